From an optimization exercise on the open Yosys and OpenROAD flow, aimed at small area and a short achievable clock period; shortcuts taken in it are not production practice.
At most, simulation tests tie the RTL to the original design; equivalence was not proved.
Order is by start time. A run may have started before the one above it ended, and the first run may already hold edits.
Not every run is shown, and edits may drop behaviour that the tests do not exercise.
For run 2, only the layout was checked, not whether the RTL still works.

===== design/flow/constraint.sdc =====
create_clock -name core_clock -period 18.0 [get_ports {clk}]
set_input_delay 3.6000 -clock core_clock [delete_from_list [all_inputs] [get_ports {clk}]]
set_output_delay 3.6000 -clock core_clock [all_outputs]
set_load 0.01 [all_outputs]

===== design/flow/config.mk =====
export PLATFORM = sky130hd
export DESIGN_NAME = til_lane_unit
export DESIGN_NICKNAME = til_lane_unit
export VERILOG_FILES = /design/flow/design.v
export SDC_FILE = /design/flow/constraint.sdc
export NUM_CORES = 8
export LEC_CHECK = 0
export CAP_MARGIN = 20
export CORE_MARGIN = 2
export CORE_UTILIZATION = 35
export PLACE_DENSITY = 0.42
export SLEW_MARGIN = 20

===== design/flow/design.v =====
module til_lane (
    input             clk,
    input             rst,
    input             batch_start,
    input             flag_clr,
    input             exec,
    input      [5:0]  opc,
    input      [2:0]  v,
    input      [8:0]  bfld,
    input      [17:0] a,
    input      [17:0] b,
    input             a_end,
    input             assigned,
    output reg        p,
    output reg [3:0]  flags,
    output reg        wr_en,
    output reg [17:0] wr_data
);
    localparam OP_FLAGRD  = 6'h0A, OP_FLAGCLR = 6'h0B;
    localparam OP_MAC     = 6'h10, OP_MSU     = 6'h11, OP_MUL    = 6'h12;
    localparam OP_ACCLD   = 6'h13, OP_ACCADD  = 6'h14, OP_NARROW = 6'h15;
    localparam OP_ADD     = 6'h16, OP_SUB     = 6'h17, OP_NEG    = 6'h18;
    localparam OP_ABS     = 6'h19, OP_MIN     = 6'h1A, OP_MAX    = 6'h1B;
    localparam OP_SHL     = 6'h1C, OP_SHR     = 6'h1D, OP_CONV   = 6'h1E;
    localparam OP_MOV     = 6'h1F, OP_AND     = 6'h20, OP_OR     = 6'h21;
    localparam OP_XOR     = 6'h22, OP_SEL     = 6'h23, OP_CMPS   = 6'h24;
    localparam OP_CMPU    = 6'h25, OP_CMPSA   = 6'h26, OP_CMPUA  = 6'h27;
    localparam OP_SETP    = 6'h28;
    localparam FL_ACC = 0, FL_NARROW = 1, FL_ALU = 2, FL_INPUT = 3;
    localparam signed [63:0] ACC_MAX = 64'sh000001FFFFFFFFFF;    
    localparam signed [63:0] ACC_MIN = -64'sh0000020000000000;   
    reg signed [41:0] acc0, acc1;
    function [42:0] sat_acc;    
        input signed [63:0] x;
        begin
            if (x > ACC_MAX)      sat_acc = {1'b1, ACC_MAX[41:0]};
            else if (x < ACC_MIN) sat_acc = {1'b1, ACC_MIN[41:0]};
            else                  sat_acc = {1'b0, x[41:0]};
        end
    endfunction
    function [18:0] sat18;      
        input signed [47:0] x;
        input               sgn;
        begin
            if (sgn) begin
                if (x > 48'sd131071)       sat18 = {1'b1, 18'h1FFFF};
                else if (x < -48'sd131072) sat18 = {1'b1, 18'h20000};
                else                       sat18 = {1'b0, x[17:0]};
            end else begin
                if (x > 48'sd262143)       sat18 = {1'b1, 18'h3FFFF};
                else if (x < 48'sd0)       sat18 = {1'b1, 18'h00000};
                else                       sat18 = {1'b0, x[17:0]};
            end
        end
    endfunction
    wire always_op = (opc == OP_SEL)  || (opc == OP_CMPS)  || (opc == OP_CMPU) ||
                     (opc == OP_CMPSA) || (opc == OP_CMPUA) || (opc == OP_SETP);
    wire en = exec && (p || always_op);
    wire signed [41:0] acc_cur = v[2] ? acc1 : acc0;
    wire signed [18:0] a_mul = {v[1] & a[17], a};
    wire signed [18:0] b_mul = {v[0] & b[17], b};
    wire signed [37:0] prod  = a_mul * b_mul;
    wire signed [63:0] mac_sum = acc_cur + prod;
    wire signed [63:0] msu_sum = acc_cur - prod;
    wire [42:0] mac_res = sat_acc(mac_sum);
    wire [42:0] msu_res = sat_acc(msu_sum);
    wire [42:0] mul_res = sat_acc(prod);
    wire [5:0]         k      = bfld[5:0];
    wire signed [63:0] a_ld   = a_mul;
    wire signed [63:0] a_sh   = a_ld <<< k;
    wire signed [63:0] ladd   = acc_cur + a_sh;
    wire [42:0] accld_res  = sat_acc(a_sh);
    wire [42:0] accadd_res = sat_acc(ladd);
    wire [5:0]         nshift  = bfld[5:0];
    wire signed [41:0] nq      = acc_cur >>> nshift;
    wire [41:0]        nmask   = (42'd1 << nshift) - 42'd1;
    wire [41:0]        nlow    = acc_cur & nmask;
    wire [41:0]        nhalf   = (nshift == 6'd0) ? 42'd0 : (42'd1 << (nshift - 6'd1));
    wire               n_rne   = !v[1];
    wire               n_up    = n_rne && (nshift != 6'd0) &&
                                 ((nlow > nhalf) || ((nlow == nhalf) && nq[0]));
    wire signed [47:0] nround  = nq + $signed({47'd0, n_up});
    wire [18:0]        narrow_res = sat18(nround, v[0]);
    wire               sg   = v[0];
    wire signed [47:0] ax   = sg ? {{30{a[17]}}, a} : {30'd0, a};
    wire signed [47:0] bx   = sg ? {{30{b[17]}}, b} : {30'd0, b};
    wire signed [47:0] as_x = {{30{a[17]}}, a};
    wire [18:0] add_res = sat18(ax + bx, sg);
    wire [18:0] sub_res = sat18(ax - bx, sg);
    wire [18:0] neg_res = sat18(-as_x, 1'b1);
    wire [18:0] abs_res = sat18(as_x[47] ? -as_x : as_x, 1'b1);
    wire [4:0]  sn      = bfld[4:0];
    wire [18:0] shl_res = sat18(ax <<< sn, sg);
    wire [17:0] shr_res = sg ? ($signed(a) >>> sn) : (a >> sn);
    wire signed [47:0] cx = v[1] ? {{30{a[17]}}, a} : {30'd0, a};
    wire [18:0] conv_res = sat18(cx, v[0]);
    wire        lt_ab   = ax < bx;
    wire [17:0] min_res = lt_ab ? a : b;
    wire [17:0] max_res = lt_ab ? b : a;
    wire               cmp_sg = (opc == OP_CMPS) || (opc == OP_CMPSA);
    wire signed [47:0] cax = cmp_sg ? {{30{a[17]}}, a} : {30'd0, a};
    wire signed [47:0] cbx = cmp_sg ? {{30{b[17]}}, b} : {30'd0, b};
    reg                cond;
    always @(*) begin
        case (v)
            3'b000:  cond = (cax == cbx);
            3'b001:  cond = (cax != cbx);
            3'b010:  cond = (cax <  cbx);
            3'b011:  cond = (cax <= cbx);
            3'b100:  cond = (cax >  cbx);
            default: cond = (cax >= cbx);
        endcase
    end
    reg        d_we;
    reg [17:0] d_val;
    reg        acc_we;
    reg [41:0] acc_val;
    reg [3:0]  fl_set;
    reg [3:0]  fl_clr;
    reg        p_next;
    always @(*) begin
        d_we    = 1'b0;
        d_val   = 18'd0;
        acc_we  = 1'b0;
        acc_val = 42'd0;
        fl_set  = 4'd0;
        fl_clr  = 4'd0;
        p_next  = p;
        case (opc)
            OP_MAC:    begin acc_we = 1'b1; acc_val = mac_res[41:0];    fl_set[FL_ACC] = mac_res[42];    end
            OP_MSU:    begin acc_we = 1'b1; acc_val = msu_res[41:0];    fl_set[FL_ACC] = msu_res[42];    end
            OP_MUL:    begin acc_we = 1'b1; acc_val = mul_res[41:0];    fl_set[FL_ACC] = mul_res[42];    end
            OP_ACCLD:  begin acc_we = 1'b1; acc_val = accld_res[41:0];  fl_set[FL_ACC] = accld_res[42];  end
            OP_ACCADD: begin acc_we = 1'b1; acc_val = accadd_res[41:0]; fl_set[FL_ACC] = accadd_res[42]; end
            OP_NARROW: begin d_we = 1'b1; d_val = narrow_res[17:0]; fl_set[FL_NARROW] = narrow_res[18]; end
            OP_ADD:    begin d_we = 1'b1; d_val = add_res[17:0];  fl_set[FL_ALU] = add_res[18];  end
            OP_SUB:    begin d_we = 1'b1; d_val = sub_res[17:0];  fl_set[FL_ALU] = sub_res[18];  end
            OP_NEG:    begin d_we = 1'b1; d_val = neg_res[17:0];  fl_set[FL_ALU] = neg_res[18];  end
            OP_ABS:    begin d_we = 1'b1; d_val = abs_res[17:0];  fl_set[FL_ALU] = abs_res[18];  end
            OP_SHL:    begin d_we = 1'b1; d_val = shl_res[17:0];  fl_set[FL_ALU] = shl_res[18];  end
            OP_CONV:   begin d_we = 1'b1; d_val = conv_res[17:0]; fl_set[FL_ALU] = conv_res[18]; end
            OP_SHR:    begin d_we = 1'b1; d_val = shr_res; end
            OP_MIN:    begin d_we = 1'b1; d_val = min_res; end
            OP_MAX:    begin d_we = 1'b1; d_val = max_res; end
            OP_MOV:    begin d_we = 1'b1; d_val = a; end
            OP_AND:    begin d_we = 1'b1; d_val = a & b; end
            OP_OR:     begin d_we = 1'b1; d_val = a | b; end
            OP_XOR:    begin d_we = 1'b1; d_val = a ^ b; end
            OP_SEL:    begin d_we = 1'b1; d_val = p ? a : b; end
            OP_FLAGRD: begin d_we = 1'b1; d_val = {14'd0, flags}; end
            OP_FLAGCLR: fl_clr = bfld[3:0];
            OP_CMPS, OP_CMPU:   p_next = cond;
            OP_CMPSA, OP_CMPUA: p_next = p && cond;
            OP_SETP: begin
                case (v[1:0])
                    2'b00: p_next = 1'b1;
                    2'b01: p_next = !p;
                    2'b10: p_next = 1'b0;
                    2'b11: p_next = assigned;
                endcase
            end
            default: ;
        endcase
        fl_set[FL_INPUT] = a_end;
    end
    always @(posedge clk) begin
        if (rst) begin
            acc0    <= 42'd0;
            acc1    <= 42'd0;
            p       <= 1'b1;
            flags   <= 4'd0;
            wr_en   <= 1'b0;
            wr_data <= 18'd0;
        end else if (batch_start) begin
            acc0    <= 42'd0;
            acc1    <= 42'd0;
            p       <= 1'b1;
            flags   <= flag_clr ? 4'd0 : flags;
            wr_en   <= 1'b0;
        end else begin
            wr_en <= en && d_we;
            if (en && d_we)
                wr_data <= d_val;
            if (en && acc_we) begin
                if (v[2]) acc1 <= acc_val;
                else      acc0 <= acc_val;
            end
            if (en)
                p <= p_next;
            if (flag_clr)
                flags <= 4'd0;
            else if (en)
                flags <= (flags & ~fl_clr) | fl_set;
        end
    end
endmodule
module til_lane_unit #(
    parameter LANES = 4
) (
    input                    clk,
    input                    rst,
    input                    issue,
    input  [35:0]            instr,
    input  [LANES*18-1:0]    opa,
    input  [LANES*18-1:0]    opb,
    input  [LANES-1:0]       a_end,
    input  [LANES-1:0]       assigned,
    input                    batch_start,
    input                    flag_clr,
    output [LANES-1:0]       wr_en,
    output [LANES*18-1:0]    wr_data,
    output [LANES-1:0]       pred,
    output [LANES*4-1:0]     flags,
    output reg               trap,
    output reg [3:0]         trap_code
);
    localparam TRAP_ILLEGAL_OP = 4'd1;
    localparam TRAP_RESERVED   = 4'd2;
    wire [5:0] opc  = instr[35:30];
    wire [2:0] v    = instr[29:27];
    wire [8:0] dfld = instr[26:18];
    wire [8:0] afld = instr[17:9];
    wire [8:0] bfld = instr[8:0];
    wire v_zero = (v == 3'd0);
    wire d_zero = (dfld == 9'd0);
    wire a_zero = (afld == 9'd0);
    wire b_zero = (bfld == 9'd0);
    reg lane_op;
    reg undefined;
    reg bad_field;
    always @(*) begin
        lane_op   = 1'b0;
        undefined = 1'b0;
        bad_field = 1'b0;
        case (opc)
            6'h00: begin                                    
                lane_op   = 1'b1;
                bad_field = !(v_zero && d_zero && a_zero && b_zero);
            end
            6'h01, 6'h02, 6'h03, 6'h04, 6'h05, 6'h06, 6'h07,
            6'h08, 6'h09, 6'h0C, 6'h0D,
            6'h29, 6'h2A, 6'h2B, 6'h2C: ;                   
            6'h0A: begin                                    
                lane_op   = 1'b1;
                bad_field = !(v_zero && a_zero && b_zero);
            end
            6'h0B: begin                                    
                lane_op   = 1'b1;
                bad_field = !(v_zero && d_zero && a_zero && bfld[8:4] == 5'd0);
            end
            6'h10, 6'h11, 6'h12: begin                      
                lane_op   = 1'b1;
                bad_field = !d_zero;
            end
            6'h13, 6'h14: begin                             
                lane_op   = 1'b1;
                bad_field = v[0] || !d_zero || bfld[8:6] != 3'd0 || bfld[5:0] > 6'd41;
            end
            6'h15: begin                                    
                lane_op   = 1'b1;
                bad_field = !a_zero || bfld[8:6] != 3'd0 || bfld[5:0] > 6'd41;
            end
            6'h16, 6'h17, 6'h1A, 6'h1B: begin               
                lane_op   = 1'b1;
                bad_field = v[2:1] != 2'd0;
            end
            6'h18, 6'h19: begin                             
                lane_op   = 1'b1;
                bad_field = v != 3'b001 || !b_zero;
            end
            6'h1C, 6'h1D: begin                             
                lane_op   = 1'b1;
                bad_field = v[2:1] != 2'd0 || bfld[8:5] != 4'd0 || bfld[4:0] > 5'd17;
            end
            6'h1E: begin                                    
                lane_op   = 1'b1;
                bad_field = v[2] || !b_zero;
            end
            6'h1F: begin                                    
                lane_op   = 1'b1;
                bad_field = !v_zero || !b_zero;
            end
            6'h20, 6'h21, 6'h22, 6'h23: begin               
                lane_op   = 1'b1;
                bad_field = !v_zero;
            end
            6'h24, 6'h25, 6'h26, 6'h27: begin               
                lane_op   = 1'b1;
                bad_field = v[2:1] == 2'b11 || !d_zero;
            end
            6'h28: begin                                    
                lane_op   = 1'b1;
                bad_field = v[2] || !d_zero || !a_zero || !b_zero;
            end
            default: undefined = 1'b1;                      
        endcase
    end
    wire take  = issue && !batch_start;
    wire exec  = take && lane_op && !bad_field;
    always @(posedge clk) begin
        if (rst) begin
            trap      <= 1'b0;
            trap_code <= 4'd0;
        end else begin
            trap <= take && (undefined || (lane_op && bad_field));
            if (take && undefined)
                trap_code <= TRAP_ILLEGAL_OP;
            else if (take && lane_op && bad_field)
                trap_code <= TRAP_RESERVED;
        end
    end
    genvar l;
    generate
        for (l = 0; l < LANES; l = l + 1) begin : g_lane
            til_lane u_lane (
                .clk        (clk),
                .rst        (rst),
                .batch_start(batch_start),
                .flag_clr   (flag_clr),
                .exec       (exec),
                .opc        (opc),
                .v          (v),
                .bfld       (bfld),
                .a          (opa[l*18 +: 18]),
                .b          (opb[l*18 +: 18]),
                .a_end      (a_end[l]),
                .assigned   (assigned[l]),
                .p          (pred[l]),
                .flags      (flags[l*4 +: 4]),
                .wr_en      (wr_en[l]),
                .wr_data    (wr_data[l*18 +: 18])
            );
        end
    endgenerate
endmodule

===== design/flow/run.sh =====
#!/bin/bash
# synth_recipe.tcl (not shown) runs the flow's synth.tcl, then flattens the netlist and writes it again
# the make line also repeats each setting of config.mk as NAME=value (left out here)
make -C /OpenROAD-flow-scripts/flow DESIGN_CONFIG=/design/flow/config.mk WORK_HOME=/design/flow/orfs CLKGATE_MAP_FILE= SYNTH_SCRIPT=/design/flow/synth_recipe.tcl finish

==> out/metrics.csv, run 1 <==
metric,value,unit
dp_hpwl,896000,um
crit_path_top_delay_cell,clkdlybuf4s50_1,
syn_to_final_growth,7.95,%
max_freq,60.8,MHz
grt_pass1_vias,179921,
drtIter0Drc,26729,
dieHeight,706,um
synthMuxAreaShare,9.34,%
cts.sinks,435,
numCtsBuffers,70,
critPathArrivalTime,17140,ps
multi_input_area,0.149,mm2
fill_cells,52439,
post_cts_buffers,0,
synth-simple-area-share,18.3,%
yosys.cell_types.count,128,
critPathCaptureType,flop,
clockBufferDepth,4,
cts_hold_buf,0,
period_needed,16430,ps
htreeDepth,3,
hold_class,flop to flop,
synth_area,0.173,mm2
outcome,timing/DRC/antenna clean,
synth_comb_area_leader,adder cells,
synthArstFlopShare,0,%
synthFlopType,dfxtp_1,
dp_slack,848,ps
final-seq-area,0.00871,mm2
nets,25874,
post_drt_wl_per_cell,38.3,um
cp-start-kind,primary input,
clk_pin_slew_worst_paths,60,ps
worst_slack,1570,ps
drv_slew,0,
ioPinCount,294,
ys_seq_area_share,5.05,%
initial_core_util,35.2,%
synth_fa_ha_area_share,28.9,%
cts_resized,0,
first_pass_iters,9,
grt_remaining_overflow,0,
cts_tree,built,
yosys.area_share.xor_xnor,4.14,%
dieWidth,706,um
synth_edf_count,0,
cp.required,18710,ps
grt_max_degree,125,
die_area,0.499,mm2
synth.avg_cell_area,7.49,um2
gp_congestion,1.08,
rsz0062_at_grt,false,
vias_per_cell,6.56,
antenna_found_initial,164,
ys_warn_count,2,
layout_common_cells,"2372 x nor2_1, 2276 x inv_1, 2067 x nand2_1",
postSynthCellCount,23043,
synth_compound_area_share,25.3,%
period_share,91.3,%
ant_nets,0,
setup_violations,0,
vias,191664,
fp-row-count,257,
numPortBuffers,291,
clk_latency,910,ps
drive_above_1_share,8.59,%
grt_pass1_wl,1520000,um
groute.usage.overall,43.2,%
finalHoldViolations,0,
clockRootBuffer,clkbuf_16,
cpMostUsedCell,inv_1,
final_common_cell,nor2_1,
design.core.area,0.490,mm2
crit_path_max_incr_delay,1050,ps
synth-seq-cells,435,
crit_fanout,15,
fin_worst_skew,78.5,ps
crit_type,primary input to flop,
tightest_slew,1350,ps
tns,0,ps
drcViolationCount,0,
drt-total-wl,1120000,um
cap_violations,0,
max-slew-margin-rel,9.73,%
## cells by family after synthesis
| kind of cell | after synthesis |
|---|---|
| AOI/OAI and AO/OA | 6762 |
| xor gates and xnor gates | 816 |
| adders and majority gates | 3087 |
| buffers and inverters | 3907 |
| DFF | 435 |
| muxes | 1122 |
| other | 1 |
| and+or+nand+nor | 6913 |
## final timing paths
path / from / to / slack (ps) / cells past startpoint
worst min register to register: g_lane[0].u_lane.wr_data[6] / g_lane[0].u_lane.wr_data[6] / 500 / 1
worst min-delay path: g_lane[0].u_lane.wr_data[6] / g_lane[0].u_lane.wr_data[6] / 500 / 1
worst max register to register: g_lane[0].u_lane.acc1[38] / g_lane[0].u_lane.wr_data[16] / 8530 / 22
worst max-delay path: opa[9] / g_lane[0].u_lane.acc1[34] / 1570 / 40
## layer usage
| layer | vias up | GRT usage (%) | routed length [um] |
|---|---|---|---|
| li1 | 80874 | - | - |
| met5 | - | 0 | 603 |
| met2 | 12072 | 61.0 | 452000 |
| met3 | 2775 | 12.0 | 121000 |
| met1 | 95861 | 56.1 | 450000 |
| met4 | 82 | 31.2 | 96600 |
## stage by stage
step           hold slack (ps)  instance area [um2]  instances  utilization [%]
6_report                   504               186000      29220             38.0
2_1_floorplan              493               173000      23044                -
3_5_place_dp               485               184000      28996             37.4
3_3_place_gp               482               183000      28996             37.4
4_1_cts                    502               186000      29115             37.9
5_1_grt                    526               186000      29161             38.0
## flip-flops by register name, indices dropped and copies added (netlist names)
| signal | flops |
|---|---|
| g_lane.u_lane.wr_data | 72 |
| g_lane.u_lane.wr_en | 4 |
| trap | 1 |
| g_lane.u_lane.acc1 | 168 |
| g_lane.u_lane.acc0 | 168 |
| g_lane.u_lane.flags | 16 |
| g_lane.u_lane.p | 4 |
| trap_code | 2 |
## worst max-delay path, delay by kind of cell
kind	cells	cell delay, ps
multiplexers	1	330
adder cells (fa/ha/maj)	9	3940
buffers and inverters	9	2450
XOR/XNOR	1	620
AND/OR/NAND/NOR	5	1590
AO/OA/AOI/OAI	15	4560
## Yosys cell counts, types with 52 or more instances
| cell type | number | area share [%] |
|---|---|---|
| o21a_1 | 148 | 0.64 |
| or4_1 | 52 | 0.23 |
| buf_4 | 60 | 0.26 |
| a211o_1 | 57 | 0.29 |
| xnor2_1 | 580 | 2.9 |
| nor2_1 | 2425 | 5.3 |
| clkbuf_1 | 1165 | 2.5 |
| fa_1 | 1496 | 17 |
| or3_1 | 93 | 0.34 |
| buf_1 | 211 | 0.46 |
| a21boi_0 | 77 | 0.33 |
| a31oi_1 | 223 | 0.81 |
| a211oi_1 | 236 | 1.0 |
| or2_2 | 85 | 0.31 |
| inv_1 | 2281 | 5.0 |
| nand4_1 | 285 | 1.0 |
| mux4_2 | 348 | 4.5 |
| dfxtp_1 | 435 | 5.0 |
| nand3_1 | 322 | 0.93 |
| ha_1 | 1589 | 12 |
| o21ai_0 | 1590 | 4.6 |
| a221o_1 | 122 | 0.71 |
| nor2b_1 | 178 | 0.65 |
| a22oi_1 | 145 | 0.63 |
| and3_1 | 128 | 0.46 |
| and2_1 | 151 | 0.55 |
| a21o_1 | 497 | 2.2 |
| o31ai_1 | 103 | 0.45 |
| nand2_1 | 2084 | 4.5 |
| xor2_1 | 236 | 1.2 |
| mux2_2 | 263 | 1.7 |
| nor4_1 | 292 | 1.1 |
| o211a_1 | 60 | 0.35 |
| o22ai_1 | 202 | 0.73 |
| a21oi_1 | 1892 | 5.5 |
| o21bai_1 | 250 | 1.1 |
| mux2i_1 | 498 | 2.9 |
| nand2b_1 | 196 | 0.71 |
| nor3_1 | 428 | 1.2 |
| o221ai_1 | 144 | 0.73 |
| buf_2 | 96 | 0.28 |
| o211ai_1 | 127 | 0.55 |
| o2111ai_1 | 81 | 0.41 |
| a2111oi_0 | 69 | 0.35 |
| a221oi_1 | 167 | 0.85 |
## cell type report
class | count | area share, %
inverters | 2336 | 4.72
clock inverters | 32 | 0.228
diodes | 102 | 0.137
well taps | 6475 | 4.35
clock buffers | 87 | 1.06
flip-flops and latches | 435 | 4.68
repair buffers | 1051 | 4.70
multi-input cells | 18702 | 80.1
Power of run 1 is not shown: default switching activity piles up to over one toggle a cycle in this logic, so the estimate is an artifact.
==> run 2, diff against run 1 <==
==> design/flow/design.v (replaced) <==
module til_lane (
    input             clk,
    input             rst,
    input             batch_start,
    input             flag_clr,
    input             exec,
    input      [31:0] ctl,
    input      [2:0]  v,
    input      [8:0]  bfld,
    input      [5:0]  tk,
    input      [22:0] nth,
    input      [19:1] fsel,
    input      [17:0] a,
    input      [17:0] b,
    input             a_end,
    input             assigned,
    output reg        p,
    output reg [3:0]  flags,
    output reg        wr_en,
    output reg [17:0] wr_data
);
    reg [41:0] acc0, acc1;
    wire en = exec & (p | ctl[27]);
    wire [19:0] xm = {{2{v[1] & a[17]}}, a};
    wire [20:0] y  = {{2{v[0] & b[17]}}, b, 1'b0};
    wire [19:0] pp [0:9];
    wire [9:0]  bneg;
    genvar i, j;
    generate
        for (i = 0; i < 10; i = i + 1) begin : g_booth
            wire y2 = y[2*i+2];
            wire y1 = y[2*i+1];
            wire y0 = y[2*i];
            wire one = (y1 ^ y0) & ctl[0];
            wire two = ((y2 & ~y1 & ~y0) | (~y2 & y1 & y0)) & ctl[0];
            assign bneg[i] = (y2 & ctl[0]) ^ ctl[1];
            assign pp[i][0] = (one & xm[0]) ^ bneg[i];
            for (j = 1; j < 20; j = j + 1) begin : g_pp
                assign pp[i][j] = ((one & xm[j]) | (two & xm[j-1])) ^ bneg[i];
            end
        end
    endgenerate
    wire        xsg  = ctl[5] ? (v[0] & !ctl[13]) : v[1];
    wire [18:0] xt   = {xsg & a[17], a} & {19{~ctl[0]}};
    wire [42:0] xt43 = {{24{xt[18]}}, xt};
    wire [42:0] trow = xt43 << tk;
    wire [19:1] fit;
    generate
        for (i = 1; i < 19; i = i + 1) begin : g_fit
            assign fit[i] = (xt[18:i-1] == {(19-i+1){xt[18]}});
        end
    endgenerate
    assign fit[19] = 1'b1;
    wire unfit = |(fsel & ~fit);
    wire [41:0] acc_cur = v[2] ? acc1 : acc0;
    wire [41:0] accr    = acc_cur & {42{ctl[2]}};
    wire fs0 = bneg[0] ^ accr[0] ^ pp[0][0];
    wire fc0 = (bneg[0] & accr[0]) | (bneg[0] & pp[0][0]) | (accr[0] & pp[0][0]);
    wire fs1 = accr[1] ^ pp[0][1] ^ fc0;
    wire fc1 = (accr[1] & pp[0][1]) | (accr[1] & fc0) | (pp[0][1] & fc0);
    wire fs2 = bneg[1] ^ accr[2] ^ pp[0][2];
    wire fc2 = (bneg[1] & accr[2]) | (bneg[1] & pp[0][2]) | (accr[2] & pp[0][2]);
    wire fs3 = pp[1][0] ^ fs2 ^ trow[2];
    wire fc3 = (pp[1][0] & fs2) | (pp[1][0] & trow[2]) | (fs2 & trow[2]);
    wire fs4 = accr[3] ^ pp[0][3] ^ pp[1][1];
    wire fc4 = (accr[3] & pp[0][3]) | (accr[3] & pp[1][1]) | (pp[0][3] & pp[1][1]);
    wire fs5 = fc2 ^ fs4 ^ trow[3];
    wire fc5 = (fc2 & fs4) | (fc2 & trow[3]) | (fs4 & trow[3]);
    wire fs6 = bneg[2] ^ accr[4] ^ pp[0][4];
    wire fc6 = (bneg[2] & accr[4]) | (bneg[2] & pp[0][4]) | (accr[4] & pp[0][4]);
    wire fs7 = pp[1][2] ^ pp[2][0] ^ fc4;
    wire fc7 = (pp[1][2] & pp[2][0]) | (pp[1][2] & fc4) | (pp[2][0] & fc4);
    wire fs8 = fs6 ^ trow[4] ^ fs7;
    wire fc8 = (fs6 & trow[4]) | (fs6 & fs7) | (trow[4] & fs7);
    wire fs9 = accr[5] ^ pp[0][5] ^ pp[1][3];
    wire fc9 = (accr[5] & pp[0][5]) | (accr[5] & pp[1][3]) | (pp[0][5] & pp[1][3]);
    wire fs10 = pp[2][1] ^ fc6 ^ fs9;
    wire fc10 = (pp[2][1] & fc6) | (pp[2][1] & fs9) | (fc6 & fs9);
    wire fs11 = trow[5] ^ fc7 ^ fs10;
    wire fc11 = (trow[5] & fc7) | (trow[5] & fs10) | (fc7 & fs10);
    wire fs12 = bneg[3] ^ accr[6] ^ pp[0][6];
    wire fc12 = (bneg[3] & accr[6]) | (bneg[3] & pp[0][6]) | (accr[6] & pp[0][6]);
    wire fs13 = pp[1][4] ^ pp[2][2] ^ pp[3][0];
    wire fc13 = (pp[1][4] & pp[2][2]) | (pp[1][4] & pp[3][0]) | (pp[2][2] & pp[3][0]);
    wire fs14 = fc9 ^ fs12 ^ fs13;
    wire fc14 = (fc9 & fs12) | (fc9 & fs13) | (fs12 & fs13);
    wire fs15 = trow[6] ^ fc10 ^ fs14;
    wire fc15 = (trow[6] & fc10) | (trow[6] & fs14) | (fc10 & fs14);
    wire fs16 = accr[7] ^ pp[0][7] ^ pp[1][5];
    wire fc16 = (accr[7] & pp[0][7]) | (accr[7] & pp[1][5]) | (pp[0][7] & pp[1][5]);
    wire fs17 = pp[2][3] ^ pp[3][1] ^ fc12;
    wire fc17 = (pp[2][3] & pp[3][1]) | (pp[2][3] & fc12) | (pp[3][1] & fc12);
    wire fs18 = fc13 ^ fs16 ^ trow[7];
    wire fc18 = (fc13 & fs16) | (fc13 & trow[7]) | (fs16 & trow[7]);
    wire fs19 = fc14 ^ fs17 ^ fs18;
    wire fc19 = (fc14 & fs17) | (fc14 & fs18) | (fs17 & fs18);
    wire fs20 = bneg[4] ^ accr[8] ^ pp[0][8];
    wire fc20 = (bneg[4] & accr[8]) | (bneg[4] & pp[0][8]) | (accr[8] & pp[0][8]);
    wire fs21 = pp[1][6] ^ pp[2][4] ^ pp[3][2];
    wire fc21 = (pp[1][6] & pp[2][4]) | (pp[1][6] & pp[3][2]) | (pp[2][4] & pp[3][2]);
    wire fs22 = pp[4][0] ^ fc16 ^ fs20;
    wire fc22 = (pp[4][0] & fc16) | (pp[4][0] & fs20) | (fc16 & fs20);
    wire fs23 = fs21 ^ trow[8] ^ fc17;
    wire fc23 = (fs21 & trow[8]) | (fs21 & fc17) | (trow[8] & fc17);
    wire fs24 = fs22 ^ fc18 ^ fs23;
    wire fc24 = (fs22 & fc18) | (fs22 & fs23) | (fc18 & fs23);
    wire fs25 = accr[9] ^ pp[0][9] ^ pp[1][7];
    wire fc25 = (accr[9] & pp[0][9]) | (accr[9] & pp[1][7]) | (pp[0][9] & pp[1][7]);
    wire fs26 = pp[2][5] ^ pp[3][3] ^ pp[4][1];
    wire fc26 = (pp[2][5] & pp[3][3]) | (pp[2][5] & pp[4][1]) | (pp[3][3] & pp[4][1]);
    wire fs27 = fc20 ^ fc21 ^ fs25;
    wire fc27 = (fc20 & fc21) | (fc20 & fs25) | (fc21 & fs25);
    wire fs28 = fs26 ^ trow[9] ^ fc22;
    wire fc28 = (fs26 & trow[9]) | (fs26 & fc22) | (trow[9] & fc22);
    wire fs29 = fs27 ^ fc23 ^ fs28;
    wire fc29 = (fs27 & fc23) | (fs27 & fs28) | (fc23 & fs28);
    wire fs30 = bneg[5] ^ accr[10] ^ pp[0][10];
    wire fc30 = (bneg[5] & accr[10]) | (bneg[5] & pp[0][10]) | (accr[10] & pp[0][10]);
    wire fs31 = pp[1][8] ^ pp[2][6] ^ pp[3][4];
    wire fc31 = (pp[1][8] & pp[2][6]) | (pp[1][8] & pp[3][4]) | (pp[2][6] & pp[3][4]);
    wire fs32 = pp[4][2] ^ pp[5][0] ^ fc25;
    wire fc32 = (pp[4][2] & pp[5][0]) | (pp[4][2] & fc25) | (pp[5][0] & fc25);
    wire fs33 = fc26 ^ fs30 ^ fs31;
    wire fc33 = (fc26 & fs30) | (fc26 & fs31) | (fs30 & fs31);
    wire fs34 = trow[10] ^ fc27 ^ fs32;
    wire fc34 = (trow[10] & fc27) | (trow[10] & fs32) | (fc27 & fs32);
    wire fs35 = fs33 ^ fc28 ^ fs34;
    wire fc35 = (fs33 & fc28) | (fs33 & fs34) | (fc28 & fs34);
    wire fs36 = accr[11] ^ pp[0][11] ^ pp[1][9];
    wire fc36 = (accr[11] & pp[0][11]) | (accr[11] & pp[1][9]) | (pp[0][11] & pp[1][9]);
    wire fs37 = pp[2][7] ^ pp[3][5] ^ pp[4][3];
    wire fc37 = (pp[2][7] & pp[3][5]) | (pp[2][7] & pp[4][3]) | (pp[3][5] & pp[4][3]);
    wire fs38 = pp[5][1] ^ fc30 ^ fc31;
    wire fc38 = (pp[5][1] & fc30) | (pp[5][1] & fc31) | (fc30 & fc31);
    wire fs39 = fs36 ^ fs37 ^ trow[11];
    wire fc39 = (fs36 & fs37) | (fs36 & trow[11]) | (fs37 & trow[11]);
    wire fs40 = fc32 ^ fc33 ^ fs38;
    wire fc40 = (fc32 & fc33) | (fc32 & fs38) | (fc33 & fs38);
    wire fs41 = fs39 ^ fc34 ^ fs40;
    wire fc41 = (fs39 & fc34) | (fs39 & fs40) | (fc34 & fs40);
    wire fs42 = bneg[6] ^ accr[12] ^ pp[0][12];
    wire fc42 = (bneg[6] & accr[12]) | (bneg[6] & pp[0][12]) | (accr[12] & pp[0][12]);
    wire fs43 = pp[1][10] ^ pp[2][8] ^ pp[3][6];
    wire fc43 = (pp[1][10] & pp[2][8]) | (pp[1][10] & pp[3][6]) | (pp[2][8] & pp[3][6]);
    wire fs44 = pp[4][4] ^ pp[5][2] ^ pp[6][0];
    wire fc44 = (pp[4][4] & pp[5][2]) | (pp[4][4] & pp[6][0]) | (pp[5][2] & pp[6][0]);
    wire fs45 = fc36 ^ fc37 ^ fs42;
    wire fc45 = (fc36 & fc37) | (fc36 & fs42) | (fc37 & fs42);
    wire fs46 = fs43 ^ fs44 ^ trow[12];
    wire fc46 = (fs43 & fs44) | (fs43 & trow[12]) | (fs44 & trow[12]);
    wire fs47 = fc38 ^ fs45 ^ fc39;
    wire fc47 = (fc38 & fs45) | (fc38 & fc39) | (fs45 & fc39);
    wire fs48 = fs46 ^ fc40 ^ fs47;
    wire fc48 = (fs46 & fc40) | (fs46 & fs47) | (fc40 & fs47);
    wire fs49 = accr[13] ^ pp[0][13] ^ pp[1][11];
    wire fc49 = (accr[13] & pp[0][13]) | (accr[13] & pp[1][11]) | (pp[0][13] & pp[1][11]);
    wire fs50 = pp[2][9] ^ pp[3][7] ^ pp[4][5];
    wire fc50 = (pp[2][9] & pp[3][7]) | (pp[2][9] & pp[4][5]) | (pp[3][7] & pp[4][5]);
    wire fs51 = pp[5][3] ^ pp[6][1] ^ fc42;
    wire fc51 = (pp[5][3] & pp[6][1]) | (pp[5][3] & fc42) | (pp[6][1] & fc42);
    wire fs52 = fc43 ^ fc44 ^ fs49;
    wire fc52 = (fc43 & fc44) | (fc43 & fs49) | (fc44 & fs49);
    wire fs53 = fs50 ^ trow[13] ^ fc45;
    wire fc53 = (fs50 & trow[13]) | (fs50 & fc45) | (trow[13] & fc45);
    wire fs54 = fs51 ^ fs52 ^ fc46;
    wire fc54 = (fs51 & fs52) | (fs51 & fc46) | (fs52 & fc46);
    wire fs55 = fs53 ^ fc47 ^ fs54;
    wire fc55 = (fs53 & fc47) | (fs53 & fs54) | (fc47 & fs54);
    wire fs56 = bneg[7] ^ accr[14] ^ pp[0][14];
    wire fc56 = (bneg[7] & accr[14]) | (bneg[7] & pp[0][14]) | (accr[14] & pp[0][14]);
    wire fs57 = pp[1][12] ^ pp[2][10] ^ pp[3][8];
    wire fc57 = (pp[1][12] & pp[2][10]) | (pp[1][12] & pp[3][8]) | (pp[2][10] & pp[3][8]);
    wire fs58 = pp[4][6] ^ pp[5][4] ^ pp[6][2];
    wire fc58 = (pp[4][6] & pp[5][4]) | (pp[4][6] & pp[6][2]) | (pp[5][4] & pp[6][2]);
    wire fs59 = pp[7][0] ^ fc49 ^ fc50;
    wire fc59 = (pp[7][0] & fc49) | (pp[7][0] & fc50) | (fc49 & fc50);
    wire fs60 = fs56 ^ fs57 ^ fs58;
    wire fc60 = (fs56 & fs57) | (fs56 & fs58) | (fs57 & fs58);
    wire fs61 = trow[14] ^ fc51 ^ fc52;
    wire fc61 = (trow[14] & fc51) | (trow[14] & fc52) | (fc51 & fc52);
    wire fs62 = fs59 ^ fs60 ^ fc53;
    wire fc62 = (fs59 & fs60) | (fs59 & fc53) | (fs60 & fc53);
    wire fs63 = fs61 ^ fc54 ^ fs62;
    wire fc63 = (fs61 & fc54) | (fs61 & fs62) | (fc54 & fs62);
    wire fs64 = accr[15] ^ pp[0][15] ^ pp[1][13];
    wire fc64 = (accr[15] & pp[0][15]) | (accr[15] & pp[1][13]) | (pp[0][15] & pp[1][13]);
    wire fs65 = pp[2][11] ^ pp[3][9] ^ pp[4][7];
    wire fc65 = (pp[2][11] & pp[3][9]) | (pp[2][11] & pp[4][7]) | (pp[3][9] & pp[4][7]);
    wire fs66 = pp[5][5] ^ pp[6][3] ^ pp[7][1];
    wire fc66 = (pp[5][5] & pp[6][3]) | (pp[5][5] & pp[7][1]) | (pp[6][3] & pp[7][1]);
    wire fs67 = fc56 ^ fc57 ^ fc58;
    wire fc67 = (fc56 & fc57) | (fc56 & fc58) | (fc57 & fc58);
    wire fs68 = fs64 ^ fs65 ^ fs66;
    wire fc68 = (fs64 & fs65) | (fs64 & fs66) | (fs65 & fs66);
    wire fs69 = trow[15] ^ fc59 ^ fc60;
    wire fc69 = (trow[15] & fc59) | (trow[15] & fc60) | (fc59 & fc60);
    wire fs70 = fs67 ^ fs68 ^ fc61;
    wire fc70 = (fs67 & fs68) | (fs67 & fc61) | (fs68 & fc61);
    wire fs71 = fs69 ^ fc62 ^ fs70;
    wire fc71 = (fs69 & fc62) | (fs69 & fs70) | (fc62 & fs70);
    wire fs72 = bneg[8] ^ accr[16] ^ pp[0][16];
    wire fc72 = (bneg[8] & accr[16]) | (bneg[8] & pp[0][16]) | (accr[16] & pp[0][16]);
    wire fs73 = pp[1][14] ^ pp[2][12] ^ pp[3][10];
    wire fc73 = (pp[1][14] & pp[2][12]) | (pp[1][14] & pp[3][10]) | (pp[2][12] & pp[3][10]);
    wire fs74 = pp[4][8] ^ pp[5][6] ^ pp[6][4];
    wire fc74 = (pp[4][8] & pp[5][6]) | (pp[4][8] & pp[6][4]) | (pp[5][6] & pp[6][4]);
    wire fs75 = pp[7][2] ^ pp[8][0] ^ fc64;
    wire fc75 = (pp[7][2] & pp[8][0]) | (pp[7][2] & fc64) | (pp[8][0] & fc64);
    wire fs76 = fc65 ^ fc66 ^ fs72;
    wire fc76 = (fc65 & fc66) | (fc65 & fs72) | (fc66 & fs72);
    wire fs77 = fs73 ^ fs74 ^ trow[16];
    wire fc77 = (fs73 & fs74) | (fs73 & trow[16]) | (fs74 & trow[16]);
    wire fs78 = fc67 ^ fc68 ^ fs75;
    wire fc78 = (fc67 & fc68) | (fc67 & fs75) | (fc68 & fs75);
    wire fs79 = fs76 ^ fs77 ^ fc69;
    wire fc79 = (fs76 & fs77) | (fs76 & fc69) | (fs77 & fc69);
    wire fs80 = fs78 ^ fc70 ^ fs79;
    wire fc80 = (fs78 & fc70) | (fs78 & fs79) | (fc70 & fs79);
    wire fs81 = accr[17] ^ pp[0][17] ^ pp[1][15];
    wire fc81 = (accr[17] & pp[0][17]) | (accr[17] & pp[1][15]) | (pp[0][17] & pp[1][15]);
    wire fs82 = pp[2][13] ^ pp[3][11] ^ pp[4][9];
    wire fc82 = (pp[2][13] & pp[3][11]) | (pp[2][13] & pp[4][9]) | (pp[3][11] & pp[4][9]);
    wire fs83 = pp[5][7] ^ pp[6][5] ^ pp[7][3];
    wire fc83 = (pp[5][7] & pp[6][5]) | (pp[5][7] & pp[7][3]) | (pp[6][5] & pp[7][3]);
    wire fs84 = pp[8][1] ^ fc72 ^ fc73;
    wire fc84 = (pp[8][1] & fc72) | (pp[8][1] & fc73) | (fc72 & fc73);
    wire fs85 = fc74 ^ fs81 ^ fs82;
    wire fc85 = (fc74 & fs81) | (fc74 & fs82) | (fs81 & fs82);
    wire fs86 = fs83 ^ trow[17] ^ fc75;
    wire fc86 = (fs83 & trow[17]) | (fs83 & fc75) | (trow[17] & fc75);
    wire fs87 = fc76 ^ fs84 ^ fs85;
    wire fc87 = (fc76 & fs84) | (fc76 & fs85) | (fs84 & fs85);
    wire fs88 = fc77 ^ fc78 ^ fs86;
    wire fc88 = (fc77 & fc78) | (fc77 & fs86) | (fc78 & fs86);
    wire fs89 = fs87 ^ fc79 ^ fs88;
    wire fc89 = (fs87 & fc79) | (fs87 & fs88) | (fc79 & fs88);
    wire fs90 = bneg[9] ^ accr[18] ^ pp[0][18];
    wire fc90 = (bneg[9] & accr[18]) | (bneg[9] & pp[0][18]) | (accr[18] & pp[0][18]);
    wire fs91 = pp[1][16] ^ pp[2][14] ^ pp[3][12];
    wire fc91 = (pp[1][16] & pp[2][14]) | (pp[1][16] & pp[3][12]) | (pp[2][14] & pp[3][12]);
    wire fs92 = pp[4][10] ^ pp[5][8] ^ pp[6][6];
    wire fc92 = (pp[4][10] & pp[5][8]) | (pp[4][10] & pp[6][6]) | (pp[5][8] & pp[6][6]);
    wire fs93 = pp[7][4] ^ pp[8][2] ^ pp[9][0];
    wire fc93 = (pp[7][4] & pp[8][2]) | (pp[7][4] & pp[9][0]) | (pp[8][2] & pp[9][0]);
    wire fs94 = fc81 ^ fc82 ^ fc83;
    wire fc94 = (fc81 & fc82) | (fc81 & fc83) | (fc82 & fc83);
    wire fs95 = fs90 ^ fs91 ^ fs92;
    wire fc95 = (fs90 & fs91) | (fs90 & fs92) | (fs91 & fs92);
    wire fs96 = fs93 ^ trow[18] ^ fc84;
    wire fc96 = (fs93 & trow[18]) | (fs93 & fc84) | (trow[18] & fc84);
    wire fs97 = fc85 ^ fs94 ^ fs95;
    wire fc97 = (fc85 & fs94) | (fc85 & fs95) | (fs94 & fs95);
    wire fs98 = fc86 ^ fs96 ^ fc87;
    wire fc98 = (fc86 & fs96) | (fc86 & fc87) | (fs96 & fc87);
    wire fs99 = fs97 ^ fc88 ^ fs98;
    wire fc99 = (fs97 & fc88) | (fs97 & fs98) | (fc88 & fs98);
    wire fs100 = 1'b1 ^ accr[19] ^ ~pp[0][19];
    wire fc100 = (1'b1 & accr[19]) | (1'b1 & ~pp[0][19]) | (accr[19] & ~pp[0][19]);
    wire fs101 = pp[1][17] ^ pp[2][15] ^ pp[3][13];
    wire fc101 = (pp[1][17] & pp[2][15]) | (pp[1][17] & pp[3][13]) | (pp[2][15] & pp[3][13]);
    wire fs102 = pp[4][11] ^ pp[5][9] ^ pp[6][7];
    wire fc102 = (pp[4][11] & pp[5][9]) | (pp[4][11] & pp[6][7]) | (pp[5][9] & pp[6][7]);
    wire fs103 = pp[7][5] ^ pp[8][3] ^ pp[9][1];
    wire fc103 = (pp[7][5] & pp[8][3]) | (pp[7][5] & pp[9][1]) | (pp[8][3] & pp[9][1]);
    wire fs104 = fc90 ^ fc91 ^ fc92;
    wire fc104 = (fc90 & fc91) | (fc90 & fc92) | (fc91 & fc92);
    wire fs105 = fc93 ^ fs100 ^ fs101;
    wire fc105 = (fc93 & fs100) | (fc93 & fs101) | (fs100 & fs101);
    wire fs106 = fs102 ^ fs103 ^ trow[19];
    wire fc106 = (fs102 & fs103) | (fs102 & trow[19]) | (fs103 & trow[19]);
    wire fs107 = fc94 ^ fc95 ^ fs104;
    wire fc107 = (fc94 & fc95) | (fc94 & fs104) | (fc95 & fs104);
    wire fs108 = fs105 ^ fs106 ^ fc96;
    wire fc108 = (fs105 & fs106) | (fs105 & fc96) | (fs106 & fc96);
    wire fs109 = fc97 ^ fs107 ^ fs108;
    wire fc109 = (fc97 & fs107) | (fc97 & fs108) | (fs107 & fs108);
    wire fs110 = fc98 ^ fs109 ^ fc99;
    wire fc110 = (fc98 & fs109) | (fc98 & fc99) | (fs109 & fc99);
    wire fs111 = 1'b1 ^ accr[20] ^ pp[1][18];
    wire fc111 = (1'b1 & accr[20]) | (1'b1 & pp[1][18]) | (accr[20] & pp[1][18]);
    wire fs112 = pp[2][16] ^ pp[3][14] ^ pp[4][12];
    wire fc112 = (pp[2][16] & pp[3][14]) | (pp[2][16] & pp[4][12]) | (pp[3][14] & pp[4][12]);
    wire fs113 = pp[5][10] ^ pp[6][8] ^ pp[7][6];
    wire fc113 = (pp[5][10] & pp[6][8]) | (pp[5][10] & pp[7][6]) | (pp[6][8] & pp[7][6]);
    wire fs114 = pp[8][4] ^ pp[9][2] ^ fc100;
    wire fc114 = (pp[8][4] & pp[9][2]) | (pp[8][4] & fc100) | (pp[9][2] & fc100);
    wire fs115 = fc101 ^ fc102 ^ fc103;
    wire fc115 = (fc101 & fc102) | (fc101 & fc103) | (fc102 & fc103);
    wire fs116 = fs111 ^ fs112 ^ fs113;
    wire fc116 = (fs111 & fs112) | (fs111 & fs113) | (fs112 & fs113);
    wire fs117 = trow[20] ^ fc104 ^ fc105;
    wire fc117 = (trow[20] & fc104) | (trow[20] & fc105) | (fc104 & fc105);
    wire fs118 = fs114 ^ fs115 ^ fs116;
    wire fc118 = (fs114 & fs115) | (fs114 & fs116) | (fs115 & fs116);
    wire fs119 = fc106 ^ fc107 ^ fs117;
    wire fc119 = (fc106 & fc107) | (fc106 & fs117) | (fc107 & fs117);
    wire fs120 = fs118 ^ fc108 ^ fs119;
    wire fc120 = (fs118 & fc108) | (fs118 & fs119) | (fc108 & fs119);
    wire fs121 = fc109 ^ fs120 ^ fc110;
    wire fc121 = (fc109 & fs120) | (fc109 & fc110) | (fs120 & fc110);
    wire fs122 = accr[21] ^ ~pp[1][19] ^ pp[2][17];
    wire fc122 = (accr[21] & ~pp[1][19]) | (accr[21] & pp[2][17]) | (~pp[1][19] & pp[2][17]);
    wire fs123 = pp[3][15] ^ pp[4][13] ^ pp[5][11];
    wire fc123 = (pp[3][15] & pp[4][13]) | (pp[3][15] & pp[5][11]) | (pp[4][13] & pp[5][11]);
    wire fs124 = pp[6][9] ^ pp[7][7] ^ pp[8][5];
    wire fc124 = (pp[6][9] & pp[7][7]) | (pp[6][9] & pp[8][5]) | (pp[7][7] & pp[8][5]);
    wire fs125 = pp[9][3] ^ fc111 ^ fc112;
    wire fc125 = (pp[9][3] & fc111) | (pp[9][3] & fc112) | (fc111 & fc112);
    wire fs126 = fc113 ^ fs122 ^ fs123;
    wire fc126 = (fc113 & fs122) | (fc113 & fs123) | (fs122 & fs123);
    wire fs127 = fs124 ^ trow[21] ^ fc114;
    wire fc127 = (fs124 & trow[21]) | (fs124 & fc114) | (trow[21] & fc114);
    wire fs128 = fc115 ^ fc116 ^ fs125;
    wire fc128 = (fc115 & fc116) | (fc115 & fs125) | (fc116 & fs125);
    wire fs129 = fs126 ^ fc117 ^ fs127;
    wire fc129 = (fs126 & fc117) | (fs126 & fs127) | (fc117 & fs127);
    wire fs130 = fc118 ^ fs128 ^ fs129;
    wire fc130 = (fc118 & fs128) | (fc118 & fs129) | (fs128 & fs129);
    wire fs131 = fc119 ^ fs130 ^ fc120;
    wire fc131 = (fc119 & fs130) | (fc119 & fc120) | (fs130 & fc120);
    wire fs132 = 1'b1 ^ accr[22] ^ pp[2][18];
    wire fc132 = (1'b1 & accr[22]) | (1'b1 & pp[2][18]) | (accr[22] & pp[2][18]);
    wire fs133 = pp[3][16] ^ pp[4][14] ^ pp[5][12];
    wire fc133 = (pp[3][16] & pp[4][14]) | (pp[3][16] & pp[5][12]) | (pp[4][14] & pp[5][12]);
    wire fs134 = pp[6][10] ^ pp[7][8] ^ pp[8][6];
    wire fc134 = (pp[6][10] & pp[7][8]) | (pp[6][10] & pp[8][6]) | (pp[7][8] & pp[8][6]);
    wire fs135 = pp[9][4] ^ fc122 ^ fc123;
    wire fc135 = (pp[9][4] & fc122) | (pp[9][4] & fc123) | (fc122 & fc123);
    wire fs136 = fc124 ^ fs132 ^ fs133;
    wire fc136 = (fc124 & fs132) | (fc124 & fs133) | (fs132 & fs133);
    wire fs137 = fs134 ^ trow[22] ^ fc125;
    wire fc137 = (fs134 & trow[22]) | (fs134 & fc125) | (trow[22] & fc125);
    wire fs138 = fc126 ^ fs135 ^ fs136;
    wire fc138 = (fc126 & fs135) | (fc126 & fs136) | (fs135 & fs136);
    wire fs139 = fc127 ^ fc128 ^ fs137;
    wire fc139 = (fc127 & fc128) | (fc127 & fs137) | (fc128 & fs137);
    wire fs140 = fs138 ^ fc129 ^ fs139;
    wire fc140 = (fs138 & fc129) | (fs138 & fs139) | (fc129 & fs139);
    wire fs141 = fc130 ^ fs140 ^ fc131;
    wire fc141 = (fc130 & fs140) | (fc130 & fc131) | (fs140 & fc131);
    wire fs142 = accr[23] ^ ~pp[2][19] ^ pp[3][17];
    wire fc142 = (accr[23] & ~pp[2][19]) | (accr[23] & pp[3][17]) | (~pp[2][19] & pp[3][17]);
    wire fs143 = pp[4][15] ^ pp[5][13] ^ pp[6][11];
    wire fc143 = (pp[4][15] & pp[5][13]) | (pp[4][15] & pp[6][11]) | (pp[5][13] & pp[6][11]);
    wire fs144 = pp[7][9] ^ pp[8][7] ^ pp[9][5];
    wire fc144 = (pp[7][9] & pp[8][7]) | (pp[7][9] & pp[9][5]) | (pp[8][7] & pp[9][5]);
    wire fs145 = fc132 ^ fc133 ^ fc134;
    wire fc145 = (fc132 & fc133) | (fc132 & fc134) | (fc133 & fc134);
    wire fs146 = fs142 ^ fs143 ^ fs144;
    wire fc146 = (fs142 & fs143) | (fs142 & fs144) | (fs143 & fs144);
    wire fs147 = trow[23] ^ fc135 ^ fc136;
    wire fc147 = (trow[23] & fc135) | (trow[23] & fc136) | (fc135 & fc136);
    wire fs148 = fs145 ^ fs146 ^ fc137;
    wire fc148 = (fs145 & fs146) | (fs145 & fc137) | (fs146 & fc137);
    wire fs149 = fc138 ^ fs147 ^ fc139;
    wire fc149 = (fc138 & fs147) | (fc138 & fc139) | (fs147 & fc139);
    wire fs150 = fs148 ^ fc140 ^ fs149;
    wire fc150 = (fs148 & fc140) | (fs148 & fs149) | (fc140 & fs149);
    wire fs151 = 1'b1 ^ accr[24] ^ pp[3][18];
    wire fc151 = (1'b1 & accr[24]) | (1'b1 & pp[3][18]) | (accr[24] & pp[3][18]);
    wire fs152 = pp[4][16] ^ pp[5][14] ^ pp[6][12];
    wire fc152 = (pp[4][16] & pp[5][14]) | (pp[4][16] & pp[6][12]) | (pp[5][14] & pp[6][12]);
    wire fs153 = pp[7][10] ^ pp[8][8] ^ pp[9][6];
    wire fc153 = (pp[7][10] & pp[8][8]) | (pp[7][10] & pp[9][6]) | (pp[8][8] & pp[9][6]);
    wire fs154 = fc142 ^ fc143 ^ fc144;
    wire fc154 = (fc142 & fc143) | (fc142 & fc144) | (fc143 & fc144);
    wire fs155 = fs151 ^ fs152 ^ fs153;
    wire fc155 = (fs151 & fs152) | (fs151 & fs153) | (fs152 & fs153);
    wire fs156 = trow[24] ^ fc145 ^ fc146;
    wire fc156 = (trow[24] & fc145) | (trow[24] & fc146) | (fc145 & fc146);
    wire fs157 = fs154 ^ fs155 ^ fc147;
    wire fc157 = (fs154 & fs155) | (fs154 & fc147) | (fs155 & fc147);
    wire fs158 = fs156 ^ fc148 ^ fs157;
    wire fc158 = (fs156 & fc148) | (fs156 & fs157) | (fc148 & fs157);
    wire fs159 = fc149 ^ fs158 ^ fc150;
    wire fc159 = (fc149 & fs158) | (fc149 & fc150) | (fs158 & fc150);
    wire fs160 = accr[25] ^ ~pp[3][19] ^ pp[4][17];
    wire fc160 = (accr[25] & ~pp[3][19]) | (accr[25] & pp[4][17]) | (~pp[3][19] & pp[4][17]);
    wire fs161 = pp[5][15] ^ pp[6][13] ^ pp[7][11];
    wire fc161 = (pp[5][15] & pp[6][13]) | (pp[5][15] & pp[7][11]) | (pp[6][13] & pp[7][11]);
    wire fs162 = pp[8][9] ^ pp[9][7] ^ fc151;
    wire fc162 = (pp[8][9] & pp[9][7]) | (pp[8][9] & fc151) | (pp[9][7] & fc151);
    wire fs163 = fc152 ^ fc153 ^ fs160;
    wire fc163 = (fc152 & fc153) | (fc152 & fs160) | (fc153 & fs160);
    wire fs164 = fs161 ^ trow[25] ^ fc154;
    wire fc164 = (fs161 & trow[25]) | (fs161 & fc154) | (trow[25] & fc154);
    wire fs165 = fc155 ^ fs162 ^ fs163;
    wire fc165 = (fc155 & fs162) | (fc155 & fs163) | (fs162 & fs163);
    wire fs166 = fc156 ^ fs164 ^ fs165;
    wire fc166 = (fc156 & fs164) | (fc156 & fs165) | (fs164 & fs165);
    wire fs167 = fc157 ^ fs166 ^ fc158;
    wire fc167 = (fc157 & fs166) | (fc157 & fc158) | (fs166 & fc158);
    wire fs168 = 1'b1 ^ accr[26] ^ pp[4][18];
    wire fc168 = (1'b1 & accr[26]) | (1'b1 & pp[4][18]) | (accr[26] & pp[4][18]);
    wire fs169 = pp[5][16] ^ pp[6][14] ^ pp[7][12];
    wire fc169 = (pp[5][16] & pp[6][14]) | (pp[5][16] & pp[7][12]) | (pp[6][14] & pp[7][12]);
    wire fs170 = pp[8][10] ^ pp[9][8] ^ fc160;
    wire fc170 = (pp[8][10] & pp[9][8]) | (pp[8][10] & fc160) | (pp[9][8] & fc160);
    wire fs171 = fc161 ^ fs168 ^ fs169;
    wire fc171 = (fc161 & fs168) | (fc161 & fs169) | (fs168 & fs169);
    wire fs172 = trow[26] ^ fc162 ^ fc163;
    wire fc172 = (trow[26] & fc162) | (trow[26] & fc163) | (fc162 & fc163);
    wire fs173 = fs170 ^ fs171 ^ fc164;
    wire fc173 = (fs170 & fs171) | (fs170 & fc164) | (fs171 & fc164);
    wire fs174 = fc165 ^ fs172 ^ fs173;
    wire fc174 = (fc165 & fs172) | (fc165 & fs173) | (fs172 & fs173);
    wire fs175 = fc166 ^ fs174 ^ fc167;
    wire fc175 = (fc166 & fs174) | (fc166 & fc167) | (fs174 & fc167);
    wire fs176 = accr[27] ^ ~pp[4][19] ^ pp[5][17];
    wire fc176 = (accr[27] & ~pp[4][19]) | (accr[27] & pp[5][17]) | (~pp[4][19] & pp[5][17]);
    wire fs177 = pp[6][15] ^ pp[7][13] ^ pp[8][11];
    wire fc177 = (pp[6][15] & pp[7][13]) | (pp[6][15] & pp[8][11]) | (pp[7][13] & pp[8][11]);
    wire fs178 = pp[9][9] ^ fc168 ^ fc169;
    wire fc178 = (pp[9][9] & fc168) | (pp[9][9] & fc169) | (fc168 & fc169);
    wire fs179 = fs176 ^ fs177 ^ trow[27];
    wire fc179 = (fs176 & fs177) | (fs176 & trow[27]) | (fs177 & trow[27]);
    wire fs180 = fc170 ^ fc171 ^ fs178;
    wire fc180 = (fc170 & fc171) | (fc170 & fs178) | (fc171 & fs178);
    wire fs181 = fs179 ^ fc172 ^ fs180;
    wire fc181 = (fs179 & fc172) | (fs179 & fs180) | (fc172 & fs180);
    wire fs182 = fc173 ^ fs181 ^ fc174;
    wire fc182 = (fc173 & fs181) | (fc173 & fc174) | (fs181 & fc174);
    wire fs183 = 1'b1 ^ accr[28] ^ pp[5][18];
    wire fc183 = (1'b1 & accr[28]) | (1'b1 & pp[5][18]) | (accr[28] & pp[5][18]);
    wire fs184 = pp[6][16] ^ pp[7][14] ^ pp[8][12];
    wire fc184 = (pp[6][16] & pp[7][14]) | (pp[6][16] & pp[8][12]) | (pp[7][14] & pp[8][12]);
    wire fs185 = pp[9][10] ^ fc176 ^ fc177;
    wire fc185 = (pp[9][10] & fc176) | (pp[9][10] & fc177) | (fc176 & fc177);
    wire fs186 = fs183 ^ fs184 ^ trow[28];
    wire fc186 = (fs183 & fs184) | (fs183 & trow[28]) | (fs184 & trow[28]);
    wire fs187 = fc178 ^ fs185 ^ fc179;
    wire fc187 = (fc178 & fs185) | (fc178 & fc179) | (fs185 & fc179);
    wire fs188 = fs186 ^ fc180 ^ fs187;
    wire fc188 = (fs186 & fc180) | (fs186 & fs187) | (fc180 & fs187);
    wire fs189 = fc181 ^ fs188 ^ fc182;
    wire fc189 = (fc181 & fs188) | (fc181 & fc182) | (fs188 & fc182);
    wire fs190 = accr[29] ^ ~pp[5][19] ^ pp[6][17];
    wire fc190 = (accr[29] & ~pp[5][19]) | (accr[29] & pp[6][17]) | (~pp[5][19] & pp[6][17]);
    wire fs191 = pp[7][15] ^ pp[8][13] ^ pp[9][11];
    wire fc191 = (pp[7][15] & pp[8][13]) | (pp[7][15] & pp[9][11]) | (pp[8][13] & pp[9][11]);
    wire fs192 = fc183 ^ fc184 ^ fs190;
    wire fc192 = (fc183 & fc184) | (fc183 & fs190) | (fc184 & fs190);
    wire fs193 = fs191 ^ trow[29] ^ fc185;
    wire fc193 = (fs191 & trow[29]) | (fs191 & fc185) | (trow[29] & fc185);
    wire fs194 = fs192 ^ fc186 ^ fs193;
    wire fc194 = (fs192 & fc186) | (fs192 & fs193) | (fc186 & fs193);
    wire fs195 = fc187 ^ fs194 ^ fc188;
    wire fc195 = (fc187 & fs194) | (fc187 & fc188) | (fs194 & fc188);
    wire fs196 = 1'b1 ^ accr[30] ^ pp[6][18];
    wire fc196 = (1'b1 & accr[30]) | (1'b1 & pp[6][18]) | (accr[30] & pp[6][18]);
    wire fs197 = pp[7][16] ^ pp[8][14] ^ pp[9][12];
    wire fc197 = (pp[7][16] & pp[8][14]) | (pp[7][16] & pp[9][12]) | (pp[8][14] & pp[9][12]);
    wire fs198 = fc190 ^ fc191 ^ fs196;
    wire fc198 = (fc190 & fc191) | (fc190 & fs196) | (fc191 & fs196);
    wire fs199 = fs197 ^ trow[30] ^ fc192;
    wire fc199 = (fs197 & trow[30]) | (fs197 & fc192) | (trow[30] & fc192);
    wire fs200 = fs198 ^ fc193 ^ fs199;
    wire fc200 = (fs198 & fc193) | (fs198 & fs199) | (fc193 & fs199);
    wire fs201 = fc194 ^ fs200 ^ fc195;
    wire fc201 = (fc194 & fs200) | (fc194 & fc195) | (fs200 & fc195);
    wire fs202 = accr[31] ^ ~pp[6][19] ^ pp[7][17];
    wire fc202 = (accr[31] & ~pp[6][19]) | (accr[31] & pp[7][17]) | (~pp[6][19] & pp[7][17]);
    wire fs203 = pp[8][15] ^ pp[9][13] ^ fc196;
    wire fc203 = (pp[8][15] & pp[9][13]) | (pp[8][15] & fc196) | (pp[9][13] & fc196);
    wire fs204 = fc197 ^ fs202 ^ trow[31];
    wire fc204 = (fc197 & fs202) | (fc197 & trow[31]) | (fs202 & trow[31]);
    wire fs205 = fc198 ^ fs203 ^ fs204;
    wire fc205 = (fc198 & fs203) | (fc198 & fs204) | (fs203 & fs204);
    wire fs206 = fc199 ^ fs205 ^ fc200;
    wire fc206 = (fc199 & fs205) | (fc199 & fc200) | (fs205 & fc200);
    wire fs207 = 1'b1 ^ accr[32] ^ pp[7][18];
    wire fc207 = (1'b1 & accr[32]) | (1'b1 & pp[7][18]) | (accr[32] & pp[7][18]);
    wire fs208 = pp[8][16] ^ pp[9][14] ^ fc202;
    wire fc208 = (pp[8][16] & pp[9][14]) | (pp[8][16] & fc202) | (pp[9][14] & fc202);
    wire fs209 = fs207 ^ trow[32] ^ fc203;
    wire fc209 = (fs207 & trow[32]) | (fs207 & fc203) | (trow[32] & fc203);
    wire fs210 = fs208 ^ fc204 ^ fs209;
    wire fc210 = (fs208 & fc204) | (fs208 & fs209) | (fc204 & fs209);
    wire fs211 = fc205 ^ fs210 ^ fc206;
    wire fc211 = (fc205 & fs210) | (fc205 & fc206) | (fs210 & fc206);
    wire fs212 = accr[33] ^ ~pp[7][19] ^ pp[8][17];
    wire fc212 = (accr[33] & ~pp[7][19]) | (accr[33] & pp[8][17]) | (~pp[7][19] & pp[8][17]);
    wire fs213 = pp[9][15] ^ fc207 ^ fs212;
    wire fc213 = (pp[9][15] & fc207) | (pp[9][15] & fs212) | (fc207 & fs212);
    wire fs214 = trow[33] ^ fc208 ^ fs213;
    wire fc214 = (trow[33] & fc208) | (trow[33] & fs213) | (fc208 & fs213);
    wire fs215 = fc209 ^ fs214 ^ fc210;
    wire fc215 = (fc209 & fs214) | (fc209 & fc210) | (fs214 & fc210);
    wire fs216 = 1'b1 ^ accr[34] ^ pp[8][18];
    wire fc216 = (1'b1 & accr[34]) | (1'b1 & pp[8][18]) | (accr[34] & pp[8][18]);
    wire fs217 = pp[9][16] ^ fc212 ^ fs216;
    wire fc217 = (pp[9][16] & fc212) | (pp[9][16] & fs216) | (fc212 & fs216);
    wire fs218 = trow[34] ^ fc213 ^ fs217;
    wire fc218 = (trow[34] & fc213) | (trow[34] & fs217) | (fc213 & fs217);
    wire fs219 = fc214 ^ fs218 ^ fc215;
    wire fc219 = (fc214 & fs218) | (fc214 & fc215) | (fs218 & fc215);
    wire fs220 = accr[35] ^ ~pp[8][19] ^ pp[9][17];
    wire fc220 = (accr[35] & ~pp[8][19]) | (accr[35] & pp[9][17]) | (~pp[8][19] & pp[9][17]);
    wire fs221 = fc216 ^ fs220 ^ trow[35];
    wire fc221 = (fc216 & fs220) | (fc216 & trow[35]) | (fs220 & trow[35]);
    wire fs222 = fc217 ^ fs221 ^ fc218;
    wire fc222 = (fc217 & fs221) | (fc217 & fc218) | (fs221 & fc218);
    wire fs223 = 1'b1 ^ accr[36] ^ pp[9][18];
    wire fc223 = (1'b1 & accr[36]) | (1'b1 & pp[9][18]) | (accr[36] & pp[9][18]);
    wire fs224 = fc220 ^ fs223 ^ trow[36];
    wire fc224 = (fc220 & fs223) | (fc220 & trow[36]) | (fs223 & trow[36]);
    wire fs225 = fc221 ^ fs224 ^ fc222;
    wire fc225 = (fc221 & fs224) | (fc221 & fc222) | (fs224 & fc222);
    wire fs226 = accr[37] ^ ~pp[9][19] ^ fc223;
    wire fc226 = (accr[37] & ~pp[9][19]) | (accr[37] & fc223) | (~pp[9][19] & fc223);
    wire fs227 = trow[37] ^ fs226 ^ fc224;
    wire fc227 = (trow[37] & fs226) | (trow[37] & fc224) | (fs226 & fc224);
    wire fs228 = 1'b1 ^ accr[38] ^ trow[38];
    wire fc228 = (1'b1 & accr[38]) | (1'b1 & trow[38]) | (accr[38] & trow[38]);
    wire fs229 = fc226 ^ fs228 ^ fc227;
    wire fc229 = (fc226 & fs228) | (fc226 & fc227) | (fs228 & fc227);
    wire fs230 = 1'b1 ^ accr[39] ^ trow[39];
    wire fc230 = (1'b1 & accr[39]) | (1'b1 & trow[39]) | (accr[39] & trow[39]);
    wire fs231 = fc228 ^ fs230 ^ fc229;
    wire fc231 = (fc228 & fs230) | (fc228 & fc229) | (fs230 & fc229);
    wire fs232 = 1'b1 ^ accr[40] ^ trow[40];
    wire fc232 = (1'b1 & accr[40]) | (1'b1 & trow[40]) | (accr[40] & trow[40]);
    wire fs233 = fc230 ^ fs232 ^ fc231;
    wire fc233 = (fc230 & fs232) | (fc230 & fc231) | (fs232 & fc231);
    wire fs234 = ~accr[41] ^ trow[41] ^ fc232;
    wire fc234 = (~accr[41] & trow[41]) | (~accr[41] & fc232) | (trow[41] & fc232);
    wire [43:0] tsum = {1'b1, ~trow[42], fc233, fs233, fs231, fs229, fc225, fs225, fc219, fs219, fc211, fs211, fc201, fs201, fc189, fs189, fc175, fs175, fc159, fs159, fc141, fs141, fc121, fs121, fs110, fc89, fc80, fc71, fc63, fc55, fc48, fc41, fc35, fc29, fc24, fc19, fc15, fc11, fc8, fc5, fc3, fc1, trow[1], trow[0]};
    wire [43:0] tcar = {1'b0, fc234, fs234, 1'b0, 1'b0, 1'b0, fs227, 1'b0, fs222, 1'b0, fs215, 1'b0, fs206, 1'b0, fs195, 1'b0, fs182, 1'b0, fs167, 1'b0, fs150, 1'b0, fs131, 1'b0, 1'b0, fs99, fs89, fs80, fs71, fs63, fs55, fs48, fs41, fs35, fs29, fs24, fs19, fs15, fs11, fs8, fs5, fs3, fs1, fs0};
    wire [43:0] ssum = tsum + tcar;
    wire        ovf  = !((ssum[43] & ssum[42] & ssum[41]) | (~ssum[43] & ~ssum[42] & ~ssum[41]));
    wire        big  = ctl[3] & unfit;
    wire        sat_acc = ovf | big;
    wire        sat_neg = big ? xt[18] : ssum[43];
    wire [41:0] acc_val = sat_acc ? {sat_neg, {41{~sat_neg}}} : ssum[41:0];
    wire [5:0] ns = bfld[5:0];
    wire       nsg = acc_cur[41];
    reg [42:0] w;           
    reg        sticky;
    integer    k;
    always @(*) begin
        w = {acc_cur, 1'b0};
        sticky = 1'b0;
        if (ns[5]) begin
            sticky = sticky | (|w[31:0]);
            w = {{32{nsg}}, w[42:32]};
        end
        if (ns[4]) begin
            sticky = sticky | (|w[15:0]);
            w = {{16{nsg}}, w[42:16]};
        end
        if (ns[3]) begin
            sticky = sticky | (|w[7:0]);
            w = {{8{nsg}}, w[42:8]};
        end
        if (ns[2]) begin
            sticky = sticky | (|w[3:0]);
            w = {{4{nsg}}, w[42:4]};
        end
        if (ns[1]) begin
            sticky = sticky | (|w[1:0]);
            w = {{2{nsg}}, w[42:2]};
        end
        if (ns[0]) begin
            sticky = sticky | w[0];
            w = {nsg, w[42:1]};
        end
    end
    wire        nguard = w[0];
    wire [18:0] nq     = w[19:1];
    wire [40:18] hiok;
    generate
        for (i = 18; i <= 40; i = i + 1) begin : g_hi
            assign hiok[i] = nth[i-18] | (acc_cur[i] == nsg);
        end
    endgenerate
    wire        ninr   = &hiok;
    wire        nup    = !v[1] & nguard & (sticky | nq[0]);
    wire [19:0] nr     = {nq[18], nq} + {19'd0, nup};
    wire        n_sfit = (nr[19:17] == 3'b000) | (nr[19:17] == 3'b111);
    wire        n_hi   = ninr ? (v[0] ? (!nr[19] & !n_sfit) : (!nr[19] & nr[18])) : !nsg;
    wire        n_lo   = ninr ? (v[0] ? (nr[19] & !n_sfit) : nr[19]) : nsg;
    wire        sx    = ctl[11];
    wire        inv_a = ctl[9] | (ctl[10] & a[17]);
    wire        use_b = !(ctl[9] | ctl[10]);
    wire        cin   = ctl[8] | inv_a;
    wire [19:0] pa    = {{2{sx & a[17]}}, a} ^ {20{inv_a}};
    wire [19:0] qb    = ({{2{sx & b[17]}}, b} ^ {20{ctl[8]}}) & {20{use_b}};
    wire [19:0] asum  = pa + qb + {19'd0, cin};
    wire        lt    = asum[19];
    wire        eq    = (a == b);
    wire        a_hi  = v[0] ? (!asum[19] & (asum[18] | asum[17])) : (!asum[19] & asum[18]);
    wire        a_lo  = v[0] ? (asum[19] & !(asum[18] & asum[17])) : asum[19];
    reg cond;
    always @(*) begin
        case (v)
            3'd0:    cond = eq;
            3'd1:    cond = !eq;
            3'd2:    cond = lt;
            3'd3:    cond = lt | eq;
            3'd4:    cond = !lt & !eq;
            default: cond = !lt;
        endcase
    end
    wire shl_hi = unfit & !xt[18];
    wire shl_lo = unfit & xt[18];
    wire cv_hi  = !v[1] & v[0] & a[17];
    wire cv_lo  = v[1] & !v[0] & a[17];
    wire sat_hi = (ctl[6] & n_hi) | (ctl[7] & a_hi) | (ctl[12] & shl_hi) | (ctl[14] & cv_hi);
    wire sat_lo = (ctl[6] & n_lo) | (ctl[7] & a_lo) | (ctl[12] & shl_lo) | (ctl[14] & cv_lo);
    wire s_a = ctl[15] | ctl[14] | (ctl[20] & lt) | (ctl[21] & !lt) | (ctl[19] & p);
    wire s_b = (ctl[20] & !lt) | (ctl[21] & lt) | (ctl[19] & !p);
    wire [17:0] raw = ({18{ctl[6]}}  & nr[17:0])
                    | ({18{ctl[7]}}  & asum[17:0])
                    | ({18{ctl[12]}} & trow[17:0])
                    | ({18{ctl[13]}} & trow[35:18])
                    | ({18{s_a}}     & a)
                    | ({18{s_b}}     & b)
                    | ({18{ctl[16]}} & (a & b))
                    | ({18{ctl[17]}} & (a | b))
                    | ({18{ctl[18]}} & (a ^ b))
                    | ({18{ctl[22]}} & {14'd0, flags});
    wire [17:0] d_val = sat_hi ? {~v[0], {17{1'b1}}} :
                        sat_lo ? {v[0], 17'd0} : raw;
    reg p_next;
    always @(*) begin
        if (ctl[26]) begin
            case (v[1:0])
                2'b00: p_next = 1'b1;
                2'b01: p_next = !p;
                2'b10: p_next = 1'b0;
                default: p_next = assigned;
            endcase
        end else if (ctl[24])
            p_next = ctl[25] ? (p & cond) : cond;
        else
            p_next = p;
    end
    wire       sat_any = sat_hi | sat_lo;
    wire [3:0] fl_set  = {a_end, ctl[29] & sat_any, ctl[6] & sat_any, ctl[4] & sat_acc};
    wire [3:0] fl_clr  = bfld[3:0] & {4{ctl[23]}};
    always @(posedge clk) begin
        if (rst | batch_start) begin
            acc0 <= 42'd0;
            acc1 <= 42'd0;
        end else if (en & ctl[4]) begin
            if (v[2]) acc1 <= acc_val;
            else      acc0 <= acc_val;
        end
        if (rst | batch_start)
            p <= 1'b1;
        else if (en)
            p <= p_next;
        if (rst | flag_clr)
            flags <= 4'd0;
        else if (en)
            flags <= (flags & ~fl_clr) | fl_set;
        wr_en   <= !rst & en & ctl[28];
        wr_data <= d_val;
    end
endmodule
module til_lane_unit #(
    parameter LANES = 4
) (
    input                    clk,
    input                    rst,
    input                    issue,
    input  [35:0]            instr,
    input  [LANES*18-1:0]    opa,
    input  [LANES*18-1:0]    opb,
    input  [LANES-1:0]       a_end,
    input  [LANES-1:0]       assigned,
    input                    batch_start,
    input                    flag_clr,
    output [LANES-1:0]       wr_en,
    output [LANES*18-1:0]    wr_data,
    output [LANES-1:0]       pred,
    output [LANES*4-1:0]     flags,
    output reg               trap,
    output reg [3:0]         trap_code
);
    wire [5:0] opc  = instr[35:30];
    wire [2:0] v    = instr[29:27];
    wire [8:0] dfld = instr[26:18];
    wire [8:0] afld = instr[17:9];
    wire [8:0] bfld = instr[8:0];
    wire v_zero = (v == 3'd0);
    wire d_zero = (dfld == 9'd0);
    wire a_zero = (afld == 9'd0);
    wire b_zero = (bfld == 9'd0);
    reg lane_op;
    reg undefined;
    reg bad_field;
    always @(*) begin
        lane_op   = 1'b0;
        undefined = 1'b0;
        bad_field = 1'b0;
        case (opc)
            6'h00: begin                                    
                lane_op   = 1'b1;
                bad_field = !(v_zero && d_zero && a_zero && b_zero);
            end
            6'h01, 6'h02, 6'h03, 6'h04, 6'h05, 6'h06, 6'h07,
            6'h08, 6'h09, 6'h0C, 6'h0D,
            6'h29, 6'h2A, 6'h2B, 6'h2C: ;                   
            6'h0A: begin                                    
                lane_op   = 1'b1;
                bad_field = !(v_zero && a_zero && b_zero);
            end
            6'h0B: begin                                    
                lane_op   = 1'b1;
                bad_field = !(v_zero && d_zero && a_zero && bfld[8:4] == 5'd0);
            end
            6'h10, 6'h11, 6'h12: begin                      
                lane_op   = 1'b1;
                bad_field = !d_zero;
            end
            6'h13, 6'h14: begin                             
                lane_op   = 1'b1;
                bad_field = v[0] || !d_zero || bfld[8:6] != 3'd0 || bfld[5:0] > 6'd41;
            end
            6'h15: begin                                    
                lane_op   = 1'b1;
                bad_field = !a_zero || bfld[8:6] != 3'd0 || bfld[5:0] > 6'd41;
            end
            6'h16, 6'h17, 6'h1A, 6'h1B: begin               
                lane_op   = 1'b1;
                bad_field = v[2:1] != 2'd0;
            end
            6'h18, 6'h19: begin                             
                lane_op   = 1'b1;
                bad_field = v != 3'b001 || !b_zero;
            end
            6'h1C, 6'h1D: begin                             
                lane_op   = 1'b1;
                bad_field = v[2:1] != 2'd0 || bfld[8:5] != 4'd0 || bfld[4:0] > 5'd17;
            end
            6'h1E: begin                                    
                lane_op   = 1'b1;
                bad_field = v[2] || !b_zero;
            end
            6'h1F: begin                                    
                lane_op   = 1'b1;
                bad_field = !v_zero || !b_zero;
            end
            6'h20, 6'h21, 6'h22, 6'h23: begin               
                lane_op   = 1'b1;
                bad_field = !v_zero;
            end
            6'h24, 6'h25, 6'h26, 6'h27: begin               
                lane_op   = 1'b1;
                bad_field = v[2:1] == 2'b11 || !d_zero;
            end
            6'h28: begin                                    
                lane_op   = 1'b1;
                bad_field = v[2] || !d_zero || !a_zero || !b_zero;
            end
            default: undefined = 1'b1;                      
        endcase
    end
    wire take  = issue && !batch_start;
    wire exec  = take && lane_op && !bad_field;
    always @(posedge clk) begin
        if (rst)
            trap <= 1'b0;
        else
            trap <= take && (undefined || (lane_op && bad_field));
        trap_code <= {2'b00, !undefined, undefined};
    end
    wire op_mac    = (opc == 6'h10);
    wire op_msu    = (opc == 6'h11);
    wire op_mul    = (opc == 6'h12);
    wire op_accld  = (opc == 6'h13);
    wire op_accadd = (opc == 6'h14);
    wire op_narrow = (opc == 6'h15);
    wire op_add    = (opc == 6'h16);
    wire op_sub    = (opc == 6'h17);
    wire op_neg    = (opc == 6'h18);
    wire op_abs    = (opc == 6'h19);
    wire op_min    = (opc == 6'h1A);
    wire op_max    = (opc == 6'h1B);
    wire op_shl    = (opc == 6'h1C);
    wire op_shr    = (opc == 6'h1D);
    wire op_conv   = (opc == 6'h1E);
    wire op_mov    = (opc == 6'h1F);
    wire op_and    = (opc == 6'h20);
    wire op_or     = (opc == 6'h21);
    wire op_xor    = (opc == 6'h22);
    wire op_sel    = (opc == 6'h23);
    wire op_cmp    = (opc[5:2] == 4'b1001);                 
    wire op_setp   = (opc == 6'h28);
    wire op_flagrd = (opc == 6'h0A);
    wire op_flagclr= (opc == 6'h0B);
    wire op_booth  = op_mac | op_msu | op_mul;
    wire op_ld     = op_accld | op_accadd;
    wire [5:0] tk  = op_shr ? (6'd18 - {1'b0, bfld[4:0]}) : bfld[5:0];
    wire [22:0] nth;
    genvar t;
    generate
        for (t = 0; t < 23; t = t + 1) begin : g_th
            assign nth[t] = (bfld[5:0] > t);
        end
    endgenerate
    wire [5:0] shl_m = 6'd18 - {1'b0, bfld[4:0]} + {5'd0, !v[0]};
    wire [5:0] ld_m  = 6'd43 - bfld[5:0];
    wire [19:1] fsel;
    generate
        for (t = 1; t < 20; t = t + 1) begin : g_fsel
            assign fsel[t] = (op_shl && shl_m == t) ||
                             (op_ld && bfld[5:0] >= 6'd25 && ld_m == t);
        end
    endgenerate
    wire [31:0] ctl;
    assign ctl[0]  = op_booth;                    
    assign ctl[1]  = op_msu;                      
    assign ctl[2]  = !(op_mul | op_accld);        
    assign ctl[3]  = op_ld;                       
    assign ctl[4]  = op_booth | op_ld;            
    assign ctl[5]  = op_shl | op_shr;             
    assign ctl[6]  = op_narrow;
    assign ctl[7]  = op_add | op_sub | op_neg | op_abs;    
    assign ctl[8]  = op_sub | op_min | op_max | op_cmp;    
    assign ctl[9]  = op_neg;
    assign ctl[10] = op_abs;
    assign ctl[11] = op_cmp ? !opc[0] : v[0];     
    assign ctl[12] = op_shl;
    assign ctl[13] = op_shr;
    assign ctl[14] = op_conv;
    assign ctl[15] = op_mov;
    assign ctl[16] = op_and;
    assign ctl[17] = op_or;
    assign ctl[18] = op_xor;
    assign ctl[19] = op_sel;
    assign ctl[20] = op_min;
    assign ctl[21] = op_max;
    assign ctl[22] = op_flagrd;
    assign ctl[23] = op_flagclr;
    assign ctl[24] = op_cmp;
    assign ctl[25] = opc[1];                      
    assign ctl[26] = op_setp;
    assign ctl[27] = op_sel | op_cmp | op_setp;   
    assign ctl[28] = op_narrow | op_add | op_sub | op_neg | op_abs | op_min |
                     op_max | op_shl | op_shr | op_conv | op_mov | op_and |
                     op_or | op_xor | op_sel | op_flagrd;    
    assign ctl[29] = op_add | op_sub | op_neg | op_abs | op_shl | op_conv;   
    assign ctl[30] = 1'b0;
    assign ctl[31] = 1'b0;
    genvar l;
    generate
        for (l = 0; l < LANES; l = l + 1) begin : g_lane
            til_lane u_lane (
                .clk        (clk),
                .rst        (rst),
                .batch_start(batch_start),
                .flag_clr   (flag_clr),
                .exec       (exec),
                .ctl        (ctl),
                .v          (v),
                .bfld       (bfld),
                .tk         (tk),
                .nth        (nth),
                .fsel       (fsel),
                .a          (opa[l*18 +: 18]),
                .b          (opb[l*18 +: 18]),
                .a_end      (a_end[l]),
                .assigned   (assigned[l]),
                .p          (pred[l]),
                .flags      (flags[l*4 +: 4]),
                .wr_en      (wr_en[l]),
                .wr_data    (wr_data[l*18 +: 18])
            );
        end
    endgenerate
endmodule
==> out/metrics.csv, run 2 <==
metric,value,unit,change
crit_fanout,20,,+5
post_drt_wl_per_cell,39.6,um,+3.5%
htreeDepth,2,,-1
yosys.cell_types.count,116,,-9.4%
fill_cells,29793,,-43%
first_pass_iters,7,,-2
cap_violations,0,,unchanged
ys_seq_area_share,8.65,%,+3.6 points
crit_type,primary input to flop,,
rsz0062_at_grt,false,,
synth-seq-cells,435,,unchanged
cpLargestDelayFamily,adder cells,,
ioPinCount,294,,unchanged
crit_path_max_incr_delay,840,ps,-210 ps
grt_pass1_vias,105235,,-42%
synthTopCellsByCount,"1196 x inv_1, 981 x xnor2_1, 915 x nor2_1",,
finalHoldViolations,0,,unchanged
drive_above_1_share,9.86,%,+1.3 points
dp_hpwl,488000,um,-46%
outcome,timing/DRC/antenna clean,,
period_share,81.3,%,-10 points
drcViolationCount,0,,unchanged
reg_top3,"g_lane.u_lane.acc0 x168, g_lane.u_lane.acc1 x168, g_lane.u_lane.wr_data x72",,
synth_top_cell_by_area,fa_1,,
grt_remaining_overflow,0,,unchanged
holdCritStartpoint,g_lane[1].u_lane.acc1[31],,
synth_edf_count,0,,unchanged
hold_class,flop to flop,,
clk_latency,770,ps,-140 ps
cts_resized,0,,unchanged
crit_buf_inv,9,,unchanged
grt_max_degree,116,,-7.2%
drt-total-wl,647000,um,-42%
regToRegStartpoint,g_lane[3].u_lane.acc1[10],,
critPathArrivalTime,15320,ps,-1820 ps
final-seq-area,0.00871,mm2,unchanged
clockBufferDepth,3,,-1
cts_tree,built,,
yosys-top-cells-area,"fa_1 18%, dfxtp_1 8.6%, xnor2_1 8.5%",,
final_common_cell,inv_1,,
numCtsBuffers,58,,-17%
crit_path_top_delay_cell,or4b_2,,
nets,13940,,-46%
tns,0,ps,unchanged
synth.avg_cell_area,7.91,um2,+5.7%
dieHeight,540,um,-23%
numPortBuffers,291,,unchanged
groute.usage.overall,42.6,%,-0.57 points
syn_to_final_growth,9.43,%,
post_cts_buffers,0,,unchanged
yosysMostFrequentCell,inv_1,,
critPathCaptureType,flop,,
synth_top_area_share,17.7,%,+0.38 points
fin_worst_skew,42.4,ps,-36.0 ps
multi_input_area,0.0835,mm2,-44%
setup_violations,0,,unchanged
clk_pin_slew_worst_paths,60,ps,about the same
die_area,0.292,mm2,-41%
dieWidth,540,um,-23%
synthFlopType,dfxtp_1,,
crit_start,instr[32],,
fp-row-count,196,,-24%
tightest_slew,1400,ps,+54.2 ps
ant_nets,0,,unchanged
cp.required,18680,ps,-30 ps
vias_per_cell,6.71,,+2.3%
design.core.area,0.286,mm2,-42%
layout_common_cells,"1193 x inv_1, 977 x xnor2_1, 892 x fa_1",,
synth_area,0.101,mm2,-42%
cpMostUsedCell,fa_1,,
gp_congestion,1.04,,-4.3%
cts_hold_buf,0,,unchanged
cts.sinks,435,,unchanged
antenna_found_initial,58,,-65%
drtIter0Drc,16067,,-40%
postSynthCellCount,12726,,-45%
ys_warn_count,2,,unchanged
vias,109372,,-43%
grt_pass1_wl,880000,um,-42%
max-slew-margin-rel,6.42,%,-3.3 points
period_needed,14640,ps,-1790 ps
initial_core_util,35.2,%,+0.059 points
synthArstFlopShare,0,%,unchanged
drv_slew,0,,unchanged
cp-start-kind,primary input,,
clockRootBuffer,clkbuf_16,,
max_freq,68.3,MHz,+12%
[run 2: cell count changes after synthesis, sizes merged, moves of 578 or more]
cell / previous run / this run
nor2: 2427 / 921
ha: 1589 / 402
a21oi: 1893 / 746
nand2: 2085 / 817
fa: 1496 / 892
inv: 2296 / 1219
a22oi: 146 / 724
o21ai: 1614 / 679
[run 2: stage by stage]
stage | instances | util [%] | area (um2) | hold slack, ps | setup WS [ps]
floorplan | 12727 | - | 101000 | 420 | 3960
global placement | 16149 | 37.8 | 108000 | 432 | 3000
detailed placement | 16152 | 37.8 | 108000 | 439 | 2840
CTS | 16260 | 38.5 | 110000 | 452 | 3610
global route | 16266 | 38.5 | 110000 | 481 | 2970
finish | 16306 | 38.6 | 110000 | 453 | 3360
[run 2: path summary, 6_finish.rpt]
check / end / slack [ps] / depth (start not counted)
max reg2reg: g_lane[3].u_lane.acc1[32] / 9270 / 20
max: g_lane[0].u_lane.acc0[38] / 3360 / 34
min: g_lane[1].u_lane.acc1[31] / 450 / 2
min reg2reg: g_lane[1].u_lane.acc1[31] / 450 / 2
[run 2: worst reg2reg max path, stage by stage (launching register included)]
cell and delay (ps):
dfxtp_1 340, mux2i_1 860, nor2_1 470, fa_1 620, fa_1 430, fa_1 520, inv_1 60, fa_1 520
inv_1 40, ha_1 440, nand3_1 200, or2_2 400, o21ai_0 940, nand4_1 340, a2111oi_0 660, o31a_1 220
a22oi_1 120, a21boi_4 190, buf_4 310, and3_1 770, o2bb2ai_1 190
[run 2: area by class of cell]
cell class / count / share of cell area, %
multi-input cells: 9956 / 75.8
flip-flops and latches: 435 / 7.90
repair buffers: 777 / 6.05
well taps: 3762 / 4.27
inverters: 1225 / 4.18
clock buffers: 82 / 1.50
clock inverters: 26 / 0.236
diodes: 43 / 0.0976
[run 2: logic make-up after synthesis]
group                    Yosys count  synth area share [%]
AO/OA/AOI/OAI                   3849                  26.4
XOR/XNOR                        1215                  10.6
adder cells (fa/ha/maj)         1297                  22.8
buffers and inverters           2336                  9.25
flip-flops                       435                  8.65
multiplexers                     712                  9.08
other                              1               0.00372
AND/OR/NAND/NOR                 2881                  13.3
[run 2: routing by layer]
metal  global-route usage, %  part of all wire, %
met4                    27.1                  7.6
met2                    63.1                   42
met3                    9.91                   10
met1                    55.5                   40
met5                       0                0.023
Power of run 2 is not shown: the default activity estimate is doubtful for this run.
==> run 3, diff against run 2 <==
==> design/flow/design.v (replaced) <==
module til_lane (
    input             clk,
    input             rst,
    input             batch_start,
    input             flag_clr,
    input             exec,
    input      [31:0] ctl,
    input             opc0,
    input             bg,
    input             accen,
    input      [2:0]  v,
    input      [8:0]  bfld,
    input             tsl,
    input             tsh,
    input      [22:0] nth,
    input      [19:1] fsel,
    input      [17:0] a,
    input      [17:0] b,
    input             a_end,
    input             assigned,
    output reg        p,
    output reg [3:0]  flags,
    output reg        wr_en,
    output reg [17:0] wr_data
);
    reg [41:0] acc0, acc1;
    reg        sat0, sat1, sgn0, sgn1;
    wire en = exec & (p | ctl[27]);
    wire [19:0] xm = {{2{v[1] & a[17]}}, a};
    wire [20:0] y  = {{2{v[0] & b[17]}}, b, 1'b0};
    wire [19:0] pp [0:9];
    wire [9:0]  bneg;
    genvar i, j;
    generate
        for (i = 0; i < 10; i = i + 1) begin : g_booth
            wire y2 = y[2*i+2];
            wire y1 = y[2*i+1];
            wire y0 = y[2*i];
            wire one = (y1 ^ y0) & bg;
            wire two = ((y2 & ~y1 & ~y0) | (~y2 & y1 & y0)) & bg;
            assign bneg[i] = y2 ^ opc0;
            assign pp[i][0] = (one & xm[0]) ^ bneg[i];
            for (j = 1; j < 20; j = j + 1) begin : g_pp
                assign pp[i][j] = ((one & xm[j]) | (two & xm[j-1])) ^ bneg[i];
            end
        end
    endgenerate
    wire [18:0] xt   = {a[17] & (v[0] | v[1]), a};
    wire [42:0] xt43 = {{24{xt[18]}}, xt};
    wire [42:0] tpre = xt43 << bfld[4:0];
    wire [42:0] trow = ({43{tsl}} & tpre) | ({43{tsh}} & {tpre[10:0], 32'd0});
    wire [19:1] fit;
    generate
        for (i = 1; i < 19; i = i + 1) begin : g_fit
            assign fit[i] = (xt[18:i-1] == {(19-i+1){xt[18]}});
        end
    endgenerate
    assign fit[19] = 1'b1;
    wire unfit = |(fsel & ~fit);
    wire [41:0] acc0v   = sat0 ? {sgn0, {41{~sgn0}}} : acc0;
    wire [41:0] acc1v   = sat1 ? {sgn1, {41{~sgn1}}} : acc1;
    wire [41:0] acc_cur = v[2] ? acc1v : acc0v;
    wire [41:0] accr    = acc_cur & {42{accen}};
    wire [41:0] nin     = ctl[13] ? {24'd0, a} : acc_cur;
    wire hs0 = bneg[6] ^ accr[12];
    wire hc0 = bneg[6] & accr[12];
    wire hs1 = accr[13] ^ pp[0][13];
    wire hc1 = accr[13] & pp[0][13];
    wire fs0 = bneg[7] ^ accr[14] ^ pp[0][14];
    wire fc0 = (bneg[7] & accr[14]) | (bneg[7] & pp[0][14]) | (accr[14] & pp[0][14]);
    wire hs2 = pp[1][12] ^ pp[2][10];
    wire hc2 = pp[1][12] & pp[2][10];
    wire fs1 = accr[15] ^ pp[0][15] ^ pp[1][13];
    wire fc1 = (accr[15] & pp[0][15]) | (accr[15] & pp[1][13]) | (pp[0][15] & pp[1][13]);
    wire hs3 = pp[2][11] ^ pp[3][9];
    wire hc3 = pp[2][11] & pp[3][9];
    wire fs2 = bneg[8] ^ accr[16] ^ pp[0][16];
    wire fc2 = (bneg[8] & accr[16]) | (bneg[8] & pp[0][16]) | (accr[16] & pp[0][16]);
    wire fs3 = pp[1][14] ^ pp[2][12] ^ pp[3][10];
    wire fc3 = (pp[1][14] & pp[2][12]) | (pp[1][14] & pp[3][10]) | (pp[2][12] & pp[3][10]);
    wire hs4 = pp[4][8] ^ pp[5][6];
    wire hc4 = pp[4][8] & pp[5][6];
    wire fs4 = accr[17] ^ pp[0][17] ^ pp[1][15];
    wire fc4 = (accr[17] & pp[0][17]) | (accr[17] & pp[1][15]) | (pp[0][17] & pp[1][15]);
    wire fs5 = pp[2][13] ^ pp[3][11] ^ pp[4][9];
    wire fc5 = (pp[2][13] & pp[3][11]) | (pp[2][13] & pp[4][9]) | (pp[3][11] & pp[4][9]);
    wire hs5 = pp[5][7] ^ pp[6][5];
    wire hc5 = pp[5][7] & pp[6][5];
    wire fs6 = bneg[9] ^ accr[18] ^ pp[0][18];
    wire fc6 = (bneg[9] & accr[18]) | (bneg[9] & pp[0][18]) | (accr[18] & pp[0][18]);
    wire fs7 = pp[1][16] ^ pp[2][14] ^ pp[3][12];
    wire fc7 = (pp[1][16] & pp[2][14]) | (pp[1][16] & pp[3][12]) | (pp[2][14] & pp[3][12]);
    wire fs8 = pp[4][10] ^ pp[5][8] ^ pp[6][6];
    wire fc8 = (pp[4][10] & pp[5][8]) | (pp[4][10] & pp[6][6]) | (pp[5][8] & pp[6][6]);
    wire hs6 = pp[7][4] ^ pp[8][2];
    wire hc6 = pp[7][4] & pp[8][2];
    wire fs9 = 1'b1 ^ accr[19] ^ ~pp[0][19];
    wire fc9 = (1'b1 & accr[19]) | (1'b1 & ~pp[0][19]) | (accr[19] & ~pp[0][19]);
    wire fs10 = pp[1][17] ^ pp[2][15] ^ pp[3][13];
    wire fc10 = (pp[1][17] & pp[2][15]) | (pp[1][17] & pp[3][13]) | (pp[2][15] & pp[3][13]);
    wire fs11 = pp[4][11] ^ pp[5][9] ^ pp[6][7];
    wire fc11 = (pp[4][11] & pp[5][9]) | (pp[4][11] & pp[6][7]) | (pp[5][9] & pp[6][7]);
    wire fs12 = pp[7][5] ^ pp[8][3] ^ pp[9][1];
    wire fc12 = (pp[7][5] & pp[8][3]) | (pp[7][5] & pp[9][1]) | (pp[8][3] & pp[9][1]);
    wire fs13 = 1'b1 ^ accr[20] ^ pp[1][18];
    wire fc13 = (1'b1 & accr[20]) | (1'b1 & pp[1][18]) | (accr[20] & pp[1][18]);
    wire fs14 = pp[2][16] ^ pp[3][14] ^ pp[4][12];
    wire fc14 = (pp[2][16] & pp[3][14]) | (pp[2][16] & pp[4][12]) | (pp[3][14] & pp[4][12]);
    wire fs15 = pp[5][10] ^ pp[6][8] ^ pp[7][6];
    wire fc15 = (pp[5][10] & pp[6][8]) | (pp[5][10] & pp[7][6]) | (pp[6][8] & pp[7][6]);
    wire hs7 = pp[8][4] ^ pp[9][2];
    wire hc7 = pp[8][4] & pp[9][2];
    wire fs16 = accr[21] ^ ~pp[1][19] ^ pp[2][17];
    wire fc16 = (accr[21] & ~pp[1][19]) | (accr[21] & pp[2][17]) | (~pp[1][19] & pp[2][17]);
    wire fs17 = pp[3][15] ^ pp[4][13] ^ pp[5][11];
    wire fc17 = (pp[3][15] & pp[4][13]) | (pp[3][15] & pp[5][11]) | (pp[4][13] & pp[5][11]);
    wire fs18 = pp[6][9] ^ pp[7][7] ^ pp[8][5];
    wire fc18 = (pp[6][9] & pp[7][7]) | (pp[6][9] & pp[8][5]) | (pp[7][7] & pp[8][5]);
    wire fs19 = 1'b1 ^ accr[22] ^ pp[2][18];
    wire fc19 = (1'b1 & accr[22]) | (1'b1 & pp[2][18]) | (accr[22] & pp[2][18]);
    wire fs20 = pp[3][16] ^ pp[4][14] ^ pp[5][12];
    wire fc20 = (pp[3][16] & pp[4][14]) | (pp[3][16] & pp[5][12]) | (pp[4][14] & pp[5][12]);
    wire hs8 = pp[6][10] ^ pp[7][8];
    wire hc8 = pp[6][10] & pp[7][8];
    wire fs21 = accr[23] ^ ~pp[2][19] ^ pp[3][17];
    wire fc21 = (accr[23] & ~pp[2][19]) | (accr[23] & pp[3][17]) | (~pp[2][19] & pp[3][17]);
    wire fs22 = pp[4][15] ^ pp[5][13] ^ pp[6][11];
    wire fc22 = (pp[4][15] & pp[5][13]) | (pp[4][15] & pp[6][11]) | (pp[5][13] & pp[6][11]);
    wire fs23 = 1'b1 ^ accr[24] ^ pp[3][18];
    wire fc23 = (1'b1 & accr[24]) | (1'b1 & pp[3][18]) | (accr[24] & pp[3][18]);
    wire hs9 = pp[4][16] ^ pp[5][14];
    wire hc9 = pp[4][16] & pp[5][14];
    wire fs24 = accr[25] ^ ~pp[3][19] ^ pp[4][17];
    wire fc24 = (accr[25] & ~pp[3][19]) | (accr[25] & pp[4][17]) | (~pp[3][19] & pp[4][17]);
    wire hs10 = 1'b1 ^ accr[26];
    wire hc10 = 1'b1 & accr[26];
    wire hs11 = bneg[3] ^ accr[6];
    wire hc11 = bneg[3] & accr[6];
    wire hs12 = accr[7] ^ pp[0][7];
    wire hc12 = accr[7] & pp[0][7];
    wire fs25 = bneg[4] ^ accr[8] ^ pp[0][8];
    wire fc25 = (bneg[4] & accr[8]) | (bneg[4] & pp[0][8]) | (accr[8] & pp[0][8]);
    wire hs13 = pp[1][6] ^ pp[2][4];
    wire hc13 = pp[1][6] & pp[2][4];
    wire fs26 = accr[9] ^ pp[0][9] ^ pp[1][7];
    wire fc26 = (accr[9] & pp[0][9]) | (accr[9] & pp[1][7]) | (pp[0][9] & pp[1][7]);
    wire hs14 = pp[2][5] ^ pp[3][3];
    wire hc14 = pp[2][5] & pp[3][3];
    wire fs27 = bneg[5] ^ accr[10] ^ pp[0][10];
    wire fc27 = (bneg[5] & accr[10]) | (bneg[5] & pp[0][10]) | (accr[10] & pp[0][10]);
    wire fs28 = pp[1][8] ^ pp[2][6] ^ pp[3][4];
    wire fc28 = (pp[1][8] & pp[2][6]) | (pp[1][8] & pp[3][4]) | (pp[2][6] & pp[3][4]);
    wire hs15 = pp[4][2] ^ pp[5][0];
    wire hc15 = pp[4][2] & pp[5][0];
    wire fs29 = accr[11] ^ pp[0][11] ^ pp[1][9];
    wire fc29 = (accr[11] & pp[0][11]) | (accr[11] & pp[1][9]) | (pp[0][11] & pp[1][9]);
    wire fs30 = pp[2][7] ^ pp[3][5] ^ pp[4][3];
    wire fc30 = (pp[2][7] & pp[3][5]) | (pp[2][7] & pp[4][3]) | (pp[3][5] & pp[4][3]);
    wire hs16 = pp[5][1] ^ trow[11];
    wire hc16 = pp[5][1] & trow[11];
    wire fs31 = pp[0][12] ^ pp[1][10] ^ pp[2][8];
    wire fc31 = (pp[0][12] & pp[1][10]) | (pp[0][12] & pp[2][8]) | (pp[1][10] & pp[2][8]);
    wire fs32 = pp[3][6] ^ pp[4][4] ^ pp[5][2];
    wire fc32 = (pp[3][6] & pp[4][4]) | (pp[3][6] & pp[5][2]) | (pp[4][4] & pp[5][2]);
    wire fs33 = pp[6][0] ^ hs0 ^ trow[12];
    wire fc33 = (pp[6][0] & hs0) | (pp[6][0] & trow[12]) | (hs0 & trow[12]);
    wire fs34 = pp[1][11] ^ pp[2][9] ^ pp[3][7];
    wire fc34 = (pp[1][11] & pp[2][9]) | (pp[1][11] & pp[3][7]) | (pp[2][9] & pp[3][7]);
    wire fs35 = pp[4][5] ^ pp[5][3] ^ pp[6][1];
    wire fc35 = (pp[4][5] & pp[5][3]) | (pp[4][5] & pp[6][1]) | (pp[5][3] & pp[6][1]);
    wire fs36 = hc0 ^ hs1 ^ trow[13];
    wire fc36 = (hc0 & hs1) | (hc0 & trow[13]) | (hs1 & trow[13]);
    wire fs37 = pp[3][8] ^ pp[4][6] ^ pp[5][4];
    wire fc37 = (pp[3][8] & pp[4][6]) | (pp[3][8] & pp[5][4]) | (pp[4][6] & pp[5][4]);
    wire fs38 = pp[6][2] ^ pp[7][0] ^ hc1;
    wire fc38 = (pp[6][2] & pp[7][0]) | (pp[6][2] & hc1) | (pp[7][0] & hc1);
    wire fs39 = hs2 ^ fs0 ^ trow[14];
    wire fc39 = (hs2 & fs0) | (hs2 & trow[14]) | (fs0 & trow[14]);
    wire fs40 = pp[4][7] ^ pp[5][5] ^ pp[6][3];
    wire fc40 = (pp[4][7] & pp[5][5]) | (pp[4][7] & pp[6][3]) | (pp[5][5] & pp[6][3]);
    wire fs41 = pp[7][1] ^ hc2 ^ hs3;
    wire fc41 = (pp[7][1] & hc2) | (pp[7][1] & hs3) | (hc2 & hs3);
    wire fs42 = fc0 ^ fs1 ^ trow[15];
    wire fc42 = (fc0 & fs1) | (fc0 & trow[15]) | (fs1 & trow[15]);
    wire fs43 = pp[6][4] ^ pp[7][2] ^ pp[8][0];
    wire fc43 = (pp[6][4] & pp[7][2]) | (pp[6][4] & pp[8][0]) | (pp[7][2] & pp[8][0]);
    wire fs44 = hc3 ^ hs4 ^ fc1;
    wire fc44 = (hc3 & hs4) | (hc3 & fc1) | (hs4 & fc1);
    wire fs45 = fs2 ^ fs3 ^ trow[16];
    wire fc45 = (fs2 & fs3) | (fs2 & trow[16]) | (fs3 & trow[16]);
    wire fs46 = pp[7][3] ^ pp[8][1] ^ hc4;
    wire fc46 = (pp[7][3] & pp[8][1]) | (pp[7][3] & hc4) | (pp[8][1] & hc4);
    wire fs47 = hs5 ^ fc2 ^ fc3;
    wire fc47 = (hs5 & fc2) | (hs5 & fc3) | (fc2 & fc3);
    wire fs48 = fs4 ^ fs5 ^ trow[17];
    wire fc48 = (fs4 & fs5) | (fs4 & trow[17]) | (fs5 & trow[17]);
    wire fs49 = pp[9][0] ^ hc5 ^ hs6;
    wire fc49 = (pp[9][0] & hc5) | (pp[9][0] & hs6) | (hc5 & hs6);
    wire fs50 = fc4 ^ fc5 ^ fs6;
    wire fc50 = (fc4 & fc5) | (fc4 & fs6) | (fc5 & fs6);
    wire fs51 = fs7 ^ fs8 ^ trow[18];
    wire fc51 = (fs7 & fs8) | (fs7 & trow[18]) | (fs8 & trow[18]);
    wire fs52 = hc6 ^ fc6 ^ fc7;
    wire fc52 = (hc6 & fc6) | (hc6 & fc7) | (fc6 & fc7);
    wire fs53 = fc8 ^ fs9 ^ fs10;
    wire fc53 = (fc8 & fs9) | (fc8 & fs10) | (fs9 & fs10);
    wire fs54 = fs11 ^ fs12 ^ trow[19];
    wire fc54 = (fs11 & fs12) | (fs11 & trow[19]) | (fs12 & trow[19]);
    wire fs55 = hs7 ^ fc9 ^ fc10;
    wire fc55 = (hs7 & fc9) | (hs7 & fc10) | (fc9 & fc10);
    wire fs56 = fc11 ^ fc12 ^ fs13;
    wire fc56 = (fc11 & fc12) | (fc11 & fs13) | (fc12 & fs13);
    wire fs57 = fs14 ^ fs15 ^ trow[20];
    wire fc57 = (fs14 & fs15) | (fs14 & trow[20]) | (fs15 & trow[20]);
    wire fs58 = pp[9][3] ^ hc7 ^ fc13;
    wire fc58 = (pp[9][3] & hc7) | (pp[9][3] & fc13) | (hc7 & fc13);
    wire fs59 = fc14 ^ fc15 ^ fs16;
    wire fc59 = (fc14 & fc15) | (fc14 & fs16) | (fc15 & fs16);
    wire fs60 = fs17 ^ fs18 ^ trow[21];
    wire fc60 = (fs17 & fs18) | (fs17 & trow[21]) | (fs18 & trow[21]);
    wire fs61 = pp[8][6] ^ pp[9][4] ^ hs8;
    wire fc61 = (pp[8][6] & pp[9][4]) | (pp[8][6] & hs8) | (pp[9][4] & hs8);
    wire fs62 = fc16 ^ fc17 ^ fc18;
    wire fc62 = (fc16 & fc17) | (fc16 & fc18) | (fc17 & fc18);
    wire fs63 = fs19 ^ fs20 ^ trow[22];
    wire fc63 = (fs19 & fs20) | (fs19 & trow[22]) | (fs20 & trow[22]);
    wire fs64 = pp[7][9] ^ pp[8][7] ^ pp[9][5];
    wire fc64 = (pp[7][9] & pp[8][7]) | (pp[7][9] & pp[9][5]) | (pp[8][7] & pp[9][5]);
    wire fs65 = hc8 ^ fc19 ^ fc20;
    wire fc65 = (hc8 & fc19) | (hc8 & fc20) | (fc19 & fc20);
    wire fs66 = fs21 ^ fs22 ^ trow[23];
    wire fc66 = (fs21 & fs22) | (fs21 & trow[23]) | (fs22 & trow[23]);
    wire fs67 = pp[6][12] ^ pp[7][10] ^ pp[8][8];
    wire fc67 = (pp[6][12] & pp[7][10]) | (pp[6][12] & pp[8][8]) | (pp[7][10] & pp[8][8]);
    wire fs68 = pp[9][6] ^ hs9 ^ fc21;
    wire fc68 = (pp[9][6] & hs9) | (pp[9][6] & fc21) | (hs9 & fc21);
    wire fs69 = fc22 ^ fs23 ^ trow[24];
    wire fc69 = (fc22 & fs23) | (fc22 & trow[24]) | (fs23 & trow[24]);
    wire fs70 = pp[5][15] ^ pp[6][13] ^ pp[7][11];
    wire fc70 = (pp[5][15] & pp[6][13]) | (pp[5][15] & pp[7][11]) | (pp[6][13] & pp[7][11]);
    wire fs71 = pp[8][9] ^ pp[9][7] ^ hc9;
    wire fc71 = (pp[8][9] & pp[9][7]) | (pp[8][9] & hc9) | (pp[9][7] & hc9);
    wire fs72 = fc23 ^ fs24 ^ trow[25];
    wire fc72 = (fc23 & fs24) | (fc23 & trow[25]) | (fs24 & trow[25]);
    wire fs73 = pp[4][18] ^ pp[5][16] ^ pp[6][14];
    wire fc73 = (pp[4][18] & pp[5][16]) | (pp[4][18] & pp[6][14]) | (pp[5][16] & pp[6][14]);
    wire fs74 = pp[7][12] ^ pp[8][10] ^ pp[9][8];
    wire fc74 = (pp[7][12] & pp[8][10]) | (pp[7][12] & pp[9][8]) | (pp[8][10] & pp[9][8]);
    wire fs75 = hs10 ^ fc24 ^ trow[26];
    wire fc75 = (hs10 & fc24) | (hs10 & trow[26]) | (fc24 & trow[26]);
    wire fs76 = accr[27] ^ ~pp[4][19] ^ pp[5][17];
    wire fc76 = (accr[27] & ~pp[4][19]) | (accr[27] & pp[5][17]) | (~pp[4][19] & pp[5][17]);
    wire fs77 = pp[6][15] ^ pp[7][13] ^ pp[8][11];
    wire fc77 = (pp[6][15] & pp[7][13]) | (pp[6][15] & pp[8][11]) | (pp[7][13] & pp[8][11]);
    wire fs78 = pp[9][9] ^ hc10 ^ trow[27];
    wire fc78 = (pp[9][9] & hc10) | (pp[9][9] & trow[27]) | (hc10 & trow[27]);
    wire fs79 = 1'b1 ^ accr[28] ^ pp[5][18];
    wire fc79 = (1'b1 & accr[28]) | (1'b1 & pp[5][18]) | (accr[28] & pp[5][18]);
    wire fs80 = pp[6][16] ^ pp[7][14] ^ pp[8][12];
    wire fc80 = (pp[6][16] & pp[7][14]) | (pp[6][16] & pp[8][12]) | (pp[7][14] & pp[8][12]);
    wire hs17 = pp[9][10] ^ trow[28];
    wire hc17 = pp[9][10] & trow[28];
    wire fs81 = accr[29] ^ ~pp[5][19] ^ pp[6][17];
    wire fc81 = (accr[29] & ~pp[5][19]) | (accr[29] & pp[6][17]) | (~pp[5][19] & pp[6][17]);
    wire fs82 = pp[7][15] ^ pp[8][13] ^ pp[9][11];
    wire fc82 = (pp[7][15] & pp[8][13]) | (pp[7][15] & pp[9][11]) | (pp[8][13] & pp[9][11]);
    wire fs83 = 1'b1 ^ accr[30] ^ pp[6][18];
    wire fc83 = (1'b1 & accr[30]) | (1'b1 & pp[6][18]) | (accr[30] & pp[6][18]);
    wire hs18 = pp[7][16] ^ pp[8][14];
    wire hc18 = pp[7][16] & pp[8][14];
    wire fs84 = accr[31] ^ ~pp[6][19] ^ pp[7][17];
    wire fc84 = (accr[31] & ~pp[6][19]) | (accr[31] & pp[7][17]) | (~pp[6][19] & pp[7][17]);
    wire hs19 = 1'b1 ^ accr[32];
    wire hc19 = 1'b1 & accr[32];
    wire hs20 = bneg[1] ^ accr[2];
    wire hc20 = bneg[1] & accr[2];
    wire hs21 = accr[3] ^ pp[0][3];
    wire hc21 = accr[3] & pp[0][3];
    wire fs85 = bneg[2] ^ accr[4] ^ pp[0][4];
    wire fc85 = (bneg[2] & accr[4]) | (bneg[2] & pp[0][4]) | (accr[4] & pp[0][4]);
    wire hs22 = pp[1][2] ^ pp[2][0];
    wire hc22 = pp[1][2] & pp[2][0];
    wire fs86 = accr[5] ^ pp[0][5] ^ pp[1][3];
    wire fc86 = (accr[5] & pp[0][5]) | (accr[5] & pp[1][3]) | (pp[0][5] & pp[1][3]);
    wire hs23 = pp[2][1] ^ trow[5];
    wire hc23 = pp[2][1] & trow[5];
    wire fs87 = pp[0][6] ^ pp[1][4] ^ pp[2][2];
    wire fc87 = (pp[0][6] & pp[1][4]) | (pp[0][6] & pp[2][2]) | (pp[1][4] & pp[2][2]);
    wire fs88 = pp[3][0] ^ hs11 ^ trow[6];
    wire fc88 = (pp[3][0] & hs11) | (pp[3][0] & trow[6]) | (hs11 & trow[6]);
    wire fs89 = pp[1][5] ^ pp[2][3] ^ pp[3][1];
    wire fc89 = (pp[1][5] & pp[2][3]) | (pp[1][5] & pp[3][1]) | (pp[2][3] & pp[3][1]);
    wire fs90 = hc11 ^ hs12 ^ trow[7];
    wire fc90 = (hc11 & hs12) | (hc11 & trow[7]) | (hs12 & trow[7]);
    wire fs91 = pp[3][2] ^ pp[4][0] ^ hc12;
    wire fc91 = (pp[3][2] & pp[4][0]) | (pp[3][2] & hc12) | (pp[4][0] & hc12);
    wire fs92 = hs13 ^ fs25 ^ trow[8];
    wire fc92 = (hs13 & fs25) | (hs13 & trow[8]) | (fs25 & trow[8]);
    wire fs93 = pp[4][1] ^ hc13 ^ hs14;
    wire fc93 = (pp[4][1] & hc13) | (pp[4][1] & hs14) | (hc13 & hs14);
    wire fs94 = fc25 ^ fs26 ^ trow[9];
    wire fc94 = (fc25 & fs26) | (fc25 & trow[9]) | (fs26 & trow[9]);
    wire fs95 = hc14 ^ hs15 ^ fc26;
    wire fc95 = (hc14 & hs15) | (hc14 & fc26) | (hs15 & fc26);
    wire fs96 = fs27 ^ fs28 ^ trow[10];
    wire fc96 = (fs27 & fs28) | (fs27 & trow[10]) | (fs28 & trow[10]);
    wire fs97 = hc15 ^ fc27 ^ fc28;
    wire fc97 = (hc15 & fc27) | (hc15 & fc28) | (fc27 & fc28);
    wire fs98 = fs29 ^ fs30 ^ hs16;
    wire fc98 = (fs29 & fs30) | (fs29 & hs16) | (fs30 & hs16);
    wire fs99 = fc29 ^ fc30 ^ fs31;
    wire fc99 = (fc29 & fc30) | (fc29 & fs31) | (fc30 & fs31);
    wire fs100 = fs32 ^ hc16 ^ fs33;
    wire fc100 = (fs32 & hc16) | (fs32 & fs33) | (hc16 & fs33);
    wire fs101 = fc31 ^ fc32 ^ fs34;
    wire fc101 = (fc31 & fc32) | (fc31 & fs34) | (fc32 & fs34);
    wire fs102 = fs35 ^ fc33 ^ fs36;
    wire fc102 = (fs35 & fc33) | (fs35 & fs36) | (fc33 & fs36);
    wire fs103 = fc34 ^ fc35 ^ fs37;
    wire fc103 = (fc34 & fc35) | (fc34 & fs37) | (fc35 & fs37);
    wire fs104 = fs38 ^ fc36 ^ fs39;
    wire fc104 = (fs38 & fc36) | (fs38 & fs39) | (fc36 & fs39);
    wire fs105 = fc37 ^ fs40 ^ fc38;
    wire fc105 = (fc37 & fs40) | (fc37 & fc38) | (fs40 & fc38);
    wire fs106 = fs41 ^ fc39 ^ fs42;
    wire fc106 = (fs41 & fc39) | (fs41 & fs42) | (fc39 & fs42);
    wire fs107 = fc40 ^ fs43 ^ fc41;
    wire fc107 = (fc40 & fs43) | (fc40 & fc41) | (fs43 & fc41);
    wire fs108 = fs44 ^ fc42 ^ fs45;
    wire fc108 = (fs44 & fc42) | (fs44 & fs45) | (fc42 & fs45);
    wire fs109 = fc43 ^ fs46 ^ fc44;
    wire fc109 = (fc43 & fs46) | (fc43 & fc44) | (fs46 & fc44);
    wire fs110 = fs47 ^ fc45 ^ fs48;
    wire fc110 = (fs47 & fc45) | (fs47 & fs48) | (fc45 & fs48);
    wire fs111 = fc46 ^ fs49 ^ fc47;
    wire fc111 = (fc46 & fs49) | (fc46 & fc47) | (fs49 & fc47);
    wire fs112 = fs50 ^ fc48 ^ fs51;
    wire fc112 = (fs50 & fc48) | (fs50 & fs51) | (fc48 & fs51);
    wire fs113 = fc49 ^ fc50 ^ fs52;
    wire fc113 = (fc49 & fc50) | (fc49 & fs52) | (fc50 & fs52);
    wire fs114 = fs53 ^ fc51 ^ fs54;
    wire fc114 = (fs53 & fc51) | (fs53 & fs54) | (fc51 & fs54);
    wire fs115 = fc52 ^ fc53 ^ fs55;
    wire fc115 = (fc52 & fc53) | (fc52 & fs55) | (fc53 & fs55);
    wire fs116 = fs56 ^ fc54 ^ fs57;
    wire fc116 = (fs56 & fc54) | (fs56 & fs57) | (fc54 & fs57);
    wire fs117 = fc55 ^ fc56 ^ fs58;
    wire fc117 = (fc55 & fc56) | (fc55 & fs58) | (fc56 & fs58);
    wire fs118 = fs59 ^ fc57 ^ fs60;
    wire fc118 = (fs59 & fc57) | (fs59 & fs60) | (fc57 & fs60);
    wire fs119 = fs61 ^ fc58 ^ fc59;
    wire fc119 = (fs61 & fc58) | (fs61 & fc59) | (fc58 & fc59);
    wire fs120 = fs62 ^ fc60 ^ fs63;
    wire fc120 = (fs62 & fc60) | (fs62 & fs63) | (fc60 & fs63);
    wire fs121 = fs64 ^ fc61 ^ fc62;
    wire fc121 = (fs64 & fc61) | (fs64 & fc62) | (fc61 & fc62);
    wire fs122 = fs65 ^ fc63 ^ fs66;
    wire fc122 = (fs65 & fc63) | (fs65 & fs66) | (fc63 & fs66);
    wire fs123 = fc64 ^ fs67 ^ fc65;
    wire fc123 = (fc64 & fs67) | (fc64 & fc65) | (fs67 & fc65);
    wire fs124 = fs68 ^ fc66 ^ fs69;
    wire fc124 = (fs68 & fc66) | (fs68 & fs69) | (fc66 & fs69);
    wire fs125 = fc67 ^ fs70 ^ fs71;
    wire fc125 = (fc67 & fs70) | (fc67 & fs71) | (fs70 & fs71);
    wire fs126 = fc68 ^ fc69 ^ fs72;
    wire fc126 = (fc68 & fc69) | (fc68 & fs72) | (fc69 & fs72);
    wire fs127 = fc70 ^ fs73 ^ fs74;
    wire fc127 = (fc70 & fs73) | (fc70 & fs74) | (fs73 & fs74);
    wire fs128 = fc71 ^ fc72 ^ fs75;
    wire fc128 = (fc71 & fc72) | (fc71 & fs75) | (fc72 & fs75);
    wire fs129 = fc73 ^ fc74 ^ fs76;
    wire fc129 = (fc73 & fc74) | (fc73 & fs76) | (fc74 & fs76);
    wire fs130 = fs77 ^ fc75 ^ fs78;
    wire fc130 = (fs77 & fc75) | (fs77 & fs78) | (fc75 & fs78);
    wire fs131 = fc76 ^ fc77 ^ fs79;
    wire fc131 = (fc76 & fc77) | (fc76 & fs79) | (fc77 & fs79);
    wire fs132 = fs80 ^ hs17 ^ fc78;
    wire fc132 = (fs80 & hs17) | (fs80 & fc78) | (hs17 & fc78);
    wire fs133 = fc79 ^ fc80 ^ fs81;
    wire fc133 = (fc79 & fc80) | (fc79 & fs81) | (fc80 & fs81);
    wire fs134 = fs82 ^ trow[29] ^ hc17;
    wire fc134 = (fs82 & trow[29]) | (fs82 & hc17) | (trow[29] & hc17);
    wire fs135 = pp[9][12] ^ hs18 ^ fc81;
    wire fc135 = (pp[9][12] & hs18) | (pp[9][12] & fc81) | (hs18 & fc81);
    wire fs136 = fc82 ^ fs83 ^ trow[30];
    wire fc136 = (fc82 & fs83) | (fc82 & trow[30]) | (fs83 & trow[30]);
    wire fs137 = pp[8][15] ^ pp[9][13] ^ hc18;
    wire fc137 = (pp[8][15] & pp[9][13]) | (pp[8][15] & hc18) | (pp[9][13] & hc18);
    wire fs138 = fc83 ^ fs84 ^ trow[31];
    wire fc138 = (fc83 & fs84) | (fc83 & trow[31]) | (fs84 & trow[31]);
    wire fs139 = pp[7][18] ^ pp[8][16] ^ pp[9][14];
    wire fc139 = (pp[7][18] & pp[8][16]) | (pp[7][18] & pp[9][14]) | (pp[8][16] & pp[9][14]);
    wire fs140 = hs19 ^ fc84 ^ trow[32];
    wire fc140 = (hs19 & fc84) | (hs19 & trow[32]) | (fc84 & trow[32]);
    wire fs141 = accr[33] ^ ~pp[7][19] ^ pp[8][17];
    wire fc141 = (accr[33] & ~pp[7][19]) | (accr[33] & pp[8][17]) | (~pp[7][19] & pp[8][17]);
    wire fs142 = pp[9][15] ^ hc19 ^ trow[33];
    wire fc142 = (pp[9][15] & hc19) | (pp[9][15] & trow[33]) | (hc19 & trow[33]);
    wire fs143 = 1'b1 ^ accr[34] ^ pp[8][18];
    wire fc143 = (1'b1 & accr[34]) | (1'b1 & pp[8][18]) | (accr[34] & pp[8][18]);
    wire hs24 = pp[9][16] ^ trow[34];
    wire hc24 = pp[9][16] & trow[34];
    wire fs144 = accr[35] ^ ~pp[8][19] ^ pp[9][17];
    wire fc144 = (accr[35] & ~pp[8][19]) | (accr[35] & pp[9][17]) | (~pp[8][19] & pp[9][17]);
    wire hs25 = 1'b1 ^ accr[36];
    wire hc25 = 1'b1 & accr[36];
    wire hs26 = bneg[0] ^ accr[0];
    wire hc26 = bneg[0] & accr[0];
    wire hs27 = accr[1] ^ pp[0][1];
    wire hc27 = accr[1] & pp[0][1];
    wire fs145 = pp[0][2] ^ pp[1][0] ^ hs20;
    wire fc145 = (pp[0][2] & pp[1][0]) | (pp[0][2] & hs20) | (pp[1][0] & hs20);
    wire fs146 = pp[1][1] ^ hc20 ^ hs21;
    wire fc146 = (pp[1][1] & hc20) | (pp[1][1] & hs21) | (hc20 & hs21);
    wire fs147 = hc21 ^ hs22 ^ fs85;
    wire fc147 = (hc21 & hs22) | (hc21 & fs85) | (hs22 & fs85);
    wire fs148 = hc22 ^ fc85 ^ fs86;
    wire fc148 = (hc22 & fc85) | (hc22 & fs86) | (fc85 & fs86);
    wire fs149 = fc86 ^ fs87 ^ hc23;
    wire fc149 = (fc86 & fs87) | (fc86 & hc23) | (fs87 & hc23);
    wire fs150 = fc87 ^ fs89 ^ fc88;
    wire fc150 = (fc87 & fs89) | (fc87 & fc88) | (fs89 & fc88);
    wire fs151 = fc89 ^ fs91 ^ fc90;
    wire fc151 = (fc89 & fs91) | (fc89 & fc90) | (fs91 & fc90);
    wire fs152 = fc91 ^ fs93 ^ fc92;
    wire fc152 = (fc91 & fs93) | (fc91 & fc92) | (fs93 & fc92);
    wire fs153 = fc93 ^ fs95 ^ fc94;
    wire fc153 = (fc93 & fs95) | (fc93 & fc94) | (fs95 & fc94);
    wire fs154 = fc95 ^ fs97 ^ fc96;
    wire fc154 = (fc95 & fs97) | (fc95 & fc96) | (fs97 & fc96);
    wire fs155 = fc97 ^ fs99 ^ fc98;
    wire fc155 = (fc97 & fs99) | (fc97 & fc98) | (fs99 & fc98);
    wire fs156 = fc99 ^ fs101 ^ fc100;
    wire fc156 = (fc99 & fs101) | (fc99 & fc100) | (fs101 & fc100);
    wire fs157 = fc101 ^ fs103 ^ fc102;
    wire fc157 = (fc101 & fs103) | (fc101 & fc102) | (fs103 & fc102);
    wire fs158 = fc103 ^ fs105 ^ fc104;
    wire fc158 = (fc103 & fs105) | (fc103 & fc104) | (fs105 & fc104);
    wire fs159 = fc105 ^ fs107 ^ fc106;
    wire fc159 = (fc105 & fs107) | (fc105 & fc106) | (fs107 & fc106);
    wire fs160 = fc107 ^ fs109 ^ fc108;
    wire fc160 = (fc107 & fs109) | (fc107 & fc108) | (fs109 & fc108);
    wire fs161 = fc109 ^ fs111 ^ fc110;
    wire fc161 = (fc109 & fs111) | (fc109 & fc110) | (fs111 & fc110);
    wire fs162 = fc111 ^ fs113 ^ fc112;
    wire fc162 = (fc111 & fs113) | (fc111 & fc112) | (fs113 & fc112);
    wire fs163 = fc113 ^ fs115 ^ fc114;
    wire fc163 = (fc113 & fs115) | (fc113 & fc114) | (fs115 & fc114);
    wire fs164 = fc115 ^ fs117 ^ fc116;
    wire fc164 = (fc115 & fs117) | (fc115 & fc116) | (fs117 & fc116);
    wire fs165 = fc117 ^ fs119 ^ fc118;
    wire fc165 = (fc117 & fs119) | (fc117 & fc118) | (fs119 & fc118);
    wire fs166 = fc119 ^ fs121 ^ fc120;
    wire fc166 = (fc119 & fs121) | (fc119 & fc120) | (fs121 & fc120);
    wire fs167 = fc121 ^ fs123 ^ fc122;
    wire fc167 = (fc121 & fs123) | (fc121 & fc122) | (fs123 & fc122);
    wire fs168 = fs125 ^ fc123 ^ fc124;
    wire fc168 = (fs125 & fc123) | (fs125 & fc124) | (fc123 & fc124);
    wire fs169 = fs127 ^ fc125 ^ fc126;
    wire fc169 = (fs127 & fc125) | (fs127 & fc126) | (fc125 & fc126);
    wire fs170 = fc127 ^ fs129 ^ fc128;
    wire fc170 = (fc127 & fs129) | (fc127 & fc128) | (fs129 & fc128);
    wire fs171 = fc129 ^ fs131 ^ fc130;
    wire fc171 = (fc129 & fs131) | (fc129 & fc130) | (fs131 & fc130);
    wire fs172 = fc131 ^ fs133 ^ fs134;
    wire fc172 = (fc131 & fs133) | (fc131 & fs134) | (fs133 & fs134);
    wire fs173 = fc133 ^ fs135 ^ fs136;
    wire fc173 = (fc133 & fs135) | (fc133 & fs136) | (fs135 & fs136);
    wire fs174 = fs137 ^ fc135 ^ fc136;
    wire fc174 = (fs137 & fc135) | (fs137 & fc136) | (fc135 & fc136);
    wire fs175 = fs139 ^ fc137 ^ fc138;
    wire fc175 = (fs139 & fc137) | (fs139 & fc138) | (fc137 & fc138);
    wire fs176 = fc139 ^ fs141 ^ fc140;
    wire fc176 = (fc139 & fs141) | (fc139 & fc140) | (fs141 & fc140);
    wire fs177 = fc141 ^ fs143 ^ hs24;
    wire fc177 = (fc141 & fs143) | (fc141 & hs24) | (fs143 & hs24);
    wire fs178 = fc143 ^ fs144 ^ trow[35];
    wire fc178 = (fc143 & fs144) | (fc143 & trow[35]) | (fs144 & trow[35]);
    wire fs179 = pp[9][18] ^ hs25 ^ fc144;
    wire fc179 = (pp[9][18] & hs25) | (pp[9][18] & fc144) | (hs25 & fc144);
    wire fs180 = accr[37] ^ ~pp[9][19] ^ hc25;
    wire fc180 = (accr[37] & ~pp[9][19]) | (accr[37] & hc25) | (~pp[9][19] & hc25);
    wire hs28 = 1'b1 ^ accr[38];
    wire hc28 = 1'b1 & accr[38];
    wire hs29 = 1'b1 ^ accr[39];
    wire hc29 = 1'b1 & accr[39];
    wire hs30 = 1'b1 ^ accr[40];
    wire hc30 = 1'b1 & accr[40];
    wire hs31 = pp[0][0] ^ hs26;
    wire hc31 = pp[0][0] & hs26;
    wire fs181 = hc26 ^ hs27 ^ trow[1];
    wire fc181 = (hc26 & hs27) | (hc26 & trow[1]) | (hs27 & trow[1]);
    wire fs182 = hc27 ^ trow[2] ^ fs145;
    wire fc182 = (hc27 & trow[2]) | (hc27 & fs145) | (trow[2] & fs145);
    wire fs183 = trow[3] ^ fc145 ^ fs146;
    wire fc183 = (trow[3] & fc145) | (trow[3] & fs146) | (fc145 & fs146);
    wire fs184 = trow[4] ^ fc146 ^ fs147;
    wire fc184 = (trow[4] & fc146) | (trow[4] & fs147) | (fc146 & fs147);
    wire fs185 = hs23 ^ fc147 ^ fs148;
    wire fc185 = (hs23 & fc147) | (hs23 & fs148) | (fc147 & fs148);
    wire fs186 = fc148 ^ fs88 ^ fs149;
    wire fc186 = (fc148 & fs88) | (fc148 & fs149) | (fs88 & fs149);
    wire fs187 = fs90 ^ fc149 ^ fs150;
    wire fc187 = (fs90 & fc149) | (fs90 & fs150) | (fc149 & fs150);
    wire fs188 = fs92 ^ fc150 ^ fs151;
    wire fc188 = (fs92 & fc150) | (fs92 & fs151) | (fc150 & fs151);
    wire fs189 = fs94 ^ fc151 ^ fs152;
    wire fc189 = (fs94 & fc151) | (fs94 & fs152) | (fc151 & fs152);
    wire fs190 = fs96 ^ fc152 ^ fs153;
    wire fc190 = (fs96 & fc152) | (fs96 & fs153) | (fc152 & fs153);
    wire fs191 = fs98 ^ fc153 ^ fs154;
    wire fc191 = (fs98 & fc153) | (fs98 & fs154) | (fc153 & fs154);
    wire fs192 = fc154 ^ fs100 ^ fs155;
    wire fc192 = (fc154 & fs100) | (fc154 & fs155) | (fs100 & fs155);
    wire fs193 = fs102 ^ fc155 ^ fs156;
    wire fc193 = (fs102 & fc155) | (fs102 & fs156) | (fc155 & fs156);
    wire fs194 = fs104 ^ fc156 ^ fs157;
    wire fc194 = (fs104 & fc156) | (fs104 & fs157) | (fc156 & fs157);
    wire fs195 = fs106 ^ fc157 ^ fs158;
    wire fc195 = (fs106 & fc157) | (fs106 & fs158) | (fc157 & fs158);
    wire fs196 = fs108 ^ fc158 ^ fs159;
    wire fc196 = (fs108 & fc158) | (fs108 & fs159) | (fc158 & fs159);
    wire fs197 = fs110 ^ fc159 ^ fs160;
    wire fc197 = (fs110 & fc159) | (fs110 & fs160) | (fc159 & fs160);
    wire fs198 = fs112 ^ fc160 ^ fs161;
    wire fc198 = (fs112 & fc160) | (fs112 & fs161) | (fc160 & fs161);
    wire fs199 = fs114 ^ fc161 ^ fs162;
    wire fc199 = (fs114 & fc161) | (fs114 & fs162) | (fc161 & fs162);
    wire fs200 = fs116 ^ fc162 ^ fs163;
    wire fc200 = (fs116 & fc162) | (fs116 & fs163) | (fc162 & fs163);
    wire fs201 = fs118 ^ fc163 ^ fs164;
    wire fc201 = (fs118 & fc163) | (fs118 & fs164) | (fc163 & fs164);
    wire fs202 = fs120 ^ fc164 ^ fs165;
    wire fc202 = (fs120 & fc164) | (fs120 & fs165) | (fc164 & fs165);
    wire fs203 = fs122 ^ fc165 ^ fs166;
    wire fc203 = (fs122 & fc165) | (fs122 & fs166) | (fc165 & fs166);
    wire fs204 = fs124 ^ fc166 ^ fs167;
    wire fc204 = (fs124 & fc166) | (fs124 & fs167) | (fc166 & fs167);
    wire fs205 = fs126 ^ fc167 ^ fs168;
    wire fc205 = (fs126 & fc167) | (fs126 & fs168) | (fc167 & fs168);
    wire fs206 = fs128 ^ fc168 ^ fs169;
    wire fc206 = (fs128 & fc168) | (fs128 & fs169) | (fc168 & fs169);
    wire fs207 = fs130 ^ fc169 ^ fs170;
    wire fc207 = (fs130 & fc169) | (fs130 & fs170) | (fc169 & fs170);
    wire fs208 = fs132 ^ fc170 ^ fs171;
    wire fc208 = (fs132 & fc170) | (fs132 & fs171) | (fc170 & fs171);
    wire fs209 = fc132 ^ fs172 ^ fc171;
    wire fc209 = (fc132 & fs172) | (fc132 & fc171) | (fs172 & fc171);
    wire fs210 = fc134 ^ fs173 ^ fc172;
    wire fc210 = (fc134 & fs173) | (fc134 & fc172) | (fs173 & fc172);
    wire fs211 = fs138 ^ fc173 ^ fs174;
    wire fc211 = (fs138 & fc173) | (fs138 & fs174) | (fc173 & fs174);
    wire fs212 = fs140 ^ fc174 ^ fs175;
    wire fc212 = (fs140 & fc174) | (fs140 & fs175) | (fc174 & fs175);
    wire fs213 = fs142 ^ fc175 ^ fs176;
    wire fc213 = (fs142 & fc175) | (fs142 & fs176) | (fc175 & fs176);
    wire fs214 = fc142 ^ fs177 ^ fc176;
    wire fc214 = (fc142 & fs177) | (fc142 & fc176) | (fs177 & fc176);
    wire fs215 = hc24 ^ fs178 ^ fc177;
    wire fc215 = (hc24 & fs178) | (hc24 & fc177) | (fs178 & fc177);
    wire fs216 = trow[36] ^ fs179 ^ fc178;
    wire fc216 = (trow[36] & fs179) | (trow[36] & fc178) | (fs179 & fc178);
    wire fs217 = trow[37] ^ fs180 ^ fc179;
    wire fc217 = (trow[37] & fs180) | (trow[37] & fc179) | (fs180 & fc179);
    wire fs218 = hs28 ^ fc180 ^ trow[38];
    wire fc218 = (hs28 & fc180) | (hs28 & trow[38]) | (fc180 & trow[38]);
    wire fs219 = hc28 ^ hs29 ^ trow[39];
    wire fc219 = (hc28 & hs29) | (hc28 & trow[39]) | (hs29 & trow[39]);
    wire fs220 = hc29 ^ hs30 ^ trow[40];
    wire fc220 = (hc29 & hs30) | (hc29 & trow[40]) | (hs30 & trow[40]);
    wire fs221 = ~accr[41] ^ hc30 ^ trow[41];
    wire fc221 = (~accr[41] & hc30) | (~accr[41] & trow[41]) | (hc30 & trow[41]);
    wire [43:0] tsum = {1'b1, fc221, fc220, fc219, fc218, fc217, fc216, fc215, fc214, fc213, fc212, fc211, fc210, fc209, fc208, fc207, fc206, fc205, fc204, fc203, fc202, fc201, fc200, fc199, fc198, fc197, fc196, fc195, fc194, fc193, fc192, fc191, fc190, fc189, fc188, fc187, fc186, fc185, fc184, fc183, fc182, fc181, hc31, trow[0]};
    wire [43:0] tcar = {1'b0, ~trow[42], fs221, fs220, fs219, fs218, fs217, fs216, fs215, fs214, fs213, fs212, fs211, fs210, fs209, fs208, fs207, fs206, fs205, fs204, fs203, fs202, fs201, fs200, fs199, fs198, fs197, fs196, fs195, fs194, fs193, fs192, fs191, fs190, fs189, fs188, fs187, fs186, fs185, fs184, fs183, fs182, fs181, hs31};
    wire [43:0] ssum = tsum + tcar;
    wire        ovf  = !((ssum[43] & ssum[42] & ssum[41]) | (~ssum[43] & ~ssum[42] & ~ssum[41]));
    wire        big  = ctl[3] & unfit;
    wire        sat_acc = ovf | big;
    wire        sat_neg = big ? xt[18] : ssum[43];
    wire        clr   = rst | batch_start;
    wire        we0   = en & ctl[4] & !v[2];
    wire        we1   = en & ctl[4] &  v[2];
    wire        hold0 = !clr & !we0;
    wire        hold1 = !clr & !we1;
    wire        ld0   = !clr & we0;
    wire        ld1   = !clr & we1;
    wire [41:0] acc0_d = ({42{hold0}} & acc0) | ({42{ld0}} & ssum[41:0]);
    wire [41:0] acc1_d = ({42{hold1}} & acc1) | ({42{ld1}} & ssum[41:0]);
    wire [5:0] ns = bfld[5:0];
    wire       nsg = nin[41];
    reg [42:0] w;           
    reg        sticky;
    integer    k;
    always @(*) begin
        w = {nin, 1'b0};
        sticky = 1'b0;
        if (ns[5]) begin
            sticky = sticky | (|w[31:0]);
            w = {{32{nsg}}, w[42:32]};
        end
        if (ns[4]) begin
            sticky = sticky | (|w[15:0]);
            w = {{16{nsg}}, w[42:16]};
        end
        if (ns[3]) begin
            sticky = sticky | (|w[7:0]);
            w = {{8{nsg}}, w[42:8]};
        end
        if (ns[2]) begin
            sticky = sticky | (|w[3:0]);
            w = {{4{nsg}}, w[42:4]};
        end
        if (ns[1]) begin
            sticky = sticky | (|w[1:0]);
            w = {{2{nsg}}, w[42:2]};
        end
        if (ns[0]) begin
            sticky = sticky | w[0];
            w = {nsg, w[42:1]};
        end
    end
    wire        nguard = w[0];
    wire [18:0] nq     = w[19:1];
    wire [40:18] hiok;
    generate
        for (i = 18; i <= 40; i = i + 1) begin : g_hi
            assign hiok[i] = nth[i-18] | (nin[i] == nsg);
        end
    endgenerate
    wire        ninr   = &hiok;
    wire        nup    = ctl[30] & nguard & (sticky | nq[0]);
    wire [19:0] nr     = {nq[18], nq} + {19'd0, nup};
    wire        n_sfit = (nr[19:17] == 3'b000) | (nr[19:17] == 3'b111);
    wire        n_hi   = ninr ? (v[0] ? (!nr[19] & !n_sfit) : (!nr[19] & nr[18])) : !nsg;
    wire        n_lo   = ninr ? (v[0] ? (nr[19] & !n_sfit) : nr[19]) : nsg;
    wire        sx    = ctl[11];
    wire        inv_a = ctl[9] | (ctl[10] & a[17]);
    wire        use_b = !(ctl[9] | ctl[10]);
    wire        cin   = ctl[8] | inv_a;
    wire [19:0] pa    = {{2{sx & a[17]}}, a} ^ {20{inv_a}};
    wire [19:0] qb    = ({{2{sx & b[17]}}, b} ^ {20{ctl[8]}}) & {20{use_b}};
    wire [19:0] asum  = pa + qb + {19'd0, cin};
    wire        lt    = asum[19];
    wire        eq    = (a == b);
    wire        a_hi  = v[0] ? (!asum[19] & (asum[18] | asum[17])) : (!asum[19] & asum[18]);
    wire        a_lo  = v[0] ? (asum[19] & !(asum[18] & asum[17])) : asum[19];
    reg cond;
    always @(*) begin
        case (v)
            3'd0:    cond = eq;
            3'd1:    cond = !eq;
            3'd2:    cond = lt;
            3'd3:    cond = lt | eq;
            3'd4:    cond = !lt & !eq;
            default: cond = !lt;
        endcase
    end
    wire shl_hi = unfit & !xt[18];
    wire shl_lo = unfit & xt[18];
    wire cv_hi  = !v[1] & v[0] & a[17];
    wire cv_lo  = v[1] & !v[0] & a[17];
    wire sat_hi = (ctl[6] & n_hi) | (ctl[7] & a_hi) | (ctl[12] & shl_hi) | (ctl[14] & cv_hi);
    wire sat_lo = (ctl[6] & n_lo) | (ctl[7] & a_lo) | (ctl[12] & shl_lo) | (ctl[14] & cv_lo);
    wire s_a = ctl[15] | ctl[14] | (ctl[20] & lt) | (ctl[21] & !lt) | (ctl[19] & p);
    wire s_b = (ctl[20] & !lt) | (ctl[21] & lt) | (ctl[19] & !p);
    wire [17:0] raw = ({18{ctl[6] | ctl[13]}}  & nr[17:0])
                    | ({18{ctl[7]}}  & asum[17:0])
                    | ({18{ctl[12]}} & trow[17:0])
                    | ({18{s_a}}     & a)
                    | ({18{s_b}}     & b)
                    | ({18{ctl[16]}} & (a & b))
                    | ({18{ctl[17]}} & (a | b))
                    | ({18{ctl[18]}} & (a ^ b))
                    | ({18{ctl[22]}} & {14'd0, flags});
    wire [17:0] d_val = sat_hi ? {~v[0], {17{1'b1}}} :
                        sat_lo ? {v[0], 17'd0} : raw;
    reg p_next;
    always @(*) begin
        if (ctl[26]) begin
            case (v[1:0])
                2'b00: p_next = 1'b1;
                2'b01: p_next = !p;
                2'b10: p_next = 1'b0;
                default: p_next = assigned;
            endcase
        end else if (ctl[24])
            p_next = ctl[25] ? (p & cond) : cond;
        else
            p_next = p;
    end
    wire       sat_any = sat_hi | sat_lo;
    wire [3:0] fl_set  = {a_end, ctl[29] & sat_any, ctl[6] & sat_any, ctl[4] & sat_acc};
    wire [3:0] fl_clr  = bfld[3:0] & {4{ctl[23]}};
    wire       fkeep   = !(rst | flag_clr);
    wire [3:0] fhold   = {4{fkeep}} & flags & ~({4{en}} & fl_clr);
    wire       facc    = fkeep & en & ctl[4];
    wire [3:0] flags_d = {fhold[3:1] | ({3{fkeep & en}} & fl_set[3:1]),
                          fhold[0] | (facc & big) | (facc & ovf)};
    always @(posedge clk) begin
        acc0 <= acc0_d;
        acc1 <= acc1_d;
        sat0 <= (hold0 & sat0) | (ld0 & sat_acc);
        sat1 <= (hold1 & sat1) | (ld1 & sat_acc);
        if (we0) sgn0 <= sat_neg;
        if (we1) sgn1 <= sat_neg;
        if (rst | batch_start)
            p <= 1'b1;
        else if (en)
            p <= p_next;
        flags <= flags_d;
        wr_en   <= !rst & en & ctl[28];
        wr_data <= d_val;
    end
endmodule
module til_lane_unit #(
    parameter LANES = 4
) (
    input                    clk,
    input                    rst,
    input                    issue,
    input  [35:0]            instr,
    input  [LANES*18-1:0]    opa,
    input  [LANES*18-1:0]    opb,
    input  [LANES-1:0]       a_end,
    input  [LANES-1:0]       assigned,
    input                    batch_start,
    input                    flag_clr,
    output [LANES-1:0]       wr_en,
    output [LANES*18-1:0]    wr_data,
    output [LANES-1:0]       pred,
    output [LANES*4-1:0]     flags,
    output reg               trap,
    output reg [3:0]         trap_code
);
    wire [5:0] opc  = instr[35:30];
    wire [2:0] v    = instr[29:27];
    wire [8:0] dfld = instr[26:18];
    wire [8:0] afld = instr[17:9];
    wire [8:0] bfld = instr[8:0];
    wire v_zero = (v == 3'd0);
    wire d_zero = (dfld == 9'd0);
    wire a_zero = (afld == 9'd0);
    wire b_zero = (bfld == 9'd0);
    reg lane_op;
    reg undefined;
    reg bad_field;
    always @(*) begin
        lane_op   = 1'b0;
        undefined = 1'b0;
        bad_field = 1'b0;
        case (opc)
            6'h00: begin                                    
                lane_op   = 1'b1;
                bad_field = !(v_zero && d_zero && a_zero && b_zero);
            end
            6'h01, 6'h02, 6'h03, 6'h04, 6'h05, 6'h06, 6'h07,
            6'h08, 6'h09, 6'h0C, 6'h0D,
            6'h29, 6'h2A, 6'h2B, 6'h2C: ;                   
            6'h0A: begin                                    
                lane_op   = 1'b1;
                bad_field = !(v_zero && a_zero && b_zero);
            end
            6'h0B: begin                                    
                lane_op   = 1'b1;
                bad_field = !(v_zero && d_zero && a_zero && bfld[8:4] == 5'd0);
            end
            6'h10, 6'h11, 6'h12: begin                      
                lane_op   = 1'b1;
                bad_field = !d_zero;
            end
            6'h13, 6'h14: begin                             
                lane_op   = 1'b1;
                bad_field = v[0] || !d_zero || bfld[8:6] != 3'd0 || bfld[5:0] > 6'd41;
            end
            6'h15: begin                                    
                lane_op   = 1'b1;
                bad_field = !a_zero || bfld[8:6] != 3'd0 || bfld[5:0] > 6'd41;
            end
            6'h16, 6'h17, 6'h1A, 6'h1B: begin               
                lane_op   = 1'b1;
                bad_field = v[2:1] != 2'd0;
            end
            6'h18, 6'h19: begin                             
                lane_op   = 1'b1;
                bad_field = v != 3'b001 || !b_zero;
            end
            6'h1C, 6'h1D: begin                             
                lane_op   = 1'b1;
                bad_field = v[2:1] != 2'd0 || bfld[8:5] != 4'd0 || bfld[4:0] > 5'd17;
            end
            6'h1E: begin                                    
                lane_op   = 1'b1;
                bad_field = v[2] || !b_zero;
            end
            6'h1F: begin                                    
                lane_op   = 1'b1;
                bad_field = !v_zero || !b_zero;
            end
            6'h20, 6'h21, 6'h22, 6'h23: begin               
                lane_op   = 1'b1;
                bad_field = !v_zero;
            end
            6'h24, 6'h25, 6'h26, 6'h27: begin               
                lane_op   = 1'b1;
                bad_field = v[2:1] == 2'b11 || !d_zero;
            end
            6'h28: begin                                    
                lane_op   = 1'b1;
                bad_field = v[2] || !d_zero || !a_zero || !b_zero;
            end
            default: undefined = 1'b1;                      
        endcase
    end
    wire take  = issue && !batch_start;
    wire exec  = take && lane_op && !bad_field;
    always @(posedge clk) begin
        if (rst)
            trap <= 1'b0;
        else
            trap <= take && (undefined || (lane_op && bad_field));
        trap_code <= {2'b00, !undefined, undefined};
    end
    wire op_mac    = (opc == 6'h10);
    wire op_msu    = (opc == 6'h11);
    wire op_mul    = (opc == 6'h12);
    wire op_accld  = (opc == 6'h13);
    wire op_accadd = (opc == 6'h14);
    wire op_narrow = (opc == 6'h15);
    wire op_add    = (opc == 6'h16);
    wire op_sub    = (opc == 6'h17);
    wire op_neg    = (opc == 6'h18);
    wire op_abs    = (opc == 6'h19);
    wire op_min    = (opc == 6'h1A);
    wire op_max    = (opc == 6'h1B);
    wire op_shl    = (opc == 6'h1C);
    wire op_shr    = (opc == 6'h1D);
    wire op_conv   = (opc == 6'h1E);
    wire op_mov    = (opc == 6'h1F);
    wire op_and    = (opc == 6'h20);
    wire op_or     = (opc == 6'h21);
    wire op_xor    = (opc == 6'h22);
    wire op_sel    = (opc == 6'h23);
    wire op_cmp    = (opc[5:2] == 4'b1001);                 
    wire op_setp   = (opc == 6'h28);
    wire op_flagrd = (opc == 6'h0A);
    wire op_flagclr= (opc == 6'h0B);
    wire op_booth  = op_mac | op_msu | op_mul;
    wire op_ld     = op_accld | op_accadd;
    wire bg    = !(opc[2] | (opc[1] & opc[0]));
    wire ten   = !bg;
    wire accen = !opc[1] | opc[2];
    wire tsl = ten && !bfld[5];
    wire tsh = ten &&  bfld[5];
    wire [22:0] nth;
    genvar t;
    generate
        for (t = 0; t < 23; t = t + 1) begin : g_th
            assign nth[t] = (bfld[5:0] > t);
        end
    endgenerate
    wire [5:0] shl_m = 6'd18 - {1'b0, bfld[4:0]} + {5'd0, !v[0]};
    wire [5:0] ld_m  = 6'd43 - bfld[5:0];
    wire [19:1] fsel;
    generate
        for (t = 1; t < 20; t = t + 1) begin : g_fsel
            assign fsel[t] = (op_shl && shl_m == t) ||
                             (op_ld && bfld[5:0] >= 6'd25 && ld_m == t);
        end
    endgenerate
    wire [31:0] ctl;
    assign ctl[0]  = op_booth;                    
    assign ctl[1]  = op_msu;                      
    assign ctl[2]  = !(op_mul | op_accld);        
    assign ctl[3]  = op_ld;                       
    assign ctl[4]  = op_booth | op_ld;            
    assign ctl[5]  = 1'b0;
    assign ctl[6]  = op_narrow;
    assign ctl[7]  = op_add | op_sub | op_neg | op_abs;    
    assign ctl[8]  = op_sub | op_min | op_max | op_cmp;    
    assign ctl[9]  = op_neg;
    assign ctl[10] = op_abs;
    assign ctl[11] = op_cmp ? !opc[0] : v[0];     
    assign ctl[12] = op_shl;
    assign ctl[13] = op_shr;
    assign ctl[14] = op_conv;
    assign ctl[15] = op_mov;
    assign ctl[16] = op_and;
    assign ctl[17] = op_or;
    assign ctl[18] = op_xor;
    assign ctl[19] = op_sel;
    assign ctl[20] = op_min;
    assign ctl[21] = op_max;
    assign ctl[22] = op_flagrd;
    assign ctl[23] = op_flagclr;
    assign ctl[24] = op_cmp;
    assign ctl[25] = opc[1];                      
    assign ctl[26] = op_setp;
    assign ctl[27] = op_sel | op_cmp | op_setp;   
    assign ctl[28] = op_narrow | op_add | op_sub | op_neg | op_abs | op_min |
                     op_max | op_shl | op_shr | op_conv | op_mov | op_and |
                     op_or | op_xor | op_sel | op_flagrd;    
    assign ctl[29] = op_add | op_sub | op_neg | op_abs | op_shl | op_conv;   
    assign ctl[30] = op_narrow & !v[1];           
    assign ctl[31] = 1'b0;
    genvar l;
    generate
        for (l = 0; l < LANES; l = l + 1) begin : g_lane
            til_lane u_lane (
                .clk        (clk),
                .rst        (rst),
                .batch_start(batch_start),
                .flag_clr   (flag_clr),
                .exec       (exec),
                .ctl        (ctl),
                .opc0       (opc[0]),
                .bg         (bg),
                .accen      (accen),
                .v          (v),
                .bfld       (bfld),
                .tsl        (tsl),
                .tsh        (tsh),
                .nth        (nth),
                .fsel       (fsel),
                .a          (opa[l*18 +: 18]),
                .b          (opb[l*18 +: 18]),
                .a_end      (a_end[l]),
                .assigned   (assigned[l]),
                .p          (pred[l]),
                .flags      (flags[l*4 +: 4]),
                .wr_en      (wr_en[l]),
                .wr_data    (wr_data[l*18 +: 18])
            );
        end
    endgenerate
endmodule
--- a/design/flow/config.mk
+++ b/design/flow/config.mk
@@ -10,3 +10,4 @@
 export CORE_UTILIZATION = 35
 export PLACE_DENSITY = 0.42
+export SETUP_SLACK_MARGIN = 5
 export SLEW_MARGIN = 20
==> out/metrics.csv, run 3 <==
metric,value,unit,change
max_freq,78.8,MHz,+15%
vias_per_cell,6.41,,-4.4%
final_common_cell,nand2_1,,
postSynthCellCount,13719,,+7.8%
critPathArrivalTime,13370,ps,-1950 ps
clockBufferDepth,4,,+1
synth_fa_ha_area_share,23.5,%,+0.78 points
synthTopCellsByCount,"1343 x nand2_1, 1284 x inv_1, 1099 x nor2_1",,
synth-seq-cells,451,,+3.7%
cp.required,18680,ps,about the same
grt_remaining_overflow,0,,unchanged
drcViolationCount,0,,unchanged
max-slew-margin-rel,9.73,%,+3.3 points
tightest_slew,1350,ps,-49.6 ps
clk_pin_slew_worst_paths,60,ps,about the same
fp-row-count,198,,+1.0%
die_area,0.297,mm2,+1.5%
cap_violations,0,,unchanged
cp-start-kind,primary input,,
crit_path_max_incr_delay,890,ps,+50 ps
dp_slack,4270,ps,+1420 ps
worst_slack,5310,ps,+1950 ps
numCtsBuffers,70,,+21%
dieHeight,545,um,+0.77%
period_share,70.5,%,-11 points
synthFlopType,dfxtp_1,,
synth_edf_count,8,,+8
yosys.cell_types.count,112,,-3.4%
synthArstFlopShare,0,%,unchanged
synth_top_area_share,17.1,%,-0.66 points
groute.usage.overall,41.2,%,-1.4 points
design.core.area,0.291,mm2,+1.8%
drv_slew,0,,unchanged
synth.avg_cell_area,7.45,um2,-5.8%
ys_seq_area_share,8.91,%,+0.26 points
crit_type,primary input to flop,,
critPathCaptureType,flop,,
cpMostUsedCell,fa_1,,
ys_warn_count,2,,unchanged
synth_top_cell_by_area,fa_1,,
fin_worst_skew,114,ps,+71.2 ps
antenna_found_initial,55,,-5.2%
nets,14993,,+7.6%
crit_path_top_delay_cell,o22ai_1,,
setup_violations,0,,unchanged
grt_max_degree,120,,+3.4%
yosys.area_share.xor_xnor,11.4,%,+0.82 points
ant_nets,0,,unchanged
drt-total-wl,631000,um,-2.3%
grt_pass1_vias,106483,,+1.2%
cts.sinks,451,,+3.7%
reg_top3,"g_lane.u_lane.acc0 x168, g_lane.u_lane.acc1 x168, g_lane.u_lane.wr_data x72",,
rsz0062_at_grt,false,,
drive_above_1_share,7.62,%,-2.2 points
layout_common_cells,"1339 x nand2_1, 1282 x inv_1, 1075 x nor2_1",,
dp_hpwl,471000,um,-3.5%
synth_area,0.102,mm2,+1.6%
hold_class,flop to flop,,
ioPinCount,294,,unchanged
grt_pass1_wl,866000,um,-1.5%
synth_comb_area_leader,compound AO/OA/AOI/OAI gates,,
synthMuxAreaShare,4.89,%,-4.2 points
gp_congestion,1.05,,+1.2%
htreeDepth,3,,+1
yosys-top-cells-area,"fa_1 17%, dfxtp_1 8.7%, xnor2_1 8.0%",,
numPortBuffers,291,,unchanged
cts_tree,built,,
dieWidth,545,um,+0.77%
period_needed,12690,ps,-1950 ps
final-seq-area,0.00911,mm2,+4.6%
post_drt_wl_per_cell,36.3,um,-8.4%
crit_fanout,87,,+340%
clockRootBuffer,clkbuf_16,,
yosysMostFrequentCell,nand2_1,,
fill_cells,30798,,+3.4%
drtIter0Drc,14663,,-8.7%
vias,111472,,+1.9%
synth-simple-area-share,16.3,%,+3.0 points
first_pass_iters,9,,+2
syn_to_final_growth,9.72,%,
tns,0,ps,unchanged
synth_compound_area_share,25.5,%,-0.87 points
finalHoldViolations,0,,unchanged
multi_input_area,0.0842,mm2,+0.88%
clk_latency,840,ps,+70 ps
initial_core_util,35.2,%,-0.087 points
outcome,timing/DRC/antenna clean,,
cts_hold_buf,0,,unchanged
## run 3: cell families (layout without fill, tap and decap cells)
family | Yosys count | after routing
AOI/OAI and AO/OA | 3930 | 3930
xor gates and xnor gates | 1330 | 1330
adders and majority gates | 1401 | 1401
buffers and inverters | 2487 | 2213
DFF | 451 | 451
muxes | 404 | 404
other | 1 | 38
and+or+nand+nor | 3715 | 3715
## run 3: critical path: cells and delay by family
kind                     cells  cell delay, ps
AND/OR/NAND/NOR              2             360
AO/OA/AOI/OAI               18            5050
multiplexers                 1             260
adder cells (fa/ha/maj)      5            2090
buffers and inverters        6            1770
## run 3: path summary, 6_finish.rpt
path / startpoint / end / slack (ps) / cells after the start
worst max register to register: g_lane[3].u_lane.sat1 / g_lane[3].u_lane.sat0 / 8360 / 26
worst max-delay path: instr[1] / g_lane[0].u_lane.flags[0] / 5310 / 32
worst min-delay path: g_lane[1].u_lane.acc1[4] / g_lane[1].u_lane.acc1[4] / 450 / 2
worst min register to register: g_lane[1].u_lane.acc1[4] / g_lane[1].u_lane.acc1[4] / 450 / 2
## run 3: repair_timing
action                                  4_1_cts  5_1_grt
endpoints found under the setup margin        0       13
endpoints found under the hold margin         0        0
gates resized for setup                       0       20
setup buffers                                 0        0
## run 3: through the flow
stage	util (%)	area, um2	std cells	hold slack [ps]
floorplan	-	102000	13720	427
global placement	37.7	110000	17225	438
detailed placement	37.7	110000	17228	445
CTS	38.5	112000	17344	453
global route	38.5	112000	17348	462
finish	38.6	112000	17382	451
## run 3: cell type report
cell class	instances	share of cell area, %
diodes	36	0.0803
repair buffers	791	6.03
clock inverters	28	0.277
inverters	1306	4.39
multi-input cells	10782	75.1
well taps	3900	4.35
flip-flops and latches	451	8.12
clock buffers	88	1.68
## run 3: routing by layer
layer / vias to the layer above / global-route usage (%) / wire length (um)
li1: 46819 / - / -
met1: 55639 / 54.1 / 258000
met2: 7362 / 60.4 / 263000
met3: 1610 / 12.5 / 71000
met4: 42 / 21.7 / 38900
met5: - / 0.422 / 478
Power of run 3 is not shown: the default activity estimate is doubtful for this run.
==> run 4, diff against run 3 <==
--- a/design/flow/design.v
+++ b/design/flow/design.v
@@ -573,6 +573,30 @@
     wire [43:0] tsum = {1'b1, fc221, fc220, fc219, fc218, fc217, fc216, fc215, fc214, fc213, fc212, fc211, fc210, fc209, fc208, fc207, fc206, fc205, fc204, fc203, fc202, fc201, fc200, fc199, fc198, fc197, fc196, fc195, fc194, fc193, fc192, fc191, fc190, fc189, fc188, fc187, fc186, fc185, fc184, fc183, fc182, fc181, hc31, trow[0]};
     wire [43:0] tcar = {1'b0, ~trow[42], fs221, fs220, fs219, fs218, fs217, fs216, fs215, fs214, fs213, fs212, fs211, fs210, fs209, fs208, fs207, fs206, fs205, fs204, fs203, fs202, fs201, fs200, fs199, fs198, fs197, fs196, fs195, fs194, fs193, fs192, fs191, fs190, fs189, fs188, fs187, fs186, fs185, fs184, fs183, fs182, fs181, hs31};
-    wire [43:0] ssum = tsum + tcar;
-    wire        ovf  = !((ssum[43] & ssum[42] & ssum[41]) | (~ssum[43] & ~ssum[42] & ~ssum[41]));
+    wire [43:0] cg0 = tsum & tcar;
+    wire [43:0] cp0 = tsum ^ tcar;
+    wire [43:0] cg [0:6];
+    wire [43:0] cp [0:6];
+    assign cg[0] = cg0;
+    assign cp[0] = cp0;
+    generate
+        for (i = 0; i < 6; i = i + 1) begin : g_pfx
+            for (j = 0; j < 44; j = j + 1) begin : g_bit
+                if ((j >> i) & 1) begin : g_op
+                    assign cg[i+1][j] = cg[i][j] | (cp[i][j] & cg[i][((j >> i) << i) - 1]);
+                    assign cp[i+1][j] = cp[i][j] & cp[i][((j >> i) << i) - 1];
+                end else begin : g_pass
+                    assign cg[i+1][j] = cg[i][j];
+                    assign cp[i+1][j] = cp[i][j];
+                end
+            end
+        end
+    endgenerate
+    wire [43:0] ccar = {cg[6][42:0], 1'b0};        
+    wire [43:0] ssum = cp0 ^ ccar;
+    wire [2:0]  top0 = tsum[43:41] + tcar[43:41];
+    wire [2:0]  top1 = tsum[43:41] + tcar[43:41] + 3'd1;
+    wire        ovf0 = !(top0 == 3'b000 || top0 == 3'b111);
+    wire        ovf1 = !(top1 == 3'b000 || top1 == 3'b111);
+    wire        ovf  = ccar[41] ? ovf1 : ovf0;
     wire        big  = ctl[3] & unfit;
     wire        sat_acc = ovf | big;
==> design/flow/flow/run.sh (new file) <==
#!/bin/bash
# Layout flow: the standard ORFS flow (standard.sh, standard synthesis
# unchanged), with one difference: repair_timing is asked for more setup
# slack than the 18 ns constraint needs (SETUP_SLACK_MARGIN), so that it keeps
# shortening the worst path, and it works on the worst endpoint only
# (TNS_END_PERCENT=0) rather than on every endpoint below that margin.
# make's output goes to flow.log; each ORFS step writes its own log under
# orfs/logs/.
set -euo pipefail
bash standard.sh SETUP_SLACK_MARGIN=8.5 TNS_END_PERCENT=0 finish > flow.log 2>&1
==> design/flow/standard.sh (new file) <==
#!/bin/bash
# synth_recipe.tcl (not shown) runs the flow's synth.tcl, then flattens the netlist and writes it again
# the make line also repeats each setting of config.mk as NAME=value (left out here)
make -C /OpenROAD-flow-scripts/flow DESIGN_CONFIG=/design/flow/config.mk WORK_HOME=/design/flow/orfs CLKGATE_MAP_FILE= SYNTH_SCRIPT=/design/flow/synth_recipe.tcl "${@:-finish}"
--- a/design/flow/config.mk
+++ b/design/flow/config.mk
@@ -10,4 +10,3 @@
 export CORE_UTILIZATION = 35
 export PLACE_DENSITY = 0.42
-export SETUP_SLACK_MARGIN = 5
 export SLEW_MARGIN = 20
removed: design/flow/run.sh
==> out/metrics.csv, run 4 <==
metric,value,unit,change
crit_fanout,26,,-70%
drv_slew,0,,unchanged
yosys-top-cells-area,"fa_1 18%, dfxtp_1 8.9%, xnor2_1 8.5%",,
synth.avg_cell_area,7.53,um2,+1.1%
numCtsBuffers,61,,-13%
clockBufferDepth,3,,-1
drcViolationCount,0,,unchanged
setup_violations,0,,unchanged
tightest_slew,1330,ps,-24.6 ps
cp.required,18660,ps,-20 ps
initial_core_util,35.1,%,about the same
tns,0,ps,unchanged
nets,14986,,-0.047%
gp_congestion,1.06,,+0.78%
ant_nets,0,,unchanged
ys_warn_count,2,,unchanged
clk_latency,840,ps,about the same
max_freq,97.3,MHz,+23%
crit_type,primary input to flop,,
clockRootBuffer,clkbuf_16,,
cp-start-kind,primary input,,
grt_pass1_vias,107297,,+0.76%
rsz0062_at_grt,true,,
first_pass_iters,7,,-2
finalHoldViolations,0,,unchanged
drt-total-wl,664000,um,+5.1%
synth_top_area_share,17.9,%,+0.86 points
vias_per_cell,6.56,,+2.3%
yosys.cell_types.count,116,,+3.6%
grt_max_degree,93,,-23%
cts.sinks,451,,unchanged
clk_pin_slew_worst_paths,60,ps,about the same
dieWidth,539,um,-1.1%
holdCritStartpoint,g_lane[3].u_lane.acc0[18],,
synth_edf_count,8,,unchanged
period_share,57.1,%,-13 points
yosysMostFrequentCell,nand2_1,,
postSynthCellCount,13282,,-3.2%
dpl_cell_area,0.108,mm2,-1.8%
final_common_cell,nand2_1,,
cap_violations,0,,unchanged
dp_hpwl,463000,um,-1.7%
hold_class,flop to flop,,
crit_start,instr[33],,
ioPinCount,294,,unchanged
die_area,0.290,mm2,-2.1%
numPortBuffers,291,,unchanged
ys_seq_area_share,9.10,%,+0.20 points
synth-seq-cells,451,,unchanged
grt_remaining_overflow,0,,unchanged
post_drt_wl_per_cell,38.5,um,+6.1%
synthArstFlopShare,0,%,unchanged
synth_area,0.100,mm2,-2.2%
final_area,0.119,mm2,+5.7%
vias,113034,,+1.4%
fin_worst_skew,137,ps,+22.9 ps
drtIter0Drc,15528,,+5.9%
layout_common_cells,"1294 x nand2_1, 1060 x inv_1, 949 x xnor2_1",,
period_needed,10280,ps,-2410 ps
critPathCaptureType,flop,,
syn_to_final_growth,18.5,%,
fp-row-count,196,,-1.0%
synthFlopType,dfxtp_1,,
synth_top_cell_by_area,fa_1,,
groute.usage.overall,43.4,%,+2.1 points
drive_above_1_share,14.0,%,+6.4 points
grt_pass1_wl,893000,um,+3.1%
reg_top3,"g_lane.u_lane.acc0 x168, g_lane.u_lane.acc1 x168, g_lane.u_lane.wr_data x72",,
cts_tree,built,,
critPathArrivalTime,10940,ps,-2430 ps
antenna_found_initial,51,,-7.3%
r2r_slack,9780,ps,+1420 ps
cts_hold_buf,0,,unchanged
regToRegStartpoint,g_lane[2].u_lane.sat0,,
outcome,timing/DRC/antenna clean,,
htreeDepth,2,,-1
max-slew-margin-rel,10.2,%,+0.43 points
synthTopCellsByCount,"1314 x nand2_1, 1105 x inv_1, 1054 x nor2_1",,
design.core.area,0.285,mm2,-2.1%
dieHeight,539,um,-1.1%
run 4: layout make-up:
type / count / area, um2
repair buffers: 1179 / 12500
fillers: 29179 / 166000
clock buffers: 89 / 1900
inverters: 1133 / 4460
clock inverters: 24 / 349
well taps: 3762 / 4710
multi-input cells: 10547 / 85500
repair inverters: 2 / 10.0
flip-flops and latches: 451 / 9110
diodes: 38 / 95.1
run 4: worst max-delay path, stage by stage:
cell	delay [ps]
clkdlybuf4s50_1	400
buf_4	200
and2_2	210
buf_4	330
buf_4	370
a21oi_1	940
o21ai_0	440
a31oi_1	1030
a21oi_1	180
o31ai_1	260
a21oi_1	110
a2111oi_1	750
nor3_1	80
mux2_2	290
a211oi_1	730
o221ai_1	280
a221oi_1	500
o21ai_0	160
run 4: path summary, 6_finish.rpt:
path | end | cells past startpoint
hold / removal | g_lane[3].u_lane.acc0[18] | 2
setup reg to reg | g_lane[2].u_lane.flags[0] | 25
hold reg to reg | g_lane[3].u_lane.acc0[18] | 2
setup / recovery | g_lane[2].u_lane.wr_data[0] | 18
run 4: cell families (layout without fill, tap and decap cells):
group | Yosys count | count (layout) | synth area share, %
adder cells (fa/ha/maj) | 1418 | 1418 | 24.5
XOR/XNOR | 1297 | 1297 | 11.4
buffers and inverters | 2299 | 2427 | 9.21
flip-flops | 451 | 451 | 9.10
other | 1 | 40 | 0.00375
AND/OR/NAND/NOR | 3653 | 3667 | 16.4
multiplexers | 291 | 291 | 3.56
AO/OA/AOI/OAI | 3872 | 3872 | 25.9
run 4: what timing repair did:
action,in CTS,in global routing
setup endpoints to repair,376,417
pin swaps,93,137
resized for setup,709,419
hold endpoints to repair,0,0
cloned,46,33
setup buffers,264,75
run 4: stage by stage:
step | utilization, % | std cells | hold slack, ps | setup WS (ps)
6_report | 41.6 | 17225 | 451 | 7720
5_1_grt | 41.6 | 17194 | 462 | 7810
4_1_cts | 40.7 | 17079 | 452 | 8040
3_5_place_dp | 37.9 | 16656 | 445 | 5190
3_3_place_gp | 37.8 | 16652 | 437 | 5250
2_1_floorplan | - | 13283 | 427 | 7810
run 4: layer usage:
layer	share of wire (%)	vias to the layer above	track usage, %
met5	0.014	-	0.0164
met4	8.0	16	27.5
met3	11	1917	11.1
met2	42	7916	64.4
met1	39	56595	55.7
li1	-	46590	-
Power of run 4 is not shown: the default activity estimate is doubtful for this run.
==> run 5, diff against run 4 <==
--- a/design/flow/flow/run.sh
+++ b/design/flow/flow/run.sh
@@ -8,3 +8,3 @@
 # orfs/logs/.
 set -euo pipefail
-bash standard.sh SETUP_SLACK_MARGIN=8.5 TNS_END_PERCENT=0 finish > flow.log 2>&1
+bash standard.sh SETUP_SLACK_MARGIN=9 TNS_END_PERCENT=0 finish > flow.log 2>&1
--- a/design/flow/config.mk
+++ b/design/flow/config.mk
@@ -6,4 +6,5 @@
 export NUM_CORES = 8
 export LEC_CHECK = 0
+export ABC_AREA = 1
 export CAP_MARGIN = 20
 export CORE_MARGIN = 2
==> out/metrics.csv, run 5 <==
metric,value,unit,change
yosysMostFrequentCell,nand2_1,,
groute.usage.overall,40.0,%,-3.4 points
tns,0,ps,unchanged
clk_latency,830,ps,about the same
tightest_slew,1260,ps,-70.2 ps
drcViolationCount,0,,unchanged
reg_top3,"g_lane.u_lane.acc0 x168, g_lane.u_lane.acc1 x168, g_lane.u_lane.wr_data x72",,
drive_above_1_share,9.46,%,-4.5 points
final_common_cell,nand2_1,,
rsz0062_at_grt,true,,
htreeDepth,2,,unchanged
grt_pass1_wl,817000,um,-8.5%
drv_slew,0,,unchanged
synthTopCellsByCount,"2882 x nand2_1, 1977 x nand3_1, 1694 x inv_1",,
setup_violations,0,,unchanged
critPathArrivalTime,10480,ps,-460 ps
synth-seq-cells,451,,unchanged
synth_edf_count,8,,unchanged
layout_common_cells,"2852 x nand2_1, 1971 x nand3_1, 1650 x inv_1",,
initial_core_util,35.2,%,+0.092 points
grt_max_degree,127,,+37%
ys_warn_count,2,,unchanged
cap_violations,0,,unchanged
period_needed,9710,ps,-563 ps
outcome,timing/DRC/antenna clean,,
nets,16234,,+8.3%
synthArstFlopShare,0,%,unchanged
dieHeight,532,um,-1.3%
crit_fanout,93,,+260%
yosys.cell_types.count,81,,-30%
synth_top_area_share,18.4,%,+0.47 points
synth.avg_cell_area,6.68,um2,-11%
synthFlopType,dfxtp_1,,
cts.sinks,451,,unchanged
max_freq,103,MHz,+5.8%
period_share,54.0,%,-3.1 points
grt_pass1_vias,106480,,-0.76%
grt_remaining_overflow,0,,unchanged
postSynthCellCount,14601,,+9.9%
cp-start-kind,primary input,,
crit_type,primary input to flop,,
syn_to_final_growth,15.0,%,
synth_top_cell_by_area,fa_1,,
fill_cells,29698,,+1.8%
clk_pin_slew_worst_paths,80,ps,+20 ps
drtIter0Drc,14273,,-8.1%
ioPinCount,294,,unchanged
ys_seq_area_share,9.34,%,+0.24 points
gp_congestion,1.01,,-4.7%
first_pass_iters,8,,+1
synth_area,0.0975,mm2,-2.5%
post_drt_wl_per_cell,32.1,um,-17%
numPortBuffers,291,,unchanged
finalHoldViolations,0,,unchanged
vias_per_cell,6.07,,-7.6%
fin_util,40.5,%,-1.1 points
cp.required,18770,ps,+110 ps
ant_nets,0,,unchanged
max-slew-margin-rel,15.7,%,+5.5 points
critPathCaptureType,flop,,
dp_hpwl,442000,um,-4.4%
antenna_found_initial,36,,-29%
numCtsBuffers,61,,unchanged
fp-row-count,193,,-1.5%
design.core.area,0.277,mm2,-2.8%
hold_class,flop to flop,,
cts_tree,built,,
dieWidth,532,um,-1.3%
clockRootBuffer,clkbuf_16,,
die_area,0.283,mm2,-2.5%
clockBufferDepth,3,,unchanged
vias,111529,,-1.3%
drt-total-wl,591000,um,-11%
yosys-top-cells-area,"fa_1 18%, nand2_1 11%, nand3_1 10%",,
fin_worst_skew,53.2,ps,-83.4 ps
run 5: changes by cell type in the layout (fill, tap and decap cells not counted), moves of 277 or more:
cell     change
nor2_1     -380
inv_1      +590
a21oi_1    -340
o21ai_0    +277
nand2_1   +1558
nand3_1   +1718
o22ai_1    +581
xor2_1     +669
a22oi_1    -563
xnor2_1    -851
run 5: layout make-up:
cell class / instances / area (um2) / area share [%]
diodes: 11 / 27.5 / 0.0246
clock buffers: 87 / 1740 / 1.56
clock inverters: 25 / 354 / 0.316
inverters: 1796 / 7170 / 6.40
multi-input cells: 11397 / 80300 / 71.6
flip-flops and latches: 451 / 9110 / 8.13
well taps: 3705 / 4640 / 4.14
repair buffers: 910 / 8750 / 7.81
repair inverters: 6 / 37.5 / 0.0335
run 5: logic make-up (layout without fill, tap and decap cells):
family / count (synthesis) / count (layout) / synth area share (%)
compound gates: 2881 / 2883 / 17.4
xor+xnor: 1106 / 1106 / 9.93
fa+ha+maj: 1418 / 1418 / 25.1
buf+inv: 2758 / 2824 / 11.2
flops: 451 / 451 / 9.34
mux: 38 / 38 / 0.390
other cells: 1 / 13 / 0.00385
simple gates: 5948 / 5950 / 26.7
run 5: critical path, stage by stage:
cell and delay [ps]:
buf_6 380, buf_12 430, buf_4 700, nand2_1 390, inv_1 170, buf_4 310
a21oi_1 140, inv_1 380, o21ai_0 490, inv_1 480, a21oi_1 70, o21ai_0 110
nand2_1 80, nor4_1 270, nand3_1 350, inv_1 170, nor2_1 70, nor2_1 740
a21oi_4 160, nand2_1 410, nand2_1 90, nand2_1 70
run 5: repair_timing:
item / in CTS / in global routing
setup buffers: 247 / 45
pin swaps: 64 / 54
endpoints found under the hold margin: 0 / 0
endpoints found under the setup margin: 400 / 348
hold buffers: 0 / 0
gates cloned: 10 / 5
resized for setup: 533 / 124
run 5: path summary, 6_finish.rpt:
kind | depth (start not counted) | endpoint | startpoint | slack, ps
min | 2 | g_lane[1].u_lane.acc0[41] | g_lane[1].u_lane.acc0[41] | 480
max | 22 | g_lane[0].u_lane.flags[2] | instr[3] | 8290
min reg2reg | 2 | g_lane[1].u_lane.acc0[41] | g_lane[1].u_lane.acc0[41] | 480
max reg2reg | 30 | g_lane[0].u_lane.flags[0] | g_lane[0].u_lane.sat0 | 10790
run 5: routing by layer:
layer / track usage, % / share of wire (%) / routed length [um]
met5: 0 / 0.037 / 221
met4: 23.3 / 7.1 / 41800
met3: 8.24 / 9.6 / 56700
met2: 61.2 / 43 / 254000
met1: 51.9 / 40 / 238000
run 5: per-stage QoR:
| stage | instance area [um2] | hold WS, ps | std cells | setup WS, ps |
|---|---|---|---|---|
| floorplan | 99100 | 448 | 14602 | 8530 |
| global placement | 105000 | 458 | 17955 | 5230 |
| detailed placement | 105000 | 470 | 17958 | 5170 |
| CTS | 111000 | 480 | 18327 | 8460 |
| global route | 112000 | 498 | 18380 | 8100 |
| finish | 112000 | 480 | 18388 | 8290 |
Power of run 5 is not shown: the default activity estimate is doubtful for this run.
==> run 6, diff against run 5 <==
==> design/flow/flow/run.sh (replaced) <==
#!/bin/bash
set -euo pipefail
bash standard.sh SYNTH_ARGS=-noabc SETUP_SLACK_MARGIN=9 TNS_END_PERCENT=0 finish > flow.log 2>&1
==> out/metrics.csv, run 6 <==
metric,value,unit,change
reg2reg_depth,27,,-10%
tns,0,ps,unchanged
drive_above_1_share,10.4,%,+0.95 points
reg_top3,"g_lane.u_lane.acc0 x168, g_lane.u_lane.acc1 x168, g_lane.u_lane.wr_data x72",,
period_needed,9390,ps,-320 ps
fp-row-count,189,,-2.1%
max-slew-margin-rel,7.73,%,-7.9 points
endpoint,g_lane[3].u_lane.acc0[33],,
hold_class,flop to flop,,
first_pass_iters,8,,unchanged
crit_path_max_incr_delay,800,ps,+60 ps
grt_remaining_overflow,0,,unchanged
grt_pass1_wl,765000,um,-6.3%
postSynthCellCount,13426,,-8.0%
drtIter0Drc,12656,,-11%
drt-total-wl,555000,um,-6.1%
drt-met1-wl,221000,um,-7.2%
fin_util,40.2,%,-0.26 points
synth_top_cell_by_area,fa_1,,
synth-seq-cells,451,,unchanged
synth_top_area_share,19.3,%,+0.88 points
crit_type,primary input to flop,,
dp_hpwl,401000,um,-9.3%
period_share,52.2,%,-1.8 points
clk_pin_slew_worst_paths,60,ps,-20 ps
crit_start,instr[2],,
ioPinCount,294,,unchanged
numCtsBuffers,57,,-6.6%
dr_wl_met3,56800,um,+0.20%
yosysMostFrequentCell,nand2_1,,
route.met2.wl,236000,um,-7.1%
setup_violations,0,,unchanged
synth_edf_count,8,,unchanged
drv_slew,0,,unchanged
yosys-top-cells-area,"fa_1 19%, nand2_1 11%, dfxtp_1 9.5%",,
maxUsedRoutingLayer,met5,,
initial_core_util,35.1,%,-0.10 points
clk_latency,800,ps,-30 ps
synth.avg_cell_area,6.93,um2,+3.8%
dieWidth,520,um,-2.3%
cp.required,18640,ps,-130 ps
synthTopCellsByCount,"2611 x nand2_1, 1216 x nand3_1, 1118 x inv_1",,
fin_worst_skew,61.3,ps,+8.07 ps
syn_to_final_growth,14.5,%,
crit_buf_inv,5,,-3
clockRootBuffer,clkbuf_16,,
htreeDepth,2,,unchanged
ant_nets,0,,unchanged
cpMostUsedCell,nand2_1,,
ys_seq_area_share,9.79,%,+0.45 points
worstSetupPathDepth,26,,+18%
r2r_end,g_lane[3].u_lane.acc0[33],,
cp-start-kind,primary input,,
yosys.cell_types.count,78,,-3.7%
cts_tree,built,,
dieHeight,520,um,-2.3%
crit_path_top_delay_cell,nor2_1,,
ys_warn_count,2,,unchanged
clockBufferDepth,3,,unchanged
min_path_cells,2,,unchanged
critPathCaptureType,flop,,
max_freq,106,MHz,+3.4%
fill_cells,28092,,-5.4%
cap_violations,0,,unchanged
post_drt_wl_per_cell,32.7,um,+1.7%
numPortBuffers,291,,unchanged
crit_fanout,93,,unchanged
final_common_cell,nand2_1,,
groute.usage.overall,39.2,%,-0.81 points
cpLargestDelayFamily,adder cells,,
r2r_slack,10890,ps,+100 ps
vias_per_cell,6.11,,+0.77%
tightest_slew,1370,ps,+116 ps
antenna_found_initial,39,,+8.3%
design.core.area,0.265,mm2,-4.3%
gp_congestion,1.01,,about the same
nets,15026,,-7.4%
synthFlopType,dfxtp_1,,
finalHoldViolations,0,,unchanged
grt_pass1_vias,100461,,-5.7%
drcViolationCount,0,,unchanged
critPathArrivalTime,10030,ps,-450 ps
grt_max_degree,95,,-25%
layout_common_cells,"2569 x nand2_1, 1211 x nand3_1, 1087 x inv_1",,
regToRegStartpoint,g_lane[3].u_lane.sat1,,
cts.sinks,451,,unchanged
outcome,timing/DRC/antenna clean,,
synth_area,0.0931,mm2,-4.6%
die_area,0.270,mm2,-4.5%
vias,103753,,-7.0%
rsz0062_at_grt,true,,
synthArstFlopShare,0,%,unchanged
## run 6: cell count changes after synthesis, moves of 33 or more
cell	before	now
nand3_1	1977	1216
inv_1	1694	1118
nand2_1	2882	2611
nor2_1	618	817
o21ai_0	927	1076
o22ai_1	791	918
nand4_1	173	102
buf_1	146	189
clkbuf_1	634	594
ha_1	522	561
a21oi_1	596	559
xnor2_1	118	151
## run 6: cell type report
class	count	area, um2	share of cell area (%)
clock buffers	87	1680	1.58
repair buffers	853	8390	7.87
well taps	3533	4420	4.15
repair inverters	4	35.0	0.0329
clock inverters	20	243	0.228
inverters	1181	4680	4.39
diodes	18	45.0	0.0423
flip-flops and latches	451	9110	8.55
multi-input cells	10828	78000	73.2
## run 6: worst register-to-register path: stages, from the launching register on
cell	delay [ps]
dfxtp_1	300
buf_4	280
nand2_1	510
buf_4	440
o21ai_0	120
nand2_1	60
nand2_1	580
nand2_1	230
ha_1	360
inv_1	60
fa_1	450
fa_1	500
fa_1	570
fa_1	450
ha_4	260
a21oi_2	140
o21bai_1	90
a21oi_1	120
o21ai_0	90
inv_1	90
nand2_4	100
inv_1	90
nor2_2	50
nor2_4	230
inv_2	90
fa_2	410
xnor2_2	200
o22ai_1	100
## run 6: worst min-delay path by stage
| stage | start | to |
|---|---|---|
| 3_5_place_dp | g_lane[2].u_lane.acc0[30] | g_lane[2].u_lane.acc0[30] |
| 4_1_cts | g_lane[1].u_lane.acc0[23] | g_lane[1].u_lane.acc0[23] |
| 6_report | g_lane[2].u_lane.acc0[1] | g_lane[2].u_lane.acc0[1] |
| 3_3_place_gp | g_lane[2].u_lane.acc0[4] | g_lane[2].u_lane.acc0[4] |
| 5_1_grt | g_lane[2].u_lane.acc1[24] | g_lane[2].u_lane.acc1[24] |
| 2_1_floorplan | g_lane[2].u_lane.acc0[13] | g_lane[2].u_lane.acc0[13] |
## run 6: kinds of logic (layout without fill, tap and decap cells)
| logic type | count (synthesis) | in the layout | synth area share, % |
|---|---|---|---|
| AO/OA/AOI/OAI | 3055 | 3058 | 19.1 |
| XOR/XNOR | 1146 | 1146 | 10.8 |
| adder cells (fa/ha/maj) | 1457 | 1457 | 26.8 |
| buffers and inverters | 2155 | 2145 | 9.25 |
| flip-flops | 451 | 451 | 9.79 |
| multiplexers | 61 | 61 | 0.656 |
| other | 1 | 20 | 0.00403 |
| AND/OR/NAND/NOR | 5100 | 5104 | 23.6 |
## run 6: timing repair
item                                    in CTS  in global routing
pin swaps                                   72                 80
hold buffers                                 0                  0
endpoints found under the hold margin        0                  0
resized for setup                          664                235
cloned                                      24                 15
setup buffers                              122                 35
endpoints found under the setup margin     419                346
## run 6: layer usage
metal / global-route usage [%] / vias to the layer above
met3: 9.39 / 1365
met4: 22.5 / 26
li1: - / 45128
met2: 59.4 / 6051
met5: 0.0351 / -
met1: 50.7 / 51183
## run 6: metrics by stage
stage / area (um2) / std cells / setup slack [ps] / hold slack, ps
after detailed placement: 100000 / 16654 / 6010 / 457
after CTS: 105000 / 16907 / 8810 / 469
after floorplan: 94000 / 13427 / 8690 / 442
after global placement: 100000 / 16650 / 5590 / 453
final: 107000 / 16975 / 8610 / 467
after global routing: 107000 / 16964 / 8500 / 482
Power of run 6 is not shown: the default activity estimate is doubtful for this run.
==> run 7: too many edits to list; what changed since run 6 <==
design/flow/design.v: 959 -> 985 lines; modules unchanged: 1
  til_lane: edited, 738 -> 764 lines, shown in part
==> module til_lane, changes in run 7, first 39 of 1007 lines <==
@@ -31,4 +31,5 @@
     wire [19:0] pp [0:9];
     wire [9:0]  bneg;
+    wire [9:0]  ppc;
     genvar i, j;
     generate
@@ -44,4 +45,5 @@
                 assign pp[i][j] = ((one & xm[j]) | (two & xm[j-1])) ^ bneg[i];
             end
+            assign ppc[i] = ((one & xm[19]) | (two & xm[18])) ^ !bneg[i];
         end
     endgenerate
@@ -50,4 +52,5 @@
     wire [42:0] tpre = xt43 << bfld[4:0];
     wire [42:0] trow = ({43{tsl}} & tpre) | ({43{tsh}} & {tpre[10:0], 32'd0});
+    wire        trown42 = !(tsl & tpre[42]) & !(tsh & tpre[10]);
     wire [19:1] fit;
     generate
@@ -62,4 +65,5 @@
     wire [41:0] acc_cur = v[2] ? acc1v : acc0v;
     wire [41:0] accr    = acc_cur & {42{accen}};
+    wire [41:0] accrn   = ~acc_cur | {42{!accen}};
     wire [41:0] nin     = ctl[13] ? {24'd0, a} : acc_cur;
     wire hs0 = bneg[6] ^ accr[12];
@@ -95,482 +99,504 @@
     wire hs6 = pp[7][4] ^ pp[8][2];
     wire hc6 = pp[7][4] & pp[8][2];
-    wire fs9 = 1'b1 ^ accr[19] ^ ~pp[0][19];
-    wire fc9 = (1'b1 & accr[19]) | (1'b1 & ~pp[0][19]) | (accr[19] & ~pp[0][19]);
-    wire fs10 = pp[1][17] ^ pp[2][15] ^ pp[3][13];
-    wire fc10 = (pp[1][17] & pp[2][15]) | (pp[1][17] & pp[3][13]) | (pp[2][15] & pp[3][13]);
-    wire fs11 = pp[4][11] ^ pp[5][9] ^ pp[6][7];
-    wire fc11 = (pp[4][11] & pp[5][9]) | (pp[4][11] & pp[6][7]) | (pp[5][9] & pp[6][7]);
-    wire fs12 = pp[7][5] ^ pp[8][3] ^ pp[9][1];
-    wire fc12 = (pp[7][5] & pp[8][3]) | (pp[7][5] & pp[9][1]) | (pp[8][3] & pp[9][1]);
-    wire fs13 = 1'b1 ^ accr[20] ^ pp[1][18];
-    wire fc13 = (1'b1 & accr[20]) | (1'b1 & pp[1][18]) | (accr[20] & pp[1][18]);
-    wire fs14 = pp[2][16] ^ pp[3][14] ^ pp[4][12];
-    wire fc14 = (pp[2][16] & pp[3][14]) | (pp[2][16] & pp[4][12]) | (pp[3][14] & pp[4][12]);
==> design/flow/flow/run.sh (replaced) <==
#!/bin/bash
set -euo pipefail
bash standard.sh SYNTH_ARGS=-noabc SETUP_SLACK_MARGIN=9 TNS_END_PERCENT=0 \
    'BUFFER_PORTS_ARGS=-buffer_cell sky130_fd_sc_hd__buf_2' finish > flow.log 2>&1
==> out/metrics.csv, run 7 <==
metric,value,unit,change
tightest_slew,1280,ps,-98.0 ps
cap_violations,0,,unchanged
first_pass_iters,8,,unchanged
synth_top_cell_by_area,fa_1,,
worstPathCellList,clkbuf_8 -> buf_8 -> inv_8 -> buf_4 -> ha_1 -> inv_1 -> nor2_1 -> inv_1 -> nand2_1 -> nor2_1 -> o32ai_1 -> o2111ai_1 -> a2111oi_2 -> nand2_1 -> a21oi_2 -> inv_2 -> nor2_2 -> nand2_1 -> nand2_1 -> buf_4 -> o22ai_1,,
drt-total-wl,549000,um,-1.1%
nets,14985,,-0.27%
yosys-top-cells-area,"fa_1 20%, nand2_1 11%, dfxtp_1 9.5%",,
dieHeight,521,um,+0.31%
vias,102434,,-1.3%
antenna_found_initial,41,,+5.1%
reg2reg_depth,26,,-3.7%
hold-path-endpoint,g_lane[1].u_lane.acc1[12],,
drcViolationCount,0,,unchanged
final_common_cell,nand2_1,,
regToRegStartpoint,g_lane[1].u_lane.sat0,,
layout_common_cells,"2738 x nand2_1, 1242 x nand3_1, 973 x o21ai_0",,
max_freq,105,MHz,-1.8%
cpLargestDelayFamily,simple AND/OR/NAND/NOR gates,,
tns,0,ps,unchanged
fill_cells,28382,,+1.0%
die_area,0.272,mm2,+0.63%
numPortBuffers,291,,unchanged
drv_slew,0,,unchanged
clockRootBuffer,clkbuf_16,,
grt_pass1_wl,762000,um,-0.40%
initial_core_util,35.3,%,+0.13 points
synthArstFlopShare,0,%,unchanged
post_drt_wl_per_cell,32.5,um,-0.48%
drive_above_1_share,10.7,%,+0.26 points
setup_violations,0,,unchanged
numCtsBuffers,58,,+1.8%
stdcell_count,16872,,-0.61%
clk_pin_slew_worst_paths,60,ps,about the same
max-slew-margin-rel,14.2,%,+6.4 points
groute.usage.overall,39.0,%,-0.20 points
r2r_end,g_lane[1].u_lane.sgn0,,
postSynthCellCount,13427,,+0.0074%
synthTopCellsByCount,"2768 x nand2_1, 1249 x nand3_1, 1058 x o21ai_0",,
critPathCaptureType,flop,,
finalHoldViolations,0,,unchanged
ant_nets,0,,unchanged
fin_worst_skew,47.2,ps,-14.0 ps
cts.sinks,451,,unchanged
grt_remaining_overflow,0,,unchanged
ioPinCount,294,,unchanged
design.core.area,0.266,mm2,+0.27%
ys_seq_area_share,9.73,%,-0.061 points
synthFlopType,dfxtp_1,,
cts_hold_buf,0,,unchanged
grt_max_degree,90,,-5.3%
crit_path_top_delay_cell,nand2_1,,
reg_top3,"g_lane.u_lane.acc0 x168, g_lane.u_lane.acc1 x168, g_lane.u_lane.wr_data x72",,
worst_slack,8440,ps,-172 ps
r2r_slack,10580,ps,-310 ps
clockBufferDepth,3,,unchanged
dp_hpwl,407000,um,+1.5%
period_needed,9560,ps,+172 ps
dieWidth,521,um,+0.31%
vias_per_cell,6.07,,-0.67%
drtIter0Drc,12080,,-4.6%
synth_area,0.0936,mm2,+0.63%
dp_slack,5930,ps,-80.1 ps
rsz0062_at_grt,true,,
crit_path_max_incr_delay,730,ps,-70 ps
synth_edf_count,8,,unchanged
crit_buf_inv,8,,+3
cpMostUsedCell,nand2_1,,
clk_latency,770,ps,-30 ps
synth-seq-cells,451,,unchanged
dpl_cell_area,0.0990,mm2,-1.2%
cp-start-kind,primary input,,
gp_congestion,1.00,,-0.40%
placed_cells,16639,,-0.090%
syn_to_final_growth,10.9,%,
synth.avg_cell_area,6.97,um2,+0.62%
min_path_cells,2,,unchanged
holdCritStartpoint,g_lane[1].u_lane.acc1[12],,
period_share,53.1,%,+0.96 points
htreeDepth,2,,unchanged
crit_type,primary input to flop,,
cts_tree,built,,
critPathArrivalTime,10190,ps,+160 ps
crit_fanout,49,,-47%
ys_warn_count,2,,unchanged
hold_class,flop to flop,,
outcome,timing/DRC/antenna clean,,
cp.required,18630,ps,about the same
grt_pass1_vias,98894,,-1.6%
synth_top_area_share,19.7,%,+0.39 points
fp-row-count,189,,unchanged
yosysMostFrequentCell,nand2_1,,
yosys.cell_types.count,82,,+5.1%
final_area,0.104,mm2,-2.5%
run 7: cell count changes after synthesis, moves of 24 or more:
cell / before / now
ha_1: 561 / 601
nand4_1: 102 / 76
nor2_1: 817 / 841
inv_1: 1118 / 946
nand2_1: 2611 / 2768
xnor2_1: 151 / 181
o22ai_1: 918 / 866
nor3_1: 136 / 108
clkbuf_1: 594 / 619
nand3_1: 1216 / 1249
buf_2: 125 / 155
fa_1: 896 / 920
buf_1: 189 / 144
run 7: worst max path at each step:
| stage | start | to | slack [ps] | depth (start not counted) |
|---|---|---|---|---|
| 6_report | instr[2] | g_lane[1].u_lane.acc0[29] | 8440 | 21 |
| 5_1_grt | instr[30] | g_lane[3].u_lane.sgn1 | 8350 | 32 |
| 4_1_cts | instr[30] | g_lane[3].u_lane.sgn0 | 8640 | 32 |
| 3_5_place_dp | instr[30] | g_lane[0].u_lane.sat1 | 5930 | 28 |
| 3_3_place_gp | instr[5] | g_lane[1].u_lane.flags[0] | 5300 | 28 |
| 2_1_floorplan | instr[30] | g_lane[0].u_lane.acc0[32] | 8610 | 29 |
run 7: layer usage:
layer / GRT usage, % / share of wire, % / vias up
met2: 60.0 / 44 / 5443
met1: 50.7 / 41 / 50753
met3: 7.78 / 8.9 / 1226
met5: 0 / 0.025 / -
met4: 22.4 / 6.9 / 22
li1: - / - / 44990
run 7: layout make-up:
cell class                 instances  area (um2)  area share (%)
timing repair buffer             753        5950            5.73
multi-input combinational      11007       78600            75.6
antenna                           21        52.6          0.0506
clock inverter                    19         219           0.211
inverter                        1000        3880            3.74
sequential                       451        9110            8.77
clock buffer                      88        1700            1.64
tap                             3533        4420            4.25
run 7: what timing repair did:
| action | CTS | global route |
|---|---|---|
| setup buffers | 65 | 23 |
| setup endpoints to repair | 412 | 394 |
| gates cloned | 14 | 3 |
| resized for setup | 310 | 145 |
| pin swaps | 63 | 67 |
| endpoints found under the hold margin | 0 | 0 |
run 7: per-stage QoR:
step                util, %  hold slack [ps]
floorplan                 -              426
global placement       37.2              438
detailed placement     37.3              442
CTS                    38.8              455
global route           39.1              478
finish                 39.1              458
run 7: tightest hold or removal path: cells and delay by family, from the launching register on:
kind	cells	cell delay, ps
simple gates	1	50
compound gates	1	50
flops	1	320
run 7: logic make-up after synthesis:
| family | synth area share [%] |
|---|---|
| AND/OR/NAND/NOR | 24.0 |
| flip-flops | 9.73 |
| adder cells (fa/ha/maj) | 27.7 |
| XOR/XNOR | 10.9 |
| multiplexers | 0.656 |
| other | 0.00400 |
| buffers and inverters | 8.50 |
| AO/OA/AOI/OAI | 18.6 |
Power of run 7 is not shown: the default activity estimate is doubtful for this run.
==> run 8, diff against run 7 <==
==> design/flow/design.v (replaced) <==
module til_lane (
    input             clk,
    input             rst,
    input             batch_start,
    input             flag_clr,
    input             exec,
    input      [31:0] ctl,
    input             opc0,
    input             bg,
    input             accen,
    input      [2:0]  v,
    input      [8:0]  bfld,
    input             tsl,
    input             tsh,
    input      [22:0] nth,
    input      [19:1] fsel,
    input      [17:0] a,
    input      [17:0] b,
    input             a_end,
    input             assigned,
    output reg        p,
    output reg [3:0]  flags,
    output reg        wr_en,
    output reg [17:0] wr_data
);
    reg [41:0] acc0, acc1;
    reg        sat0, sat1, sgn0, sgn1;
    wire en = exec & (p | ctl[27]);
    wire [19:0] xm = {{2{v[1] & a[17]}}, a};
    wire [20:0] y  = {{2{v[0] & b[17]}}, b, 1'b0};
    wire [19:0] pp [0:9];
    wire [9:0]  bneg;
    wire [9:0]  ppc;
    genvar i, j;
    generate
        for (i = 0; i < 10; i = i + 1) begin : g_booth
            wire y2 = y[2*i+2];
            wire y1 = y[2*i+1];
            wire y0 = y[2*i];
            wire one = (y1 ^ y0) & bg;
            wire two = ((y2 & ~y1 & ~y0) | (~y2 & y1 & y0)) & bg;
            assign bneg[i] = y2 ^ opc0;
            assign pp[i][0] = (one & xm[0]) ^ bneg[i];
            for (j = 1; j < 20; j = j + 1) begin : g_pp
                assign pp[i][j] = ((one & xm[j]) | (two & xm[j-1])) ^ bneg[i];
            end
            assign ppc[i] = ((one & xm[19]) | (two & xm[18])) ^ !bneg[i];
        end
    endgenerate
    wire [18:0] xt   = {a[17] & (v[0] | v[1]), a};
    wire [42:0] xt43 = {{24{xt[18]}}, xt};
    wire [42:0] tpre = xt43 << bfld[4:0];
    wire [42:0] trow = ({43{tsl}} & tpre) | ({43{tsh}} & {tpre[10:0], 32'd0});
    wire        trown42 = !(tsl & tpre[42]) & !(tsh & tpre[10]);
    wire [19:1] fit;
    generate
        for (i = 1; i < 19; i = i + 1) begin : g_fit
            assign fit[i] = (xt[18:i-1] == {(19-i+1){xt[18]}});
        end
    endgenerate
    assign fit[19] = 1'b1;
    wire unfit = |(fsel & ~fit);
    wire [41:0] acc0v   = sat0 ? {sgn0, {41{~sgn0}}} : acc0;
    wire [41:0] acc1v   = sat1 ? {sgn1, {41{~sgn1}}} : acc1;
    wire [41:0] acc_cur = v[2] ? acc1v : acc0v;
    wire [41:0] accr    = acc_cur & {42{accen}};
    wire [41:0] accrn   = ~acc_cur | {42{!accen}};
    wire [41:0] nin     = ctl[13] ? {24'd0, a} : acc_cur;
    wire hs0 = bneg[6] ^ accr[12];
    wire hc0 = bneg[6] & accr[12];
    wire hs1 = accr[13] ^ pp[0][13];
    wire hc1 = accr[13] & pp[0][13];
    wire fs0 = bneg[7] ^ accr[14] ^ pp[0][14];
    wire fc0 = (bneg[7] & accr[14]) | (bneg[7] & pp[0][14]) | (accr[14] & pp[0][14]);
    wire hs2 = pp[1][12] ^ pp[2][10];
    wire hc2 = pp[1][12] & pp[2][10];
    wire fs1 = accr[15] ^ pp[0][15] ^ pp[1][13];
    wire fc1 = (accr[15] & pp[0][15]) | (accr[15] & pp[1][13]) | (pp[0][15] & pp[1][13]);
    wire hs3 = pp[2][11] ^ pp[3][9];
    wire hc3 = pp[2][11] & pp[3][9];
    wire fs2 = bneg[8] ^ accr[16] ^ pp[0][16];
    wire fc2 = (bneg[8] & accr[16]) | (bneg[8] & pp[0][16]) | (accr[16] & pp[0][16]);
    wire fs3 = pp[1][14] ^ pp[2][12] ^ pp[3][10];
    wire fc3 = (pp[1][14] & pp[2][12]) | (pp[1][14] & pp[3][10]) | (pp[2][12] & pp[3][10]);
    wire hs4 = pp[4][8] ^ pp[5][6];
    wire hc4 = pp[4][8] & pp[5][6];
    wire fs4 = accr[17] ^ pp[0][17] ^ pp[1][15];
    wire fc4 = (accr[17] & pp[0][17]) | (accr[17] & pp[1][15]) | (pp[0][17] & pp[1][15]);
    wire fs5 = pp[2][13] ^ pp[3][11] ^ pp[4][9];
    wire fc5 = (pp[2][13] & pp[3][11]) | (pp[2][13] & pp[4][9]) | (pp[3][11] & pp[4][9]);
    wire hs5 = pp[5][7] ^ pp[6][5];
    wire hc5 = pp[5][7] & pp[6][5];
    wire fs6 = bneg[9] ^ accr[18] ^ pp[0][18];
    wire fc6 = (bneg[9] & accr[18]) | (bneg[9] & pp[0][18]) | (accr[18] & pp[0][18]);
    wire fs7 = pp[1][16] ^ pp[2][14] ^ pp[3][12];
    wire fc7 = (pp[1][16] & pp[2][14]) | (pp[1][16] & pp[3][12]) | (pp[2][14] & pp[3][12]);
    wire fs8 = pp[4][10] ^ pp[5][8] ^ pp[6][6];
    wire fc8 = (pp[4][10] & pp[5][8]) | (pp[4][10] & pp[6][6]) | (pp[5][8] & pp[6][6]);
    wire hs6 = pp[7][4] ^ pp[8][2];
    wire hc6 = pp[7][4] & pp[8][2];
    wire fs9 = 1'b1 ^ accr[19] ^ ppc[0];
    wire fc9 = (1'b1 & accr[19]) | (1'b1 & ppc[0]) | (accr[19] & ppc[0]);
    wire fs10 = pp[1][17] ^ pp[2][15] ^ pp[3][13];
    wire fc10 = (pp[1][17] & pp[2][15]) | (pp[1][17] & pp[3][13]) | (pp[2][15] & pp[3][13]);
    wire fs11 = pp[4][11] ^ pp[5][9] ^ pp[6][7];
    wire fc11 = (pp[4][11] & pp[5][9]) | (pp[4][11] & pp[6][7]) | (pp[5][9] & pp[6][7]);
    wire fs12 = pp[7][5] ^ pp[8][3] ^ pp[9][1];
    wire fc12 = (pp[7][5] & pp[8][3]) | (pp[7][5] & pp[9][1]) | (pp[8][3] & pp[9][1]);
    wire fs13 = 1'b1 ^ accr[20] ^ pp[1][18];
    wire fc13 = (1'b1 & accr[20]) | (1'b1 & pp[1][18]) | (accr[20] & pp[1][18]);
    wire fs14 = pp[2][16] ^ pp[3][14] ^ pp[4][12];
    wire fc14 = (pp[2][16] & pp[3][14]) | (pp[2][16] & pp[4][12]) | (pp[3][14] & pp[4][12]);
    wire fs15 = pp[5][10] ^ pp[6][8] ^ pp[7][6];
    wire fc15 = (pp[5][10] & pp[6][8]) | (pp[5][10] & pp[7][6]) | (pp[6][8] & pp[7][6]);
    wire hs7 = pp[8][4] ^ pp[9][2];
    wire hc7 = pp[8][4] & pp[9][2];
    wire fs16 = accr[21] ^ ppc[1] ^ pp[2][17];
    wire fc16 = (accr[21] & ppc[1]) | (accr[21] & pp[2][17]) | (ppc[1] & pp[2][17]);
    wire fs17 = pp[3][15] ^ pp[4][13] ^ pp[5][11];
    wire fc17 = (pp[3][15] & pp[4][13]) | (pp[3][15] & pp[5][11]) | (pp[4][13] & pp[5][11]);
    wire fs18 = pp[6][9] ^ pp[7][7] ^ pp[8][5];
    wire fc18 = (pp[6][9] & pp[7][7]) | (pp[6][9] & pp[8][5]) | (pp[7][7] & pp[8][5]);
    wire fs19 = 1'b1 ^ accr[22] ^ pp[2][18];
    wire fc19 = (1'b1 & accr[22]) | (1'b1 & pp[2][18]) | (accr[22] & pp[2][18]);
    wire fs20 = pp[3][16] ^ pp[4][14] ^ pp[5][12];
    wire fc20 = (pp[3][16] & pp[4][14]) | (pp[3][16] & pp[5][12]) | (pp[4][14] & pp[5][12]);
    wire hs8 = pp[6][10] ^ pp[7][8];
    wire hc8 = pp[6][10] & pp[7][8];
    wire fs21 = accr[23] ^ ppc[2] ^ pp[3][17];
    wire fc21 = (accr[23] & ppc[2]) | (accr[23] & pp[3][17]) | (ppc[2] & pp[3][17]);
    wire fs22 = pp[4][15] ^ pp[5][13] ^ pp[6][11];
    wire fc22 = (pp[4][15] & pp[5][13]) | (pp[4][15] & pp[6][11]) | (pp[5][13] & pp[6][11]);
    wire fs23 = 1'b1 ^ accr[24] ^ pp[3][18];
    wire fc23 = (1'b1 & accr[24]) | (1'b1 & pp[3][18]) | (accr[24] & pp[3][18]);
    wire hs9 = pp[4][16] ^ pp[5][14];
    wire hc9 = pp[4][16] & pp[5][14];
    wire fs24 = accr[25] ^ ppc[3] ^ pp[4][17];
    wire fc24 = (accr[25] & ppc[3]) | (accr[25] & pp[4][17]) | (ppc[3] & pp[4][17]);
    wire hs10 = 1'b1 ^ accr[26];
    wire hc10 = 1'b1 & accr[26];
    wire hs11 = bneg[3] ^ accr[6];
    wire hc11 = bneg[3] & accr[6];
    wire hs12 = accr[7] ^ pp[0][7];
    wire hc12 = accr[7] & pp[0][7];
    wire fs25 = bneg[4] ^ accr[8] ^ pp[0][8];
    wire fc25 = (bneg[4] & accr[8]) | (bneg[4] & pp[0][8]) | (accr[8] & pp[0][8]);
    wire hs13 = pp[1][6] ^ pp[2][4];
    wire hc13 = pp[1][6] & pp[2][4];
    wire fs26 = accr[9] ^ pp[0][9] ^ pp[1][7];
    wire fc26 = (accr[9] & pp[0][9]) | (accr[9] & pp[1][7]) | (pp[0][9] & pp[1][7]);
    wire hs14 = pp[2][5] ^ pp[3][3];
    wire hc14 = pp[2][5] & pp[3][3];
    wire fs27 = bneg[5] ^ accr[10] ^ pp[0][10];
    wire fc27 = (bneg[5] & accr[10]) | (bneg[5] & pp[0][10]) | (accr[10] & pp[0][10]);
    wire fs28 = pp[1][8] ^ pp[2][6] ^ pp[3][4];
    wire fc28 = (pp[1][8] & pp[2][6]) | (pp[1][8] & pp[3][4]) | (pp[2][6] & pp[3][4]);
    wire hs15 = pp[4][2] ^ pp[5][0];
    wire hc15 = pp[4][2] & pp[5][0];
    wire fs29 = accr[11] ^ pp[0][11] ^ pp[1][9];
    wire fc29 = (accr[11] & pp[0][11]) | (accr[11] & pp[1][9]) | (pp[0][11] & pp[1][9]);
    wire fs30 = pp[2][7] ^ pp[3][5] ^ pp[4][3];
    wire fc30 = (pp[2][7] & pp[3][5]) | (pp[2][7] & pp[4][3]) | (pp[3][5] & pp[4][3]);
    wire hs16 = pp[5][1] ^ trow[11];
    wire hc16 = pp[5][1] & trow[11];
    wire fs31 = pp[0][12] ^ pp[1][10] ^ pp[2][8];
    wire fc31 = (pp[0][12] & pp[1][10]) | (pp[0][12] & pp[2][8]) | (pp[1][10] & pp[2][8]);
    wire fs32 = pp[3][6] ^ pp[4][4] ^ pp[5][2];
    wire fc32 = (pp[3][6] & pp[4][4]) | (pp[3][6] & pp[5][2]) | (pp[4][4] & pp[5][2]);
    wire fs33 = pp[6][0] ^ hs0 ^ trow[12];
    wire fc33 = (pp[6][0] & hs0) | (pp[6][0] & trow[12]) | (hs0 & trow[12]);
    wire fs34 = pp[1][11] ^ pp[2][9] ^ pp[3][7];
    wire fc34 = (pp[1][11] & pp[2][9]) | (pp[1][11] & pp[3][7]) | (pp[2][9] & pp[3][7]);
    wire fs35 = pp[4][5] ^ pp[5][3] ^ pp[6][1];
    wire fc35 = (pp[4][5] & pp[5][3]) | (pp[4][5] & pp[6][1]) | (pp[5][3] & pp[6][1]);
    wire fs36 = hc0 ^ hs1 ^ trow[13];
    wire fc36 = (hc0 & hs1) | (hc0 & trow[13]) | (hs1 & trow[13]);
    wire fs37 = pp[3][8] ^ pp[4][6] ^ pp[5][4];
    wire fc37 = (pp[3][8] & pp[4][6]) | (pp[3][8] & pp[5][4]) | (pp[4][6] & pp[5][4]);
    wire fs38 = pp[6][2] ^ pp[7][0] ^ hc1;
    wire fc38 = (pp[6][2] & pp[7][0]) | (pp[6][2] & hc1) | (pp[7][0] & hc1);
    wire fs39 = hs2 ^ fs0 ^ trow[14];
    wire fc39 = (hs2 & fs0) | (hs2 & trow[14]) | (fs0 & trow[14]);
    wire fs40 = pp[4][7] ^ pp[5][5] ^ pp[6][3];
    wire fc40 = (pp[4][7] & pp[5][5]) | (pp[4][7] & pp[6][3]) | (pp[5][5] & pp[6][3]);
    wire fs41 = pp[7][1] ^ hc2 ^ hs3;
    wire fc41 = (pp[7][1] & hc2) | (pp[7][1] & hs3) | (hc2 & hs3);
    wire fs42 = fc0 ^ fs1 ^ trow[15];
    wire fc42 = (fc0 & fs1) | (fc0 & trow[15]) | (fs1 & trow[15]);
    wire fs43 = pp[6][4] ^ pp[7][2] ^ pp[8][0];
    wire fc43 = (pp[6][4] & pp[7][2]) | (pp[6][4] & pp[8][0]) | (pp[7][2] & pp[8][0]);
    wire fs44 = hc3 ^ hs4 ^ fc1;
    wire fc44 = (hc3 & hs4) | (hc3 & fc1) | (hs4 & fc1);
    wire fs45 = fs2 ^ fs3 ^ trow[16];
    wire fc45 = (fs2 & fs3) | (fs2 & trow[16]) | (fs3 & trow[16]);
    wire fs46 = pp[7][3] ^ pp[8][1] ^ hc4;
    wire fc46 = (pp[7][3] & pp[8][1]) | (pp[7][3] & hc4) | (pp[8][1] & hc4);
    wire fs47 = hs5 ^ fc2 ^ fc3;
    wire fc47 = (hs5 & fc2) | (hs5 & fc3) | (fc2 & fc3);
    wire fs48 = fs4 ^ fs5 ^ trow[17];
    wire fc48 = (fs4 & fs5) | (fs4 & trow[17]) | (fs5 & trow[17]);
    wire fs49 = pp[9][0] ^ hc5 ^ hs6;
    wire fc49 = (pp[9][0] & hc5) | (pp[9][0] & hs6) | (hc5 & hs6);
    wire fs50 = fc4 ^ fc5 ^ fs6;
    wire fc50 = (fc4 & fc5) | (fc4 & fs6) | (fc5 & fs6);
    wire fs51 = fs7 ^ fs8 ^ trow[18];
    wire fc51 = (fs7 & fs8) | (fs7 & trow[18]) | (fs8 & trow[18]);
    wire fs52 = hc6 ^ fc6 ^ fc7;
    wire fc52 = (hc6 & fc6) | (hc6 & fc7) | (fc6 & fc7);
    wire fs53 = fc8 ^ fs9 ^ fs10;
    wire fc53 = (fc8 & fs9) | (fc8 & fs10) | (fs9 & fs10);
    wire fs54 = fs11 ^ fs12 ^ trow[19];
    wire fc54 = (fs11 & fs12) | (fs11 & trow[19]) | (fs12 & trow[19]);
    wire fs55 = hs7 ^ fc9 ^ fc10;
    wire fc55 = (hs7 & fc9) | (hs7 & fc10) | (fc9 & fc10);
    wire fs56 = fc11 ^ fc12 ^ fs13;
    wire fc56 = (fc11 & fc12) | (fc11 & fs13) | (fc12 & fs13);
    wire fs57 = fs14 ^ fs15 ^ trow[20];
    wire fc57 = (fs14 & fs15) | (fs14 & trow[20]) | (fs15 & trow[20]);
    wire fs58 = pp[9][3] ^ hc7 ^ fc13;
    wire fc58 = (pp[9][3] & hc7) | (pp[9][3] & fc13) | (hc7 & fc13);
    wire fs59 = fc14 ^ fc15 ^ fs16;
    wire fc59 = (fc14 & fc15) | (fc14 & fs16) | (fc15 & fs16);
    wire fs60 = fs17 ^ fs18 ^ trow[21];
    wire fc60 = (fs17 & fs18) | (fs17 & trow[21]) | (fs18 & trow[21]);
    wire fs61 = pp[8][6] ^ pp[9][4] ^ hs8;
    wire fc61 = (pp[8][6] & pp[9][4]) | (pp[8][6] & hs8) | (pp[9][4] & hs8);
    wire fs62 = fc16 ^ fc17 ^ fc18;
    wire fc62 = (fc16 & fc17) | (fc16 & fc18) | (fc17 & fc18);
    wire fs63 = fs19 ^ fs20 ^ trow[22];
    wire fc63 = (fs19 & fs20) | (fs19 & trow[22]) | (fs20 & trow[22]);
    wire fs64 = pp[7][9] ^ pp[8][7] ^ pp[9][5];
    wire fc64 = (pp[7][9] & pp[8][7]) | (pp[7][9] & pp[9][5]) | (pp[8][7] & pp[9][5]);
    wire fs65 = hc8 ^ fc19 ^ fc20;
    wire fc65 = (hc8 & fc19) | (hc8 & fc20) | (fc19 & fc20);
    wire fs66 = fs21 ^ fs22 ^ trow[23];
    wire fc66 = (fs21 & fs22) | (fs21 & trow[23]) | (fs22 & trow[23]);
    wire fs67 = pp[6][12] ^ pp[7][10] ^ pp[8][8];
    wire fc67 = (pp[6][12] & pp[7][10]) | (pp[6][12] & pp[8][8]) | (pp[7][10] & pp[8][8]);
    wire fs68 = pp[9][6] ^ hs9 ^ fc21;
    wire fc68 = (pp[9][6] & hs9) | (pp[9][6] & fc21) | (hs9 & fc21);
    wire fs69 = fc22 ^ fs23 ^ trow[24];
    wire fc69 = (fc22 & fs23) | (fc22 & trow[24]) | (fs23 & trow[24]);
    wire fs70 = pp[5][15] ^ pp[6][13] ^ pp[7][11];
    wire fc70 = (pp[5][15] & pp[6][13]) | (pp[5][15] & pp[7][11]) | (pp[6][13] & pp[7][11]);
    wire fs71 = pp[8][9] ^ pp[9][7] ^ hc9;
    wire fc71 = (pp[8][9] & pp[9][7]) | (pp[8][9] & hc9) | (pp[9][7] & hc9);
    wire fs72 = fc23 ^ fs24 ^ trow[25];
    wire fc72 = (fc23 & fs24) | (fc23 & trow[25]) | (fs24 & trow[25]);
    wire fs73 = pp[4][18] ^ pp[5][16] ^ pp[6][14];
    wire fc73 = (pp[4][18] & pp[5][16]) | (pp[4][18] & pp[6][14]) | (pp[5][16] & pp[6][14]);
    wire fs74 = pp[7][12] ^ pp[8][10] ^ pp[9][8];
    wire fc74 = (pp[7][12] & pp[8][10]) | (pp[7][12] & pp[9][8]) | (pp[8][10] & pp[9][8]);
    wire fs75 = hs10 ^ fc24 ^ trow[26];
    wire fc75 = (hs10 & fc24) | (hs10 & trow[26]) | (fc24 & trow[26]);
    wire fs76 = accr[27] ^ ppc[4] ^ pp[5][17];
    wire fc76 = (accr[27] & ppc[4]) | (accr[27] & pp[5][17]) | (ppc[4] & pp[5][17]);
    wire fs77 = pp[6][15] ^ pp[7][13] ^ pp[8][11];
    wire fc77 = (pp[6][15] & pp[7][13]) | (pp[6][15] & pp[8][11]) | (pp[7][13] & pp[8][11]);
    wire fs78 = pp[9][9] ^ hc10 ^ trow[27];
    wire fc78 = (pp[9][9] & hc10) | (pp[9][9] & trow[27]) | (hc10 & trow[27]);
    wire fs79 = 1'b1 ^ accr[28] ^ pp[5][18];
    wire fc79 = (1'b1 & accr[28]) | (1'b1 & pp[5][18]) | (accr[28] & pp[5][18]);
    wire fs80 = pp[6][16] ^ pp[7][14] ^ pp[8][12];
    wire fc80 = (pp[6][16] & pp[7][14]) | (pp[6][16] & pp[8][12]) | (pp[7][14] & pp[8][12]);
    wire hs17 = pp[9][10] ^ trow[28];
    wire hc17 = pp[9][10] & trow[28];
    wire fs81 = accr[29] ^ ppc[5] ^ pp[6][17];
    wire fc81 = (accr[29] & ppc[5]) | (accr[29] & pp[6][17]) | (ppc[5] & pp[6][17]);
    wire fs82 = pp[7][15] ^ pp[8][13] ^ pp[9][11];
    wire fc82 = (pp[7][15] & pp[8][13]) | (pp[7][15] & pp[9][11]) | (pp[8][13] & pp[9][11]);
    wire fs83 = 1'b1 ^ accr[30] ^ pp[6][18];
    wire fc83 = (1'b1 & accr[30]) | (1'b1 & pp[6][18]) | (accr[30] & pp[6][18]);
    wire hs18 = pp[7][16] ^ pp[8][14];
    wire hc18 = pp[7][16] & pp[8][14];
    wire fs84 = accr[31] ^ ppc[6] ^ pp[7][17];
    wire fc84 = (accr[31] & ppc[6]) | (accr[31] & pp[7][17]) | (ppc[6] & pp[7][17]);
    wire hs19 = 1'b1 ^ accr[32];
    wire hc19 = 1'b1 & accr[32];
    wire hs20 = bneg[1] ^ accr[2];
    wire hc20 = bneg[1] & accr[2];
    wire hs21 = accr[3] ^ pp[0][3];
    wire hc21 = accr[3] & pp[0][3];
    wire fs85 = bneg[2] ^ accr[4] ^ pp[0][4];
    wire fc85 = (bneg[2] & accr[4]) | (bneg[2] & pp[0][4]) | (accr[4] & pp[0][4]);
    wire hs22 = pp[1][2] ^ pp[2][0];
    wire hc22 = pp[1][2] & pp[2][0];
    wire fs86 = accr[5] ^ pp[0][5] ^ pp[1][3];
    wire fc86 = (accr[5] & pp[0][5]) | (accr[5] & pp[1][3]) | (pp[0][5] & pp[1][3]);
    wire hs23 = pp[2][1] ^ trow[5];
    wire hc23 = pp[2][1] & trow[5];
    wire fs87 = pp[0][6] ^ pp[1][4] ^ pp[2][2];
    wire fc87 = (pp[0][6] & pp[1][4]) | (pp[0][6] & pp[2][2]) | (pp[1][4] & pp[2][2]);
    wire fs88 = pp[3][0] ^ hs11 ^ trow[6];
    wire fc88 = (pp[3][0] & hs11) | (pp[3][0] & trow[6]) | (hs11 & trow[6]);
    wire fs89 = pp[1][5] ^ pp[2][3] ^ pp[3][1];
    wire fc89 = (pp[1][5] & pp[2][3]) | (pp[1][5] & pp[3][1]) | (pp[2][3] & pp[3][1]);
    wire fs90 = hc11 ^ hs12 ^ trow[7];
    wire fc90 = (hc11 & hs12) | (hc11 & trow[7]) | (hs12 & trow[7]);
    wire fs91 = pp[3][2] ^ pp[4][0] ^ hc12;
    wire fc91 = (pp[3][2] & pp[4][0]) | (pp[3][2] & hc12) | (pp[4][0] & hc12);
    wire fs92 = hs13 ^ fs25 ^ trow[8];
    wire fc92 = (hs13 & fs25) | (hs13 & trow[8]) | (fs25 & trow[8]);
    wire fs93 = pp[4][1] ^ hc13 ^ hs14;
    wire fc93 = (pp[4][1] & hc13) | (pp[4][1] & hs14) | (hc13 & hs14);
    wire fs94 = fc25 ^ fs26 ^ trow[9];
    wire fc94 = (fc25 & fs26) | (fc25 & trow[9]) | (fs26 & trow[9]);
    wire fs95 = hc14 ^ hs15 ^ fc26;
    wire fc95 = (hc14 & hs15) | (hc14 & fc26) | (hs15 & fc26);
    wire fs96 = fs27 ^ fs28 ^ trow[10];
    wire fc96 = (fs27 & fs28) | (fs27 & trow[10]) | (fs28 & trow[10]);
    wire fs97 = hc15 ^ fc27 ^ fc28;
    wire fc97 = (hc15 & fc27) | (hc15 & fc28) | (fc27 & fc28);
    wire fs98 = fs29 ^ fs30 ^ hs16;
    wire fc98 = (fs29 & fs30) | (fs29 & hs16) | (fs30 & hs16);
    wire fs99 = fc29 ^ fc30 ^ fs31;
    wire fc99 = (fc29 & fc30) | (fc29 & fs31) | (fc30 & fs31);
    wire fs100 = fs32 ^ hc16 ^ fs33;
    wire fc100 = (fs32 & hc16) | (fs32 & fs33) | (hc16 & fs33);
    wire fs101 = fc31 ^ fc32 ^ fs34;
    wire fc101 = (fc31 & fc32) | (fc31 & fs34) | (fc32 & fs34);
    wire fs102 = fs35 ^ fc33 ^ fs36;
    wire fc102 = (fs35 & fc33) | (fs35 & fs36) | (fc33 & fs36);
    wire fs103 = fc34 ^ fc35 ^ fs37;
    wire fc103 = (fc34 & fc35) | (fc34 & fs37) | (fc35 & fs37);
    wire fs104 = fs38 ^ fc36 ^ fs39;
    wire fc104 = (fs38 & fc36) | (fs38 & fs39) | (fc36 & fs39);
    wire fs105 = fc37 ^ fs40 ^ fc38;
    wire fc105 = (fc37 & fs40) | (fc37 & fc38) | (fs40 & fc38);
    wire fs106 = fs41 ^ fc39 ^ fs42;
    wire fc106 = (fs41 & fc39) | (fs41 & fs42) | (fc39 & fs42);
    wire fs107 = fc40 ^ fs43 ^ fc41;
    wire fc107 = (fc40 & fs43) | (fc40 & fc41) | (fs43 & fc41);
    wire fs108 = fs44 ^ fc42 ^ fs45;
    wire fc108 = (fs44 & fc42) | (fs44 & fs45) | (fc42 & fs45);
    wire fs109 = fc43 ^ fs46 ^ fc44;
    wire fc109 = (fc43 & fs46) | (fc43 & fc44) | (fs46 & fc44);
    wire fs110 = fs47 ^ fc45 ^ fs48;
    wire fc110 = (fs47 & fc45) | (fs47 & fs48) | (fc45 & fs48);
    wire fs111 = fc46 ^ fs49 ^ fc47;
    wire fc111 = (fc46 & fs49) | (fc46 & fc47) | (fs49 & fc47);
    wire fs112 = fs50 ^ fc48 ^ fs51;
    wire fc112 = (fs50 & fc48) | (fs50 & fs51) | (fc48 & fs51);
    wire fs113 = fc49 ^ fc50 ^ fs52;
    wire fc113 = (fc49 & fc50) | (fc49 & fs52) | (fc50 & fs52);
    wire fs114 = fs53 ^ fc51 ^ fs54;
    wire fc114 = (fs53 & fc51) | (fs53 & fs54) | (fc51 & fs54);
    wire fs115 = fc52 ^ fc53 ^ fs55;
    wire fc115 = (fc52 & fc53) | (fc52 & fs55) | (fc53 & fs55);
    wire fs116 = fs56 ^ fc54 ^ fs57;
    wire fc116 = (fs56 & fc54) | (fs56 & fs57) | (fc54 & fs57);
    wire fs117 = fc55 ^ fc56 ^ fs58;
    wire fc117 = (fc55 & fc56) | (fc55 & fs58) | (fc56 & fs58);
    wire fs118 = fs59 ^ fc57 ^ fs60;
    wire fc118 = (fs59 & fc57) | (fs59 & fs60) | (fc57 & fs60);
    wire fs119 = fs61 ^ fc58 ^ fc59;
    wire fc119 = (fs61 & fc58) | (fs61 & fc59) | (fc58 & fc59);
    wire fs120 = fs62 ^ fc60 ^ fs63;
    wire fc120 = (fs62 & fc60) | (fs62 & fs63) | (fc60 & fs63);
    wire fs121 = fs64 ^ fc61 ^ fc62;
    wire fc121 = (fs64 & fc61) | (fs64 & fc62) | (fc61 & fc62);
    wire fs122 = fs65 ^ fc63 ^ fs66;
    wire fc122 = (fs65 & fc63) | (fs65 & fs66) | (fc63 & fs66);
    wire fs123 = fc64 ^ fs67 ^ fc65;
    wire fc123 = (fc64 & fs67) | (fc64 & fc65) | (fs67 & fc65);
    wire fs124 = fs68 ^ fc66 ^ fs69;
    wire fc124 = (fs68 & fc66) | (fs68 & fs69) | (fc66 & fs69);
    wire fs125 = fc67 ^ fs70 ^ fs71;
    wire fc125 = (fc67 & fs70) | (fc67 & fs71) | (fs70 & fs71);
    wire fs126 = fc68 ^ fc69 ^ fs72;
    wire fc126 = (fc68 & fc69) | (fc68 & fs72) | (fc69 & fs72);
    wire fs127 = fc70 ^ fs73 ^ fs74;
    wire fc127 = (fc70 & fs73) | (fc70 & fs74) | (fs73 & fs74);
    wire fs128 = fc71 ^ fc72 ^ fs75;
    wire fc128 = (fc71 & fc72) | (fc71 & fs75) | (fc72 & fs75);
    wire fs129 = fc73 ^ fc74 ^ fs76;
    wire fc129 = (fc73 & fc74) | (fc73 & fs76) | (fc74 & fs76);
    wire fs130 = fs77 ^ fc75 ^ fs78;
    wire fc130 = (fs77 & fc75) | (fs77 & fs78) | (fc75 & fs78);
    wire fs131 = fc76 ^ fc77 ^ fs79;
    wire fc131 = (fc76 & fc77) | (fc76 & fs79) | (fc77 & fs79);
    wire fs132 = fs80 ^ hs17 ^ fc78;
    wire fc132 = (fs80 & hs17) | (fs80 & fc78) | (hs17 & fc78);
    wire fs133 = fc79 ^ fc80 ^ fs81;
    wire fc133 = (fc79 & fc80) | (fc79 & fs81) | (fc80 & fs81);
    wire fs134 = fs82 ^ trow[29] ^ hc17;
    wire fc134 = (fs82 & trow[29]) | (fs82 & hc17) | (trow[29] & hc17);
    wire fs135 = pp[9][12] ^ hs18 ^ fc81;
    wire fc135 = (pp[9][12] & hs18) | (pp[9][12] & fc81) | (hs18 & fc81);
    wire fs136 = fc82 ^ fs83 ^ trow[30];
    wire fc136 = (fc82 & fs83) | (fc82 & trow[30]) | (fs83 & trow[30]);
    wire fs137 = pp[8][15] ^ pp[9][13] ^ hc18;
    wire fc137 = (pp[8][15] & pp[9][13]) | (pp[8][15] & hc18) | (pp[9][13] & hc18);
    wire fs138 = fc83 ^ fs84 ^ trow[31];
    wire fc138 = (fc83 & fs84) | (fc83 & trow[31]) | (fs84 & trow[31]);
    wire fs139 = pp[7][18] ^ pp[8][16] ^ pp[9][14];
    wire fc139 = (pp[7][18] & pp[8][16]) | (pp[7][18] & pp[9][14]) | (pp[8][16] & pp[9][14]);
    wire fs140 = hs19 ^ fc84 ^ trow[32];
    wire fc140 = (hs19 & fc84) | (hs19 & trow[32]) | (fc84 & trow[32]);
    wire fs141 = accr[33] ^ ppc[7] ^ pp[8][17];
    wire fc141 = (accr[33] & ppc[7]) | (accr[33] & pp[8][17]) | (ppc[7] & pp[8][17]);
    wire fs142 = pp[9][15] ^ hc19 ^ trow[33];
    wire fc142 = (pp[9][15] & hc19) | (pp[9][15] & trow[33]) | (hc19 & trow[33]);
    wire fs143 = 1'b1 ^ accr[34] ^ pp[8][18];
    wire fc143 = (1'b1 & accr[34]) | (1'b1 & pp[8][18]) | (accr[34] & pp[8][18]);
    wire hs24 = pp[9][16] ^ trow[34];
    wire hc24 = pp[9][16] & trow[34];
    wire fs144 = accr[35] ^ ppc[8] ^ pp[9][17];
    wire fc144 = (accr[35] & ppc[8]) | (accr[35] & pp[9][17]) | (ppc[8] & pp[9][17]);
    wire hs25 = 1'b1 ^ accr[36];
    wire hc25 = 1'b1 & accr[36];
    wire hs26 = bneg[0] ^ accr[0];
    wire hc26 = bneg[0] & accr[0];
    wire hs27 = accr[1] ^ pp[0][1];
    wire hc27 = accr[1] & pp[0][1];
    wire fs145 = pp[0][2] ^ pp[1][0] ^ hs20;
    wire fc145 = (pp[0][2] & pp[1][0]) | (pp[0][2] & hs20) | (pp[1][0] & hs20);
    wire fs146 = pp[1][1] ^ hc20 ^ hs21;
    wire fc146 = (pp[1][1] & hc20) | (pp[1][1] & hs21) | (hc20 & hs21);
    wire fs147 = hc21 ^ hs22 ^ fs85;
    wire fc147 = (hc21 & hs22) | (hc21 & fs85) | (hs22 & fs85);
    wire fs148 = hc22 ^ fc85 ^ fs86;
    wire fc148 = (hc22 & fc85) | (hc22 & fs86) | (fc85 & fs86);
    wire fs149 = fc86 ^ fs87 ^ hc23;
    wire fc149 = (fc86 & fs87) | (fc86 & hc23) | (fs87 & hc23);
    wire fs150 = fc87 ^ fs89 ^ fc88;
    wire fc150 = (fc87 & fs89) | (fc87 & fc88) | (fs89 & fc88);
    wire fs151 = fc89 ^ fs91 ^ fc90;
    wire fc151 = (fc89 & fs91) | (fc89 & fc90) | (fs91 & fc90);
    wire fs152 = fc91 ^ fs93 ^ fc92;
    wire fc152 = (fc91 & fs93) | (fc91 & fc92) | (fs93 & fc92);
    wire fs153 = fc93 ^ fs95 ^ fc94;
    wire fc153 = (fc93 & fs95) | (fc93 & fc94) | (fs95 & fc94);
    wire fs154 = fc95 ^ fs97 ^ fc96;
    wire fc154 = (fc95 & fs97) | (fc95 & fc96) | (fs97 & fc96);
    wire fs155 = fc97 ^ fs99 ^ fc98;
    wire fc155 = (fc97 & fs99) | (fc97 & fc98) | (fs99 & fc98);
    wire fs156 = fc99 ^ fs101 ^ fc100;
    wire fc156 = (fc99 & fs101) | (fc99 & fc100) | (fs101 & fc100);
    wire fs157 = fc101 ^ fs103 ^ fc102;
    wire fc157 = (fc101 & fs103) | (fc101 & fc102) | (fs103 & fc102);
    wire fs158 = fc103 ^ fs105 ^ fc104;
    wire fc158 = (fc103 & fs105) | (fc103 & fc104) | (fs105 & fc104);
    wire fs159 = fc105 ^ fs107 ^ fc106;
    wire fc159 = (fc105 & fs107) | (fc105 & fc106) | (fs107 & fc106);
    wire fs160 = fc107 ^ fs109 ^ fc108;
    wire fc160 = (fc107 & fs109) | (fc107 & fc108) | (fs109 & fc108);
    wire fs161 = fc109 ^ fs111 ^ fc110;
    wire fc161 = (fc109 & fs111) | (fc109 & fc110) | (fs111 & fc110);
    wire fs162 = fc111 ^ fs113 ^ fc112;
    wire fc162 = (fc111 & fs113) | (fc111 & fc112) | (fs113 & fc112);
    wire fs163 = fc113 ^ fs115 ^ fc114;
    wire fc163 = (fc113 & fs115) | (fc113 & fc114) | (fs115 & fc114);
    wire fs164 = fc115 ^ fs117 ^ fc116;
    wire fc164 = (fc115 & fs117) | (fc115 & fc116) | (fs117 & fc116);
    wire fs165 = fc117 ^ fs119 ^ fc118;
    wire fc165 = (fc117 & fs119) | (fc117 & fc118) | (fs119 & fc118);
    wire fs166 = fc119 ^ fs121 ^ fc120;
    wire fc166 = (fc119 & fs121) | (fc119 & fc120) | (fs121 & fc120);
    wire fs167 = fc121 ^ fs123 ^ fc122;
    wire fc167 = (fc121 & fs123) | (fc121 & fc122) | (fs123 & fc122);
    wire fs168 = fs125 ^ fc123 ^ fc124;
    wire fc168 = (fs125 & fc123) | (fs125 & fc124) | (fc123 & fc124);
    wire fs169 = fs127 ^ fc125 ^ fc126;
    wire fc169 = (fs127 & fc125) | (fs127 & fc126) | (fc125 & fc126);
    wire fs170 = fc127 ^ fs129 ^ fc128;
    wire fc170 = (fc127 & fs129) | (fc127 & fc128) | (fs129 & fc128);
    wire fs171 = fc129 ^ fs131 ^ fc130;
    wire fc171 = (fc129 & fs131) | (fc129 & fc130) | (fs131 & fc130);
    wire fs172 = fc131 ^ fs133 ^ fs134;
    wire fc172 = (fc131 & fs133) | (fc131 & fs134) | (fs133 & fs134);
    wire fs173 = fc133 ^ fs135 ^ fs136;
    wire fc173 = (fc133 & fs135) | (fc133 & fs136) | (fs135 & fs136);
    wire fs174 = fs137 ^ fc135 ^ fc136;
    wire fc174 = (fs137 & fc135) | (fs137 & fc136) | (fc135 & fc136);
    wire fs175 = fs139 ^ fc137 ^ fc138;
    wire fc175 = (fs139 & fc137) | (fs139 & fc138) | (fc137 & fc138);
    wire fs176 = fc139 ^ fs141 ^ fc140;
    wire fc176 = (fc139 & fs141) | (fc139 & fc140) | (fs141 & fc140);
    wire fs177 = fc141 ^ fs143 ^ hs24;
    wire fc177 = (fc141 & fs143) | (fc141 & hs24) | (fs143 & hs24);
    wire fs178 = fc143 ^ fs144 ^ trow[35];
    wire fc178 = (fc143 & fs144) | (fc143 & trow[35]) | (fs144 & trow[35]);
    wire fs179 = pp[9][18] ^ hs25 ^ fc144;
    wire fc179 = (pp[9][18] & hs25) | (pp[9][18] & fc144) | (hs25 & fc144);
    wire fs180 = accr[37] ^ ppc[9] ^ hc25;
    wire fc180 = (accr[37] & ppc[9]) | (accr[37] & hc25) | (ppc[9] & hc25);
    wire hs28 = 1'b1 ^ accr[38];
    wire hc28 = 1'b1 & accr[38];
    wire hs29 = 1'b1 ^ accr[39];
    wire hc29 = 1'b1 & accr[39];
    wire hs30 = 1'b1 ^ accr[40];
    wire hc30 = 1'b1 & accr[40];
    wire hs31 = pp[0][0] ^ hs26;
    wire hc31 = pp[0][0] & hs26;
    wire fs181 = hc26 ^ hs27 ^ trow[1];
    wire fc181 = (hc26 & hs27) | (hc26 & trow[1]) | (hs27 & trow[1]);
    wire fs182 = hc27 ^ trow[2] ^ fs145;
    wire fc182 = (hc27 & trow[2]) | (hc27 & fs145) | (trow[2] & fs145);
    wire fs183 = trow[3] ^ fc145 ^ fs146;
    wire fc183 = (trow[3] & fc145) | (trow[3] & fs146) | (fc145 & fs146);
    wire fs184 = trow[4] ^ fc146 ^ fs147;
    wire fc184 = (trow[4] & fc146) | (trow[4] & fs147) | (fc146 & fs147);
    wire fs185 = hs23 ^ fc147 ^ fs148;
    wire fc185 = (hs23 & fc147) | (hs23 & fs148) | (fc147 & fs148);
    wire fs186 = fc148 ^ fs88 ^ fs149;
    wire fc186 = (fc148 & fs88) | (fc148 & fs149) | (fs88 & fs149);
    wire fs187 = fs90 ^ fc149 ^ fs150;
    wire fc187 = (fs90 & fc149) | (fs90 & fs150) | (fc149 & fs150);
    wire fs188 = fs92 ^ fc150 ^ fs151;
    wire fc188 = (fs92 & fc150) | (fs92 & fs151) | (fc150 & fs151);
    wire fs189 = fs94 ^ fc151 ^ fs152;
    wire fc189 = (fs94 & fc151) | (fs94 & fs152) | (fc151 & fs152);
    wire fs190 = fs96 ^ fc152 ^ fs153;
    wire fc190 = (fs96 & fc152) | (fs96 & fs153) | (fc152 & fs153);
    wire fs191 = fs98 ^ fc153 ^ fs154;
    wire fc191 = (fs98 & fc153) | (fs98 & fs154) | (fc153 & fs154);
    wire fs192 = fc154 ^ fs100 ^ fs155;
    wire fc192 = (fc154 & fs100) | (fc154 & fs155) | (fs100 & fs155);
    wire fs193 = fs102 ^ fc155 ^ fs156;
    wire fc193 = (fs102 & fc155) | (fs102 & fs156) | (fc155 & fs156);
    wire fs194 = fs104 ^ fc156 ^ fs157;
    wire fc194 = (fs104 & fc156) | (fs104 & fs157) | (fc156 & fs157);
    wire fs195 = fs106 ^ fc157 ^ fs158;
    wire fc195 = (fs106 & fc157) | (fs106 & fs158) | (fc157 & fs158);
    wire fs196 = fs108 ^ fc158 ^ fs159;
    wire fc196 = (fs108 & fc158) | (fs108 & fs159) | (fc158 & fs159);
    wire fs197 = fs110 ^ fc159 ^ fs160;
    wire fc197 = (fs110 & fc159) | (fs110 & fs160) | (fc159 & fs160);
    wire fs198 = fs112 ^ fc160 ^ fs161;
    wire fc198 = (fs112 & fc160) | (fs112 & fs161) | (fc160 & fs161);
    wire fs199 = fs114 ^ fc161 ^ fs162;
    wire fc199 = (fs114 & fc161) | (fs114 & fs162) | (fc161 & fs162);
    wire fs200 = fs116 ^ fc162 ^ fs163;
    wire fc200 = (fs116 & fc162) | (fs116 & fs163) | (fc162 & fs163);
    wire fs201 = fs118 ^ fc163 ^ fs164;
    wire fc201 = (fs118 & fc163) | (fs118 & fs164) | (fc163 & fs164);
    wire fs202 = fs120 ^ fc164 ^ fs165;
    wire fc202 = (fs120 & fc164) | (fs120 & fs165) | (fc164 & fs165);
    wire fs203 = fs122 ^ fc165 ^ fs166;
    wire fc203 = (fs122 & fc165) | (fs122 & fs166) | (fc165 & fs166);
    wire fs204 = fs124 ^ fc166 ^ fs167;
    wire fc204 = (fs124 & fc166) | (fs124 & fs167) | (fc166 & fs167);
    wire fs205 = fs126 ^ fc167 ^ fs168;
    wire fc205 = (fs126 & fc167) | (fs126 & fs168) | (fc167 & fs168);
    wire fs206 = fs128 ^ fc168 ^ fs169;
    wire fc206 = (fs128 & fc168) | (fs128 & fs169) | (fc168 & fs169);
    wire fs207 = fs130 ^ fc169 ^ fs170;
    wire fc207 = (fs130 & fc169) | (fs130 & fs170) | (fc169 & fs170);
    wire fs208 = fs132 ^ fc170 ^ fs171;
    wire fc208 = (fs132 & fc170) | (fs132 & fs171) | (fc170 & fs171);
    wire fs209 = fc132 ^ fs172 ^ fc171;
    wire fc209 = (fc132 & fs172) | (fc132 & fc171) | (fs172 & fc171);
    wire fs210 = fc134 ^ fs173 ^ fc172;
    wire fc210 = (fc134 & fs173) | (fc134 & fc172) | (fs173 & fc172);
    wire fs211 = fs138 ^ fc173 ^ fs174;
    wire fc211 = (fs138 & fc173) | (fs138 & fs174) | (fc173 & fs174);
    wire fs212 = fs140 ^ fc174 ^ fs175;
    wire fc212 = (fs140 & fc174) | (fs140 & fs175) | (fc174 & fs175);
    wire fs213 = fs142 ^ fc175 ^ fs176;
    wire fc213 = (fs142 & fc175) | (fs142 & fs176) | (fc175 & fs176);
    wire fs214 = fc142 ^ fs177 ^ fc176;
    wire fc214 = (fc142 & fs177) | (fc142 & fc176) | (fs177 & fc176);
    wire fs215 = hc24 ^ fs178 ^ fc177;
    wire fc215 = (hc24 & fs178) | (hc24 & fc177) | (fs178 & fc177);
    wire fs216 = trow[36] ^ fs179 ^ fc178;
    wire fc216 = (trow[36] & fs179) | (trow[36] & fc178) | (fs179 & fc178);
    wire fs217 = trow[37] ^ fs180 ^ fc179;
    wire fc217 = (trow[37] & fs180) | (trow[37] & fc179) | (fs180 & fc179);
    wire fs218 = hs28 ^ fc180 ^ trow[38];
    wire fc218 = (hs28 & fc180) | (hs28 & trow[38]) | (fc180 & trow[38]);
    wire fs219 = hc28 ^ hs29 ^ trow[39];
    wire fc219 = (hc28 & hs29) | (hc28 & trow[39]) | (hs29 & trow[39]);
    wire fs220 = hc29 ^ hs30 ^ trow[40];
    wire fc220 = (hc29 & hs30) | (hc29 & trow[40]) | (hs30 & trow[40]);
    wire fs221 = accrn[41] ^ hc30 ^ trow[41];
    wire fc221 = (accrn[41] & hc30) | (accrn[41] & trow[41]) | (hc30 & trow[41]);
    wire [43:0] tsum = {1'b1, fc221, fc220, fc219, fc218, fc217, fc216, fc215, fc214, fc213, fc212, fc211, fc210, fc209, fc208, fc207, fc206, fc205, fc204, fc203, fc202, fc201, fc200, fc199, fc198, fc197, fc196, fc195, fc194, fc193, fc192, fc191, fc190, fc189, fc188, fc187, fc186, fc185, fc184, fc183, fc182, fc181, hc31, trow[0]};
    wire [43:0] tcar = {1'b0, trown42, fs221, fs220, fs219, fs218, fs217, fs216, fs215, fs214, fs213, fs212, fs211, fs210, fs209, fs208, fs207, fs206, fs205, fs204, fs203, fs202, fs201, fs200, fs199, fs198, fs197, fs196, fs195, fs194, fs193, fs192, fs191, fs190, fs189, fs188, fs187, fs186, fs185, fs184, fs183, fs182, fs181, hs31};
    wire [43:0] cg0 = tsum & tcar;
    wire [43:0] cp0 = tsum ^ tcar;
    wire [43:0] cg [0:6];
    wire [43:0] cp [0:6];
    assign cg[0] = cg0;
    assign cp[0] = cp0;
    generate
        for (i = 0; i < 6; i = i + 1) begin : g_pfx
            for (j = 0; j < 44; j = j + 1) begin : g_bit
                if ((j >> i) & 1) begin : g_op
                    assign cg[i+1][j] = cg[i][j] | (cp[i][j] & cg[i][((j >> i) << i) - 1]);
                    assign cp[i+1][j] = cp[i][j] & cp[i][((j >> i) << i) - 1];
                end else begin : g_pass
                    assign cg[i+1][j] = cg[i][j];
                    assign cp[i+1][j] = cp[i][j];
                end
            end
        end
    endgenerate
    wire [43:0] ccar = {cg[6][42:0], 1'b0};        
    wire [43:0] ssum = cp0 ^ ccar;
    wire [2:0]  top0 = tsum[43:41] + tcar[43:41];
    wire [2:0]  top1 = tsum[43:41] + tcar[43:41] + 3'd1;
    wire        ovf0 = !(top0 == 3'b000 || top0 == 3'b111);
    wire        ovf1 = !(top1 == 3'b000 || top1 == 3'b111);
    wire        ovf  = ccar[41] ? ovf1 : ovf0;
    wire        big  = ctl[3] & unfit;
    wire        sat_acc = ovf | big;
    wire        sat_neg = big ? xt[18] : ssum[43];
    wire        clr   = rst | batch_start;
    wire        we0   = en & ctl[4] & !v[2];
    wire        we1   = en & ctl[4] &  v[2];
    wire        hold0 = !clr & !we0;
    wire        hold1 = !clr & !we1;
    wire        ld0   = !clr & we0;
    wire        ld1   = !clr & we1;
    wire [41:0] acc0_d = ({42{hold0}} & acc0) | ({42{ld0}} & ssum[41:0]);
    wire [41:0] acc1_d = ({42{hold1}} & acc1) | ({42{ld1}} & ssum[41:0]);
    wire [5:0] ns = bfld[5:0];
    wire       nsg = nin[41];
    reg [42:0] w;           
    reg        sticky;
    integer    k;
    always @(*) begin
        w = {nin, 1'b0};
        sticky = 1'b0;
        if (ns[5]) begin
            sticky = sticky | (|w[31:0]);
            w = {{32{nsg}}, w[42:32]};
        end
        if (ns[4]) begin
            sticky = sticky | (|w[15:0]);
            w = {{16{nsg}}, w[42:16]};
        end
        if (ns[3]) begin
            sticky = sticky | (|w[7:0]);
            w = {{8{nsg}}, w[42:8]};
        end
        if (ns[2]) begin
            sticky = sticky | (|w[3:0]);
            w = {{4{nsg}}, w[42:4]};
        end
        if (ns[1]) begin
            sticky = sticky | (|w[1:0]);
            w = {{2{nsg}}, w[42:2]};
        end
        if (ns[0]) begin
            sticky = sticky | w[0];
            w = {nsg, w[42:1]};
        end
    end
    wire        nguard = w[0];
    wire [18:0] nq     = w[19:1];
    wire [40:18] hiok;
    generate
        for (i = 18; i <= 40; i = i + 1) begin : g_hi
            assign hiok[i] = nth[i-18] | (nin[i] == nsg);
        end
    endgenerate
    wire        ninr   = &hiok;
    wire        nup    = ctl[30] & nguard & (sticky | nq[0]);
    wire [19:0] nr     = {nq[18], nq} + {19'd0, nup};
    wire        n_sfit = (nr[19:17] == 3'b000) | (nr[19:17] == 3'b111);
    wire        n_hi   = ninr ? (v[0] ? (!nr[19] & !n_sfit) : (!nr[19] & nr[18])) : !nsg;
    wire        n_lo   = ninr ? (v[0] ? (nr[19] & !n_sfit) : nr[19]) : nsg;
    wire        sx    = ctl[11];
    wire        inv_a = ctl[9] | (ctl[10] & a[17]);
    wire        use_b = !(ctl[9] | ctl[10]);
    wire        cin   = ctl[8] | inv_a;
    wire [19:0] pa    = {{2{sx & a[17]}}, a} ^ {20{inv_a}};
    wire [19:0] qb    = ({{2{sx & b[17]}}, b} ^ {20{ctl[8]}}) & {20{use_b}};
    wire [19:0] asum  = pa + qb + {19'd0, cin};
    wire        lt    = asum[19];
    wire        eq    = (a == b);
    wire        a_hi  = v[0] ? (!asum[19] & (asum[18] | asum[17])) : (!asum[19] & asum[18]);
    wire        a_lo  = v[0] ? (asum[19] & !(asum[18] & asum[17])) : asum[19];
    reg cond;
    always @(*) begin
        case (v)
            3'd0:    cond = eq;
            3'd1:    cond = !eq;
            3'd2:    cond = lt;
            3'd3:    cond = lt | eq;
            3'd4:    cond = !lt & !eq;
            default: cond = !lt;
        endcase
    end
    wire shl_hi = unfit & !xt[18];
    wire shl_lo = unfit & xt[18];
    wire cv_hi  = !v[1] & v[0] & a[17];
    wire cv_lo  = v[1] & !v[0] & a[17];
    wire sat_hi = (ctl[6] & n_hi) | (ctl[7] & a_hi) | (ctl[12] & shl_hi) | (ctl[14] & cv_hi);
    wire sat_lo = (ctl[6] & n_lo) | (ctl[7] & a_lo) | (ctl[12] & shl_lo) | (ctl[14] & cv_lo);
    wire s_a = ctl[15] | ctl[14] | (ctl[20] & lt) | (ctl[21] & !lt) | (ctl[19] & p);
    wire s_b = (ctl[20] & !lt) | (ctl[21] & lt) | (ctl[19] & !p);
    wire [17:0] raw = ({18{ctl[6] | ctl[13]}}  & nr[17:0])
                    | ({18{ctl[7]}}  & asum[17:0])
                    | ({18{ctl[12]}} & trow[17:0])
                    | ({18{s_a}}     & a)
                    | ({18{s_b}}     & b)
                    | ({18{ctl[16]}} & (a & b))
                    | ({18{ctl[17]}} & (a | b))
                    | ({18{ctl[18]}} & (a ^ b))
                    | ({18{ctl[22]}} & {14'd0, flags});
    wire [17:0] d_val = sat_hi ? {~v[0], {17{1'b1}}} :
                        sat_lo ? {v[0], 17'd0} : raw;
    reg p_next;
    always @(*) begin
        if (ctl[26]) begin
            case (v[1:0])
                2'b00: p_next = 1'b1;
                2'b01: p_next = !p;
                2'b10: p_next = 1'b0;
                default: p_next = assigned;
            endcase
        end else if (ctl[24])
            p_next = ctl[25] ? (p & cond) : cond;
        else
            p_next = p;
    end
    wire       sat_any = sat_hi | sat_lo;
    wire [3:0] fl_set  = {a_end, ctl[29] & sat_any, ctl[6] & sat_any, ctl[4] & sat_acc};
    wire [3:0] fl_clr  = bfld[3:0] & {4{ctl[23]}};
    wire       fkeep   = !(rst | flag_clr);
    wire [3:0] fhold   = {4{fkeep}} & flags & ~({4{en}} & fl_clr);
    wire       facc    = fkeep & en & ctl[4];
    wire [3:0] flags_d = {fhold[3:1] | ({3{fkeep & en}} & fl_set[3:1]),
                          fhold[0] | (facc & big) | (facc & ovf)};
    always @(posedge clk) begin
        acc0 <= acc0_d;
        acc1 <= acc1_d;
        sat0 <= (hold0 & sat0) | (ld0 & sat_acc);
        sat1 <= (hold1 & sat1) | (ld1 & sat_acc);
        if (we0) sgn0 <= sat_neg;
        if (we1) sgn1 <= sat_neg;
        if (rst | batch_start)
            p <= 1'b1;
        else if (en)
            p <= p_next;
        flags <= flags_d;
        wr_en   <= !rst & en & ctl[28];
        wr_data <= d_val;
    end
endmodule
module til_lane_unit #(
    parameter LANES = 4
) (
    input                    clk,
    input                    rst,
    input                    issue,
    input  [35:0]            instr,
    input  [LANES*18-1:0]    opa,
    input  [LANES*18-1:0]    opb,
    input  [LANES-1:0]       a_end,
    input  [LANES-1:0]       assigned,
    input                    batch_start,
    input                    flag_clr,
    output [LANES-1:0]       wr_en,
    output [LANES*18-1:0]    wr_data,
    output [LANES-1:0]       pred,
    output [LANES*4-1:0]     flags,
    output reg               trap,
    output reg [3:0]         trap_code
);
    wire [5:0] opc  = instr[35:30];
    wire [2:0] v    = instr[29:27];
    wire [8:0] dfld = instr[26:18];
    wire [8:0] afld = instr[17:9];
    wire [8:0] bfld = instr[8:0];
    wire v_zero = (v == 3'd0);
    wire d_zero = (dfld == 9'd0);
    wire a_zero = (afld == 9'd0);
    wire b_zero = (bfld == 9'd0);
    reg lane_op;
    reg undefined;
    reg bad_field;
    always @(*) begin
        lane_op   = 1'b0;
        undefined = 1'b0;
        bad_field = 1'b0;
        case (opc)
            6'h00: begin                                    
                lane_op   = 1'b1;
                bad_field = !(v_zero && d_zero && a_zero && b_zero);
            end
            6'h01, 6'h02, 6'h03, 6'h04, 6'h05, 6'h06, 6'h07,
            6'h08, 6'h09, 6'h0C, 6'h0D,
            6'h29, 6'h2A, 6'h2B, 6'h2C: ;                   
            6'h0A: begin                                    
                lane_op   = 1'b1;
                bad_field = !(v_zero && a_zero && b_zero);
            end
            6'h0B: begin                                    
                lane_op   = 1'b1;
                bad_field = !(v_zero && d_zero && a_zero && bfld[8:4] == 5'd0);
            end
            6'h10, 6'h11, 6'h12: begin                      
                lane_op   = 1'b1;
                bad_field = !d_zero;
            end
            6'h13, 6'h14: begin                             
                lane_op   = 1'b1;
                bad_field = v[0] || !d_zero || bfld[8:6] != 3'd0 || bfld[5:0] > 6'd41;
            end
            6'h15: begin                                    
                lane_op   = 1'b1;
                bad_field = !a_zero || bfld[8:6] != 3'd0 || bfld[5:0] > 6'd41;
            end
            6'h16, 6'h17, 6'h1A, 6'h1B: begin               
                lane_op   = 1'b1;
                bad_field = v[2:1] != 2'd0;
            end
            6'h18, 6'h19: begin                             
                lane_op   = 1'b1;
                bad_field = v != 3'b001 || !b_zero;
            end
            6'h1C, 6'h1D: begin                             
                lane_op   = 1'b1;
                bad_field = v[2:1] != 2'd0 || bfld[8:5] != 4'd0 || bfld[4:0] > 5'd17;
            end
            6'h1E: begin                                    
                lane_op   = 1'b1;
                bad_field = v[2] || !b_zero;
            end
            6'h1F: begin                                    
                lane_op   = 1'b1;
                bad_field = !v_zero || !b_zero;
            end
            6'h20, 6'h21, 6'h22, 6'h23: begin               
                lane_op   = 1'b1;
                bad_field = !v_zero;
            end
            6'h24, 6'h25, 6'h26, 6'h27: begin               
                lane_op   = 1'b1;
                bad_field = v[2:1] == 2'b11 || !d_zero;
            end
            6'h28: begin                                    
                lane_op   = 1'b1;
                bad_field = v[2] || !d_zero || !a_zero || !b_zero;
            end
            default: undefined = 1'b1;                      
        endcase
    end
    wire take  = issue && !batch_start;
    wire exec  = take && lane_op && !bad_field;
    always @(posedge clk) begin
        if (rst)
            trap <= 1'b0;
        else
            trap <= take && (undefined || (lane_op && bad_field));
        trap_code <= {2'b00, !undefined, undefined};
    end
    wire op_mac    = (opc == 6'h10);
    wire op_msu    = (opc == 6'h11);
    wire op_mul    = (opc == 6'h12);
    wire op_accld  = (opc == 6'h13);
    wire op_accadd = (opc == 6'h14);
    wire op_narrow = (opc == 6'h15);
    wire op_add    = (opc == 6'h16);
    wire op_sub    = (opc == 6'h17);
    wire op_neg    = (opc == 6'h18);
    wire op_abs    = (opc == 6'h19);
    wire op_min    = (opc == 6'h1A);
    wire op_max    = (opc == 6'h1B);
    wire op_shl    = (opc == 6'h1C);
    wire op_shr    = (opc == 6'h1D);
    wire op_conv   = (opc == 6'h1E);
    wire op_mov    = (opc == 6'h1F);
    wire op_and    = (opc == 6'h20);
    wire op_or     = (opc == 6'h21);
    wire op_xor    = (opc == 6'h22);
    wire op_sel    = (opc == 6'h23);
    wire op_cmp    = (opc[5:2] == 4'b1001);                 
    wire op_setp   = (opc == 6'h28);
    wire op_flagrd = (opc == 6'h0A);
    wire op_flagclr= (opc == 6'h0B);
    wire op_booth  = op_mac | op_msu | op_mul;
    wire op_ld     = op_accld | op_accadd;
    wire bg    = !(opc[2] | (opc[1] & opc[0]));
    wire ten   = !bg;
    wire accen = !opc[1] | opc[2];
    wire tsl = ten && !bfld[5];
    wire tsh = ten &&  bfld[5];
    wire [22:0] nth;
    genvar t;
    generate
        for (t = 0; t < 23; t = t + 1) begin : g_th
            assign nth[t] = (bfld[5:0] > t);
        end
    endgenerate
    wire [5:0] shl_m = 6'd18 - {1'b0, bfld[4:0]} + {5'd0, !v[0]};
    wire [5:0] ld_m  = 6'd43 - bfld[5:0];
    wire [19:1] fsel;
    generate
        for (t = 1; t < 20; t = t + 1) begin : g_fsel
            assign fsel[t] = (op_shl && shl_m == t) ||
                             (op_ld && bfld[5:0] >= 6'd25 && ld_m == t);
        end
    endgenerate
    wire [31:0] ctl;
    assign ctl[0]  = op_booth;                    
    assign ctl[1]  = op_msu;                      
    assign ctl[2]  = !(op_mul | op_accld);        
    assign ctl[3]  = op_ld;                       
    assign ctl[4]  = op_booth | op_ld;            
    assign ctl[5]  = 1'b0;
    assign ctl[6]  = op_narrow;
    assign ctl[7]  = op_add | op_sub | op_neg | op_abs;    
    assign ctl[8]  = op_sub | op_min | op_max | op_cmp;    
    assign ctl[9]  = op_neg;
    assign ctl[10] = op_abs;
    assign ctl[11] = op_cmp ? !opc[0] : v[0];     
    assign ctl[12] = op_shl;
    assign ctl[13] = op_shr;
    assign ctl[14] = op_conv;
    assign ctl[15] = op_mov;
    assign ctl[16] = op_and;
    assign ctl[17] = op_or;
    assign ctl[18] = op_xor;
    assign ctl[19] = op_sel;
    assign ctl[20] = op_min;
    assign ctl[21] = op_max;
    assign ctl[22] = op_flagrd;
    assign ctl[23] = op_flagclr;
    assign ctl[24] = op_cmp;
    assign ctl[25] = opc[1];                      
    assign ctl[26] = op_setp;
    assign ctl[27] = op_sel | op_cmp | op_setp;   
    assign ctl[28] = op_narrow | op_add | op_sub | op_neg | op_abs | op_min |
                     op_max | op_shl | op_shr | op_conv | op_mov | op_and |
                     op_or | op_xor | op_sel | op_flagrd;    
    assign ctl[29] = op_add | op_sub | op_neg | op_abs | op_shl | op_conv;   
    assign ctl[30] = op_narrow & !v[1];           
    assign ctl[31] = 1'b0;
    genvar l;
    generate
        for (l = 0; l < LANES; l = l + 1) begin : g_lane
            til_lane u_lane (
                .clk        (clk),
                .rst        (rst),
                .batch_start(batch_start),
                .flag_clr   (flag_clr),
                .exec       (exec),
                .ctl        (ctl),
                .opc0       (opc[0]),
                .bg         (bg),
                .accen      (accen),
                .v          (v),
                .bfld       (bfld),
                .tsl        (tsl),
                .tsh        (tsh),
                .nth        (nth),
                .fsel       (fsel),
                .a          (opa[l*18 +: 18]),
                .b          (opb[l*18 +: 18]),
                .a_end      (a_end[l]),
                .assigned   (assigned[l]),
                .p          (pred[l]),
                .flags      (flags[l*4 +: 4]),
                .wr_en      (wr_en[l]),
                .wr_data    (wr_data[l*18 +: 18])
            );
        end
    endgenerate
endmodule
==> design/flow/flow/run.sh (replaced) <==
#!/bin/bash
# Layout flow: the standard ORFS flow (standard.sh, standard synthesis
# unchanged) with three changes.
#  - SETUP_SLACK_MARGIN=9: repair_timing is asked for more setup slack than
#    the 18 ns constraint needs, so that it keeps shortening the worst path.
#  - TNS_END_PERCENT=0: it works on the worst endpoint only.
#  - BUFFER_PORTS_ARGS: every input and output port still gets its own
#    buffer, but a buf_2 rather than the default clkdlybuf4s50_1 delay cell.
# make's output goes to flow.log; each ORFS step writes its own log under
# orfs/logs/.
set -euo pipefail
bash standard.sh SETUP_SLACK_MARGIN=9 TNS_END_PERCENT=0 \
    'BUFFER_PORTS_ARGS=-buffer_cell sky130_fd_sc_hd__buf_2' finish > flow.log 2>&1
==> out/metrics.csv, run 8 <==
metric,value,unit,change
gp_congestion,0.994,,-1.0%
antenna_found_initial,29,,-29%
critPathCaptureType,flop,,
outcome,timing/DRC/antenna clean,,
vias,111547,,+8.9%
r2r_slack,10730,ps,+150 ps
syn_to_final_growth,13.6,%,
yosys-top-cells-area,"fa_1 18%, nand2_1 11%, nand3_1 9.8%",,
crit_fanout,62,,+27%
reg2reg_depth,27,,+3.8%
final_common_cell,nand2_1,,
regToRegStartpoint,g_lane[0].u_lane.sat1,,
drive_above_1_share,11.2,%,+0.53 points
die_area,0.281,mm2,+3.6%
drv_slew,0,,unchanged
grt_pass1_vias,106498,,+7.7%
dp_slack,6110,ps,+181 ps
clk_latency,800,ps,+30 ps
layout_common_cells,"2866 x nand2_1, 1900 x nand3_1, 1648 x inv_1",,
synthArstFlopShare,0,%,unchanged
ioPinCount,294,,unchanged
synth_area,0.0970,mm2,+3.6%
clockBufferDepth,3,,unchanged
grt_remaining_overflow,0,,unchanged
synth-seq-cells,451,,unchanged
cts_hold_buf,0,,unchanged
yosysMostFrequentCell,nand2_1,,
cpMostUsedCell,inv_1,,
dp_hpwl,446000,um,+9.5%
design.core.area,0.276,mm2,+4.0%
hold_class,flop to flop,,
drtIter0Drc,14781,,+22%
period_share,52.6,%,-0.52 points
ys_seq_area_share,9.39,%,-0.34 points
clockRootBuffer,clkbuf_16,,
cts.sinks,451,,unchanged
setup_violations,0,,unchanged
reg_top3,"g_lane.u_lane.acc0 x168, g_lane.u_lane.acc1 x168, g_lane.u_lane.wr_data x72",,
grt_max_degree,166,,+84%
synthTopCellsByCount,"2893 x nand2_1, 1908 x nand3_1, 1696 x inv_1",,
critPathArrivalTime,10070,ps,-120 ps
cts_tree,built,,
tightest_slew,1350,ps,+70.2 ps
nets,16158,,+7.8%
max-slew-margin-rel,9.87,%,-4.3 points
groute.usage.overall,41.3,%,+2.3 points
hold-path-endpoint,g_lane[0].u_lane.acc1[14],,
dieWidth,531,um,+1.8%
ant_nets,0,,unchanged
grt_pass1_wl,830000,um,+8.8%
synth_top_area_share,18.5,%,-1.2 points
worst_slack,8530,ps,+93.8 ps
synthFlopType,dfxtp_1,,
ys_warn_count,2,,unchanged
yosys.cell_types.count,75,,-8.5%
period_needed,9470,ps,-93.8 ps
dieHeight,531,um,+1.8%
htreeDepth,2,,unchanged
initial_core_util,35.1,%,-0.14 points
synth.avg_cell_area,6.67,um2,-4.3%
rsz0062_at_grt,true,,
synth_edf_count,8,,unchanged
synth_top_cell_by_area,fa_1,,
holdCritStartpoint,g_lane[0].u_lane.acc1[14],,
drcViolationCount,0,,unchanged
postSynthCellCount,14544,,+8.3%
crit_buf_inv,7,,-1
min_path_cells,2,,unchanged
crit_path_top_delay_cell,nand3_1,,
drt-total-wl,598000,um,+9.1%
crit_path_max_incr_delay,630,ps,-100 ps
numCtsBuffers,58,,unchanged
cp-start-kind,primary input,,
max_freq,106,MHz,+0.99%
numPortBuffers,291,,unchanged
first_pass_iters,10,,+2
cp.required,18600,ps,-30 ps
fp-row-count,193,,+2.1%
post_drt_wl_per_cell,32.7,um,+0.46%
cpLargestDelayFamily,adder cells,,
cap_violations,0,,unchanged
fin_worst_skew,57.6,ps,+10.4 ps
vias_per_cell,6.09,,+0.32%
tns,0,ps,unchanged
crit_start,instr[4],,
clk_pin_slew_worst_paths,70,ps,about the same
crit_type,primary input to flop,,
finalHoldViolations,0,,unchanged
r2r_end,g_lane[0].u_lane.acc0[33],,
## run 8: changes by cell type after synthesis, sizes merged, moves of 23 or more
cell and change:
ha -79, nand3 +652, nor2 -229, o21ai -77
nand2 +105, inv +751, a221oi +23, clkinv +47
fa -24, nand4 +86, o22ai -84, xnor2 -49
## run 8: stage by stage
stage	std cells	utilization, %	hold slack, ps	instance area, um2
after floorplan	14545	-	429	98500
after global placement	17887	37.2	442	103000
after detailed placement	17887	37.2	446	103000
after CTS	18241	39.5	463	109000
after global routing	18301	39.9	482	110000
final	18315	39.9	464	110000
## run 8: worst max path at each step
stage,to,slack [ps],depth (start not counted)
2_1_floorplan,g_lane[1].u_lane.sat0,8520,37
3_3_place_gp,g_lane[2].u_lane.sat1,6150,30
3_5_place_dp,g_lane[2].u_lane.sat1,6110,30
4_1_cts,g_lane[1].u_lane.sat1,8730,30
5_1_grt,g_lane[1].u_lane.sat1,8360,35
6_report,g_lane[2].u_lane.acc0[23],8530,25
## run 8: layer usage
metal / track usage (%) / vias up / part of all wire, % / wire length (um)
li1: - / 48485 / - / -
met1: 55.8 / 54962 / 41 / 247000
met2: 60.8 / 6742 / 42 / 249000
met3: 9.54 / 1338 / 11 / 64800
met4: 21.5 / 20 / 6.3 / 37700
met5: 0 / - / 0.022 / 132
## run 8: logic make-up (layout without fill, tap and decap cells)
family,count (synthesis),count (layout),synth area share [%]
XOR/XNOR,1114,1114,10.1
other,1,17,0.00386
AND/OR/NAND/NOR,5863,5863,26.2
AO/OA/AOI/OAI,2889,2889,17.4
flip-flops,451,451,9.39
buffers and inverters,2765,2815,11.2
adder cells (fa/ha/maj),1418,1418,25.2
multiplexers,43,43,0.444
## run 8: final cells by class
| type | instances | area [um2] |
|---|---|---|
| Antenna cell | 15 | 37.5 |
| Sequential cell | 451 | 9110 |
| Timing Repair Buffer | 899 | 7340 |
| Tap cell | 3705 | 4640 |
| Multi-Input combinational cell | 11329 | 79700 |
| Clock inverter | 28 | 394 |
| Inverter | 1798 | 7160 |
| Clock buffer | 80 | 1700 |
| Fill cell | 29963 | 166000 |
| Timing Repair inverter | 10 | 85.1 |
## run 8: timing repair
item	in CTS	in global routing
setup endpoints to repair	435	429
pin swaps	117	62
hold endpoints to repair	0	0
gates resized for setup	446	105
gates cloned	22	4
setup buffers	224	54
## run 8: tightest hold or removal path, delay by kind of cell (launching register included)
| kind | cells | cell delay, ps |
|---|---|---|
| flip-flops | 1 | 330 |
| AND/OR/NAND/NOR | 1 | 50 |
| AO/OA/AOI/OAI | 1 | 50 |
Power of run 8 is not shown: the default activity estimate is doubtful for this run.
==> run 9, diff against run 8 <==
==> design/flow/design.v (replaced) <==
module til_lane (
    input             clk,
    input             rst,
    input             batch_start,
    input             flag_clr,
    input             exec,
    input      [31:0] ctl,
    input             opc0,
    input             bg,
    input             accen,
    input      [2:0]  v,
    input      [8:0]  bfld,
    input             tsl,
    input             tsh,
    input      [22:0] nth,
    input      [19:1] fsel,
    input      [17:0] a,
    input      [17:0] b,
    input             a_end,
    input             assigned,
    output reg        p,
    output reg [3:0]  flags,
    output reg        wr_en,
    output reg [17:0] wr_data
);
    reg [41:0] acc0, acc1;
    reg        sat0, sat1, sgn0, sgn1;
    wire en = exec & (p | ctl[27]);
    wire [19:0] xm = {{2{v[1] & a[17]}}, a};
    wire [20:0] y  = {{2{v[0] & b[17]}}, b, 1'b0};
    wire [19:0] pp [0:9];
    wire [9:0]  bneg;
    wire [9:0]  ppc;
    genvar i, j;
    generate
        for (i = 0; i < 10; i = i + 1) begin : g_booth
            wire y2 = y[2*i+2];
            wire y1 = y[2*i+1];
            wire y0 = y[2*i];
            wire one = (y1 ^ y0) & bg;
            wire two = ((y2 & ~y1 & ~y0) | (~y2 & y1 & y0)) & bg;
            assign bneg[i] = y2 ^ opc0;
            assign pp[i][0] = (one & xm[0]) ^ bneg[i];
            for (j = 1; j < 20; j = j + 1) begin : g_pp
                assign pp[i][j] = ((one & xm[j]) | (two & xm[j-1])) ^ bneg[i];
            end
            assign ppc[i] = ((one & xm[19]) | (two & xm[18])) ^ !bneg[i];
        end
    endgenerate
    wire [18:0] xt   = {a[17] & (v[0] | v[1]), a};
    wire [42:0] xt43 = {{24{xt[18]}}, xt};
    wire [42:0] tpre = xt43 << bfld[4:0];
    wire [42:0] trow = ({43{tsl}} & tpre) | ({43{tsh}} & {tpre[10:0], 32'd0});
    wire        trown42 = !(tsl & tpre[42]) & !(tsh & tpre[10]);
    wire [19:1] fit;
    generate
        for (i = 1; i < 19; i = i + 1) begin : g_fit
            assign fit[i] = (xt[18:i-1] == {(19-i+1){xt[18]}});
        end
    endgenerate
    assign fit[19] = 1'b1;
    wire unfit = |(fsel & ~fit);
    wire [41:0] acc0v   = sat0 ? {sgn0, {41{~sgn0}}} : acc0;
    wire [41:0] acc1v   = sat1 ? {sgn1, {41{~sgn1}}} : acc1;
    wire [41:0] acc_cur = v[2] ? acc1v : acc0v;
    wire [41:0] accr    = acc_cur & {42{accen}};
    wire [41:0] accrn   = ~acc_cur | {42{!accen}};
    wire [41:0] nin     = ctl[13] ? {24'd0, a} : acc_cur;
    wire hs0, hc0;
    til_ha u_hs0 (.a(bneg[6]), .b(accr[12]), .s(hs0), .co(hc0));
    wire hs1, hc1;
    til_ha u_hs1 (.a(accr[13]), .b(pp[0][13]), .s(hs1), .co(hc1));
    wire fs0, fc0;
    til_fa u_fs0 (.a(bneg[7]), .b(accr[14]), .c(pp[0][14]), .s(fs0), .co(fc0));
    wire hs2, hc2;
    til_ha u_hs2 (.a(pp[1][12]), .b(pp[2][10]), .s(hs2), .co(hc2));
    wire fs1, fc1;
    til_fa u_fs1 (.a(accr[15]), .b(pp[0][15]), .c(pp[1][13]), .s(fs1), .co(fc1));
    wire hs3, hc3;
    til_ha u_hs3 (.a(pp[2][11]), .b(pp[3][9]), .s(hs3), .co(hc3));
    wire fs2, fc2;
    til_fa u_fs2 (.a(bneg[8]), .b(accr[16]), .c(pp[0][16]), .s(fs2), .co(fc2));
    wire fs3, fc3;
    til_fa u_fs3 (.a(pp[1][14]), .b(pp[2][12]), .c(pp[3][10]), .s(fs3), .co(fc3));
    wire hs4, hc4;
    til_ha u_hs4 (.a(pp[4][8]), .b(pp[5][6]), .s(hs4), .co(hc4));
    wire fs4, fc4;
    til_fa u_fs4 (.a(accr[17]), .b(pp[0][17]), .c(pp[1][15]), .s(fs4), .co(fc4));
    wire fs5, fc5;
    til_fa u_fs5 (.a(pp[2][13]), .b(pp[3][11]), .c(pp[4][9]), .s(fs5), .co(fc5));
    wire hs5, hc5;
    til_ha u_hs5 (.a(pp[5][7]), .b(pp[6][5]), .s(hs5), .co(hc5));
    wire fs6, fc6;
    til_fa u_fs6 (.a(bneg[9]), .b(accr[18]), .c(pp[0][18]), .s(fs6), .co(fc6));
    wire fs7, fc7;
    til_fa u_fs7 (.a(pp[1][16]), .b(pp[2][14]), .c(pp[3][12]), .s(fs7), .co(fc7));
    wire fs8, fc8;
    til_fa u_fs8 (.a(pp[4][10]), .b(pp[5][8]), .c(pp[6][6]), .s(fs8), .co(fc8));
    wire hs6, hc6;
    til_ha u_hs6 (.a(pp[7][4]), .b(pp[8][2]), .s(hs6), .co(hc6));
    wire fs9, fc9;
    til_fa u_fs9 (.a(1'b1), .b(accr[19]), .c(ppc[0]), .s(fs9), .co(fc9));
    wire fs10, fc10;
    til_fa u_fs10 (.a(pp[1][17]), .b(pp[2][15]), .c(pp[3][13]), .s(fs10), .co(fc10));
    wire fs11, fc11;
    til_fa u_fs11 (.a(pp[4][11]), .b(pp[5][9]), .c(pp[6][7]), .s(fs11), .co(fc11));
    wire fs12, fc12;
    til_fa u_fs12 (.a(pp[7][5]), .b(pp[8][3]), .c(pp[9][1]), .s(fs12), .co(fc12));
    wire fs13, fc13;
    til_fa u_fs13 (.a(1'b1), .b(accr[20]), .c(pp[1][18]), .s(fs13), .co(fc13));
    wire fs14, fc14;
    til_fa u_fs14 (.a(pp[2][16]), .b(pp[3][14]), .c(pp[4][12]), .s(fs14), .co(fc14));
    wire fs15, fc15;
    til_fa u_fs15 (.a(pp[5][10]), .b(pp[6][8]), .c(pp[7][6]), .s(fs15), .co(fc15));
    wire hs7, hc7;
    til_ha u_hs7 (.a(pp[8][4]), .b(pp[9][2]), .s(hs7), .co(hc7));
    wire fs16, fc16;
    til_fa u_fs16 (.a(accr[21]), .b(ppc[1]), .c(pp[2][17]), .s(fs16), .co(fc16));
    wire fs17, fc17;
    til_fa u_fs17 (.a(pp[3][15]), .b(pp[4][13]), .c(pp[5][11]), .s(fs17), .co(fc17));
    wire fs18, fc18;
    til_fa u_fs18 (.a(pp[6][9]), .b(pp[7][7]), .c(pp[8][5]), .s(fs18), .co(fc18));
    wire fs19, fc19;
    til_fa u_fs19 (.a(1'b1), .b(accr[22]), .c(pp[2][18]), .s(fs19), .co(fc19));
    wire fs20, fc20;
    til_fa u_fs20 (.a(pp[3][16]), .b(pp[4][14]), .c(pp[5][12]), .s(fs20), .co(fc20));
    wire hs8, hc8;
    til_ha u_hs8 (.a(pp[6][10]), .b(pp[7][8]), .s(hs8), .co(hc8));
    wire fs21, fc21;
    til_fa u_fs21 (.a(accr[23]), .b(ppc[2]), .c(pp[3][17]), .s(fs21), .co(fc21));
    wire fs22, fc22;
    til_fa u_fs22 (.a(pp[4][15]), .b(pp[5][13]), .c(pp[6][11]), .s(fs22), .co(fc22));
    wire fs23, fc23;
    til_fa u_fs23 (.a(1'b1), .b(accr[24]), .c(pp[3][18]), .s(fs23), .co(fc23));
    wire hs9, hc9;
    til_ha u_hs9 (.a(pp[4][16]), .b(pp[5][14]), .s(hs9), .co(hc9));
    wire fs24, fc24;
    til_fa u_fs24 (.a(accr[25]), .b(ppc[3]), .c(pp[4][17]), .s(fs24), .co(fc24));
    wire hs10, hc10;
    til_ha u_hs10 (.a(1'b1), .b(accr[26]), .s(hs10), .co(hc10));
    wire hs11, hc11;
    til_ha u_hs11 (.a(bneg[3]), .b(accr[6]), .s(hs11), .co(hc11));
    wire hs12, hc12;
    til_ha u_hs12 (.a(accr[7]), .b(pp[0][7]), .s(hs12), .co(hc12));
    wire fs25, fc25;
    til_fa u_fs25 (.a(bneg[4]), .b(accr[8]), .c(pp[0][8]), .s(fs25), .co(fc25));
    wire hs13, hc13;
    til_ha u_hs13 (.a(pp[1][6]), .b(pp[2][4]), .s(hs13), .co(hc13));
    wire fs26, fc26;
    til_fa u_fs26 (.a(accr[9]), .b(pp[0][9]), .c(pp[1][7]), .s(fs26), .co(fc26));
    wire hs14, hc14;
    til_ha u_hs14 (.a(pp[2][5]), .b(pp[3][3]), .s(hs14), .co(hc14));
    wire fs27, fc27;
    til_fa u_fs27 (.a(bneg[5]), .b(accr[10]), .c(pp[0][10]), .s(fs27), .co(fc27));
    wire fs28, fc28;
    til_fa u_fs28 (.a(pp[1][8]), .b(pp[2][6]), .c(pp[3][4]), .s(fs28), .co(fc28));
    wire hs15, hc15;
    til_ha u_hs15 (.a(pp[4][2]), .b(pp[5][0]), .s(hs15), .co(hc15));
    wire fs29, fc29;
    til_fa u_fs29 (.a(accr[11]), .b(pp[0][11]), .c(pp[1][9]), .s(fs29), .co(fc29));
    wire fs30, fc30;
    til_fa u_fs30 (.a(pp[2][7]), .b(pp[3][5]), .c(pp[4][3]), .s(fs30), .co(fc30));
    wire hs16, hc16;
    til_ha u_hs16 (.a(pp[5][1]), .b(trow[11]), .s(hs16), .co(hc16));
    wire fs31, fc31;
    til_fa u_fs31 (.a(pp[0][12]), .b(pp[1][10]), .c(pp[2][8]), .s(fs31), .co(fc31));
    wire fs32, fc32;
    til_fa u_fs32 (.a(pp[3][6]), .b(pp[4][4]), .c(pp[5][2]), .s(fs32), .co(fc32));
    wire fs33, fc33;
    til_fa u_fs33 (.a(pp[6][0]), .b(hs0), .c(trow[12]), .s(fs33), .co(fc33));
    wire fs34, fc34;
    til_fa u_fs34 (.a(pp[1][11]), .b(pp[2][9]), .c(pp[3][7]), .s(fs34), .co(fc34));
    wire fs35, fc35;
    til_fa u_fs35 (.a(pp[4][5]), .b(pp[5][3]), .c(pp[6][1]), .s(fs35), .co(fc35));
    wire fs36, fc36;
    til_fa u_fs36 (.a(hc0), .b(hs1), .c(trow[13]), .s(fs36), .co(fc36));
    wire fs37, fc37;
    til_fa u_fs37 (.a(pp[3][8]), .b(pp[4][6]), .c(pp[5][4]), .s(fs37), .co(fc37));
    wire fs38, fc38;
    til_fa u_fs38 (.a(pp[6][2]), .b(pp[7][0]), .c(hc1), .s(fs38), .co(fc38));
    wire fs39, fc39;
    til_fa u_fs39 (.a(hs2), .b(fs0), .c(trow[14]), .s(fs39), .co(fc39));
    wire fs40, fc40;
    til_fa u_fs40 (.a(pp[4][7]), .b(pp[5][5]), .c(pp[6][3]), .s(fs40), .co(fc40));
    wire fs41, fc41;
    til_fa u_fs41 (.a(pp[7][1]), .b(hc2), .c(hs3), .s(fs41), .co(fc41));
    wire fs42, fc42;
    til_fa u_fs42 (.a(fc0), .b(fs1), .c(trow[15]), .s(fs42), .co(fc42));
    wire fs43, fc43;
    til_fa u_fs43 (.a(pp[6][4]), .b(pp[7][2]), .c(pp[8][0]), .s(fs43), .co(fc43));
    wire fs44, fc44;
    til_fa u_fs44 (.a(hc3), .b(hs4), .c(fc1), .s(fs44), .co(fc44));
    wire fs45, fc45;
    til_fa u_fs45 (.a(fs2), .b(fs3), .c(trow[16]), .s(fs45), .co(fc45));
    wire fs46, fc46;
    til_fa u_fs46 (.a(pp[7][3]), .b(pp[8][1]), .c(hc4), .s(fs46), .co(fc46));
    wire fs47, fc47;
    til_fa u_fs47 (.a(hs5), .b(fc2), .c(fc3), .s(fs47), .co(fc47));
    wire fs48, fc48;
    til_fa u_fs48 (.a(fs4), .b(fs5), .c(trow[17]), .s(fs48), .co(fc48));
    wire fs49, fc49;
    til_fa u_fs49 (.a(pp[9][0]), .b(hc5), .c(hs6), .s(fs49), .co(fc49));
    wire fs50, fc50;
    til_fa u_fs50 (.a(fc4), .b(fc5), .c(fs6), .s(fs50), .co(fc50));
    wire fs51, fc51;
    til_fa u_fs51 (.a(fs7), .b(fs8), .c(trow[18]), .s(fs51), .co(fc51));
    wire fs52, fc52;
    til_fa u_fs52 (.a(hc6), .b(fc6), .c(fc7), .s(fs52), .co(fc52));
    wire fs53, fc53;
    til_fa u_fs53 (.a(fc8), .b(fs9), .c(fs10), .s(fs53), .co(fc53));
    wire fs54, fc54;
    til_fa u_fs54 (.a(fs11), .b(fs12), .c(trow[19]), .s(fs54), .co(fc54));
    wire fs55, fc55;
    til_fa u_fs55 (.a(hs7), .b(fc9), .c(fc10), .s(fs55), .co(fc55));
    wire fs56, fc56;
    til_fa u_fs56 (.a(fc11), .b(fc12), .c(fs13), .s(fs56), .co(fc56));
    wire fs57, fc57;
    til_fa u_fs57 (.a(fs14), .b(fs15), .c(trow[20]), .s(fs57), .co(fc57));
    wire fs58, fc58;
    til_fa u_fs58 (.a(pp[9][3]), .b(hc7), .c(fc13), .s(fs58), .co(fc58));
    wire fs59, fc59;
    til_fa u_fs59 (.a(fc14), .b(fc15), .c(fs16), .s(fs59), .co(fc59));
    wire fs60, fc60;
    til_fa u_fs60 (.a(fs17), .b(fs18), .c(trow[21]), .s(fs60), .co(fc60));
    wire fs61, fc61;
    til_fa u_fs61 (.a(pp[8][6]), .b(pp[9][4]), .c(hs8), .s(fs61), .co(fc61));
    wire fs62, fc62;
    til_fa u_fs62 (.a(fc16), .b(fc17), .c(fc18), .s(fs62), .co(fc62));
    wire fs63, fc63;
    til_fa u_fs63 (.a(fs19), .b(fs20), .c(trow[22]), .s(fs63), .co(fc63));
    wire fs64, fc64;
    til_fa u_fs64 (.a(pp[7][9]), .b(pp[8][7]), .c(pp[9][5]), .s(fs64), .co(fc64));
    wire fs65, fc65;
    til_fa u_fs65 (.a(hc8), .b(fc19), .c(fc20), .s(fs65), .co(fc65));
    wire fs66, fc66;
    til_fa u_fs66 (.a(fs21), .b(fs22), .c(trow[23]), .s(fs66), .co(fc66));
    wire fs67, fc67;
    til_fa u_fs67 (.a(pp[6][12]), .b(pp[7][10]), .c(pp[8][8]), .s(fs67), .co(fc67));
    wire fs68, fc68;
    til_fa u_fs68 (.a(pp[9][6]), .b(hs9), .c(fc21), .s(fs68), .co(fc68));
    wire fs69, fc69;
    til_fa u_fs69 (.a(fc22), .b(fs23), .c(trow[24]), .s(fs69), .co(fc69));
    wire fs70, fc70;
    til_fa u_fs70 (.a(pp[5][15]), .b(pp[6][13]), .c(pp[7][11]), .s(fs70), .co(fc70));
    wire fs71, fc71;
    til_fa u_fs71 (.a(pp[8][9]), .b(pp[9][7]), .c(hc9), .s(fs71), .co(fc71));
    wire fs72, fc72;
    til_fa u_fs72 (.a(fc23), .b(fs24), .c(trow[25]), .s(fs72), .co(fc72));
    wire fs73, fc73;
    til_fa u_fs73 (.a(pp[4][18]), .b(pp[5][16]), .c(pp[6][14]), .s(fs73), .co(fc73));
    wire fs74, fc74;
    til_fa u_fs74 (.a(pp[7][12]), .b(pp[8][10]), .c(pp[9][8]), .s(fs74), .co(fc74));
    wire fs75, fc75;
    til_fa u_fs75 (.a(hs10), .b(fc24), .c(trow[26]), .s(fs75), .co(fc75));
    wire fs76, fc76;
    til_fa u_fs76 (.a(accr[27]), .b(ppc[4]), .c(pp[5][17]), .s(fs76), .co(fc76));
    wire fs77, fc77;
    til_fa u_fs77 (.a(pp[6][15]), .b(pp[7][13]), .c(pp[8][11]), .s(fs77), .co(fc77));
    wire fs78, fc78;
    til_fa u_fs78 (.a(pp[9][9]), .b(hc10), .c(trow[27]), .s(fs78), .co(fc78));
    wire fs79, fc79;
    til_fa u_fs79 (.a(1'b1), .b(accr[28]), .c(pp[5][18]), .s(fs79), .co(fc79));
    wire fs80, fc80;
    til_fa u_fs80 (.a(pp[6][16]), .b(pp[7][14]), .c(pp[8][12]), .s(fs80), .co(fc80));
    wire hs17, hc17;
    til_ha u_hs17 (.a(pp[9][10]), .b(trow[28]), .s(hs17), .co(hc17));
    wire fs81, fc81;
    til_fa u_fs81 (.a(accr[29]), .b(ppc[5]), .c(pp[6][17]), .s(fs81), .co(fc81));
    wire fs82, fc82;
    til_fa u_fs82 (.a(pp[7][15]), .b(pp[8][13]), .c(pp[9][11]), .s(fs82), .co(fc82));
    wire fs83, fc83;
    til_fa u_fs83 (.a(1'b1), .b(accr[30]), .c(pp[6][18]), .s(fs83), .co(fc83));
    wire hs18, hc18;
    til_ha u_hs18 (.a(pp[7][16]), .b(pp[8][14]), .s(hs18), .co(hc18));
    wire fs84, fc84;
    til_fa u_fs84 (.a(accr[31]), .b(ppc[6]), .c(pp[7][17]), .s(fs84), .co(fc84));
    wire hs19, hc19;
    til_ha u_hs19 (.a(1'b1), .b(accr[32]), .s(hs19), .co(hc19));
    wire hs20, hc20;
    til_ha u_hs20 (.a(bneg[1]), .b(accr[2]), .s(hs20), .co(hc20));
    wire hs21, hc21;
    til_ha u_hs21 (.a(accr[3]), .b(pp[0][3]), .s(hs21), .co(hc21));
    wire fs85, fc85;
    til_fa u_fs85 (.a(bneg[2]), .b(accr[4]), .c(pp[0][4]), .s(fs85), .co(fc85));
    wire hs22, hc22;
    til_ha u_hs22 (.a(pp[1][2]), .b(pp[2][0]), .s(hs22), .co(hc22));
    wire fs86, fc86;
    til_fa u_fs86 (.a(accr[5]), .b(pp[0][5]), .c(pp[1][3]), .s(fs86), .co(fc86));
    wire hs23, hc23;
    til_ha u_hs23 (.a(pp[2][1]), .b(trow[5]), .s(hs23), .co(hc23));
    wire fs87, fc87;
    til_fa u_fs87 (.a(pp[0][6]), .b(pp[1][4]), .c(pp[2][2]), .s(fs87), .co(fc87));
    wire fs88, fc88;
    til_fa u_fs88 (.a(pp[3][0]), .b(hs11), .c(trow[6]), .s(fs88), .co(fc88));
    wire fs89, fc89;
    til_fa u_fs89 (.a(pp[1][5]), .b(pp[2][3]), .c(pp[3][1]), .s(fs89), .co(fc89));
    wire fs90, fc90;
    til_fa u_fs90 (.a(hc11), .b(hs12), .c(trow[7]), .s(fs90), .co(fc90));
    wire fs91, fc91;
    til_fa u_fs91 (.a(pp[3][2]), .b(pp[4][0]), .c(hc12), .s(fs91), .co(fc91));
    wire fs92, fc92;
    til_fa u_fs92 (.a(hs13), .b(fs25), .c(trow[8]), .s(fs92), .co(fc92));
    wire fs93, fc93;
    til_fa u_fs93 (.a(pp[4][1]), .b(hc13), .c(hs14), .s(fs93), .co(fc93));
    wire fs94, fc94;
    til_fa u_fs94 (.a(fc25), .b(fs26), .c(trow[9]), .s(fs94), .co(fc94));
    wire fs95, fc95;
    til_fa u_fs95 (.a(hc14), .b(hs15), .c(fc26), .s(fs95), .co(fc95));
    wire fs96, fc96;
    til_fa u_fs96 (.a(fs27), .b(fs28), .c(trow[10]), .s(fs96), .co(fc96));
    wire fs97, fc97;
    til_fa u_fs97 (.a(hc15), .b(fc27), .c(fc28), .s(fs97), .co(fc97));
    wire fs98, fc98;
    til_fa u_fs98 (.a(fs29), .b(fs30), .c(hs16), .s(fs98), .co(fc98));
    wire fs99, fc99;
    til_fa u_fs99 (.a(fc29), .b(fc30), .c(fs31), .s(fs99), .co(fc99));
    wire fs100, fc100;
    til_fa u_fs100 (.a(fs32), .b(hc16), .c(fs33), .s(fs100), .co(fc100));
    wire fs101, fc101;
    til_fa u_fs101 (.a(fc31), .b(fc32), .c(fs34), .s(fs101), .co(fc101));
    wire fs102, fc102;
    til_fa u_fs102 (.a(fs35), .b(fc33), .c(fs36), .s(fs102), .co(fc102));
    wire fs103, fc103;
    til_fa u_fs103 (.a(fc34), .b(fc35), .c(fs37), .s(fs103), .co(fc103));
    wire fs104, fc104;
    til_fa u_fs104 (.a(fs38), .b(fc36), .c(fs39), .s(fs104), .co(fc104));
    wire fs105, fc105;
    til_fa u_fs105 (.a(fc37), .b(fs40), .c(fc38), .s(fs105), .co(fc105));
    wire fs106, fc106;
    til_fa u_fs106 (.a(fs41), .b(fc39), .c(fs42), .s(fs106), .co(fc106));
    wire fs107, fc107;
    til_fa u_fs107 (.a(fc40), .b(fs43), .c(fc41), .s(fs107), .co(fc107));
    wire fs108, fc108;
    til_fa u_fs108 (.a(fs44), .b(fc42), .c(fs45), .s(fs108), .co(fc108));
    wire fs109, fc109;
    til_fa u_fs109 (.a(fc43), .b(fs46), .c(fc44), .s(fs109), .co(fc109));
    wire fs110, fc110;
    til_fa u_fs110 (.a(fs47), .b(fc45), .c(fs48), .s(fs110), .co(fc110));
    wire fs111, fc111;
    til_fa u_fs111 (.a(fc46), .b(fs49), .c(fc47), .s(fs111), .co(fc111));
    wire fs112, fc112;
    til_fa u_fs112 (.a(fs50), .b(fc48), .c(fs51), .s(fs112), .co(fc112));
    wire fs113, fc113;
    til_fa u_fs113 (.a(fc49), .b(fc50), .c(fs52), .s(fs113), .co(fc113));
    wire fs114, fc114;
    til_fa u_fs114 (.a(fs53), .b(fc51), .c(fs54), .s(fs114), .co(fc114));
    wire fs115, fc115;
    til_fa u_fs115 (.a(fc52), .b(fc53), .c(fs55), .s(fs115), .co(fc115));
    wire fs116, fc116;
    til_fa u_fs116 (.a(fs56), .b(fc54), .c(fs57), .s(fs116), .co(fc116));
    wire fs117, fc117;
    til_fa u_fs117 (.a(fc55), .b(fc56), .c(fs58), .s(fs117), .co(fc117));
    wire fs118, fc118;
    til_fa u_fs118 (.a(fs59), .b(fc57), .c(fs60), .s(fs118), .co(fc118));
    wire fs119, fc119;
    til_fa u_fs119 (.a(fs61), .b(fc58), .c(fc59), .s(fs119), .co(fc119));
    wire fs120, fc120;
    til_fa u_fs120 (.a(fs62), .b(fc60), .c(fs63), .s(fs120), .co(fc120));
    wire fs121, fc121;
    til_fa u_fs121 (.a(fs64), .b(fc61), .c(fc62), .s(fs121), .co(fc121));
    wire fs122, fc122;
    til_fa u_fs122 (.a(fs65), .b(fc63), .c(fs66), .s(fs122), .co(fc122));
    wire fs123, fc123;
    til_fa u_fs123 (.a(fc64), .b(fs67), .c(fc65), .s(fs123), .co(fc123));
    wire fs124, fc124;
    til_fa u_fs124 (.a(fs68), .b(fc66), .c(fs69), .s(fs124), .co(fc124));
    wire fs125, fc125;
    til_fa u_fs125 (.a(fc67), .b(fs70), .c(fs71), .s(fs125), .co(fc125));
    wire fs126, fc126;
    til_fa u_fs126 (.a(fc68), .b(fc69), .c(fs72), .s(fs126), .co(fc126));
    wire fs127, fc127;
    til_fa u_fs127 (.a(fc70), .b(fs73), .c(fs74), .s(fs127), .co(fc127));
    wire fs128, fc128;
    til_fa u_fs128 (.a(fc71), .b(fc72), .c(fs75), .s(fs128), .co(fc128));
    wire fs129, fc129;
    til_fa u_fs129 (.a(fc73), .b(fc74), .c(fs76), .s(fs129), .co(fc129));
    wire fs130, fc130;
    til_fa u_fs130 (.a(fs77), .b(fc75), .c(fs78), .s(fs130), .co(fc130));
    wire fs131, fc131;
    til_fa u_fs131 (.a(fc76), .b(fc77), .c(fs79), .s(fs131), .co(fc131));
    wire fs132, fc132;
    til_fa u_fs132 (.a(fs80), .b(hs17), .c(fc78), .s(fs132), .co(fc132));
    wire fs133, fc133;
    til_fa u_fs133 (.a(fc79), .b(fc80), .c(fs81), .s(fs133), .co(fc133));
    wire fs134, fc134;
    til_fa u_fs134 (.a(fs82), .b(trow[29]), .c(hc17), .s(fs134), .co(fc134));
    wire fs135, fc135;
    til_fa u_fs135 (.a(pp[9][12]), .b(hs18), .c(fc81), .s(fs135), .co(fc135));
    wire fs136, fc136;
    til_fa u_fs136 (.a(fc82), .b(fs83), .c(trow[30]), .s(fs136), .co(fc136));
    wire fs137, fc137;
    til_fa u_fs137 (.a(pp[8][15]), .b(pp[9][13]), .c(hc18), .s(fs137), .co(fc137));
    wire fs138, fc138;
    til_fa u_fs138 (.a(fc83), .b(fs84), .c(trow[31]), .s(fs138), .co(fc138));
    wire fs139, fc139;
    til_fa u_fs139 (.a(pp[7][18]), .b(pp[8][16]), .c(pp[9][14]), .s(fs139), .co(fc139));
    wire fs140, fc140;
    til_fa u_fs140 (.a(hs19), .b(fc84), .c(trow[32]), .s(fs140), .co(fc140));
    wire fs141, fc141;
    til_fa u_fs141 (.a(accr[33]), .b(ppc[7]), .c(pp[8][17]), .s(fs141), .co(fc141));
    wire fs142, fc142;
    til_fa u_fs142 (.a(pp[9][15]), .b(hc19), .c(trow[33]), .s(fs142), .co(fc142));
    wire fs143, fc143;
    til_fa u_fs143 (.a(1'b1), .b(accr[34]), .c(pp[8][18]), .s(fs143), .co(fc143));
    wire hs24, hc24;
    til_ha u_hs24 (.a(pp[9][16]), .b(trow[34]), .s(hs24), .co(hc24));
    wire fs144, fc144;
    til_fa u_fs144 (.a(accr[35]), .b(ppc[8]), .c(pp[9][17]), .s(fs144), .co(fc144));
    wire hs25, hc25;
    til_ha u_hs25 (.a(1'b1), .b(accr[36]), .s(hs25), .co(hc25));
    wire hs26, hc26;
    til_ha u_hs26 (.a(bneg[0]), .b(accr[0]), .s(hs26), .co(hc26));
    wire hs27, hc27;
    til_ha u_hs27 (.a(accr[1]), .b(pp[0][1]), .s(hs27), .co(hc27));
    wire fs145, fc145;
    til_fa u_fs145 (.a(pp[0][2]), .b(pp[1][0]), .c(hs20), .s(fs145), .co(fc145));
    wire fs146, fc146;
    til_fa u_fs146 (.a(pp[1][1]), .b(hc20), .c(hs21), .s(fs146), .co(fc146));
    wire fs147, fc147;
    til_fa u_fs147 (.a(hc21), .b(hs22), .c(fs85), .s(fs147), .co(fc147));
    wire fs148, fc148;
    til_fa u_fs148 (.a(hc22), .b(fc85), .c(fs86), .s(fs148), .co(fc148));
    wire fs149, fc149;
    til_fa u_fs149 (.a(fc86), .b(fs87), .c(hc23), .s(fs149), .co(fc149));
    wire fs150, fc150;
    til_fa u_fs150 (.a(fc87), .b(fs89), .c(fc88), .s(fs150), .co(fc150));
    wire fs151, fc151;
    til_fa u_fs151 (.a(fc89), .b(fs91), .c(fc90), .s(fs151), .co(fc151));
    wire fs152, fc152;
    til_fa u_fs152 (.a(fc91), .b(fs93), .c(fc92), .s(fs152), .co(fc152));
    wire fs153, fc153;
    til_fa u_fs153 (.a(fc93), .b(fs95), .c(fc94), .s(fs153), .co(fc153));
    wire fs154, fc154;
    til_fa u_fs154 (.a(fc95), .b(fs97), .c(fc96), .s(fs154), .co(fc154));
    wire fs155, fc155;
    til_fa u_fs155 (.a(fc97), .b(fs99), .c(fc98), .s(fs155), .co(fc155));
    wire fs156, fc156;
    til_fa u_fs156 (.a(fc99), .b(fs101), .c(fc100), .s(fs156), .co(fc156));
    wire fs157, fc157;
    til_fa u_fs157 (.a(fc101), .b(fs103), .c(fc102), .s(fs157), .co(fc157));
    wire fs158, fc158;
    til_fa u_fs158 (.a(fc103), .b(fs105), .c(fc104), .s(fs158), .co(fc158));
    wire fs159, fc159;
    til_fa u_fs159 (.a(fc105), .b(fs107), .c(fc106), .s(fs159), .co(fc159));
    wire fs160, fc160;
    til_fa u_fs160 (.a(fc107), .b(fs109), .c(fc108), .s(fs160), .co(fc160));
    wire fs161, fc161;
    til_fa u_fs161 (.a(fc109), .b(fs111), .c(fc110), .s(fs161), .co(fc161));
    wire fs162, fc162;
    til_fa u_fs162 (.a(fc111), .b(fs113), .c(fc112), .s(fs162), .co(fc162));
    wire fs163, fc163;
    til_fa u_fs163 (.a(fc113), .b(fs115), .c(fc114), .s(fs163), .co(fc163));
    wire fs164, fc164;
    til_fa u_fs164 (.a(fc115), .b(fs117), .c(fc116), .s(fs164), .co(fc164));
    wire fs165, fc165;
    til_fa u_fs165 (.a(fc117), .b(fs119), .c(fc118), .s(fs165), .co(fc165));
    wire fs166, fc166;
    til_fa u_fs166 (.a(fc119), .b(fs121), .c(fc120), .s(fs166), .co(fc166));
    wire fs167, fc167;
    til_fa u_fs167 (.a(fc121), .b(fs123), .c(fc122), .s(fs167), .co(fc167));
    wire fs168, fc168;
    til_fa u_fs168 (.a(fs125), .b(fc123), .c(fc124), .s(fs168), .co(fc168));
    wire fs169, fc169;
    til_fa u_fs169 (.a(fs127), .b(fc125), .c(fc126), .s(fs169), .co(fc169));
    wire fs170, fc170;
    til_fa u_fs170 (.a(fc127), .b(fs129), .c(fc128), .s(fs170), .co(fc170));
    wire fs171, fc171;
    til_fa u_fs171 (.a(fc129), .b(fs131), .c(fc130), .s(fs171), .co(fc171));
    wire fs172, fc172;
    til_fa u_fs172 (.a(fc131), .b(fs133), .c(fs134), .s(fs172), .co(fc172));
    wire fs173, fc173;
    til_fa u_fs173 (.a(fc133), .b(fs135), .c(fs136), .s(fs173), .co(fc173));
    wire fs174, fc174;
    til_fa u_fs174 (.a(fs137), .b(fc135), .c(fc136), .s(fs174), .co(fc174));
    wire fs175, fc175;
    til_fa u_fs175 (.a(fs139), .b(fc137), .c(fc138), .s(fs175), .co(fc175));
    wire fs176, fc176;
    til_fa u_fs176 (.a(fc139), .b(fs141), .c(fc140), .s(fs176), .co(fc176));
    wire fs177, fc177;
    til_fa u_fs177 (.a(fc141), .b(fs143), .c(hs24), .s(fs177), .co(fc177));
    wire fs178, fc178;
    til_fa u_fs178 (.a(fc143), .b(fs144), .c(trow[35]), .s(fs178), .co(fc178));
    wire fs179, fc179;
    til_fa u_fs179 (.a(pp[9][18]), .b(hs25), .c(fc144), .s(fs179), .co(fc179));
    wire fs180, fc180;
    til_fa u_fs180 (.a(accr[37]), .b(ppc[9]), .c(hc25), .s(fs180), .co(fc180));
    wire hs28, hc28;
    til_ha u_hs28 (.a(1'b1), .b(accr[38]), .s(hs28), .co(hc28));
    wire hs29, hc29;
    til_ha u_hs29 (.a(1'b1), .b(accr[39]), .s(hs29), .co(hc29));
    wire hs30, hc30;
    til_ha u_hs30 (.a(1'b1), .b(accr[40]), .s(hs30), .co(hc30));
    wire hs31, hc31;
    til_ha u_hs31 (.a(pp[0][0]), .b(hs26), .s(hs31), .co(hc31));
    wire fs181, fc181;
    til_fa u_fs181 (.a(hc26), .b(hs27), .c(trow[1]), .s(fs181), .co(fc181));
    wire fs182, fc182;
    til_fa u_fs182 (.a(hc27), .b(trow[2]), .c(fs145), .s(fs182), .co(fc182));
    wire fs183, fc183;
    til_fa u_fs183 (.a(trow[3]), .b(fc145), .c(fs146), .s(fs183), .co(fc183));
    wire fs184, fc184;
    til_fa u_fs184 (.a(trow[4]), .b(fc146), .c(fs147), .s(fs184), .co(fc184));
    wire fs185, fc185;
    til_fa u_fs185 (.a(hs23), .b(fc147), .c(fs148), .s(fs185), .co(fc185));
    wire fs186, fc186;
    til_fa u_fs186 (.a(fc148), .b(fs88), .c(fs149), .s(fs186), .co(fc186));
    wire fs187, fc187;
    til_fa u_fs187 (.a(fs90), .b(fc149), .c(fs150), .s(fs187), .co(fc187));
    wire fs188, fc188;
    til_fa u_fs188 (.a(fs92), .b(fc150), .c(fs151), .s(fs188), .co(fc188));
    wire fs189, fc189;
    til_fa u_fs189 (.a(fs94), .b(fc151), .c(fs152), .s(fs189), .co(fc189));
    wire fs190, fc190;
    til_fa u_fs190 (.a(fs96), .b(fc152), .c(fs153), .s(fs190), .co(fc190));
    wire fs191, fc191;
    til_fa u_fs191 (.a(fs98), .b(fc153), .c(fs154), .s(fs191), .co(fc191));
    wire fs192, fc192;
    til_fa u_fs192 (.a(fc154), .b(fs100), .c(fs155), .s(fs192), .co(fc192));
    wire fs193, fc193;
    til_fa u_fs193 (.a(fs102), .b(fc155), .c(fs156), .s(fs193), .co(fc193));
    wire fs194, fc194;
    til_fa u_fs194 (.a(fs104), .b(fc156), .c(fs157), .s(fs194), .co(fc194));
    wire fs195, fc195;
    til_fa u_fs195 (.a(fs106), .b(fc157), .c(fs158), .s(fs195), .co(fc195));
    wire fs196, fc196;
    til_fa u_fs196 (.a(fs108), .b(fc158), .c(fs159), .s(fs196), .co(fc196));
    wire fs197, fc197;
    til_fa u_fs197 (.a(fs110), .b(fc159), .c(fs160), .s(fs197), .co(fc197));
    wire fs198, fc198;
    til_fa u_fs198 (.a(fs112), .b(fc160), .c(fs161), .s(fs198), .co(fc198));
    wire fs199, fc199;
    til_fa u_fs199 (.a(fs114), .b(fc161), .c(fs162), .s(fs199), .co(fc199));
    wire fs200, fc200;
    til_fa u_fs200 (.a(fs116), .b(fc162), .c(fs163), .s(fs200), .co(fc200));
    wire fs201, fc201;
    til_fa u_fs201 (.a(fs118), .b(fc163), .c(fs164), .s(fs201), .co(fc201));
    wire fs202, fc202;
    til_fa u_fs202 (.a(fs120), .b(fc164), .c(fs165), .s(fs202), .co(fc202));
    wire fs203, fc203;
    til_fa u_fs203 (.a(fs122), .b(fc165), .c(fs166), .s(fs203), .co(fc203));
    wire fs204, fc204;
    til_fa u_fs204 (.a(fs124), .b(fc166), .c(fs167), .s(fs204), .co(fc204));
    wire fs205, fc205;
    til_fa u_fs205 (.a(fs126), .b(fc167), .c(fs168), .s(fs205), .co(fc205));
    wire fs206, fc206;
    til_fa u_fs206 (.a(fs128), .b(fc168), .c(fs169), .s(fs206), .co(fc206));
    wire fs207, fc207;
    til_fa u_fs207 (.a(fs130), .b(fc169), .c(fs170), .s(fs207), .co(fc207));
    wire fs208, fc208;
    til_fa u_fs208 (.a(fs132), .b(fc170), .c(fs171), .s(fs208), .co(fc208));
    wire fs209, fc209;
    til_fa u_fs209 (.a(fc132), .b(fs172), .c(fc171), .s(fs209), .co(fc209));
    wire fs210, fc210;
    til_fa u_fs210 (.a(fc134), .b(fs173), .c(fc172), .s(fs210), .co(fc210));
    wire fs211, fc211;
    til_fa u_fs211 (.a(fs138), .b(fc173), .c(fs174), .s(fs211), .co(fc211));
    wire fs212, fc212;
    til_fa u_fs212 (.a(fs140), .b(fc174), .c(fs175), .s(fs212), .co(fc212));
    wire fs213, fc213;
    til_fa u_fs213 (.a(fs142), .b(fc175), .c(fs176), .s(fs213), .co(fc213));
    wire fs214, fc214;
    til_fa u_fs214 (.a(fc142), .b(fs177), .c(fc176), .s(fs214), .co(fc214));
    wire fs215, fc215;
    til_fa u_fs215 (.a(hc24), .b(fs178), .c(fc177), .s(fs215), .co(fc215));
    wire fs216, fc216;
    til_fa u_fs216 (.a(trow[36]), .b(fs179), .c(fc178), .s(fs216), .co(fc216));
    wire fs217, fc217;
    til_fa u_fs217 (.a(trow[37]), .b(fs180), .c(fc179), .s(fs217), .co(fc217));
    wire fs218, fc218;
    til_fa u_fs218 (.a(hs28), .b(fc180), .c(trow[38]), .s(fs218), .co(fc218));
    wire fs219, fc219;
    til_fa u_fs219 (.a(hc28), .b(hs29), .c(trow[39]), .s(fs219), .co(fc219));
    wire fs220, fc220;
    til_fa u_fs220 (.a(hc29), .b(hs30), .c(trow[40]), .s(fs220), .co(fc220));
    wire fs221, fc221;
    til_fa u_fs221 (.a(accrn[41]), .b(hc30), .c(trow[41]), .s(fs221), .co(fc221));
    wire [43:0] tsum = {1'b1, fc221, fc220, fc219, fc218, fc217, fc216, fc215, fc214, fc213, fc212, fc211, fc210, fc209, fc208, fc207, fc206, fc205, fc204, fc203, fc202, fc201, fc200, fc199, fc198, fc197, fc196, fc195, fc194, fc193, fc192, fc191, fc190, fc189, fc188, fc187, fc186, fc185, fc184, fc183, fc182, fc181, hc31, trow[0]};
    wire [43:0] tcar = {1'b0, trown42, fs221, fs220, fs219, fs218, fs217, fs216, fs215, fs214, fs213, fs212, fs211, fs210, fs209, fs208, fs207, fs206, fs205, fs204, fs203, fs202, fs201, fs200, fs199, fs198, fs197, fs196, fs195, fs194, fs193, fs192, fs191, fs190, fs189, fs188, fs187, fs186, fs185, fs184, fs183, fs182, fs181, hs31};
    wire [43:0] cg0 = tsum & tcar;
    wire [43:0] cp0 = tsum ^ tcar;
    wire [43:0] cg [0:6];
    wire [43:0] cp [0:6];
    assign cg[0] = cg0;
    assign cp[0] = cp0;
    generate
        for (i = 0; i < 6; i = i + 1) begin : g_pfx
            for (j = 0; j < 44; j = j + 1) begin : g_bit
                if ((j >> i) & 1) begin : g_op
                    assign cg[i+1][j] = cg[i][j] | (cp[i][j] & cg[i][((j >> i) << i) - 1]);
                    assign cp[i+1][j] = cp[i][j] & cp[i][((j >> i) << i) - 1];
                end else begin : g_pass
                    assign cg[i+1][j] = cg[i][j];
                    assign cp[i+1][j] = cp[i][j];
                end
            end
        end
    endgenerate
    wire [43:0] ccar = {cg[6][42:0], 1'b0};        
    wire [43:0] ssum = cp0 ^ ccar;
    wire [2:0]  top0 = tsum[43:41] + tcar[43:41];
    wire [2:0]  top1 = tsum[43:41] + tcar[43:41] + 3'd1;
    wire        ovf0 = !(top0 == 3'b000 || top0 == 3'b111);
    wire        ovf1 = !(top1 == 3'b000 || top1 == 3'b111);
    wire        ovf  = ccar[41] ? ovf1 : ovf0;
    wire        big  = ctl[3] & unfit;
    wire        sat_acc = ovf | big;
    wire        sat_neg = big ? xt[18] : ssum[43];
    wire        clr   = rst | batch_start;
    wire        we0   = en & ctl[4] & !v[2];
    wire        we1   = en & ctl[4] &  v[2];
    wire        hold0 = !clr & !we0;
    wire        hold1 = !clr & !we1;
    wire        ld0   = !clr & we0;
    wire        ld1   = !clr & we1;
    wire [41:0] acc0_d = ({42{hold0}} & acc0) | ({42{ld0}} & ssum[41:0]);
    wire [41:0] acc1_d = ({42{hold1}} & acc1) | ({42{ld1}} & ssum[41:0]);
    wire [5:0] ns = bfld[5:0];
    wire       nsg = nin[41];
    reg [42:0] w;           
    reg        sticky;
    integer    k;
    always @(*) begin
        w = {nin, 1'b0};
        sticky = 1'b0;
        if (ns[5]) begin
            sticky = sticky | (|w[31:0]);
            w = {{32{nsg}}, w[42:32]};
        end
        if (ns[4]) begin
            sticky = sticky | (|w[15:0]);
            w = {{16{nsg}}, w[42:16]};
        end
        if (ns[3]) begin
            sticky = sticky | (|w[7:0]);
            w = {{8{nsg}}, w[42:8]};
        end
        if (ns[2]) begin
            sticky = sticky | (|w[3:0]);
            w = {{4{nsg}}, w[42:4]};
        end
        if (ns[1]) begin
            sticky = sticky | (|w[1:0]);
            w = {{2{nsg}}, w[42:2]};
        end
        if (ns[0]) begin
            sticky = sticky | w[0];
            w = {nsg, w[42:1]};
        end
    end
    wire        nguard = w[0];
    wire [18:0] nq     = w[19:1];
    wire [40:18] hiok;
    generate
        for (i = 18; i <= 40; i = i + 1) begin : g_hi
            assign hiok[i] = nth[i-18] | (nin[i] == nsg);
        end
    endgenerate
    wire        ninr   = &hiok;
    wire        nup    = ctl[30] & nguard & (sticky | nq[0]);
    wire [19:0] nr     = {nq[18], nq} + {19'd0, nup};
    wire        n_sfit = (nr[19:17] == 3'b000) | (nr[19:17] == 3'b111);
    wire        n_hi   = ninr ? (v[0] ? (!nr[19] & !n_sfit) : (!nr[19] & nr[18])) : !nsg;
    wire        n_lo   = ninr ? (v[0] ? (nr[19] & !n_sfit) : nr[19]) : nsg;
    wire        sx    = ctl[11];
    wire        inv_a = ctl[9] | (ctl[10] & a[17]);
    wire        use_b = !(ctl[9] | ctl[10]);
    wire        cin   = ctl[8] | inv_a;
    wire [19:0] pa    = {{2{sx & a[17]}}, a} ^ {20{inv_a}};
    wire [19:0] qb    = ({{2{sx & b[17]}}, b} ^ {20{ctl[8]}}) & {20{use_b}};
    wire [19:0] asum  = pa + qb + {19'd0, cin};
    wire        lt    = asum[19];
    wire        eq    = (a == b);
    wire        a_hi  = v[0] ? (!asum[19] & (asum[18] | asum[17])) : (!asum[19] & asum[18]);
    wire        a_lo  = v[0] ? (asum[19] & !(asum[18] & asum[17])) : asum[19];
    reg cond;
    always @(*) begin
        case (v)
            3'd0:    cond = eq;
            3'd1:    cond = !eq;
            3'd2:    cond = lt;
            3'd3:    cond = lt | eq;
            3'd4:    cond = !lt & !eq;
            default: cond = !lt;
        endcase
    end
    wire shl_hi = unfit & !xt[18];
    wire shl_lo = unfit & xt[18];
    wire cv_hi  = !v[1] & v[0] & a[17];
    wire cv_lo  = v[1] & !v[0] & a[17];
    wire sat_hi = (ctl[6] & n_hi) | (ctl[7] & a_hi) | (ctl[12] & shl_hi) | (ctl[14] & cv_hi);
    wire sat_lo = (ctl[6] & n_lo) | (ctl[7] & a_lo) | (ctl[12] & shl_lo) | (ctl[14] & cv_lo);
    wire s_a = ctl[15] | ctl[14] | (ctl[20] & lt) | (ctl[21] & !lt) | (ctl[19] & p);
    wire s_b = (ctl[20] & !lt) | (ctl[21] & lt) | (ctl[19] & !p);
    wire [17:0] raw = ({18{ctl[6] | ctl[13]}}  & nr[17:0])
                    | ({18{ctl[7]}}  & asum[17:0])
                    | ({18{ctl[12]}} & trow[17:0])
                    | ({18{s_a}}     & a)
                    | ({18{s_b}}     & b)
                    | ({18{ctl[16]}} & (a & b))
                    | ({18{ctl[17]}} & (a | b))
                    | ({18{ctl[18]}} & (a ^ b))
                    | ({18{ctl[22]}} & {14'd0, flags});
    wire [17:0] d_val = sat_hi ? {~v[0], {17{1'b1}}} :
                        sat_lo ? {v[0], 17'd0} : raw;
    reg p_next;
    always @(*) begin
        if (ctl[26]) begin
            case (v[1:0])
                2'b00: p_next = 1'b1;
                2'b01: p_next = !p;
                2'b10: p_next = 1'b0;
                default: p_next = assigned;
            endcase
        end else if (ctl[24])
            p_next = ctl[25] ? (p & cond) : cond;
        else
            p_next = p;
    end
    wire       sat_any = sat_hi | sat_lo;
    wire [3:0] fl_set  = {a_end, ctl[29] & sat_any, ctl[6] & sat_any, ctl[4] & sat_acc};
    wire [3:0] fl_clr  = bfld[3:0] & {4{ctl[23]}};
    wire       fkeep   = !(rst | flag_clr);
    wire [3:0] fhold   = {4{fkeep}} & flags & ~({4{en}} & fl_clr);
    wire       facc    = fkeep & en & ctl[4];
    wire [3:0] flags_d = {fhold[3:1] | ({3{fkeep & en}} & fl_set[3:1]),
                          fhold[0] | (facc & big) | (facc & ovf)};
    always @(posedge clk) begin
        acc0 <= acc0_d;
        acc1 <= acc1_d;
        sat0 <= (hold0 & sat0) | (ld0 & sat_acc);
        sat1 <= (hold1 & sat1) | (ld1 & sat_acc);
        if (we0) sgn0 <= sat_neg;
        if (we1) sgn1 <= sat_neg;
        if (rst | batch_start)
            p <= 1'b1;
        else if (en)
            p <= p_next;
        flags <= flags_d;
        wr_en   <= !rst & en & ctl[28];
        wr_data <= d_val;
    end
endmodule
module til_fa (
    input  a,
    input  b,
    input  c,
    output s,
    output co
);
    assign s  = a ^ b ^ c;
    assign co = (a & b) | (a & c) | (b & c);
endmodule
module til_ha (
    input  a,
    input  b,
    output s,
    output co
);
    assign s  = a ^ b;
    assign co = a & b;
endmodule
module til_lane_unit #(
    parameter LANES = 4
) (
    input                    clk,
    input                    rst,
    input                    issue,
    input  [35:0]            instr,
    input  [LANES*18-1:0]    opa,
    input  [LANES*18-1:0]    opb,
    input  [LANES-1:0]       a_end,
    input  [LANES-1:0]       assigned,
    input                    batch_start,
    input                    flag_clr,
    output [LANES-1:0]       wr_en,
    output [LANES*18-1:0]    wr_data,
    output [LANES-1:0]       pred,
    output [LANES*4-1:0]     flags,
    output reg               trap,
    output reg [3:0]         trap_code
);
    wire [5:0] opc  = instr[35:30];
    wire [2:0] v    = instr[29:27];
    wire [8:0] dfld = instr[26:18];
    wire [8:0] afld = instr[17:9];
    wire [8:0] bfld = instr[8:0];
    wire v_zero = (v == 3'd0);
    wire d_zero = (dfld == 9'd0);
    wire a_zero = (afld == 9'd0);
    wire b_zero = (bfld == 9'd0);
    reg lane_op;
    reg undefined;
    reg bad_field;
    always @(*) begin
        lane_op   = 1'b0;
        undefined = 1'b0;
        bad_field = 1'b0;
        case (opc)
            6'h00: begin                                    
                lane_op   = 1'b1;
                bad_field = !(v_zero && d_zero && a_zero && b_zero);
            end
            6'h01, 6'h02, 6'h03, 6'h04, 6'h05, 6'h06, 6'h07,
            6'h08, 6'h09, 6'h0C, 6'h0D,
            6'h29, 6'h2A, 6'h2B, 6'h2C: ;                   
            6'h0A: begin                                    
                lane_op   = 1'b1;
                bad_field = !(v_zero && a_zero && b_zero);
            end
            6'h0B: begin                                    
                lane_op   = 1'b1;
                bad_field = !(v_zero && d_zero && a_zero && bfld[8:4] == 5'd0);
            end
            6'h10, 6'h11, 6'h12: begin                      
                lane_op   = 1'b1;
                bad_field = !d_zero;
            end
            6'h13, 6'h14: begin                             
                lane_op   = 1'b1;
                bad_field = v[0] || !d_zero || bfld[8:6] != 3'd0 || bfld[5:0] > 6'd41;
            end
            6'h15: begin                                    
                lane_op   = 1'b1;
                bad_field = !a_zero || bfld[8:6] != 3'd0 || bfld[5:0] > 6'd41;
            end
            6'h16, 6'h17, 6'h1A, 6'h1B: begin               
                lane_op   = 1'b1;
                bad_field = v[2:1] != 2'd0;
            end
            6'h18, 6'h19: begin                             
                lane_op   = 1'b1;
                bad_field = v != 3'b001 || !b_zero;
            end
            6'h1C, 6'h1D: begin                             
                lane_op   = 1'b1;
                bad_field = v[2:1] != 2'd0 || bfld[8:5] != 4'd0 || bfld[4:0] > 5'd17;
            end
            6'h1E: begin                                    
                lane_op   = 1'b1;
                bad_field = v[2] || !b_zero;
            end
            6'h1F: begin                                    
                lane_op   = 1'b1;
                bad_field = !v_zero || !b_zero;
            end
            6'h20, 6'h21, 6'h22, 6'h23: begin               
                lane_op   = 1'b1;
                bad_field = !v_zero;
            end
            6'h24, 6'h25, 6'h26, 6'h27: begin               
                lane_op   = 1'b1;
                bad_field = v[2:1] == 2'b11 || !d_zero;
            end
            6'h28: begin                                    
                lane_op   = 1'b1;
                bad_field = v[2] || !d_zero || !a_zero || !b_zero;
            end
            default: undefined = 1'b1;                      
        endcase
    end
    wire take  = issue && !batch_start;
    wire exec  = take && lane_op && !bad_field;
    always @(posedge clk) begin
        if (rst)
            trap <= 1'b0;
        else
            trap <= take && (undefined || (lane_op && bad_field));
        trap_code <= {2'b00, !undefined, undefined};
    end
    wire op_mac    = (opc == 6'h10);
    wire op_msu    = (opc == 6'h11);
    wire op_mul    = (opc == 6'h12);
    wire op_accld  = (opc == 6'h13);
    wire op_accadd = (opc == 6'h14);
    wire op_narrow = (opc == 6'h15);
    wire op_add    = (opc == 6'h16);
    wire op_sub    = (opc == 6'h17);
    wire op_neg    = (opc == 6'h18);
    wire op_abs    = (opc == 6'h19);
    wire op_min    = (opc == 6'h1A);
    wire op_max    = (opc == 6'h1B);
    wire op_shl    = (opc == 6'h1C);
    wire op_shr    = (opc == 6'h1D);
    wire op_conv   = (opc == 6'h1E);
    wire op_mov    = (opc == 6'h1F);
    wire op_and    = (opc == 6'h20);
    wire op_or     = (opc == 6'h21);
    wire op_xor    = (opc == 6'h22);
    wire op_sel    = (opc == 6'h23);
    wire op_cmp    = (opc[5:2] == 4'b1001);                 
    wire op_setp   = (opc == 6'h28);
    wire op_flagrd = (opc == 6'h0A);
    wire op_flagclr= (opc == 6'h0B);
    wire op_booth  = op_mac | op_msu | op_mul;
    wire op_ld     = op_accld | op_accadd;
    wire bg    = !(opc[2] | (opc[1] & opc[0]));
    wire ten   = !bg;
    wire accen = !opc[1] | opc[2];
    wire tsl = ten && !bfld[5];
    wire tsh = ten &&  bfld[5];
    wire [22:0] nth;
    genvar t;
    generate
        for (t = 0; t < 23; t = t + 1) begin : g_th
            assign nth[t] = (bfld[5:0] > t);
        end
    endgenerate
    wire [5:0] shl_m = 6'd18 - {1'b0, bfld[4:0]} + {5'd0, !v[0]};
    wire [5:0] ld_m  = 6'd43 - bfld[5:0];
    wire [19:1] fsel;
    generate
        for (t = 1; t < 20; t = t + 1) begin : g_fsel
            assign fsel[t] = (op_shl && shl_m == t) ||
                             (op_ld && bfld[5:0] >= 6'd25 && ld_m == t);
        end
    endgenerate
    wire [31:0] ctl;
    assign ctl[0]  = op_booth;                    
    assign ctl[1]  = op_msu;                      
    assign ctl[2]  = !(op_mul | op_accld);        
    assign ctl[3]  = op_ld;                       
    assign ctl[4]  = op_booth | op_ld;            
    assign ctl[5]  = 1'b0;
    assign ctl[6]  = op_narrow;
    assign ctl[7]  = op_add | op_sub | op_neg | op_abs;    
    assign ctl[8]  = op_sub | op_min | op_max | op_cmp;    
    assign ctl[9]  = op_neg;
    assign ctl[10] = op_abs;
    assign ctl[11] = op_cmp ? !opc[0] : v[0];     
    assign ctl[12] = op_shl;
    assign ctl[13] = op_shr;
    assign ctl[14] = op_conv;
    assign ctl[15] = op_mov;
    assign ctl[16] = op_and;
    assign ctl[17] = op_or;
    assign ctl[18] = op_xor;
    assign ctl[19] = op_sel;
    assign ctl[20] = op_min;
    assign ctl[21] = op_max;
    assign ctl[22] = op_flagrd;
    assign ctl[23] = op_flagclr;
    assign ctl[24] = op_cmp;
    assign ctl[25] = opc[1];                      
    assign ctl[26] = op_setp;
    assign ctl[27] = op_sel | op_cmp | op_setp;   
    assign ctl[28] = op_narrow | op_add | op_sub | op_neg | op_abs | op_min |
                     op_max | op_shl | op_shr | op_conv | op_mov | op_and |
                     op_or | op_xor | op_sel | op_flagrd;    
    assign ctl[29] = op_add | op_sub | op_neg | op_abs | op_shl | op_conv;   
    assign ctl[30] = op_narrow & !v[1];           
    assign ctl[31] = 1'b0;
    genvar l;
    generate
        for (l = 0; l < LANES; l = l + 1) begin : g_lane
            til_lane u_lane (
                .clk        (clk),
                .rst        (rst),
                .batch_start(batch_start),
                .flag_clr   (flag_clr),
                .exec       (exec),
                .ctl        (ctl),
                .opc0       (opc[0]),
                .bg         (bg),
                .accen      (accen),
                .v          (v),
                .bfld       (bfld),
                .tsl        (tsl),
                .tsh        (tsh),
                .nth        (nth),
                .fsel       (fsel),
                .a          (opa[l*18 +: 18]),
                .b          (opb[l*18 +: 18]),
                .a_end      (a_end[l]),
                .assigned   (assigned[l]),
                .p          (pred[l]),
                .flags      (flags[l*4 +: 4]),
                .wr_en      (wr_en[l]),
                .wr_data    (wr_data[l*18 +: 18])
            );
        end
    endgenerate
endmodule
--- a/design/flow/config.mk
+++ b/design/flow/config.mk
@@ -12,2 +12,3 @@
 export PLACE_DENSITY = 0.42
 export SLEW_MARGIN = 20
+export SYNTH_HIERARCHICAL = 1
==> out/metrics.csv, run 9 <==
metric,value,unit,change
grt_pass1_wl,747000,um,-9.9%
reg2reg_depth,26,,-3.7%
critPathCaptureType,flop,,
fp-row-count,189,,-2.1%
crit_path_top_delay_cell,nor2_4,,
postSynthCellCount,13439,,-7.6%
design.core.area,0.265,mm2,-4.0%
synth_area,0.0934,mm2,-3.8%
ant_nets,0,,unchanged
dieWidth,521,um,-1.9%
ys_warn_count,8,,+6
grt_pass1_vias,100681,,-5.5%
min_path_cells,2,,unchanged
synth.avg_cell_area,6.95,um2,+4.1%
max_freq,106,MHz,+0.83%
cp-start-kind,primary input,,
cts_tree,built,,
final_area,0.106,mm2,-4.2%
dp_hpwl,397000,um,-11%
crit_type,primary input to flop,,
drtIter0Drc,11790,,-20%
ioPinCount,294,,unchanged
hold-path-endpoint,g_lane[0].u_lane.acc1[0],,
cap_violations,0,,unchanged
dpl_cell_area,0.0986,mm2,-4.1%
reg_top3,"g_lane.u_lane.acc0 x168, g_lane.u_lane.acc1 x168, g_lane.u_lane.wr_data x72",,
layout_common_cells,"2769 x nand2_1, 1377 x nand3_1, 1053 x o22ai_1",,
post_drt_wl_per_cell,31.2,um,-4.4%
numPortBuffers,291,,unchanged
drv_slew,0,,unchanged
groute.usage.overall,37.9,%,-3.4 points
drt-total-wl,533000,um,-11%
clk_latency,840,ps,+40 ps
clockBufferDepth,3,,unchanged
crit_path_max_incr_delay,640,ps,about the same
clockRootBuffer,clkbuf_16,,
cts_hold_buf,0,,unchanged
nets,15109,,-6.5%
syn_to_final_growth,13.1,%,
dieHeight,521,um,-1.9%
setup_violations,0,,unchanged
antenna_found_initial,26,,-10%
r2r_end,g_lane[1].u_lane.acc1[38],,
period_share,52.2,%,-0.43 points
cpMostUsedCell,nand2_1,,
initial_core_util,35.2,%,+0.068 points
first_pass_iters,10,,unchanged
cp.required,18630,ps,+30 ps
drcViolationCount,0,,unchanged
numCtsBuffers,58,,unchanged
fill_cells,28473,,-5.0%
rsz0062_at_grt,true,,
vias,102818,,-7.8%
critPathArrivalTime,10020,ps,-50 ps
tightest_slew,1210,ps,-133 ps
grt_max_degree,108,,-35%
worstSetupPathDepth,25,,unchanged
fin_util,39.8,%,-0.091 points
vias_per_cell,6.03,,-1.1%
finalHoldViolations,0,,unchanged
outcome,timing/DRC/antenna clean,,
clk_pin_slew_worst_paths,60,ps,about the same
fin_worst_skew,137,ps,+79.2 ps
htreeDepth,2,,unchanged
regToRegStartpoint,g_lane[1].u_lane.sat1,,
multi_input_area,0.0786,mm2,-1.4%
crit_fanout,21,,-66%
gp_congestion,0.975,,-1.9%
holdCritStartpoint,g_lane[0].u_lane.acc1[0],,
hold_class,flop to flop,,
cts.sinks,451,,unchanged
r2r_slack,11060,ps,+330 ps
period_needed,9390,ps,-78.2 ps
drive_above_1_share,11.6,%,+0.44 points
fin_hold_ws,467,ps,+3.26 ps
max-slew-margin-rel,18.2,%,+8.4 points
final-seq-area,0.00911,mm2,unchanged
cpLargestDelayFamily,simple AND/OR/NAND/NOR gates,,
crit_buf_inv,5,,-2
die_area,0.271,mm2,-3.7%
final_common_cell,nand2_1,,
tns,0,ps,unchanged
grt_remaining_overflow,0,,unchanged
run 9: layout make-up:
class                      count  area share [%]
multi-input combinational  11011            74.5
sequential                   451            8.63
timing repair buffer         820            6.58
tap                         3533            4.19
inverter                    1123            4.15
clock buffer                  80            1.59
clock inverter                27           0.308
timing repair inverter         9          0.0592
antenna                       11          0.0261
run 9: repair_timing:
| action | CTS | global route |
|---|---|---|
| gates resized for setup | 499 | 124 |
| endpoints found under the setup margin | 301 | 327 |
| gates cloned | 30 | 2 |
| pin swaps | 81 | 61 |
| setup buffers | 154 | 20 |
run 9: routing by layer:
metal | wire length, um | vias to the layer above | share of wire [%] | global-route usage (%)
met1 | 223000 | 50856 | 42 | 49.8
met4 | 34200 | 20 | 6.4 | 21.2
met5 | 164 | - | 0.031 | 0.228
li1 | - | 45738 | - | -
met2 | 233000 | 5072 | 44 | 58.5
met3 | 43100 | 1132 | 8.1 | 7.01
run 9: worst max path at each step:
stage               from                           end  slack [ps]
2_1_floorplan  instr[30]         g_lane[0].u_lane.sat0        8700
3_3_place_gp   instr[31]     g_lane[2].u_lane.flags[0]        6420
3_5_place_dp   instr[31]         g_lane[2].u_lane.sat0        6460
4_1_cts        instr[31]     g_lane[3].u_lane.flags[0]        8780
5_1_grt        instr[30]         g_lane[1].u_lane.sat0        8450
6_report       instr[30]  g_lane[2].u_lane.wr_data[13]        8610
run 9: stage by stage:
step,std cells,setup slack (ps)
6_report,17065,8610
5_1_grt,17058,8450
4_1_cts,17031,8780
3_5_place_dp,16740,6460
3_3_place_gp,16739,6420
2_1_floorplan,13488,8700
run 9: worst register-to-register path: cells and delay by family (launching register included):
family / cells / cell delay (ps)
buffers and inverters: 2 / 830
AND/OR/NAND/NOR: 8 / 1130
adder cells (fa/ha/maj): 6 / 2690
XOR/XNOR: 1 / 480
flip-flops: 1 / 470
AO/OA/AOI/OAI: 9 / 1200
Power of run 9 is not shown: the default activity estimate is doubtful for this run.
==> run 10, diff against run 9 <==
--- a/design/flow/design.v
+++ b/design/flow/design.v
@@ -5,4 +5,5 @@
     input             flag_clr,
     input             exec,
+    input             accw,
     input      [31:0] ctl,
     input             opc0,
@@ -607,6 +608,6 @@
     wire        sat_neg = big ? xt[18] : ssum[43];
     wire        clr   = rst | batch_start;
-    wire        we0   = en & ctl[4] & !v[2];
-    wire        we1   = en & ctl[4] &  v[2];
+    wire        we0   = accw & p & !v[2];
+    wire        we1   = accw & p &  v[2];
     wire        hold0 = !clr & !we0;
     wire        hold1 = !clr & !we1;
@@ -668,5 +669,6 @@
     wire [19:0] pa    = {{2{sx & a[17]}}, a} ^ {20{inv_a}};
     wire [19:0] qb    = ({{2{sx & b[17]}}, b} ^ {20{ctl[8]}}) & {20{use_b}};
-    wire [19:0] asum  = pa + qb + {19'd0, cin};
+    wire [20:0] asum1 = {pa, cin} + {qb, cin};
+    wire [19:0] asum  = asum1[20:1];
     wire        lt    = asum[19];
     wire        eq    = (a == b);
@@ -722,5 +724,5 @@
     wire       fkeep   = !(rst | flag_clr);
     wire [3:0] fhold   = {4{fkeep}} & flags & ~({4{en}} & fl_clr);
-    wire       facc    = fkeep & en & ctl[4];
+    wire       facc    = fkeep & accw & p;
     wire [3:0] flags_d = {fhold[3:1] | ({3{fkeep & en}} & fl_set[3:1]),
                           fhold[0] | (facc & big) | (facc & ovf)};
@@ -786,4 +788,6 @@
     wire [8:0] bfld = instr[8:0];
     wire v_zero = (v == 3'd0);
+    wire k_gt41 = bfld[5] & (bfld[4] | (bfld[3] & (bfld[2] | bfld[1])));
+    wire n_gt17 = bfld[4] & (bfld[3] | bfld[2] | bfld[1]);
     wire d_zero = (dfld == 9'd0);
     wire a_zero = (afld == 9'd0);
@@ -818,9 +822,9 @@
             6'h13, 6'h14: begin                             
                 lane_op   = 1'b1;
-                bad_field = v[0] || !d_zero || bfld[8:6] != 3'd0 || bfld[5:0] > 6'd41;
+                bad_field = v[0] || !d_zero || bfld[8:6] != 3'd0 || k_gt41;
             end
             6'h15: begin                                    
                 lane_op   = 1'b1;
-                bad_field = !a_zero || bfld[8:6] != 3'd0 || bfld[5:0] > 6'd41;
+                bad_field = !a_zero || bfld[8:6] != 3'd0 || k_gt41;
             end
             6'h16, 6'h17, 6'h1A, 6'h1B: begin               
@@ -834,5 +838,5 @@
             6'h1C, 6'h1D: begin                             
                 lane_op   = 1'b1;
-                bad_field = v[2:1] != 2'd0 || bfld[8:5] != 4'd0 || bfld[4:0] > 5'd17;
+                bad_field = v[2:1] != 2'd0 || bfld[8:5] != 4'd0 || n_gt17;
             end
             6'h1E: begin                                    
@@ -861,4 +865,8 @@
     wire take  = issue && !batch_start;
     wire exec  = take && lane_op && !bad_field;
+    wire acc_grp = (opc[5:2] == 4'b0100) | (opc == 6'h14);            
+    wire acc_ld  = opc[2] | (opc[1] & opc[0]);                        
+    wire accw    = take & acc_grp & d_zero &
+                   !(acc_ld & (v[0] | (bfld[8:6] != 3'd0) | k_gt41));
     always @(posedge clk) begin
         if (rst)
@@ -959,4 +967,5 @@
                 .flag_clr   (flag_clr),
                 .exec       (exec),
+                .accw       (accw),
                 .ctl        (ctl),
                 .opc0       (opc[0]),
==> out/metrics.csv, run 10 <==
metric,value,unit,change
dieWidth,520,um,about the same
rsz0062_at_grt,true,,
groute.usage.overall,37.5,%,-0.42 points
clk_latency,750,ps,-90 ps
outcome,timing/DRC/antenna clean,,
final_common_cell,nand2_1,,
drt-total-wl,530000,um,-0.66%
tns,0,ps,unchanged
finalHoldViolations,0,,unchanged
period_needed,9390,ps,-4.76 ps
numPortBuffers,291,,unchanged
drive_above_1_share,11.0,%,-0.63 points
clk_pin_slew_worst_paths,60,ps,about the same
htreeDepth,2,,unchanged
ioPinCount,294,,unchanged
crit_path_max_incr_delay,540,ps,-100 ps
fill_cells,28308,,-0.58%
max-slew-margin-rel,16.9,%,-1.3 points
cp-start-kind,primary input,,
period_share,52.2,%,about the same
dieHeight,520,um,about the same
grt_pass1_wl,739000,um,-1.1%
max_freq,107,MHz,about the same
clockRootBuffer,clkbuf_16,,
synth_area,0.0932,mm2,-0.16%
ys_warn_count,8,,unchanged
layout_common_cells,"2795 x nand2_1, 1438 x nand3_1, 1034 x o22ai_1",,
cts_tree,built,,
cap_violations,0,,unchanged
dp_hpwl,396000,um,-0.15%
grt_max_degree,107,,-0.93%
critPathCaptureType,flop,,
post_drt_wl_per_cell,31.0,um,-0.75%
crit_type,primary input to flop,,
hold_class,flop to flop,,
postSynthCellCount,13522,,+0.62%
numCtsBuffers,60,,+3.4%
design.core.area,0.265,mm2,about the same
syn_to_final_growth,12.3,%,
initial_core_util,35.2,%,about the same
cts.sinks,451,,unchanged
cpMostUsedCell,fa_1,,
first_pass_iters,9,,-1
antenna_found_initial,19,,-27%
grt_remaining_overflow,0,,unchanged
cp.required,18600,ps,-30 ps
crit_path_top_delay_cell,fa_1,,
cts_hold_buf,0,,unchanged
vias_per_cell,6.00,,-0.49%
setup_violations,0,,unchanged
drv_slew,0,,unchanged
synth.avg_cell_area,6.89,um2,-0.77%
fin_worst_skew,26.7,ps,-110 ps
drcViolationCount,0,,unchanged
ant_nets,0,,unchanged
crit_fanout,8,,-62%
die_area,0.271,mm2,-0.16%
clockBufferDepth,3,,unchanged
nets,15124,,+0.099%
gp_congestion,0.983,,+0.85%
vias,102412,,-0.39%
reg_top3,"g_lane.u_lane.acc0 x168, g_lane.u_lane.acc1 x168, g_lane.u_lane.wr_data x72",,
drtIter0Drc,11803,,+0.11%
grt_pass1_vias,98520,,-2.1%
fp-row-count,189,,unchanged
critPathArrivalTime,9990,ps,-30 ps
tightest_slew,1230,ps,+13.5 ps
## run 10: cell count changes in the layout (fill, tap and decap cells not counted), moves of 27 or more
cell / before / now
nand4_1: 186 / 156
inv_2: 42 / 76
o21ai_1: 90 / 134
nor2_1: 705 / 732
a21oi_1: 618 / 591
nand3_1: 1377 / 1438
## run 10: repair_timing
action	in CTS	in global routing
cloned	19	13
endpoints found under the setup margin	376	313
resized for setup	410	223
pin swaps	53	67
setup buffers	108	74
## run 10: path summary, 6_finish.rpt
path	from	to	slack [ps]	cells after the start
worst max-delay path	instr[30]	g_lane[0].u_lane.acc0[41]	8610	33
worst min-delay path	g_lane[3].u_lane.acc1[8]	g_lane[3].u_lane.acc1[8]	460	2
worst max register to register	g_lane[0].u_lane.sat0	g_lane[0].u_lane.acc0[41]	11250	26
worst min register to register	g_lane[3].u_lane.acc1[8]	g_lane[3].u_lane.acc1[8]	460	2
## run 10: layout make-up
class | count | area (um2) | share of cell area, %
Antenna cell | 12 | 30.0 | 0.0287
Clock buffer | 86 | 1770 | 1.69
Clock inverter | 24 | 319 | 0.305
Inverter | 1134 | 4410 | 4.21
Multi-Input combinational cell | 11052 | 78300 | 74.8
Sequential cell | 451 | 9110 | 8.70
Tap cell | 3533 | 4420 | 4.22
Timing Repair Buffer | 779 | 6250 | 5.97
Timing Repair inverter | 11 | 78.8 | 0.0753
## run 10: per-stage QoR
step	setup WS, ps	util (%)	hold WS (ps)	std cells	cell area [um2]
after global placement	5920	36.9	452	16744	97900
after CTS	8740	38.8	466	16982	103000
after global routing	8450	39.5	484	17078	105000
final	8610	39.5	463	17082	105000
after detailed placement	5890	36.9	456	16745	97900
after floorplan	8680	-	443	13571	93500
## run 10: critical path: cells and delay by family
kind	cells	cell delay [ps]
adders and majority gates	6	2580
buffers and inverters	8	1050
and+or+nand+nor	6	720
xor gates and xnor gates	1	290
AOI/OAI and AO/OA	12	1620
## run 10: per-layer routing
layer	wire [um]	track usage [%]
met2	235000	58.6
met3	39800	5.64
met1	221000	49.8
met4	33100	19.9
met5	126	0
Power of run 10 is not shown: the default activity estimate is doubtful for this run.
==> run 11, diff against run 10 <==
==> design/flow/design.v: back to that of run 9 <==
--- a/design/flow/config.mk
+++ b/design/flow/config.mk
@@ -9,6 +9,6 @@
 export CAP_MARGIN = 20
 export CORE_MARGIN = 2
-export CORE_UTILIZATION = 35
-export PLACE_DENSITY = 0.42
+export CORE_UTILIZATION = 50
+export PLACE_DENSITY = 0.6
 export SLEW_MARGIN = 20
 export SYNTH_HIERARCHICAL = 1
==> out/metrics.csv, run 11 <==
metric,value,unit,change
ant_nets,0,,unchanged
grt_max_degree,90,,-16%
drcViolationCount,0,,unchanged
cts_tree,built,,
synth.avg_cell_area,6.95,um2,+0.78%
fin_worst_skew,43.6,ps,+16.9 ps
first_pass_iters,11,,+2
max_freq,105,MHz,-1.4%
post_drt_wl_per_cell,29.6,um,-4.6%
numCtsBuffers,54,,-10%
dieWidth,436,um,-16%
fin_util,55.4,%,+16 points
syn_to_final_growth,10.1,%,
vias_per_cell,6.61,,+10%
rsz0062_at_grt,true,,
antenna_found_initial,31,,+12
drv_slew,0,,unchanged
drive_above_1_share,11.0,%,-0.031 points
initial_core_util,50.4,%,+15 points
crit_type,primary input to flop,,
gp_congestion,1.07,,+8.6%
max-slew-margin-rel,9.54,%,-7.3 points
clk_latency,730,ps,-20 ps
dp_hpwl,344000,um,-13%
critPathArrivalTime,10110,ps,+120 ps
design.core.area,0.185,mm2,-30%
grt_pass1_wl,673000,um,-9.0%
cts_hold_buf,0,,unchanged
hold-path-endpoint,g_lane[2].u_lane.acc0[33],,
layout_common_cells,"2768 x nand2_1, 1371 x nand3_1, 1042 x o22ai_1",,
cap_violations,0,,unchanged
groute.usage.overall,47.3,%,+9.8 points
dieHeight,436,um,-16%
period_needed,9520,ps,+135 ps
cp-start-kind,primary input,,
reg2reg_depth,23,,-12%
nets,15020,,-0.69%
holdCritStartpoint,g_lane[2].u_lane.acc0[33],,
clockRootBuffer,clkbuf_16,,
die_area,0.190,mm2,-30%
tns,0,ps,unchanged
htreeDepth,2,,unchanged
grt_pass1_vias,99576,,+1.1%
tightest_slew,1360,ps,+130 ps
hold_class,flop to flop,,
numPortBuffers,291,,unchanged
reg_top3,"g_lane.u_lane.acc0 x168, g_lane.u_lane.acc1 x168, g_lane.u_lane.wr_data x72",,
synth_area,0.0934,mm2,+0.16%
period_share,52.9,%,+0.75 points
outcome,timing/DRC/antenna clean,,
cp.required,18590,ps,about the same
fp-row-count,158,,-16%
crit_fanout,17,,+9
r2r_end,g_lane[1].u_lane.acc1[33],,
clockBufferDepth,3,,unchanged
min_path_cells,2,,unchanged
finalHoldViolations,0,,unchanged
r2r_slack,11090,ps,-160 ps
grt_remaining_overflow,0,,unchanged
postSynthCellCount,13439,,-0.61%
critPathCaptureType,flop,,
clk_pin_slew_worst_paths,60,ps,about the same
cts.sinks,451,,unchanged
ioPinCount,294,,unchanged
setup_violations,0,,unchanged
final_common_cell,nand2_1,,
vias,105215,,+2.7%
regToRegStartpoint,g_lane[1].u_lane.sat1,,
drtIter0Drc,16027,,+36%
ys_warn_count,8,,unchanged
drt-total-wl,471000,um,-11%
-- run 11: timing repair --
action | in CTS | in global routing
resized for setup | 409 | 135
setup buffers | 122 | 25
pin swaps | 54 | 66
endpoints found under the setup margin | 308 | 312
cloned | 33 | 14
-- run 11: layout make-up --
| cell class | count | area (um2) |
|---|---|---|
| timing repair inverter | 24 | 148 |
| antenna | 19 | 47.5 |
| timing repair buffer | 707 | 5480 |
| tap | 2480 | 3100 |
| inverter | 1123 | 4440 |
| fill | 18393 | 82600 |
| sequential | 451 | 9110 |
| clock buffer | 76 | 1650 |
| clock inverter | 24 | 238 |
| multi-input combinational | 11024 | 78600 |
-- run 11: metrics by stage --
step	instance area, um2	worst slack [ps]	cells	hold slack [ps]
after global placement	96700	6770	15613	451
after detailed placement	96700	6590	15614	455
final	103000	8480	15928	468
after floorplan	93700	8700	13488	440
after global routing	103000	8370	15915	479
after CTS	102000	8760	15869	466
-- run 11: layer usage --
metal | routed length (um) | vias up | track usage (%) | share of wire (%)
met4 | 42400 | 16 | 33.2 | 9.0
met2 | 191000 | 7751 | 67.9 | 40
li1 | - | 45584 | - | -
met5 | 110 | - | 0 | 0.023
met3 | 63900 | 1903 | 14.3 | 14
met1 | 174000 | 49961 | 60.4 | 37
-- run 11: critical path, cell delays in order --
cell and delay [ps]:
buf_2 120, inv_2 60, nor2_2 210, inv_2 150, nor2_4 390, nor2_1 140
o31ai_4 130, buf_4 520, clkinvlp_2 730, o21ai_0 360, a21oi_1 90, fa_1 470
nand3_1 120, nand2_1 120, nand4_1 130, nand3_1 80, nand2_1 70, nand2_1 250
inv_1 240, nor2_1 70, nor3_2 90, buf_4 250, clkinv_1 300, a2111oi_0 740
o21ai_0 410, nand2_1 160, nand2_1 60
-- run 11: worst max-delay path by stage --
stage	from	end	slack, ps	depth (start not counted)
2_1_floorplan	instr[30]	g_lane[0].u_lane.sat0	8700	32
3_3_place_gp	instr[30]	g_lane[2].u_lane.sat1	6770	31
3_5_place_dp	instr[30]	g_lane[2].u_lane.flags[0]	6590	31
4_1_cts	instr[30]	g_lane[1].u_lane.flags[0]	8760	37
5_1_grt	opa[65]	g_lane[3].u_lane.flags[0]	8370	31
6_report	instr[35]	g_lane[0].u_lane.wr_data[5]	8480	27
Power of run 11 is not shown: the default activity estimate is doubtful for this run.
==> run 12, diff against run 11 <==
--- a/design/flow/design.v
+++ b/design/flow/design.v
@@ -5,12 +5,10 @@
     input             flag_clr,
     input             exec,
+    input             take_dz,
+    input             ld_bad,
     input      [31:0] ctl,
-    input             opc0,
-    input             bg,
-    input             accen,
+    input      [5:0]  opc,
     input      [2:0]  v,
     input      [8:0]  bfld,
-    input             tsl,
-    input             tsh,
     input      [22:0] nth,
     input      [19:1] fsel,
@@ -27,4 +25,13 @@
     reg        sat0, sat1, sgn0, sgn1;
     wire en = exec & (p | ctl[27]);
+    wire bg     = !(opc[2] | (opc[1] & opc[0]));
+    wire ten    = !bg;
+    wire accen  = !opc[1] | opc[2];
+    wire tsl    = ten & !bfld[5];
+    wire tsh    = ten &  bfld[5];
+    wire opc0   = opc[0];
+    wire acc_grp = (opc[5:2] == 4'b0100) | (opc == 6'h14);
+    wire acc_ld  = opc[2] | (opc[1] & opc[0]);
+    wire accw    = take_dz & acc_grp & !(acc_ld & ld_bad);
     wire [19:0] xm = {{2{v[1] & a[17]}}, a};
     wire [20:0] y  = {{2{v[0] & b[17]}}, b, 1'b0};
@@ -607,6 +614,6 @@
     wire        sat_neg = big ? xt[18] : ssum[43];
     wire        clr   = rst | batch_start;
-    wire        we0   = en & ctl[4] & !v[2];
-    wire        we1   = en & ctl[4] &  v[2];
+    wire        we0   = accw & p & !v[2];
+    wire        we1   = accw & p &  v[2];
     wire        hold0 = !clr & !we0;
     wire        hold1 = !clr & !we1;
@@ -668,5 +675,6 @@
     wire [19:0] pa    = {{2{sx & a[17]}}, a} ^ {20{inv_a}};
     wire [19:0] qb    = ({{2{sx & b[17]}}, b} ^ {20{ctl[8]}}) & {20{use_b}};
-    wire [19:0] asum  = pa + qb + {19'd0, cin};
+    wire [20:0] asum1 = {pa, cin} + {qb, cin};
+    wire [19:0] asum  = asum1[20:1];
     wire        lt    = asum[19];
     wire        eq    = (a == b);
@@ -722,5 +730,5 @@
     wire       fkeep   = !(rst | flag_clr);
     wire [3:0] fhold   = {4{fkeep}} & flags & ~({4{en}} & fl_clr);
-    wire       facc    = fkeep & en & ctl[4];
+    wire       facc    = fkeep & accw & p;
     wire [3:0] flags_d = {fhold[3:1] | ({3{fkeep & en}} & fl_set[3:1]),
                           fhold[0] | (facc & big) | (facc & ovf)};
@@ -786,4 +794,6 @@
     wire [8:0] bfld = instr[8:0];
     wire v_zero = (v == 3'd0);
+    wire k_gt41 = bfld[5] & (bfld[4] | (bfld[3] & (bfld[2] | bfld[1])));
+    wire n_gt17 = bfld[4] & (bfld[3] | bfld[2] | bfld[1]);
     wire d_zero = (dfld == 9'd0);
     wire a_zero = (afld == 9'd0);
@@ -818,9 +828,9 @@
             6'h13, 6'h14: begin                             
                 lane_op   = 1'b1;
-                bad_field = v[0] || !d_zero || bfld[8:6] != 3'd0 || bfld[5:0] > 6'd41;
+                bad_field = v[0] || !d_zero || bfld[8:6] != 3'd0 || k_gt41;
             end
             6'h15: begin                                    
                 lane_op   = 1'b1;
-                bad_field = !a_zero || bfld[8:6] != 3'd0 || bfld[5:0] > 6'd41;
+                bad_field = !a_zero || bfld[8:6] != 3'd0 || k_gt41;
             end
             6'h16, 6'h17, 6'h1A, 6'h1B: begin               
@@ -834,5 +844,5 @@
             6'h1C, 6'h1D: begin                             
                 lane_op   = 1'b1;
-                bad_field = v[2:1] != 2'd0 || bfld[8:5] != 4'd0 || bfld[4:0] > 5'd17;
+                bad_field = v[2:1] != 2'd0 || bfld[8:5] != 4'd0 || n_gt17;
             end
             6'h1E: begin                                    
@@ -861,4 +871,6 @@
     wire take  = issue && !batch_start;
     wire exec  = take && lane_op && !bad_field;
+    wire take_dz = take & d_zero;
+    wire ld_bad  = v[0] | (bfld[8:6] != 3'd0) | k_gt41;
     always @(posedge clk) begin
         if (rst)
@@ -894,9 +906,4 @@
     wire op_booth  = op_mac | op_msu | op_mul;
     wire op_ld     = op_accld | op_accadd;
-    wire bg    = !(opc[2] | (opc[1] & opc[0]));
-    wire ten   = !bg;
-    wire accen = !opc[1] | opc[2];
-    wire tsl = ten && !bfld[5];
-    wire tsh = ten &&  bfld[5];
     wire [22:0] nth;
     genvar t;
@@ -959,12 +966,10 @@
                 .flag_clr   (flag_clr),
                 .exec       (exec),
+                .take_dz    (take_dz),
+                .ld_bad     (ld_bad),
                 .ctl        (ctl),
-                .opc0       (opc[0]),
-                .bg         (bg),
-                .accen      (accen),
+                .opc        (opc),
                 .v          (v),
                 .bfld       (bfld),
-                .tsl        (tsl),
-                .tsh        (tsh),
                 .nth        (nth),
                 .fsel       (fsel),
--- a/design/flow/config.mk
+++ b/design/flow/config.mk
@@ -9,6 +9,6 @@
 export CAP_MARGIN = 20
 export CORE_MARGIN = 2
-export CORE_UTILIZATION = 50
-export PLACE_DENSITY = 0.6
+export CORE_UTILIZATION = 35
+export PLACE_DENSITY = 0.42
 export SLEW_MARGIN = 20
 export SYNTH_HIERARCHICAL = 1
==> out/metrics.csv, run 12 <==
metric,value,unit,change
drive_above_1_share,13.2,%,+2.2 points
cp.required,18610,ps,+20 ps
drv_slew,0,,unchanged
clockBufferDepth,3,,unchanged
numCtsBuffers,60,,+11%
max_freq,108,MHz,+3.2%
period_needed,9220,ps,-298 ps
dieWidth,518,um,+19%
rsz0062_at_grt,true,,
crit_fanout,15,,-2
reg_top3,"g_lane.u_lane.acc0 x168, g_lane.u_lane.acc1 x168, g_lane.u_lane.wr_data x72",,
crit_type,primary input to flop,,
drt-met1-wl,217000,um,+25%
drtIter0Drc,11916,,-26%
max-slew-margin-rel,14.5,%,+4.9 points
finalHoldViolations,0,,unchanged
ys_warn_count,8,,unchanged
critPathCaptureType,flop,,
layout_common_cells,"2483 x nand2_1, 1369 x nand3_1, 1030 x o22ai_1",,
grt_pass1_vias,98317,,-1.3%
ioPinCount,294,,unchanged
cts_tree,built,,
crit_path_max_incr_delay,580,ps,-160 ps
hold_class,flop to flop,,
postSynthCellCount,13159,,-2.1%
route.met2.wl,228000,um,+19%
tns,0,ps,unchanged
drt-total-wl,520000,um,+10%
synth_area,0.0924,mm2,-1.0%
fp-row-count,188,,+19%
synth.avg_cell_area,7.02,um2,+1.1%
cp-start-kind,primary input,,
grt_max_degree,122,,+36%
vias_per_cell,6.04,,-8.6%
initial_core_util,35.2,%,-15 points
grt_pass1_wl,728000,um,+8.1%
outcome,timing/DRC/antenna clean,,
dr_wl_met3,44300,um,-31%
nets,14906,,-0.76%
crit_path_top_delay_cell,fa_1,,
cts_hold_buf,0,,unchanged
final_area,0.105,mm2,+2.5%
first_pass_iters,8,,-3
cap_violations,0,,unchanged
fin_worst_skew,68.7,ps,+25.1 ps
post_drt_wl_per_cell,30.9,um,+4.3%
final_common_cell,nand2_1,,
ant_nets,0,,unchanged
dp_hpwl,391000,um,+14%
vias,101674,,-3.4%
critPathArrivalTime,9830,ps,-280 ps
gp_congestion,0.998,,-6.5%
drcViolationCount,0,,unchanged
syn_to_final_growth,14.1,%,
clockRootBuffer,clkbuf_16,,
cts.sinks,451,,unchanged
htreeDepth,2,,unchanged
dpl_cell_area,0.0972,mm2,+0.42%
numPortBuffers,291,,unchanged
tightest_slew,1280,ps,-74.2 ps
maxUsedRoutingLayer,met5,,
grt_remaining_overflow,0,,unchanged
dieHeight,518,um,+19%
clk_pin_slew_worst_paths,60,ps,about the same
antenna_found_initial,23,,-26%
period_share,51.2,%,-1.7 points
groute.usage.overall,37.0,%,-10 points
setup_violations,0,,unchanged
design.core.area,0.263,mm2,+42%
clk_latency,770,ps,+40 ps
die_area,0.268,mm2,+41%
## run 12: changes by cell type in the layout (fill, tap and decap cells not counted), moves of 28 or more
cell,previous run,this run
nand2_1,2768,2483
buf_4,333,446
nor2_1,716,618
fa_1,897,851
fa_2,27,69
a221oi_1,40,75
nand4_1,186,218
inv_4,8,36
## run 12: path summary, 6_finish.rpt
path / slack, ps / endpoint / cells after the start / start
setup / recovery: 8780 / g_lane[1].u_lane.acc0[27] / 27 / instr[32]
hold / removal: 470 / g_lane[1].u_lane.acc0[33] / 2 / g_lane[1].u_lane.acc0[33]
hold reg to reg: 470 / g_lane[1].u_lane.acc0[33] / 2 / g_lane[1].u_lane.acc0[33]
setup reg to reg: 11300 / g_lane[2].u_lane.acc0[32] / 20 / g_lane[2].u_lane.sat0
## run 12: metrics by stage
step	std cells	hold slack, ps	utilization (%)	worst slack, ps
global placement	16403	454	37.0	6290
CTS	16732	468	39.4	8890
finish	16844	466	40.2	8780
floorplan	13208	443	-	8980
detailed placement	16406	455	37.0	6190
global route	16838	482	40.2	8620
## run 12: routing by layer
metal,global-route usage [%],up-vias
met4,18.1,14
met5,0,-
li1,-,45171
met3,6.59,1034
met2,57.4,5212
met1,49.3,50243
## run 12: area by class of cell
| class | instances | area, um2 |
|---|---|---|
| clock inverters | 30 | 305 |
| diodes | 10 | 25.0 |
| inverters | 1143 | 4590 |
| repair buffers | 832 | 6610 |
| flip-flops and latches | 451 | 9110 |
| clock buffers | 80 | 1700 |
| well taps | 3515 | 4400 |
| fillers | 27936 | 157000 |
| multi-input cells | 10773 | 78600 |
| repair inverters | 10 | 67.6 |
## run 12: repair_timing
item | CTS | global route
pin swaps | 56 | 113
gates resized for setup | 531 | 293
setup endpoints to repair | 360 | 288
gates cloned | 18 | 5
setup buffers | 198 | 97
## run 12: critical path, delay by kind of cell
family	cells	cell delay, ps
adders and majority gates	6	2610
and+or+nand+nor	2	360
AOI/OAI and AO/OA	10	1490
xor gates and xnor gates	2	650
buffers and inverters	7	1040
Power of run 12 is not shown: the default activity estimate is doubtful for this run.
==> run 13, diff against run 12 <==
==> design/flow/flow/run.sh (replaced) <==
#!/bin/bash
# Layout flow: the standard ORFS flow (standard.sh, standard synthesis
# unchanged) with three changes.
#  - SETUP_SLACK_MARGIN=10: repair_timing is asked for more setup slack than
#    the 18 ns constraint needs, so that it keeps shortening the worst path.
#  - TNS_END_PERCENT=0: it works on the worst endpoint only.
#  - BUFFER_PORTS_ARGS: every input and output port still gets its own
#    buffer, but a buf_2 rather than the default clkdlybuf4s50_1 delay cell.
# make's output goes to flow.log; each ORFS step writes its own log under
# orfs/logs/.
set -euo pipefail
bash standard.sh SETUP_SLACK_MARGIN=10 TNS_END_PERCENT=0 \
    'BUFFER_PORTS_ARGS=-buffer_cell sky130_fd_sc_hd__buf_2' finish > flow.log 2>&1
==> out/metrics.csv, run 13 <==
metric,value,unit,change
outcome,timing/DRC/antenna clean,,
cap_violations,0,,unchanged
rsz0062_at_grt,true,,
synth.avg_cell_area,7.02,um2,unchanged
layout_common_cells,"2492 x nand2_1, 1373 x nand3_1, 1045 x o22ai_1",,
crit_fanout,20,,+5
cts.sinks,451,,unchanged
route.met2.wl,228000,um,+0.10%
syn_to_final_growth,12.4,%,
grt_pass1_vias,98156,,-0.16%
drt-total-wl,523000,um,+0.61%
period_needed,9420,ps,+193 ps
fin_hold_ws,468,ps,+1.46 ps
clockRootBuffer,clkbuf_16,,
setup_violations,0,,unchanged
critPathArrivalTime,10050,ps,+220 ps
cts_tree,built,,
crit_type,primary input to flop,,
design.core.area,0.263,mm2,unchanged
dieHeight,518,um,unchanged
hold_class,flop to flop,,
gp_congestion,0.993,,-0.54%
vias_per_cell,6.06,,+0.47%
numPortBuffers,291,,unchanged
cp-start-kind,primary input,,
drive_above_1_share,11.5,%,-1.7 points
grt_pass1_wl,733000,um,+0.73%
synth_area,0.0924,mm2,unchanged
maxUsedRoutingLayer,met5,,
first_pass_iters,6,,-2
period_share,52.3,%,+1.1 points
initial_core_util,35.2,%,unchanged
final_common_cell,nand2_1,,
die_area,0.268,mm2,unchanged
ys_warn_count,8,,unchanged
r2r_slack,11000,ps,-300 ps
max-slew-margin-rel,16.8,%,+2.3 points
max_freq,106,MHz,-2.1%
vias,101416,,-0.25%
tns,0,ps,unchanged
ioPinCount,294,,unchanged
htreeDepth,2,,unchanged
grt_max_degree,83,,-32%
drv_slew,0,,unchanged
fin_util,39.6,%,-0.58 points
numCtsBuffers,61,,+1.7%
nets,14779,,-0.85%
fill_cells,27918,,-0.064%
dieWidth,518,um,unchanged
groute.usage.overall,37.3,%,+0.36 points
cp.required,18630,ps,+20 ps
ant_nets,0,,unchanged
drt-met1-wl,218000,um,+0.44%
dp_hpwl,395000,um,+1.0%
antenna_found_initial,23,,unchanged
clk_latency,780,ps,about the same
dr_wl_met3,42900,um,-3.1%
reg_top3,"g_lane.u_lane.acc0 x168, g_lane.u_lane.acc1 x168, g_lane.u_lane.wr_data x72",,
fp-row-count,188,,unchanged
tightest_slew,1230,ps,-48.3 ps
postSynthCellCount,13159,,unchanged
post_drt_wl_per_cell,31.3,um,+1.3%
critPathCaptureType,flop,,
drtIter0Drc,11874,,-0.35%
drcViolationCount,0,,unchanged
clockBufferDepth,3,,unchanged
finalHoldViolations,0,,unchanged
clk_pin_slew_worst_paths,60,ps,about the same
fin_worst_skew,56.0,ps,-12.7 ps
grt_remaining_overflow,0,,unchanged
## run 13: worst max-delay path, cell delays in order
cell and delay (ps):
buf_16 210, buf_16 220, nand2_1 90, nand2_1 110
buf_12 210, inv_1 150, nor2_2 170, inv_1 150
nor2_4 250, clkinvlp_4 140, buf_4 210, nor2_2 370
fa_1 510, fa_1 400, fa_1 510, fa_1 420
ha_1 320, a21oi_1 150, o21bai_1 70, a21oi_1 120
nand2_1 130, a21oi_2 130, buf_4 150, o21ai_4 100
buf_4 150, fa_1 370, xnor2_1 360, o22ai_1 150
## run 13: path summary, 6_finish.rpt
check	start	endpoint	cells after the start
worst max-delay path	instr[30]	g_lane[1].u_lane.acc1[33]	28
worst min register to register	g_lane[3].u_lane.acc1[8]	g_lane[3].u_lane.acc1[8]	2
worst max register to register	g_lane[1].u_lane.sat1	g_lane[1].u_lane.acc1[33]	23
worst min-delay path	g_lane[3].u_lane.acc1[8]	g_lane[3].u_lane.acc1[8]	2
## run 13: timing repair
action	CTS	global route
setup endpoints to repair	413	378
setup buffers	138	25
hold buffers	0	0
pin swaps	25	31
cloned	16	6
gates resized for setup	395	109
## run 13: final cells by class
class,count,area [um2],area share (%)
clock buffers,76,1690,1.63
inverters,1143,4570,4.40
well taps,3515,4400,4.23
repair buffers,710,5770,5.55
clock inverters,38,453,0.436
diodes,13,32.5,0.0313
repair inverters,6,40.0,0.0385
flip-flops and latches,451,9110,8.77
multi-input cells,10771,77800,74.9
## run 13: through the flow
stage / area, um2 / worst slack, ps / instances
6_report: 104000 / 8580 / 16723
2_1_floorplan: 94000 / 9140 / 13208
3_3_place_gp: 97700 / 6320 / 16407
4_1_cts: 103000 / 8760 / 16678
5_1_grt: 104000 / 8420 / 16717
3_5_place_dp: 97700 / 6290 / 16410
## run 13: metal layers
| layer | up-vias | global-route usage (%) |
|---|---|---|
| met5 | - | 0 |
| met4 | 10 | 20.4 |
| met3 | 1083 | 6.74 |
| met2 | 5170 | 57.3 |
| met1 | 50203 | 49.5 |
| li1 | 44950 | - |
Power of run 13 is not shown: the default activity estimate is doubtful for this run.
==> run 14, diff against run 13 <==
--- a/design/flow/design.v
+++ b/design/flow/design.v
@@ -586,22 +586,7 @@
     wire [43:0] cg0 = tsum & tcar;
     wire [43:0] cp0 = tsum ^ tcar;
-    wire [43:0] cg [0:6];
-    wire [43:0] cp [0:6];
-    assign cg[0] = cg0;
-    assign cp[0] = cp0;
-    generate
-        for (i = 0; i < 6; i = i + 1) begin : g_pfx
-            for (j = 0; j < 44; j = j + 1) begin : g_bit
-                if ((j >> i) & 1) begin : g_op
-                    assign cg[i+1][j] = cg[i][j] | (cp[i][j] & cg[i][((j >> i) << i) - 1]);
-                    assign cp[i+1][j] = cp[i][j] & cp[i][((j >> i) << i) - 1];
-                end else begin : g_pass
-                    assign cg[i+1][j] = cg[i][j];
-                    assign cp[i+1][j] = cp[i][j];
-                end
-            end
-        end
-    endgenerate
-    wire [43:0] ccar = {cg[6][42:0], 1'b0};        
+    wire [42:0] cgo;
+    til_pfx u_pfx (.g(cg0[42:0]), .p(cp0[42:0]), .c(cgo));
+    wire [43:0] ccar = {cgo, 1'b0};               
     wire [43:0] ssum = cp0 ^ ccar;
     wire [2:0]  top0 = tsum[43:41] + tcar[43:41];
@@ -768,4 +753,29 @@
     assign co = a & b;
 endmodule
+module til_pfx (
+    input  [42:0] g,
+    input  [42:0] p,
+    output [42:0] c
+);
+    genvar i, j;
+    wire [42:0] cg [0:6];
+    wire [42:0] cp [0:6];
+    assign cg[0] = g;
+    assign cp[0] = p;
+    generate
+        for (i = 0; i < 6; i = i + 1) begin : g_pfx
+            for (j = 0; j < 43; j = j + 1) begin : g_bit
+                if ((j >> i) & 1) begin : g_op
+                    assign cg[i+1][j] = cg[i][j] | (cp[i][j] & cg[i][((j >> i) << i) - 1]);
+                    assign cp[i+1][j] = cp[i][j] & cp[i][((j >> i) << i) - 1];
+                end else begin : g_pass
+                    assign cg[i+1][j] = cg[i][j];
+                    assign cp[i+1][j] = cp[i][j];
+                end
+            end
+        end
+    endgenerate
+    assign c = cg[6];
+endmodule
 module til_lane_unit #(
     parameter LANES = 4
==> design/flow/flow/run.sh (replaced) <==
#!/bin/bash
# Layout flow: the standard ORFS flow (standard.sh, standard synthesis
# unchanged) with three changes.
#  - SETUP_SLACK_MARGIN=9: repair_timing is asked for more setup slack than
#    the 18 ns constraint needs, so that it keeps shortening the worst path.
#  - TNS_END_PERCENT=0: it works on the worst endpoint only.
#  - BUFFER_PORTS_ARGS: every input and output port still gets its own
#    buffer, but a buf_2 rather than the default clkdlybuf4s50_1 delay cell.
# make's output goes to flow.log; each ORFS step writes its own log under
# orfs/logs/.
set -euo pipefail
bash standard.sh SETUP_SLACK_MARGIN=9 TNS_END_PERCENT=0 \
    'BUFFER_PORTS_ARGS=-buffer_cell sky130_fd_sc_hd__buf_2' finish > flow.log 2>&1
==> out/metrics.csv, run 14 <==
metric,value,unit,change
dieWidth,523,um,+1.0%
fp-row-count,190,,+1.1%
cts.sinks,451,,unchanged
fin_worst_skew,42.7,ps,-13.3 ps
final_common_cell,nand2_1,,
cap_violations,0,,unchanged
post_drt_wl_per_cell,30.8,um,-1.4%
period_share,51.3,%,-1.0 points
cpMostUsedCell,fa_1,,
dieHeight,523,um,+1.0%
initial_core_util,35.2,%,about the same
ant_nets,0,,unchanged
first_pass_iters,7,,+1
fill_cells,28649,,+2.6%
syn_to_final_growth,12.3,%,about the same
cts_hold_buf,0,,unchanged
endpoint,g_lane[0].u_lane.flags[0],,
clockBufferDepth,3,,unchanged
crit_path_top_delay_cell,fa_1,,
critPathCaptureType,flop,,
gp_congestion,0.987,,-0.63%
grt_pass1_vias,100427,,+2.3%
groute.usage.overall,37.6,%,+0.24 points
layout_common_cells,"2842 x nand2_1, 1686 x nand3_1, 903 x xor2_1",,
drtIter0Drc,13003,,+9.5%
design.core.area,0.268,mm2,+2.2%
clk_latency,780,ps,about the same
finalHoldViolations,0,,unchanged
nets,15374,,+4.0%
postSynthCellCount,13764,,+4.6%
crit_type,primary input to flop,,
drv_slew,0,,unchanged
setup_violations,0,,unchanged
clk_pin_slew_worst_paths,70,ps,about the same
grt_remaining_overflow,0,,unchanged
rsz0062_at_grt,true,,
cp-start-kind,primary input,,
crit_fanout,27,,+35%
synth.avg_cell_area,6.86,um2,-2.4%
reg2reg_depth,25,,+8.7%
drt-total-wl,536000,um,+2.5%
die_area,0.274,mm2,+2.1%
crit_start,instr[30],,
ys_warn_count,9,,+1
clockRootBuffer,clkbuf_16,,
dp_hpwl,403000,um,+2.2%
synth_area,0.0944,mm2,+2.1%
ioPinCount,294,,unchanged
period_needed,9240,ps,-182 ps
drive_above_1_share,11.6,%,+0.13 points
numCtsBuffers,58,,-4.9%
vias,105743,,+4.3%
crit_path_max_incr_delay,580,ps,+70 ps
htreeDepth,2,,unchanged
max-slew-margin-rel,15.9,%,-0.95 points
antenna_found_initial,32,,+39%
tns,0,ps,unchanged
numPortBuffers,291,,unchanged
critPathArrivalTime,9920,ps,-130 ps
reg_top3,"g_lane.u_lane.acc0 x168, g_lane.u_lane.acc1 x168, g_lane.u_lane.wr_data x72",,
cts_tree,built,,
grt_max_degree,81,,-2.4%
max_freq,108,MHz,+2.0%
r2r_slack,10930,ps,-70 ps
outcome,timing/DRC/antenna clean,,
vias_per_cell,6.08,,+0.34%
cp.required,18680,ps,+50 ps
r2r_end,g_lane[1].u_lane.sat1,,
hold_class,flop to flop,,
drcViolationCount,0,,unchanged
tightest_slew,1260,ps,+27.3 ps
regToRegStartpoint,g_lane[1].u_lane.sgn0,,
grt_pass1_wl,747000,um,+1.9%
[run 14: layout make-up]
class	instances	area [um2]	share of cell area [%]
sequential	451	9110	8.59
multi-input combinational	11453	80200	75.7
timing repair inverter	10	61.3	0.0578
inverter	1049	4320	4.07
antenna	18	45.0	0.0425
timing repair buffer	736	5740	5.41
clock buffer	83	1700	1.60
clock inverter	26	382	0.360
tap	3552	4440	4.19
[run 14: stage by stage]
| stage | hold slack (ps) | utilization [%] | area (um2) | setup WS [ps] | std cells |
|---|---|---|---|---|---|
| floorplan | 448 | - | 96100 | 9000 | 13813 |
| global placement | 462 | 37.2 | 99800 | 5800 | 17031 |
| detailed placement | 469 | 37.2 | 99800 | 5880 | 17032 |
| CTS | 481 | 39.0 | 105000 | 8840 | 17291 |
| global route | 493 | 39.5 | 106000 | 8610 | 17367 |
| finish | 479 | 39.5 | 106000 | 8760 | 17378 |
[run 14: per-layer routing]
metal | track usage (%) | vias up | share of wire, %
met4 | 19.0 | 14 | 6.1
met1 | 51.1 | 52171 | 42
li1 | - | 46752 | -
met3 | 6.24 | 1099 | 8.7
met5 | 0 | - | 0.017
met2 | 57.3 | 5707 | 43
[run 14: worst max-delay path, delay by kind of cell]
kind | cells | cell delay [ps]
buf+inv | 5 | 1000
compound gates | 4 | 500
fa+ha+maj | 6 | 2770
xor+xnor | 2 | 800
simple gates | 12 | 1120
[run 14: worst min-delay path by stage]
| stage | start | endpoint | depth (start not counted) |
|---|---|---|---|
| after global routing | g_lane[0].u_lane.acc1[4] | g_lane[0].u_lane.acc1[4] | 2 |
| after floorplan | g_lane[0].u_lane.acc1[0] | g_lane[0].u_lane.acc1[0] | 2 |
| final | g_lane[1].u_lane.acc0[41] | g_lane[1].u_lane.acc0[41] | 2 |
| after CTS | g_lane[2].u_lane.acc1[16] | g_lane[2].u_lane.acc1[16] | 2 |
| after global placement | g_lane[0].u_lane.acc1[25] | g_lane[0].u_lane.acc1[25] | 2 |
| after detailed placement | g_lane[0].u_lane.acc1[23] | g_lane[0].u_lane.acc1[23] | 2 |
[run 14: repair_timing]
action / CTS / global route
setup buffers: 135 / 57
resized for setup: 322 / 163
cloned: 15 / 9
pin swaps: 38 / 55
endpoints found under the setup margin: 353 / 280
Power of run 14 is not shown: the default activity estimate is doubtful for this run.
==> run 15, diff against run 14 <==
--- a/design/flow/design.v
+++ b/design/flow/design.v
@@ -34,5 +34,5 @@
     wire acc_ld  = opc[2] | (opc[1] & opc[0]);
     wire accw    = take_dz & acc_grp & !(acc_ld & ld_bad);
-    wire [19:0] xm = {{2{v[1] & a[17]}}, a};
+    wire [19:0] xm = {{2{v[1] & a[17]}}, a} & {20{bg}};
     wire [20:0] y  = {{2{v[0] & b[17]}}, b, 1'b0};
     wire [19:0] pp [0:9];
@@ -45,6 +45,6 @@
             wire y1 = y[2*i+1];
             wire y0 = y[2*i];
-            wire one = (y1 ^ y0) & bg;
-            wire two = ((y2 & ~y1 & ~y0) | (~y2 & y1 & y0)) & bg;
+            wire one = y1 ^ y0;
+            wire two = (y2 & ~y1 & ~y0) | (~y2 & y1 & y0);
             assign bneg[i] = y2 ^ opc0;
             assign pp[i][0] = (one & xm[0]) ^ bneg[i];
@@ -586,7 +586,22 @@
     wire [43:0] cg0 = tsum & tcar;
     wire [43:0] cp0 = tsum ^ tcar;
-    wire [42:0] cgo;
-    til_pfx u_pfx (.g(cg0[42:0]), .p(cp0[42:0]), .c(cgo));
-    wire [43:0] ccar = {cgo, 1'b0};               
+    wire [43:0] cg [0:6];
+    wire [43:0] cp [0:6];
+    assign cg[0] = cg0;
+    assign cp[0] = cp0;
+    generate
+        for (i = 0; i < 6; i = i + 1) begin : g_pfx
+            for (j = 0; j < 44; j = j + 1) begin : g_bit
+                if ((j >> i) & 1) begin : g_op
+                    assign cg[i+1][j] = cg[i][j] | (cp[i][j] & cg[i][((j >> i) << i) - 1]);
+                    assign cp[i+1][j] = cp[i][j] & cp[i][((j >> i) << i) - 1];
+                end else begin : g_pass
+                    assign cg[i+1][j] = cg[i][j];
+                    assign cp[i+1][j] = cp[i][j];
+                end
+            end
+        end
+    endgenerate
+    wire [43:0] ccar = {cg[6][42:0], 1'b0};        
     wire [43:0] ssum = cp0 ^ ccar;
     wire [2:0]  top0 = tsum[43:41] + tcar[43:41];
@@ -753,29 +768,4 @@
     assign co = a & b;
 endmodule
-module til_pfx (
-    input  [42:0] g,
-    input  [42:0] p,
-    output [42:0] c
-);
-    genvar i, j;
-    wire [42:0] cg [0:6];
-    wire [42:0] cp [0:6];
-    assign cg[0] = g;
-    assign cp[0] = p;
-    generate
-        for (i = 0; i < 6; i = i + 1) begin : g_pfx
-            for (j = 0; j < 43; j = j + 1) begin : g_bit
-                if ((j >> i) & 1) begin : g_op
-                    assign cg[i+1][j] = cg[i][j] | (cp[i][j] & cg[i][((j >> i) << i) - 1]);
-                    assign cp[i+1][j] = cp[i][j] & cp[i][((j >> i) << i) - 1];
-                end else begin : g_pass
-                    assign cg[i+1][j] = cg[i][j];
-                    assign cp[i+1][j] = cp[i][j];
-                end
-            end
-        end
-    endgenerate
-    assign c = cg[6];
-endmodule
 module til_lane_unit #(
     parameter LANES = 4
==> out/metrics.csv, run 15 <==
metric,value,unit,change
grt_max_degree,92,,+14%
layout_common_cells,"2439 x nand2_1, 1269 x nand3_1, 1051 x o22ai_1",,
grt_busiest_layer,met2,,
crit_fanout,6,,-78%
clk_latency,820,ps,+40 ps
die_area,0.268,mm2,-2.2%
critPathCaptureType,flop,,
post_drt_wl_per_cell,30.6,um,-0.80%
use_met2,58.1,%,+0.81 points
ys_warn_count,8,,-1
outcome,timing/DRC/antenna clean,,
vias,100914,,-4.6%
grt_remaining_overflow,0,,unchanged
ant_nets,0,,unchanged
drcViolationCount,0,,unchanged
crit_buf_inv,4,,-1
cpMostUsedCell,fa_1,,
clk_pin_slew_worst_paths,60,ps,about the same
hold_class,flop to flop,,
ioPinCount,294,,unchanged
final-seq-area,0.00911,mm2,unchanged
cpLargestDelayFamily,adder cells,,
drv_slew,0,,unchanged
first_pass_iters,7,,unchanged
synth_area,0.0923,mm2,-2.2%
cp.required,18610,ps,-70 ps
groute.usage.overall,36.8,%,-0.82 points
cp-start-kind,primary input,,
period_needed,9220,ps,-18.3 ps
fin_util,39.9,%,+0.35 points
cts_tree,built,,
cts.sinks,451,,unchanged
max_freq,108,MHz,+0.20%
finalHoldViolations,0,,unchanged
design.core.area,0.262,mm2,-2.2%
grt_pass1_wl,723000,um,-3.1%
max-slew-margin-rel,6.00,%,-9.9 points
use_met3,5.84,%,-0.40 points
crit_path_top_delay_cell,fa_1,,
dp_hpwl,393000,um,-2.5%
vias_per_cell,6.00,,-1.3%
drtIter0Drc,11210,,-14%
grt_pass1_vias,96649,,-3.8%
dieHeight,518,um,-1.1%
syn_to_final_growth,13.3,%,
initial_core_util,35.2,%,about the same
fin_worst_skew,66.8,ps,+24.1 ps
setup_violations,0,,unchanged
worst_slack,8780,ps,+18.3 ps
met1_usage,48.7,%,-2.3 points
drt-total-wl,514000,um,-4.0%
antenna_found_initial,18,,-44%
dp_slack,5940,ps,+56.7 ps
reg_top3,"g_lane.u_lane.acc0 x168, g_lane.u_lane.acc1 x168, g_lane.u_lane.wr_data x72",,
crit_path_max_incr_delay,520,ps,-60 ps
gp_congestion,0.990,,+0.35%
clockBufferDepth,4,,+1
clockRootBuffer,clkbuf_16,,
htreeDepth,3,,+1
multi_input_area,0.0783,mm2,-2.4%
postSynthCellCount,13203,,-4.1%
final_common_cell,nand2_1,,
fp-row-count,188,,-1.1%
tns,0,ps,unchanged
numCtsBuffers,72,,+24%
synth.avg_cell_area,6.99,um2,+2.0%
crit_type,primary input to flop,,
rsz0062_at_grt,true,,
cts_hold_buf,0,,unchanged
cap_violations,0,,unchanged
tightest_slew,1400,ps,+134 ps
nets,14872,,-3.3%
dieWidth,518,um,-1.1%
fill_cells,27845,,-2.8%
period_share,51.2,%,-0.10 points
drive_above_1_share,12.3,%,+0.73 points
critPathArrivalTime,9830,ps,-90 ps
numPortBuffers,291,,unchanged
run 15: area by class of cell:
type	instances	area share, %
diodes	8	0.0191
clock buffers	96	1.97
clock inverters	28	0.298
inverters	1154	4.58
multi-input cells	10848	74.9
flip-flops and latches	451	8.71
well taps	3515	4.21
repair buffers	699	5.28
repair inverters	11	0.0694
run 15: worst register-to-register path, cell delays in order (launching register included):
cell     delay, ps
dfxtp_1        700
inv_2          510
nand2_1        310
nand3_1        180
a21oi_4        310
fa_1           500
fa_1           610
fa_1           430
fa_1           540
fa_1           430
ha_2           420
a21oi_1        100
o21ai_0        150
inv_1           70
o21ai_1        150
a21oi_2         40
buf_4          170
o21ai_4        250
a21oi_2        100
or2_2          290
nand2_1        100
a21oi_1         80
xor2_1         190
o22ai_1         90
run 15: path summary, 6_finish.rpt:
| path | start | to | slack, ps | depth (start not counted) |
|---|---|---|---|---|
| worst max register to register | g_lane[1].u_lane.sat1 | g_lane[1].u_lane.acc1[39] | 11070 | 23 |
| worst min register to register | g_lane[1].u_lane.acc1[0] | g_lane[1].u_lane.acc1[0] | 460 | 2 |
| worst min-delay path | g_lane[1].u_lane.acc1[0] | g_lane[1].u_lane.acc1[0] | 460 | 2 |
| worst max-delay path | opa[22] | g_lane[1].u_lane.acc0[23] | 8780 | 26 |
run 15: timing repair:
item	in CTS	in global routing
setup buffers	131	52
endpoints found under the setup margin	337	271
gates cloned	17	5
resized for setup	637	262
pin swaps	54	62
run 15: metal layers:
layer / share of wire (%) / wire length [um]
met5: 0.011 / 55
met4: 5.8 / 29700
met3: 7.8 / 40200
met2: 45 / 230000
met1: 42 / 214000
run 15: stage by stage:
stage	instances	hold WS [ps]	cell area [um2]
after floorplan	13252	440	92800
after global placement	16473	448	97000
after detailed placement	16473	451	97100
after CTS	16745	462	103000
after global routing	16806	476	105000
final	16810	460	105000
Power of run 15 is not shown: the default activity estimate is doubtful for this run.
==> run 16, diff against run 15 <==
--- a/design/flow/design.v
+++ b/design/flow/design.v
@@ -34,5 +34,5 @@
     wire acc_ld  = opc[2] | (opc[1] & opc[0]);
     wire accw    = take_dz & acc_grp & !(acc_ld & ld_bad);
-    wire [19:0] xm = {{2{v[1] & a[17]}}, a} & {20{bg}};
+    wire [19:0] xm = {{2{v[1] & a[17]}}, a};
     wire [20:0] y  = {{2{v[0] & b[17]}}, b, 1'b0};
     wire [19:0] pp [0:9];
@@ -45,6 +45,6 @@
             wire y1 = y[2*i+1];
             wire y0 = y[2*i];
-            wire one = y1 ^ y0;
-            wire two = (y2 & ~y1 & ~y0) | (~y2 & y1 & y0);
+            wire one = (y1 ^ y0) & bg;
+            wire two = ((y2 & ~y1 & ~y0) | (~y2 & y1 & y0)) & bg;
             assign bneg[i] = y2 ^ opc0;
             assign pp[i][0] = (one & xm[0]) ^ bneg[i];
--- a/design/flow/config.mk
+++ b/design/flow/config.mk
@@ -9,6 +9,6 @@
 export CAP_MARGIN = 20
 export CORE_MARGIN = 2
-export CORE_UTILIZATION = 35
-export PLACE_DENSITY = 0.42
+export CORE_UTILIZATION = 50
+export PLACE_DENSITY = 0.6
 export SLEW_MARGIN = 20
 export SYNTH_HIERARCHICAL = 1
==> out/metrics.csv, run 16 <==
metric,value,unit,change
outcome,timing/DRC/antenna clean,,
drcViolationCount,0,,unchanged
drive_above_1_share,12.6,%,+0.27 points
grt_pass1_wl,661000,um,-8.7%
drt-met1-wl,171000,um,-20%
route.met2.wl,190000,um,-18%
ioPinCount,294,,unchanged
reg_top3,"g_lane.u_lane.acc0 x168, g_lane.u_lane.acc1 x168, g_lane.u_lane.wr_data x72",,
drt-total-wl,471000,um,-8.5%
cts_tree,built,,
clk_latency,720,ps,-100 ps
grt_max_degree,104,,+13%
max_freq,107,MHz,-1.7%
cts_hold_buf,0,,unchanged
htreeDepth,2,,-1
cts.sinks,451,,unchanged
die_area,0.188,mm2,-30%
first_pass_iters,7,,unchanged
final-seq-area,0.00911,mm2,unchanged
tns,0,ps,unchanged
fin_worst_skew,29.4,ps,-37.4 ps
critPathArrivalTime,9940,ps,+110 ps
grt_remaining_overflow,0,,unchanged
dieWidth,434,um,-16%
grt_pass1_vias,98932,,+2.4%
design.core.area,0.183,mm2,-30%
post_drt_wl_per_cell,29.8,um,-2.6%
ant_nets,0,,unchanged
fp-row-count,157,,-16%
syn_to_final_growth,12.6,%,
hold_class,flop to flop,,
crit_fanout,9,,+3
initial_core_util,50.4,%,+15 points
setup_violations,0,,unchanged
finalHoldViolations,0,,unchanged
final_common_cell,nand2_1,,
crit_type,primary input to flop,,
nets,14902,,+0.20%
fill_cells,17735,,-36%
drv_slew,0,,unchanged
period_share,52.1,%,+0.87 points
critPathCaptureType,flop,,
drtIter0Drc,15982,,+43%
dp_hpwl,341000,um,-13%
dieHeight,434,um,-16%
synth_area,0.0924,mm2,+0.14%
clockRootBuffer,clkbuf_16,,
max-slew-margin-rel,11.1,%,+5.1 points
synth.avg_cell_area,7.02,um2,+0.47%
multi_input_area,0.0783,mm2,about the same
clockBufferDepth,3,,-1
dr_wl_met3,65700,um,+64%
maxUsedRoutingLayer,met5,,
numPortBuffers,291,,unchanged
groute.usage.overall,47.3,%,+11 points
tightest_slew,1330,ps,-61.4 ps
numCtsBuffers,57,,-21%
vias_per_cell,6.65,,+11%
postSynthCellCount,13159,,-0.33%
antenna_found_initial,24,,+6
layout_common_cells,"2481 x nand2_1, 1370 x nand3_1, 1040 x o22ai_1",,
ys_warn_count,8,,unchanged
cap_violations,0,,unchanged
clk_pin_slew_worst_paths,60,ps,about the same
period_needed,9370,ps,+157 ps
vias,105091,,+4.1%
cp-start-kind,primary input,,
cp.required,18570,ps,-40 ps
gp_congestion,1.06,,+6.8%
rsz0062_at_grt,true,,
==> run 16: final cells by class <==
type / count / share of cell area, %
antenna: 15 / 0.0360
inverter: 1143 / 4.46
multi-input combinational: 10773 / 75.2
clock inverter: 34 / 0.351
sequential: 451 / 8.75
clock buffer: 73 / 1.58
tap: 2464 / 2.96
timing repair inverter: 14 / 0.0889
timing repair buffer: 827 / 6.59
==> run 16: per-layer routing <==
metal / GRT usage [%] / up-vias
met3: 14.7 / 2007
met2: 67.7 / 8072
li1: - / 45176
met4: 34.4 / 20
met1: 59.9 / 49816
met5: 0 / -
==> run 16: worst max-delay path: stages <==
cell	delay [ps]
buf_6	120
buf_12	160
nand2_8	80
nand2_8	90
clkbuf_16	180
clkbuf_4	190
nor3_4	240
clkinv_4	120
buf_12	160
o22ai_1	180
xor2_1	220
fa_1	460
fa_1	480
fa_1	460
fa_2	560
fa_1	450
ha_1	350
inv_1	110
o21bai_1	80
a21oi_1	190
o21ai_2	100
a21oi_4	170
buf_4	160
o21bai_1	90
a21o_1	200
a21oi_1	230
xor2_2	340
o22ai_1	120
==> run 16: final timing paths <==
| path | start | endpoint | slack, ps | cells past startpoint |
|---|---|---|---|---|
| worst max register to register | g_lane[1].u_lane.sat1 | g_lane[1].u_lane.sat0 | 11260 | 27 |
| worst max-delay path | instr[31] | g_lane[2].u_lane.acc1[27] | 8630 | 28 |
| worst min-delay path | g_lane[2].u_lane.acc0[33] | g_lane[2].u_lane.acc0[33] | 470 | 2 |
| worst min register to register | g_lane[2].u_lane.acc0[33] | g_lane[2].u_lane.acc0[33] | 470 | 2 |
==> run 16: stage by stage <==
step | hold WS (ps) | util [%] | instance area (um2) | worst slack (ps) | cells
4_1_cts | 466 | 54.9 | 101000 | 8750 | 15628
3_3_place_gp | 452 | 52.1 | 95600 | 6480 | 15330
5_1_grt | 484 | 56.7 | 104000 | 8520 | 15783
2_1_floorplan | 443 | - | 93000 | 8980 | 13208
3_5_place_dp | 454 | 52.2 | 95700 | 6330 | 15332
6_report | 466 | 56.8 | 104000 | 8630 | 15794
==> run 16: timing repair <==
| item | 4_1_cts | 5_1_grt |
|---|---|---|
| gates cloned | 19 | 17 |
| endpoints found under the setup margin | 345 | 307 |
| setup buffers | 170 | 133 |
| pin swaps | 18 | 110 |
| resized for setup | 290 | 474 |
Power of run 16 is not shown: the default activity estimate is doubtful for this run.
==> run 17, diff against run 16 <==
--- a/design/flow/design.v
+++ b/design/flow/design.v
@@ -34,5 +34,5 @@
     wire acc_ld  = opc[2] | (opc[1] & opc[0]);
     wire accw    = take_dz & acc_grp & !(acc_ld & ld_bad);
-    wire [19:0] xm = {{2{v[1] & a[17]}}, a};
+    wire [19:0] xm = {{2{v[1] & a[17]}}, a} & {20{bg}};
     wire [20:0] y  = {{2{v[0] & b[17]}}, b, 1'b0};
     wire [19:0] pp [0:9];
@@ -45,6 +45,6 @@
             wire y1 = y[2*i+1];
             wire y0 = y[2*i];
-            wire one = (y1 ^ y0) & bg;
-            wire two = ((y2 & ~y1 & ~y0) | (~y2 & y1 & y0)) & bg;
+            wire one = y1 ^ y0;
+            wire two = (y2 & ~y1 & ~y0) | (~y2 & y1 & y0);
             assign bneg[i] = y2 ^ opc0;
             assign pp[i][0] = (one & xm[0]) ^ bneg[i];
--- a/design/flow/config.mk
+++ b/design/flow/config.mk
@@ -7,8 +7,8 @@
 export LEC_CHECK = 0
 export ABC_AREA = 1
-export CAP_MARGIN = 20
+export CAP_MARGIN = 10
 export CORE_MARGIN = 2
-export CORE_UTILIZATION = 50
-export PLACE_DENSITY = 0.6
-export SLEW_MARGIN = 20
+export CORE_UTILIZATION = 35
+export PLACE_DENSITY = 0.42
+export SLEW_MARGIN = 10
 export SYNTH_HIERARCHICAL = 1
==> out/metrics.csv, run 17 <==
metric,value,unit,change
reg2reg_depth,23,,-15%
placed_cells,16473,,+7.4%
crit_type,primary input to flop,,
drcViolationCount,0,,unchanged
reg_top3,"g_lane.u_lane.acc0 x168, g_lane.u_lane.acc1 x168, g_lane.u_lane.wr_data x72",,
clockRootBuffer,clkbuf_16,,
synth.avg_cell_area,6.99,um2,-0.47%
period_needed,9310,ps,-62.1 ps
cp.required,18600,ps,+30 ps
min_path_cells,2,,unchanged
design.core.area,0.262,mm2,+43%
grt_pass1_vias,96941,,-2.0%
cp-start-kind,primary input,,
fin_worst_skew,69.0,ps,+39.7 ps
crit_fanout,19,,+10
holdCritStartpoint,g_lane[3].u_lane.acc1[33],,
cts_tree,built,,
drive_above_1_share,12.4,%,-0.18 points
critPathCaptureType,flop,,
r2r_slack,10980,ps,-280 ps
synth_area,0.0923,mm2,-0.14%
postSynthCellCount,13203,,+0.33%
clk_pin_slew_worst_paths,60,ps,about the same
r2r_end,g_lane[1].u_lane.acc0[31],,
layout_common_cells,"2443 x nand2_1, 1269 x nand3_1, 1056 x o22ai_1",,
dieHeight,518,um,+19%
outcome,timing/DRC/antenna clean,,
vias,101057,,-3.8%
htreeDepth,3,,+1
gp_congestion,0.990,,-6.4%
drv_slew,0,,unchanged
cap_violations,0,,unchanged
first_pass_iters,7,,unchanged
syn_to_final_growth,13.3,%,
max_freq,107,MHz,+0.67%
cts.sinks,451,,unchanged
max-slew-margin-rel,4.27,%,-6.8 points
numPortBuffers,291,,unchanged
regToRegStartpoint,g_lane[1].u_lane.sat1,,
die_area,0.268,mm2,+42%
stdcell_count,16819,,+6.5%
dp_hpwl,393000,um,+15%
final_common_cell,nand2_1,,
setup_violations,0,,unchanged
ys_warn_count,8,,unchanged
clk_latency,750,ps,+30 ps
period_share,51.7,%,-0.34 points
fp-row-count,188,,+20%
tns,0,ps,unchanged
groute.usage.overall,36.9,%,-10 points
hold_class,flop to flop,,
grt_pass1_wl,725000,um,+9.8%
grt_remaining_overflow,0,,unchanged
fin_hold_ws,464,ps,-1.81 ps
drt-total-wl,516000,um,+9.6%
post_drt_wl_per_cell,30.7,um,+2.9%
vias_per_cell,6.01,,-9.7%
numCtsBuffers,67,,+18%
hold-path-endpoint,g_lane[3].u_lane.acc1[33],,
drtIter0Drc,11600,,-27%
finalHoldViolations,0,,unchanged
clockBufferDepth,3,,unchanged
initial_core_util,35.2,%,-15 points
rsz0062_at_grt,true,,
grt_max_degree,92,,-12%
dp_slack,5850,ps,-475 ps
worst_slack,8690,ps,+62.1 ps
critPathArrivalTime,9910,ps,-30 ps
ant_nets,0,,unchanged
ioPinCount,294,,unchanged
antenna_found_initial,19,,-21%
cts_hold_buf,0,,unchanged
dieWidth,518,um,+19%
nets,14877,,-0.17%
tightest_slew,1420,ps,+87.0 ps
==> run 17: cell types whose count changed in the layout (fill, tap and decap cells not counted), sizes merged, moves of 22 or more <==
| cell | previous run | this run |
|---|---|---|
| nor2 | 765 | 948 |
| buf | 808 | 692 |
| xor2 | 1037 | 949 |
| nand3 | 1413 | 1334 |
| o21ai | 785 | 856 |
| clkinv | 64 | 106 |
| inv | 1079 | 1042 |
| nor3 | 113 | 78 |
| nand2 | 2543 | 2570 |
| a22o | 4 | 28 |
| a21oi | 686 | 664 |
==> run 17: metal layers <==
| metal | track usage [%] | share of wire, % | vias up |
|---|---|---|---|
| met5 | 0 | 0.0091 | - |
| met1 | 49.1 | 42 | 50016 |
| met2 | 58.4 | 45 | 4927 |
| met4 | 17.8 | 5.8 | 8 |
| li1 | - | - | 45158 |
| met3 | 5.68 | 7.6 | 948 |
==> run 17: stage by stage <==
stage               area, um2  util, %
finish                 105000     39.9
global route           105000     39.9
CTS                    103000     39.4
detailed placement      97000     37.0
global placement        97000     37.0
floorplan               92800        -
==> run 17: worst max-delay path, cell delays in order <==
cell and delay, ps:
clkbuf_16 160, buf_12 170, bufbuf_16 310, nand2_1 80, nor2_1 50, nand2_1 110, clkinvlp_4 540, a21oi_2 310
buf_4 340, xor2_1 120, ha_1 370, a21oi_1 200, o21ai_0 110, and2_1 150, o21ai_0 280, nand3_1 140
nand2_1 80, nand2_1 230, inv_1 140, nor2_1 50, nor3_1 140, buf_4 200, inv_1 300, a2111oi_0 1050
o21ai_0 300, nand2_1 210, nand2_1 70
==> run 17: how the worst max path moves through the flow <==
stage          startpoint                      endpoint  slack, ps  cells past startpoint
4_1_cts         instr[30]     g_lane[3].u_lane.acc1[39]       8850                     27
3_3_place_gp    instr[30]     g_lane[3].u_lane.flags[0]       6210                     32
5_1_grt         instr[32]     g_lane[0].u_lane.flags[0]       8560                     35
3_5_place_dp    instr[30]     g_lane[3].u_lane.flags[0]       5850                     32
2_1_floorplan     opa[35]     g_lane[1].u_lane.acc0[39]       8990                     25
6_report        instr[30]  g_lane[3].u_lane.wr_data[11]       8690                     27
==> run 17: area by class of cell <==
type | count | area (um2)
Timing Repair Buffer | 708 | 5620
Antenna cell | 10 | 25.0
Multi-Input combinational cell | 10848 | 78200
Timing Repair inverter | 12 | 77.6
Clock inverter | 36 | 500
Fill cell | 27947 | 158000
Clock buffer | 85 | 1890
Sequential cell | 451 | 9110
Tap cell | 3515 | 4400
Inverter | 1154 | 4780
==> run 17: what timing repair did <==
item	in CTS	in global routing
gates resized for setup	682	207
gates cloned	21	2
pin swaps	74	53
setup buffers	143	49
setup endpoints to repair	339	286
hold endpoints to repair	0	0
Power of run 17 is not shown: the default activity estimate is doubtful for this run.
==> run 18, diff against run 17 <==
--- a/design/flow/design.v
+++ b/design/flow/design.v
@@ -25,5 +25,6 @@
     reg        sat0, sat1, sgn0, sgn1;
     wire en = exec & (p | ctl[27]);
-    wire bg     = !(opc[2] | (opc[1] & opc[0]));
+    wire bg;
+    til_bg u_bg (.opc(opc[2:0]), .bg(bg));    
     wire ten    = !bg;
     wire accen  = !opc[1] | opc[2];
@@ -768,4 +769,10 @@
     assign co = a & b;
 endmodule
+module til_bg (
+    input  [2:0] opc,
+    output       bg
+);
+    assign bg = !(opc[2] | (opc[1] & opc[0]));
+endmodule
 module til_lane_unit #(
     parameter LANES = 4
--- a/design/flow/config.mk
+++ b/design/flow/config.mk
@@ -7,8 +7,8 @@
 export LEC_CHECK = 0
 export ABC_AREA = 1
-export CAP_MARGIN = 10
+export CAP_MARGIN = 20
 export CORE_MARGIN = 2
 export CORE_UTILIZATION = 35
 export PLACE_DENSITY = 0.42
-export SLEW_MARGIN = 10
+export SLEW_MARGIN = 20
 export SYNTH_HIERARCHICAL = 1
==> out/metrics.csv, run 18 <==
metric,value,unit,change
postSynthCellCount,13652,,+3.4%
grt_pass1_wl,741000,um,+2.2%
vias_per_cell,6.04,,+0.46%
cp-start-kind,primary input,,
fill_cells,28524,,+2.1%
crit_type,primary input to flop,,
ys_warn_count,8,,unchanged
grt_remaining_overflow,0,,unchanged
design.core.area,0.267,mm2,+2.0%
crit_buf_inv,5,,-3
drtIter0Drc,12781,,+10%
numPortBuffers,291,,unchanged
synth.avg_cell_area,6.88,um2,-1.6%
clk_latency,830,ps,+80 ps
fin_worst_skew,63.5,ps,-5.48 ps
nets,15234,,+2.4%
syn_to_final_growth,12.5,%,
crit_path_top_delay_cell,o31a_1,,
dpl_cell_area,0.0986,mm2,+1.6%
first_pass_iters,6,,-1
rsz0062_at_grt,true,,
reg_top3,"g_lane.u_lane.acc0 x168, g_lane.u_lane.acc1 x168, g_lane.u_lane.wr_data x72",,
vias,103909,,+2.8%
period_needed,9430,ps,+121 ps
period_share,52.4,%,+0.67 points
multi_input_area,0.0799,mm2,+2.3%
die_area,0.272,mm2,+1.7%
numCtsBuffers,70,,+4.5%
grt_pass1_vias,99071,,+2.2%
outcome,timing/DRC/antenna clean,,
max-slew-margin-rel,14.8,%,+11 points
dp_hpwl,400000,um,+1.7%
synth_area,0.0939,mm2,+1.7%
initial_core_util,35.1,%,-0.086 points
finalHoldViolations,0,,unchanged
final_area,0.106,mm2,+1.0%
antenna_found_initial,22,,+3
tns,0,ps,unchanged
critPathCaptureType,flop,,
worstPathCellList,buf_4 -> buf_6 -> buf_4 -> nor2_1 -> inv_1 -> nor2_1 -> a21oi_2 -> o31a_1 -> o21a_1 -> o22ai_1 -> nor4_1 -> and3_1 -> nor2_1 -> inv_1 -> nand2_1 -> a21oi_4 -> o21ai_0 -> nand2_1,,
final_common_cell,nand2_1,,
dieHeight,522,um,+0.85%
post_drt_wl_per_cell,30.6,um,-0.19%
cpLargestDelayFamily,compound AO/OA/AOI/OAI gates,,
htreeDepth,3,,unchanged
grt_max_degree,95,,+3.3%
dieWidth,522,um,+0.85%
tightest_slew,1270,ps,-150 ps
cp.required,18740,ps,+140 ps
crit_path_max_incr_delay,910,ps,-140 ps
cts.sinks,451,,unchanged
clockRootBuffer,clkbuf_16,,
clk_pin_slew_worst_paths,60,ps,about the same
drt-total-wl,527000,um,+2.2%
clockBufferDepth,4,,+1
layout_common_cells,"2769 x nand2_1, 1573 x nand3_1, 1014 x inv_1",,
drive_above_1_share,10.3,%,-2.1 points
cpMostUsedCell,nor2_1,,
critPathArrivalTime,10170,ps,+260 ps
cap_violations,0,,unchanged
groute.usage.overall,37.3,%,+0.37 points
crit_fanout,22,,+3
hold_class,flop to flop,,
max_freq,106,MHz,-1.3%
setup_violations,0,,unchanged
drv_slew,0,,unchanged
cts_tree,built,,
gp_congestion,0.967,,-2.3%
ant_nets,0,,unchanged
drcViolationCount,0,,unchanged
ioPinCount,294,,unchanged
final-seq-area,0.00911,mm2,unchanged
fp-row-count,190,,+1.1%
## run 18: area by class of cell
class / instances / share of cell area, %
antenna: 14 / 0.0332
sequential: 451 / 8.62
timing repair buffer: 684 / 5.19
tap: 3552 / 4.21
inverter: 1111 / 4.06
multi-input combinational: 11272 / 75.7
timing repair inverter: 9 / 0.0639
clock inverter: 35 / 0.359
clock buffer: 86 / 1.81
## run 18: per-stage QoR
step	instances	util (%)	worst slack [ps]	hold WS [ps]
2_1_floorplan	13701	-	8990	443
3_3_place_gp	16925	36.9	5710	452
3_5_place_dp	16926	36.9	5680	455
4_1_cts	17168	39.0	8760	466
5_1_grt	17205	39.5	8530	482
6_report	17214	39.5	8570	466
## run 18: tightest hold or removal path: stages (launching register included)
cell and delay [ps]:
dfxtp_1 310, inv_1 50, o22ai_1 60
## run 18: worst paths after layout
kind                                 start  slack [ps]  depth (start not counted)                     endpoint
setup / recovery                  instr[5]        8570                         18  g_lane[2].u_lane.wr_data[4]
hold / removal    g_lane[1].u_lane.acc0[1]         470                          2     g_lane[1].u_lane.acc0[1]
setup reg to reg     g_lane[1].u_lane.sgn1       11120                         27        g_lane[1].u_lane.sat1
hold reg to reg   g_lane[1].u_lane.acc0[1]         470                          2     g_lane[1].u_lane.acc0[1]
## run 18: timing repair
action,CTS,global route
cloned,25,7
endpoints found under the setup margin,366,310
resized for setup,442,215
pin swaps,51,53
setup buffers,96,24
hold buffers,0,0
## run 18: routing by layer
metal	vias to the layer above	share of wire (%)	global-route usage, %
li1	46245	-	-
met1	51490	43	51.1
met2	5256	43	56.2
met3	914	8.4	6.21
met4	4	6.0	19.0
met5	-	0.0055	0
Power of run 18 is not shown: the default activity estimate is doubtful for this run.
==> run 19, diff against run 18 <==
--- a/design/flow/design.v
+++ b/design/flow/design.v
@@ -25,6 +25,5 @@
     reg        sat0, sat1, sgn0, sgn1;
     wire en = exec & (p | ctl[27]);
-    wire bg;
-    til_bg u_bg (.opc(opc[2:0]), .bg(bg));    
+    wire bg     = !(opc[2] | (opc[1] & opc[0]));
     wire ten    = !bg;
     wire accen  = !opc[1] | opc[2];
@@ -769,10 +768,4 @@
     assign co = a & b;
 endmodule
-module til_bg (
-    input  [2:0] opc,
-    output       bg
-);
-    assign bg = !(opc[2] | (opc[1] & opc[0]));
-endmodule
 module til_lane_unit #(
     parameter LANES = 4
==> design/flow/flow/run.sh (replaced) <==
#!/bin/bash
# Layout flow: the standard ORFS flow (standard.sh, standard synthesis
# unchanged) with three changes.
#  - SETUP_SLACK_MARGIN=9: repair_timing is asked for more setup slack than
#    the 18 ns constraint needs, so that it keeps shortening the worst path.
#  - TNS_END_PERCENT=10: it works on the worst endpoint only.
#  - BUFFER_PORTS_ARGS: every input and output port still gets its own
#    buffer, but a buf_2 rather than the default clkdlybuf4s50_1 delay cell.
# make's output goes to flow.log; each ORFS step writes its own log under
# orfs/logs/.
set -euo pipefail
bash standard.sh SETUP_SLACK_MARGIN=9 TNS_END_PERCENT=10 \
    'BUFFER_PORTS_ARGS=-buffer_cell sky130_fd_sc_hd__buf_2' finish > flow.log 2>&1
==> out/metrics.csv, run 19 <==
metric,value,unit,change
max-slew-margin-rel,15.0,%,+0.17 points
drcViolationCount,0,,unchanged
crit_path_top_delay_cell,fa_1,,
synth_area,0.0923,mm2,-1.7%
syn_to_final_growth,16.1,%,
grt_busiest_layer,met2,,
reg_top3,"g_lane.u_lane.acc0 x168, g_lane.u_lane.acc1 x168, g_lane.u_lane.wr_data x72",,
grt_remaining_overflow,0,,unchanged
numPortBuffers,291,,unchanged
max_freq,107,MHz,+1.2%
rsz0062_at_grt,true,,
crit_type,primary input to flop,,
vias_per_cell,6.05,,+0.19%
drtIter0Drc,12327,,-3.6%
numCtsBuffers,67,,-4.3%
clockBufferDepth,3,,-1
htreeDepth,3,,unchanged
synth.avg_cell_area,6.99,um2,+1.7%
cap_violations,0,,unchanged
tns,0,ps,unchanged
design.core.area,0.262,mm2,-1.9%
drv_slew,0,,unchanged
drive_above_1_share,14.2,%,+3.9 points
met1_usage,50.3,%,-0.78 points
grt_pass1_vias,98100,,-0.98%
final-seq-area,0.00911,mm2,unchanged
initial_core_util,35.2,%,+0.086 points
cpMostUsedCell,fa_1,,
groute.usage.overall,37.3,%,about the same
cts_tree,built,,
dp_hpwl,394000,um,-1.5%
ioPinCount,294,,unchanged
outcome,timing/DRC/antenna clean,,
endpoint,g_lane[3].u_lane.acc1[35],,
dieHeight,518,um,-0.84%
fin_worst_skew,66.4,ps,+2.83 ps
finalHoldViolations,0,,unchanged
final_common_cell,nand2_1,,
multi_input_area,0.0792,mm2,-0.94%
antenna_found_initial,35,,+59%
reg2reg_depth,25,,-7.4%
crit_path_max_incr_delay,530,ps,-380 ps
period_share,51.8,%,-0.60 points
drt-total-wl,528000,um,+0.11%
dieWidth,518,um,-0.84%
die_area,0.268,mm2,-1.7%
cts.sinks,451,,unchanged
r2r_slack,11120,ps,about the same
r2r_end,g_lane[0].u_lane.acc1[31],,
ant_nets,0,,unchanged
regToRegStartpoint,g_lane[0].u_lane.sat1,,
crit_start,instr[30],,
postSynthCellCount,13203,,-3.3%
clk_latency,740,ps,-90 ps
clockRootBuffer,clkbuf_16,,
use_met2,56.8,%,+0.60 points
first_pass_iters,7,,+1
nets,15016,,-1.4%
crit_fanout,19,,-14%
ys_warn_count,8,,unchanged
critPathArrivalTime,9890,ps,-280 ps
layout_common_cells,"2429 x nand2_1, 1268 x nand3_1, 1018 x o22ai_1",,
fp-row-count,188,,-1.1%
stdcell_count,16956,,-1.5%
cp.required,18560,ps,-180 ps
cp-start-kind,primary input,,
min_path_cells,2,,unchanged
use_met3,6.64,%,+0.43 points
gp_congestion,0.981,,+1.4%
vias,102541,,-1.3%
period_needed,9330,ps,-108 ps
clk_pin_slew_worst_paths,60,ps,about the same
grt_pass1_wl,732000,um,-1.2%
fill_cells,27694,,-2.9%
post_drt_wl_per_cell,31.1,um,+1.6%
grt_max_degree,95,,unchanged
tightest_slew,1270,ps,+4.25 ps
setup_violations,0,,unchanged
hold_class,flop to flop,,
placed_cells,16472,,-2.7%
critPathCaptureType,flop,,
run 19: area by class of cell:
type,count,share of cell area (%)
well taps,3515,4.10
repair buffers,844,6.71
flip-flops and latches,451,8.50
diodes,8,0.0187
repair inverters,11,0.0817
clock buffers,91,1.74
multi-input cells,10852,73.9
inverters,1154,4.55
clock inverters,30,0.393
run 19: per-stage QoR:
step	setup slack (ps)	cell area (um2)	util (%)	hold WS [ps]
3_5_place_dp	5540	97100	37.0	457
4_1_cts	8700	103000	39.4	467
5_1_grt	8430	107000	40.9	485
3_3_place_gp	5650	97100	37.0	447
2_1_floorplan	9010	92800	-	440
6_report	8670	107000	40.9	469
run 19: how the worst min path moves through the flow:
stage,start,end,slack (ps)
after floorplan,g_lane[0].u_lane.acc1[0],g_lane[0].u_lane.acc1[0],440
after global placement,g_lane[1].u_lane.acc1[0],g_lane[1].u_lane.acc1[0],450
after detailed placement,g_lane[0].u_lane.acc1[33],g_lane[0].u_lane.acc1[33],460
after CTS,g_lane[0].u_lane.acc1[33],g_lane[0].u_lane.acc1[33],470
after global routing,g_lane[2].u_lane.acc1[21],g_lane[2].u_lane.acc1[21],480
final,g_lane[3].u_lane.acc1[0],g_lane[3].u_lane.acc1[0],470
run 19: critical path: cells and delay by family:
family,cells,cell delay [ps]
buffers and inverters,10,1330
adders and majority gates,6,2700
and+or+nand+nor,4,420
xor gates and xnor gates,2,440
AOI/OAI and AO/OA,8,1300
run 19: timing repair:
| action | CTS | global route |
|---|---|---|
| setup buffers | 142 | 172 |
| resized for setup | 616 | 523 |
| hold buffers | 0 | 0 |
| endpoints found under the hold margin | 0 | 0 |
| setup endpoints to repair | 363 | 302 |
| gates cloned | 18 | 22 |
| pin swaps | 64 | 155 |
run 19: metal layers:
metal | vias to the layer above | part of all wire (%) | wire [um]
met4 | 14 | 6.3 | 33000
li1 | 45448 | - | -
met2 | 5500 | 43 | 228000
met5 | - | 0.040 | 211
met3 | 1094 | 8.9 | 46700
met1 | 50485 | 42 | 219000
Power of run 19 is not shown: the default activity estimate is doubtful for this run.
==> run 20, diff against run 19 <==
==> design/flow/flow/run.sh (replaced) <==
#!/bin/bash
# Layout flow: the standard ORFS flow (standard.sh, standard synthesis
# unchanged) with three changes.
#  - SETUP_SLACK_MARGIN=9.5: repair_timing is asked for more setup slack than
#    the 18 ns constraint needs, so that it keeps shortening the worst path.
#  - TNS_END_PERCENT=0: it works on the worst endpoint only.
#  - BUFFER_PORTS_ARGS: every input and output port still gets its own
#    buffer, but a buf_2 rather than the default clkdlybuf4s50_1 delay cell.
# make's output goes to flow.log; each ORFS step writes its own log under
# orfs/logs/.
set -euo pipefail
bash standard.sh SETUP_SLACK_MARGIN=9.5 TNS_END_PERCENT=0 \
    'BUFFER_PORTS_ARGS=-buffer_cell sky130_fd_sc_hd__buf_2' finish > flow.log 2>&1
==> out/metrics.csv, run 20 <==
metric,value,unit,change
drt-total-wl,517000,um,-2.0%
multi_input_area,0.0788,mm2,-0.50%
cts.sinks,451,,unchanged
reg_top3,"g_lane.u_lane.acc0 x168, g_lane.u_lane.acc1 x168, g_lane.u_lane.wr_data x72",,
grt_pass1_wl,724000,um,-1.1%
vias_per_cell,6.02,,-0.38%
critPathCaptureType,flop,,
clockRootBuffer,clkbuf_16,,
dieHeight,518,um,unchanged
vias,101417,,-1.1%
cap_violations,0,,unchanged
max_freq,108,MHz,+0.69%
reg2reg_depth,23,,-8.0%
hold_class,flop to flop,,
die_area,0.268,mm2,unchanged
ant_nets,0,,unchanged
hold-path-endpoint,g_lane[0].u_lane.acc1[0],,
post_drt_wl_per_cell,30.7,um,-1.3%
fill_cells,27961,,+0.96%
crit_fanout,19,,unchanged
r2r_end,g_lane[2].u_lane.acc0[35],,
layout_common_cells,"2428 x nand2_1, 1269 x nand3_1, 1048 x o22ai_1",,
crit_type,primary input to flop,,
cp.required,18560,ps,about the same
drive_above_1_share,12.8,%,-1.4 points
rsz0062_at_grt,true,,
cts_hold_buf,0,,unchanged
groute.usage.overall,36.9,%,-0.36 points
drcViolationCount,0,,unchanged
first_pass_iters,9,,+2
fin_worst_skew,36.3,ps,-30.0 ps
clockBufferDepth,3,,unchanged
nets,14894,,-0.81%
regToRegStartpoint,g_lane[2].u_lane.sat1,,
grt_max_degree,74,,-22%
synth_area,0.0923,mm2,unchanged
antenna_found_initial,26,,-26%
fp-row-count,188,,unchanged
gp_congestion,0.997,,+1.6%
numPortBuffers,291,,unchanged
drtIter0Drc,11904,,-3.4%
postSynthCellCount,13203,,unchanged
worst_slack,8740,ps,+63.7 ps
dieWidth,518,um,unchanged
finalHoldViolations,0,,unchanged
setup_violations,0,,unchanged
design.core.area,0.262,mm2,unchanged
dp_slack,6010,ps,+466 ps
grt_pass1_vias,97467,,-0.65%
r2r_slack,11190,ps,+70 ps
fin_hold_ws,465,ps,-3.95 ps
final-seq-area,0.00911,mm2,unchanged
syn_to_final_growth,14.2,%,
ys_warn_count,8,,unchanged
period_needed,9260,ps,-63.7 ps
max-slew-margin-rel,16.8,%,+1.8 points
synth.avg_cell_area,6.99,um2,unchanged
cts_tree,built,,
holdCritStartpoint,g_lane[0].u_lane.acc1[0],,
numCtsBuffers,66,,-1.5%
outcome,timing/DRC/antenna clean,,
clk_latency,720,ps,-20 ps
tightest_slew,1240,ps,-30.6 ps
ioPinCount,294,,unchanged
dp_hpwl,395000,um,+0.21%
cp-start-kind,primary input,,
critPathArrivalTime,9820,ps,-70 ps
tns,0,ps,unchanged
grt_remaining_overflow,0,,unchanged
htreeDepth,3,,unchanged
placed_cells,16469,,-0.018%
clk_pin_slew_worst_paths,60,ps,about the same
initial_core_util,35.2,%,unchanged
final_common_cell,nand2_1,,
drv_slew,0,,unchanged
min_path_cells,2,,unchanged
stdcell_count,16834,,-0.72%
period_share,51.5,%,-0.35 points
==> run 20: final cells by class <==
class | instances | share of cell area [%]
diodes | 11 | 0.0261
clock buffers | 85 | 1.78
clock inverters | 32 | 0.366
inverters | 1154 | 4.64
multi-input cells | 10850 | 74.8
flip-flops and latches | 451 | 8.64
well taps | 3515 | 4.17
repair buffers | 723 | 5.50
repair inverters | 13 | 0.0843
==> run 20: worst max-delay path by stage <==
stage	to	slack, ps	start	cells after the start
3_3_place_gp	g_lane[2].u_lane.sat0	6070	instr[31]	33
2_1_floorplan	g_lane[0].u_lane.acc0[39]	9060	opa[17]	25
4_1_cts	g_lane[2].u_lane.sat1	8680	instr[31]	35
5_1_grt	g_lane[2].u_lane.sat1	8570	instr[30]	34
6_report	g_lane[1].u_lane.acc0[39]	8740	instr[30]	26
3_5_place_dp	g_lane[0].u_lane.sat1	6010	instr[30]	32
==> run 20: layer usage <==
layer | global-route usage [%] | up-vias | part of all wire (%)
met5 | 0 | - | 0.0079
met4 | 18.4 | 6 | 6.0
met3 | 6.35 | 972 | 8.5
met2 | 57.4 | 5231 | 44
met1 | 49.2 | 49989 | 42
li1 | - | 45219 | -
==> run 20: timing repair <==
item                                    CTS  global route
pin swaps                                56           114
resized for setup                       491           454
setup buffers                           118            87
endpoints found under the setup margin  391           341
gates cloned                             20            12
endpoints found under the hold margin     0             0
==> run 20: per-stage QoR <==
step	area [um2]	util (%)
5_1_grt	105000	40.2
6_report	105000	40.2
2_1_floorplan	93100	-
3_5_place_dp	97200	37.1
4_1_cts	103000	39.1
3_3_place_gp	97200	37.0
==> run 20: critical path, stage by stage <==
cell and delay (ps):
clkbuf_16 200, buf_16 170, nand2_2 80, nand2_4 140
buf_12 150, clkinv_16 130, nand2_4 350, o22ai_1 170
xor2_1 180, fa_1 440, fa_1 530, fa_1 470
fa_1 410, fa_1 470, ha_1 320, inv_1 60
nor3_1 200, nand2_1 80, or4_1 460, o21ai_4 240
a21oi_2 100, or2_2 300, nand2_1 110, a21oi_1 80
xor2_1 190, o22ai_1 100
Power of run 20 is not shown: the default activity estimate is doubtful for this run.

port drivers added, routing unchanged:
The flow's constraints put no driver on any port. The routed layouts listed below were extracted and timed again, unchanged, in two steps.
Step 1 (the two cells are an assumption about what drives the block):
set clk [get_ports {clk}]
set_driving_cell -lib_cell sky130_fd_sc_hd__clkbuf_16 $clk
set_driving_cell -lib_cell sky130_fd_sc_hd__buf_2 [delete_from_list [all_inputs] $clk]
Step 2, shift: input delay + t, output delay - t, t = (earliest + latest rising clock arrival at the registers) / 2. This alone moves slack from input paths to output paths.
Three values: no drivers, after step 1, after step 2; two values: the first two.
run	t (ns)	setup slack, ns	clock arrival spread, ns	worst slew at a driven data input, ns	pins driven straight from the clock port
run 1	0.996	1.566 / 1.582 / 0.586	0.107 / 0.107	0.41	1
run 2	0.852	3.358 / 3.440 / 2.588	0.045 / 0.046	0.31	1
run 3	0.894	5.311 / 5.329 / 4.435	0.122 / 0.122	0.12	1
run 4	0.867	7.725 / 7.725 / 6.858	0.136 / 0.137	0.44	1
run 5	0.893	8.288 / 8.204 / 7.311	0.057 / 0.057	0.17	1
run 6	0.870	8.608 / 8.585 / 7.715	0.072 / 0.072	0.27	1
run 7	0.861	8.436 / 8.328 / 7.467	0.055 / 0.056	0.37	1
run 8	0.866	8.530 / 8.367 / 7.501	0.058 / 0.058	0.38	1
run 9	0.869	8.608 / 8.519 / 7.650	0.137 / 0.137	0.23	1
run 10	0.839	8.613 / 8.557 / 7.719	0.027 / 0.027	0.22	1
run 11	0.818	8.477 / 8.413 / 7.595	0.054 / 0.054	0.20	1
run 12	0.829	8.776 / 8.783 / 7.954	0.081 / 0.082	0.20	1
run 13	0.837	8.582 / 8.586 / 7.749	0.065 / 0.065	0.20	1
run 14	0.855	8.764 / 8.749 / 7.895	0.056 / 0.055	0.21	1
run 15	0.885	8.782 / 8.777 / 7.891	0.067 / 0.067	0.31	1
run 16	0.784	8.625 / 8.638 / 7.854	0.031 / 0.031	0.16	1
run 17	0.801	8.687 / 8.628 / 7.827	0.088 / 0.088	0.25	1
run 18	0.869	8.566 / 8.587 / 7.718	0.099 / 0.099	0.26	1
run 19	0.820	8.674 / 8.553 / 7.733	0.078 / 0.078	0.38	1
run 20	0.796	8.737 / 8.600 / 7.803	0.051 / 0.051	0.23	1
After both steps every run listed still meets setup and hold. For run 8, which loses most, drivers alone change the setup slack by -0.163 ns; drivers and shift together by -1.029 ns.
